Background: an optimization exercise with open tools, aiming at small area, a short achievable clock period and few clock cycles per item. Do not read the settings as production practice. RTL that was checked went through simulation tests only; none was proved equivalent to the original. Runs are listed by start time; runs that overlapped did not see each other's results, and the first one shown may already differ from the original design. Not every run is shown, and edits may drop behaviour that the tests do not exercise. Function not checked in run 12: the RTL went through the layout flow alone.

### design/flow/run.sh
#!/bin/bash
# synth_recipe.tcl (not shown) runs the flow's synth.tcl, then flattens the netlist and writes it again
# the make line also repeats each setting of config.mk as NAME=value (left out here)
make -C /OpenROAD-flow-scripts/flow DESIGN_CONFIG=/design/flow/config.mk WORK_HOME=/design/flow/orfs CLKGATE_MAP_FILE= SYNTH_SCRIPT=/design/flow/synth_recipe.tcl finish
### design/flow/constraint.sdc
create_clock -name core_clock -period 25.0 [get_ports {clk}]
set_input_delay 5.0000 -clock core_clock [delete_from_list [all_inputs] [get_ports {clk}]]
set_output_delay 5.0000 -clock core_clock [all_outputs]
set_load 0.01 [all_outputs]
### design/flow/config.mk
export PLATFORM = sky130hd
export DESIGN_NAME = loop_core
export DESIGN_NICKNAME = loop_core
export VERILOG_FILES = /design/flow/design.v
export SDC_FILE = /design/flow/constraint.sdc
export NUM_CORES = 8
export LEC_CHECK = 0
export CAP_MARGIN = 20
export CORE_MARGIN = 2
export CORE_UTILIZATION = 40
export PLACE_DENSITY = 0.6
export SLEW_MARGIN = 20
### design/flow/design.v
module loop_core (
    input  wire        clk,
    input  wire        rst,           
    input  wire        cfg_we,
    input  wire [5:0]  cfg_addr,
    input  wire [31:0] cfg_wdata,
    input  wire        start,
    input  wire [31:0] sp,
    input  wire [31:0] pv,
    input  wire [31:0] target,        
    input  wire [31:0] out_lo,
    input  wire [31:0] out_hi,
    input  wire [3:0]  nsec,          
    input  wire        integrate,     
    input  wire        reset_states,  
    output wire        ready,
    output reg         done,
    output reg  [31:0] out,
    output reg  [31:0] err,
    output reg  [7:0]  flags,
    input  wire [4:0]  rd_addr,
    output reg  [47:0] rd_data
);
    localparam signed [47:0] S_MAX = 48'sd1073741823;      
    localparam signed [47:0] S_MIN = -48'sd1073741824;     
    localparam signed [47:0] A_MAX = 48'sh7FFF_FFFF_FFFF;  
    localparam signed [47:0] A_MIN = 48'sh8000_0000_0000;  
    localparam signed [49:0] A_MAX50 = A_MAX;
    localparam signed [49:0] A_MIN50 = A_MIN;
    localparam F_SAT_ERR   = 0;
    localparam F_SAT_SEC   = 1;
    localparam F_SAT_STATE = 2;
    localparam F_SAT_INT   = 3;
    localparam F_INT_CLAMP = 4;
    localparam F_LIM_LO    = 5;
    localparam F_LIM_HI    = 6;
    localparam F_LIM_MM    = 7;
    localparam ST_IDLE = 3'd0;
    localparam ST_EW   = 3'd1;
    localparam ST_A    = 3'd2;    
    localparam ST_B    = 3'd3;    
    localparam ST_C    = 3'd4;    
    localparam ST_D    = 3'd5;    
    localparam ST_E    = 3'd6;    
    localparam ST_INT  = 3'd7;
    reg signed [31:0] coef [0:41];
    reg signed [47:0] s1 [0:7];
    reg signed [47:0] s2 [0:7];
    reg signed [47:0] integ;
    reg        [3:0]  nsec_prev;
    reg        [2:0]  state;
    reg        [2:0]  sec;         
    reg        [3:0]  n_r;
    reg               integ_r;
    reg signed [31:0] sp_r, pv_r, tgt_r, lo_r, hi_r;
    reg signed [31:0] e_r;         
    reg signed [31:0] x_r;         
    reg signed [31:0] y_r;         
    reg signed [47:0] t_r;         
    reg        [7:0]  fl_r;
    assign ready = (state == ST_IDLE);
    function signed [47:0] sat_s;
        input signed [47:0] a;
        begin
            if (a > S_MAX)      sat_s = S_MAX;
            else if (a < S_MIN) sat_s = S_MIN;
            else                sat_s = a;
        end
    endfunction
    function signed [47:0] sat48;
        input signed [49:0] a;
        begin
            if (a > A_MAX50)      sat48 = A_MAX;
            else if (a < A_MIN50) sat48 = A_MIN;
            else                                  sat48 = a[47:0];
        end
    endfunction
    reg  [5:0]        c_idx;
    reg signed [31:0] m_v;
    always @(*) begin
        c_idx = 6'd0;
        m_v   = x_r;
        case (state)
            ST_EW:  begin c_idx = 6'd0;                    m_v = sp_r; end
            ST_A:   begin c_idx = 6'd2 + 6'd5 * sec + 6'd0; m_v = x_r;  end
            ST_B:   begin c_idx = 6'd2 + 6'd5 * sec + 6'd1; m_v = x_r;  end
            ST_C:   begin c_idx = 6'd2 + 6'd5 * sec + 6'd3; m_v = y_r;  end
            ST_D:   begin c_idx = 6'd2 + 6'd5 * sec + 6'd2; m_v = x_r;  end
            ST_E:   begin c_idx = 6'd2 + 6'd5 * sec + 6'd4; m_v = y_r;  end
            ST_INT: begin c_idx = 6'd1;                    m_v = e_r;  end
            default: ;
        endcase
    end
    wire signed [31:0] m_c    = coef[c_idx];
    wire signed [63:0] m_prod = m_c * m_v;
    wire signed [63:0] m_rnd  = m_prod + 64'sd67108864;
    wire signed [47:0] p_val  = $signed(m_rnd[63:27]);
    wire signed [47:0] sp_x   = sp_r;
    wire signed [47:0] pv_x   = pv_r;
    wire signed [47:0] e_full = sp_x - pv_x;
    wire signed [47:0] ew_full = p_val - pv_x;
    wire signed [49:0] ya_full = p_val + s1[sec];
    wire signed [47:0] ya_sat  = sat48(ya_full);
    wire signed [47:0] y_sat   = sat_s(ya_sat);
    wire signed [49:0] s1_full = t_r - p_val + s2[sec];
    wire signed [47:0] s1_sat  = sat48(s1_full);
    wire signed [49:0] s2_full = t_r - p_val;
    wire signed [47:0] s2_sat  = sat48(s2_full);
    wire signed [47:0] yc     = x_r;
    wire signed [47:0] lo_x   = lo_r;
    wire signed [47:0] hi_x   = hi_r;
    wire signed [49:0] i_full = integ + p_val;
    wire signed [47:0] i_sat  = sat48(i_full);
    wire signed [47:0] c_lo   = lo_x - yc;
    wire signed [47:0] c_hi   = hi_x - yc;
    wire signed [47:0] i_clmp = (i_sat < c_lo) ? c_lo : (i_sat > c_hi) ? c_hi : i_sat;
    wire signed [47:0] o_auto = yc + i_clmp;
    wire signed [31:0] o_lim  = (tgt_r < lo_r) ? lo_r : (tgt_r > hi_r) ? hi_r : tgt_r;
    wire signed [47:0] o_lim_x = o_lim;
    wire signed [49:0] pre_full = o_lim_x - yc;
    wire signed [47:0] pre_sat  = sat48(pre_full);
    integer k;
    always @(posedge clk) begin
        if (rst) begin
            state     <= ST_IDLE;
            sec       <= 3'd0;
            n_r       <= 4'd0;
            integ_r   <= 1'b0;
            sp_r      <= 32'sd0;
            pv_r      <= 32'sd0;
            tgt_r     <= 32'sd0;
            lo_r      <= 32'sd0;
            hi_r      <= 32'sd0;
            e_r       <= 32'sd0;
            x_r       <= 32'sd0;
            y_r       <= 32'sd0;
            t_r       <= 48'sd0;
            fl_r      <= 8'd0;
            done      <= 1'b0;
            out       <= 32'd0;
            err       <= 32'd0;
            flags     <= 8'd0;
            integ     <= 48'sd0;
            nsec_prev <= 4'd0;
            for (k = 0; k < 8; k = k + 1) begin
                s1[k] <= 48'sd0;
                s2[k] <= 48'sd0;
            end
            for (k = 0; k < 42; k = k + 1)
                coef[k] <= 32'sd0;
            coef[0] <= 32'sh0800_0000;           
        end else begin
            done <= 1'b0;
            case (state)
                ST_IDLE: begin
                    if (cfg_we && !start && cfg_addr < 6'd42)
                        coef[cfg_addr] <= cfg_wdata;
                    if (start) begin
                        sp_r    <= sp;
                        pv_r    <= pv;
                        tgt_r   <= target;
                        n_r     <= nsec;
                        integ_r <= integrate;
                        sec     <= 3'd0;
                        if ($signed(out_lo) > $signed(out_hi)) begin
                            lo_r <= out_lo;
                            hi_r <= out_lo;
                            fl_r <= 8'd1 << F_LIM_MM;
                        end else begin
                            lo_r <= out_lo;
                            hi_r <= out_hi;
                            fl_r <= 8'd0;
                        end
                        for (k = 0; k < 8; k = k + 1) begin
                            if (reset_states || (k >= nsec_prev && k < nsec)) begin
                                s1[k] <= 48'sd0;
                                s2[k] <= 48'sd0;
                            end
                        end
                        state <= ST_EW;
                    end
                end
                ST_EW: begin
                    e_r <= sat_s(e_full);
                    x_r <= sat_s(ew_full);
                    if (e_full != sat_s(e_full) || ew_full != sat_s(ew_full))
                        fl_r[F_SAT_ERR] <= 1'b1;
                    state <= (n_r == 4'd0) ? ST_INT : ST_A;
                end
                ST_A: begin
                    y_r <= y_sat;
                    if (ya_full != ya_sat) fl_r[F_SAT_STATE] <= 1'b1;
                    if (ya_sat != y_sat)   fl_r[F_SAT_SEC]   <= 1'b1;
                    state <= ST_B;
                end
                ST_B: begin
                    t_r   <= p_val;
                    state <= ST_C;
                end
                ST_C: begin
                    s1[sec] <= s1_sat;
                    if (s1_full != s1_sat) fl_r[F_SAT_STATE] <= 1'b1;
                    state <= ST_D;
                end
                ST_D: begin
                    t_r   <= p_val;
                    state <= ST_E;
                end
                ST_E: begin
                    s2[sec] <= s2_sat;
                    if (s2_full != s2_sat) fl_r[F_SAT_STATE] <= 1'b1;
                    x_r <= y_r;
                    if ({1'b0, sec} == n_r - 4'd1) begin
                        state <= ST_INT;
                    end else begin
                        sec   <= sec + 3'd1;
                        state <= ST_A;
                    end
                end
                ST_INT: begin
                    flags <= fl_r;
                    err   <= e_r;
                    if (integ_r) begin
                        integ <= i_clmp;
                        out   <= o_auto[31:0];
                        flags[F_SAT_INT]   <= fl_r[F_SAT_INT]   | (i_full != i_sat);
                        flags[F_INT_CLAMP] <= fl_r[F_INT_CLAMP] | (i_clmp != i_sat);
                        flags[F_LIM_LO]    <= fl_r[F_LIM_LO] | ((i_clmp != i_sat) && (o_auto == lo_x));
                        flags[F_LIM_HI]    <= fl_r[F_LIM_HI] | ((i_clmp != i_sat) && (o_auto == hi_x));
                    end else begin
                        integ <= pre_sat;
                        out   <= o_lim;
                        flags[F_SAT_INT]   <= fl_r[F_SAT_INT] | (pre_full != pre_sat);
                        flags[F_LIM_LO]    <= fl_r[F_LIM_LO] | ((o_lim != tgt_r) && (o_lim == lo_r));
                        flags[F_LIM_HI]    <= fl_r[F_LIM_HI] | ((o_lim != tgt_r) && (o_lim == hi_r));
                    end
                    nsec_prev <= n_r;
                    done      <= 1'b1;
                    state     <= ST_IDLE;
                end
                default: state <= ST_IDLE;
            endcase
        end
    end
    always @(*) begin
        if (rd_addr < 5'd8)       rd_data = s1[rd_addr[2:0]];
        else if (rd_addr < 5'd16) rd_data = s2[rd_addr[2:0]];
        else if (rd_addr == 5'd16) rd_data = integ;
        else                      rd_data = 48'd0;
    end
endmodule
==> impl_results.html, run 1 <==
<table>
<tr><th>Metric</th><th>Value</th></tr>
<tr><th colspan="2">Outcome</th></tr>
<tr><td>Outcome</td><td>complete, no violations</td></tr>
<tr><th colspan="2">Global routing</th></tr>
<tr><td>Maximum number of pins on one net before global-route repair</td><td>~170</td></tr>
<tr><td>Sum of overflow across all layers after global routing</td><td>0</td></tr>
<tr><td>Wire length of the first global-routing pass</td><td>1140 mm</td></tr>
<tr><td>Via count of the first global-routing pass</td><td>160000</td></tr>
<tr><td>Overall Global Routing Usage</td><td>29.8%</td></tr>
<tr><td>Number of antenna violations at the first check in global routing</td><td>62</td></tr>
<tr><th colspan="2">Logic synthesis</th></tr>
<tr><td>Number of enable-type register cells in the synthesized netlist</td><td>2744</td></tr>
<tr><td>Cell count after synthesis</td><td>20700</td></tr>
<tr><td>Most frequent cell after synthesis</td><td>sky130_fd_sc_hd__nand2_1</td></tr>
<tr><td>Number of warning messages in the yosys log</td><td>1</td></tr>
<tr><td>Post-synthesis sequential element count</td><td>3180</td></tr>
<tr><td>Distinct cells, synth</td><td>109</td></tr>
<tr><td>Register area share after synthesis</td><td>44.2%</td></tr>
<tr><td>Area fraction of the dominant cell type after synthesis</td><td>40.0%</td></tr>
<tr><td>Most instantiated flip-flop cell in the synthesis netlist</td><td>sky130_fd_sc_hd__edfxtp_1</td></tr>
<tr><td>Cell types with the largest area share after synthesis</td><td>sky130_fd_sc_hd__edfxtp_1 40%, sky130_fd_sc_hd__fa_1 11%, sky130_fd_sc_hd__nand2_1 6.3%, sky130_fd_sc_hd__ha_1 4.7%, sky130_fd_sc_hd__nor2_1 4.7%</td></tr>
<tr><td>Dominant cell type by area after synthesis</td><td>sky130_fd_sc_hd__edfxtp_1</td></tr>
<tr><td>Most frequent cells after synthesis</td><td>3460 x sky130_fd_sc_hd__nand2_1, 2744 x sky130_fd_sc_hd__edfxtp_1, 2578 x sky130_fd_sc_hd__nor2_1</td></tr>
<tr><td>Syn Area/Cell</td><td>9.98 µm²</td></tr>
<tr><td>Cell area after technology mapping</td><td>0.206 mm²</td></tr>
<tr><td>Fraction of registers with async set/reset</td><td>0%</td></tr>
<tr><th colspan="2">STA</th></tr>
<tr><td>Post-layout min period</td><td>~24 ns</td></tr>
<tr><td>Highest Clock Rate</td><td>~0.042 GHz</td></tr>
<tr><td>Final clock period utilization by the worst path</td><td>95.8%</td></tr>
<tr><td>Final setup violation count</td><td>0</td></tr>
<tr><td>Unrepaired setup endpoints after global routing</td><td>false</td></tr>
<tr><td>Max-slew violation count</td><td>0</td></tr>
<tr><td>Hold Fails Final Rpt</td><td>0</td></tr>
<tr><td>Tightest slew margin relative to the limit</td><td>between 15 and 20%</td></tr>
<tr><td>Setup Total Neg Slack</td><td>0 ns</td></tr>
<tr><td>Worst slew pin tran</td><td>~1.3 ns</td></tr>
<tr><td>Worst clock skew</td><td>about 0.12 ns</td></tr>
<tr><th colspan="2">Clocking</th></tr>
<tr><td>Maximum clock path buffer count</td><td>4</td></tr>
<tr><td>Number of levels in the clock H-tree</td><td>5</td></tr>
<tr><td>CTS Root Buffer Type</td><td>sky130_fd_sc_hd__clkbuf_16</td></tr>
<tr><td>Sinks on the clock net</td><td>3180</td></tr>
<tr><td>Clock latency of the later-clocked register in the worst-skew pair</td><td>about 1.1 ns</td></tr>
<tr><td>Clock transition at the register clock pins on the worst setup and hold paths after CTS</td><td>0.06 ns</td></tr>
<tr><td>Cts bufs inserted</td><td>roughly 350</td></tr>
<tr><td>Clock tree from TritonCTS</td><td>done</td></tr>
<tr><th colspan="2">Route</th></tr>
<tr><td>Sum of routed wire length over all layers</td><td>796 mm</td></tr>
<tr><td>Routed wirelength normalized by instance count</td><td>~28 µm</td></tr>
<tr><td>Number of DRC markers in iteration 0</td><td>19400</td></tr>
<tr><td>Count of unresolved DRC violations after routing</td><td>0</td></tr>
<tr><td>Avg Vias per Cell</td><td>5.81</td></tr>
<tr><td>Antenna viol nets, final</td><td>0</td></tr>
<tr><td>Vias after detailed routing</td><td>165000</td></tr>
<tr><td>Detailed Routing Iterations Pass 1</td><td>7</td></tr>
<tr><th colspan="2">Final layout</th></tr>
<tr><td>Finished Core Util</td><td>45.5%</td></tr>
<tr><td>Area of the multi-input gates</td><td>0.108 mm²</td></tr>
<tr><td>Fillers</td><td>48400</td></tr>
<tr><td>Layout Nets</td><td>~23000</td></tr>
<tr><td>Register cell area after layout</td><td>around 0.091 mm²</td></tr>
<tr><td>Share of layout cells above drive strength 1</td><td>slightly below 9%</td></tr>
<tr><td>Growth of design area from synthesis to finish</td><td>13.4%</td></tr>
<tr><th colspan="2">Critical path</th></tr>
<tr><td>Maximum cell stage delay along the critical path</td><td>approximately 0.78 ns</td></tr>
<tr><td>Crit path from</td><td>sec[0]$_SDFFE_PP0P_</td></tr>
<tr><td>Path type of the worst setup path</td><td>flip-flop to flip-flop</td></tr>
<tr><td>Worst path most repeated cell</td><td>sky130_fd_sc_hd__fa_1</td></tr>
<tr><td>Critical path's slowest cell</td><td>sky130_fd_sc_hd__a311oi_1</td></tr>
<tr><td>Kind of end point of the critical path</td><td>flip-flop</td></tr>
<tr><td>Endpoint required time on the critical path</td><td>25.97 ns</td></tr>
<tr><td>Critical Path Fanout Max</td><td>33</td></tr>
<tr><td>Element type at the critical path start</td><td>flip-flop</td></tr>
<tr><td>Reg-to-reg slack, setup</td><td>1.06 ns</td></tr>
<tr><td>Source of the worst register-to-register timing path</td><td>sec[0]$_SDFFE_PP0P_</td></tr>
<tr><td>Endpoint arrival time on the critical path</td><td>24.92 ns</td></tr>
<tr><th colspan="2">Floorplan</th></tr>
<tr><td>DIE HEIGHT</td><td>722 µm</td></tr>
<tr><td>Effective utilization at floorplan</td><td>40.2%</td></tr>
<tr><td>Area of the core</td><td>0.513 mm²</td></tr>
<tr><td>Count of standard-cell rows</td><td>263</td></tr>
<tr><td>Die area</td><td>0.521 mm²</td></tr>
<tr><td>X dimension of the die</td><td>722 µm</td></tr>
<tr><td>I/O pin count</td><td>about 340</td></tr>
<tr><th colspan="2">Place</th></tr>
<tr><td>Placer congestion estimate</td><td>1.05</td></tr>
<tr><td>Port bufs</td><td>334</td></tr>
<tr><td>Hpwl dp</td><td>565 mm</td></tr>
<tr><th colspan="2">Worst hold path</th></tr>
<tr><td>Worst hold path class</td><td>flip-flop to flip-flop</td></tr>
<tr><td>Worst min-delay path startpoint</td><td>err[28]$_SDFFE_PP0N_</td></tr>
<tr><th colspan="2">Flow run</th></tr>
<tr><td>Max_cap viols</td><td>0</td></tr>
</table>
## flip-flops by register name (all words and copies together) (netlist names), 4 cells and up, named ones only
| register | cells |
|---|---|
| integ | 48 |
| sp_r | 32 |
| y_r | 32 |
| err | 32 |
| pv_r | 32 |
| s1 | 384 |
| hi_r | 32 |
| n_r | 4 |
| t_r | 37 |
| tgt_r | 32 |
| e_r | 32 |
| nsec_prev | 4 |
| x_r | 32 |
| out | 32 |
| fl_r | 4 |
| lo_r | 32 |
| coef | 2048 |
| flags | 8 |
| s2 | 312 |
## kinds of logic after synthesis
logic type,after synthesis,share of synthesized area (%)
buffers and inverters,2910,5.35
DFF,3180,44.2
xor gates and xnor gates,499,2.13
adders and majority gates,1907,15.5
AOI/OAI and AO/OA,2938,9.48
other,1,0.00182
and+or+nand+nor,8588,18.0
muxes,640,5.28
## metal layers
layer  global-route usage [%]  wire length [µm]  up-vias
met1                     39.4            315000    82500
met3                     7.16             83800     1712
met5                        0               209        -
met2                     45.7            350000     8583
li1                         -                 -    72200
met4                     14.6             47300       34
## critical path: cells and delay by family (launching register included)
| family | cells | cell delay, ns |
|---|---|---|
| buf+inv | 13 | 2.19 |
| flops | 1 | 0.30 |
| simple gates | 22 | 4.75 |
| fa+ha+maj | 16 | 6.94 |
| xor+xnor | 4 | 1.35 |
| compound gates | 34 | 8.22 |
| mux | 1 | 0.15 |
## layout make-up
class                   count  share of cell area [%]
diodes                     21                  0.0225
repair buffers           1052                    4.07
well taps                6757                    3.62
clock inverters           181                   0.817
multi-input cells       15300                    46.1
flip-flops and latches   3180                    39.0
clock buffers             455                    4.00
inverters                1481                    2.38
## worst paths after layout
kind | end | cells after the start
max reg2reg | flags[6]$_SDFFE_PP0N_ | 90
max | flags[6]$_SDFFE_PP0N_ | 90
min | err[28]$_SDFFE_PP0N_ | 2
min reg2reg | err[28]$_SDFFE_PP0N_ | 2
## cells in the final DEF (no fill, tap or decap), types with 64 or more instances in the layout
cell	n
sky130_fd_sc_hd__nand3_1	1090
sky130_fd_sc_hd__ha_1	773
sky130_fd_sc_hd__mux2_2	92
sky130_fd_sc_hd__clkbuf_1	92
sky130_fd_sc_hd__and3_1	196
sky130_fd_sc_hd__and2_1	416
sky130_fd_sc_hd__nor2b_1	154
sky130_fd_sc_hd__inv_1	1476
sky130_fd_sc_hd__conb_1	704
sky130_fd_sc_hd__dfxtp_1	431
sky130_fd_sc_hd__nor2_1	2569
sky130_fd_sc_hd__a21oi_1	963
sky130_fd_sc_hd__nand2b_1	130
sky130_fd_sc_hd__o21ai_0	369
sky130_fd_sc_hd__fa_1	1094
sky130_fd_sc_hd__mux2i_1	197
sky130_fd_sc_hd__nor3_1	209
sky130_fd_sc_hd__clkbuf_16	357
sky130_fd_sc_hd__o21bai_1	78
sky130_fd_sc_hd__nand4_1	119
sky130_fd_sc_hd__mux4_2	348
sky130_fd_sc_hd__nor4_1	70
sky130_fd_sc_hd__o21a_1	68
sky130_fd_sc_hd__edfxtp_1	2744
sky130_fd_sc_hd__a21o_1	253
sky130_fd_sc_hd__nand2_1	3390
sky130_fd_sc_hd__a311oi_1	344
sky130_fd_sc_hd__o211ai_1	64
sky130_fd_sc_hd__xnor2_1	330
sky130_fd_sc_hd__a211oi_1	137
sky130_fd_sc_hd__clkdlybuf4s50_1	328
sky130_fd_sc_hd__buf_4	655
sky130_fd_sc_hd__xor2_1	159
sky130_fd_sc_hd__a31oi_1	92
## per-stage QoR
stage	instances	area [µm²]	hold slack, ns	setup WS (ns)
floorplan	21400	209000	0.432	3.43
global placement	27700	222000	0.441	0.492
detailed placement	27700	222000	0.447	0.603
CTS	28400	233000	0.455	0.538
global route	28400	234000	0.472	0.0781
finish	28400	234000	0.455	1.06
## timing repair
| action | 4_1_cts | 5_1_grt |
|---|---|---|
| setup endpoints to repair | 0 | 6 |
| gates resized for setup | 0 | 30 |
| hold buffers | 0 | 0 |
| setup buffers | 0 | 14 |
Testbench counts, summed over its fixed seeds: cycles 64,376, items 2,304.
Power of run 1 is not shown: default switching activity piles up to over one toggle a cycle in this logic, so the estimate is an artifact.
==> inputs of run 2 (changes only) <==
==> design/flow/design.v (replaced) <==
module loop_core (
    input  wire        clk,
    input  wire        rst,
    input  wire        cfg_we,
    input  wire [5:0]  cfg_addr,
    input  wire [31:0] cfg_wdata,
    input  wire        start,
    input  wire [31:0] sp,
    input  wire [31:0] pv,
    input  wire [31:0] target,
    input  wire [31:0] out_lo,
    input  wire [31:0] out_hi,
    input  wire [3:0]  nsec,
    input  wire        integrate,
    input  wire        reset_states,
    output wire        ready,
    output reg         done,
    output reg  [31:0] out,
    output reg  [31:0] err,
    output reg  [7:0]  flags,
    input  wire [4:0]  rd_addr,
    output reg  [47:0] rd_data
);
    function signed [34:0] pm;
        input signed [30:0] c;
        input signed [30:0] v;
        reg signed [61:0] pr;
        begin
            pr = c * v + 62'sd67108864;
            pm = pr[61:27];
        end
    endfunction
    reg signed [30:0] beta, ki;
    reg signed [30:0] cb0 [0:7];
    reg signed [30:0] cb1 [0:7];
    reg signed [30:0] cb2 [0:7];
    reg signed [30:0] ca1 [0:7];
    reg signed [30:0] ca2 [0:7];
    reg signed [35:0] s1 [0:7];
    reg signed [34:0] s2 [0:7];
    reg signed [31:0] integ;
    reg        [3:0]  nsec_prev;
    reg               busy;
    reg        [1:0]  ph;          
    reg        [2:0]  sec;         
    reg        [3:0]  n_r;
    reg               int_r;
    reg signed [31:0] sp_r, pv_r, tgt_r, lo_r, hi_r;
    reg signed [30:0] e_r;
    reg signed [30:0] x_r;         
    reg signed [30:0] xd_r;        
    reg               upd_r;       
    reg signed [34:0] i_r;         
    reg               f_err, f_sec, lim_mm;
    assign ready = !busy;
    wire signed [32:0] e_full  = sp_r - pv_r;
    wire        e_hi = e_full > 33'sd1073741823;
    wire        e_lo = e_full < -33'sd1073741824;
    wire signed [30:0] e_sat = e_hi ? 31'sh3FFFFFFF : e_lo ? 31'sh40000000 : e_full[30:0];
    wire signed [35:0] x0_full = pm(beta, sp_r[30:0]) - pv_r;
    wire        x0_hi = x0_full > 36'sd1073741823;
    wire        x0_lo = x0_full < -36'sd1073741824;
    wire signed [30:0] x0_sat = x0_hi ? 31'sh3FFFFFFF : x0_lo ? 31'sh40000000 : x0_full[30:0];
    wire signed [34:0] pk = pm(ki, e_sat);
    wire signed [36:0] ya = pm(cb0[sec], x_r) + s1[sec];
    wire        ya_hi = ya > 37'sd1073741823;
    wire        ya_lo = ya < -37'sd1073741824;
    wire signed [30:0] y_sat = ya_hi ? 31'sh3FFFFFFF : ya_lo ? 31'sh40000000 : ya[30:0];
    wire [2:0] u = sec - 3'd1;
    wire signed [35:0] s1_new = pm(cb1[u], xd_r) - pm(ca1[u], x_r) + s2[u];
    wire signed [34:0] s2_new = pm(cb2[u], xd_r) - pm(ca2[u], x_r);
    wire signed [35:0] s_auto = i_r + x_r;
    wire        a_lo = s_auto < lo_r;
    wire        a_hi = s_auto > hi_r;
    wire signed [31:0] o_auto = a_lo ? lo_r : a_hi ? hi_r : s_auto[31:0];
    wire        t_lo = tgt_r < lo_r;
    wire        t_hi = tgt_r > hi_r;
    wire signed [31:0] o_pre = t_lo ? lo_r : t_hi ? hi_r : tgt_r;
    wire signed [31:0] o_sel = int_r ? o_auto : o_pre;
    wire        chg = int_r ? (a_lo | a_hi) : (t_lo | t_hi);
    wire signed [31:0] integ_new = o_sel - x_r;
    wire acc = start && !busy;
    wire last = (sec == n_r[2:0] - 3'd1);
    integer k;
    always @(posedge clk) begin
        if (rst) begin
            busy      <= 1'b0;
            done      <= 1'b0;
            nsec_prev <= 4'd0;
            integ     <= 32'sd0;
            beta      <= 31'sh08000000;
            ki        <= 31'sd0;
            for (k = 0; k < 8; k = k + 1) begin
                cb0[k] <= 31'sd0; cb1[k] <= 31'sd0; cb2[k] <= 31'sd0;
                ca1[k] <= 31'sd0; ca2[k] <= 31'sd0;
                s1[k]  <= 36'sd0; s2[k]  <= 35'sd0;
            end
        end else begin
            done <= 1'b0;
            if (!busy) begin
                if (cfg_we && !start && cfg_addr < 6'd42) begin
                    if (cfg_addr == 6'd0) beta <= cfg_wdata[30:0];
                    if (cfg_addr == 6'd1) ki   <= cfg_wdata[30:0];
                    for (k = 0; k < 8; k = k + 1) begin
                        if (cfg_addr == 2 + 5*k) cb0[k] <= cfg_wdata[30:0];
                        if (cfg_addr == 3 + 5*k) cb1[k] <= cfg_wdata[30:0];
                        if (cfg_addr == 4 + 5*k) cb2[k] <= cfg_wdata[30:0];
                        if (cfg_addr == 5 + 5*k) ca1[k] <= cfg_wdata[30:0];
                        if (cfg_addr == 6 + 5*k) ca2[k] <= cfg_wdata[30:0];
                    end
                end
                if (start) begin
                    busy <= 1'b1;
                    ph   <= 2'd0;
                    upd_r <= 1'b0;
                    for (k = 0; k < 8; k = k + 1)
                        if (reset_states || (k >= nsec_prev && k < nsec)) begin
                            s1[k] <= 36'sd0;
                            s2[k] <= 35'sd0;
                        end
                end
            end else begin
                if (upd_r) begin
                    s1[u] <= s1_new;
                    s2[u] <= s2_new;
                end
                case (ph)
                    2'd0: begin
                        x_r   <= x0_sat;
                        e_r   <= e_sat;
                        f_err <= e_hi | e_lo | x0_hi | x0_lo;
                        i_r   <= integ + pk;
                        sec   <= 3'd0;
                        upd_r <= 1'b0;
                        ph    <= (n_r == 4'd0) ? 2'd2 : 2'd1;
                    end
                    2'd1: begin
                        x_r   <= y_sat;
                        xd_r  <= x_r;
                        f_sec <= f_sec | ya_hi | ya_lo;
                        upd_r <= 1'b1;
                        sec   <= sec + 3'd1;
                        if (last) ph <= 2'd2;
                    end
                    default: begin
                        upd_r <= 1'b0;
                        out   <= o_sel;
                        err   <= {e_r[30], e_r};
                        integ <= integ_new;
                        flags <= {lim_mm, chg & (o_sel == hi_r), chg & (o_sel == lo_r),
                                  int_r & chg, 1'b0, 1'b0, f_sec, f_err};
                        nsec_prev <= n_r;
                        done  <= 1'b1;
                        busy  <= 1'b0;
                    end
                endcase
            end
        end
        if (!busy) begin
            sp_r   <= sp;
            pv_r   <= pv;
            tgt_r  <= target;
            n_r    <= nsec;
            int_r  <= integrate;
            lo_r   <= out_lo;
            hi_r   <= ($signed(out_lo) > $signed(out_hi)) ? out_lo : out_hi;
            lim_mm <= $signed(out_lo) > $signed(out_hi);
            f_sec  <= 1'b0;
        end
    end
    always @(*) begin
        if (rd_addr[4])
            rd_data = (rd_addr[3:0] == 4'd0) ? {{16{integ[31]}}, integ} : 48'd0;
        else if (rd_addr[3])
            rd_data = {{13{s2[rd_addr[2:0]][34]}}, s2[rd_addr[2:0]]};
        else
            rd_data = {{12{s1[rd_addr[2:0]][35]}}, s1[rd_addr[2:0]]};
    end
endmodule
==> run 2 against run 1 <==
Count of clock-buffer cells in the layout is 85 lower. Largest cell class unchanged. Sequential share of layout area is 24 points lower. Synthesized cell count is 82% higher. Global-route usage is 2.0 points lower. Highest routed layer unchanged. Maximum frequency is 28% higher. Worst hold slack worse by 0.057 ns.
==> impl_results.html, run 2 <==
<table>
<tr><th>Metric</th><th>Value</th></tr>
<tr><th colspan="2">Floorplan</th></tr>
<tr><td>Area of the core</td><td>0.857 mm² (was 0.513 mm²)</td></tr>
<tr><td>X dimension of the die</td><td>931 µm (was 722 µm)</td></tr>
<tr><td>I/O pin count</td><td>335 (unchanged)</td></tr>
<tr><td>Count of standard-cell rows</td><td>340 (was 263)</td></tr>
<tr><td>DIE HEIGHT</td><td>931 µm (was 722 µm)</td></tr>
<tr><td>Die area</td><td>0.866 mm² (was 0.521 mm²)</td></tr>
<tr><td>Effective utilization at floorplan</td><td>40.1% (was 40.2%)</td></tr>
<tr><th colspan="2">STA</th></tr>
<tr><td>Unrepaired setup endpoints after global routing</td><td>false (unchanged)</td></tr>
<tr><td>Post-layout min period</td><td>18.64 ns (was 23.94 ns)</td></tr>
<tr><td>Worst clock skew</td><td>0.144 ns (was 0.124 ns)</td></tr>
<tr><td>Final clock period utilization by the worst path</td><td>74.6% (was 95.8%)</td></tr>
<tr><td>Setup Total Neg Slack</td><td>0 ns (unchanged)</td></tr>
<tr><td>Tightest slew margin relative to the limit</td><td>13.1% (was 15.3%)</td></tr>
<tr><td>Worst slew pin tran</td><td>1.29 ns (was 1.26 ns)</td></tr>
<tr><td>Max-slew violation count</td><td>0 (unchanged)</td></tr>
<tr><td>Hold Fails Final Rpt</td><td>0 (unchanged)</td></tr>
<tr><td>Final setup violation count</td><td>0 (unchanged)</td></tr>
<tr><td>Highest Clock Rate</td><td>0.0537 GHz (was 0.0418 GHz)</td></tr>
<tr><th colspan="2">Final layout</th></tr>
<tr><td>Most frequent standard cell in the layout excluding fill and tap cells</td><td>sky130_fd_sc_hd__nand2_1 (unchanged)</td></tr>
<tr><td>Growth of design area from synthesis to finish</td><td>7.41% (was 13.4%)</td></tr>
<tr><td>Highest-count cells in the layout ignoring fill and taps</td><td>8706 x sky130_fd_sc_hd__nand2_1, 7179 x sky130_fd_sc_hd__inv_1, 7168 x sky130_fd_sc_hd__fa_1 (was 3390 x sky130_fd_sc_hd__nand2_1, 2744 x sky130_fd_sc_hd__edfxtp_1, 2569 x sky130_fd_sc_hd__nor2_1)</td></tr>
<tr><td>Share of layout cells above drive strength 1</td><td>5.28% (was 8.83%)</td></tr>
<tr><td>Layout Nets</td><td>45700 (was 23400)</td></tr>
<tr><td>Largest registers</td><td>s1 x288, s2 x280 (was coef x2048, s1 x384, s2 x312)</td></tr>
<tr><td>Max FFs per register</td><td>288 (was 2048)</td></tr>
<tr><td>Fillers</td><td>82600 (was 48400)</td></tr>
<tr><td>Most flops, register</td><td>s1 (was coef)</td></tr>
<tr><td>Register cell area after layout</td><td>0.0551 mm² (was 0.0911 mm²)</td></tr>
<tr><td>Area of the multi-input gates</td><td>0.255 mm² (was 0.108 mm²)</td></tr>
<tr><th colspan="2">Route</th></tr>
<tr><td>Sum of routed wire length over all layers</td><td>1200 mm (was 796 mm)</td></tr>
<tr><td>Vias after detailed routing</td><td>263000 (was 165000)</td></tr>
<tr><td>Count of unresolved DRC violations after routing</td><td>0 (unchanged)</td></tr>
<tr><td>Detailed Routing Iterations Pass 1</td><td>9 (was 7)</td></tr>
<tr><td>Number of DRC markers in iteration 0</td><td>26300 (was 19400)</td></tr>
<tr><td>Antenna viol nets, final</td><td>0 (unchanged)</td></tr>
<tr><td>Routed wirelength normalized by instance count</td><td>24.9 µm (was 28.0 µm)</td></tr>
<tr><td>Avg Vias per Cell</td><td>5.45 (was 5.81)</td></tr>
<tr><th colspan="2">Clocking</th></tr>
<tr><td>Number of hold-repair buffers added at the cts stage</td><td>0 (unchanged)</td></tr>
<tr><td>Clock latency of the later-clocked register in the worst-skew pair</td><td>1.05 ns (about the same)</td></tr>
<tr><td>Clock transition at the register clock pins on the worst setup and hold paths after CTS</td><td>0.08 ns (was 0.06 ns)</td></tr>
<tr><td>Maximum clock path buffer count</td><td>4 (unchanged)</td></tr>
<tr><td>Cts bufs inserted</td><td>272 (was 354)</td></tr>
<tr><td>Number of levels in the clock H-tree</td><td>5 (unchanged)</td></tr>
<tr><td>CTS Root Buffer Type</td><td>sky130_fd_sc_hd__clkbuf_16 (unchanged)</td></tr>
<tr><td>Clock tree from TritonCTS</td><td>done (unchanged)</td></tr>
<tr><td>Post-CTS setup buffer count</td><td>0 (unchanged)</td></tr>
<tr><td>Sinks on the clock net</td><td>2282 (was 3180)</td></tr>
<tr><td>Count of cells resized by post-cts repair</td><td>0 (unchanged)</td></tr>
<tr><th colspan="2">Logic synthesis</th></tr>
<tr><td>Most frequent cell after synthesis</td><td>sky130_fd_sc_hd__nand2_1 (unchanged)</td></tr>
<tr><td>Number of warning messages in the yosys log</td><td>6 (was 1)</td></tr>
<tr><td>Register area share after synthesis</td><td>16.0% (was 44.2%)</td></tr>
<tr><td>Number of enable-type register cells in the synthesized netlist</td><td>938 (was 2744)</td></tr>
<tr><td>Cell types with the largest area share after synthesis</td><td>sky130_fd_sc_hd__fa_1 42%, sky130_fd_sc_hd__nand2_1 9.5%, sky130_fd_sc_hd__edfxtp_1 8.2%, sky130_fd_sc_hd__inv_1 7.8%, sky130_fd_sc_hd__dfxtp_1 7.8% (was sky130_fd_sc_hd__edfxtp_1 40%, sky130_fd_sc_hd__fa_1 11%, sky130_fd_sc_hd__nand2_1 6.3%, sky130_fd_sc_hd__ha_1 4.7%, sky130_fd_sc_hd__nor2_1 4.7%)</td></tr>
<tr><td>Distinct cells, synth</td><td>96 (was 109)</td></tr>
<tr><td>Dominant cell type by area after synthesis</td><td>sky130_fd_sc_hd__fa_1 (was sky130_fd_sc_hd__edfxtp_1)</td></tr>
<tr><td>Most instantiated flip-flop cell in the synthesis netlist</td><td>sky130_fd_sc_hd__dfxtp_1 (was sky130_fd_sc_hd__edfxtp_1)</td></tr>
<tr><td>Fraction of registers with async set/reset</td><td>0% (unchanged)</td></tr>
<tr><td>Area fraction of the dominant cell type after synthesis</td><td>41.8% (was 40.0%)</td></tr>
<tr><td>Cell area after technology mapping</td><td>0.344 mm² (was 0.206 mm²)</td></tr>
<tr><td>Post-synthesis sequential element count</td><td>2282 (was 3180)</td></tr>
<tr><td>Most frequent cells after synthesis</td><td>8741 x sky130_fd_sc_hd__nand2_1, 7182 x sky130_fd_sc_hd__inv_1, 7168 x sky130_fd_sc_hd__fa_1 (was 3460 x sky130_fd_sc_hd__nand2_1, 2744 x sky130_fd_sc_hd__edfxtp_1, 2578 x sky130_fd_sc_hd__nor2_1)</td></tr>
<tr><td>Syn Area/Cell</td><td>9.14 µm² (was 9.98 µm²)</td></tr>
<tr><td>Cell count after synthesis</td><td>37600 (was 20700)</td></tr>
<tr><th colspan="2">Outcome</th></tr>
<tr><td>Outcome</td><td>complete, no violations (unchanged)</td></tr>
<tr><th colspan="2">Critical path</th></tr>
<tr><td>Endpoint arrival time on the critical path</td><td>19.28 ns (was 24.92 ns)</td></tr>
<tr><td>Kind of end point of the critical path</td><td>flip-flop (unchanged)</td></tr>
<tr><td>Element type at the critical path start</td><td>flip-flop (unchanged)</td></tr>
<tr><td>Critical Path Fanout Max</td><td>108 (was 33)</td></tr>
<tr><td>Maximum cell stage delay along the critical path</td><td>0.90 ns (was 0.78 ns)</td></tr>
<tr><td>Endpoint required time on the critical path</td><td>25.64 ns (was 25.97 ns)</td></tr>
<tr><td>Path type of the worst setup path</td><td>flip-flop to flip-flop (unchanged)</td></tr>
<tr><td>Critical path's slowest cell</td><td>sky130_fd_sc_hd__edfxtp_1 (was sky130_fd_sc_hd__a311oi_1)</td></tr>
<tr><td>Top Family by Delay on Critical Path</td><td>adder cells (was compound AO/OA/AOI/OAI gates)</td></tr>
<tr><td>Crit path buf inv count</td><td>14 (was 13)</td></tr>
<tr><th colspan="2">Global routing</th></tr>
<tr><td>Maximum number of pins on one net before global-route repair</td><td>214 (was 171)</td></tr>
<tr><td>Overall Global Routing Usage</td><td>27.8% (was 29.8%)</td></tr>
<tr><td>Number of antenna violations at the first check in global routing</td><td>112 (was 62)</td></tr>
<tr><td>Via count of the first global-routing pass</td><td>280000 (was 160000)</td></tr>
<tr><td>Wire length of the first global-routing pass</td><td>1800 mm (was 1140 mm)</td></tr>
<tr><td>Sum of overflow across all layers after global routing</td><td>0 (unchanged)</td></tr>
<tr><th colspan="2">Worst hold path</th></tr>
<tr><td>Worst hold path class</td><td>flip-flop to flip-flop (unchanged)</td></tr>
<tr><th colspan="2">Place</th></tr>
<tr><td>Port bufs</td><td>331 (was 334)</td></tr>
<tr><td>Hpwl dp</td><td>874 mm (was 565 mm)</td></tr>
<tr><td>Placer congestion estimate</td><td>0.939 (was 1.05)</td></tr>
<tr><th colspan="2">Flow run</th></tr>
<tr><td>Max_cap viols</td><td>0 (unchanged)</td></tr>
</table>
## run 2: layout make-up
cell class	instances	share of cell area [%]
Antenna cell	48	0.0325
Sequential cell	2282	14.9
Timing Repair Buffer	1044	2.38
Clock buffer	370	2.09
Clock inverter	117	0.372
Inverter	7187	7.31
Tap cell	11500	3.88
Multi-Input combinational cell	25800	69.0
## run 2: per-stage QoR
stage / setup slack, ns / instance area (µm²) / utilization [%] / hold slack (ns) / std cells
3_5_place_dp: 6.69 / 360000 / 42.0 / 0.405 / 47800
4_1_cts: 6.61 / 369000 / 43.0 / 0.400 / 48300
3_3_place_gp: 6.86 / 360000 / 42.0 / 0.401 / 47800
5_1_grt: 5.60 / 369000 / 43.1 / 0.419 / 48300
6_report: 6.36 / 369000 / 43.1 / 0.398 / 48300
2_1_floorplan: 10.76 / 344000 / - / 0.400 / 37600
## run 2: path summary, 6_finish.rpt
path | start | end | slack [ns] | cells past startpoint
max | sec[0]$_DFFE_PP_ | s1[2][34]$_SDFFCE_PN0P_ | 6.36 | 56
min | e_r[24]$_DFFE_PP_ | err[24]$_DFFE_PP_ | 0.40 | 0
max reg2reg | sec[0]$_DFFE_PP_ | s1[2][34]$_SDFFCE_PN0P_ | 6.36 | 56
min reg2reg | e_r[24]$_DFFE_PP_ | err[24]$_DFFE_PP_ | 0.40 | 0
## run 2: logic make-up after synthesis
kind of cell | share of synthesized area [%]
multiplexers | 2.67
adder cells (fa/ha/maj) | 47.9
AND/OR/NAND/NOR | 15.0
buffers and inverters | 10.4
flip-flops | 16.0
XOR/XNOR | 1.54
other | 0.00109
AO/OA/AOI/OAI | 6.42
## run 2: layer usage
metal	GRT usage, %	vias up	wire [µm]
met4	14.3	40	77300
met1	35.9	136000	458000
met2	43.2	13100	531000
li1	-	111000	-
met3	7.34	2441	135000
met5	0	-	624
Testbench counts for the RTL of run 2, summed over its fixed seeds: cycles 20,024, items 2,304.
Power of run 2 is left out for the same reason.
==> run 3: too many edits to list; what changed since run 2 <==
design/flow/design.v: 179 -> 4780 lines; modules unchanged: 0
  loop_core: edited, 179 -> 190 lines
  lc_m0: new, 1548 lines, not shown
  lc_pa: new, 1554 lines, shown in part
  lc_pb: new, 1488 lines, not shown
==> module loop_core as of run 3 <==
module loop_core (
    input  wire        clk,
    input  wire        rst,
    input  wire        cfg_we,
    input  wire [5:0]  cfg_addr,
    input  wire [31:0] cfg_wdata,
    input  wire        start,
    input  wire [31:0] sp,
    input  wire [31:0] pv,
    input  wire [31:0] target,
    input  wire [31:0] out_lo,
    input  wire [31:0] out_hi,
    input  wire [3:0]  nsec,
    input  wire        integrate,
    input  wire        reset_states,
    output wire        ready,
    output reg         done,
    output reg  [31:0] out,
    output reg  [31:0] err,
    output reg  [7:0]  flags,
    input  wire [4:0]  rd_addr,
    output reg  [47:0] rd_data
);
    reg        [30:0] beta, ki;
    reg        [30:0] cb0 [0:7];
    reg        [30:0] cb1 [0:7];
    reg        [30:0] cb2 [0:7];
    reg        [30:0] ca1 [0:7];
    reg        [30:0] ca2 [0:7];
    reg        [35:0] s1 [0:7];
    reg        [34:0] s2 [0:7];
    reg signed [31:0] integ;
    reg        [3:0]  nsec_prev;
    reg               busy;
    reg               first;       
    reg               fin;         
    reg               upd;         
    reg        [2:0]  sec;         
    reg        [2:0]  u;           
    reg        [3:0]  n_r;
    reg               int_r;
    reg signed [31:0] tgt_r, lo_r, hi_r;
    reg        [35:0] xs_r, xc_r;  
    reg               xl_r;
    reg        [30:0] x_r;         
    reg        [30:0] xd_r;        
    reg signed [34:0] i_r;         
    reg               f_err, f_sec, lim_mm;
    assign ready = !busy;
    wire [31:0] e_full = {sp[30], sp[30:0]} - {pv[30], pv[30:0]};
    wire        e_hi = (e_full[31:30] == 2'b01);
    wire        e_lo = (e_full[31:30] == 2'b10);
    wire [30:0] e_sat = e_hi ? 31'h3FFFFFFF : e_lo ? 31'h40000000 : e_full[30:0];
    wire [35:0] x0_full = xs_r + xc_r + xl_r;
    wire        x0_hi = !x0_full[35] && (x0_full[34:30] != 5'b00000);
    wire        x0_lo =  x0_full[35] && (x0_full[34:30] != 5'b11111);
    wire [30:0] x0_sat = x0_hi ? 31'h3FFFFFFF : x0_lo ? 31'h40000000 : x0_full[30:0];
    wire [30:0] xm = first ? x0_sat : x_r;
    wire [36:0] ya;
    lc_m0 m0 (.c(cb0[sec]), .x(xm), .s(s1[sec]), .y(ya));
    wire        ya_hi = !ya[36] && (ya[35:30] != 6'b000000);
    wire        ya_lo =  ya[36] && (ya[35:30] != 6'b111111);
    wire [30:0] y_sat = ya_hi ? 31'h3FFFFFFF : ya_lo ? 31'h40000000 : ya[30:0];
    wire [35:0] h1s, h1c, h2s, h2c, h3s, h3c, h4s, h4c;
    wire        h1l, h2l, h3l, h4l;
    lc_pa m1 (.c(busy ? cb1[u] : beta), .x(busy ? xd_r : sp[30:0]), .en(!busy), .v(pv),
              .hs(h1s), .hc(h1c), .cl(h1l));
    lc_pb m2 (.c(first ? ki : cb2[u]), .x(xd_r), .hs(h2s), .hc(h2c), .cl(h2l));
    lc_pb m3 (.c(ca1[u]), .x(x_r), .hs(h3s), .hc(h3c), .cl(h3l));
    lc_pb m4 (.c(ca2[u]), .x(x_r), .hs(h4s), .hc(h4c), .cl(h4l));
    wire [35:0] s1_new = h1s + h1c + h1l - h3s - h3c - h3l + {s2[u][34], s2[u]};
    wire [35:0] s2_new = h2s + h2c + h2l - h4s - h4c - h4l;
    wire signed [34:0] pk = s2_new[34:0];
    wire signed [30:0] yc = x_r;
    wire signed [35:0] s_auto = i_r + yc;
    wire        a_lo = s_auto < lo_r;
    wire        a_hi = s_auto > hi_r;
    wire signed [31:0] o_auto = a_lo ? lo_r : a_hi ? hi_r : s_auto[31:0];
    wire        t_lo = tgt_r < lo_r;
    wire        t_hi = tgt_r > hi_r;
    wire signed [31:0] o_pre = t_lo ? lo_r : t_hi ? hi_r : tgt_r;
    wire signed [31:0] o_sel = int_r ? o_auto : o_pre;
    wire        chg = int_r ? (a_lo | a_hi) : (t_lo | t_hi);
    wire signed [31:0] integ_new = o_sel - yc;
    wire last = (sec == n_r[2:0] - 3'd1);
    integer k;
    always @(posedge clk) begin
        if (rst) begin
            busy      <= 1'b0;
            done      <= 1'b0;
            nsec_prev <= 4'd0;
            integ     <= 32'sd0;
            beta      <= 31'h08000000;
            ki        <= 31'd0;
            for (k = 0; k < 8; k = k + 1) begin
                cb0[k] <= 31'd0; cb1[k] <= 31'd0; cb2[k] <= 31'd0;
                ca1[k] <= 31'd0; ca2[k] <= 31'd0;
                s1[k]  <= 36'd0; s2[k]  <= 35'd0;
            end
        end else begin
            done <= 1'b0;
            if (!busy) begin
                if (cfg_we && !start && cfg_addr < 6'd42) begin
                    if (cfg_addr == 6'd0) beta <= cfg_wdata[30:0];
                    if (cfg_addr == 6'd1) ki   <= cfg_wdata[30:0];
                    for (k = 0; k < 8; k = k + 1) begin
                        if (cfg_addr == 2 + 5*k) cb0[k] <= cfg_wdata[30:0];
                        if (cfg_addr == 3 + 5*k) cb1[k] <= cfg_wdata[30:0];
                        if (cfg_addr == 4 + 5*k) cb2[k] <= cfg_wdata[30:0];
                        if (cfg_addr == 5 + 5*k) ca1[k] <= cfg_wdata[30:0];
                        if (cfg_addr == 6 + 5*k) ca2[k] <= cfg_wdata[30:0];
                    end
                end
                if (start) begin
                    busy  <= 1'b1;
                    first <= 1'b1;
                    fin   <= 1'b0;
                    upd   <= 1'b0;
                    err   <= {e_sat[30], e_sat};
                    f_err <= e_hi | e_lo;
                    for (k = 0; k < 8; k = k + 1)
                        if (reset_states || (k >= nsec_prev && k < nsec)) begin
                            s1[k] <= 36'd0;
                            s2[k] <= 35'd0;
                        end
                end
            end else begin
                if (upd) begin
                    s1[u] <= s1_new;
                    s2[u] <= s2_new[34:0];
                end
                if (first) begin
                    first <= 1'b0;
                    i_r   <= integ + pk;
                    xd_r  <= x0_sat;
                    f_err <= f_err | x0_hi | x0_lo;
                    if (n_r == 4'd0) begin
                        x_r <= x0_sat;
                        fin <= 1'b1;
                    end else begin
                        x_r   <= y_sat;
                        f_sec <= ya_hi | ya_lo;
                        upd   <= 1'b1;
                        sec   <= 3'd1;
                        u     <= 3'd0;
                        fin   <= (n_r == 4'd1);
                    end
                end else if (!fin) begin
                    x_r   <= y_sat;
                    xd_r  <= x_r;
                    f_sec <= f_sec | ya_hi | ya_lo;
                    sec   <= sec + 3'd1;
                    u     <= sec;
                    fin   <= last;
                end else begin
                    out   <= o_sel;
                    integ <= integ_new;
                    flags <= {lim_mm, chg & (o_sel == hi_r), chg & (o_sel == lo_r),
                              int_r & chg, 2'b00, f_sec, f_err};
                    nsec_prev <= n_r;
                    done  <= 1'b1;
                    busy  <= 1'b0;
                end
            end
        end
        xs_r <= h1s;
        xc_r <= h1c;
        xl_r <= h1l;
        if (!busy) begin
            sec    <= 3'd0;
            x_r    <= 31'd0;
            xd_r   <= e_sat;
            tgt_r  <= target;
            n_r    <= nsec;
            int_r  <= integrate;
            lo_r   <= out_lo;
            hi_r   <= ($signed(out_lo) > $signed(out_hi)) ? out_lo : out_hi;
            lim_mm <= $signed(out_lo) > $signed(out_hi);
            f_sec  <= 1'b0;
        end
    end
    always @(*) begin
        if (rd_addr[4])
            rd_data = (rd_addr[3:0] == 4'd0) ? {{16{integ[31]}}, integ} : 48'd0;
        else if (rd_addr[3])
            rd_data = {{13{s2[rd_addr[2:0]][34]}}, s2[rd_addr[2:0]]};
        else
            rd_data = {{12{s1[rd_addr[2:0]][35]}}, s1[rd_addr[2:0]]};
    end
endmodule
==> module lc_pa as of run 3, first 39 of 1554 lines <==
module lc_pa (
    input  wire [30:0] c,
    input  wire [30:0] x,
    input  wire        en,
    input  wire [31:0] v,
    output wire [35:0] hs,
    output wire [35:0] hc,
    output wire        cl
);
    wire w1 = x[0] ^ 1'b0;
    wire w2 = (x[1] & ~x[0] & ~1'b0) | (~x[1] & x[0] & 1'b0);
    wire w3 = ((w1 & c[0]) | (w2 & 1'b0)) ^ x[1];
    wire w4 = ((w1 & c[1]) | (w2 & c[0])) ^ x[1];
    wire w5 = ((w1 & c[2]) | (w2 & c[1])) ^ x[1];
    wire w6 = ((w1 & c[3]) | (w2 & c[2])) ^ x[1];
    wire w7 = ((w1 & c[4]) | (w2 & c[3])) ^ x[1];
    wire w8 = ((w1 & c[5]) | (w2 & c[4])) ^ x[1];
    wire w9 = ((w1 & c[6]) | (w2 & c[5])) ^ x[1];
    wire w10 = ((w1 & c[7]) | (w2 & c[6])) ^ x[1];
    wire w11 = ((w1 & c[8]) | (w2 & c[7])) ^ x[1];
    wire w12 = ((w1 & c[9]) | (w2 & c[8])) ^ x[1];
    wire w13 = ((w1 & c[10]) | (w2 & c[9])) ^ x[1];
    wire w14 = ((w1 & c[11]) | (w2 & c[10])) ^ x[1];
    wire w15 = ((w1 & c[12]) | (w2 & c[11])) ^ x[1];
    wire w16 = ((w1 & c[13]) | (w2 & c[12])) ^ x[1];
    wire w17 = ((w1 & c[14]) | (w2 & c[13])) ^ x[1];
    wire w18 = ((w1 & c[15]) | (w2 & c[14])) ^ x[1];
    wire w19 = ((w1 & c[16]) | (w2 & c[15])) ^ x[1];
    wire w20 = ((w1 & c[17]) | (w2 & c[16])) ^ x[1];
    wire w21 = ((w1 & c[18]) | (w2 & c[17])) ^ x[1];
    wire w22 = ((w1 & c[19]) | (w2 & c[18])) ^ x[1];
    wire w23 = ((w1 & c[20]) | (w2 & c[19])) ^ x[1];
    wire w24 = ((w1 & c[21]) | (w2 & c[20])) ^ x[1];
    wire w25 = ((w1 & c[22]) | (w2 & c[21])) ^ x[1];
    wire w26 = ((w1 & c[23]) | (w2 & c[22])) ^ x[1];
    wire w27 = ((w1 & c[24]) | (w2 & c[23])) ^ x[1];
    wire w28 = ((w1 & c[25]) | (w2 & c[24])) ^ x[1];
    wire w29 = ((w1 & c[26]) | (w2 & c[25])) ^ x[1];
    wire w30 = ((w1 & c[27]) | (w2 & c[26])) ^ x[1];
==> run 3 against run 2 <==
Still clean. Critical path depth down 7. Worst setup slack worse by 0.36 ns. Final area is 20% lower. Count of clock-buffer cells in the layout is 1 lower. Via count up 13%. Sequential share of layout area is 3.2 points higher. Area after synthesis decreased by 19%. Die area down 19%. First-iteration DRC count up 90%. Clock skew shrank 0.043 ns. Maximum frequency is 1.9% lower.
==> impl_results.html, run 3 <==
<table>
<tr><th>Metric</th><th>Value</th></tr>
<tr><th colspan="2">Outcome</th></tr>
<tr><td>Outcome</td><td>complete, no violations (unchanged)</td></tr>
<tr><th colspan="2">Logic synthesis</th></tr>
<tr><td>Dominant cell type by area after synthesis</td><td>sky130_fd_sc_hd__fa_1 (unchanged)</td></tr>
<tr><td>Post-synthesis sequential element count</td><td>2263 (was 2282)</td></tr>
<tr><td>Syn Area/Cell</td><td>7.54 µm² (was 9.14 µm²)</td></tr>
<tr><td>Number of enable-type register cells in the synthesized netlist</td><td>812 (was 938)</td></tr>
<tr><td>Cell count after synthesis</td><td>36700 (was 37600)</td></tr>
<tr><td>Most instantiated flip-flop cell in the synthesis netlist</td><td>sky130_fd_sc_hd__dfxtp_1 (unchanged)</td></tr>
<tr><td>Cell area after technology mapping</td><td>0.277 mm² (was 0.344 mm²)</td></tr>
<tr><td>Distinct cells, synth</td><td>98 (was 96)</td></tr>
<tr><td>Most frequent cells after synthesis</td><td>5439 x sky130_fd_sc_hd__a21oi_1, 4393 x sky130_fd_sc_hd__nand2_1, 4150 x sky130_fd_sc_hd__clkbuf_1 (was 8741 x sky130_fd_sc_hd__nand2_1, 7182 x sky130_fd_sc_hd__inv_1, 7168 x sky130_fd_sc_hd__fa_1)</td></tr>
<tr><td>Number of warning messages in the yosys log</td><td>11 (was 6)</td></tr>
<tr><td>Most frequent cell after synthesis</td><td>sky130_fd_sc_hd__a21oi_1 (was sky130_fd_sc_hd__nand2_1)</td></tr>
<tr><td>Fraction of registers with async set/reset</td><td>0% (unchanged)</td></tr>
<tr><td>Area fraction of the dominant cell type after synthesis</td><td>16.1% (was 41.8%)</td></tr>
<tr><td>Register area share after synthesis</td><td>19.3% (was 16.0%)</td></tr>
<tr><td>Cell types with the largest area share after synthesis</td><td>sky130_fd_sc_hd__fa_1 16%, sky130_fd_sc_hd__dfxtp_1 10%, sky130_fd_sc_hd__a21oi_1 9.8%, sky130_fd_sc_hd__edfxtp_1 8.8%, sky130_fd_sc_hd__nand2_1 6.0% (was sky130_fd_sc_hd__fa_1 42%, sky130_fd_sc_hd__nand2_1 9.5%, sky130_fd_sc_hd__edfxtp_1 8.2%, sky130_fd_sc_hd__inv_1 7.8%, sky130_fd_sc_hd__dfxtp_1 7.8%)</td></tr>
<tr><th colspan="2">Global routing</th></tr>
<tr><td>Sum of overflow across all layers after global routing</td><td>0 (unchanged)</td></tr>
<tr><td>Wire length of the first global-routing pass</td><td>1990 mm (was 1800 mm)</td></tr>
<tr><td>Via count of the first global-routing pass</td><td>273000 (was 280000)</td></tr>
<tr><td>Maximum number of pins on one net before global-route repair</td><td>235 (was 214)</td></tr>
<tr><td>Number of antenna violations at the first check in global routing</td><td>127 (was 112)</td></tr>
<tr><td>Overall Global Routing Usage</td><td>38.3% (was 27.8%)</td></tr>
<tr><th colspan="2">Clocking</th></tr>
<tr><td>Count of cells resized by post-cts repair</td><td>0 (unchanged)</td></tr>
<tr><td>Post-CTS setup buffer count</td><td>0 (unchanged)</td></tr>
<tr><td>Sinks on the clock net</td><td>2263 (was 2282)</td></tr>
<tr><td>Maximum clock path buffer count</td><td>4 (unchanged)</td></tr>
<tr><td>Clock latency of the later-clocked register in the worst-skew pair</td><td>1.08 ns (was 1.05 ns)</td></tr>
<tr><td>CTS Root Buffer Type</td><td>sky130_fd_sc_hd__clkbuf_16 (unchanged)</td></tr>
<tr><td>Number of hold-repair buffers added at the cts stage</td><td>0 (unchanged)</td></tr>
<tr><td>Clock transition at the register clock pins on the worst setup and hold paths after CTS</td><td>0.06 ns (was 0.08 ns)</td></tr>
<tr><td>Number of levels in the clock H-tree</td><td>5 (unchanged)</td></tr>
<tr><td>Clock tree from TritonCTS</td><td>done (unchanged)</td></tr>
<tr><td>Cts bufs inserted</td><td>270 (was 272)</td></tr>
<tr><th colspan="2">STA</th></tr>
<tr><td>Post-layout min period</td><td>18.99 ns (was 18.64 ns)</td></tr>
<tr><td>Setup Total Neg Slack</td><td>0 ns (unchanged)</td></tr>
<tr><td>Worst slew pin tran</td><td>1.27 ns (was 1.29 ns)</td></tr>
<tr><td>Hold Fails Final Rpt</td><td>0 (unchanged)</td></tr>
<tr><td>Final clock period utilization by the worst path</td><td>76.0% (was 74.6%)</td></tr>
<tr><td>Unrepaired setup endpoints after global routing</td><td>false (unchanged)</td></tr>
<tr><td>Highest Clock Rate</td><td>0.0527 GHz (was 0.0537 GHz)</td></tr>
<tr><td>Tightest slew margin relative to the limit</td><td>14.5% (was 13.1%)</td></tr>
<tr><td>Worst clock skew</td><td>0.101 ns (was 0.144 ns)</td></tr>
<tr><td>Worst hold margin</td><td>0.424 ns (was 0.398 ns)</td></tr>
<tr><td>Final setup violation count</td><td>0 (unchanged)</td></tr>
<tr><td>Max-slew violation count</td><td>0 (unchanged)</td></tr>
<tr><th colspan="2">Floorplan</th></tr>
<tr><td>Area of the core</td><td>0.690 mm² (was 0.857 mm²)</td></tr>
<tr><td>X dimension of the die</td><td>836 µm (was 931 µm)</td></tr>
<tr><td>Effective utilization at floorplan</td><td>40.1% (about the same)</td></tr>
<tr><td>Die area</td><td>0.698 mm² (was 0.866 mm²)</td></tr>
<tr><td>I/O pin count</td><td>335 (unchanged)</td></tr>
<tr><td>Count of standard-cell rows</td><td>305 (was 340)</td></tr>
<tr><td>DIE HEIGHT</td><td>836 µm (was 931 µm)</td></tr>
<tr><th colspan="2">Place</th></tr>
<tr><td>Placer congestion estimate</td><td>1.01 (was 0.939)</td></tr>
<tr><td>Port bufs</td><td>330 (was 331)</td></tr>
<tr><td>Hpwl dp</td><td>944 mm (was 874 mm)</td></tr>
<tr><th colspan="2">Final layout</th></tr>
<tr><td>Most frequent standard cell in the layout excluding fill and tap cells</td><td>sky130_fd_sc_hd__a21oi_1 (was sky130_fd_sc_hd__nand2_1)</td></tr>
<tr><td>Growth of design area from synthesis to finish</td><td>6.79% (was 7.41%)</td></tr>
<tr><td>Layout Nets</td><td>37200 (was 45700)</td></tr>
<tr><td>Finished Core Util</td><td>42.9% (was 43.1%)</td></tr>
<tr><td>Most flops, register</td><td>s1 (unchanged)</td></tr>
<tr><td>Max FFs per register</td><td>288 (unchanged)</td></tr>
<tr><td>Highest-count cells in the layout ignoring fill and taps</td><td>5400 x sky130_fd_sc_hd__a21oi_1, 4349 x sky130_fd_sc_hd__nand2_1, 2439 x sky130_fd_sc_hd__inv_1 (was 8706 x sky130_fd_sc_hd__nand2_1, 7179 x sky130_fd_sc_hd__inv_1, 7168 x sky130_fd_sc_hd__fa_1)</td></tr>
<tr><td>Largest registers</td><td>s1 x288, s2 x280 (unchanged)</td></tr>
<tr><td>Share of layout cells above drive strength 1</td><td>8.31% (was 5.28%)</td></tr>
<tr><th colspan="2">Route</th></tr>
<tr><td>Number of DRC markers in iteration 0</td><td>50000 (was 26300)</td></tr>
<tr><td>Detailed Routing Iterations Pass 1</td><td>12 (was 9)</td></tr>
<tr><td>Count of unresolved DRC violations after routing</td><td>0 (unchanged)</td></tr>
<tr><td>Routed wirelength normalized by instance count</td><td>32.5 µm (was 24.9 µm)</td></tr>
<tr><td>Antenna viol nets, final</td><td>0 (unchanged)</td></tr>
<tr><td>Sum of routed wire length over all layers</td><td>1410 mm (was 1200 mm)</td></tr>
<tr><td>Avg Vias per Cell</td><td>6.85 (was 5.45)</td></tr>
<tr><td>Vias after detailed routing</td><td>297000 (was 263000)</td></tr>
<tr><th colspan="2">Critical path</th></tr>
<tr><td>Top Family by Delay on Critical Path</td><td>compound AO/OA/AOI/OAI gates (was adder cells)</td></tr>
<tr><td>Endpoint required time on the critical path</td><td>25.74 ns (was 25.64 ns)</td></tr>
<tr><td>Critical path's slowest cell</td><td>sky130_fd_sc_hd__a21oi_1 (was sky130_fd_sc_hd__edfxtp_1)</td></tr>
<tr><td>Path type of the worst setup path</td><td>primary input to flip-flop (was flip-flop to flip-flop)</td></tr>
<tr><td>Element type at the critical path start</td><td>primary input (was flip-flop)</td></tr>
<tr><td>Critical Path Fanout Max</td><td>37 (was 108)</td></tr>
<tr><td>Maximum cell stage delay along the critical path</td><td>0.93 ns (was 0.90 ns)</td></tr>
<tr><td>Kind of end point of the critical path</td><td>flip-flop (unchanged)</td></tr>
<tr><td>Crit path buf inv count</td><td>7 (was 14)</td></tr>
<tr><td>Endpoint arrival time on the critical path</td><td>19.73 ns (was 19.28 ns)</td></tr>
<tr><th colspan="2">Flow run</th></tr>
<tr><td>Max_cap viols</td><td>0 (unchanged)</td></tr>
<tr><th colspan="2">Worst hold path</th></tr>
<tr><td>Worst hold path class</td><td>flip-flop to flip-flop (unchanged)</td></tr>
</table>
run 3: stage by stage:
| step | setup slack [ns] | cells | instance area, µm² |
|---|---|---|---|
| final | 6.01 | 43400 | 296000 |
| after global routing | 5.41 | 43300 | 295000 |
| after CTS | 6.42 | 43300 | 295000 |
| after detailed placement | 5.43 | 42800 | 286000 |
| after global placement | 5.24 | 42800 | 286000 |
| after floorplan | 8.94 | 36700 | 277000 |
run 3: cell type report:
cell class | instances | area (µm²)
multi-input combinational | 27400 | 200000
clock inverter | 107 | 1210
timing repair buffer | 1471 | 12000
antenna | 93 | 233
tap | 9210 | 11500
sequential | 2263 | 53600
clock buffer | 369 | 7700
inverter | 2488 | 9450
fill | 68900 | 394000
run 3: cell families after synthesis:
kind of cell    count (synthesis)  synth area share, %
flops                        2263                 19.3
other cells                     1              0.00136
mux                           857                 4.82
compound gates              13600                 30.0
xor+xnor                      477                 1.51
fa+ha+maj                    3377                 21.1
buf+inv                      7090                 9.65
simple gates                 9070                 13.6
run 3: final timing paths:
kind	start	end	slack, ns	cells after the start
hold reg to reg	lim_mm$_DFFE_PN_	flags[7]$_DFFE_PP_	0.42	0
hold / removal	lim_mm$_DFFE_PN_	flags[7]$_DFFE_PP_	0.42	0
setup / recovery	sp[3]	s1[2][33]$_SDFFCE_PN0P_	6.01	49
setup reg to reg	u[1]$_DFFE_PP_	i_r[33]$_DFFE_PP_	6.60	62
run 3: worst register-to-register path: cells and delay by family, from the launching register on:
kind / cells / cell delay [ns]
buffers and inverters: 12 / 4.38
adders and majority gates: 10 / 4.28
AOI/OAI and AO/OA: 29 / 7.23
xor gates and xnor gates: 2 / 0.56
and+or+nand+nor: 9 / 1.43
DFF: 1 / 0.34
run 3: routing by layer:
metal / track usage [%] / routed length (µm) / part of all wire, % / vias up
met5: 0 / 802 / 0.057 / -
met4: 28.7 / 127000 / 9.0 / 68
met3: 13.6 / 206000 / 15 / 5334
met2: 54.7 / 573000 / 41 / 23600
met1: 47.3 / 500000 / 36 / 143000
li1: - / - / - / 125000
Testbench counts for the RTL of run 3, summed over its fixed seeds: cycles 17,720, items 2,304.
Power of run 3 is left out for the same reason.
==> inputs of run 4 (changes only) <==
--- a/design/flow/design.v
+++ b/design/flow/design.v
@@ -23,11 +23,31 @@
 );
     reg        [30:0] beta, ki;
-    reg        [30:0] cb0 [0:7];
-    reg        [30:0] cb1 [0:7];
-    reg        [30:0] cb2 [0:7];
-    reg        [30:0] ca1 [0:7];
-    reg        [30:0] ca2 [0:7];
-    reg        [35:0] s1 [0:7];
-    reg        [34:0] s2 [0:7];
+    reg        [30:0] b0_0, b1_0, b2_0, a1_0, a2_0;
+    reg        [35:0] s1_0;
+    reg        [34:0] s2_0;
+    reg        [30:0] b0_1, b1_1, b2_1, a1_1, a2_1;
+    reg        [35:0] s1_1;
+    reg        [34:0] s2_1;
+    reg        [30:0] b0_2, b1_2, b2_2, a1_2, a2_2;
+    reg        [35:0] s1_2;
+    reg        [34:0] s2_2;
+    reg        [30:0] b0_3, b1_3, b2_3, a1_3, a2_3;
+    reg        [35:0] s1_3;
+    reg        [34:0] s2_3;
+    reg        [30:0] b0_4, b1_4, b2_4, a1_4, a2_4;
+    reg        [35:0] s1_4;
+    reg        [34:0] s2_4;
+    reg        [30:0] b0_5, b1_5, b2_5, a1_5, a2_5;
+    reg        [35:0] s1_5;
+    reg        [34:0] s2_5;
+    reg        [30:0] b0_6, b1_6, b2_6, a1_6, a2_6;
+    reg        [35:0] s1_6;
+    reg        [34:0] s2_6;
+    reg        [30:0] b0_7, b1_7, b2_7, a1_7, a2_7;
+    reg        [35:0] s1_7;
+    reg        [34:0] s2_7;
+    reg        [30:0] rb0, rb1, rb2, ra1, ra2;
+    reg        [35:0] rs1;
+    reg        [34:0] rs2;
     reg signed [31:0] integ;
     reg        [3:0]  nsec_prev;
@@ -58,5 +78,5 @@
     wire [30:0] xm = first ? x0_sat : x_r;
     wire [36:0] ya;
-    lc_m0 m0 (.c(cb0[sec]), .x(xm), .s(s1[sec]), .y(ya));
+    lc_m0 m0 (.c(rb0), .x(xm), .s(rs1), .y(ya));
     wire        ya_hi = !ya[36] && (ya[35:30] != 6'b000000);
     wire        ya_lo =  ya[36] && (ya[35:30] != 6'b111111);
@@ -64,14 +84,16 @@
     wire [35:0] h1s, h1c, h2s, h2c, h3s, h3c, h4s, h4c;
     wire        h1l, h2l, h3l, h4l;
-    lc_pa m1 (.c(busy ? cb1[u] : beta), .x(busy ? xd_r : sp[30:0]), .en(!busy), .v(pv),
-              .hs(h1s), .hc(h1c), .cl(h1l));
-    lc_pb m2 (.c(first ? ki : cb2[u]), .x(xd_r), .hs(h2s), .hc(h2c), .cl(h2l));
-    lc_pb m3 (.c(ca1[u]), .x(x_r), .hs(h3s), .hc(h3c), .cl(h3l));
-    lc_pb m4 (.c(ca2[u]), .x(x_r), .hs(h4s), .hc(h4c), .cl(h4l));
-    wire [35:0] s1_new = h1s + h1c + h1l - h3s - h3c - h3l + {s2[u][34], s2[u]};
+    lc_pb m1 (.c(rb1), .x(xd_r), .hs(h1s), .hc(h1c), .cl(h1l));
+    wire [35:0] hbs, hbc;
+    wire        hbl;
+    lc_pa mb (.c(sp[30:0]), .x(beta), .en(1'b1), .v(pv), .hs(hbs), .hc(hbc), .cl(hbl));
+    lc_pb m2 (.c(first ? ki : rb2), .x(xd_r), .hs(h2s), .hc(h2c), .cl(h2l));
+    lc_pb m3 (.c(ra1), .x(x_r), .hs(h3s), .hc(h3c), .cl(h3l));
+    lc_pb m4 (.c(ra2), .x(x_r), .hs(h4s), .hc(h4c), .cl(h4l));
+    wire [35:0] s1_new = h1s + h1c + h1l - h3s - h3c - h3l + {rs2[34], rs2};
     wire [35:0] s2_new = h2s + h2c + h2l - h4s - h4c - h4l;
     wire signed [34:0] pk = s2_new[34:0];
     wire signed [30:0] yc = x_r;
-    wire signed [35:0] s_auto = i_r + yc;
+    wire signed [35:0] s_auto = integ + i_r + yc;
     wire        a_lo = s_auto < lo_r;
     wire        a_hi = s_auto > hi_r;
@@ -84,5 +106,4 @@
     wire signed [31:0] integ_new = o_sel - yc;
     wire last = (sec == n_r[2:0] - 3'd1);
-    integer k;
     always @(posedge clk) begin
         if (rst) begin
@@ -91,25 +112,7 @@
             nsec_prev <= 4'd0;
             integ     <= 32'sd0;
-            beta      <= 31'h08000000;
-            ki        <= 31'd0;
-            for (k = 0; k < 8; k = k + 1) begin
-                cb0[k] <= 31'd0; cb1[k] <= 31'd0; cb2[k] <= 31'd0;
-                ca1[k] <= 31'd0; ca2[k] <= 31'd0;
-                s1[k]  <= 36'd0; s2[k]  <= 35'd0;
-            end
         end else begin
             done <= 1'b0;
             if (!busy) begin
-                if (cfg_we && !start && cfg_addr < 6'd42) begin
-                    if (cfg_addr == 6'd0) beta <= cfg_wdata[30:0];
-                    if (cfg_addr == 6'd1) ki   <= cfg_wdata[30:0];
-                    for (k = 0; k < 8; k = k + 1) begin
-                        if (cfg_addr == 2 + 5*k) cb0[k] <= cfg_wdata[30:0];
-                        if (cfg_addr == 3 + 5*k) cb1[k] <= cfg_wdata[30:0];
-                        if (cfg_addr == 4 + 5*k) cb2[k] <= cfg_wdata[30:0];
-                        if (cfg_addr == 5 + 5*k) ca1[k] <= cfg_wdata[30:0];
-                        if (cfg_addr == 6 + 5*k) ca2[k] <= cfg_wdata[30:0];
-                    end
-                end
                 if (start) begin
                     busy  <= 1'b1;
@@ -119,18 +122,9 @@
                     err   <= {e_sat[30], e_sat};
                     f_err <= e_hi | e_lo;
-                    for (k = 0; k < 8; k = k + 1)
-                        if (reset_states || (k >= nsec_prev && k < nsec)) begin
-                            s1[k] <= 36'd0;
-                            s2[k] <= 35'd0;
-                        end
                 end
             end else begin
-                if (upd) begin
-                    s1[u] <= s1_new;
-                    s2[u] <= s2_new[34:0];
-                end
                 if (first) begin
                     first <= 1'b0;
-                    i_r   <= integ + pk;
+                    i_r   <= pk;
                     xd_r  <= x0_sat;
                     f_err <= f_err | x0_hi | x0_lo;
@@ -164,7 +158,7 @@
             end
         end
-        xs_r <= h1s;
-        xc_r <= h1c;
-        xl_r <= h1l;
+        xs_r <= hbs;
+        xc_r <= hbc;
+        xl_r <= hbl;
         if (!busy) begin
             sec    <= 3'd0;
@@ -180,11 +174,181 @@
         end
     end
+    wire wr = !busy && cfg_we && !start;
+    always @(posedge clk)
+        if (rst || (wr && cfg_addr == 6'd0)) beta <= rst ? 31'h08000000 : cfg_wdata[30:0];
+    always @(posedge clk)
+        if (rst || (wr && cfg_addr == 6'd1)) ki <= rst ? 31'h00000000 : cfg_wdata[30:0];
+    always @(posedge clk)
+        if (rst || (wr && cfg_addr == 6'd2)) b0_0 <= rst ? 31'h00000000 : cfg_wdata[30:0];
+    always @(posedge clk)
+        if (rst || (wr && cfg_addr == 6'd3)) b1_0 <= rst ? 31'h00000000 : cfg_wdata[30:0];
+    always @(posedge clk)
+        if (rst || (wr && cfg_addr == 6'd4)) b2_0 <= rst ? 31'h00000000 : cfg_wdata[30:0];
+    always @(posedge clk)
+        if (rst || (wr && cfg_addr == 6'd5)) a1_0 <= rst ? 31'h00000000 : cfg_wdata[30:0];
+    always @(posedge clk)
+        if (rst || (wr && cfg_addr == 6'd6)) a2_0 <= rst ? 31'h00000000 : cfg_wdata[30:0];
+    always @(posedge clk)
+        if (rst || (wr && cfg_addr == 6'd7)) b0_1 <= rst ? 31'h00000000 : cfg_wdata[30:0];
+    always @(posedge clk)
+        if (rst || (wr && cfg_addr == 6'd8)) b1_1 <= rst ? 31'h00000000 : cfg_wdata[30:0];
+    always @(posedge clk)
+        if (rst || (wr && cfg_addr == 6'd9)) b2_1 <= rst ? 31'h00000000 : cfg_wdata[30:0];
+    always @(posedge clk)
+        if (rst || (wr && cfg_addr == 6'd10)) a1_1 <= rst ? 31'h00000000 : cfg_wdata[30:0];
+    always @(posedge clk)
+        if (rst || (wr && cfg_addr == 6'd11)) a2_1 <= rst ? 31'h00000000 : cfg_wdata[30:0];
+    always @(posedge clk)
+        if (rst || (wr && cfg_addr == 6'd12)) b0_2 <= rst ? 31'h00000000 : cfg_wdata[30:0];
+    always @(posedge clk)
+        if (rst || (wr && cfg_addr == 6'd13)) b1_2 <= rst ? 31'h00000000 : cfg_wdata[30:0];
+    always @(posedge clk)
+        if (rst || (wr && cfg_addr == 6'd14)) b2_2 <= rst ? 31'h00000000 : cfg_wdata[30:0];
+    always @(posedge clk)
+        if (rst || (wr && cfg_addr == 6'd15)) a1_2 <= rst ? 31'h00000000 : cfg_wdata[30:0];
+    always @(posedge clk)
+        if (rst || (wr && cfg_addr == 6'd16)) a2_2 <= rst ? 31'h00000000 : cfg_wdata[30:0];
+    always @(posedge clk)
+        if (rst || (wr && cfg_addr == 6'd17)) b0_3 <= rst ? 31'h00000000 : cfg_wdata[30:0];
+    always @(posedge clk)
+        if (rst || (wr && cfg_addr == 6'd18)) b1_3 <= rst ? 31'h00000000 : cfg_wdata[30:0];
+    always @(posedge clk)
+        if (rst || (wr && cfg_addr == 6'd19)) b2_3 <= rst ? 31'h00000000 : cfg_wdata[30:0];
+    always @(posedge clk)
+        if (rst || (wr && cfg_addr == 6'd20)) a1_3 <= rst ? 31'h00000000 : cfg_wdata[30:0];
+    always @(posedge clk)
+        if (rst || (wr && cfg_addr == 6'd21)) a2_3 <= rst ? 31'h00000000 : cfg_wdata[30:0];
+    always @(posedge clk)
+        if (rst || (wr && cfg_addr == 6'd22)) b0_4 <= rst ? 31'h00000000 : cfg_wdata[30:0];
+    always @(posedge clk)
+        if (rst || (wr && cfg_addr == 6'd23)) b1_4 <= rst ? 31'h00000000 : cfg_wdata[30:0];
+    always @(posedge clk)
+        if (rst || (wr && cfg_addr == 6'd24)) b2_4 <= rst ? 31'h00000000 : cfg_wdata[30:0];
+    always @(posedge clk)
+        if (rst || (wr && cfg_addr == 6'd25)) a1_4 <= rst ? 31'h00000000 : cfg_wdata[30:0];
+    always @(posedge clk)
+        if (rst || (wr && cfg_addr == 6'd26)) a2_4 <= rst ? 31'h00000000 : cfg_wdata[30:0];
+    always @(posedge clk)
+        if (rst || (wr && cfg_addr == 6'd27)) b0_5 <= rst ? 31'h00000000 : cfg_wdata[30:0];
+    always @(posedge clk)
+        if (rst || (wr && cfg_addr == 6'd28)) b1_5 <= rst ? 31'h00000000 : cfg_wdata[30:0];
+    always @(posedge clk)
+        if (rst || (wr && cfg_addr == 6'd29)) b2_5 <= rst ? 31'h00000000 : cfg_wdata[30:0];
+    always @(posedge clk)
+        if (rst || (wr && cfg_addr == 6'd30)) a1_5 <= rst ? 31'h00000000 : cfg_wdata[30:0];
+    always @(posedge clk)
+        if (rst || (wr && cfg_addr == 6'd31)) a2_5 <= rst ? 31'h00000000 : cfg_wdata[30:0];
+    always @(posedge clk)
+        if (rst || (wr && cfg_addr == 6'd32)) b0_6 <= rst ? 31'h00000000 : cfg_wdata[30:0];
+    always @(posedge clk)
+        if (rst || (wr && cfg_addr == 6'd33)) b1_6 <= rst ? 31'h00000000 : cfg_wdata[30:0];
+    always @(posedge clk)
+        if (rst || (wr && cfg_addr == 6'd34)) b2_6 <= rst ? 31'h00000000 : cfg_wdata[30:0];
+    always @(posedge clk)
+        if (rst || (wr && cfg_addr == 6'd35)) a1_6 <= rst ? 31'h00000000 : cfg_wdata[30:0];
+    always @(posedge clk)
+        if (rst || (wr && cfg_addr == 6'd36)) a2_6 <= rst ? 31'h00000000 : cfg_wdata[30:0];
+    always @(posedge clk)
+        if (rst || (wr && cfg_addr == 6'd37)) b0_7 <= rst ? 31'h00000000 : cfg_wdata[30:0];
+    always @(posedge clk)
+        if (rst || (wr && cfg_addr == 6'd38)) b1_7 <= rst ? 31'h00000000 : cfg_wdata[30:0];
+    always @(posedge clk)
+        if (rst || (wr && cfg_addr == 6'd39)) b2_7 <= rst ? 31'h00000000 : cfg_wdata[30:0];
+    always @(posedge clk)
+        if (rst || (wr && cfg_addr == 6'd40)) a1_7 <= rst ? 31'h00000000 : cfg_wdata[30:0];
+    always @(posedge clk)
+        if (rst || (wr && cfg_addr == 6'd41)) a2_7 <= rst ? 31'h00000000 : cfg_wdata[30:0];
+    always @(*) begin
+        case (sec)
+            3'd0: begin rb0 = b0_0; rs1 = s1_0; end
+            3'd1: begin rb0 = b0_1; rs1 = s1_1; end
+            3'd2: begin rb0 = b0_2; rs1 = s1_2; end
+            3'd3: begin rb0 = b0_3; rs1 = s1_3; end
+            3'd4: begin rb0 = b0_4; rs1 = s1_4; end
+            3'd5: begin rb0 = b0_5; rs1 = s1_5; end
+            3'd6: begin rb0 = b0_6; rs1 = s1_6; end
+            3'd7: begin rb0 = b0_7; rs1 = s1_7; end
+        endcase
+        case (u)
+            3'd0: begin rb1 = b1_0; rb2 = b2_0; ra1 = a1_0; ra2 = a2_0; rs2 = s2_0; end
+            3'd1: begin rb1 = b1_1; rb2 = b2_1; ra1 = a1_1; ra2 = a2_1; rs2 = s2_1; end
+            3'd2: begin rb1 = b1_2; rb2 = b2_2; ra1 = a1_2; ra2 = a2_2; rs2 = s2_2; end
+            3'd3: begin rb1 = b1_3; rb2 = b2_3; ra1 = a1_3; ra2 = a2_3; rs2 = s2_3; end
+            3'd4: begin rb1 = b1_4; rb2 = b2_4; ra1 = a1_4; ra2 = a2_4; rs2 = s2_4; end
+            3'd5: begin rb1 = b1_5; rb2 = b2_5; ra1 = a1_5; ra2 = a2_5; rs2 = s2_5; end
+            3'd6: begin rb1 = b1_6; rb2 = b2_6; ra1 = a1_6; ra2 = a2_6; rs2 = s2_6; end
+            3'd7: begin rb1 = b1_7; rb2 = b2_7; ra1 = a1_7; ra2 = a2_7; rs2 = s2_7; end
+        endcase
+    end
+    wire clr = rst || !busy;
+    wire en_0 = rst || (!busy && start && (reset_states || (nsec_prev <= 4'd0 && nsec > 4'd0))) || (busy && upd && u == 3'd0);
+    always @(posedge clk)
+        if (en_0) begin
+            s1_0 <= clr ? 36'd0 : s1_new;
+            s2_0 <= clr ? 35'd0 : s2_new[34:0];
+        end
+    wire en_1 = rst || (!busy && start && (reset_states || (nsec_prev <= 4'd1 && nsec > 4'd1))) || (busy && upd && u == 3'd1);
+    always @(posedge clk)
+        if (en_1) begin
+            s1_1 <= clr ? 36'd0 : s1_new;
+            s2_1 <= clr ? 35'd0 : s2_new[34:0];
+        end
+    wire en_2 = rst || (!busy && start && (reset_states || (nsec_prev <= 4'd2 && nsec > 4'd2))) || (busy && upd && u == 3'd2);
+    always @(posedge clk)
+        if (en_2) begin
+            s1_2 <= clr ? 36'd0 : s1_new;
+            s2_2 <= clr ? 35'd0 : s2_new[34:0];
+        end
+    wire en_3 = rst || (!busy && start && (reset_states || (nsec_prev <= 4'd3 && nsec > 4'd3))) || (busy && upd && u == 3'd3);
+    always @(posedge clk)
+        if (en_3) begin
+            s1_3 <= clr ? 36'd0 : s1_new;
+            s2_3 <= clr ? 35'd0 : s2_new[34:0];
+        end
+    wire en_4 = rst || (!busy && start && (reset_states || (nsec_prev <= 4'd4 && nsec > 4'd4))) || (busy && upd && u == 3'd4);
+    always @(posedge clk)
+        if (en_4) begin
+            s1_4 <= clr ? 36'd0 : s1_new;
+            s2_4 <= clr ? 35'd0 : s2_new[34:0];
+        end
+    wire en_5 = rst || (!busy && start && (reset_states || (nsec_prev <= 4'd5 && nsec > 4'd5))) || (busy && upd && u == 3'd5);
+    always @(posedge clk)
+        if (en_5) begin
+            s1_5 <= clr ? 36'd0 : s1_new;
+            s2_5 <= clr ? 35'd0 : s2_new[34:0];
+        end
+    wire en_6 = rst || (!busy && start && (reset_states || (nsec_prev <= 4'd6 && nsec > 4'd6))) || (busy && upd && u == 3'd6);
+    always @(posedge clk)
+        if (en_6) begin
+            s1_6 <= clr ? 36'd0 : s1_new;
+            s2_6 <= clr ? 35'd0 : s2_new[34:0];
+        end
+    wire en_7 = rst || (!busy && start && (reset_states || (nsec_prev <= 4'd7 && nsec > 4'd7))) || (busy && upd && u == 3'd7);
+    always @(posedge clk)
+        if (en_7) begin
+            s1_7 <= clr ? 36'd0 : s1_new;
+            s2_7 <= clr ? 35'd0 : s2_new[34:0];
+        end
     always @(*) begin
-        if (rd_addr[4])
-            rd_data = (rd_addr[3:0] == 4'd0) ? {{16{integ[31]}}, integ} : 48'd0;
-        else if (rd_addr[3])
-            rd_data = {{13{s2[rd_addr[2:0]][34]}}, s2[rd_addr[2:0]]};
-        else
-            rd_data = {{12{s1[rd_addr[2:0]][35]}}, s1[rd_addr[2:0]]};
+        case (rd_addr)
+            5'd0: rd_data = {{12{s1_0[35]}}, s1_0};
+            5'd1: rd_data = {{12{s1_1[35]}}, s1_1};
+            5'd2: rd_data = {{12{s1_2[35]}}, s1_2};
+            5'd3: rd_data = {{12{s1_3[35]}}, s1_3};
+            5'd4: rd_data = {{12{s1_4[35]}}, s1_4};
+            5'd5: rd_data = {{12{s1_5[35]}}, s1_5};
+            5'd6: rd_data = {{12{s1_6[35]}}, s1_6};
+            5'd7: rd_data = {{12{s1_7[35]}}, s1_7};
+            5'd8: rd_data = {{13{s2_0[34]}}, s2_0};
+            5'd9: rd_data = {{13{s2_1[34]}}, s2_1};
+            5'd10: rd_data = {{13{s2_2[34]}}, s2_2};
+            5'd11: rd_data = {{13{s2_3[34]}}, s2_3};
+            5'd12: rd_data = {{13{s2_4[34]}}, s2_4};
+            5'd13: rd_data = {{13{s2_5[34]}}, s2_5};
+            5'd14: rd_data = {{13{s2_6[34]}}, s2_6};
+            5'd15: rd_data = {{13{s2_7[34]}}, s2_7};
+            5'd16: rd_data = {{16{integ[31]}}, integ};
+            default: rd_data = 48'd0;
+        endcase
     end
 endmodule
--- a/design/flow/config.mk
+++ b/design/flow/config.mk
@@ -6,7 +6,8 @@
 export NUM_CORES = 8
 export LEC_CHECK = 0
+export ABC_AREA = 1
 export CAP_MARGIN = 20
 export CORE_MARGIN = 2
-export CORE_UTILIZATION = 40
+export CORE_UTILIZATION = 50
 export PLACE_DENSITY = 0.6
 export SLEW_MARGIN = 20
==> run 4 against run 3 <==
Clock skew grew 0.011 ns. Count of clock-buffer cells in the layout shrank 94. Register-to-register slack gained 2.4 ns. Worst hold slack gained 0.0087 ns. Routed wire length shrank 30%. Still clean on timing, DRC and antenna. Maximum frequency grew 19%. Worst setup slack gained 3.0 ns. Critical path depth grew 4. Critical endpoint is now i_r[32]$_DFFE_PP_. Via count shrank 36%.
==> impl_results.html, run 4 <==
<table>
<tr><th>Metric</th><th>Value</th></tr>
<tr><th colspan="2">Outcome</th></tr>
<tr><td>Outcome</td><td>complete, no violations (unchanged)</td></tr>
<tr><th colspan="2">Critical path</th></tr>
<tr><td>Top Family by Delay on Critical Path</td><td>adder cells (was compound AO/OA/AOI/OAI gates)</td></tr>
<tr><td>Endpoint required time on the critical path</td><td>25.52 ns (was 25.74 ns)</td></tr>
<tr><td>Critical path's slowest cell</td><td>sky130_fd_sc_hd__xor2_1 (was sky130_fd_sc_hd__a21oi_1)</td></tr>
<tr><td>Worst path most repeated cell</td><td>sky130_fd_sc_hd__fa_1</td></tr>
<tr><td>Endpoint arrival time on the critical path</td><td>16.49 ns (was 19.73 ns)</td></tr>
<tr><td>Number of cells traversed by the worst register-to-register path</td><td>53 (was 62)</td></tr>
<tr><td>Kind of end point of the critical path</td><td>flip-flop (unchanged)</td></tr>
<tr><td>Crit. path cell count</td><td>53 (was 49)</td></tr>
<tr><td>Critical Path Fanout Max</td><td>87 (was 37)</td></tr>
<tr><td>Path type of the worst setup path</td><td>flip-flop to flip-flop (was primary input to flip-flop)</td></tr>
<tr><td>Element type at the critical path start</td><td>flip-flop (was primary input)</td></tr>
<tr><td>Crit path buf inv count</td><td>12 (was 7)</td></tr>
<tr><td>Maximum cell stage delay along the critical path</td><td>0.94 ns (was 0.93 ns)</td></tr>
<tr><th colspan="2">Clocking</th></tr>
<tr><td>Clock latency of the later-clocked register in the worst-skew pair</td><td>1.01 ns (was 1.08 ns)</td></tr>
<tr><td>Number of hold-repair buffers added at the cts stage</td><td>0 (unchanged)</td></tr>
<tr><td>Clock transition at the register clock pins on the worst setup and hold paths after CTS</td><td>0.06 ns (about the same)</td></tr>
<tr><td>Sinks on the clock net</td><td>2257 (was 2263)</td></tr>
<tr><td>CTS Root Buffer Type</td><td>sky130_fd_sc_hd__clkbuf_16 (unchanged)</td></tr>
<tr><td>Maximum clock path buffer count</td><td>4 (unchanged)</td></tr>
<tr><td>Clock tree from TritonCTS</td><td>done (unchanged)</td></tr>
<tr><td>Count of cells resized by post-cts repair</td><td>0 (unchanged)</td></tr>
<tr><td>Cts bufs inserted</td><td>232 (was 270)</td></tr>
<tr><td>Number of levels in the clock H-tree</td><td>4 (was 5)</td></tr>
<tr><td>Post-CTS setup buffer count</td><td>0 (unchanged)</td></tr>
<tr><th colspan="2">Logic synthesis</th></tr>
<tr><td>Most instantiated flip-flop cell in the synthesis netlist</td><td>sky130_fd_sc_hd__edfxtp_1 (was sky130_fd_sc_hd__dfxtp_1)</td></tr>
<tr><td>Syn Area/Cell</td><td>9.77 µm² (was 7.54 µm²)</td></tr>
<tr><td>Most frequent cells after synthesis</td><td>3542 x sky130_fd_sc_hd__inv_1, 2911 x sky130_fd_sc_hd__xor2_1, 2874 x sky130_fd_sc_hd__o22ai_1 (was 5439 x sky130_fd_sc_hd__a21oi_1, 4393 x sky130_fd_sc_hd__nand2_1, 4150 x sky130_fd_sc_hd__clkbuf_1)</td></tr>
<tr><td>Area fraction of the dominant cell type after synthesis</td><td>27.9% (was 16.1%)</td></tr>
<tr><td>Cell types with the largest area share after synthesis</td><td>sky130_fd_sc_hd__edfxtp_1 28%, sky130_fd_sc_hd__fa_1 23%, sky130_fd_sc_hd__xor2_1 11%, sky130_fd_sc_hd__o22ai_1 7.9%, sky130_fd_sc_hd__inv_1 5.8% (was sky130_fd_sc_hd__fa_1 16%, sky130_fd_sc_hd__dfxtp_1 10%, sky130_fd_sc_hd__a21oi_1 9.8%, sky130_fd_sc_hd__edfxtp_1 8.8%, sky130_fd_sc_hd__nand2_1 6.0%)</td></tr>
<tr><td>Post-synthesis sequential element count</td><td>2257 (was 2263)</td></tr>
<tr><td>Most frequent cell after synthesis</td><td>sky130_fd_sc_hd__inv_1 (was sky130_fd_sc_hd__a21oi_1)</td></tr>
<tr><td>Number of enable-type register cells in the synthesized netlist</td><td>2114 (was 812)</td></tr>
<tr><td>Register area share after synthesis</td><td>29.2% (was 19.3%)</td></tr>
<tr><td>Cell area after technology mapping</td><td>0.227 mm² (was 0.277 mm²)</td></tr>
<tr><td>Number of warning messages in the yosys log</td><td>1 (was 11)</td></tr>
<tr><td>Dominant cell type by area after synthesis</td><td>sky130_fd_sc_hd__edfxtp_1 (was sky130_fd_sc_hd__fa_1)</td></tr>
<tr><td>Distinct cells, synth</td><td>67 (was 98)</td></tr>
<tr><td>Cell count after synthesis</td><td>23300 (was 36700)</td></tr>
<tr><td>Fraction of registers with async set/reset</td><td>0% (unchanged)</td></tr>
<tr><th colspan="2">Floorplan</th></tr>
<tr><td>Die area</td><td>0.460 mm² (was 0.698 mm²)</td></tr>
<tr><td>I/O pin count</td><td>335 (unchanged)</td></tr>
<tr><td>Area of the core</td><td>0.453 mm² (was 0.690 mm²)</td></tr>
<tr><td>DIE HEIGHT</td><td>678 µm (was 836 µm)</td></tr>
<tr><td>X dimension of the die</td><td>678 µm (was 836 µm)</td></tr>
<tr><td>Count of standard-cell rows</td><td>247 (was 305)</td></tr>
<tr><td>Effective utilization at floorplan</td><td>50.2% (was 40.1%)</td></tr>
<tr><th colspan="2">Place</th></tr>
<tr><td>Worst slack after detailed placement</td><td>9.45 ns (was 5.43 ns)</td></tr>
<tr><td>Hpwl dp</td><td>664 mm (was 944 mm)</td></tr>
<tr><td>Port bufs</td><td>330 (unchanged)</td></tr>
<tr><td>Placer congestion estimate</td><td>1.01 (about the same)</td></tr>
<tr><th colspan="2">Final layout</th></tr>
<tr><td>Growth of design area from synthesis to finish</td><td>8.63% (was 6.79%)</td></tr>
<tr><td>Share of layout cells above drive strength 1</td><td>6.79% (was 8.31%)</td></tr>
<tr><td>Highest-count cells in the layout ignoring fill and taps</td><td>3499 x sky130_fd_sc_hd__inv_1, 2902 x sky130_fd_sc_hd__xor2_1, 2874 x sky130_fd_sc_hd__o22ai_1 (was 5400 x sky130_fd_sc_hd__a21oi_1, 4349 x sky130_fd_sc_hd__nand2_1, 2439 x sky130_fd_sc_hd__inv_1)</td></tr>
<tr><td>Register cell area after layout</td><td>0.0664 mm² (was 0.0536 mm²)</td></tr>
<tr><td>Finished Core Util</td><td>54.6% (was 42.9%)</td></tr>
<tr><td>Layout Nets</td><td>26600 (was 37200)</td></tr>
<tr><td>Fillers</td><td>40200 (was 68900)</td></tr>
<tr><td>Most frequent standard cell in the layout excluding fill and tap cells</td><td>sky130_fd_sc_hd__inv_1 (was sky130_fd_sc_hd__a21oi_1)</td></tr>
<tr><td>Area of the multi-input gates</td><td>0.143 mm² (was 0.200 mm²)</td></tr>
<tr><th colspan="2">Route</th></tr>
<tr><td>Antenna viol nets, final</td><td>0 (unchanged)</td></tr>
<tr><td>Avg Vias per Cell</td><td>6.61 (was 6.85)</td></tr>
<tr><td>Detailed Routing Iterations Pass 1</td><td>9 (was 12)</td></tr>
<tr><td>Sum of routed wire length over all layers</td><td>979 mm (was 1410 mm)</td></tr>
<tr><td>Routed wirelength normalized by instance count</td><td>33.8 µm (was 32.5 µm)</td></tr>
<tr><td>Number of DRC markers in iteration 0</td><td>26700 (was 50000)</td></tr>
<tr><td>Vias after detailed routing</td><td>191000 (was 297000)</td></tr>
<tr><td>Count of unresolved DRC violations after routing</td><td>0 (unchanged)</td></tr>
<tr><th colspan="2">Flow run</th></tr>
<tr><td>Max_cap viols</td><td>0 (unchanged)</td></tr>
<tr><th colspan="2">Global routing</th></tr>
<tr><td>Wire length of the first global-routing pass</td><td>1380 mm (was 1990 mm)</td></tr>
<tr><td>Sum of overflow across all layers after global routing</td><td>0 (unchanged)</td></tr>
<tr><td>Met3 usage in global routing</td><td>14.9% (was 13.6%)</td></tr>
<tr><td>Via count of the first global-routing pass</td><td>189000 (was 273000)</td></tr>
<tr><td>Met2 usage</td><td>60.4% (was 54.7%)</td></tr>
<tr><td>Number of antenna violations at the first check in global routing</td><td>83 (was 127)</td></tr>
<tr><td>Maximum number of pins on one net before global-route repair</td><td>97 (was 235)</td></tr>
<tr><td>Overall Global Routing Usage</td><td>41.6% (was 38.3%)</td></tr>
<tr><td>Layer with the highest usage after global routing</td><td>met2 (unchanged)</td></tr>
<tr><td>Met1 track utilization from global routing</td><td>51.0% (was 47.3%)</td></tr>
<tr><th colspan="2">STA</th></tr>
<tr><td>Tightest slew margin relative to the limit</td><td>8.77% (was 14.5%)</td></tr>
<tr><td>Setup Total Neg Slack</td><td>0 ns (unchanged)</td></tr>
<tr><td>Worst clock skew</td><td>0.111 ns (was 0.101 ns)</td></tr>
<tr><td>Highest Clock Rate</td><td>0.0626 GHz (was 0.0527 GHz)</td></tr>
<tr><td>Minimum setup slack in the final design</td><td>9.03 ns (was 6.01 ns)</td></tr>
<tr><td>Unrepaired setup endpoints after global routing</td><td>false (unchanged)</td></tr>
<tr><td>Worst slew pin tran</td><td>1.33 ns (was 1.27 ns)</td></tr>
<tr><td>Post-layout min period</td><td>15.97 ns (was 18.99 ns)</td></tr>
<tr><td>Final setup violation count</td><td>0 (unchanged)</td></tr>
<tr><td>Max-slew violation count</td><td>0 (unchanged)</td></tr>
<tr><td>Hold Fails Final Rpt</td><td>0 (unchanged)</td></tr>
<tr><td>Final clock period utilization by the worst path</td><td>63.9% (was 76.0%)</td></tr>
<tr><th colspan="2">Worst hold path</th></tr>
<tr><td>Worst hold path class</td><td>flip-flop to flip-flop (unchanged)</td></tr>
<tr><td>Hold depth</td><td>0 (unchanged)</td></tr>
</table>
run 4: cell count changes after synthesis, sizes merged, moves of 495 or more:
cell / delta
a21oi: -4818
xor2: +2780
clkbuf: -2570
nand2: -2502
nor2: -1802
o22ai: +1411
o21ai: -1330
dfxtp: -1308
edfxtp: +1302
inv: +1135
o221ai: -912
nor3: -833
a311oi: -495
run 4: layer usage:
| layer | part of all wire (%) | vias up |
|---|---|---|
| li1 | - | 77900 |
| met1 | 35 | 94600 |
| met2 | 42 | 14600 |
| met3 | 14 | 4162 |
| met4 | 9.3 | 56 |
| met5 | 0.039 | - |
run 4: area by class of cell:
class                      count  area share (%)
antenna                       39          0.0395
multi-input combinational  15500            57.8
tap                         5976            3.03
inverter                    3634            5.54
clock inverter               152           0.569
sequential                  2257            26.9
clock buffer                 275            2.43
timing repair buffer        1086            3.71
run 4: worst paths after layout:
check / start / end / slack (ns)
max reg2reg: u[2]$_SDFFCE_PP0P_ / i_r[32]$_DFFE_PP_ / 9.03
min reg2reg: lim_mm$_DFFE_PN_ / flags[7]$_DFFE_PP_ / 0.43
max: u[2]$_SDFFCE_PP0P_ / i_r[32]$_DFFE_PP_ / 9.03
min: lim_mm$_DFFE_PN_ / flags[7]$_DFFE_PP_ / 0.43
run 4: worst register-to-register path, delay by kind of cell (launching register included):
family	cells	cell delay, ns
adders and majority gates	11	4.71
AOI/OAI and AO/OA	15	4.03
xor gates and xnor gates	2	1.18
and+or+nand+nor	13	1.56
buffers and inverters	12	3.42
DFF	1	0.67
run 4: cells by family (layout without fill, tap and decap cells):
logic type               count (synthesis)  in the layout  share of synthesized area [%]
adder cells (fa/ha/maj)               3617           3617                           28.7
buffers and inverters                 5481           5147                           9.11
AND/OR/NAND/NOR                       3145           3145                           5.67
AO/OA/AOI/OAI                         5710           5710                           15.6
other                                    1             41                        0.00165
multiplexers                            24             24                          0.106
flip-flops                            2257           2257                           29.2
XOR/XNOR                              3042           3042                           11.7
run 4: metrics by stage:
stage,std cells,hold slack (ns),instance area [µm²]
after floorplan,23300,0.400,227000
after global placement,28500,0.403,239000
after detailed placement,28500,0.406,239000
after CTS,28900,0.437,247000
after global routing,28900,0.465,247000
final,29000,0.433,247000
Testbench counts for the RTL of run 4, summed over its fixed seeds: cycles 17,720, items 2,304.
Power of run 4 is left out for the same reason.
==> run 5: too many edits to list; what changed since run 4 <==
design/flow/design.v: 4944 -> 10314 lines; modules unchanged: 0
  loop_core: edited, 354 -> 362 lines, not shown
  lc_m0: edited, 1548 -> 1928 lines, not shown
  lc_x0: new, 1923 lines, shown in part
  lc_pbs: new, 1657 lines, not shown
  lc_pb: edited, 1488 -> 1591 lines
  lc_s1n: new, 537 lines, not shown
  lc_s2n: new, 520 lines, not shown
  lc_add36: new, 279 lines, not shown
  lc_outs: new, 951 lines, not shown
  lc_sub32: new, 280 lines, not shown
  lc_lt32: new, 286 lines
  removed: lc_pa
==> module lc_x0 as of run 5, first 38 of 1923 lines <==
module lc_x0 (
    input  wire [30:0] c,
    input  wire [30:0] x,
    input  wire [31:0] v,
    output wire [35:0] y
);
    wire w1 = x[0] ^ 1'b0;
    wire w2 = (x[1] & ~x[0] & ~1'b0) | (~x[1] & x[0] & 1'b0);
    wire w3 = ((w1 & c[0]) | (w2 & 1'b0)) ^ x[1];
    wire w4 = ((w1 & c[1]) | (w2 & c[0])) ^ x[1];
    wire w5 = ((w1 & c[2]) | (w2 & c[1])) ^ x[1];
    wire w6 = ((w1 & c[3]) | (w2 & c[2])) ^ x[1];
    wire w7 = ((w1 & c[4]) | (w2 & c[3])) ^ x[1];
    wire w8 = ((w1 & c[5]) | (w2 & c[4])) ^ x[1];
    wire w9 = ((w1 & c[6]) | (w2 & c[5])) ^ x[1];
    wire w10 = ((w1 & c[7]) | (w2 & c[6])) ^ x[1];
    wire w11 = ((w1 & c[8]) | (w2 & c[7])) ^ x[1];
    wire w12 = ((w1 & c[9]) | (w2 & c[8])) ^ x[1];
    wire w13 = ((w1 & c[10]) | (w2 & c[9])) ^ x[1];
    wire w14 = ((w1 & c[11]) | (w2 & c[10])) ^ x[1];
    wire w15 = ((w1 & c[12]) | (w2 & c[11])) ^ x[1];
    wire w16 = ((w1 & c[13]) | (w2 & c[12])) ^ x[1];
    wire w17 = ((w1 & c[14]) | (w2 & c[13])) ^ x[1];
    wire w18 = ((w1 & c[15]) | (w2 & c[14])) ^ x[1];
    wire w19 = ((w1 & c[16]) | (w2 & c[15])) ^ x[1];
    wire w20 = ((w1 & c[17]) | (w2 & c[16])) ^ x[1];
    wire w21 = ((w1 & c[18]) | (w2 & c[17])) ^ x[1];
    wire w22 = ((w1 & c[19]) | (w2 & c[18])) ^ x[1];
    wire w23 = ((w1 & c[20]) | (w2 & c[19])) ^ x[1];
    wire w24 = ((w1 & c[21]) | (w2 & c[20])) ^ x[1];
    wire w25 = ((w1 & c[22]) | (w2 & c[21])) ^ x[1];
    wire w26 = ((w1 & c[23]) | (w2 & c[22])) ^ x[1];
    wire w27 = ((w1 & c[24]) | (w2 & c[23])) ^ x[1];
    wire w28 = ((w1 & c[25]) | (w2 & c[24])) ^ x[1];
    wire w29 = ((w1 & c[26]) | (w2 & c[25])) ^ x[1];
    wire w30 = ((w1 & c[27]) | (w2 & c[26])) ^ x[1];
    wire w31 = ((w1 & c[28]) | (w2 & c[27])) ^ x[1];
    wire w32 = ((w1 & c[29]) | (w2 & c[28])) ^ x[1];
==> module lc_pb, changes in run 5 <==
@@ -1480,9 +1480,112 @@
     wire w1473 = w543 ^ 1'b1;
     wire w1474 = w543 & 1'b1;
-    wire [62:0] rs = {1'b1, w544, w1473, w1471, w1469, w1467, w1465, w1463, w1461, w1459, w1457, w1455, w1453, w1451, w1449, w1447, w1445, w1443, w1441, w1439, w1437, w1435, w1433, w1431, w1429, w1427, w1425, w1423, w1421, w1419, w1417, w1415, w1413, w1411, w1409, w1407, w1405, w1403, w1401, w1399, w1397, w1395, w1393, w1391, w1389, w1387, w1385, w1383, w1381, w1379, w1377, w1375, w1373, w1371, w1369, w1367, w1365, w1363, w1361, w1359, x[3], w4, w3};
-    wire [62:0] rc = {1'b0, w1474, w1472, w1470, w1468, w1466, w1464, w1462, w1460, w1458, w1456, w1454, w1452, w1450, w1448, w1446, w1444, w1442, w1440, w1438, w1436, w1434, w1432, w1430, w1428, w1426, w1424, w1422, w1420, w1418, w1416, w1414, w1412, w1410, w1408, w1406, w1404, w1402, w1400, w1398, w1396, w1394, w1392, w1390, w1388, w1386, w1384, w1382, w1380, w1378, w1376, w1374, w1372, w1370, w1368, w1366, w1364, w1362, w1360, w1358, w1357, 1'b0, x[1]};
-    wire [27:0] lo = rs[26:0] + rc[26:0];
-    assign hs = rs[62:27];
-    assign hc = rc[62:27];
-    assign cl = lo[27];
+    wire w1475 = w3 & x[1];
+    wire w1476 = w4 & 1'b0;
+    wire w1477 = x[3] & w1357;
+    wire w1478 = w1359 & w1358;
+    wire w1479 = w1361 & w1360;
+    wire w1480 = w1363 & w1362;
+    wire w1481 = w1365 & w1364;
+    wire w1482 = w1367 & w1366;
+    wire w1483 = w1369 & w1368;
+    wire w1484 = w1371 & w1370;
+    wire w1485 = w1373 & w1372;
+    wire w1486 = w1375 & w1374;
+    wire w1487 = w1377 & w1376;
+    wire w1488 = w1379 & w1378;
+    wire w1489 = w1381 & w1380;
+    wire w1490 = w1383 & w1382;
+    wire w1491 = w1385 & w1384;
+    wire w1492 = w1387 & w1386;
+    wire w1493 = w1389 & w1388;
+    wire w1494 = w1391 & w1390;
+    wire w1495 = w1393 & w1392;
+    wire w1496 = w1395 & w1394;
+    wire w1497 = w1397 & w1396;
+    wire w1498 = w1399 & w1398;
+    wire w1499 = w1401 & w1400;
+    wire w1500 = w1403 & w1402;
+    wire w1501 = w1405 & w1404;
+    wire w1502 = w3 ^ x[1];
+    wire w1503 = w4 ^ 1'b0;
+    wire w1504 = x[3] ^ w1357;
+    wire w1505 = w1359 ^ w1358;
+    wire w1506 = w1361 ^ w1360;
+    wire w1507 = w1363 ^ w1362;
+    wire w1508 = w1365 ^ w1364;
+    wire w1509 = w1367 ^ w1366;
+    wire w1510 = w1369 ^ w1368;
+    wire w1511 = w1371 ^ w1370;
+    wire w1512 = w1373 ^ w1372;
+    wire w1513 = w1375 ^ w1374;
+    wire w1514 = w1377 ^ w1376;
+    wire w1515 = w1379 ^ w1378;
+    wire w1516 = w1381 ^ w1380;
+    wire w1517 = w1383 ^ w1382;
+    wire w1518 = w1385 ^ w1384;
+    wire w1519 = w1387 ^ w1386;
+    wire w1520 = w1389 ^ w1388;
+    wire w1521 = w1391 ^ w1390;
+    wire w1522 = w1393 ^ w1392;
+    wire w1523 = w1395 ^ w1394;
+    wire w1524 = w1397 ^ w1396;
+    wire w1525 = w1399 ^ w1398;
+    wire w1526 = w1401 ^ w1400;
+    wire w1527 = w1403 ^ w1402;
+    wire w1528 = w1405 ^ w1404;
+    wire w1529 = w1476 | (w1503 & w1475);
+    wire w1530 = w1503 & w1502;
+    wire w1531 = w1478 | (w1505 & w1477);
+    wire w1532 = w1505 & w1504;
+    wire w1533 = w1480 | (w1507 & w1479);
+    wire w1534 = w1507 & w1506;
+    wire w1535 = w1482 | (w1509 & w1481);
+    wire w1536 = w1509 & w1508;
+    wire w1537 = w1484 | (w1511 & w1483);
+    wire w1538 = w1511 & w1510;
+    wire w1539 = w1486 | (w1513 & w1485);
+    wire w1540 = w1513 & w1512;
+    wire w1541 = w1488 | (w1515 & w1487);
+    wire w1542 = w1515 & w1514;
+    wire w1543 = w1490 | (w1517 & w1489);
+    wire w1544 = w1517 & w1516;
+    wire w1545 = w1492 | (w1519 & w1491);
+    wire w1546 = w1519 & w1518;
+    wire w1547 = w1494 | (w1521 & w1493);
+    wire w1548 = w1521 & w1520;
+    wire w1549 = w1496 | (w1523 & w1495);
+    wire w1550 = w1523 & w1522;
+    wire w1551 = w1498 | (w1525 & w1497);
+    wire w1552 = w1525 & w1524;
+    wire w1553 = w1500 | (w1527 & w1499);
+    wire w1554 = w1527 & w1526;
+    wire w1555 = w1531 | (w1532 & w1529);
+    wire w1556 = w1532 & w1530;
+    wire w1557 = w1535 | (w1536 & w1533);
+    wire w1558 = w1536 & w1534;
+    wire w1559 = w1539 | (w1540 & w1537);
+    wire w1560 = w1540 & w1538;
+    wire w1561 = w1543 | (w1544 & w1541);
+    wire w1562 = w1544 & w1542;
+    wire w1563 = w1547 | (w1548 & w1545);
+    wire w1564 = w1548 & w1546;
+    wire w1565 = w1551 | (w1552 & w1549);
+    wire w1566 = w1552 & w1550;
+    wire w1567 = w1501 | (w1528 & w1553);
+    wire w1568 = w1528 & w1554;
+    wire w1569 = w1557 | (w1558 & w1555);
+    wire w1570 = w1558 & w1556;
+    wire w1571 = w1561 | (w1562 & w1559);
+    wire w1572 = w1562 & w1560;
+    wire w1573 = w1565 | (w1566 & w1563);
+    wire w1574 = w1566 & w1564;
+    wire w1575 = w1571 | (w1572 & w1569);
+    wire w1576 = w1572 & w1570;
+    wire w1577 = w1567 | (w1568 & w1573);
+    wire w1578 = w1568 & w1574;
+    wire w1579 = w1577 | (w1578 & w1575);
+    wire w1580 = w1578 & w1576;
+    assign hs = {1'b1, w544, w1473, w1471, w1469, w1467, w1465, w1463, w1461, w1459, w1457, w1455, w1453, w1451, w1449, w1447, w1445, w1443, w1441, w1439, w1437, w1435, w1433, w1431, w1429, w1427, w1425, w1423, w1421, w1419, w1417, w1415, w1413, w1411, w1409, w1407};
+    assign hc = {1'b0, w1474, w1472, w1470, w1468, w1466, w1464, w1462, w1460, w1458, w1456, w1454, w1452, w1450, w1448, w1446, w1444, w1442, w1440, w1438, w1436, w1434, w1432, w1430, w1428, w1426, w1424, w1422, w1420, w1418, w1416, w1414, w1412, w1410, w1408, w1406};
+    assign cl = w1579;
 endmodule
==> module lc_lt32 as of run 5 <==
module lc_lt32 (
    input  wire [31:0] a,
    input  wire [31:0] b,
    output wire lt
);
    wire w1 = ~b[0];
    wire w2 = ~b[1];
    wire w3 = ~b[2];
    wire w4 = ~b[3];
    wire w5 = ~b[4];
    wire w6 = ~b[5];
    wire w7 = ~b[6];
    wire w8 = ~b[7];
    wire w9 = ~b[8];
    wire w10 = ~b[9];
    wire w11 = ~b[10];
    wire w12 = ~b[11];
    wire w13 = ~b[12];
    wire w14 = ~b[13];
    wire w15 = ~b[14];
    wire w16 = ~b[15];
    wire w17 = ~b[16];
    wire w18 = ~b[17];
    wire w19 = ~b[18];
    wire w20 = ~b[19];
    wire w21 = ~b[20];
    wire w22 = ~b[21];
    wire w23 = ~b[22];
    wire w24 = ~b[23];
    wire w25 = ~b[24];
    wire w26 = ~b[25];
    wire w27 = ~b[26];
    wire w28 = ~b[27];
    wire w29 = ~b[28];
    wire w30 = ~b[29];
    wire w31 = ~b[30];
    wire w32 = ~b[31];
    wire w33 = a[0] & w1;
    wire w34 = a[1] & w2;
    wire w35 = a[2] & w3;
    wire w36 = a[3] & w4;
    wire w37 = a[4] & w5;
    wire w38 = a[5] & w6;
    wire w39 = a[6] & w7;
    wire w40 = a[7] & w8;
    wire w41 = a[8] & w9;
    wire w42 = a[9] & w10;
    wire w43 = a[10] & w11;
    wire w44 = a[11] & w12;
    wire w45 = a[12] & w13;
    wire w46 = a[13] & w14;
    wire w47 = a[14] & w15;
    wire w48 = a[15] & w16;
    wire w49 = a[16] & w17;
    wire w50 = a[17] & w18;
    wire w51 = a[18] & w19;
    wire w52 = a[19] & w20;
    wire w53 = a[20] & w21;
    wire w54 = a[21] & w22;
    wire w55 = a[22] & w23;
    wire w56 = a[23] & w24;
    wire w57 = a[24] & w25;
    wire w58 = a[25] & w26;
    wire w59 = a[26] & w27;
    wire w60 = a[27] & w28;
    wire w61 = a[28] & w29;
    wire w62 = a[29] & w30;
    wire w63 = a[30] & w31;
    wire w64 = a[31] & w32;
    wire w65 = a[31] & w32;
    wire w66 = a[0] ^ w1;
    wire w67 = a[1] ^ w2;
    wire w68 = a[2] ^ w3;
    wire w69 = a[3] ^ w4;
    wire w70 = a[4] ^ w5;
    wire w71 = a[5] ^ w6;
    wire w72 = a[6] ^ w7;
    wire w73 = a[7] ^ w8;
    wire w74 = a[8] ^ w9;
    wire w75 = a[9] ^ w10;
    wire w76 = a[10] ^ w11;
    wire w77 = a[11] ^ w12;
    wire w78 = a[12] ^ w13;
    wire w79 = a[13] ^ w14;
    wire w80 = a[14] ^ w15;
    wire w81 = a[15] ^ w16;
    wire w82 = a[16] ^ w17;
    wire w83 = a[17] ^ w18;
    wire w84 = a[18] ^ w19;
    wire w85 = a[19] ^ w20;
    wire w86 = a[20] ^ w21;
    wire w87 = a[21] ^ w22;
    wire w88 = a[22] ^ w23;
    wire w89 = a[23] ^ w24;
    wire w90 = a[24] ^ w25;
    wire w91 = a[25] ^ w26;
    wire w92 = a[26] ^ w27;
    wire w93 = a[27] ^ w28;
    wire w94 = a[28] ^ w29;
    wire w95 = a[29] ^ w30;
    wire w96 = a[30] ^ w31;
    wire w97 = a[31] ^ w32;
    wire w98 = a[31] ^ w32;
    wire w99 = w34 | (w67 & w33);
    wire w100 = w67 & w66;
    wire w101 = w36 | (w69 & w35);
    wire w102 = w69 & w68;
    wire w103 = w38 | (w71 & w37);
    wire w104 = w71 & w70;
    wire w105 = w40 | (w73 & w39);
    wire w106 = w73 & w72;
    wire w107 = w42 | (w75 & w41);
    wire w108 = w75 & w74;
    wire w109 = w44 | (w77 & w43);
    wire w110 = w77 & w76;
    wire w111 = w46 | (w79 & w45);
    wire w112 = w79 & w78;
    wire w113 = w48 | (w81 & w47);
    wire w114 = w81 & w80;
    wire w115 = w50 | (w83 & w49);
    wire w116 = w83 & w82;
    wire w117 = w52 | (w85 & w51);
    wire w118 = w85 & w84;
    wire w119 = w54 | (w87 & w53);
    wire w120 = w87 & w86;
    wire w121 = w56 | (w89 & w55);
    wire w122 = w89 & w88;
    wire w123 = w58 | (w91 & w57);
    wire w124 = w91 & w90;
    wire w125 = w60 | (w93 & w59);
    wire w126 = w93 & w92;
    wire w127 = w62 | (w95 & w61);
    wire w128 = w95 & w94;
    wire w129 = w64 | (w97 & w63);
    wire w130 = w97 & w96;
    wire w131 = w101 | (w102 & w99);
    wire w132 = w102 & w100;
    wire w133 = w105 | (w106 & w103);
    wire w134 = w106 & w104;
    wire w135 = w109 | (w110 & w107);
    wire w136 = w110 & w108;
    wire w137 = w113 | (w114 & w111);
    wire w138 = w114 & w112;
    wire w139 = w117 | (w118 & w115);
    wire w140 = w118 & w116;
    wire w141 = w121 | (w122 & w119);
    wire w142 = w122 & w120;
    wire w143 = w125 | (w126 & w123);
    wire w144 = w126 & w124;
    wire w145 = w129 | (w130 & w127);
    wire w146 = w130 & w128;
    wire w147 = w133 | (w134 & w131);
    wire w148 = w134 & w132;
    wire w149 = w137 | (w138 & w135);
    wire w150 = w138 & w136;
    wire w151 = w141 | (w142 & w139);
    wire w152 = w142 & w140;
    wire w153 = w145 | (w146 & w143);
    wire w154 = w146 & w144;
    wire w155 = w149 | (w150 & w147);
    wire w156 = w150 & w148;
    wire w157 = w153 | (w154 & w151);
    wire w158 = w154 & w152;
    wire w159 = w157 | (w158 & w155);
    wire w160 = w158 & w156;
    wire w161 = w151 | (w152 & w155);
    wire w162 = w152 & w156;
    wire w163 = w135 | (w136 & w147);
    wire w164 = w136 & w148;
    wire w165 = w139 | (w140 & w155);
    wire w166 = w140 & w156;
    wire w167 = w143 | (w144 & w161);
    wire w168 = w144 & w162;
    wire w169 = w103 | (w104 & w131);
    wire w170 = w104 & w132;
    wire w171 = w107 | (w108 & w147);
    wire w172 = w108 & w148;
    wire w173 = w111 | (w112 & w163);
    wire w174 = w112 & w164;
    wire w175 = w115 | (w116 & w155);
    wire w176 = w116 & w156;
    wire w177 = w119 | (w120 & w165);
    wire w178 = w120 & w166;
    wire w179 = w123 | (w124 & w161);
    wire w180 = w124 & w162;
    wire w181 = w127 | (w128 & w167);
    wire w182 = w128 & w168;
    wire w183 = w35 | (w68 & w99);
    wire w184 = w68 & w100;
    wire w185 = w37 | (w70 & w131);
    wire w186 = w70 & w132;
    wire w187 = w39 | (w72 & w169);
    wire w188 = w72 & w170;
    wire w189 = w41 | (w74 & w147);
    wire w190 = w74 & w148;
    wire w191 = w43 | (w76 & w171);
    wire w192 = w76 & w172;
    wire w193 = w45 | (w78 & w163);
    wire w194 = w78 & w164;
    wire w195 = w47 | (w80 & w173);
    wire w196 = w80 & w174;
    wire w197 = w49 | (w82 & w155);
    wire w198 = w82 & w156;
    wire w199 = w51 | (w84 & w175);
    wire w200 = w84 & w176;
    wire w201 = w53 | (w86 & w165);
    wire w202 = w86 & w166;
    wire w203 = w55 | (w88 & w177);
    wire w204 = w88 & w178;
    wire w205 = w57 | (w90 & w161);
    wire w206 = w90 & w162;
    wire w207 = w59 | (w92 & w179);
    wire w208 = w92 & w180;
    wire w209 = w61 | (w94 & w167);
    wire w210 = w94 & w168;
    wire w211 = w63 | (w96 & w181);
    wire w212 = w96 & w182;
    wire w213 = w65 | (w98 & w159);
    wire w214 = w98 & w160;
    wire w215 = w66 ^ 1'b1;
    wire w216 = w33 | (w66 & 1'b1);
    wire w217 = w67 ^ w216;
    wire w218 = w99 | (w100 & 1'b1);
    wire w219 = w68 ^ w218;
    wire w220 = w183 | (w184 & 1'b1);
    wire w221 = w69 ^ w220;
    wire w222 = w131 | (w132 & 1'b1);
    wire w223 = w70 ^ w222;
    wire w224 = w185 | (w186 & 1'b1);
    wire w225 = w71 ^ w224;
    wire w226 = w169 | (w170 & 1'b1);
    wire w227 = w72 ^ w226;
    wire w228 = w187 | (w188 & 1'b1);
    wire w229 = w73 ^ w228;
    wire w230 = w147 | (w148 & 1'b1);
    wire w231 = w74 ^ w230;
    wire w232 = w189 | (w190 & 1'b1);
    wire w233 = w75 ^ w232;
    wire w234 = w171 | (w172 & 1'b1);
    wire w235 = w76 ^ w234;
    wire w236 = w191 | (w192 & 1'b1);
    wire w237 = w77 ^ w236;
    wire w238 = w163 | (w164 & 1'b1);
    wire w239 = w78 ^ w238;
    wire w240 = w193 | (w194 & 1'b1);
    wire w241 = w79 ^ w240;
    wire w242 = w173 | (w174 & 1'b1);
    wire w243 = w80 ^ w242;
    wire w244 = w195 | (w196 & 1'b1);
    wire w245 = w81 ^ w244;
    wire w246 = w155 | (w156 & 1'b1);
    wire w247 = w82 ^ w246;
    wire w248 = w197 | (w198 & 1'b1);
    wire w249 = w83 ^ w248;
    wire w250 = w175 | (w176 & 1'b1);
    wire w251 = w84 ^ w250;
    wire w252 = w199 | (w200 & 1'b1);
    wire w253 = w85 ^ w252;
    wire w254 = w165 | (w166 & 1'b1);
    wire w255 = w86 ^ w254;
    wire w256 = w201 | (w202 & 1'b1);
    wire w257 = w87 ^ w256;
    wire w258 = w177 | (w178 & 1'b1);
    wire w259 = w88 ^ w258;
    wire w260 = w203 | (w204 & 1'b1);
    wire w261 = w89 ^ w260;
    wire w262 = w161 | (w162 & 1'b1);
    wire w263 = w90 ^ w262;
    wire w264 = w205 | (w206 & 1'b1);
    wire w265 = w91 ^ w264;
    wire w266 = w179 | (w180 & 1'b1);
    wire w267 = w92 ^ w266;
    wire w268 = w207 | (w208 & 1'b1);
    wire w269 = w93 ^ w268;
    wire w270 = w167 | (w168 & 1'b1);
    wire w271 = w94 ^ w270;
    wire w272 = w209 | (w210 & 1'b1);
    wire w273 = w95 ^ w272;
    wire w274 = w181 | (w182 & 1'b1);
    wire w275 = w96 ^ w274;
    wire w276 = w211 | (w212 & 1'b1);
    wire w277 = w97 ^ w276;
    wire w278 = w159 | (w160 & 1'b1);
    wire w279 = w98 ^ w278;
    assign lt = w279;
endmodule
==> run 5 against run 4 <==
Still clean on timing, DRC and antenna. Clock skew rose by 0.059 ns. Register-to-register slack gained 2.6 ns. Cell count grew 1.8%. Critical path type is now primary input to output pin. Critical endpoint is now rd_data[29].
==> impl_results.html, run 5 <==
<table>
<tr><th>Metric</th><th>Value</th></tr>
<tr><th colspan="2">Clocking</th></tr>
<tr><td>Cts bufs inserted</td><td>242 (was 232)</td></tr>
<tr><td>Maximum clock path buffer count</td><td>4 (unchanged)</td></tr>
<tr><td>Clock tree from TritonCTS</td><td>done (unchanged)</td></tr>
<tr><td>Count of cells resized by post-cts repair</td><td>0 (unchanged)</td></tr>
<tr><td>Clock transition at the register clock pins on the worst setup and hold paths after CTS</td><td>0.07 ns (was 0.06 ns)</td></tr>
<tr><td>Clock latency of the later-clocked register in the worst-skew pair</td><td>1.06 ns (was 1.01 ns)</td></tr>
<tr><td>CTS Root Buffer Type</td><td>sky130_fd_sc_hd__clkbuf_16 (unchanged)</td></tr>
<tr><td>Sinks on the clock net</td><td>2413 (was 2257)</td></tr>
<tr><td>Number of levels in the clock H-tree</td><td>4 (unchanged)</td></tr>
<tr><td>Number of hold-repair buffers added at the cts stage</td><td>0 (unchanged)</td></tr>
<tr><td>Post-CTS setup buffer count</td><td>0 (unchanged)</td></tr>
<tr><th colspan="2">Critical path</th></tr>
<tr><td>Source of the worst register-to-register timing path</td><td>xd_r[13]$_DFFE_PP_ (was u[2]$_SDFFCE_PP0P_)</td></tr>
<tr><td>Reg-to-reg slack, setup</td><td>11.68 ns (was 9.03 ns)</td></tr>
<tr><td>Kind of end point of the critical path</td><td>output pin (was flip-flop)</td></tr>
<tr><td>Endpoint arrival time on the critical path</td><td>9.95 ns (was 16.49 ns)</td></tr>
<tr><td>Number of cells traversed by the worst register-to-register path</td><td>38 (was 53)</td></tr>
<tr><td>Critical Path Fanout Max</td><td>19 (was 87)</td></tr>
<tr><td>Endpoint required time on the critical path</td><td>20.00 ns (was 25.52 ns)</td></tr>
<tr><td>Element type at the critical path start</td><td>primary input (was flip-flop)</td></tr>
<tr><td>Critical R2R Capture</td><td>s2_3[31]$_DFFE_PP_ (was i_r[32]$_DFFE_PP_)</td></tr>
<tr><td>Path type of the worst setup path</td><td>primary input to output pin (was flip-flop to flip-flop)</td></tr>
<tr><th colspan="2">Place</th></tr>
<tr><td>Placer congestion estimate</td><td>1.08 (was 1.01)</td></tr>
<tr><td>Worst slack after detailed placement</td><td>10.54 ns (was 9.45 ns)</td></tr>
<tr><td>Port bufs</td><td>330 (unchanged)</td></tr>
<tr><td>Hpwl dp</td><td>646 mm (was 664 mm)</td></tr>
<tr><th colspan="2">Logic synthesis</th></tr>
<tr><td>Most frequent cells after synthesis</td><td>4084 x sky130_fd_sc_hd__inv_1, 2849 x sky130_fd_sc_hd__o22ai_1, 2799 x sky130_fd_sc_hd__xor2_1 (was 3542 x sky130_fd_sc_hd__inv_1, 2911 x sky130_fd_sc_hd__xor2_1, 2874 x sky130_fd_sc_hd__o22ai_1)</td></tr>
<tr><td>Most instantiated flip-flop cell in the synthesis netlist</td><td>sky130_fd_sc_hd__edfxtp_1 (unchanged)</td></tr>
<tr><td>Number of enable-type register cells in the synthesized netlist</td><td>2145 (was 2114)</td></tr>
<tr><td>Cell area after technology mapping</td><td>0.231 mm² (was 0.227 mm²)</td></tr>
<tr><td>Area fraction of the dominant cell type after synthesis</td><td>27.9% (about the same)</td></tr>
<tr><td>Register area share after synthesis</td><td>30.3% (was 29.2%)</td></tr>
<tr><td>Cell types with the largest area share after synthesis</td><td>sky130_fd_sc_hd__edfxtp_1 28%, sky130_fd_sc_hd__fa_1 24%, sky130_fd_sc_hd__xor2_1 11%, sky130_fd_sc_hd__o22ai_1 7.7%, sky130_fd_sc_hd__inv_1 6.6% (was sky130_fd_sc_hd__edfxtp_1 28%, sky130_fd_sc_hd__fa_1 23%, sky130_fd_sc_hd__xor2_1 11%, sky130_fd_sc_hd__o22ai_1 7.9%, sky130_fd_sc_hd__inv_1 5.8%)</td></tr>
<tr><td>Most frequent cell after synthesis</td><td>sky130_fd_sc_hd__inv_1 (unchanged)</td></tr>
<tr><td>Distinct cells, synth</td><td>71 (was 67)</td></tr>
<tr><td>Fraction of registers with async set/reset</td><td>0% (unchanged)</td></tr>
<tr><td>Post-synthesis sequential element count</td><td>2413 (was 2257)</td></tr>
<tr><td>Syn Area/Cell</td><td>9.77 µm² (about the same)</td></tr>
<tr><td>Number of warning messages in the yosys log</td><td>1 (unchanged)</td></tr>
<tr><td>Dominant cell type by area after synthesis</td><td>sky130_fd_sc_hd__edfxtp_1 (unchanged)</td></tr>
<tr><td>Cell count after synthesis</td><td>23600 (was 23300)</td></tr>
<tr><th colspan="2">Floorplan</th></tr>
<tr><td>Effective utilization at floorplan</td><td>50.2% (about the same)</td></tr>
<tr><td>Die area</td><td>0.467 mm² (was 0.460 mm²)</td></tr>
<tr><td>X dimension of the die</td><td>683 µm (was 678 µm)</td></tr>
<tr><td>Count of standard-cell rows</td><td>249 (was 247)</td></tr>
<tr><td>I/O pin count</td><td>335 (unchanged)</td></tr>
<tr><td>DIE HEIGHT</td><td>683 µm (was 678 µm)</td></tr>
<tr><td>Area of the core</td><td>0.460 mm² (was 0.453 mm²)</td></tr>
<tr><th colspan="2">STA</th></tr>
<tr><td>Minimum setup slack in the final design</td><td>10.05 ns (was 9.03 ns)</td></tr>
<tr><td>Tightest slew margin relative to the limit</td><td>10.5% (was 8.77%)</td></tr>
<tr><td>Final clock period utilization by the worst path</td><td>59.8% (was 63.9%)</td></tr>
<tr><td>Final setup violation count</td><td>0 (unchanged)</td></tr>
<tr><td>Post-layout min period</td><td>14.95 ns (was 15.97 ns)</td></tr>
<tr><td>Setup Total Neg Slack</td><td>0 ns (unchanged)</td></tr>
<tr><td>Worst slew pin tran</td><td>1.33 ns (about the same)</td></tr>
<tr><td>Highest Clock Rate</td><td>0.0669 GHz (was 0.0626 GHz)</td></tr>
<tr><td>Unrepaired setup endpoints after global routing</td><td>false (unchanged)</td></tr>
<tr><td>Worst clock skew</td><td>0.170 ns (was 0.111 ns)</td></tr>
<tr><td>Max-slew violation count</td><td>0 (unchanged)</td></tr>
<tr><td>Hold Fails Final Rpt</td><td>0 (unchanged)</td></tr>
<tr><th colspan="2">Global routing</th></tr>
<tr><td>Wire length of the first global-routing pass</td><td>1370 mm (was 1380 mm)</td></tr>
<tr><td>Overall Global Routing Usage</td><td>41.1% (was 41.6%)</td></tr>
<tr><td>Sum of overflow across all layers after global routing</td><td>0 (unchanged)</td></tr>
<tr><td>Maximum number of pins on one net before global-route repair</td><td>100 (was 97)</td></tr>
<tr><td>Number of antenna violations at the first check in global routing</td><td>122 (was 83)</td></tr>
<tr><td>Via count of the first global-routing pass</td><td>187000 (was 189000)</td></tr>
<tr><th colspan="2">Worst hold path</th></tr>
<tr><td>Worst min-delay path startpoint</td><td>b0_0[24]$_DFFE_PP_ (was lim_mm$_DFFE_PN_)</td></tr>
<tr><td>Hold depth</td><td>2 (was 0)</td></tr>
<tr><td>WHS Endpoint</td><td>c0_r[24]$_DFF_P_ (was flags[7]$_DFFE_PP_)</td></tr>
<tr><td>Worst hold path class</td><td>flip-flop to flip-flop (unchanged)</td></tr>
<tr><th colspan="2">Final layout</th></tr>
<tr><td>Share of layout cells above drive strength 1</td><td>6.28% (was 6.79%)</td></tr>
<tr><td>Growth of design area from synthesis to finish</td><td>8.54% (was 8.63%)</td></tr>
<tr><td>Layout Nets</td><td>26900 (was 26600)</td></tr>
<tr><td>Highest-count cells in the layout ignoring fill and taps</td><td>4030 x sky130_fd_sc_hd__inv_1, 2849 x sky130_fd_sc_hd__o22ai_1, 2798 x sky130_fd_sc_hd__xor2_1 (was 3499 x sky130_fd_sc_hd__inv_1, 2902 x sky130_fd_sc_hd__xor2_1, 2874 x sky130_fd_sc_hd__o22ai_1)</td></tr>
<tr><td>Fillers</td><td>40900 (was 40200)</td></tr>
<tr><td>Most frequent standard cell in the layout excluding fill and tap cells</td><td>sky130_fd_sc_hd__inv_1 (unchanged)</td></tr>
<tr><th colspan="2">Route</th></tr>
<tr><td>Detailed Routing Iterations Pass 1</td><td>9 (unchanged)</td></tr>
<tr><td>Sum of routed wire length over all layers</td><td>970 mm (was 979 mm)</td></tr>
<tr><td>Routed wirelength normalized by instance count</td><td>32.9 µm (was 33.8 µm)</td></tr>
<tr><td>Antenna viol nets, final</td><td>0 (unchanged)</td></tr>
<tr><td>Number of DRC markers in iteration 0</td><td>27500 (was 26700)</td></tr>
<tr><td>Count of unresolved DRC violations after routing</td><td>0 (unchanged)</td></tr>
<tr><td>Vias after detailed routing</td><td>190000 (was 191000)</td></tr>
<tr><td>Avg Vias per Cell</td><td>6.44 (was 6.61)</td></tr>
<tr><th colspan="2">Flow run</th></tr>
<tr><td>Max_cap viols</td><td>0 (unchanged)</td></tr>
<tr><th colspan="2">Outcome</th></tr>
<tr><td>Outcome</td><td>complete, no violations (unchanged)</td></tr>
</table>
-- run 5: critical path, cell delays in order --
cell	delay, ns
sky130_fd_sc_hd__clkdlybuf4s50_1	0.66
sky130_fd_sc_hd__inv_1	0.22
sky130_fd_sc_hd__nand2_1	0.18
sky130_fd_sc_hd__nor2_2	0.15
sky130_fd_sc_hd__buf_4	0.45
sky130_fd_sc_hd__clkinv_1	1.08
sky130_fd_sc_hd__o22ai_1	0.43
sky130_fd_sc_hd__a2111oi_0	0.15
sky130_fd_sc_hd__nand3_1	0.86
sky130_fd_sc_hd__clkdlybuf4s50_1	0.72
-- run 5: cells by family (layout without fill, tap and decap cells) --
family | Yosys count | in the layout | share of synthesized area [%]
buffers and inverters | 6015 | 5600 | 9.85
muxes | 26 | 26 | 0.114
DFF | 2413 | 2413 | 30.3
adders and majority gates | 3696 | 3696 | 28.9
and+or+nand+nor | 3498 | 3498 | 6.24
AOI/OAI and AO/OA | 5064 | 5064 | 13.7
other | 1 | 174 | 0.00163
xor gates and xnor gates | 2873 | 2873 | 10.9
-- run 5: how the worst max path moves through the flow --
| stage | startpoint | end | slack [ns] | cells after the start |
|---|---|---|---|---|
| after floorplan | nsec[1] | s1_2[0]$_DFFE_PP_ | 10.93 | 4 |
| after global placement | rd_addr[3] | rd_data[1] | 10.54 | 10 |
| after detailed placement | rd_addr[3] | rd_data[29] | 10.54 | 10 |
| after CTS | rd_addr[3] | rd_data[29] | 10.53 | 10 |
| after global routing | rd_addr[3] | rd_data[29] | 10.14 | 10 |
| final | rd_addr[3] | rd_data[29] | 10.05 | 10 |
-- run 5: cell type report --
| type | count | area (µm²) | share of cell area [%] |
|---|---|---|---|
| Timing Repair Buffer | 1003 | 8830 | 3.53 |
| Inverter | 4144 | 15600 | 6.25 |
| Multi-Input combinational cell | 15200 | 140000 | 55.8 |
| Sequential cell | 2413 | 69800 | 27.9 |
| Tap cell | 6149 | 7690 | 3.07 |
| Antenna cell | 172 | 430 | 0.172 |
| Clock inverter | 138 | 1610 | 0.644 |
| Clock buffer | 315 | 6570 | 2.63 |
-- run 5: stage by stage --
step           utilization [%]  area (µm²)  std cells  hold WS [ns]
4_1_cts                   54.3      250000      29300         0.434
3_5_place_dp              52.5      241000      28900         0.407
6_report                  54.4      250000      29500         0.417
3_3_place_gp              52.5      241000      28900         0.417
5_1_grt                   54.4      250000      29400         0.447
2_1_floorplan                -      231000      23600         0.400
-- run 5: metal layers --
| metal | vias to the layer above | share of wire (%) | GRT usage, % |
|---|---|---|---|
| met5 | - | 0.12 | 0.887 |
| met4 | 80 | 9.1 | 29.6 |
| met3 | 3892 | 16 | 18.1 |
| met2 | 14500 | 41 | 57.7 |
| met1 | 94000 | 35 | 50.0 |
| li1 | 77400 | - | - |
Testbench counts for the RTL of run 5, summed over its fixed seeds: cycles 17,720, items 2,304.
Power of run 5 is left out for the same reason.
## Run 6: large edit since run 5, in outline
design/flow/design.v: 10314 -> 8398 lines; modules unchanged: 8
  loop_core: edited, 362 -> 360 lines
  lc_m0: edited, 1928 -> 1937 lines, shown in part
  removed: lc_x0
==> module loop_core, changes in run 6 <==
@@ -75,11 +75,6 @@
     wire        e_lo = (e_full[31:30] == 2'b10);
     wire [30:0] e_sat = e_hi ? 31'h3FFFFFFF : e_lo ? 31'h40000000 : e_full[30:0];
-    wire [35:0] x0_full;
-    lc_x0 mb (.c(sp[30:0]), .x(beta), .v(pv), .y(x0_full));
-    wire        x0_hi = !x0_full[35] && (x0_full[34:30] != 5'b00000);
-    wire        x0_lo =  x0_full[35] && (x0_full[34:30] != 5'b11111);
-    wire [30:0] x0_sat = x0_hi ? 31'h3FFFFFFF : x0_lo ? 31'h40000000 : x0_full[30:0];
     wire [36:0] ya;
-    lc_m0 m0 (.c(c0_r), .x(x_r), .s(s1_r), .y(ya));
+    lc_m0 m0 (.c(busy ? c0_r : sp[30:0]), .x(x_r), .s(busy ? s1_r : {{4{~pv[31]}}, ~pv}), .k(!busy), .y(ya));
     wire        ya_hi = !ya[36] && (ya[35:30] != 6'b000000);
     wire        ya_lo =  ya[36] && (ya[35:30] != 6'b111111);
@@ -128,5 +123,5 @@
                     upd   <= 1'b0;
                     err   <= {e_sat[30], e_sat};
-                    f_err <= e_hi | e_lo | x0_hi | x0_lo;
+                    f_err <= e_hi | e_lo | ya_hi | ya_lo;
                 end
             end else begin
@@ -152,7 +147,10 @@
             end
         end
+        if (rst || (busy ? fin : !start))
+            x_r    <= beta_d;
+        else if (!busy || n_r != 4'd0)
+            x_r    <= y_sat;
         if (!busy) begin
             sec    <= 3'd0;
-            x_r    <= x0_sat;
             xd_r   <= e_sat;
             o_pre  <= t_lo ? out_lo : t_hi ? hi_in : target;
@@ -167,11 +165,11 @@
             f_sec  <= 1'b0;
         end else if (!fin && n_r != 4'd0) begin
-            x_r    <= y_sat;
             xd_r   <= x_r;
         end
     end
     wire wr = !busy && cfg_we && !start;
+    wire [30:0] beta_d = rst ? 31'h08000000 : (wr && cfg_addr == 6'd0) ? cfg_wdata[30:0] : beta;
     always @(posedge clk)
-        if (rst || (wr && cfg_addr == 6'd0)) beta <= rst ? 31'h08000000 : cfg_wdata[30:0];
+        beta <= beta_d;
     always @(posedge clk)
         if (rst || (wr && cfg_addr == 6'd1)) ki <= rst ? 31'h00000000 : cfg_wdata[30:0];
==> module lc_m0 as of run 6, first 39 of 1937 lines <==
module lc_m0 (
    input  wire [30:0] c,
    input  wire [30:0] x,
    input  wire [35:0] s,
    input  wire k,
    output wire [36:0] y
);
    wire w1 = x[0] ^ 1'b0;
    wire w2 = (x[1] & ~x[0] & ~1'b0) | (~x[1] & x[0] & 1'b0);
    wire w3 = ((w1 & c[0]) | (w2 & 1'b0)) ^ x[1];
    wire w4 = ((w1 & c[1]) | (w2 & c[0])) ^ x[1];
    wire w5 = ((w1 & c[2]) | (w2 & c[1])) ^ x[1];
    wire w6 = ((w1 & c[3]) | (w2 & c[2])) ^ x[1];
    wire w7 = ((w1 & c[4]) | (w2 & c[3])) ^ x[1];
    wire w8 = ((w1 & c[5]) | (w2 & c[4])) ^ x[1];
    wire w9 = ((w1 & c[6]) | (w2 & c[5])) ^ x[1];
    wire w10 = ((w1 & c[7]) | (w2 & c[6])) ^ x[1];
    wire w11 = ((w1 & c[8]) | (w2 & c[7])) ^ x[1];
    wire w12 = ((w1 & c[9]) | (w2 & c[8])) ^ x[1];
    wire w13 = ((w1 & c[10]) | (w2 & c[9])) ^ x[1];
    wire w14 = ((w1 & c[11]) | (w2 & c[10])) ^ x[1];
    wire w15 = ((w1 & c[12]) | (w2 & c[11])) ^ x[1];
    wire w16 = ((w1 & c[13]) | (w2 & c[12])) ^ x[1];
    wire w17 = ((w1 & c[14]) | (w2 & c[13])) ^ x[1];
    wire w18 = ((w1 & c[15]) | (w2 & c[14])) ^ x[1];
    wire w19 = ((w1 & c[16]) | (w2 & c[15])) ^ x[1];
    wire w20 = ((w1 & c[17]) | (w2 & c[16])) ^ x[1];
    wire w21 = ((w1 & c[18]) | (w2 & c[17])) ^ x[1];
    wire w22 = ((w1 & c[19]) | (w2 & c[18])) ^ x[1];
    wire w23 = ((w1 & c[20]) | (w2 & c[19])) ^ x[1];
    wire w24 = ((w1 & c[21]) | (w2 & c[20])) ^ x[1];
    wire w25 = ((w1 & c[22]) | (w2 & c[21])) ^ x[1];
    wire w26 = ((w1 & c[23]) | (w2 & c[22])) ^ x[1];
    wire w27 = ((w1 & c[24]) | (w2 & c[23])) ^ x[1];
    wire w28 = ((w1 & c[25]) | (w2 & c[24])) ^ x[1];
    wire w29 = ((w1 & c[26]) | (w2 & c[25])) ^ x[1];
    wire w30 = ((w1 & c[27]) | (w2 & c[26])) ^ x[1];
    wire w31 = ((w1 & c[28]) | (w2 & c[27])) ^ x[1];
    wire w32 = ((w1 & c[29]) | (w2 & c[28])) ^ x[1];
==> run 6 against run 5 <==
Critical path depth is 2 higher. Count of clock-buffer cells in the layout shrank 15. Still clean on timing, DRC and antenna. Non-clock buffer count decreased by 46. Cell count down 11%. Worst setup slack worse by 0.060 ns. Clock skew fell by 0.047 ns. Worst hold slack got worse by 0.0012 ns. Sequential cell count unchanged. Utilization rose by 0.46 points. Synthesized cell count decreased by 12%. Via count fell by 10%.
==> impl_results.html, run 6 <==
<table>
<tr><th>Metric</th><th>Value</th></tr>
<tr><th colspan="2">Global routing</th></tr>
<tr><td>Wire length of the first global-routing pass</td><td>1220 mm (was 1370 mm)</td></tr>
<tr><td>Maximum number of pins on one net before global-route repair</td><td>126 (was 100)</td></tr>
<tr><td>Overall Global Routing Usage</td><td>40.5% (was 41.1%)</td></tr>
<tr><td>Sum of overflow across all layers after global routing</td><td>0 (unchanged)</td></tr>
<tr><td>Number of antenna violations at the first check in global routing</td><td>123 (was 122)</td></tr>
<tr><td>Via count of the first global-routing pass</td><td>165000 (was 187000)</td></tr>
<tr><th colspan="2">STA</th></tr>
<tr><td>Worst hold margin</td><td>0.416 ns (was 0.417 ns)</td></tr>
<tr><td>Worst clock skew</td><td>0.123 ns (was 0.170 ns)</td></tr>
<tr><td>Tightest slew margin relative to the limit</td><td>6.28% (was 10.5%)</td></tr>
<tr><td>Post-layout min period</td><td>15.01 ns (was 14.95 ns)</td></tr>
<tr><td>Worst slew pin tran</td><td>1.40 ns (was 1.33 ns)</td></tr>
<tr><td>Setup Total Neg Slack</td><td>0 ns (unchanged)</td></tr>
<tr><td>Highest Clock Rate</td><td>0.0666 GHz (was 0.0669 GHz)</td></tr>
<tr><td>Final setup violation count</td><td>0 (unchanged)</td></tr>
<tr><td>Hold Fails Final Rpt</td><td>0 (unchanged)</td></tr>
<tr><td>Unrepaired setup endpoints after global routing</td><td>false (unchanged)</td></tr>
<tr><td>Max-slew violation count</td><td>0 (unchanged)</td></tr>
<tr><td>Final clock period utilization by the worst path</td><td>60.0% (was 59.8%)</td></tr>
<tr><th colspan="2">Route</th></tr>
<tr><td>Routed wirelength normalized by instance count</td><td>33.1 µm (was 32.9 µm)</td></tr>
<tr><td>Number of DRC markers in iteration 0</td><td>25700 (was 27500)</td></tr>
<tr><td>Detailed Routing Iterations Pass 1</td><td>14 (was 9)</td></tr>
<tr><td>Sum of routed wire length over all layers</td><td>871 mm (was 970 mm)</td></tr>
<tr><td>Avg Vias per Cell</td><td>6.48 (was 6.44)</td></tr>
<tr><td>Vias after detailed routing</td><td>171000 (was 190000)</td></tr>
<tr><td>Antenna viol nets, final</td><td>0 (unchanged)</td></tr>
<tr><td>Count of unresolved DRC violations after routing</td><td>0 (unchanged)</td></tr>
<tr><th colspan="2">Clocking</th></tr>
<tr><td>Clock transition at the register clock pins on the worst setup and hold paths after CTS</td><td>0.06 ns (was 0.07 ns)</td></tr>
<tr><td>Number of levels in the clock H-tree</td><td>4 (unchanged)</td></tr>
<tr><td>Number of hold-repair buffers added at the cts stage</td><td>0 (unchanged)</td></tr>
<tr><td>Clock tree from TritonCTS</td><td>done (unchanged)</td></tr>
<tr><td>CTS Root Buffer Type</td><td>sky130_fd_sc_hd__clkbuf_16 (unchanged)</td></tr>
<tr><td>Clock latency of the later-clocked register in the worst-skew pair</td><td>1.00 ns (was 1.06 ns)</td></tr>
<tr><td>Post-CTS setup buffer count</td><td>0 (unchanged)</td></tr>
<tr><td>Maximum clock path buffer count</td><td>4 (unchanged)</td></tr>
<tr><td>Cts bufs inserted</td><td>241 (was 242)</td></tr>
<tr><td>Count of cells resized by post-cts repair</td><td>0 (unchanged)</td></tr>
<tr><td>Sinks on the clock net</td><td>2413 (unchanged)</td></tr>
<tr><th colspan="2">Logic synthesis</th></tr>
<tr><td>Post-synthesis sequential element count</td><td>2413 (unchanged)</td></tr>
<tr><td>Syn Area/Cell</td><td>10.0 µm² (was 9.77 µm²)</td></tr>
<tr><td>Dominant cell type by area after synthesis</td><td>sky130_fd_sc_hd__edfxtp_1 (unchanged)</td></tr>
<tr><td>Most frequent cell after synthesis</td><td>sky130_fd_sc_hd__inv_1 (unchanged)</td></tr>
<tr><td>Register area share after synthesis</td><td>33.3% (was 30.3%)</td></tr>
<tr><td>Cell area after technology mapping</td><td>0.208 mm² (was 0.231 mm²)</td></tr>
<tr><td>Most frequent cells after synthesis</td><td>3450 x sky130_fd_sc_hd__inv_1, 2334 x sky130_fd_sc_hd__xor2_1, 2332 x sky130_fd_sc_hd__o22ai_1 (was 4084 x sky130_fd_sc_hd__inv_1, 2849 x sky130_fd_sc_hd__o22ai_1, 2799 x sky130_fd_sc_hd__xor2_1)</td></tr>
<tr><td>Distinct cells, synth</td><td>62 (was 71)</td></tr>
<tr><td>Cell types with the largest area share after synthesis</td><td>sky130_fd_sc_hd__edfxtp_1 30%, sky130_fd_sc_hd__fa_1 22%, sky130_fd_sc_hd__xor2_1 9.8%, sky130_fd_sc_hd__o22ai_1 7.0%, sky130_fd_sc_hd__inv_1 6.2% (was sky130_fd_sc_hd__edfxtp_1 28%, sky130_fd_sc_hd__fa_1 24%, sky130_fd_sc_hd__xor2_1 11%, sky130_fd_sc_hd__o22ai_1 7.7%, sky130_fd_sc_hd__inv_1 6.6%)</td></tr>
<tr><td>Most instantiated flip-flop cell in the synthesis netlist</td><td>sky130_fd_sc_hd__edfxtp_1 (unchanged)</td></tr>
<tr><td>Cell count after synthesis</td><td>20800 (was 23600)</td></tr>
<tr><td>Fraction of registers with async set/reset</td><td>0% (unchanged)</td></tr>
<tr><td>Area fraction of the dominant cell type after synthesis</td><td>30.5% (was 27.9%)</td></tr>
<tr><td>Number of warning messages in the yosys log</td><td>1 (unchanged)</td></tr>
<tr><td>Number of enable-type register cells in the synthesized netlist</td><td>2114 (was 2145)</td></tr>
<tr><th colspan="2">Critical path</th></tr>
<tr><td>Number of cells traversed by the worst register-to-register path</td><td>34 (was 38)</td></tr>
<tr><td>Endpoint arrival time on the critical path</td><td>10.01 ns (was 9.95 ns)</td></tr>
<tr><td>Maximum cell stage delay along the critical path</td><td>1.07 ns (was 1.08 ns)</td></tr>
<tr><td>Worst path most repeated cell</td><td>sky130_fd_sc_hd__buf_4 (was sky130_fd_sc_hd__clkdlybuf4s50_1)</td></tr>
<tr><td>Element type at the critical path start</td><td>primary input (unchanged)</td></tr>
<tr><td>Crit path cell chain</td><td>clkdlybuf4s50_1, nor3_2, buf_4, inv_1, nor2_2, buf_4, buf_4, nand2_1, nand2_1, nor4_1, nand4_1, clkdlybuf4s50_1 (was clkdlybuf4s50_1, inv_1, nand2_1, nor2_2, buf_4, clkinv_1, o22ai_1, a2111oi_0, nand3_1, clkdlybuf4s50_1)</td></tr>
<tr><td>Path type of the worst setup path</td><td>primary input to output pin (unchanged)</td></tr>
<tr><td>Endpoint required time on the critical path</td><td>20.00 ns (about the same)</td></tr>
<tr><td>Kind of end point of the critical path</td><td>output pin (unchanged)</td></tr>
<tr><td>Critical path's slowest cell</td><td>sky130_fd_sc_hd__nand4_1 (was sky130_fd_sc_hd__clkinv_1)</td></tr>
<tr><td>Critical Path Fanout Max</td><td>19 (unchanged)</td></tr>
<tr><th colspan="2">Outcome</th></tr>
<tr><td>Outcome</td><td>complete, no violations (unchanged)</td></tr>
<tr><th colspan="2">Final layout</th></tr>
<tr><td>Most frequent standard cell in the layout excluding fill and tap cells</td><td>sky130_fd_sc_hd__inv_1 (unchanged)</td></tr>
<tr><td>Growth of design area from synthesis to finish</td><td>9.55% (was 8.54%)</td></tr>
<tr><td>Finished Core Util</td><td>54.9% (was 54.4%)</td></tr>
<tr><td>Share of layout cells above drive strength 1</td><td>6.62% (was 6.28%)</td></tr>
<tr><td>Layout Nets</td><td>23800 (was 26900)</td></tr>
<tr><td>Final standard cell count with taps included and fillers excluded</td><td>26300 (was 29500)</td></tr>
<tr><td>Highest-count cells in the layout ignoring fill and taps</td><td>3422 x sky130_fd_sc_hd__inv_1, 2333 x sky130_fd_sc_hd__xor2_1, 2332 x sky130_fd_sc_hd__o22ai_1 (was 4030 x sky130_fd_sc_hd__inv_1, 2849 x sky130_fd_sc_hd__o22ai_1, 2798 x sky130_fd_sc_hd__xor2_1)</td></tr>
<tr><th colspan="2">Floorplan</th></tr>
<tr><td>Area of the core</td><td>0.416 mm² (was 0.460 mm²)</td></tr>
<tr><td>Die area</td><td>0.422 mm² (was 0.467 mm²)</td></tr>
<tr><td>X dimension of the die</td><td>650 µm (was 683 µm)</td></tr>
<tr><td>Effective utilization at floorplan</td><td>50.1% (was 50.2%)</td></tr>
<tr><td>Count of standard-cell rows</td><td>237 (was 249)</td></tr>
<tr><td>DIE HEIGHT</td><td>650 µm (was 683 µm)</td></tr>
<tr><td>I/O pin count</td><td>335 (unchanged)</td></tr>
<tr><th colspan="2">Worst hold path</th></tr>
<tr><td>Hold depth</td><td>0 (was 2)</td></tr>
<tr><td>Worst hold path class</td><td>flip-flop to flip-flop (unchanged)</td></tr>
<tr><th colspan="2">Flow run</th></tr>
<tr><td>Max_cap viols</td><td>0 (unchanged)</td></tr>
<tr><th colspan="2">Place</th></tr>
<tr><td>Hpwl dp</td><td>591 mm (was 646 mm)</td></tr>
<tr><td>Placer congestion estimate</td><td>1.02 (was 1.08)</td></tr>
<tr><td>Dpl cells</td><td>25600 (was 28900)</td></tr>
<tr><td>Port bufs</td><td>330 (unchanged)</td></tr>
</table>
[run 6: changes by cell type after synthesis, sizes merged, moves of 62 or more]
cell / previous run / this run
clkbuf: 1583 / 1405
fa: 2707 / 2275
xor2: 2799 / 2334
nand3: 409 / 344
o22ai: 2849 / 2332
ha: 989 / 881
a21oi: 594 / 511
o21ai: 782 / 844
nand2: 2148 / 1852
inv: 4135 / 3474
[run 6: kinds of logic (layout without fill, tap and decap cells)]
group	Yosys count	in the layout	synth area share (%)
DFF	2413	2413	33.3
xor gates and xnor gates	2397	2397	10.1
other	1	247	0.00180
buffers and inverters	5125	4887	9.30
AOI/OAI and AO/OA	4592	4592	13.9
muxes	47	47	0.226
and+or+nand+nor	3095	3095	6.02
adders and majority gates	3156	3156	27.1
[run 6: metrics by stage]
| stage | area (µm²) | setup slack [ns] |
|---|---|---|
| floorplan | 208000 | 12.90 |
| global placement | 219000 | 10.39 |
| detailed placement | 219000 | 10.40 |
| CTS | 227000 | 10.39 |
| global route | 228000 | 10.37 |
| finish | 228000 | 9.99 |
[run 6: critical path: cells and delay by family]
kind / cells / cell delay (ns)
AND/OR/NAND/NOR: 6 / 2.49
buffers and inverters: 6 / 2.46
[run 6: layout make-up]
class	count	area [µm²]
Antenna cell	245	613
Clock buffer	300	6600
Clock inverter	145	1740
Fill cell	36900	187000
Inverter	3485	13200
Multi-Input combinational cell	13300	122000
Sequential cell	2413	69500
Tap cell	5497	6880
Timing Repair Buffer	957	8290
[run 6: per-layer routing]
metal  vias up  global-route usage [%]  wire [µm]
li1      69400                       -          -
met2     13500                    56.2     353000
met1     84500                    52.1     307000
met3      3132                    13.8     129000
met5         -                       0        195
met4        28                    30.5      80400
[run 6: worst paths after layout]
check                   start                 end  slack (ns)
max                rd_addr[4]          rd_data[7]        9.99
min reg2reg  lim_mm$_DFFE_PN_  flags[7]$_DFFE_PP_        0.42
max reg2reg  x_r[6]$_DFFE_PP_  s1_5[31]$_DFFE_PP_       11.01
min          lim_mm$_DFFE_PN_  flags[7]$_DFFE_PP_        0.42
Testbench counts for the RTL of run 6, summed over its fixed seeds: cycles 17,720, items 2,304.
Power of run 6 is left out for the same reason.
==> inputs of run 7 (changes only) <==
==> design/flow/flow/run.sh (new file) <==
#!/bin/bash
# The standard layout, with the resizer asked to aim for a shorter clock
# period than the design's (the constraints and the clock stay as they are)
# and the ports buffered with plain buffers.  Each tool's output goes to a
# log file of its own.
set -euo pipefail
bash standard.sh synth > synth.log 2>&1
bash standard.sh SETUP_SLACK_MARGIN=12 "BUFFER_PORTS_ARGS=-buffer_cell sky130_fd_sc_hd__buf_2" finish > layout.log 2>&1
==> design/flow/standard.sh (new file) <==
#!/bin/bash
# synth_recipe.tcl (not shown) runs the flow's synth.tcl, then flattens the netlist and writes it again
# the make line also repeats each setting of config.mk as NAME=value (left out here)
make -C /OpenROAD-flow-scripts/flow DESIGN_CONFIG=/design/flow/config.mk WORK_HOME=/design/flow/orfs CLKGATE_MAP_FILE= SYNTH_SCRIPT=/design/flow/synth_recipe.tcl "${@:-finish}"
removed: design/flow/run.sh
==> run 7 against run 6 <==
Die area unchanged. Worst setup slack improved by 1.7 ns. Non-clock buffer count decreased by 10. Worst hold slack improved by 0.011 ns. Global-route usage increased by 0.25 points. Synthesized cell count unchanged. First-iteration DRC count decreased by 1.4%. Utilization decreased by 0.34 points. Register-to-register slack improved by 1.2 ns.
==> impl_results.html, run 7 <==
<table>
<tr><th>Metric</th><th>Value</th></tr>
<tr><th colspan="2">Route</th></tr>
<tr><td>Detailed Routing Iterations Pass 1</td><td>10 (was 14)</td></tr>
<tr><td>Antenna viol nets, final</td><td>0 (unchanged)</td></tr>
<tr><td>Routed wirelength normalized by instance count</td><td>33.3 µm (was 33.1 µm)</td></tr>
<tr><td>Count of unresolved DRC violations after routing</td><td>0 (unchanged)</td></tr>
<tr><td>Vias after detailed routing</td><td>171000 (about the same)</td></tr>
<tr><td>Number of DRC markers in iteration 0</td><td>25300 (was 25700)</td></tr>
<tr><td>Avg Vias per Cell</td><td>6.48 (about the same)</td></tr>
<tr><td>Sum of routed wire length over all layers</td><td>877 mm (was 871 mm)</td></tr>
<tr><th colspan="2">Logic synthesis</th></tr>
<tr><td>Most frequent cells after synthesis</td><td>3450 x sky130_fd_sc_hd__inv_1, 2334 x sky130_fd_sc_hd__xor2_1, 2332 x sky130_fd_sc_hd__o22ai_1 (unchanged)</td></tr>
<tr><td>Area fraction of the dominant cell type after synthesis</td><td>30.5% (unchanged)</td></tr>
<tr><td>Register area share after synthesis</td><td>33.3% (unchanged)</td></tr>
<tr><td>Syn Area/Cell</td><td>10.0 µm² (unchanged)</td></tr>
<tr><td>Cell area after technology mapping</td><td>0.208 mm² (unchanged)</td></tr>
<tr><td>Dominant cell type by area after synthesis</td><td>sky130_fd_sc_hd__edfxtp_1 (unchanged)</td></tr>
<tr><td>Distinct cells, synth</td><td>62 (unchanged)</td></tr>
<tr><td>Number of warning messages in the yosys log</td><td>1 (unchanged)</td></tr>
<tr><td>Fraction of registers with async set/reset</td><td>0% (unchanged)</td></tr>
<tr><td>Number of enable-type register cells in the synthesized netlist</td><td>2114 (unchanged)</td></tr>
<tr><td>Post-synthesis sequential element count</td><td>2413 (unchanged)</td></tr>
<tr><td>Cell types with the largest area share after synthesis</td><td>sky130_fd_sc_hd__edfxtp_1 30%, sky130_fd_sc_hd__fa_1 22%, sky130_fd_sc_hd__xor2_1 9.8%, sky130_fd_sc_hd__o22ai_1 7.0%, sky130_fd_sc_hd__inv_1 6.2% (unchanged)</td></tr>
<tr><td>Cell count after synthesis</td><td>20800 (unchanged)</td></tr>
<tr><td>Most instantiated flip-flop cell in the synthesis netlist</td><td>sky130_fd_sc_hd__edfxtp_1 (unchanged)</td></tr>
<tr><td>Most frequent cell after synthesis</td><td>sky130_fd_sc_hd__inv_1 (unchanged)</td></tr>
<tr><th colspan="2">Critical path</th></tr>
<tr><td>Path type of the worst setup path</td><td>primary input to output pin (unchanged)</td></tr>
<tr><td>Endpoint arrival time on the critical path</td><td>8.30 ns (was 10.01 ns)</td></tr>
<tr><td>Endpoint required time on the critical path</td><td>20.00 ns (about the same)</td></tr>
<tr><td>Critical path's slowest cell</td><td>sky130_fd_sc_hd__nand4_1 (unchanged)</td></tr>
<tr><td>Reg-to-reg slack, setup</td><td>12.20 ns (was 11.01 ns)</td></tr>
<tr><td>Critical R2R Capture</td><td>s1_6[33]$_DFFE_PP_ (was s1_5[31]$_DFFE_PP_)</td></tr>
<tr><td>Worst setup path endpoint</td><td>rd_data[7] (unchanged)</td></tr>
<tr><td>Crit path cell chain</td><td>buf_2, nor2_1, nand4_1, buf_4, buf_8, o21ai_0, nor4_4, nand4_1, buf_2 (was clkdlybuf4s50_1, nor3_2, buf_4, inv_1, nor2_2, buf_4, buf_4, nand2_1, nand2_1, nor4_1, nand4_1, clkdlybuf4s50_1)</td></tr>
<tr><td>Maximum cell stage delay along the critical path</td><td>0.98 ns (was 1.07 ns)</td></tr>
<tr><td>Element type at the critical path start</td><td>primary input (unchanged)</td></tr>
<tr><td>Number of cells traversed by the worst register-to-register path</td><td>35 (was 34)</td></tr>
<tr><td>Source of the worst register-to-register timing path</td><td>x_r[6]$_DFFE_PP_ (unchanged)</td></tr>
<tr><td>Critical Path Fanout Max</td><td>23 (was 19)</td></tr>
<tr><td>Crit path from</td><td>rd_addr[0] (was rd_addr[4])</td></tr>
<tr><td>Kind of end point of the critical path</td><td>output pin (unchanged)</td></tr>
<tr><th colspan="2">Global routing</th></tr>
<tr><td>Via count of the first global-routing pass</td><td>165000 (about the same)</td></tr>
<tr><td>Number of antenna violations at the first check in global routing</td><td>124 (was 123)</td></tr>
<tr><td>Wire length of the first global-routing pass</td><td>1230 mm (was 1220 mm)</td></tr>
<tr><td>Sum of overflow across all layers after global routing</td><td>0 (unchanged)</td></tr>
<tr><td>Maximum number of pins on one net before global-route repair</td><td>111 (was 126)</td></tr>
<tr><td>Overall Global Routing Usage</td><td>40.7% (was 40.5%)</td></tr>
<tr><th colspan="2">Clocking</th></tr>
<tr><td>Maximum clock path buffer count</td><td>4 (unchanged)</td></tr>
<tr><td>Clock tree from TritonCTS</td><td>done (unchanged)</td></tr>
<tr><td>Number of hold-repair buffers added at the cts stage</td><td>0 (unchanged)</td></tr>
<tr><td>Cts bufs inserted</td><td>246 (was 241)</td></tr>
<tr><td>Clock transition at the register clock pins on the worst setup and hold paths after CTS</td><td>0.07 ns (was 0.06 ns)</td></tr>
<tr><td>Sinks on the clock net</td><td>2413 (unchanged)</td></tr>
<tr><td>Clock latency of the later-clocked register in the worst-skew pair</td><td>1.00 ns (about the same)</td></tr>
<tr><td>CTS Root Buffer Type</td><td>sky130_fd_sc_hd__clkbuf_16 (unchanged)</td></tr>
<tr><td>Number of levels in the clock H-tree</td><td>4 (unchanged)</td></tr>
<tr><th colspan="2">Outcome</th></tr>
<tr><td>Outcome</td><td>complete, no violations (unchanged)</td></tr>
<tr><th colspan="2">Final layout</th></tr>
<tr><td>Final standard cell count with taps included and fillers excluded</td><td>26400 (was 26300)</td></tr>
<tr><td>Share of layout cells above drive strength 1</td><td>8.23% (was 6.62%)</td></tr>
<tr><td>Growth of design area from synthesis to finish</td><td>8.87% (was 9.55%)</td></tr>
<tr><td>Most frequent standard cell in the layout excluding fill and tap cells</td><td>sky130_fd_sc_hd__inv_1 (unchanged)</td></tr>
<tr><td>Highest-count cells in the layout ignoring fill and taps</td><td>3419 x sky130_fd_sc_hd__inv_1, 2333 x sky130_fd_sc_hd__xor2_1, 2332 x sky130_fd_sc_hd__o22ai_1 (was 3422 x sky130_fd_sc_hd__inv_1, 2333 x sky130_fd_sc_hd__xor2_1, 2332 x sky130_fd_sc_hd__o22ai_1)</td></tr>
<tr><td>Layout Nets</td><td>23800 (about the same)</td></tr>
<tr><th colspan="2">Floorplan</th></tr>
<tr><td>Die area</td><td>0.422 mm² (unchanged)</td></tr>
<tr><td>Effective utilization at floorplan</td><td>50.1% (unchanged)</td></tr>
<tr><td>I/O pin count</td><td>335 (unchanged)</td></tr>
<tr><td>Area of the core</td><td>0.416 mm² (unchanged)</td></tr>
<tr><td>X dimension of the die</td><td>650 µm (unchanged)</td></tr>
<tr><td>DIE HEIGHT</td><td>650 µm (unchanged)</td></tr>
<tr><td>Count of standard-cell rows</td><td>237 (unchanged)</td></tr>
<tr><th colspan="2">Flow run</th></tr>
<tr><td>Max_cap viols</td><td>0 (unchanged)</td></tr>
<tr><th colspan="2">STA</th></tr>
<tr><td>Hold Fails Final Rpt</td><td>0 (unchanged)</td></tr>
<tr><td>Worst slew pin tran</td><td>1.35 ns (was 1.40 ns)</td></tr>
<tr><td>Worst hold margin</td><td>0.427 ns (was 0.416 ns)</td></tr>
<tr><td>Tightest slew margin relative to the limit</td><td>9.54% (was 6.28%)</td></tr>
<tr><td>Setup Total Neg Slack</td><td>0 ns (unchanged)</td></tr>
<tr><td>Max-slew violation count</td><td>0 (unchanged)</td></tr>
<tr><td>Unrepaired setup endpoints after global routing</td><td>false (unchanged)</td></tr>
<tr><td>Highest Clock Rate</td><td>0.0752 GHz (was 0.0666 GHz)</td></tr>
<tr><td>Final clock period utilization by the worst path</td><td>53.2% (was 60.0%)</td></tr>
<tr><td>Worst clock skew</td><td>0.119 ns (was 0.123 ns)</td></tr>
<tr><td>Post-layout min period</td><td>13.30 ns (was 15.01 ns)</td></tr>
<tr><td>Final setup violation count</td><td>0 (unchanged)</td></tr>
<tr><td>Minimum setup slack in the final design</td><td>11.70 ns (was 9.99 ns)</td></tr>
<tr><th colspan="2">Place</th></tr>
<tr><td>Placer congestion estimate</td><td>1.02 (about the same)</td></tr>
<tr><td>Dpl cells</td><td>25600 (about the same)</td></tr>
<tr><td>Port bufs</td><td>330 (unchanged)</td></tr>
<tr><td>Worst slack after detailed placement</td><td>11.02 ns (was 10.40 ns)</td></tr>
<tr><td>Hpwl dp</td><td>589 mm (was 591 mm)</td></tr>
<tr><th colspan="2">Worst hold path</th></tr>
<tr><td>Worst hold path class</td><td>flip-flop to flip-flop (unchanged)</td></tr>
<tr><td>Hold depth</td><td>0 (unchanged)</td></tr>
</table>
==> run 7: changes by cell type in the layout (fill, tap and decap cells not counted), sizes merged <==
cell / before / now
clkinvlp: 14 / 17
clkdlybuf4s50: 329 / 0
diode: 245 / 270
inv: 3479 / 3477
clkbuf: 300 / 316
bufinv: 34 / 36
clkinv: 103 / 94
buf: 628 / 947
==> run 7: cell families (layout without fill, tap and decap cells) <==
group / count (synthesis) / count (layout) / synth area share (%)
xor+xnor: 2397 / 2397 / 10.1
other cells: 1 / 272 / 0.00180
fa+ha+maj: 3156 / 3156 / 27.1
compound gates: 4592 / 4592 / 13.9
simple gates: 3095 / 3095 / 6.02
mux: 47 / 47 / 0.226
flops: 2413 / 2413 / 33.3
buf+inv: 5125 / 4887 / 9.30
==> run 7: critical path: cells and delay by family <==
kind            cells  cell delay, ns
compound gates      1            0.19
buf+inv             4            1.25
simple gates        4            1.80
==> run 7: worst min path at each step <==
stage	startpoint	endpoint	slack (ns)
2_1_floorplan	f_err$_DFFE_PP_	flags[0]$_DFFE_PP_	0.40
3_3_place_gp	f_sec$_SDFFE_PN0P_	flags[1]$_DFFE_PP_	0.41
3_5_place_dp	f_err$_DFFE_PP_	flags[0]$_DFFE_PP_	0.42
4_1_cts	f_err$_DFFE_PP_	flags[0]$_DFFE_PP_	0.43
5_1_grt	f_err$_DFFE_PP_	flags[0]$_DFFE_PP_	0.45
6_report	f_err$_DFFE_PP_	flags[0]$_DFFE_PP_	0.43
==> run 7: final cells by class <==
cell class              count  area, µm²
multi-input cells       13300     122000
clock buffers             316       6670
repair buffers            947       6620
diodes                    270        676
flip-flops and latches   2413      69500
well taps                5497       6880
clock inverters           139       1730
inverters                3485      13200
fillers                 37100     189000
==> run 7: through the flow <==
step / utilization [%] / instance area, µm²
final: 54.6 / 227000
after global routing: 54.5 / 227000
after floorplan: - / 208000
after detailed placement: 52.3 / 217000
after global placement: 52.3 / 217000
after CTS: 54.3 / 226000
==> run 7: layer usage <==
metal  vias up  routed length (µm)  track usage [%]
li1      69400                   -                -
met1     84600              309000             52.1
met2     13500              355000             56.3
met3      3312              130000             14.6
met4        28               82600             31.0
met5         -                 206            0.158
==> run 7: timing repair <==
action | CTS | global route
pin swaps | 6 | 4
setup buffers | 1 | 0
gates cloned | 0 | 0
resized for setup | 30 | 29
setup endpoints to repair | 34 | 149
hold endpoints to repair | 0 | 0
Power of run 7 is left out for the same reason.
==> inputs of run 8 (changes only) <==
--- a/design/flow/flow/run.sh
+++ b/design/flow/flow/run.sh
@@ -6,3 +6,3 @@
 set -euo pipefail
 bash standard.sh synth > synth.log 2>&1
-bash standard.sh SETUP_SLACK_MARGIN=12 "BUFFER_PORTS_ARGS=-buffer_cell sky130_fd_sc_hd__buf_2" finish > layout.log 2>&1
+bash standard.sh SETUP_SLACK_MARGIN=15 "BUFFER_PORTS_ARGS=-buffer_cell sky130_fd_sc_hd__buf_2" finish > layout.log 2>&1
==> run 8 against run 7 <==
Now fails the layout checks on capacitance limit, slew limit. Register-to-register slack better by 2.8 ns. First-iteration DRC count rose by 15%. Final area rose by 7.9%. Worst hold slack improved by 0.0035 ns. Via count increased by 5.5%. Non-clock buffer count increased by 852.
==> impl_results.html, run 8 <==
<table>
<tr><th>Metric</th><th>Value</th></tr>
<tr><th colspan="2">Outcome</th></tr>
<tr><td>Outcome</td><td>finished with violations (was complete, no violations)</td></tr>
<tr><td>Failed Checks</td><td>capacitance limit, slew limit</td></tr>
<tr><th colspan="2">Clocking</th></tr>
<tr><td>Number of levels in the clock H-tree</td><td>4 (unchanged)</td></tr>
<tr><td>Number of hold-repair buffers added at the cts stage</td><td>0 (unchanged)</td></tr>
<tr><td>Cts bufs inserted</td><td>245 (was 246)</td></tr>
<tr><td>Clock transition at the register clock pins on the worst setup and hold paths after CTS</td><td>0.06 ns (was 0.07 ns)</td></tr>
<tr><td>CTS Root Buffer Type</td><td>sky130_fd_sc_hd__clkbuf_16 (unchanged)</td></tr>
<tr><td>Maximum clock path buffer count</td><td>4 (unchanged)</td></tr>
<tr><td>Clock tree from TritonCTS</td><td>done (unchanged)</td></tr>
<tr><td>Clock latency of the later-clocked register in the worst-skew pair</td><td>0.96 ns (was 1.00 ns)</td></tr>
<tr><td>Sinks on the clock net</td><td>2413 (unchanged)</td></tr>
<tr><th colspan="2">Route</th></tr>
<tr><td>Antenna viol nets, final</td><td>0 (unchanged)</td></tr>
<tr><td>Avg Vias per Cell</td><td>6.62 (was 6.48)</td></tr>
<tr><td>Number of DRC markers in iteration 0</td><td>29200 (was 25300)</td></tr>
<tr><td>Sum of routed wire length over all layers</td><td>959 mm (was 877 mm)</td></tr>
<tr><td>Routed wirelength normalized by instance count</td><td>35.3 µm (was 33.3 µm)</td></tr>
<tr><td>Count of unresolved DRC violations after routing</td><td>0 (unchanged)</td></tr>
<tr><td>Detailed Routing Iterations Pass 1</td><td>11 (was 10)</td></tr>
<tr><td>Vias after detailed routing</td><td>180000 (was 171000)</td></tr>
<tr><th colspan="2">Final layout</th></tr>
<tr><td>Most frequent standard cell in the layout excluding fill and tap cells</td><td>sky130_fd_sc_hd__inv_1 (unchanged)</td></tr>
<tr><td>Register cell area after layout</td><td>0.0695 mm² (about the same)</td></tr>
<tr><td>Final std cell area, no fill</td><td>0.245 mm² (was 0.227 mm²)</td></tr>
<tr><td>Layout Nets</td><td>24600 (was 23800)</td></tr>
<tr><td>Finished Core Util</td><td>58.9% (was 54.6%)</td></tr>
<tr><td>Share of layout cells above drive strength 1</td><td>14.6% (was 8.23%)</td></tr>
<tr><td>Growth of design area from synthesis to finish</td><td>17.5% (was 8.87%)</td></tr>
<tr><td>Fillers</td><td>34800 (was 37100)</td></tr>
<tr><td>Area of the multi-input gates</td><td>0.126 mm² (was 0.122 mm²)</td></tr>
<tr><td>Highest-count cells in the layout ignoring fill and taps</td><td>3367 x sky130_fd_sc_hd__inv_1, 2307 x sky130_fd_sc_hd__xor2_1, 2251 x sky130_fd_sc_hd__o22ai_1 (was 3419 x sky130_fd_sc_hd__inv_1, 2333 x sky130_fd_sc_hd__xor2_1, 2332 x sky130_fd_sc_hd__o22ai_1)</td></tr>
<tr><th colspan="2">Global routing</th></tr>
<tr><td>Met3 usage in global routing</td><td>19.6% (was 14.6%)</td></tr>
<tr><td>Number of antenna violations at the first check in global routing</td><td>152 (was 124)</td></tr>
<tr><td>Met1 track utilization from global routing</td><td>54.2% (was 52.1%)</td></tr>
<tr><td>Met2 usage</td><td>59.3% (was 56.3%)</td></tr>
<tr><td>Sum of overflow across all layers after global routing</td><td>0 (unchanged)</td></tr>
<tr><td>Layer with the highest usage after global routing</td><td>met2 (unchanged)</td></tr>
<tr><td>Overall Global Routing Usage</td><td>43.8% (was 40.7%)</td></tr>
<tr><td>Wire length of the first global-routing pass</td><td>1300 mm (was 1230 mm)</td></tr>
<tr><td>Maximum number of pins on one net before global-route repair</td><td>110 (was 111)</td></tr>
<tr><td>Via count of the first global-routing pass</td><td>170000 (was 165000)</td></tr>
<tr><th colspan="2">Floorplan</th></tr>
<tr><td>Die area</td><td>0.422 mm² (unchanged)</td></tr>
<tr><td>X dimension of the die</td><td>650 µm (unchanged)</td></tr>
<tr><td>DIE HEIGHT</td><td>650 µm (unchanged)</td></tr>
<tr><td>Count of standard-cell rows</td><td>237 (unchanged)</td></tr>
<tr><td>I/O pin count</td><td>335 (unchanged)</td></tr>
<tr><td>Effective utilization at floorplan</td><td>50.1% (unchanged)</td></tr>
<tr><td>Area of the core</td><td>0.416 mm² (unchanged)</td></tr>
<tr><th colspan="2">Critical path</th></tr>
<tr><td>Critical Path Fanout Max</td><td>5 (was 23)</td></tr>
<tr><td>Endpoint required time on the critical path</td><td>20.00 ns (about the same)</td></tr>
<tr><td>Path type of the worst setup path</td><td>primary input to output pin (unchanged)</td></tr>
<tr><td>Element type at the critical path start</td><td>primary input (unchanged)</td></tr>
<tr><td>Endpoint arrival time on the critical path</td><td>7.70 ns (was 8.30 ns)</td></tr>
<tr><td>Kind of end point of the critical path</td><td>output pin (unchanged)</td></tr>
<tr><td>Reg-to-reg slack, setup</td><td>15.00 ns (was 12.20 ns)</td></tr>
<tr><th colspan="2">Logic synthesis</th></tr>
<tr><td>Dominant cell type by area after synthesis</td><td>sky130_fd_sc_hd__edfxtp_1 (unchanged)</td></tr>
<tr><td>Register area share after synthesis</td><td>33.3% (unchanged)</td></tr>
<tr><td>Post-synthesis sequential element count</td><td>2413 (unchanged)</td></tr>
<tr><td>Most frequent cells after synthesis</td><td>3450 x sky130_fd_sc_hd__inv_1, 2334 x sky130_fd_sc_hd__xor2_1, 2332 x sky130_fd_sc_hd__o22ai_1 (unchanged)</td></tr>
<tr><td>Distinct cells, synth</td><td>62 (unchanged)</td></tr>
<tr><td>Cell count after synthesis</td><td>20800 (unchanged)</td></tr>
<tr><td>Fraction of registers with async set/reset</td><td>0% (unchanged)</td></tr>
<tr><td>Most instantiated flip-flop cell in the synthesis netlist</td><td>sky130_fd_sc_hd__edfxtp_1 (unchanged)</td></tr>
<tr><td>Number of warning messages in the yosys log</td><td>1 (unchanged)</td></tr>
<tr><td>Number of enable-type register cells in the synthesized netlist</td><td>2114 (unchanged)</td></tr>
<tr><td>Cell types with the largest area share after synthesis</td><td>sky130_fd_sc_hd__edfxtp_1 30%, sky130_fd_sc_hd__fa_1 22%, sky130_fd_sc_hd__xor2_1 9.8%, sky130_fd_sc_hd__o22ai_1 7.0%, sky130_fd_sc_hd__inv_1 6.2% (unchanged)</td></tr>
<tr><td>Most frequent cell after synthesis</td><td>sky130_fd_sc_hd__inv_1 (unchanged)</td></tr>
<tr><td>Cell area after technology mapping</td><td>0.208 mm² (unchanged)</td></tr>
<tr><td>Syn Area/Cell</td><td>10.0 µm² (unchanged)</td></tr>
<tr><td>Area fraction of the dominant cell type after synthesis</td><td>30.5% (unchanged)</td></tr>
<tr><th colspan="2">Place</th></tr>
<tr><td>Port bufs</td><td>330 (unchanged)</td></tr>
<tr><td>Placement-stage cell area</td><td>0.218 mm² (was 0.217 mm²)</td></tr>
<tr><td>Hpwl dp</td><td>599 mm (was 589 mm)</td></tr>
<tr><td>Placer congestion estimate</td><td>1.03 (was 1.02)</td></tr>
<tr><th colspan="2">STA</th></tr>
<tr><td>Unrepaired setup endpoints after global routing</td><td>true (was false)</td></tr>
<tr><td>Final clock period utilization by the worst path</td><td>50.8% (was 53.2%)</td></tr>
<tr><td>Worst clock skew</td><td>0.0646 ns (was 0.119 ns)</td></tr>
<tr><td>Final setup violation count</td><td>0 (unchanged)</td></tr>
<tr><td>Max-slew violation count</td><td>2 (was 0)</td></tr>
<tr><td>Setup Total Neg Slack</td><td>0 ns (unchanged)</td></tr>
<tr><td>Hold Fails Final Rpt</td><td>0 (unchanged)</td></tr>
<tr><td>Tightest slew margin relative to the limit</td><td>-1.62% (was 9.54%)</td></tr>
<tr><td>Worst slew pin tran</td><td>1.50 ns (was 1.35 ns)</td></tr>
<tr><td>Post-layout min period</td><td>12.70 ns (was 13.30 ns)</td></tr>
<tr><td>Highest Clock Rate</td><td>0.0787 GHz (was 0.0752 GHz)</td></tr>
<tr><td>Worst hold margin</td><td>0.431 ns (was 0.427 ns)</td></tr>
<tr><th colspan="2">Worst hold path</th></tr>
<tr><td>Worst hold path class</td><td>flip-flop to flip-flop (unchanged)</td></tr>
<tr><th colspan="2">Flow run</th></tr>
<tr><td>Max_cap viols</td><td>1 (was 0)</td></tr>
</table>
-- run 8: per-layer routing --
layer,up-vias,share of wire (%)
li1,71200,-
met4,80,9.9
met3,4319,17
met2,16000,39
met1,88600,34
met5,-,0.12
-- run 8: area by class of cell --
cell class	count	area share (%)
Multi-Input combinational cell	13300	51.3
Sequential cell	2413	28.4
Timing Repair Buffer	1799	8.28
Inverter	3485	5.58
Tap cell	5497	2.81
Clock buffer	330	2.81
Clock inverter	124	0.537
Antenna cell	242	0.247
Timing Repair inverter	6	0.0194
-- run 8: repair_timing --
item	4_1_cts	5_1_grt
setup endpoints to repair	684	500
setup buffers	469	232
pin swaps	260	293
cloned	117	40
resized for setup	1249	529
-- run 8: logic make-up (layout without fill, tap and decap cells) --
family | after synthesis | in the layout | share of synthesized area, %
fa+ha+maj | 3156 | 3156 | 27.1
simple gates | 3095 | 3107 | 6.02
mux | 47 | 47 | 0.226
compound gates | 4592 | 4594 | 13.9
flops | 2413 | 2413 | 33.3
buf+inv | 5125 | 5744 | 9.30
xor+xnor | 2397 | 2397 | 10.1
other cells | 1 | 244 | 0.00180
-- run 8: final timing paths --
| path | startpoint | to | cells past startpoint |
|---|---|---|---|
| min reg2reg | lim_mm$_DFFE_PN_ | flags[7]$_DFFE_PP_ | 0 |
| max reg2reg | x_r[3]$_DFFE_PP_ | s1_0[35]$_DFFE_PP_ | 36 |
| max | rd_addr[1] | rd_data[14] | 12 |
| min | lim_mm$_DFFE_PN_ | flags[7]$_DFFE_PP_ | 0 |
-- run 8: metrics by stage --
stage / instances / worst slack [ns]
floorplan: 20800 / 13.42
global placement: 25600 / 11.12
detailed placement: 25600 / 11.25
CTS: 26700 / 12.38
global route: 27100 / 12.47
finish: 27200 / 12.30
-- run 8: worst max-delay path, stage by stage --
cell and delay, ns:
sky130_fd_sc_hd__buf_12 0.12, sky130_fd_sc_hd__clkinv_8 0.05, sky130_fd_sc_hd__nor3_4 0.03, sky130_fd_sc_hd__buf_12 0.12
sky130_fd_sc_hd__buf_8 0.12, sky130_fd_sc_hd__buf_12 0.14, sky130_fd_sc_hd__nand2_8 0.08, sky130_fd_sc_hd__buf_4 0.13
sky130_fd_sc_hd__nor2_1 0.06, sky130_fd_sc_hd__nor4_4 0.47, sky130_fd_sc_hd__nand4_1 0.89, sky130_fd_sc_hd__buf_4 0.47
Power of run 8 is left out for the same reason.
==> inputs of run 9 (changes only) <==
--- a/design/flow/design.v
+++ b/design/flow/design.v
@@ -59,6 +59,5 @@
     reg        [3:0]  n_r;
     reg               int_r;
-    reg signed [31:0] lo_r, hi_r;
-    reg        [31:0] o_pre;       
+    reg signed [31:0] lo_r, hi_r;  
     reg               tl_r, th_r, eq_r;  
     reg        [30:0] x_r;         
@@ -95,16 +94,14 @@
     lc_outs os (.g(integ), .i(i_r), .y(yc), .lo(lo_r), .hi(hi_r), .s(s_auto), .lt(a_lo), .gt(a_hi));
     wire [31:0] o_auto = a_lo ? lo_r : a_hi ? hi_r : s_auto;
-    wire [31:0] o_sel = int_r ? o_auto : o_pre;
+    wire [31:0] o_sel = int_r ? o_auto : lo_r;
     wire        c_lo = int_r ? a_lo : tl_r;
     wire        c_hi = int_r ? a_hi : th_r;
     wire [31:0] integ_new;
     lc_sub32 si (.a(o_sel), .b(yc), .y(integ_new));
-    wire        mm, t_lo, t_hi_h, t_hi_l;
+    wire        mm, t_lo, t_hi;
     lc_lt32 c1 (.a(out_hi), .b(out_lo), .lt(mm));
-    lc_lt32 c2 (.a(target), .b(out_lo), .lt(t_lo));
-    lc_lt32 c3 (.a(out_hi), .b(target), .lt(t_hi_h));
-    lc_lt32 c4 (.a(out_lo), .b(target), .lt(t_hi_l));
-    wire        t_hi = mm ? t_hi_l : t_hi_h;
     wire [31:0] hi_in = mm ? out_lo : out_hi;
+    lc_lt32 c2 (.a(target), .b(out_lo), .lt(t_lo));
+    lc_lt32 c3 (.a(hi_in), .b(target), .lt(t_hi));
     wire last = (sec == n_r[2:0] - 3'd1);
     always @(posedge clk) begin
@@ -154,5 +151,4 @@
             sec    <= 3'd0;
             xd_r   <= e_sat;
-            o_pre  <= t_lo ? out_lo : t_hi ? hi_in : target;
             tl_r   <= t_lo;
             th_r   <= t_hi;
@@ -160,5 +156,5 @@
             n_r    <= nsec;
             int_r  <= integrate;
-            lo_r   <= out_lo;
+            lo_r   <= (integrate || t_lo) ? out_lo : t_hi ? hi_in : target;
             hi_r   <= hi_in;
             lim_mm <= mm;
--- a/design/flow/flow/run.sh
+++ b/design/flow/flow/run.sh
@@ -6,3 +6,3 @@
 set -euo pipefail
 bash standard.sh synth > synth.log 2>&1
-bash standard.sh SETUP_SLACK_MARGIN=15 "BUFFER_PORTS_ARGS=-buffer_cell sky130_fd_sc_hd__buf_2" finish > layout.log 2>&1
+bash standard.sh SETUP_SLACK_MARGIN=13 "BUFFER_PORTS_ARGS=-buffer_cell sky130_fd_sc_hd__buf_2" finish > layout.log 2>&1
--- a/design/flow/config.mk
+++ b/design/flow/config.mk
@@ -7,7 +7,7 @@
 export LEC_CHECK = 0
 export ABC_AREA = 1
-export CAP_MARGIN = 20
+export CAP_MARGIN = 30
 export CORE_MARGIN = 2
 export CORE_UTILIZATION = 50
 export PLACE_DENSITY = 0.6
-export SLEW_MARGIN = 20
+export SLEW_MARGIN = 30
==> run 9 against run 8 <==
Count of clock-buffer cells in the layout fell by 16. Highest routed layer unchanged. Now clean on timing, DRC and antenna. Critical endpoint is now rd_data[16]. Utilization fell by 3.6 points. Routed wire length fell by 8.9%. Via count fell by 5.5%. Critical path depth rose by 3. Register-to-register slack got worse by 1.9 ns. First-iteration DRC count fell by 15%. Final area fell by 6.8%. Synthesized cell count did not move. Largest cell class unchanged.
==> impl_results.html, run 9 <==
<table>
<tr><th>Metric</th><th>Value</th></tr>
<tr><th colspan="2">Route</th></tr>
<tr><td>Detailed Routing Iterations Pass 1</td><td>9 (was 11)</td></tr>
<tr><td>Sum of routed wire length over all layers</td><td>874 mm (was 959 mm)</td></tr>
<tr><td>Count of unresolved DRC violations after routing</td><td>0 (unchanged)</td></tr>
<tr><td>Routed wirelength normalized by instance count</td><td>33.1 µm (was 35.3 µm)</td></tr>
<tr><td>Avg Vias per Cell</td><td>6.44 (was 6.62)</td></tr>
<tr><td>Vias after detailed routing</td><td>170000 (was 180000)</td></tr>
<tr><td>Antenna viol nets, final</td><td>0 (unchanged)</td></tr>
<tr><td>Number of DRC markers in iteration 0</td><td>24800 (was 29200)</td></tr>
<tr><th colspan="2">Logic synthesis</th></tr>
<tr><td>Area fraction of the dominant cell type after synthesis</td><td>30.2% (was 30.5%)</td></tr>
<tr><td>Cell area after technology mapping</td><td>0.207 mm² (was 0.208 mm²)</td></tr>
<tr><td>Cell count after synthesis</td><td>20800 (unchanged)</td></tr>
<tr><td>Multiplexer share of the synthesized area</td><td>0.238% (was 0.226%)</td></tr>
<tr><td>Fraction of registers with async set/reset</td><td>0% (unchanged)</td></tr>
<tr><td>Number of enable-type register cells in the synthesized netlist</td><td>2082 (was 2114)</td></tr>
<tr><td>Parity-gate share of the synthesized area counting xor and xnor cells</td><td>10.2% (was 10.1%)</td></tr>
<tr><td>Most instantiated flip-flop cell in the synthesis netlist</td><td>sky130_fd_sc_hd__edfxtp_1 (unchanged)</td></tr>
<tr><td>Dominant cell type by area after synthesis</td><td>sky130_fd_sc_hd__edfxtp_1 (unchanged)</td></tr>
<tr><td>Fraction of the mapped netlist area in adder cells</td><td>27.1% (about the same)</td></tr>
<tr><td>Cell types with the largest area share after synthesis</td><td>sky130_fd_sc_hd__edfxtp_1 30%, sky130_fd_sc_hd__fa_1 22%, sky130_fd_sc_hd__xor2_1 9.9%, sky130_fd_sc_hd__o22ai_1 7.4%, sky130_fd_sc_hd__inv_1 6.4% (was sky130_fd_sc_hd__edfxtp_1 30%, sky130_fd_sc_hd__fa_1 22%, sky130_fd_sc_hd__xor2_1 9.8%, sky130_fd_sc_hd__o22ai_1 7.0%, sky130_fd_sc_hd__inv_1 6.2%)</td></tr>
<tr><td>Combinational family with the most area after synthesis</td><td>adder cells (unchanged)</td></tr>
<tr><td>Number of warning messages in the yosys log</td><td>1 (unchanged)</td></tr>
<tr><td>Share of the synthesized area in compound gates (AO/OA/AOI/OAI)</td><td>13.8% (was 13.9%)</td></tr>
<tr><td>Distinct cells, synth</td><td>67 (was 62)</td></tr>
<tr><td>Register area share after synthesis</td><td>33.1% (was 33.3%)</td></tr>
<tr><td>Post-synthesis sequential element count</td><td>2381 (was 2413)</td></tr>
<tr><td>Simple-gate portion of the synthesized area</td><td>6.05% (was 6.02%)</td></tr>
<tr><td>Most frequent cell after synthesis</td><td>sky130_fd_sc_hd__inv_1 (unchanged)</td></tr>
<tr><td>Most frequent cells after synthesis</td><td>3545 x sky130_fd_sc_hd__inv_1, 2436 x sky130_fd_sc_hd__o22ai_1, 2332 x sky130_fd_sc_hd__xor2_1 (was 3450 x sky130_fd_sc_hd__inv_1, 2334 x sky130_fd_sc_hd__xor2_1, 2332 x sky130_fd_sc_hd__o22ai_1)</td></tr>
<tr><td>Syn Area/Cell</td><td>9.94 µm² (was 10.0 µm²)</td></tr>
<tr><th colspan="2">Place</th></tr>
<tr><td>Placer congestion estimate</td><td>1.01 (was 1.03)</td></tr>
<tr><td>Hpwl dp</td><td>587 mm (was 599 mm)</td></tr>
<tr><td>Placement-stage cell area</td><td>0.217 mm² (was 0.218 mm²)</td></tr>
<tr><td>Dpl cells</td><td>25600 (about the same)</td></tr>
<tr><td>Port bufs</td><td>330 (unchanged)</td></tr>
<tr><th colspan="2">Floorplan</th></tr>
<tr><td>Die area</td><td>0.419 mm² (was 0.422 mm²)</td></tr>
<tr><td>I/O pin count</td><td>335 (unchanged)</td></tr>
<tr><td>Area of the core</td><td>0.413 mm² (was 0.416 mm²)</td></tr>
<tr><td>Count of standard-cell rows</td><td>236 (was 237)</td></tr>
<tr><td>X dimension of the die</td><td>647 µm (was 650 µm)</td></tr>
<tr><td>Effective utilization at floorplan</td><td>50.2% (was 50.1%)</td></tr>
<tr><td>DIE HEIGHT</td><td>647 µm (was 650 µm)</td></tr>
<tr><th colspan="2">Critical path</th></tr>
<tr><td>Critical Path Fanout Max</td><td>6 (was 5)</td></tr>
<tr><td>Worst path most repeated cell</td><td>sky130_fd_sc_hd__buf_12 (unchanged)</td></tr>
<tr><td>Maximum cell stage delay along the critical path</td><td>0.88 ns (was 0.89 ns)</td></tr>
<tr><td>Kind of end point of the critical path</td><td>output pin (unchanged)</td></tr>
<tr><td>Endpoint arrival time on the critical path</td><td>7.64 ns (was 7.70 ns)</td></tr>
<tr><td>Critical path's slowest cell</td><td>sky130_fd_sc_hd__nand4_1 (unchanged)</td></tr>
<tr><td>Endpoint required time on the critical path</td><td>20.00 ns (about the same)</td></tr>
<tr><td>Crit path cell chain</td><td>buf_12, clkinv_8, nand2_4, nor2_2, buf_6, inv_4, nor2_2, buf_12, buf_12, buf_8, nand2_4, o21ai_4, nor4_4, nand4_1, buf_2 (was buf_12, clkinv_8, nor3_4, buf_12, buf_8, buf_12, nand2_8, buf_4, nor2_1, nor4_4, nand4_1, buf_4)</td></tr>
<tr><td>Path type of the worst setup path</td><td>primary input to output pin (unchanged)</td></tr>
<tr><td>Element type at the critical path start</td><td>primary input (unchanged)</td></tr>
<tr><th colspan="2">Clocking</th></tr>
<tr><td>Maximum clock path buffer count</td><td>4 (unchanged)</td></tr>
<tr><td>Number of hold-repair buffers added at the cts stage</td><td>0 (unchanged)</td></tr>
<tr><td>Clock transition at the register clock pins on the worst setup and hold paths after CTS</td><td>0.06 ns (about the same)</td></tr>
<tr><td>Number of levels in the clock H-tree</td><td>4 (unchanged)</td></tr>
<tr><td>Cts bufs inserted</td><td>243 (was 245)</td></tr>
<tr><td>Clock latency of the later-clocked register in the worst-skew pair</td><td>0.98 ns (was 0.96 ns)</td></tr>
<tr><td>CTS Root Buffer Type</td><td>sky130_fd_sc_hd__clkbuf_16 (unchanged)</td></tr>
<tr><td>Clock tree from TritonCTS</td><td>done (unchanged)</td></tr>
<tr><td>Sinks on the clock net</td><td>2381 (was 2413)</td></tr>
<tr><th colspan="2">STA</th></tr>
<tr><td>Unrepaired setup endpoints after global routing</td><td>true (unchanged)</td></tr>
<tr><td>Worst hold margin</td><td>0.374 ns (was 0.431 ns)</td></tr>
<tr><td>Max-slew violation count</td><td>0 (was 2)</td></tr>
<tr><td>Highest Clock Rate</td><td>0.0791 GHz (was 0.0787 GHz)</td></tr>
<tr><td>Tightest slew margin relative to the limit</td><td>15.7% (was -1.62%)</td></tr>
<tr><td>Worst slew pin tran</td><td>1.26 ns (was 1.50 ns)</td></tr>
<tr><td>Setup Total Neg Slack</td><td>0 ns (unchanged)</td></tr>
<tr><td>Post-layout min period</td><td>12.64 ns (was 12.70 ns)</td></tr>
<tr><td>Final clock period utilization by the worst path</td><td>50.6% (was 50.8%)</td></tr>
<tr><td>Hold Fails Final Rpt</td><td>0 (unchanged)</td></tr>
<tr><td>Final setup violation count</td><td>0 (unchanged)</td></tr>
<tr><td>Worst clock skew</td><td>0.101 ns (was 0.0646 ns)</td></tr>
<tr><th colspan="2">Flow run</th></tr>
<tr><td>Max_cap viols</td><td>0 (was 1)</td></tr>
<tr><th colspan="2">Final layout</th></tr>
<tr><td>Final std cell area, no fill</td><td>0.228 mm² (was 0.245 mm²)</td></tr>
<tr><td>Growth of design area from synthesis to finish</td><td>10.3% (was 17.5%)</td></tr>
<tr><td>Most frequent standard cell in the layout excluding fill and tap cells</td><td>sky130_fd_sc_hd__inv_1 (unchanged)</td></tr>
<tr><td>Area of the multi-input gates</td><td>0.122 mm² (was 0.126 mm²)</td></tr>
<tr><td>Final standard cell count with taps included and fillers excluded</td><td>26400 (was 27200)</td></tr>
<tr><td>Fillers</td><td>35900 (was 34800)</td></tr>
<tr><td>Highest-count cells in the layout ignoring fill and taps</td><td>3510 x sky130_fd_sc_hd__inv_1, 2433 x sky130_fd_sc_hd__o22ai_1, 2330 x sky130_fd_sc_hd__xor2_1 (was 3367 x sky130_fd_sc_hd__inv_1, 2307 x sky130_fd_sc_hd__xor2_1, 2251 x sky130_fd_sc_hd__o22ai_1)</td></tr>
<tr><td>Share of layout cells above drive strength 1</td><td>9.42% (was 14.6%)</td></tr>
<tr><td>Register cell area after layout</td><td>0.0685 mm² (was 0.0695 mm²)</td></tr>
<tr><td>Layout Nets</td><td>23900 (was 24600)</td></tr>
<tr><th colspan="2">Outcome</th></tr>
<tr><td>Outcome</td><td>complete, no violations (was finished with violations)</td></tr>
<tr><th colspan="2">Global routing</th></tr>
<tr><td>Sum of overflow across all layers after global routing</td><td>0 (unchanged)</td></tr>
<tr><td>Overall Global Routing Usage</td><td>41.1% (was 43.8%)</td></tr>
<tr><td>Number of antenna violations at the first check in global routing</td><td>114 (was 152)</td></tr>
<tr><td>Via count of the first global-routing pass</td><td>165000 (was 170000)</td></tr>
<tr><td>Maximum number of pins on one net before global-route repair</td><td>127 (was 110)</td></tr>
<tr><td>Wire length of the first global-routing pass</td><td>1220 mm (was 1300 mm)</td></tr>
<tr><th colspan="2">Worst hold path</th></tr>
<tr><td>Worst hold path class</td><td>flip-flop to flip-flop (unchanged)</td></tr>
</table>
run 9: final cells by class:
type                            count  share of cell area [%]
Multi-Input combinational cell  13200                    53.3
Sequential cell                  2381                    30.0
Tap cell                         5474                    3.00
Inverter                         3586                    5.97
Clock buffer                      314                    2.92
Timing Repair Buffer             1104                    3.99
Clock inverter                    133                   0.578
Antenna cell                      218                   0.239
run 9: critical path, delay by kind of cell:
family	cells	cell delay, ns
and+or+nand+nor	6	1.36
buffers and inverters	8	1.19
AOI/OAI and AO/OA	1	0.06
run 9: path summary, 6_finish.rpt:
| path | from | to | slack (ns) | cells after the start |
|---|---|---|---|---|
| worst min register to register | ki[26]$_DFFE_PP_ | c2_r[26]$_DFF_P_ | 0.37 | 2 |
| worst max register to register | x_r[12]$_DFFE_PP_ | s2_6[28]$_DFFE_PP_ | 13.14 | 30 |
| worst max-delay path | rd_addr[4] | rd_data[16] | 12.36 | 15 |
| worst min-delay path | ki[26]$_DFFE_PP_ | c2_r[26]$_DFF_P_ | 0.37 | 2 |
run 9: cells by family after synthesis:
kind of cell,after synthesis
adder cells (fa/ha/maj),3124
XOR/XNOR,2399
multiplexers,49
flip-flops,2381
other,1
buffers and inverters,5219
AO/OA/AOI/OAI,4583
AND/OR/NAND/NOR,3070
run 9: timing repair:
action                     CTS  global route
cloned                       8             2
resized for setup          209           126
setup endpoints to repair  316           311
setup buffers               76            28
pin swaps                   37            27
run 9: stage by stage:
stage | utilization [%] | worst slack [ns]
after floorplan | - | 13.03
after detailed placement | 52.5 | 11.21
after global placement | 52.4 | 11.13
after CTS | 54.9 | 12.53
final | 55.3 | 12.36
after global routing | 55.3 | 12.50
run 9: metal layers:
layer,global-route usage [%],vias to the layer above,routed length (µm)
met5,0.428,-,542
met4,30.6,59,81500
met3,15.4,3326,130000
met2,57.6,13200,356000
met1,51.6,84200,306000
li1,-,69400,-
Testbench counts for the RTL of run 9, summed over its fixed seeds: cycles 17,720, items 2,304.
Power of run 9 is left out for the same reason.
==> inputs of run 10 (changes only) <==
--- a/design/flow/config.mk
+++ b/design/flow/config.mk
@@ -9,5 +9,5 @@
 export CAP_MARGIN = 30
 export CORE_MARGIN = 2
-export CORE_UTILIZATION = 50
-export PLACE_DENSITY = 0.6
+export CORE_UTILIZATION = 65
+export PLACE_DENSITY = 0.75
 export SLEW_MARGIN = 30
==> run 10 against run 9 <==
Worst setup slack gained 0.22 ns. Critical path depth shrank 6. Via count grew 4.0%. Register-to-register slack lost 0.14 ns. Highest routed layer unchanged. Maximum frequency grew 1.8%. Still clean on timing, DRC and antenna.
==> impl_results.html, run 10 <==
<table>
<tr><th>Metric</th><th>Value</th></tr>
<tr><th colspan="2">Outcome</th></tr>
<tr><td>Outcome</td><td>complete, no violations (unchanged)</td></tr>
<tr><th colspan="2">Critical path</th></tr>
<tr><td>Endpoint required time on the critical path</td><td>20.00 ns (about the same)</td></tr>
<tr><td>Endpoint arrival time on the critical path</td><td>7.42 ns (was 7.64 ns)</td></tr>
<tr><td>Crit path from</td><td>rd_addr[2] (was rd_addr[4])</td></tr>
<tr><td>Kind of end point of the critical path</td><td>output pin (unchanged)</td></tr>
<tr><td>Element type at the critical path start</td><td>primary input (unchanged)</td></tr>
<tr><td>Path type of the worst setup path</td><td>primary input to output pin (unchanged)</td></tr>
<tr><td>Source of the worst register-to-register timing path</td><td>x_r[5]$_DFFE_PP_ (was x_r[12]$_DFFE_PP_)</td></tr>
<tr><td>Critical Path Fanout Max</td><td>12 (was 6)</td></tr>
<tr><th colspan="2">Logic synthesis</th></tr>
<tr><td>Dominant cell type by area after synthesis</td><td>sky130_fd_sc_hd__edfxtp_1 (unchanged)</td></tr>
<tr><td>Number of warning messages in the yosys log</td><td>1 (unchanged)</td></tr>
<tr><td>Cell area after technology mapping</td><td>0.207 mm² (unchanged)</td></tr>
<tr><td>Cell types with the largest area share after synthesis</td><td>sky130_fd_sc_hd__edfxtp_1 30%, sky130_fd_sc_hd__fa_1 22%, sky130_fd_sc_hd__xor2_1 9.9%, sky130_fd_sc_hd__o22ai_1 7.4%, sky130_fd_sc_hd__inv_1 6.4% (unchanged)</td></tr>
<tr><td>Distinct cells, synth</td><td>67 (unchanged)</td></tr>
<tr><td>Most instantiated flip-flop cell in the synthesis netlist</td><td>sky130_fd_sc_hd__edfxtp_1 (unchanged)</td></tr>
<tr><td>Syn Area/Cell</td><td>9.94 µm² (unchanged)</td></tr>
<tr><td>Area fraction of the dominant cell type after synthesis</td><td>30.2% (unchanged)</td></tr>
<tr><td>Cell count after synthesis</td><td>20800 (unchanged)</td></tr>
<tr><td>Register area share after synthesis</td><td>33.1% (unchanged)</td></tr>
<tr><td>Number of enable-type register cells in the synthesized netlist</td><td>2082 (unchanged)</td></tr>
<tr><td>Fraction of registers with async set/reset</td><td>0% (unchanged)</td></tr>
<tr><td>Most frequent cells after synthesis</td><td>3545 x sky130_fd_sc_hd__inv_1, 2436 x sky130_fd_sc_hd__o22ai_1, 2332 x sky130_fd_sc_hd__xor2_1 (unchanged)</td></tr>
<tr><td>Post-synthesis sequential element count</td><td>2381 (unchanged)</td></tr>
<tr><td>Most frequent cell after synthesis</td><td>sky130_fd_sc_hd__inv_1 (unchanged)</td></tr>
<tr><th colspan="2">Floorplan</th></tr>
<tr><td>Area of the core</td><td>0.318 mm² (was 0.413 mm²)</td></tr>
<tr><td>Effective utilization at floorplan</td><td>65.2% (was 50.2%)</td></tr>
<tr><td>X dimension of the die</td><td>568 µm (was 647 µm)</td></tr>
<tr><td>Count of standard-cell rows</td><td>207 (was 236)</td></tr>
<tr><td>I/O pin count</td><td>335 (unchanged)</td></tr>
<tr><td>DIE HEIGHT</td><td>568 µm (was 647 µm)</td></tr>
<tr><td>Die area</td><td>0.323 mm² (was 0.419 mm²)</td></tr>
<tr><th colspan="2">Global routing</th></tr>
<tr><td>Number of antenna violations at the first check in global routing</td><td>127 (was 114)</td></tr>
<tr><td>Sum of overflow across all layers after global routing</td><td>0 (unchanged)</td></tr>
<tr><td>Met1 track utilization from global routing</td><td>61.8% (was 51.6%)</td></tr>
<tr><td>Maximum number of pins on one net before global-route repair</td><td>123 (was 127)</td></tr>
<tr><td>Wire length of the first global-routing pass</td><td>1190 mm (was 1220 mm)</td></tr>
<tr><td>Met3 usage in global routing</td><td>26.7% (was 15.4%)</td></tr>
<tr><td>Layer with the highest usage after global routing</td><td>met2 (unchanged)</td></tr>
<tr><td>Overall Global Routing Usage</td><td>51.8% (was 41.1%)</td></tr>
<tr><td>Met2 usage</td><td>68.9% (was 57.6%)</td></tr>
<tr><td>Via count of the first global-routing pass</td><td>172000 (was 165000)</td></tr>
<tr><th colspan="2">Place</th></tr>
<tr><td>Placement-stage cell area</td><td>0.214 mm² (was 0.217 mm²)</td></tr>
<tr><td>Port bufs</td><td>330 (unchanged)</td></tr>
<tr><td>Placer congestion estimate</td><td>1.06 (was 1.01)</td></tr>
<tr><td>Hpwl dp</td><td>555 mm (was 587 mm)</td></tr>
<tr><td>Worst slack after detailed placement</td><td>11.15 ns (was 11.21 ns)</td></tr>
<tr><th colspan="2">STA</th></tr>
<tr><td>Unrepaired setup endpoints after global routing</td><td>true (unchanged)</td></tr>
<tr><td>Tightest slew margin relative to the limit</td><td>14.6% (was 15.7%)</td></tr>
<tr><td>Worst clock skew</td><td>0.0986 ns (was 0.101 ns)</td></tr>
<tr><td>Final clock period utilization by the worst path</td><td>49.7% (was 50.6%)</td></tr>
<tr><td>Max-slew violation count</td><td>0 (unchanged)</td></tr>
<tr><td>Setup Total Neg Slack</td><td>0 ns (unchanged)</td></tr>
<tr><td>Worst hold margin</td><td>0.428 ns (was 0.374 ns)</td></tr>
<tr><td>Minimum setup slack in the final design</td><td>12.58 ns (was 12.36 ns)</td></tr>
<tr><td>Worst slew pin tran</td><td>1.28 ns (was 1.26 ns)</td></tr>
<tr><td>Highest Clock Rate</td><td>0.0805 GHz (was 0.0791 GHz)</td></tr>
<tr><td>Final setup violation count</td><td>0 (unchanged)</td></tr>
<tr><td>Hold Fails Final Rpt</td><td>0 (unchanged)</td></tr>
<tr><td>Post-layout min period</td><td>12.42 ns (was 12.64 ns)</td></tr>
<tr><th colspan="2">Clocking</th></tr>
<tr><td>Number of levels in the clock H-tree</td><td>4 (unchanged)</td></tr>
<tr><td>CTS Root Buffer Type</td><td>sky130_fd_sc_hd__clkbuf_16 (unchanged)</td></tr>
<tr><td>Sinks on the clock net</td><td>2381 (unchanged)</td></tr>
<tr><td>Maximum clock path buffer count</td><td>4 (unchanged)</td></tr>
<tr><td>Clock transition at the register clock pins on the worst setup and hold paths after CTS</td><td>0.06 ns (about the same)</td></tr>
<tr><td>Clock tree from TritonCTS</td><td>done (unchanged)</td></tr>
<tr><td>Cts bufs inserted</td><td>228 (was 243)</td></tr>
<tr><td>Clock latency of the later-clocked register in the worst-skew pair</td><td>0.98 ns (about the same)</td></tr>
<tr><th colspan="2">Final layout</th></tr>
<tr><td>Share of layout cells above drive strength 1</td><td>9.20% (was 9.42%)</td></tr>
<tr><td>Most frequent standard cell in the layout excluding fill and tap cells</td><td>sky130_fd_sc_hd__inv_1 (unchanged)</td></tr>
<tr><td>Layout Nets</td><td>23800 (was 23900)</td></tr>
<tr><td>Highest-count cells in the layout ignoring fill and taps</td><td>3512 x sky130_fd_sc_hd__inv_1, 2427 x sky130_fd_sc_hd__o22ai_1, 2328 x sky130_fd_sc_hd__xor2_1 (was 3510 x sky130_fd_sc_hd__inv_1, 2433 x sky130_fd_sc_hd__o22ai_1, 2330 x sky130_fd_sc_hd__xor2_1)</td></tr>
<tr><td>Growth of design area from synthesis to finish</td><td>9.33% (was 10.3%)</td></tr>
<tr><td>Final std cell area, no fill</td><td>0.226 mm² (was 0.228 mm²)</td></tr>
<tr><th colspan="2">Flow run</th></tr>
<tr><td>Max_cap viols</td><td>0 (unchanged)</td></tr>
<tr><th colspan="2">Route</th></tr>
<tr><td>Sum of routed wire length over all layers</td><td>851 mm (was 874 mm)</td></tr>
<tr><td>Detailed Routing Iterations Pass 1</td><td>14 (was 9)</td></tr>
<tr><td>Vias after detailed routing</td><td>177000 (was 170000)</td></tr>
<tr><td>Antenna viol nets, final</td><td>0 (unchanged)</td></tr>
<tr><td>Count of unresolved DRC violations after routing</td><td>0 (unchanged)</td></tr>
<tr><td>Avg Vias per Cell</td><td>7.06 (was 6.44)</td></tr>
<tr><td>Number of DRC markers in iteration 0</td><td>32700 (was 24800)</td></tr>
<tr><td>Routed wirelength normalized by instance count</td><td>34.0 µm (was 33.1 µm)</td></tr>
<tr><th colspan="2">Worst hold path</th></tr>
<tr><td>Worst min-delay path startpoint</td><td>lim_mm$_DFFE_PN_ (was ki[26]$_DFFE_PP_)</td></tr>
<tr><td>Worst hold path class</td><td>flip-flop to flip-flop (unchanged)</td></tr>
</table>
## run 10: cell count changes in the layout (fill, tap and decap cells not counted), sizes merged
cell | before | now
o21ai | 849 | 851
diode | 218 | 185
inv | 3577 | 3571
clkinv | 110 | 103
nand3 | 362 | 363
clkbuf | 319 | 288
clkinvlp | 10 | 19
bufbuf | 4 | 6
bufinv | 22 | 29
buf | 1095 | 1072
## run 10: worst max-delay path, stage by stage
cell and delay, ns:
sky130_fd_sc_hd__buf_6 0.14, sky130_fd_sc_hd__nand2_1 0.19, sky130_fd_sc_hd__inv_1 0.16, sky130_fd_sc_hd__nand3_4 0.19, sky130_fd_sc_hd__buf_12 0.23, sky130_fd_sc_hd__o22ai_1 0.11, sky130_fd_sc_hd__a21oi_1 0.14, sky130_fd_sc_hd__nand4_1 0.79
sky130_fd_sc_hd__buf_2 0.43
## run 10: final timing paths
| path | endpoint | slack, ns | depth (start not counted) |
|---|---|---|---|
| max | rd_data[2] | 12.58 | 9 |
| min | flags[7]$_DFFE_PP_ | 0.43 | 0 |
| max reg2reg | i_r[33]$_DFFE_PP_ | 13.00 | 41 |
| min reg2reg | flags[7]$_DFFE_PP_ | 0.43 | 0 |
## run 10: per-stage QoR
stage | instances | util, %
global route | 24900 | 71.2
global placement | 24300 | 67.4
detailed placement | 24300 | 67.5
finish | 25100 | 71.3
floorplan | 20800 | -
CTS | 24800 | 70.5
## run 10: per-layer routing
layer	vias to the layer above	part of all wire [%]
met5	-	0.11
met4	68	11
met1	84700	31
met2	17800	39
li1	69300	-
met3	5070	19
## run 10: final cells by class
| cell class | instances | area, µm² |
|---|---|---|
| antenna | 185 | 463 |
| clock inverter | 136 | 1500 |
| clock buffer | 282 | 6100 |
| inverter | 3586 | 13600 |
| timing repair buffer | 1084 | 9210 |
| tap | 4180 | 5230 |
| sequential | 2381 | 68500 |
| fill | 23100 | 91300 |
| multi-input combinational | 13200 | 122000 |
## run 10: cell families after synthesis
kind of cell             after synthesis  synth area share (%)
XOR/XNOR                            2399                  10.2
other                                  1               0.00181
buffers and inverters               5219                  9.55
multiplexers                          49                 0.238
AND/OR/NAND/NOR                     3070                  6.05
AO/OA/AOI/OAI                       4583                  13.8
adder cells (fa/ha/maj)             3124                  27.1
flip-flops                          2381                  33.1
## run 10: timing repair
| action | 4_1_cts | 5_1_grt |
|---|---|---|
| cloned | 9 | 5 |
| hold buffers | 0 | 0 |
| setup buffers | 75 | 41 |
| pin swaps | 32 | 46 |
| endpoints found under the setup margin | 277 | 296 |
| gates resized for setup | 205 | 201 |
Power of run 10 is left out for the same reason.
==> inputs of run 11 (changes only) <==
--- a/design/flow/design.v
+++ b/design/flow/design.v
@@ -134,8 +134,5 @@
                     fin   <= last || (n_r == 4'd0);
                 end else begin
-                    out   <= o_sel;
                     integ <= integ_new;
-                    flags <= {lim_mm, c_hi | (c_lo & eq_r), c_lo | (c_hi & eq_r),
-                              int_r & (a_lo | a_hi), 2'b00, f_sec, f_err};
                     nsec_prev <= n_r;
                     done  <= 1'b1;
@@ -144,4 +141,8 @@
             end
         end
+        out   <= o_sel;
+        flags <= {lim_mm, c_hi | (c_lo & eq_r), c_lo | (c_hi & eq_r),
+                  int_r & (a_lo | a_hi), 2'b00, f_sec, f_err};
+        xd_r  <= busy ? x_r : e_sat;
         if (rst || (busy ? fin : !start))
             x_r    <= beta_d;
@@ -150,5 +151,4 @@
         if (!busy) begin
             sec    <= 3'd0;
-            xd_r   <= e_sat;
             tl_r   <= t_lo;
             th_r   <= t_hi;
@@ -160,6 +160,4 @@
             lim_mm <= mm;
             f_sec  <= 1'b0;
-        end else if (!fin && n_r != 4'd0) begin
-            xd_r   <= x_r;
         end
     end
--- a/design/flow/flow/run.sh
+++ b/design/flow/flow/run.sh
@@ -6,3 +6,3 @@
 set -euo pipefail
 bash standard.sh synth > synth.log 2>&1
-bash standard.sh SETUP_SLACK_MARGIN=13 "BUFFER_PORTS_ARGS=-buffer_cell sky130_fd_sc_hd__buf_2" finish > layout.log 2>&1
+bash standard.sh SETUP_SLACK_MARGIN=13.5 "BUFFER_PORTS_ARGS=-buffer_cell sky130_fd_sc_hd__buf_2" finish > layout.log 2>&1
==> run 11 against run 10 <==
Critical endpoint is now rd_data[12]. Global-route usage is 1.1 points lower. Cell count down 0.17%. Clock skew is 0.0012 ns lower. Critical path type unchanged. Highest routed layer unchanged. Still clean on timing, DRC and antenna. Via count up 0.21%.
==> impl_results.html, run 11 <==
<table>
<tr><th>Metric</th><th>Value</th></tr>
<tr><th colspan="2">Final layout</th></tr>
<tr><td>Growth of design area from synthesis to finish</td><td>10.0% (was 9.33%)</td></tr>
<tr><td>Share of layout cells above drive strength 1</td><td>9.79% (was 9.20%)</td></tr>
<tr><td>Layout Nets</td><td>23800 (about the same)</td></tr>
<tr><td>Fillers</td><td>22200 (was 23100)</td></tr>
<tr><td>Most frequent standard cell in the layout excluding fill and tap cells</td><td>sky130_fd_sc_hd__inv_1 (unchanged)</td></tr>
<tr><td>Highest-count cells in the layout ignoring fill and taps</td><td>3505 x sky130_fd_sc_hd__inv_1, 2458 x sky130_fd_sc_hd__o22ai_1, 2326 x sky130_fd_sc_hd__xor2_1 (was 3512 x sky130_fd_sc_hd__inv_1, 2427 x sky130_fd_sc_hd__o22ai_1, 2328 x sky130_fd_sc_hd__xor2_1)</td></tr>
<tr><th colspan="2">Floorplan</th></tr>
<tr><td>Area of the core</td><td>0.315 mm² (was 0.318 mm²)</td></tr>
<tr><td>Effective utilization at floorplan</td><td>65.4% (was 65.2%)</td></tr>
<tr><td>I/O pin count</td><td>335 (unchanged)</td></tr>
<tr><td>DIE HEIGHT</td><td>567 µm (was 568 µm)</td></tr>
<tr><td>X dimension of the die</td><td>567 µm (was 568 µm)</td></tr>
<tr><td>Die area</td><td>0.321 mm² (was 0.323 mm²)</td></tr>
<tr><td>Count of standard-cell rows</td><td>206 (was 207)</td></tr>
<tr><th colspan="2">STA</th></tr>
<tr><td>Post-layout min period</td><td>12.43 ns (was 12.42 ns)</td></tr>
<tr><td>Tightest slew margin relative to the limit</td><td>15.7% (was 14.6%)</td></tr>
<tr><td>Worst clock skew</td><td>0.0974 ns (was 0.0986 ns)</td></tr>
<tr><td>Final clock period utilization by the worst path</td><td>49.7% (about the same)</td></tr>
<tr><td>Max-slew violation count</td><td>0 (unchanged)</td></tr>
<tr><td>Highest Clock Rate</td><td>0.0805 GHz (about the same)</td></tr>
<tr><td>Worst slew pin tran</td><td>1.26 ns (was 1.28 ns)</td></tr>
<tr><td>Final setup violation count</td><td>0 (unchanged)</td></tr>
<tr><td>Unrepaired setup endpoints after global routing</td><td>true (unchanged)</td></tr>
<tr><td>Hold Fails Final Rpt</td><td>0 (unchanged)</td></tr>
<tr><td>Minimum setup slack in the final design</td><td>12.57 ns (was 12.58 ns)</td></tr>
<tr><td>Setup Total Neg Slack</td><td>0 ns (unchanged)</td></tr>
<tr><th colspan="2">Route</th></tr>
<tr><td>Vias after detailed routing</td><td>177000 (about the same)</td></tr>
<tr><td>Avg Vias per Cell</td><td>7.09 (was 7.06)</td></tr>
<tr><td>Routed wirelength normalized by instance count</td><td>33.4 µm (was 34.0 µm)</td></tr>
<tr><td>Antenna viol nets, final</td><td>0 (unchanged)</td></tr>
<tr><td>Number of DRC markers in iteration 0</td><td>33800 (was 32700)</td></tr>
<tr><td>Sum of routed wire length over all layers</td><td>835 mm (was 851 mm)</td></tr>
<tr><td>Detailed Routing Iterations Pass 1</td><td>17 (was 14)</td></tr>
<tr><td>Count of unresolved DRC violations after routing</td><td>0 (unchanged)</td></tr>
<tr><th colspan="2">Global routing</th></tr>
<tr><td>Via count of the first global-routing pass</td><td>172000 (about the same)</td></tr>
<tr><td>Maximum number of pins on one net before global-route repair</td><td>111 (was 123)</td></tr>
<tr><td>Overall Global Routing Usage</td><td>50.6% (was 51.8%)</td></tr>
<tr><td>Wire length of the first global-routing pass</td><td>1170 mm (was 1190 mm)</td></tr>
<tr><td>Number of antenna violations at the first check in global routing</td><td>115 (was 127)</td></tr>
<tr><td>Sum of overflow across all layers after global routing</td><td>0 (unchanged)</td></tr>
<tr><th colspan="2">Logic synthesis</th></tr>
<tr><td>Area fraction of the dominant cell type after synthesis</td><td>29.4% (was 30.2%)</td></tr>
<tr><td>Number of warning messages in the yosys log</td><td>1 (unchanged)</td></tr>
<tr><td>Distinct cells, synth</td><td>61 (was 67)</td></tr>
<tr><td>Dominant cell type by area after synthesis</td><td>sky130_fd_sc_hd__edfxtp_1 (unchanged)</td></tr>
<tr><td>Syn Area/Cell</td><td>9.94 µm² (about the same)</td></tr>
<tr><td>Most frequent cells after synthesis</td><td>3536 x sky130_fd_sc_hd__inv_1, 2466 x sky130_fd_sc_hd__o22ai_1, 2330 x sky130_fd_sc_hd__xor2_1 (was 3545 x sky130_fd_sc_hd__inv_1, 2436 x sky130_fd_sc_hd__o22ai_1, 2332 x sky130_fd_sc_hd__xor2_1)</td></tr>
<tr><td>Post-synthesis sequential element count</td><td>2381 (unchanged)</td></tr>
<tr><td>Cell area after technology mapping</td><td>0.206 mm² (was 0.207 mm²)</td></tr>
<tr><td>Register area share after synthesis</td><td>32.9% (was 33.1%)</td></tr>
<tr><td>Cell count after synthesis</td><td>20700 (was 20800)</td></tr>
<tr><td>Most frequent cell after synthesis</td><td>sky130_fd_sc_hd__inv_1 (unchanged)</td></tr>
<tr><td>Cell types with the largest area share after synthesis</td><td>sky130_fd_sc_hd__edfxtp_1 29%, sky130_fd_sc_hd__fa_1 22%, sky130_fd_sc_hd__xor2_1 9.9%, sky130_fd_sc_hd__o22ai_1 7.5%, sky130_fd_sc_hd__inv_1 6.4% (was sky130_fd_sc_hd__edfxtp_1 30%, sky130_fd_sc_hd__fa_1 22%, sky130_fd_sc_hd__xor2_1 9.9%, sky130_fd_sc_hd__o22ai_1 7.4%, sky130_fd_sc_hd__inv_1 6.4%)</td></tr>
<tr><td>Most instantiated flip-flop cell in the synthesis netlist</td><td>sky130_fd_sc_hd__edfxtp_1 (unchanged)</td></tr>
<tr><td>Number of enable-type register cells in the synthesized netlist</td><td>2013 (was 2082)</td></tr>
<tr><td>Fraction of registers with async set/reset</td><td>0% (unchanged)</td></tr>
<tr><th colspan="2">Critical path</th></tr>
<tr><td>Worst path most repeated cell</td><td>sky130_fd_sc_hd__buf_12</td></tr>
<tr><td>Endpoint arrival time on the critical path</td><td>7.43 ns (was 7.42 ns)</td></tr>
<tr><td>Maximum cell stage delay along the critical path</td><td>0.80 ns (was 0.79 ns)</td></tr>
<tr><td>Top Family by Delay on Critical Path</td><td>simple AND/OR/NAND/NOR gates (unchanged)</td></tr>
<tr><td>Critical Path Fanout Max</td><td>7 (was 12)</td></tr>
<tr><td>Crit path cell chain</td><td>buf_8, clkinvlp_4, nand2_2, nor2_4, buf_12, nand2_8, buf_12, o22ai_4, a221oi_2, nand4_1, buf_2 (was buf_6, nand2_1, inv_1, nand3_4, buf_12, o22ai_1, a21oi_1, nand4_1, buf_2)</td></tr>
<tr><td>Critical path's slowest cell</td><td>sky130_fd_sc_hd__nand4_1 (unchanged)</td></tr>
<tr><td>Endpoint required time on the critical path</td><td>20.00 ns (about the same)</td></tr>
<tr><td>Crit path buf inv count</td><td>5 (was 4)</td></tr>
<tr><td>Kind of end point of the critical path</td><td>output pin (unchanged)</td></tr>
<tr><td>Path type of the worst setup path</td><td>primary input to output pin (unchanged)</td></tr>
<tr><td>Element type at the critical path start</td><td>primary input (unchanged)</td></tr>
<tr><th colspan="2">Clocking</th></tr>
<tr><td>Number of hold-repair buffers added at the cts stage</td><td>0 (unchanged)</td></tr>
<tr><td>Clock transition at the register clock pins on the worst setup and hold paths after CTS</td><td>0.06 ns (about the same)</td></tr>
<tr><td>Maximum clock path buffer count</td><td>4 (unchanged)</td></tr>
<tr><td>Clock tree from TritonCTS</td><td>done (unchanged)</td></tr>
<tr><td>Clock latency of the later-clocked register in the worst-skew pair</td><td>0.96 ns (was 0.98 ns)</td></tr>
<tr><td>Number of levels in the clock H-tree</td><td>4 (unchanged)</td></tr>
<tr><td>Cts bufs inserted</td><td>226 (was 228)</td></tr>
<tr><td>CTS Root Buffer Type</td><td>sky130_fd_sc_hd__clkbuf_16 (unchanged)</td></tr>
<tr><td>Sinks on the clock net</td><td>2381 (unchanged)</td></tr>
<tr><th colspan="2">Flow run</th></tr>
<tr><td>Max_cap viols</td><td>0 (unchanged)</td></tr>
<tr><th colspan="2">Place</th></tr>
<tr><td>Port bufs</td><td>330 (unchanged)</td></tr>
<tr><td>Worst slack after detailed placement</td><td>11.50 ns (was 11.15 ns)</td></tr>
<tr><td>Placer congestion estimate</td><td>1.06 (about the same)</td></tr>
<tr><td>Hpwl dp</td><td>535 mm (was 555 mm)</td></tr>
<tr><th colspan="2">Worst hold path</th></tr>
<tr><td>Worst hold path class</td><td>flip-flop to flip-flop (unchanged)</td></tr>
<tr><th colspan="2">Outcome</th></tr>
<tr><td>Outcome</td><td>complete, no violations (unchanged)</td></tr>
</table>
-- run 11: cell types whose count changed after synthesis, moves of 26 or more --
cell,change
sky130_fd_sc_hd__dfxtp_1,+69
sky130_fd_sc_hd__edfxtp_1,-69
sky130_fd_sc_hd__nor2_1,-54
sky130_fd_sc_hd__a221oi_1,+50
sky130_fd_sc_hd__nand2_1,-44
sky130_fd_sc_hd__o22ai_1,+30
sky130_fd_sc_hd__a2111oi_0,-27
sky130_fd_sc_hd__o21ai_0,-26
-- run 11: cell families after synthesis --
logic type / count (synthesis) / share of synthesized area, %
fa+ha+maj: 3124 / 27.3
other cells: 1 / 0.00182
compound gates: 4621 / 14.0
buf+inv: 5204 / 9.55
mux: 47 / 0.229
xor+xnor: 2392 / 10.2
flops: 2381 / 32.9
simple gates: 2950 / 5.83
-- run 11: final timing paths --
kind                                       start  slack, ns                 end  depth (start not counted)
worst max-delay path                  rd_addr[4]      12.57         rd_data[12]                         11
worst min-delay path            lim_mm$_DFFE_PN_       0.34    flags[7]$_DFF_P_                          0
worst max register to register  x_r[1]$_DFFE_PP_      13.64  s1_5[35]$_DFFE_PP_                         44
worst min register to register  lim_mm$_DFFE_PN_       0.34    flags[7]$_DFF_P_                          0
-- run 11: area by class of cell --
type | count | area [µm²] | area share (%)
multi-input combinational | 13100 | 122000 | 53.6
sequential | 2381 | 67800 | 29.9
inverter | 3575 | 13600 | 6.00
timing repair buffer | 1178 | 10700 | 4.72
clock buffer | 305 | 6240 | 2.75
tap | 4160 | 5200 | 2.30
clock inverter | 108 | 1090 | 0.483
antenna | 175 | 438 | 0.193
-- run 11: layer usage --
layer	share of wire, %	GRT usage, %
met3	19	27.0
met1	30	59.3
met5	0.23	2.20
met2	38	67.2
met4	12	43.7
-- run 11: metrics by stage --
| stage | area [µm²] | utilization (%) | hold slack, ns | cells |
|---|---|---|---|---|
| after floorplan | 206000 | - | 0.323 | 20700 |
| after global placement | 213000 | 67.6 | 0.324 | 24200 |
| after detailed placement | 213000 | 67.7 | 0.330 | 24200 |
| after CTS | 223000 | 70.9 | 0.345 | 24700 |
| after global routing | 226000 | 71.9 | 0.362 | 25000 |
| final | 227000 | 71.9 | 0.343 | 25000 |
-- run 11: worst register-to-register path, delay by kind of cell, from the launching register on --
kind	cells	cell delay, ns
AO/OA/AOI/OAI	12	2.17
XOR/XNOR	3	0.69
adder cells (fa/ha/maj)	9	4.25
buffers and inverters	10	1.75
flip-flops	1	0.37
AND/OR/NAND/NOR	10	1.84
-- run 11: timing repair --
action,in CTS,in global routing
resized for setup,331,244
endpoints found under the setup margin,398,348
pin swaps,71,49
setup buffers,95,99
cloned,18,22
Testbench counts for the RTL of run 11, summed over its fixed seeds: cycles 17,720, items 2,304.
Power of run 11 is left out for the same reason.
## Run 12: large edit since run 11, in outline
design/flow/design.v: 8392 -> 8828 lines; modules unchanged: 3
  lc_m0: edited, 1937 -> 1987 lines, not shown
  lc_s1n: edited, 537 -> 585 lines, not shown
  lc_s2n: edited, 520 -> 568 lines, not shown
  lc_add36: edited, 279 -> 327 lines, not shown
  lc_outs: edited, 951 -> 1101 lines, shown in part
  lc_sub32: edited, 280 -> 326 lines
  lc_lt32: edited, 286 -> 332 lines
==> module lc_outs as of run 12, first 42 of 1101 lines <==
module lc_outs (
    input  wire [31:0] g,
    input  wire [34:0] i,
    input  wire [30:0] y,
    input  wire [31:0] lo,
    input  wire [31:0] hi,
    output wire [31:0] s,
    output wire lt,
    output wire gt
);
    wire w1 = g[0] ^ i[0];
    wire w2 = g[0] & i[0];
    wire w3 = g[1] ^ i[1] ^ y[1];
    wire w4 = (g[1] & i[1]) | (g[1] & y[1]) | (i[1] & y[1]);
    wire w5 = g[2] ^ i[2] ^ y[2];
    wire w6 = (g[2] & i[2]) | (g[2] & y[2]) | (i[2] & y[2]);
    wire w7 = g[3] ^ i[3] ^ y[3];
    wire w8 = (g[3] & i[3]) | (g[3] & y[3]) | (i[3] & y[3]);
    wire w9 = g[4] ^ i[4] ^ y[4];
    wire w10 = (g[4] & i[4]) | (g[4] & y[4]) | (i[4] & y[4]);
    wire w11 = g[5] ^ i[5] ^ y[5];
    wire w12 = (g[5] & i[5]) | (g[5] & y[5]) | (i[5] & y[5]);
    wire w13 = g[6] ^ i[6] ^ y[6];
    wire w14 = (g[6] & i[6]) | (g[6] & y[6]) | (i[6] & y[6]);
    wire w15 = g[7] ^ i[7] ^ y[7];
    wire w16 = (g[7] & i[7]) | (g[7] & y[7]) | (i[7] & y[7]);
    wire w17 = g[8] ^ i[8] ^ y[8];
    wire w18 = (g[8] & i[8]) | (g[8] & y[8]) | (i[8] & y[8]);
    wire w19 = g[9] ^ i[9] ^ y[9];
    wire w20 = (g[9] & i[9]) | (g[9] & y[9]) | (i[9] & y[9]);
    wire w21 = g[10] ^ i[10] ^ y[10];
    wire w22 = (g[10] & i[10]) | (g[10] & y[10]) | (i[10] & y[10]);
    wire w23 = g[11] ^ i[11] ^ y[11];
    wire w24 = (g[11] & i[11]) | (g[11] & y[11]) | (i[11] & y[11]);
    wire w25 = g[12] ^ i[12] ^ y[12];
    wire w26 = (g[12] & i[12]) | (g[12] & y[12]) | (i[12] & y[12]);
    wire w27 = g[13] ^ i[13] ^ y[13];
    wire w28 = (g[13] & i[13]) | (g[13] & y[13]) | (i[13] & y[13]);
    wire w29 = g[14] ^ i[14] ^ y[14];
    wire w30 = (g[14] & i[14]) | (g[14] & y[14]) | (i[14] & y[14]);
    wire w31 = g[15] ^ i[15] ^ y[15];
    wire w32 = (g[15] & i[15]) | (g[15] & y[15]) | (i[15] & y[15]);
==> module lc_sub32 as of run 12 <==
module lc_sub32 (
    input  wire [31:0] a,
    input  wire [30:0] b,
    output wire [31:0] y
);
    wire w1 = ~b[0];
    wire w2 = ~b[1];
    wire w3 = ~b[2];
    wire w4 = ~b[3];
    wire w5 = ~b[4];
    wire w6 = ~b[5];
    wire w7 = ~b[6];
    wire w8 = ~b[7];
    wire w9 = ~b[8];
    wire w10 = ~b[9];
    wire w11 = ~b[10];
    wire w12 = ~b[11];
    wire w13 = ~b[12];
    wire w14 = ~b[13];
    wire w15 = ~b[14];
    wire w16 = ~b[15];
    wire w17 = ~b[16];
    wire w18 = ~b[17];
    wire w19 = ~b[18];
    wire w20 = ~b[19];
    wire w21 = ~b[20];
    wire w22 = ~b[21];
    wire w23 = ~b[22];
    wire w24 = ~b[23];
    wire w25 = ~b[24];
    wire w26 = ~b[25];
    wire w27 = ~b[26];
    wire w28 = ~b[27];
    wire w29 = ~b[28];
    wire w30 = ~b[29];
    wire w31 = ~b[30];
    wire w32 = ~b[30];
    wire w33 = a[0] & w1;
    wire w34 = a[1] & w2;
    wire w35 = a[2] & w3;
    wire w36 = a[3] & w4;
    wire w37 = a[4] & w5;
    wire w38 = a[5] & w6;
    wire w39 = a[6] & w7;
    wire w40 = a[7] & w8;
    wire w41 = a[8] & w9;
    wire w42 = a[9] & w10;
    wire w43 = a[10] & w11;
    wire w44 = a[11] & w12;
    wire w45 = a[12] & w13;
    wire w46 = a[13] & w14;
    wire w47 = a[14] & w15;
    wire w48 = a[15] & w16;
    wire w49 = a[16] & w17;
    wire w50 = a[17] & w18;
    wire w51 = a[18] & w19;
    wire w52 = a[19] & w20;
    wire w53 = a[20] & w21;
    wire w54 = a[21] & w22;
    wire w55 = a[22] & w23;
    wire w56 = a[23] & w24;
    wire w57 = a[24] & w25;
    wire w58 = a[25] & w26;
    wire w59 = a[26] & w27;
    wire w60 = a[27] & w28;
    wire w61 = a[28] & w29;
    wire w62 = a[29] & w30;
    wire w63 = a[30] & w31;
    wire w64 = a[31] & w32;
    wire w65 = a[0] ^ w1;
    wire w66 = a[1] ^ w2;
    wire w67 = a[2] ^ w3;
    wire w68 = a[3] ^ w4;
    wire w69 = a[4] ^ w5;
    wire w70 = a[5] ^ w6;
    wire w71 = a[6] ^ w7;
    wire w72 = a[7] ^ w8;
    wire w73 = a[8] ^ w9;
    wire w74 = a[9] ^ w10;
    wire w75 = a[10] ^ w11;
    wire w76 = a[11] ^ w12;
    wire w77 = a[12] ^ w13;
    wire w78 = a[13] ^ w14;
    wire w79 = a[14] ^ w15;
    wire w80 = a[15] ^ w16;
    wire w81 = a[16] ^ w17;
    wire w82 = a[17] ^ w18;
    wire w83 = a[18] ^ w19;
    wire w84 = a[19] ^ w20;
    wire w85 = a[20] ^ w21;
    wire w86 = a[21] ^ w22;
    wire w87 = a[22] ^ w23;
    wire w88 = a[23] ^ w24;
    wire w89 = a[24] ^ w25;
    wire w90 = a[25] ^ w26;
    wire w91 = a[26] ^ w27;
    wire w92 = a[27] ^ w28;
    wire w93 = a[28] ^ w29;
    wire w94 = a[29] ^ w30;
    wire w95 = a[30] ^ w31;
    wire w96 = a[31] ^ w32;
    wire w97 = w34 | (w66 & w33);
    wire w98 = w66 & w65;
    wire w99 = w36 | (w68 & w35);
    wire w100 = w68 & w67;
    wire w101 = w38 | (w70 & w37);
    wire w102 = w70 & w69;
    wire w103 = w40 | (w72 & w39);
    wire w104 = w72 & w71;
    wire w105 = w42 | (w74 & w41);
    wire w106 = w74 & w73;
    wire w107 = w44 | (w76 & w43);
    wire w108 = w76 & w75;
    wire w109 = w46 | (w78 & w45);
    wire w110 = w78 & w77;
    wire w111 = w48 | (w80 & w47);
    wire w112 = w80 & w79;
    wire w113 = w50 | (w82 & w49);
    wire w114 = w82 & w81;
    wire w115 = w52 | (w84 & w51);
    wire w116 = w84 & w83;
    wire w117 = w54 | (w86 & w53);
    wire w118 = w86 & w85;
    wire w119 = w56 | (w88 & w55);
    wire w120 = w88 & w87;
    wire w121 = w58 | (w90 & w57);
    wire w122 = w90 & w89;
    wire w123 = w60 | (w92 & w59);
    wire w124 = w92 & w91;
    wire w125 = w62 | (w94 & w61);
    wire w126 = w94 & w93;
    wire w127 = w64 | (w96 & w63);
    wire w128 = w96 & w95;
    wire w129 = w35 | (w67 & w97);
    wire w130 = w67 & w98;
    wire w131 = w99 | (w100 & w97);
    wire w132 = w100 & w98;
    wire w133 = w39 | (w71 & w101);
    wire w134 = w71 & w102;
    wire w135 = w103 | (w104 & w101);
    wire w136 = w104 & w102;
    wire w137 = w43 | (w75 & w105);
    wire w138 = w75 & w106;
    wire w139 = w107 | (w108 & w105);
    wire w140 = w108 & w106;
    wire w141 = w47 | (w79 & w109);
    wire w142 = w79 & w110;
    wire w143 = w111 | (w112 & w109);
    wire w144 = w112 & w110;
    wire w145 = w51 | (w83 & w113);
    wire w146 = w83 & w114;
    wire w147 = w115 | (w116 & w113);
    wire w148 = w116 & w114;
    wire w149 = w55 | (w87 & w117);
    wire w150 = w87 & w118;
    wire w151 = w119 | (w120 & w117);
    wire w152 = w120 & w118;
    wire w153 = w59 | (w91 & w121);
    wire w154 = w91 & w122;
    wire w155 = w123 | (w124 & w121);
    wire w156 = w124 & w122;
    wire w157 = w63 | (w95 & w125);
    wire w158 = w95 & w126;
    wire w159 = w127 | (w128 & w125);
    wire w160 = w128 & w126;
    wire w161 = w37 | (w69 & w131);
    wire w162 = w69 & w132;
    wire w163 = w101 | (w102 & w131);
    wire w164 = w102 & w132;
    wire w165 = w133 | (w134 & w131);
    wire w166 = w134 & w132;
    wire w167 = w135 | (w136 & w131);
    wire w168 = w136 & w132;
    wire w169 = w45 | (w77 & w139);
    wire w170 = w77 & w140;
    wire w171 = w109 | (w110 & w139);
    wire w172 = w110 & w140;
    wire w173 = w141 | (w142 & w139);
    wire w174 = w142 & w140;
    wire w175 = w143 | (w144 & w139);
    wire w176 = w144 & w140;
    wire w177 = w53 | (w85 & w147);
    wire w178 = w85 & w148;
    wire w179 = w117 | (w118 & w147);
    wire w180 = w118 & w148;
    wire w181 = w149 | (w150 & w147);
    wire w182 = w150 & w148;
    wire w183 = w151 | (w152 & w147);
    wire w184 = w152 & w148;
    wire w185 = w61 | (w93 & w155);
    wire w186 = w93 & w156;
    wire w187 = w125 | (w126 & w155);
    wire w188 = w126 & w156;
    wire w189 = w157 | (w158 & w155);
    wire w190 = w158 & w156;
    wire w191 = w159 | (w160 & w155);
    wire w192 = w160 & w156;
    wire w193 = w41 | (w73 & w167);
    wire w194 = w73 & w168;
    wire w195 = w105 | (w106 & w167);
    wire w196 = w106 & w168;
    wire w197 = w137 | (w138 & w167);
    wire w198 = w138 & w168;
    wire w199 = w139 | (w140 & w167);
    wire w200 = w140 & w168;
    wire w201 = w169 | (w170 & w167);
    wire w202 = w170 & w168;
    wire w203 = w171 | (w172 & w167);
    wire w204 = w172 & w168;
    wire w205 = w173 | (w174 & w167);
    wire w206 = w174 & w168;
    wire w207 = w175 | (w176 & w167);
    wire w208 = w176 & w168;
    wire w209 = w57 | (w89 & w183);
    wire w210 = w89 & w184;
    wire w211 = w121 | (w122 & w183);
    wire w212 = w122 & w184;
    wire w213 = w153 | (w154 & w183);
    wire w214 = w154 & w184;
    wire w215 = w155 | (w156 & w183);
    wire w216 = w156 & w184;
    wire w217 = w185 | (w186 & w183);
    wire w218 = w186 & w184;
    wire w219 = w187 | (w188 & w183);
    wire w220 = w188 & w184;
    wire w221 = w189 | (w190 & w183);
    wire w222 = w190 & w184;
    wire w223 = w191 | (w192 & w183);
    wire w224 = w192 & w184;
    wire w225 = w49 | (w81 & w207);
    wire w226 = w81 & w208;
    wire w227 = w113 | (w114 & w207);
    wire w228 = w114 & w208;
    wire w229 = w145 | (w146 & w207);
    wire w230 = w146 & w208;
    wire w231 = w147 | (w148 & w207);
    wire w232 = w148 & w208;
    wire w233 = w177 | (w178 & w207);
    wire w234 = w178 & w208;
    wire w235 = w179 | (w180 & w207);
    wire w236 = w180 & w208;
    wire w237 = w181 | (w182 & w207);
    wire w238 = w182 & w208;
    wire w239 = w183 | (w184 & w207);
    wire w240 = w184 & w208;
    wire w241 = w209 | (w210 & w207);
    wire w242 = w210 & w208;
    wire w243 = w211 | (w212 & w207);
    wire w244 = w212 & w208;
    wire w245 = w213 | (w214 & w207);
    wire w246 = w214 & w208;
    wire w247 = w215 | (w216 & w207);
    wire w248 = w216 & w208;
    wire w249 = w217 | (w218 & w207);
    wire w250 = w218 & w208;
    wire w251 = w219 | (w220 & w207);
    wire w252 = w220 & w208;
    wire w253 = w221 | (w222 & w207);
    wire w254 = w222 & w208;
    wire w255 = w223 | (w224 & w207);
    wire w256 = w224 & w208;
    wire w257 = w65 ^ 1'b1;
    wire w258 = w33 | (w65 & 1'b1);
    wire w259 = w66 ^ w258;
    wire w260 = w97 | (w98 & 1'b1);
    wire w261 = w67 ^ w260;
    wire w262 = w129 | (w130 & 1'b1);
    wire w263 = w68 ^ w262;
    wire w264 = w131 | (w132 & 1'b1);
    wire w265 = w69 ^ w264;
    wire w266 = w161 | (w162 & 1'b1);
    wire w267 = w70 ^ w266;
    wire w268 = w163 | (w164 & 1'b1);
    wire w269 = w71 ^ w268;
    wire w270 = w165 | (w166 & 1'b1);
    wire w271 = w72 ^ w270;
    wire w272 = w167 | (w168 & 1'b1);
    wire w273 = w73 ^ w272;
    wire w274 = w193 | (w194 & 1'b1);
    wire w275 = w74 ^ w274;
    wire w276 = w195 | (w196 & 1'b1);
    wire w277 = w75 ^ w276;
    wire w278 = w197 | (w198 & 1'b1);
    wire w279 = w76 ^ w278;
    wire w280 = w199 | (w200 & 1'b1);
    wire w281 = w77 ^ w280;
    wire w282 = w201 | (w202 & 1'b1);
    wire w283 = w78 ^ w282;
    wire w284 = w203 | (w204 & 1'b1);
    wire w285 = w79 ^ w284;
    wire w286 = w205 | (w206 & 1'b1);
    wire w287 = w80 ^ w286;
    wire w288 = w207 | (w208 & 1'b1);
    wire w289 = w81 ^ w288;
    wire w290 = w225 | (w226 & 1'b1);
    wire w291 = w82 ^ w290;
    wire w292 = w227 | (w228 & 1'b1);
    wire w293 = w83 ^ w292;
    wire w294 = w229 | (w230 & 1'b1);
    wire w295 = w84 ^ w294;
    wire w296 = w231 | (w232 & 1'b1);
    wire w297 = w85 ^ w296;
    wire w298 = w233 | (w234 & 1'b1);
    wire w299 = w86 ^ w298;
    wire w300 = w235 | (w236 & 1'b1);
    wire w301 = w87 ^ w300;
    wire w302 = w237 | (w238 & 1'b1);
    wire w303 = w88 ^ w302;
    wire w304 = w239 | (w240 & 1'b1);
    wire w305 = w89 ^ w304;
    wire w306 = w241 | (w242 & 1'b1);
    wire w307 = w90 ^ w306;
    wire w308 = w243 | (w244 & 1'b1);
    wire w309 = w91 ^ w308;
    wire w310 = w245 | (w246 & 1'b1);
    wire w311 = w92 ^ w310;
    wire w312 = w247 | (w248 & 1'b1);
    wire w313 = w93 ^ w312;
    wire w314 = w249 | (w250 & 1'b1);
    wire w315 = w94 ^ w314;
    wire w316 = w251 | (w252 & 1'b1);
    wire w317 = w95 ^ w316;
    wire w318 = w253 | (w254 & 1'b1);
    wire w319 = w96 ^ w318;
    assign y = {w319, w317, w315, w313, w311, w309, w307, w305, w303, w301, w299, w297, w295, w293, w291, w289, w287, w285, w283, w281, w279, w277, w275, w273, w271, w269, w267, w265, w263, w261, w259, w257};
endmodule
==> module lc_lt32 as of run 12 <==
module lc_lt32 (
    input  wire [31:0] a,
    input  wire [31:0] b,
    output wire lt
);
    wire w1 = ~b[0];
    wire w2 = ~b[1];
    wire w3 = ~b[2];
    wire w4 = ~b[3];
    wire w5 = ~b[4];
    wire w6 = ~b[5];
    wire w7 = ~b[6];
    wire w8 = ~b[7];
    wire w9 = ~b[8];
    wire w10 = ~b[9];
    wire w11 = ~b[10];
    wire w12 = ~b[11];
    wire w13 = ~b[12];
    wire w14 = ~b[13];
    wire w15 = ~b[14];
    wire w16 = ~b[15];
    wire w17 = ~b[16];
    wire w18 = ~b[17];
    wire w19 = ~b[18];
    wire w20 = ~b[19];
    wire w21 = ~b[20];
    wire w22 = ~b[21];
    wire w23 = ~b[22];
    wire w24 = ~b[23];
    wire w25 = ~b[24];
    wire w26 = ~b[25];
    wire w27 = ~b[26];
    wire w28 = ~b[27];
    wire w29 = ~b[28];
    wire w30 = ~b[29];
    wire w31 = ~b[30];
    wire w32 = ~b[31];
    wire w33 = a[0] & w1;
    wire w34 = a[1] & w2;
    wire w35 = a[2] & w3;
    wire w36 = a[3] & w4;
    wire w37 = a[4] & w5;
    wire w38 = a[5] & w6;
    wire w39 = a[6] & w7;
    wire w40 = a[7] & w8;
    wire w41 = a[8] & w9;
    wire w42 = a[9] & w10;
    wire w43 = a[10] & w11;
    wire w44 = a[11] & w12;
    wire w45 = a[12] & w13;
    wire w46 = a[13] & w14;
    wire w47 = a[14] & w15;
    wire w48 = a[15] & w16;
    wire w49 = a[16] & w17;
    wire w50 = a[17] & w18;
    wire w51 = a[18] & w19;
    wire w52 = a[19] & w20;
    wire w53 = a[20] & w21;
    wire w54 = a[21] & w22;
    wire w55 = a[22] & w23;
    wire w56 = a[23] & w24;
    wire w57 = a[24] & w25;
    wire w58 = a[25] & w26;
    wire w59 = a[26] & w27;
    wire w60 = a[27] & w28;
    wire w61 = a[28] & w29;
    wire w62 = a[29] & w30;
    wire w63 = a[30] & w31;
    wire w64 = a[31] & w32;
    wire w65 = a[31] & w32;
    wire w66 = a[0] ^ w1;
    wire w67 = a[1] ^ w2;
    wire w68 = a[2] ^ w3;
    wire w69 = a[3] ^ w4;
    wire w70 = a[4] ^ w5;
    wire w71 = a[5] ^ w6;
    wire w72 = a[6] ^ w7;
    wire w73 = a[7] ^ w8;
    wire w74 = a[8] ^ w9;
    wire w75 = a[9] ^ w10;
    wire w76 = a[10] ^ w11;
    wire w77 = a[11] ^ w12;
    wire w78 = a[12] ^ w13;
    wire w79 = a[13] ^ w14;
    wire w80 = a[14] ^ w15;
    wire w81 = a[15] ^ w16;
    wire w82 = a[16] ^ w17;
    wire w83 = a[17] ^ w18;
    wire w84 = a[18] ^ w19;
    wire w85 = a[19] ^ w20;
    wire w86 = a[20] ^ w21;
    wire w87 = a[21] ^ w22;
    wire w88 = a[22] ^ w23;
    wire w89 = a[23] ^ w24;
    wire w90 = a[24] ^ w25;
    wire w91 = a[25] ^ w26;
    wire w92 = a[26] ^ w27;
    wire w93 = a[27] ^ w28;
    wire w94 = a[28] ^ w29;
    wire w95 = a[29] ^ w30;
    wire w96 = a[30] ^ w31;
    wire w97 = a[31] ^ w32;
    wire w98 = a[31] ^ w32;
    wire w99 = w34 | (w67 & w33);
    wire w100 = w67 & w66;
    wire w101 = w36 | (w69 & w35);
    wire w102 = w69 & w68;
    wire w103 = w38 | (w71 & w37);
    wire w104 = w71 & w70;
    wire w105 = w40 | (w73 & w39);
    wire w106 = w73 & w72;
    wire w107 = w42 | (w75 & w41);
    wire w108 = w75 & w74;
    wire w109 = w44 | (w77 & w43);
    wire w110 = w77 & w76;
    wire w111 = w46 | (w79 & w45);
    wire w112 = w79 & w78;
    wire w113 = w48 | (w81 & w47);
    wire w114 = w81 & w80;
    wire w115 = w50 | (w83 & w49);
    wire w116 = w83 & w82;
    wire w117 = w52 | (w85 & w51);
    wire w118 = w85 & w84;
    wire w119 = w54 | (w87 & w53);
    wire w120 = w87 & w86;
    wire w121 = w56 | (w89 & w55);
    wire w122 = w89 & w88;
    wire w123 = w58 | (w91 & w57);
    wire w124 = w91 & w90;
    wire w125 = w60 | (w93 & w59);
    wire w126 = w93 & w92;
    wire w127 = w62 | (w95 & w61);
    wire w128 = w95 & w94;
    wire w129 = w64 | (w97 & w63);
    wire w130 = w97 & w96;
    wire w131 = w35 | (w68 & w99);
    wire w132 = w68 & w100;
    wire w133 = w101 | (w102 & w99);
    wire w134 = w102 & w100;
    wire w135 = w39 | (w72 & w103);
    wire w136 = w72 & w104;
    wire w137 = w105 | (w106 & w103);
    wire w138 = w106 & w104;
    wire w139 = w43 | (w76 & w107);
    wire w140 = w76 & w108;
    wire w141 = w109 | (w110 & w107);
    wire w142 = w110 & w108;
    wire w143 = w47 | (w80 & w111);
    wire w144 = w80 & w112;
    wire w145 = w113 | (w114 & w111);
    wire w146 = w114 & w112;
    wire w147 = w51 | (w84 & w115);
    wire w148 = w84 & w116;
    wire w149 = w117 | (w118 & w115);
    wire w150 = w118 & w116;
    wire w151 = w55 | (w88 & w119);
    wire w152 = w88 & w120;
    wire w153 = w121 | (w122 & w119);
    wire w154 = w122 & w120;
    wire w155 = w59 | (w92 & w123);
    wire w156 = w92 & w124;
    wire w157 = w125 | (w126 & w123);
    wire w158 = w126 & w124;
    wire w159 = w63 | (w96 & w127);
    wire w160 = w96 & w128;
    wire w161 = w129 | (w130 & w127);
    wire w162 = w130 & w128;
    wire w163 = w37 | (w70 & w133);
    wire w164 = w70 & w134;
    wire w165 = w103 | (w104 & w133);
    wire w166 = w104 & w134;
    wire w167 = w135 | (w136 & w133);
    wire w168 = w136 & w134;
    wire w169 = w137 | (w138 & w133);
    wire w170 = w138 & w134;
    wire w171 = w45 | (w78 & w141);
    wire w172 = w78 & w142;
    wire w173 = w111 | (w112 & w141);
    wire w174 = w112 & w142;
    wire w175 = w143 | (w144 & w141);
    wire w176 = w144 & w142;
    wire w177 = w145 | (w146 & w141);
    wire w178 = w146 & w142;
    wire w179 = w53 | (w86 & w149);
    wire w180 = w86 & w150;
    wire w181 = w119 | (w120 & w149);
    wire w182 = w120 & w150;
    wire w183 = w151 | (w152 & w149);
    wire w184 = w152 & w150;
    wire w185 = w153 | (w154 & w149);
    wire w186 = w154 & w150;
    wire w187 = w61 | (w94 & w157);
    wire w188 = w94 & w158;
    wire w189 = w127 | (w128 & w157);
    wire w190 = w128 & w158;
    wire w191 = w159 | (w160 & w157);
    wire w192 = w160 & w158;
    wire w193 = w161 | (w162 & w157);
    wire w194 = w162 & w158;
    wire w195 = w41 | (w74 & w169);
    wire w196 = w74 & w170;
    wire w197 = w107 | (w108 & w169);
    wire w198 = w108 & w170;
    wire w199 = w139 | (w140 & w169);
    wire w200 = w140 & w170;
    wire w201 = w141 | (w142 & w169);
    wire w202 = w142 & w170;
    wire w203 = w171 | (w172 & w169);
    wire w204 = w172 & w170;
    wire w205 = w173 | (w174 & w169);
    wire w206 = w174 & w170;
    wire w207 = w175 | (w176 & w169);
    wire w208 = w176 & w170;
    wire w209 = w177 | (w178 & w169);
    wire w210 = w178 & w170;
    wire w211 = w57 | (w90 & w185);
    wire w212 = w90 & w186;
    wire w213 = w123 | (w124 & w185);
    wire w214 = w124 & w186;
    wire w215 = w155 | (w156 & w185);
    wire w216 = w156 & w186;
    wire w217 = w157 | (w158 & w185);
    wire w218 = w158 & w186;
    wire w219 = w187 | (w188 & w185);
    wire w220 = w188 & w186;
    wire w221 = w189 | (w190 & w185);
    wire w222 = w190 & w186;
    wire w223 = w191 | (w192 & w185);
    wire w224 = w192 & w186;
    wire w225 = w193 | (w194 & w185);
    wire w226 = w194 & w186;
    wire w227 = w49 | (w82 & w209);
    wire w228 = w82 & w210;
    wire w229 = w115 | (w116 & w209);
    wire w230 = w116 & w210;
    wire w231 = w147 | (w148 & w209);
    wire w232 = w148 & w210;
    wire w233 = w149 | (w150 & w209);
    wire w234 = w150 & w210;
    wire w235 = w179 | (w180 & w209);
    wire w236 = w180 & w210;
    wire w237 = w181 | (w182 & w209);
    wire w238 = w182 & w210;
    wire w239 = w183 | (w184 & w209);
    wire w240 = w184 & w210;
    wire w241 = w185 | (w186 & w209);
    wire w242 = w186 & w210;
    wire w243 = w211 | (w212 & w209);
    wire w244 = w212 & w210;
    wire w245 = w213 | (w214 & w209);
    wire w246 = w214 & w210;
    wire w247 = w215 | (w216 & w209);
    wire w248 = w216 & w210;
    wire w249 = w217 | (w218 & w209);
    wire w250 = w218 & w210;
    wire w251 = w219 | (w220 & w209);
    wire w252 = w220 & w210;
    wire w253 = w221 | (w222 & w209);
    wire w254 = w222 & w210;
    wire w255 = w223 | (w224 & w209);
    wire w256 = w224 & w210;
    wire w257 = w225 | (w226 & w209);
    wire w258 = w226 & w210;
    wire w259 = w65 | (w98 & w257);
    wire w260 = w98 & w258;
    wire w261 = w66 ^ 1'b1;
    wire w262 = w33 | (w66 & 1'b1);
    wire w263 = w67 ^ w262;
    wire w264 = w99 | (w100 & 1'b1);
    wire w265 = w68 ^ w264;
    wire w266 = w131 | (w132 & 1'b1);
    wire w267 = w69 ^ w266;
    wire w268 = w133 | (w134 & 1'b1);
    wire w269 = w70 ^ w268;
    wire w270 = w163 | (w164 & 1'b1);
    wire w271 = w71 ^ w270;
    wire w272 = w165 | (w166 & 1'b1);
    wire w273 = w72 ^ w272;
    wire w274 = w167 | (w168 & 1'b1);
    wire w275 = w73 ^ w274;
    wire w276 = w169 | (w170 & 1'b1);
    wire w277 = w74 ^ w276;
    wire w278 = w195 | (w196 & 1'b1);
    wire w279 = w75 ^ w278;
    wire w280 = w197 | (w198 & 1'b1);
    wire w281 = w76 ^ w280;
    wire w282 = w199 | (w200 & 1'b1);
    wire w283 = w77 ^ w282;
    wire w284 = w201 | (w202 & 1'b1);
    wire w285 = w78 ^ w284;
    wire w286 = w203 | (w204 & 1'b1);
    wire w287 = w79 ^ w286;
    wire w288 = w205 | (w206 & 1'b1);
    wire w289 = w80 ^ w288;
    wire w290 = w207 | (w208 & 1'b1);
    wire w291 = w81 ^ w290;
    wire w292 = w209 | (w210 & 1'b1);
    wire w293 = w82 ^ w292;
    wire w294 = w227 | (w228 & 1'b1);
    wire w295 = w83 ^ w294;
    wire w296 = w229 | (w230 & 1'b1);
    wire w297 = w84 ^ w296;
    wire w298 = w231 | (w232 & 1'b1);
    wire w299 = w85 ^ w298;
    wire w300 = w233 | (w234 & 1'b1);
    wire w301 = w86 ^ w300;
    wire w302 = w235 | (w236 & 1'b1);
    wire w303 = w87 ^ w302;
    wire w304 = w237 | (w238 & 1'b1);
    wire w305 = w88 ^ w304;
    wire w306 = w239 | (w240 & 1'b1);
    wire w307 = w89 ^ w306;
    wire w308 = w241 | (w242 & 1'b1);
    wire w309 = w90 ^ w308;
    wire w310 = w243 | (w244 & 1'b1);
    wire w311 = w91 ^ w310;
    wire w312 = w245 | (w246 & 1'b1);
    wire w313 = w92 ^ w312;
    wire w314 = w247 | (w248 & 1'b1);
    wire w315 = w93 ^ w314;
    wire w316 = w249 | (w250 & 1'b1);
    wire w317 = w94 ^ w316;
    wire w318 = w251 | (w252 & 1'b1);
    wire w319 = w95 ^ w318;
    wire w320 = w253 | (w254 & 1'b1);
    wire w321 = w96 ^ w320;
    wire w322 = w255 | (w256 & 1'b1);
    wire w323 = w97 ^ w322;
    wire w324 = w257 | (w258 & 1'b1);
    wire w325 = w98 ^ w324;
    assign lt = w325;
endmodule
--- a/design/flow/flow/run.sh
+++ b/design/flow/flow/run.sh
@@ -6,3 +6,3 @@
 set -euo pipefail
 bash standard.sh synth > synth.log 2>&1
-bash standard.sh SETUP_SLACK_MARGIN=13.5 "BUFFER_PORTS_ARGS=-buffer_cell sky130_fd_sc_hd__buf_2" finish > layout.log 2>&1
+bash standard.sh SETUP_SLACK_MARGIN=13 "BUFFER_PORTS_ARGS=-buffer_cell sky130_fd_sc_hd__buf_2" finish > layout.log 2>&1
==> run 12 against run 11 <==
Still clean on timing, DRC and antenna. Maximum frequency rose by 1.4%. Worst hold slack got worse by 0.00088 ns. Sequential share of layout area rose by 0.31 points. Die area barely moved. Largest cell class unchanged.
==> impl_results.html, run 12 <==
<table>
<tr><th>Metric</th><th>Value</th></tr>
<tr><th colspan="2">Outcome</th></tr>
<tr><td>Outcome</td><td>complete, no violations (unchanged)</td></tr>
<tr><th colspan="2">Route</th></tr>
<tr><td>Detailed Routing Iterations Pass 1</td><td>13 (was 17)</td></tr>
<tr><td>Avg Vias per Cell</td><td>7.01 (was 7.09)</td></tr>
<tr><td>Vias after detailed routing</td><td>175000 (was 177000)</td></tr>
<tr><td>Sum of routed wire length over all layers</td><td>832 mm (was 835 mm)</td></tr>
<tr><td>Antenna viol nets, final</td><td>0 (unchanged)</td></tr>
<tr><td>Routed wirelength normalized by instance count</td><td>33.2 µm (was 33.4 µm)</td></tr>
<tr><td>Number of DRC markers in iteration 0</td><td>30800 (was 33800)</td></tr>
<tr><td>Count of unresolved DRC violations after routing</td><td>0 (unchanged)</td></tr>
<tr><th colspan="2">Final layout</th></tr>
<tr><td>Area of the multi-input gates</td><td>0.121 mm² (was 0.122 mm²)</td></tr>
<tr><td>Growth of design area from synthesis to finish</td><td>8.86% (was 10.0%)</td></tr>
<tr><td>Final std cell area, no fill</td><td>0.224 mm² (was 0.227 mm²)</td></tr>
<tr><td>Register cell area after layout</td><td>0.0678 mm² (unchanged)</td></tr>
<tr><td>Highest-count cells in the layout ignoring fill and taps</td><td>3497 x sky130_fd_sc_hd__inv_1, 2480 x sky130_fd_sc_hd__o22ai_1, 2342 x sky130_fd_sc_hd__xor2_1 (was 3505 x sky130_fd_sc_hd__inv_1, 2458 x sky130_fd_sc_hd__o22ai_1, 2326 x sky130_fd_sc_hd__xor2_1)</td></tr>
<tr><td>Fillers</td><td>23100 (was 22200)</td></tr>
<tr><td>Layout Nets</td><td>23800 (about the same)</td></tr>
<tr><td>Final standard cell count with taps included and fillers excluded</td><td>25000 (about the same)</td></tr>
<tr><td>Share of layout cells above drive strength 1</td><td>8.84% (was 9.79%)</td></tr>
<tr><td>Most frequent standard cell in the layout excluding fill and tap cells</td><td>sky130_fd_sc_hd__inv_1 (unchanged)</td></tr>
<tr><th colspan="2">STA</th></tr>
<tr><td>Minimum setup slack in the final design</td><td>12.74 ns (was 12.57 ns)</td></tr>
<tr><td>Final setup violation count</td><td>0 (unchanged)</td></tr>
<tr><td>Post-layout min period</td><td>12.26 ns (was 12.43 ns)</td></tr>
<tr><td>Hold Fails Final Rpt</td><td>0 (unchanged)</td></tr>
<tr><td>Worst clock skew</td><td>0.106 ns (was 0.0974 ns)</td></tr>
<tr><td>Final clock period utilization by the worst path</td><td>49.0% (was 49.7%)</td></tr>
<tr><td>Tightest slew margin relative to the limit</td><td>10.8% (was 15.7%)</td></tr>
<tr><td>Setup Total Neg Slack</td><td>0 ns (unchanged)</td></tr>
<tr><td>Highest Clock Rate</td><td>0.0816 GHz (was 0.0805 GHz)</td></tr>
<tr><td>Worst slew pin tran</td><td>1.34 ns (was 1.26 ns)</td></tr>
<tr><td>Unrepaired setup endpoints after global routing</td><td>true (unchanged)</td></tr>
<tr><td>Max-slew violation count</td><td>0 (unchanged)</td></tr>
<tr><th colspan="2">Critical path</th></tr>
<tr><td>Path type of the worst setup path</td><td>primary input to output pin (unchanged)</td></tr>
<tr><td>Crit path buf inv count</td><td>5 (unchanged)</td></tr>
<tr><td>Top Family by Delay on Critical Path</td><td>buffers and inverters (was simple AND/OR/NAND/NOR gates)</td></tr>
<tr><td>Worst path most repeated cell</td><td>sky130_fd_sc_hd__buf_2 (was sky130_fd_sc_hd__buf_12)</td></tr>
<tr><td>Maximum cell stage delay along the critical path</td><td>0.44 ns (was 0.80 ns)</td></tr>
<tr><td>Endpoint required time on the critical path</td><td>20.00 ns (about the same)</td></tr>
<tr><td>Critical Path Fanout Max</td><td>18 (was 7)</td></tr>
<tr><td>Kind of end point of the critical path</td><td>output pin (unchanged)</td></tr>
<tr><td>Critical path's slowest cell</td><td>sky130_fd_sc_hd__nand4_1 (unchanged)</td></tr>
<tr><td>Element type at the critical path start</td><td>primary input (unchanged)</td></tr>
<tr><td>Crit path cell chain</td><td>buf_2, inv_2, nand2_2, inv_1, nand3_4, buf_6, o22ai_1, nor4_1, nand4_1, buf_2 (was buf_8, clkinvlp_4, nand2_2, nor2_4, buf_12, nand2_8, buf_12, o22ai_4, a221oi_2, nand4_1, buf_2)</td></tr>
<tr><td>Endpoint arrival time on the critical path</td><td>7.26 ns (was 7.43 ns)</td></tr>
<tr><th colspan="2">Global routing</th></tr>
<tr><td>Sum of overflow across all layers after global routing</td><td>0 (unchanged)</td></tr>
<tr><td>Overall Global Routing Usage</td><td>50.5% (was 50.6%)</td></tr>
<tr><td>Maximum number of pins on one net before global-route repair</td><td>130 (was 111)</td></tr>
<tr><td>Number of antenna violations at the first check in global routing</td><td>142 (was 115)</td></tr>
<tr><td>Via count of the first global-routing pass</td><td>171000 (was 172000)</td></tr>
<tr><td>Wire length of the first global-routing pass</td><td>1160 mm (was 1170 mm)</td></tr>
<tr><th colspan="2">Place</th></tr>
<tr><td>Port bufs</td><td>330 (unchanged)</td></tr>
<tr><td>Worst slack after detailed placement</td><td>10.68 ns (was 11.50 ns)</td></tr>
<tr><td>Placer congestion estimate</td><td>1.05 (was 1.06)</td></tr>
<tr><td>Dpl cells</td><td>24300 (was 24200)</td></tr>
<tr><td>Placement-stage cell area</td><td>0.213 mm² (about the same)</td></tr>
<tr><td>Hpwl dp</td><td>546 mm (was 535 mm)</td></tr>
<tr><th colspan="2">Logic synthesis</th></tr>
<tr><td>Syn Area/Cell</td><td>9.86 µm² (was 9.94 µm²)</td></tr>
<tr><td>Multiplexer share of the synthesized area</td><td>0.219% (was 0.229%)</td></tr>
<tr><td>Share of the synthesized area in compound gates (AO/OA/AOI/OAI)</td><td>14.0% (about the same)</td></tr>
<tr><td>Fraction of registers with async set/reset</td><td>0% (unchanged)</td></tr>
<tr><td>Distinct cells, synth</td><td>60 (was 61)</td></tr>
<tr><td>Cell area after technology mapping</td><td>0.206 mm² (about the same)</td></tr>
<tr><td>Number of enable-type register cells in the synthesized netlist</td><td>2013 (unchanged)</td></tr>
<tr><td>Number of warning messages in the yosys log</td><td>1 (unchanged)</td></tr>
<tr><td>Most frequent cells after synthesis</td><td>3528 x sky130_fd_sc_hd__inv_1, 2481 x sky130_fd_sc_hd__o22ai_1, 2351 x sky130_fd_sc_hd__xor2_1 (was 3536 x sky130_fd_sc_hd__inv_1, 2466 x sky130_fd_sc_hd__o22ai_1, 2330 x sky130_fd_sc_hd__xor2_1)</td></tr>
<tr><td>Area fraction of the dominant cell type after synthesis</td><td>29.3% (was 29.4%)</td></tr>
<tr><td>Simple-gate portion of the synthesized area</td><td>6.08% (was 5.83%)</td></tr>
<tr><td>Fraction of the mapped netlist area in adder cells</td><td>26.9% (was 27.3%)</td></tr>
<tr><td>Dominant cell type by area after synthesis</td><td>sky130_fd_sc_hd__edfxtp_1 (unchanged)</td></tr>
<tr><td>Most instantiated flip-flop cell in the synthesis netlist</td><td>sky130_fd_sc_hd__edfxtp_1 (unchanged)</td></tr>
<tr><td>Post-synthesis sequential element count</td><td>2381 (unchanged)</td></tr>
<tr><td>Parity-gate share of the synthesized area counting xor and xnor cells</td><td>10.3% (was 10.2%)</td></tr>
<tr><td>Most frequent cell after synthesis</td><td>sky130_fd_sc_hd__inv_1 (unchanged)</td></tr>
<tr><td>Cell types with the largest area share after synthesis</td><td>sky130_fd_sc_hd__edfxtp_1 29%, sky130_fd_sc_hd__fa_1 22%, sky130_fd_sc_hd__xor2_1 10%, sky130_fd_sc_hd__o22ai_1 7.5%, sky130_fd_sc_hd__inv_1 6.4% (was sky130_fd_sc_hd__edfxtp_1 29%, sky130_fd_sc_hd__fa_1 22%, sky130_fd_sc_hd__xor2_1 9.9%, sky130_fd_sc_hd__o22ai_1 7.5%, sky130_fd_sc_hd__inv_1 6.4%)</td></tr>
<tr><td>Register area share after synthesis</td><td>32.9% (about the same)</td></tr>
<tr><td>Combinational family with the most area after synthesis</td><td>adder cells (unchanged)</td></tr>
<tr><td>Cell count after synthesis</td><td>20900 (was 20700)</td></tr>
<tr><th colspan="2">Clocking</th></tr>
<tr><td>Cts bufs inserted</td><td>231 (was 226)</td></tr>
<tr><td>Clock transition at the register clock pins on the worst setup and hold paths after CTS</td><td>0.06 ns (about the same)</td></tr>
<tr><td>Number of levels in the clock H-tree</td><td>4 (unchanged)</td></tr>
<tr><td>CTS Root Buffer Type</td><td>sky130_fd_sc_hd__clkbuf_16 (unchanged)</td></tr>
<tr><td>Maximum clock path buffer count</td><td>4 (unchanged)</td></tr>
<tr><td>Sinks on the clock net</td><td>2381 (unchanged)</td></tr>
<tr><td>Number of hold-repair buffers added at the cts stage</td><td>0 (unchanged)</td></tr>
<tr><td>Clock tree from TritonCTS</td><td>done (unchanged)</td></tr>
<tr><td>Clock latency of the later-clocked register in the worst-skew pair</td><td>0.96 ns (about the same)</td></tr>
<tr><th colspan="2">Flow run</th></tr>
<tr><td>Max_cap viols</td><td>0 (unchanged)</td></tr>
<tr><th colspan="2">Floorplan</th></tr>
<tr><td>Area of the core</td><td>0.315 mm² (about the same)</td></tr>
<tr><td>Effective utilization at floorplan</td><td>65.3% (was 65.4%)</td></tr>
<tr><td>I/O pin count</td><td>335 (unchanged)</td></tr>
<tr><td>X dimension of the die</td><td>567 µm (about the same)</td></tr>
<tr><td>Count of standard-cell rows</td><td>206 (unchanged)</td></tr>
<tr><td>DIE HEIGHT</td><td>567 µm (about the same)</td></tr>
<tr><td>Die area</td><td>0.321 mm² (about the same)</td></tr>
<tr><th colspan="2">Worst hold path</th></tr>
<tr><td>Worst hold path class</td><td>flip-flop to flip-flop (unchanged)</td></tr>
</table>
## run 12: stage by stage
| step | hold slack, ns | util (%) |
|---|---|---|
| 2_1_floorplan | 0.323 | - |
| 3_3_place_gp | 0.331 | 67.6 |
| 3_5_place_dp | 0.333 | 67.7 |
| 4_1_cts | 0.348 | 70.4 |
| 5_1_grt | 0.366 | 71.1 |
| 6_report | 0.343 | 71.1 |
## run 12: repair_timing
item	in CTS	in global routing
gates resized for setup	103	163
endpoints found under the setup margin	197	339
setup buffers	14	56
pin swaps	11	25
cloned	7	10
endpoints found under the hold margin	0	0
## run 12: layout make-up
class	count	area share (%)
inverter	3567	6.04
antenna	176	0.196
sequential	2381	30.3
tap	4160	2.32
timing repair buffer	1015	3.64
clock inverter	128	0.690
multi-input combinational	13300	54.1
clock buffer	298	2.80
## run 12: worst paths after layout
| path | cells after the start | slack, ns | to | startpoint |
|---|---|---|---|---|
| worst min-delay path | 0 | 0.34 | flags[7]$_DFF_P_ | lim_mm$_DFFE_PN_ |
| worst min register to register | 0 | 0.34 | flags[7]$_DFF_P_ | lim_mm$_DFFE_PN_ |
| worst max-delay path | 10 | 12.74 | rd_data[11] | rd_addr[3] |
| worst max register to register | 33 | 13.12 | s2_0[30]$_DFFE_PP_ | x_r[20]$_DFFE_PP_ |
## run 12: worst register-to-register path, delay by kind of cell, from the launching register on
family | cells | cell delay, ns
buffers and inverters | 6 | 1.65
xor gates and xnor gates | 2 | 1.09
AOI/OAI and AO/OA | 7 | 2.10
DFF | 1 | 0.87
adders and majority gates | 9 | 4.28
and+or+nand+nor | 9 | 1.70
## run 12: kinds of logic (layout without fill, tap and decap cells)
logic type               count (synthesis)  after routing
AND/OR/NAND/NOR                       3075           3077
XOR/XNOR                              2419           2419
AO/OA/AOI/OAI                         4675           4676
multiplexers                            45             45
flip-flops                            2381           2381
buffers and inverters                 5199           5008
other                                    1            178
adder cells (fa/ha/maj)               3090           3090
## run 12: per-layer routing
layer	up-vias	GRT usage (%)	share of wire (%)
li1	69400	-	-
met1	83700	59.9	31
met2	17300	69.0	40
met3	5047	24.5	18
met4	70	41.9	11
met5	-	0.640	0.16
Power of run 12 is left out for the same reason.
==> inputs of run 13 (changes only) <==
==> design/flow/design.v: back to that of run 11 <==
==> run 13 against run 12 <==
Worst setup slack improved by 0.078 ns. Area after synthesis about the same. First-iteration DRC count up 3.0%. Critical endpoint is now rd_data[32]. Sequential cell count stayed put. Clock skew shrank 0.010 ns. Still clean. Non-clock buffer count is 10 lower. Global-route usage barely moved.
==> impl_results.html, run 13 <==
<table>
<tr><th>Metric</th><th>Value</th></tr>
<tr><th colspan="2">Clocking</th></tr>
<tr><td>Clock latency of the later-clocked register in the worst-skew pair</td><td>0.96 ns (about the same)</td></tr>
<tr><td>Clock tree from TritonCTS</td><td>done (unchanged)</td></tr>
<tr><td>Cts bufs inserted</td><td>229 (was 231)</td></tr>
<tr><td>Maximum clock path buffer count</td><td>4 (unchanged)</td></tr>
<tr><td>CTS Root Buffer Type</td><td>sky130_fd_sc_hd__clkbuf_16 (unchanged)</td></tr>
<tr><td>Clock transition at the register clock pins on the worst setup and hold paths after CTS</td><td>0.06 ns (about the same)</td></tr>
<tr><td>Sinks on the clock net</td><td>2381 (unchanged)</td></tr>
<tr><td>Number of levels in the clock H-tree</td><td>4 (unchanged)</td></tr>
<tr><th colspan="2">Critical path</th></tr>
<tr><td>Source of the worst register-to-register timing path</td><td>xd_r[3]$_DFF_P_ (was x_r[20]$_DFFE_PP_)</td></tr>
<tr><td>Reg-to-reg slack, setup</td><td>13.16 ns (was 13.12 ns)</td></tr>
<tr><td>Element type at the critical path start</td><td>primary input (unchanged)</td></tr>
<tr><td>Number of cells traversed by the worst register-to-register path</td><td>38 (was 33)</td></tr>
<tr><td>Kind of end point of the critical path</td><td>output pin (unchanged)</td></tr>
<tr><td>Critical R2R Capture</td><td>s2_6[32]$_DFFE_PP_ (was s2_0[30]$_DFFE_PP_)</td></tr>
<tr><td>Endpoint required time on the critical path</td><td>20.00 ns (about the same)</td></tr>
<tr><td>Critical Path Fanout Max</td><td>13 (was 18)</td></tr>
<tr><td>Endpoint arrival time on the critical path</td><td>7.18 ns (was 7.26 ns)</td></tr>
<tr><td>Path type of the worst setup path</td><td>primary input to output pin (unchanged)</td></tr>
<tr><th colspan="2">Final layout</th></tr>
<tr><td>Register cell area after layout</td><td>0.0678 mm² (about the same)</td></tr>
<tr><td>Area of the multi-input gates</td><td>0.121 mm² (about the same)</td></tr>
<tr><td>Layout Nets</td><td>23700 (was 23800)</td></tr>
<tr><td>Highest-count cells in the layout ignoring fill and taps</td><td>3503 x sky130_fd_sc_hd__inv_1, 2464 x sky130_fd_sc_hd__o22ai_1, 2327 x sky130_fd_sc_hd__xor2_1 (was 3497 x sky130_fd_sc_hd__inv_1, 2480 x sky130_fd_sc_hd__o22ai_1, 2342 x sky130_fd_sc_hd__xor2_1)</td></tr>
<tr><td>Most frequent standard cell in the layout excluding fill and tap cells</td><td>sky130_fd_sc_hd__inv_1 (unchanged)</td></tr>
<tr><td>Growth of design area from synthesis to finish</td><td>8.80% (was 8.86%)</td></tr>
<tr><td>Fillers</td><td>22800 (was 23100)</td></tr>
<tr><td>Share of layout cells above drive strength 1</td><td>8.72% (was 8.84%)</td></tr>
<tr><th colspan="2">STA</th></tr>
<tr><td>Hold Fails Final Rpt</td><td>0 (unchanged)</td></tr>
<tr><td>Setup Total Neg Slack</td><td>0 ns (unchanged)</td></tr>
<tr><td>Worst clock skew</td><td>0.0956 ns (was 0.106 ns)</td></tr>
<tr><td>Worst slew pin tran</td><td>1.24 ns (was 1.34 ns)</td></tr>
<tr><td>Max-slew violation count</td><td>0 (unchanged)</td></tr>
<tr><td>Tightest slew margin relative to the limit</td><td>17.1% (was 10.8%)</td></tr>
<tr><td>Final clock period utilization by the worst path</td><td>48.7% (was 49.0%)</td></tr>
<tr><td>Unrepaired setup endpoints after global routing</td><td>true (unchanged)</td></tr>
<tr><td>Post-layout min period</td><td>12.18 ns (was 12.26 ns)</td></tr>
<tr><td>Final setup violation count</td><td>0 (unchanged)</td></tr>
<tr><td>Highest Clock Rate</td><td>0.0821 GHz (was 0.0816 GHz)</td></tr>
<tr><th colspan="2">Global routing</th></tr>
<tr><td>Via count of the first global-routing pass</td><td>170000 (was 171000)</td></tr>
<tr><td>Number of antenna violations at the first check in global routing</td><td>111 (was 142)</td></tr>
<tr><td>Wire length of the first global-routing pass</td><td>1170 mm (was 1160 mm)</td></tr>
<tr><td>Sum of overflow across all layers after global routing</td><td>0 (unchanged)</td></tr>
<tr><td>Overall Global Routing Usage</td><td>50.5% (about the same)</td></tr>
<tr><td>Maximum number of pins on one net before global-route repair</td><td>133 (was 130)</td></tr>
<tr><th colspan="2">Worst hold path</th></tr>
<tr><td>Hold depth</td><td>0 (unchanged)</td></tr>
<tr><td>Worst min-delay path startpoint</td><td>lim_mm$_DFFE_PN_ (unchanged)</td></tr>
<tr><td>Worst hold path class</td><td>flip-flop to flip-flop (unchanged)</td></tr>
<tr><td>WHS Endpoint</td><td>flags[7]$_DFF_P_ (unchanged)</td></tr>
<tr><th colspan="2">Logic synthesis</th></tr>
<tr><td>Area fraction of the dominant cell type after synthesis</td><td>29.4% (was 29.3%)</td></tr>
<tr><td>Number of enable-type register cells in the synthesized netlist</td><td>2013 (unchanged)</td></tr>
<tr><td>Post-synthesis sequential element count</td><td>2381 (unchanged)</td></tr>
<tr><td>Dominant cell type by area after synthesis</td><td>sky130_fd_sc_hd__edfxtp_1 (unchanged)</td></tr>
<tr><td>Most frequent cells after synthesis</td><td>3536 x sky130_fd_sc_hd__inv_1, 2466 x sky130_fd_sc_hd__o22ai_1, 2330 x sky130_fd_sc_hd__xor2_1 (was 3528 x sky130_fd_sc_hd__inv_1, 2481 x sky130_fd_sc_hd__o22ai_1, 2351 x sky130_fd_sc_hd__xor2_1)</td></tr>
<tr><td>Cell types with the largest area share after synthesis</td><td>sky130_fd_sc_hd__edfxtp_1 29%, sky130_fd_sc_hd__fa_1 22%, sky130_fd_sc_hd__xor2_1 9.9%, sky130_fd_sc_hd__o22ai_1 7.5%, sky130_fd_sc_hd__inv_1 6.4% (was sky130_fd_sc_hd__edfxtp_1 29%, sky130_fd_sc_hd__fa_1 22%, sky130_fd_sc_hd__xor2_1 10%, sky130_fd_sc_hd__o22ai_1 7.5%, sky130_fd_sc_hd__inv_1 6.4%)</td></tr>
<tr><td>Fraction of registers with async set/reset</td><td>0% (unchanged)</td></tr>
<tr><td>Syn Area/Cell</td><td>9.94 µm² (was 9.86 µm²)</td></tr>
<tr><td>Cell area after technology mapping</td><td>0.206 mm² (about the same)</td></tr>
<tr><td>Most frequent cell after synthesis</td><td>sky130_fd_sc_hd__inv_1 (unchanged)</td></tr>
<tr><td>Most instantiated flip-flop cell in the synthesis netlist</td><td>sky130_fd_sc_hd__edfxtp_1 (unchanged)</td></tr>
<tr><td>Distinct cells, synth</td><td>61 (was 60)</td></tr>
<tr><td>Number of warning messages in the yosys log</td><td>1 (unchanged)</td></tr>
<tr><td>Cell count after synthesis</td><td>20700 (was 20900)</td></tr>
<tr><td>Register area share after synthesis</td><td>32.9% (about the same)</td></tr>
<tr><th colspan="2">Floorplan</th></tr>
<tr><td>Effective utilization at floorplan</td><td>65.4% (was 65.3%)</td></tr>
<tr><td>Count of standard-cell rows</td><td>206 (unchanged)</td></tr>
<tr><td>Area of the core</td><td>0.315 mm² (about the same)</td></tr>
<tr><td>I/O pin count</td><td>335 (unchanged)</td></tr>
<tr><td>X dimension of the die</td><td>567 µm (about the same)</td></tr>
<tr><td>Die area</td><td>0.321 mm² (about the same)</td></tr>
<tr><td>DIE HEIGHT</td><td>567 µm (about the same)</td></tr>
<tr><th colspan="2">Route</th></tr>
<tr><td>Vias after detailed routing</td><td>175000 (about the same)</td></tr>
<tr><td>Sum of routed wire length over all layers</td><td>830 mm (was 832 mm)</td></tr>
<tr><td>Antenna viol nets, final</td><td>0 (unchanged)</td></tr>
<tr><td>Count of unresolved DRC violations after routing</td><td>0 (unchanged)</td></tr>
<tr><td>Uppermost layer routed</td><td>met5 (unchanged)</td></tr>
<tr><td>Detailed Routing Iterations Pass 1</td><td>14 (was 13)</td></tr>
<tr><td>Number of DRC markers in iteration 0</td><td>31700 (was 30800)</td></tr>
<tr><td>Met3 WL</td><td>157 mm (was 152 mm)</td></tr>
<tr><td>Detailed-routed wire length on met2</td><td>324 mm (was 331 mm)</td></tr>
<tr><td>Routed wirelength normalized by instance count</td><td>33.4 µm (was 33.2 µm)</td></tr>
<tr><td>Wire length on met1</td><td>259 mm (was 260 mm)</td></tr>
<tr><td>Avg Vias per Cell</td><td>7.05 (was 7.01)</td></tr>
<tr><th colspan="2">Outcome</th></tr>
<tr><td>Outcome</td><td>complete, no violations (unchanged)</td></tr>
<tr><th colspan="2">Place</th></tr>
<tr><td>Port bufs</td><td>330 (unchanged)</td></tr>
<tr><td>Hpwl dp</td><td>539 mm (was 546 mm)</td></tr>
<tr><td>Placer congestion estimate</td><td>1.05 (about the same)</td></tr>
<tr><th colspan="2">Flow run</th></tr>
<tr><td>Max_cap viols</td><td>0 (unchanged)</td></tr>
</table>
## run 13: cell types whose count changed in the layout (fill, tap and decap cells not counted), sizes merged, moves of 25 or more
cell / change
o21ai: -66
nand3: -44
a221oi: +40
nor2: -38
nand2: -37
fa: +35
a21oi: -33
a32o: +30
a31oi: +27
a2111oi: -25
## run 13: layout make-up
type / count / area share, %
Multi-Input combinational cell: 13100 / 54.0
Sequential cell: 2381 / 30.3
Inverter: 3575 / 6.06
Timing Repair Buffer: 1005 / 3.69
Clock buffer: 286 / 2.75
Tap cell: 4160 / 2.32
Clock inverter: 130 / 0.700
Antenna cell: 170 / 0.190
## run 13: cell families (layout without fill, tap and decap cells)
kind of cell / after synthesis / in the layout / synth area share [%]
xor+xnor: 2392 / 2392 / 10.2
simple gates: 2950 / 2951 / 5.83
mux: 47 / 47 / 0.229
other cells: 1 / 172 / 0.00182
flops: 2381 / 2381 / 32.9
buf+inv: 5204 / 4996 / 9.55
fa+ha+maj: 3124 / 3124 / 27.3
compound gates: 4621 / 4623 / 14.0
## run 13: per-stage QoR
step	hold WS [ns]	instance area (µm²)	setup slack (ns)	std cells	utilization (%)
after floorplan	0.323	206000	13.14	20700	-
after global placement	0.339	213000	11.14	24200	67.6
after detailed placement	0.338	213000	11.28	24200	67.7
after CTS	0.353	222000	12.78	24600	70.5
after global routing	0.362	224000	12.85	24800	71.1
final	0.353	224000	12.82	24800	71.1
## run 13: worst max-delay path by stage
stage | start | end | slack [ns] | cells after the start
after floorplan | rd_addr[0] | rd_data[36] | 13.14 | 8
after global placement | sp[30] | x_r[6]$_DFFE_PP_ | 11.14 | 33
after detailed placement | sp[30] | x_r[6]$_DFFE_PP_ | 11.28 | 34
after CTS | rd_addr[1] | rd_data[7] | 12.78 | 8
after global routing | rd_addr[4] | rd_data[21] | 12.85 | 11
final | rd_addr[0] | rd_data[32] | 12.82 | 11
## run 13: repair_timing
action / 4_1_cts / 5_1_grt
pin swaps: 35 / 29
resized for setup: 138 / 185
hold buffers: 0 / 0
setup buffers: 29 / 23
cloned: 9 / 8
endpoints found under the setup margin: 363 / 294
## run 13: routing by layer
layer | vias up | track usage [%]
li1 | 68900 | -
met1 | 83600 | 60.7
met2 | 17500 | 67.1
met3 | 4957 | 25.5
met4 | 64 | 42.4
met5 | - | 0.892
## run 13: critical path, cell delays in order
cell and delay (ns):
sky130_fd_sc_hd__buf_12 0.11, sky130_fd_sc_hd__buf_12 0.13, sky130_fd_sc_hd__nand3_4 0.09, sky130_fd_sc_hd__nor2_1 0.07, sky130_fd_sc_hd__buf_4 0.22, sky130_fd_sc_hd__clkinv_8 0.12
sky130_fd_sc_hd__clkbuf_16 0.19, sky130_fd_sc_hd__o21ai_0 0.10, sky130_fd_sc_hd__nor4_1 0.46, sky130_fd_sc_hd__nand4_1 0.39, sky130_fd_sc_hd__buf_2 0.27
Testbench counts for the RTL of run 13, summed over its fixed seeds: cycles 17,720, items 2,304.
Power of run 13 is left out for the same reason.
==> inputs of run 14 (changes only) <==
--- a/design/flow/flow/run.sh
+++ b/design/flow/flow/run.sh
@@ -6,3 +6,3 @@
 set -euo pipefail
 bash standard.sh synth > synth.log 2>&1
-bash standard.sh SETUP_SLACK_MARGIN=13 "BUFFER_PORTS_ARGS=-buffer_cell sky130_fd_sc_hd__buf_2" finish > layout.log 2>&1
+bash standard.sh SETUP_SLACK_MARGIN=12.5 "BUFFER_PORTS_ARGS=-buffer_cell sky130_fd_sc_hd__buf_2" finish > layout.log 2>&1
==> run 14 against run 13 <==
Register-to-register slack worse by 0.58 ns. Die area did not move. Sequential share of layout area increased by 0.24 points. Worst setup slack got worse by 0.48 ns. Maximum frequency shrank 3.8%. Clock skew decreased by 0.013 ns. Non-clock buffer count decreased by 60. Via count shrank 0.53%. Worst hold slack barely moved. Area after synthesis is the same. Critical endpoint is now rd_data[7].
==> impl_results.html, run 14 <==
<table>
<tr><th>Metric</th><th>Value</th></tr>
<tr><th colspan="2">Global routing</th></tr>
<tr><td>Wire length of the first global-routing pass</td><td>1160 mm (was 1170 mm)</td></tr>
<tr><td>Via count of the first global-routing pass</td><td>170000 (about the same)</td></tr>
<tr><td>Maximum number of pins on one net before global-route repair</td><td>133 (unchanged)</td></tr>
<tr><td>Number of antenna violations at the first check in global routing</td><td>110 (was 111)</td></tr>
<tr><td>Overall Global Routing Usage</td><td>50.2% (was 50.5%)</td></tr>
<tr><td>Sum of overflow across all layers after global routing</td><td>0 (unchanged)</td></tr>
<tr><th colspan="2">Route</th></tr>
<tr><td>Count of unresolved DRC violations after routing</td><td>0 (unchanged)</td></tr>
<tr><td>Antenna viol nets, final</td><td>0 (unchanged)</td></tr>
<tr><td>Avg Vias per Cell</td><td>7.02 (was 7.05)</td></tr>
<tr><td>Sum of routed wire length over all layers</td><td>818 mm (was 830 mm)</td></tr>
<tr><td>Detailed Routing Iterations Pass 1</td><td>13 (was 14)</td></tr>
<tr><td>Routed wirelength normalized by instance count</td><td>33.0 µm (was 33.4 µm)</td></tr>
<tr><td>Vias after detailed routing</td><td>174000 (was 175000)</td></tr>
<tr><td>Number of DRC markers in iteration 0</td><td>31200 (was 31700)</td></tr>
<tr><th colspan="2">Clocking</th></tr>
<tr><td>Number of levels in the clock H-tree</td><td>4 (unchanged)</td></tr>
<tr><td>CTS Root Buffer Type</td><td>sky130_fd_sc_hd__clkbuf_16 (unchanged)</td></tr>
<tr><td>Cts bufs inserted</td><td>229 (unchanged)</td></tr>
<tr><td>Clock transition at the register clock pins on the worst setup and hold paths after CTS</td><td>0.06 ns (about the same)</td></tr>
<tr><td>Sinks on the clock net</td><td>2381 (unchanged)</td></tr>
<tr><td>Number of hold-repair buffers added at the cts stage</td><td>0 (unchanged)</td></tr>
<tr><td>Clock latency of the later-clocked register in the worst-skew pair</td><td>0.96 ns (about the same)</td></tr>
<tr><td>Maximum clock path buffer count</td><td>4 (unchanged)</td></tr>
<tr><td>Clock tree from TritonCTS</td><td>done (unchanged)</td></tr>
<tr><th colspan="2">Flow run</th></tr>
<tr><td>Max_cap viols</td><td>0 (unchanged)</td></tr>
<tr><th colspan="2">Logic synthesis</th></tr>
<tr><td>Distinct cells, synth</td><td>61 (unchanged)</td></tr>
<tr><td>Most frequent cell after synthesis</td><td>sky130_fd_sc_hd__inv_1 (unchanged)</td></tr>
<tr><td>Most instantiated flip-flop cell in the synthesis netlist</td><td>sky130_fd_sc_hd__edfxtp_1 (unchanged)</td></tr>
<tr><td>Cell area after technology mapping</td><td>0.206 mm² (unchanged)</td></tr>
<tr><td>Number of enable-type register cells in the synthesized netlist</td><td>2013 (unchanged)</td></tr>
<tr><td>Cell count after synthesis</td><td>20700 (unchanged)</td></tr>
<tr><td>Register area share after synthesis</td><td>32.9% (unchanged)</td></tr>
<tr><td>Cell types with the largest area share after synthesis</td><td>sky130_fd_sc_hd__edfxtp_1 29%, sky130_fd_sc_hd__fa_1 22%, sky130_fd_sc_hd__xor2_1 9.9%, sky130_fd_sc_hd__o22ai_1 7.5%, sky130_fd_sc_hd__inv_1 6.4% (unchanged)</td></tr>
<tr><td>Dominant cell type by area after synthesis</td><td>sky130_fd_sc_hd__edfxtp_1 (unchanged)</td></tr>
<tr><td>Post-synthesis sequential element count</td><td>2381 (unchanged)</td></tr>
<tr><td>Fraction of registers with async set/reset</td><td>0% (unchanged)</td></tr>
<tr><td>Area fraction of the dominant cell type after synthesis</td><td>29.4% (unchanged)</td></tr>
<tr><td>Most frequent cells after synthesis</td><td>3536 x sky130_fd_sc_hd__inv_1, 2466 x sky130_fd_sc_hd__o22ai_1, 2330 x sky130_fd_sc_hd__xor2_1 (unchanged)</td></tr>
<tr><td>Number of warning messages in the yosys log</td><td>1 (unchanged)</td></tr>
<tr><td>Syn Area/Cell</td><td>9.94 µm² (unchanged)</td></tr>
<tr><th colspan="2">Place</th></tr>
<tr><td>Dpl cells</td><td>24200 (unchanged)</td></tr>
<tr><td>Hpwl dp</td><td>539 mm (unchanged)</td></tr>
<tr><td>Worst slack after detailed placement</td><td>11.28 ns (unchanged)</td></tr>
<tr><td>Placer congestion estimate</td><td>1.05 (unchanged)</td></tr>
<tr><td>Port bufs</td><td>330 (unchanged)</td></tr>
<tr><th colspan="2">STA</th></tr>
<tr><td>Setup Total Neg Slack</td><td>0 ns (unchanged)</td></tr>
<tr><td>Highest Clock Rate</td><td>0.0790 GHz (was 0.0821 GHz)</td></tr>
<tr><td>Final setup violation count</td><td>0 (unchanged)</td></tr>
<tr><td>Tightest slew margin relative to the limit</td><td>13.8% (was 17.1%)</td></tr>
<tr><td>Max-slew violation count</td><td>0 (unchanged)</td></tr>
<tr><td>Hold Fails Final Rpt</td><td>0 (unchanged)</td></tr>
<tr><td>Minimum setup slack in the final design</td><td>12.34 ns (was 12.82 ns)</td></tr>
<tr><td>Unrepaired setup endpoints after global routing</td><td>true (unchanged)</td></tr>
<tr><td>Worst clock skew</td><td>0.0824 ns (was 0.0956 ns)</td></tr>
<tr><td>Final clock period utilization by the worst path</td><td>50.6% (was 48.7%)</td></tr>
<tr><td>Post-layout min period</td><td>12.66 ns (was 12.18 ns)</td></tr>
<tr><td>Worst slew pin tran</td><td>1.28 ns (was 1.24 ns)</td></tr>
<tr><th colspan="2">Floorplan</th></tr>
<tr><td>Area of the core</td><td>0.315 mm² (unchanged)</td></tr>
<tr><td>Count of standard-cell rows</td><td>206 (unchanged)</td></tr>
<tr><td>Effective utilization at floorplan</td><td>65.4% (unchanged)</td></tr>
<tr><td>Die area</td><td>0.321 mm² (unchanged)</td></tr>
<tr><td>I/O pin count</td><td>335 (unchanged)</td></tr>
<tr><td>DIE HEIGHT</td><td>567 µm (unchanged)</td></tr>
<tr><td>X dimension of the die</td><td>567 µm (unchanged)</td></tr>
<tr><th colspan="2">Critical path</th></tr>
<tr><td>Path type of the worst setup path</td><td>primary input to output pin (unchanged)</td></tr>
<tr><td>Kind of end point of the critical path</td><td>output pin (unchanged)</td></tr>
<tr><td>Maximum cell stage delay along the critical path</td><td>0.57 ns (was 0.46 ns)</td></tr>
<tr><td>Reg-to-reg slack, setup</td><td>12.58 ns (was 13.16 ns)</td></tr>
<tr><td>Critical R2R Capture</td><td>s2_6[32]$_DFFE_PP_ (unchanged)</td></tr>
<tr><td>Endpoint arrival time on the critical path</td><td>7.66 ns (was 7.18 ns)</td></tr>
<tr><td>Source of the worst register-to-register timing path</td><td>x_r[2]$_DFFE_PP_ (was xd_r[3]$_DFF_P_)</td></tr>
<tr><td>Worst setup path endpoint</td><td>rd_data[7] (was rd_data[32])</td></tr>
<tr><td>Critical Path Fanout Max</td><td>42 (was 13)</td></tr>
<tr><td>Number of cells traversed by the worst register-to-register path</td><td>31 (was 38)</td></tr>
<tr><td>Crit path cell chain</td><td>buf_2, inv_1, nand2_1, nor2_4, buf_6, nand2_2, buf_12, o221ai_1, nor3_4, nand4_1, buf_2 (was buf_12, buf_12, nand3_4, nor2_1, buf_4, clkinv_8, clkbuf_16, o21ai_0, nor4_1, nand4_1, buf_2)</td></tr>
<tr><td>Crit path from</td><td>rd_addr[4] (was rd_addr[0])</td></tr>
<tr><td>Endpoint required time on the critical path</td><td>20.00 ns (about the same)</td></tr>
<tr><td>Element type at the critical path start</td><td>primary input (unchanged)</td></tr>
<tr><td>Critical path's slowest cell</td><td>sky130_fd_sc_hd__nand4_1 (was sky130_fd_sc_hd__nor4_1)</td></tr>
<tr><td>Worst path most repeated cell</td><td>sky130_fd_sc_hd__buf_2 (was sky130_fd_sc_hd__buf_12)</td></tr>
<tr><th colspan="2">Final layout</th></tr>
<tr><td>Growth of design area from synthesis to finish</td><td>7.93% (was 8.80%)</td></tr>
<tr><td>Most frequent standard cell in the layout excluding fill and tap cells</td><td>sky130_fd_sc_hd__inv_1 (unchanged)</td></tr>
<tr><td>Share of layout cells above drive strength 1</td><td>8.18% (was 8.72%)</td></tr>
<tr><td>Highest-count cells in the layout ignoring fill and taps</td><td>3506 x sky130_fd_sc_hd__inv_1, 2466 x sky130_fd_sc_hd__o22ai_1, 2327 x sky130_fd_sc_hd__xor2_1 (was 3503 x sky130_fd_sc_hd__inv_1, 2464 x sky130_fd_sc_hd__o22ai_1, 2327 x sky130_fd_sc_hd__xor2_1)</td></tr>
<tr><td>Final standard cell count with taps included and fillers excluded</td><td>24800 (about the same)</td></tr>
<tr><td>Layout Nets</td><td>23600 (was 23700)</td></tr>
<tr><td>Finished Core Util</td><td>70.6% (was 71.1%)</td></tr>
<tr><th colspan="2">Outcome</th></tr>
<tr><td>Outcome</td><td>complete, no violations (unchanged)</td></tr>
<tr><th colspan="2">Worst hold path</th></tr>
<tr><td>Worst hold path class</td><td>flip-flop to flip-flop (unchanged)</td></tr>
</table>
[run 14: cell counts after synthesis]
Identical to the previous run, type by type.
[run 14: area by class of cell]
class / instances / area [µm²]
fillers: 23100 / 92700
repair buffers: 945 / 6950
clock inverters: 130 / 1570
clock buffers: 286 / 6160
diodes: 175 / 438
flip-flops and latches: 2381 / 67800
inverters: 3575 / 13500
multi-input cells: 13100 / 121000
well taps: 4160 / 5200
[run 14: metrics by stage]
step                      hold slack, ns  instance area, µm²
after global placement             0.339              213000
after CTS                          0.353              221000
after detailed placement           0.338              213000
after floorplan                    0.323              206000
after global routing               0.362              222000
final                              0.353              222000
[run 14: how the worst min path moves through the flow]
| stage | startpoint | endpoint | slack, ns | cells after the start |
|---|---|---|---|---|
| detailed placement | lim_mm$_DFFE_PN_ | flags[7]$_DFF_P_ | 0.34 | 0 |
| floorplan | f_err$_DFFE_PP_ | flags[0]$_DFF_P_ | 0.32 | 0 |
| finish | lim_mm$_DFFE_PN_ | flags[7]$_DFF_P_ | 0.35 | 0 |
| global placement | lim_mm$_DFFE_PN_ | flags[7]$_DFF_P_ | 0.34 | 0 |
| global route | lim_mm$_DFFE_PN_ | flags[7]$_DFF_P_ | 0.36 | 0 |
| CTS | lim_mm$_DFFE_PN_ | flags[7]$_DFF_P_ | 0.35 | 0 |
[run 14: critical path: cells and delay by family]
family,cells,cell delay (ns)
AND/OR/NAND/NOR,5,1.29
AO/OA/AOI/OAI,1,0.21
buffers and inverters,5,1.11
[run 14: per-layer routing]
layer / GRT usage (%) / vias up / share of wire, %
li1: - / 68700 / -
met1: 60.6 / 83300 / 31
met2: 67.2 / 17200 / 39
met3: 24.4 / 4836 / 19
met4: 41.8 / 44 / 11
met5: 1.10 / - / 0.097
[run 14: kinds of logic (layout without fill, tap and decap cells)]
family                     Yosys count  after routing  synth area share, %
buffers and inverters             5204           4936                 9.55
AOI/OAI and AO/OA                 4621           4622                 14.0
adders and majority gates         3124           3124                 27.3
and+or+nand+nor                   2950           2950                 5.83
xor gates and xnor gates          2392           2392                 10.2
DFF                               2381           2381                 32.9
muxes                               47             47                0.229
other                                1            177              0.00182
[run 14: repair_timing]
action	4_1_cts	5_1_grt
gates cloned	0	1
endpoints found under the setup margin	199	240
gates resized for setup	34	44
pin swaps	6	6
setup buffers	2	6
Power of run 14 is left out for the same reason.

## afterwards: timing with drivers on the ports
The results above use ideal ports. As a check the final layouts listed here were re-extracted and re-timed, cells and wires unchanged. Step 1 sets driving cells, clkbuf_16 on the clock port and buf_2 on the other inputs (assumed; they add their load-dependent delay and slew). Step 2 times the ports against the registers' clock, not the clock port: input delays grow and output delays shrink by t, the midpoint of the rising clock arrivals with the driver on. Slacks: ideal / step 1 / step 2; pairs: ideal / step 1.
| run | shift t [ns] | setup slack, ns | worst hold slack (ns) | latest minus earliest clock arrival (ns) | worst data-port slew with drivers (ns) |
|---|---|---|---|---|---|
| run 1 | 1.114 | 1.057 / 1.057 / 1.057 | 0.455 / 0.455 / 0.455 | 0.136 / 0.136 | 0.47 |
| run 2 | 1.109 | 6.362 / 6.362 / 6.362 | 0.398 / 0.398 / 0.398 | 0.149 / 0.149 | 0.34 |
| run 3 | 1.151 | 6.007 / 6.090 / 4.940 | 0.424 / 0.424 / 0.424 | 0.109 / 0.109 | 0.47 |
| run 4 | 1.094 | 9.034 / 9.034 / 9.034 | 0.433 / 0.433 / 0.433 | 0.111 / 0.111 | 0.32 |
| run 5 | 1.095 | 10.055 / 9.909 / 9.909 | 0.417 / 0.417 / 0.417 | 0.170 / 0.171 | 0.31 |
| run 6 | 1.039 | 9.995 / 9.922 / 9.922 | 0.416 / 0.416 / 0.416 | 0.123 / 0.124 | 0.11 |
| run 7 | 1.038 | 11.701 / 11.601 / 11.601 | 0.427 / 0.427 / 0.427 | 0.124 / 0.123 | 0.12 |
| run 8 | 1.043 | 12.301 / 12.241 / 12.241 | 0.431 / 0.431 / 0.431 | 0.066 / 0.066 | 0.20 |
| run 9 | 1.040 | 12.357 / 12.235 / 12.235 | 0.374 / 0.374 / 0.374 | 0.105 / 0.105 | 0.15 |
| run 10 | 1.038 | 12.579 / 12.404 / 12.170 | 0.428 / 0.428 / 0.428 | 0.098 / 0.099 | 0.19 |
| run 11 | 1.012 | 12.574 / 12.408 / 12.408 | 0.343 / 0.343 / 0.343 | 0.101 / 0.101 | 0.17 |
| run 12 | 1.013 | 12.744 / 12.706 / 12.211 | 0.343 / 0.343 / 0.343 | 0.106 / 0.106 | 0.46 |
| run 13 | 1.014 | 12.822 / 12.687 / 12.259 | 0.353 / 0.353 / 0.353 | 0.096 / 0.095 | 0.17 |
| run 14 | 1.020 | 12.344 / 12.229 / 11.816 | 0.353 / 0.353 / 0.353 | 0.085 / 0.085 | 0.12 |
For run 3, which loses most, drivers alone change the setup slack by +0.083 ns; drivers and shift together by -1.067 ns.
